From an optimization exercise on the open Yosys and OpenROAD flow, aimed at small area, a short achievable clock period and few clock cycles; shortcuts taken in it are not production practice. Where RTL was checked, it was by simulation tests only, not by an equivalence proof against the original. Runs are listed by start time; runs that overlapped did not see each other's results, and the first one shown may already differ from the original design. The series may have gaps, and a smaller design here may also do less where the tests do not look. Function not checked in runs 2 to 4, 8 to 10, 12 to 14, 17 to 21, 24, 25, 27, 28 and 31: the RTL went through the layout flow alone. Power is estimated from default activity; no workload was simulated.

--- flow/run.sh ---
#!/bin/bash
# synth_recipe.tcl (not shown) runs the flow's synth.tcl, then flattens the netlist and writes it again
# the make line also repeats each setting of config.mk as NAME=value (left out here)
make -C /OpenROAD-flow-scripts/flow DESIGN_CONFIG=/design/flow/config.mk WORK_HOME=/design/flow/orfs CLKGATE_MAP_FILE= SYNTH_SCRIPT=/design/flow/synth_recipe.tcl finish
--- flow/config.mk ---
export PLATFORM = sky130hd
export DESIGN_NAME = hyb_encoder
export DESIGN_NICKNAME = hyb_encoder
export VERILOG_FILES = /design/flow/design.v
export SDC_FILE = /design/flow/constraint.sdc
export NUM_CORES = 4
export LEC_CHECK = 0
export CAP_MARGIN = 20
export CORE_MARGIN = 2
export CORE_UTILIZATION = 40
export SLEW_MARGIN = 20
--- flow/constraint.sdc ---
create_clock -name core_clock -period 10.0 [get_ports {clk}]
set_input_delay 2.0000 -clock core_clock [delete_from_list [all_inputs] [get_ports {clk}]]
set_output_delay 2.0000 -clock core_clock [all_outputs]
set_load 0.01 [all_outputs]
--- flow/design.v ---
module hyb_encoder (
    input  wire        clk,
    input  wire        rst,
    input  wire [19:0] cfg_knee0,        
    input  wire [19:0] cfg_knee1,        
    input  wire [19:0] cfg_knee2,        
    input  wire [2:0]  cfg_log2_s,       
    input  wire [25:0] cfg_period_ns,    
    input  wire [4:0]  cfg_width,        
    input  wire        cfg_dither_en,    
    input  wire        cfg_colour_rot,   
    input  wire [1:0]  cfg_fc,           
    input  wire        in_valid,
    output wire        in_ready,
    input  wire [19:0] in_p,
    input  wire [3:0]  in_trim,          
    input  wire [1:0]  in_colour,
    input  wire        in_x0,            
    input  wire        in_y0,            
    output reg         out_valid,
    output reg  [7:0]  out_a,
    output reg  [16:0] out_h,
    output reg  [9:0]  lad_addr,         
    input  wire [19:0] lad_rdata
);
    localparam [2:0] S_IDLE  = 3'd0,
                     S_ADDR  = 3'd1,    
                     S_CMP   = 3'd2,    
                     S_FETCH = 3'd3,    
                     S_LOAD  = 3'd4,    
                     S_DIV   = 3'd5,
                     S_DONE  = 3'd6;
    reg [2:0]  state;
    reg [19:0] p_r;
    reg [1:0]  col_r;
    reg [1:0]  phi_r;
    reg [2:0]  k_r;           
    reg [19:0] key_r;         
    reg        pass_r;        
    reg [7:0]  m_r;           
    reg [2:0]  bit_r;         
    reg [7:0]  n_r;           
    reg [7:0]  a_r;
    reg [19:0] l_r;           
    reg [38:0] num_r;         
    reg [19:0] rem_r;
    reg [18:0] q_r;
    reg [5:0]  cnt_r;
    assign in_ready = (state == S_IDLE);
    wire accept = in_valid && in_ready;
    reg [19:0] kc_raw;
    always @(*) begin
        case (in_colour)
            2'd0:    kc_raw = cfg_knee0;
            2'd1:    kc_raw = cfg_knee1;
            default: kc_raw = cfg_knee2;
        endcase
    end
    wire [19:0] kc = (kc_raw < 20'h01000) ? 20'h01000 :
                     (kc_raw > 20'h30000) ? 20'h30000 : kc_raw;
    wire signed [4:0]  trim_s  = {in_trim[3], in_trim};
    wire signed [25:0] tk      = trim_s * $signed({1'b0, kc});
    wire signed [25:0] tk_sh   = tk >>> 5;
    wire        [19:0] knee_k  = kc + tk_sh[19:0];
    wire [2:0] k_req = (cfg_log2_s == 3'd7) ? 3'd6 : cfg_log2_s;
    reg  [2:0] k_use;
    integer j;
    always @(*) begin
        k_use = 3'd0;
        for (j = 1; j <= 6; j = j + 1)
            if (j <= k_req && {6'd0, cfg_period_ns} >= (32'd130208 << j))
                k_use = j[2:0];
    end
    reg [1:0] m_dith;
    always @(*) begin
        case ({in_y0, in_x0})
            2'b00: m_dith = 2'd0;
            2'b01: m_dith = 2'd2;
            2'b10: m_dith = 2'd3;
            default: m_dith = 2'd1;
        endcase
    end
    wire [1:0] cr  = cfg_colour_rot ? in_colour : 2'd0;
    wire [1:0] phi = cfg_dither_en ? (m_dith + cfg_fc + cr) : 2'd0;
    wire [4:0] width = (cfg_width > 5'd16) ? 5'd16 : cfg_width;
    wire [6:0] wphi  = width * phi_r;
    wire [8:0] f_sum = {1'b0, n_r} + {4'd0, wphi[6:2]};
    wire [7:0] floor_f = f_sum[8] ? 8'd255 : f_sum[7:0];
    wire [7:0] cand  = m_r | (8'd1 << bit_r);
    wire [7:0] probe = cand - 8'd1;
    wire [7:0] a_sel = (floor_f > a_r) ? floor_f : a_r;
    always @(*) begin
        if (state == S_FETCH)
            lad_addr = {col_r, a_sel};
        else
            lad_addr = {col_r, probe};
    end
    wire [20:0] rem_sh  = {rem_r, num_r[38]};
    wire [20:0] rem_sub = rem_sh - {1'b0, l_r};
    wire        q_bit   = ~rem_sub[20];
    wire [18:0] h4   = q_r;
    wire [19:0] h4_r = {1'b0, h4} + (cfg_dither_en ? {18'd0, phi_r} : 20'd2);
    always @(posedge clk) begin
        if (rst) begin
            state     <= S_IDLE;
            out_valid <= 1'b0;
            col_r     <= 2'd0;
            m_r       <= 8'd0;
            bit_r     <= 3'd7;
        end else begin
            out_valid <= 1'b0;
            case (state)
                S_IDLE: begin
                    if (accept) begin
                        p_r    <= in_p;
                        col_r  <= in_colour;
                        phi_r  <= phi;
                        k_r    <= k_use;
                        key_r  <= knee_k;
                        pass_r <= 1'b0;
                        m_r    <= 8'd0;
                        bit_r  <= 3'd7;
                        if (in_p == 20'd0) begin
                            a_r   <= 8'd0;
                            q_r   <= 19'd0;
                            state <= S_DONE;
                        end else begin
                            state <= S_ADDR;
                        end
                    end
                end
                S_ADDR: begin
                    state    <= S_CMP;
                end
                S_CMP: begin
                    if (lad_rdata < key_r)
                        m_r <= cand;
                    if (bit_r != 3'd0) begin
                        bit_r <= bit_r - 3'd1;
                        state <= S_ADDR;
                    end else if (!pass_r) begin
                        n_r    <= (lad_rdata < key_r) ? cand : m_r;
                        key_r  <= p_r;
                        pass_r <= 1'b1;
                        m_r    <= 8'd0;
                        bit_r  <= 3'd7;
                        state  <= S_ADDR;
                    end else begin
                        a_r   <= (lad_rdata < key_r) ? cand : m_r;
                        state <= S_FETCH;
                    end
                end
                S_FETCH: begin
                    a_r   <= a_sel;
                    state <= S_LOAD;
                end
                S_LOAD: begin
                    l_r   <= lad_rdata;
                    num_r <= ({19'd0, p_r} << (5'd12 + {2'd0, k_r})) + {20'd0, lad_rdata[19:1]};
                    rem_r <= 20'd0;
                    q_r   <= 19'd0;
                    cnt_r <= 6'd0;
                    state <= S_DIV;
                end
                S_DIV: begin
                    if (q_bit)
                        rem_r <= rem_sub[19:0];
                    else
                        rem_r <= rem_sh[19:0];
                    num_r <= {num_r[37:0], 1'b0};
                    q_r   <= {q_r[17:0], q_bit};
                    cnt_r <= cnt_r + 6'd1;
                    if (cnt_r == 6'd38)
                        state <= S_DONE;
                end
                S_DONE: begin
                    out_valid <= 1'b1;
                    out_a     <= a_r;
                    out_h     <= h4_r[18:2];
                    state     <= S_IDLE;
                end
                default: state <= S_IDLE;
            endcase
        end
    end
endmodule
==> flow_summary.json, run 1 <==
{
  "outcome": "complete, no violations",
  "hold_violations": 0,
  "p_per_area_nw_per_um2": 133.6,
  "holdCritPathClass": "register to register",
  "cts.sinks": 208,
  "peakVddDrop_v": 0.0001068,
  "vias": 13414,
  "netlist_instances": 1700,
  "crit_slowest_cell": "fa_1",
  "hold_end": "col_r[1]$_SDFFE_PP0P_",
  "wire_per_inst_um": 15.88,
  "avgViaCountPerCell": 5.262,
  "fin_crit_ns": 9.613,
  "clk_latency_ns": 0.54,
  "grt_use_total_pct": 18.44,
  "synth_enable_flop_cells": 191,
  "root_buffer": "clkbuf_16",
  "slew_violations": 0,
  "grt_overflow_total": 0,
  "slew_headroom_pct": 34.56,
  "crit_arrival_ns": 9.89,
  "clock_power_share_pct": 32.1,
  "cap_violations": 0,
  "r2r_start": "phi_r[1]$_SDFFCE_PN0P_",
  "start_util_pct": 40.46,
  "grt_start_max_net_pins": 66,
  "die-width_um": 207.0,
  "firstDrtPassIters": 5,
  "fin_crit_sh_pct": 96.13,
  "synth_top_cell_by_area": "edfxtp_1",
  "final_nets": 2340,
  "gp_congestion": 0.8427,
  "area.growth.synth_to_final_pct": 27.20,
  "final_cells": 2549,
  "end_kind": "register",
  "path_buf_inv": 7,
  "final_core_util_pct": 51.47,
  "synth-seq-cells": 208,
  "r2r_cells": 29,
  "swShare_pct": 29.42,
  "ys_async_sr_fraction_pct": 0,
  "clock_skew_ns": 0.01879,
  "rsz0062_at_grt": "false",
  "drc": 0,
  "wirelength_um": 40480,
  "synth_top_area_share_pct": 34.79,
  "dp_slack_ns": -0.5116,
  "dp_hpwl_um": 32030,
  "rrSetupSlack_ns": 4.67,
  "synth_cell_types": 79,
  "crit_type": "primary input to register",
  "synth_ff_type": "edfxtp_1",
  "yosys_warnings": 1,
  "switchingPower_mw": 0.8240,
  "io_pins": 186,
  "fmax_mhz": 104.0,
  "grt_pass1_wl_um": 65930,
  "power_leakage_nw": 8.857,
  "critPathMaxStageDelay_ns": 0.55,
  "antenna_found_initial": 1,
  "worstHoldStart": "col_r[1]$_SDFFE_PP0P_",
  "ctsHoldBuffers": 0,
  "combPwrFrac_pct": 31.6,
  "h-tree-depth": 1,
  "io_buffers": 179,
  "synth_area_um2": 16480,
  "yosysSeqAreaShare_pct": 36.86,
  "clockBufferDepth": 3,
  "final_antenna_net_count": 0,
  "internal_power_mw": 1.977,
  "netlist_top_cells_area": "edfxtp_1 (35%), ha_1 (11%), fa_1 (5.1%)",
  "p_seq_share_pct": 36.3,
  "grt_pass1_vias": 13175,
  "hold_depth": 2,
  "setup_viol": 0,
  "layout-drive-gt1-share_pct": 13.34,
  "syn_avg_cell_area_um2": 9.697,
  "reg2reg_to": "a_r[7]$_DFFE_PP_",
  "cts_tree": "done",
  "die_area_um2": 42850,
  "row_count": 74,
  "start_kind": "primary input",
  "tightest_slew_ns": 0.9755,
  "critPathTopFamily": "simple AND/OR/NAND/NOR gates",
  "drt_iter0_markers": 575,
  "die_y_um": 207.0,
  "layout_setup_ws_ns": 0.3875,
  "dp.cells": 2503,
  "critical_path_required_ns": 10.28,
  "core-area_um2": 40740,
  "cp.depth": 35,
  "worstPathMaxFanout": 15,
  "cts_buffers": 23,
  "clk_pin_slew_ns": 0.07,
  "fin_worst_hold_slack_ns": 0.4529
}
cell families (layout without fill, tap and decap cells):
| kind of cell | count (synthesis) | in the layout | share of synthesized area, % |
|---|---|---|---|
| simple gates | 594 | 594 | 17.14 |
| other cells | 2 | 21 | 0.04556 |
| xor+xnor | 103 | 103 | 5.473 |
| flops | 208 | 208 | 36.86 |
| buf+inv | 158 | 456 | 3.833 |
| fa+ha+maj | 193 | 193 | 16.55 |
| mux | 83 | 83 | 6.201 |
| compound gates | 359 | 359 | 13.91 |
how the worst max path moves through the flow:
stage	start	slack (ns)	endpoint
finish	in_colour[0]	0.39	key_r[19]$_DFFE_PP_
global route	in_colour[0]	0.001	key_r[19]$_DFFE_PP_
CTS	in_colour[0]	0.06	key_r[19]$_DFFE_PP_
detailed placement	in_colour[0]	-0.51	key_r[19]$_DFFE_PP_
global placement	in_colour[0]	-0.38	key_r[19]$_DFFE_PP_
floorplan	in_colour[1]	0.04	key_r[19]$_DFFE_PP_
power by group through the flow:
stage | clock [mW] | sequential, mW | combinational (mW)
6_report | 0.900 | 1.02 | 0.884
5_1_grt | 0.957 | 1.02 | 0.992
4_1_cts | 0.923 | 1.02 | 0.833
3_5_place_dp | 0 | 1.04 | 0.827
3_3_place_gp | 0 | 1.04 | 0.809
2_1_floorplan | 0 | 1.02 | 0.515
flip-flops by register name (all words and copies together) (netlist names):
name       cells
bit_r          3
cnt_r          6
state          3
a_r            8
k_r            3
out_h         17
l_r           20
rem_r         20
p_r           20
m_r            8
out_a          8
out_valid      1
n_r            8
q_r           19
key_r         20
phi_r          2
num_r         39
pass_r         1
col_r          2
layer usage:
layer  share of wire (%)  track usage [%]  routed length [µm]
met4                 2.5            5.271                 996
met1                  46            24.50               18480
met3                 4.0            1.728                1612
met5                   0                0                   0
met2                  48            32.00               19390
metrics by stage:
step	total power [mW]	area, µm²	setup TNS (ns)
after detailed placement	1.864	19840	-2.077
final	2.801	20970	0
after CTS	2.775	20640	0
after global placement	1.846	19830	-1.520
after floorplan	1.540	16560	0
after global routing	2.970	20970	0
area by class of cell:
class / instances / area, µm²
fill: 3810 / 19770
clock inverter: 18 / 222.7
tap: 532 / 665.6
multi-input combinational: 1352 / 10180
timing repair buffer: 317 / 2880
sequential: 208 / 6076
antenna: 1 / 2.502
inverter: 97 / 364.1
clock buffer: 24 / 579.3
worst min-delay path: cells and delay by family, from the launching register on:
kind	cells	cell delay, ns
AOI/OAI and AO/OA	1	0.05
DFF	1	0.30
and+or+nand+nor	1	0.05
cells in the final DEF, fill, tap and decap left out, drive strengths merged, types with 31 or more instances in the layout:
cell type and count:
ha 150, clkdlybuf4s50 179, nand3 37, inv 99
o21ai 64, xnor2 59, a21oi 130, mux2i 62
a21o 31, nand2 125, fa 42, nor2 213
edfxtp 191, buf 138, nor3 50, xor2 44
synth_stat cells (10+ instances only):
cell type  instances
buf_1             11
a21oi_1          130
o21ai_0           62
a21o_1            31
nor2b_1           16
clkbuf_1          43
ha_1             150
and3_1            27
edfxtp_1         191
xor2_1            44
a211oi_1          19
a21boi_0          12
nand2_1          124
and2_1            23
fa_1              42
dfxtp_1           17
xnor2_1           59
nor4_1            16
nand2b_1          22
o21bai_1          11
mux2i_1           62
nand4_1           13
o31ai_1           19
inv_1             96
or2_2             14
o21a_1            11
a31oi_1           10
nor3_1            49
nand3_1           37
or3_1             15
nor2_1           212
what timing repair did:
action,CTS,global route
gates resized for setup,0,67
hold endpoints to repair,0,0
endpoints found under the setup margin,0,14
setup buffers,0,2
Testbench counts, summed over its fixed seeds: cycles 292,105.
==> run 2: changes to the inputs <==
==> flow/design.v (replaced) <==
module hyb_encoder (
    input  wire        clk,
    input  wire        rst,
    input  wire [19:0] cfg_knee0,        
    input  wire [19:0] cfg_knee1,        
    input  wire [19:0] cfg_knee2,        
    input  wire [2:0]  cfg_log2_s,       
    input  wire [25:0] cfg_period_ns,    
    input  wire [4:0]  cfg_width,        
    input  wire        cfg_dither_en,    
    input  wire        cfg_colour_rot,   
    input  wire [1:0]  cfg_fc,           
    input  wire        in_valid,
    output wire        in_ready,
    input  wire [19:0] in_p,
    input  wire [3:0]  in_trim,          
    input  wire [1:0]  in_colour,
    input  wire        in_x0,            
    input  wire        in_y0,            
    output reg         out_valid,
    output reg  [7:0]  out_a,
    output wire [16:0] out_h,
    output wire [9:0]  lad_addr,         
    input  wire [19:0] lad_rdata
);
    localparam integer R = 3;            
    localparam [2:0] S_IDLE = 3'd0,
                     S_P    = 3'd1,      
                     S_N    = 3'd2,      
                     S_F    = 3'd3,      
                     S_Z    = 3'd4,      
                     S_W    = 3'd5;      
    wire [2:0] k_req = (cfg_log2_s == 3'd7) ? 3'd6 : cfg_log2_s;
    reg  [2:0] k_use;
    integer j;
    always @(*) begin
        k_use = 3'd0;
        for (j = 1; j <= 6; j = j + 1)
            if (j <= k_req && {6'd0, cfg_period_ns} >= (32'd130208 << j))
                k_use = j[2:0];
    end
    wire [4:0] width = (cfg_width > 5'd16) ? 5'd16 : cfg_width;
    reg [19:0] kc_raw;
    always @(*) begin
        case (in_colour)
            2'd0:    kc_raw = cfg_knee0;
            2'd1:    kc_raw = cfg_knee1;
            default: kc_raw = cfg_knee2;
        endcase
    end
    wire [19:0] kc = (kc_raw < 20'h01000) ? 20'h01000 :
                     (kc_raw > 20'h30000) ? 20'h30000 : kc_raw;
    wire signed [4:0]  trim_s = {in_trim[3], in_trim};
    wire signed [25:0] tk     = trim_s * $signed({1'b0, kc});
    wire signed [25:0] tk_sh  = tk >>> 5;
    wire        [19:0] knee_k = kc + tk_sh[19:0];
    reg [1:0] m_dith;
    always @(*) begin
        case ({in_y0, in_x0})
            2'b00:   m_dith = 2'd0;
            2'b01:   m_dith = 2'd2;
            2'b10:   m_dith = 2'd3;
            default: m_dith = 2'd1;
        endcase
    end
    wire [1:0] cr     = cfg_colour_rot ? in_colour : 2'd0;
    wire [1:0] phi_in = cfg_dither_en ? (m_dith + cfg_fc + cr) : 2'd0;
    wire [6:0] wphi   = width * phi_in;
    wire [3:0] d_in   = wphi[5:2];       
    reg [2:0]  st;
    reg [19:0] p_r;
    reg [19:0] key_r;         
    reg [3:0]  d_r;
    reg [1:0]  phi_r;
    reg [1:0]  col_r;
    reg [7:0]  m_r;           
    reg [2:0]  b_r;           
    reg [7:0]  nmin_r;        
    reg [7:0]  nhi_r;
    reg [19:0] lpa_r;         
    reg        lpa_v;
    wire ltp = lad_rdata < p_r;
    wire ltk = lad_rdata < key_r;
    wire [7:0] mask_b  = (8'd1 << b_r) - 8'd1;
    wire [7:0] bit_b   = 8'd1 << b_r;
    wire [7:0] mask_b1 = mask_b >> 1;
    wire [8:0] nsum    = {1'b0, nmin_r} + {1'b0, nhi_r};
    wire [7:0] nmid    = nsum[8:1];
    localparam integer NW = 1 + 3 + 8 + 3 + 8 + 8 + 1 + 1 + 8;
    function [NW-1:0] decide;
        input [7:0] pa;
        input [7:0] nmin;
        input [7:0] nhi;
        input       lv;
        input       lsel;
        input [3:0] d;
        reg   [8:0] hi_d, lo_d, nsm;
        begin
            hi_d = {1'b0, nhi} + {5'd0, d};
            lo_d = {1'b0, nmin} + {5'd0, d};
            nsm  = {1'b0, nmin} + {1'b0, nhi};
            if (pa == 8'd255 || hi_d <= {1'b0, pa}) begin
                if (lv)
                    decide = {1'b1, S_IDLE, pa, 3'd0, nmin, nhi, lv, lsel, 8'd0};
                else
                    decide = {1'b0, S_F, pa, 3'd0, nmin, nhi, lv, lsel, pa};
            end else if (lo_d > {1'b0, pa}) begin
                if (lo_d >= 9'd255)
                    decide = {1'b0, S_F, 8'd255, 3'd0, nmin, nhi, lv, lsel, 8'd255};
                else if (nmin == nhi)
                    decide = {1'b0, S_F, lo_d[7:0], 3'd0, nmin, nhi, lv, lsel, lo_d[7:0]};
                else
                    decide = {1'b0, S_N, pa, 3'd0, nmin, nhi, lv, lsel, nsm[8:1]};
            end else begin
                decide = {1'b0, S_N, pa, 3'd0, nmin, nhi, lv, lsel, nsm[8:1]};
            end
        end
    endfunction
    function [NW-1:0] step;
        input tp;
        input tk;
        reg [7:0] m1, nmin1, nhi1, jj;
        reg       lv1;
        begin
            step = {NW{1'b0}};
            case (st)
                S_P: begin
                    jj    = m_r | mask_b;
                    m1    = tp ? (m_r | bit_b) : m_r;
                    nmin1 = (tk && (m_r | bit_b) > nmin_r) ? (m_r | bit_b) : nmin_r;
                    nhi1  = (!tk && jj < nhi_r) ? jj : nhi_r;
                    lv1   = lpa_v | !tp;
                    if (b_r != 3'd0)
                        step = {1'b0, S_P, m1, b_r - 3'd1, nmin1, nhi1, lv1, !tp, m1 | mask_b1};
                    else
                        step = decide(m1, nmin1, nhi1, lv1, !tp, d_r);
                end
                S_N: begin
                    nmin1 = tk ? nmid + 8'd1 : nmin_r;
                    nhi1  = tk ? nhi_r : nmid;
                    step  = decide(m_r, nmin1, nhi1, lpa_v, 1'b0, d_r);
                end
                S_F: step = {1'b1, S_IDLE, m_r, 3'd0, nmin_r, nhi_r, lpa_v, 1'b1, 8'd0};
                S_Z: step = {1'b1, S_IDLE, 8'd0, 3'd0, nmin_r, nhi_r, lpa_v, 1'b0, 8'd0};
                S_W: step = {1'b1, S_IDLE, m_r, 3'd0, nmin_r, nhi_r, lpa_v, 1'b0, 8'd0};
                default: step = {1'b0, S_IDLE, m_r, 3'd0, nmin_r, nhi_r, lpa_v, 1'b0, 8'd0};
            endcase
        end
    endfunction
    wire [NW-1:0] nx00 = step(1'b0, 1'b0);
    wire [NW-1:0] nx01 = step(1'b0, 1'b1);
    wire [NW-1:0] nx10 = step(1'b1, 1'b0);
    wire [NW-1:0] nx11 = step(1'b1, 1'b1);
    wire [NW-1:0] nx   = ltp ? (ltk ? nx11 : nx10) : (ltk ? nx01 : nx00);
    wire       n_done = nx[NW-1];
    wire [2:0] n_st   = nx[NW-2 -: 3];
    wire [7:0] n_m    = nx[NW-5 -: 8];
    wire [2:0] n_b    = nx[NW-13 -: 3];
    wire [7:0] n_nmin = nx[NW-16 -: 8];
    wire [7:0] n_nhi  = nx[NW-24 -: 8];
    wire       n_lv   = nx[9];
    wire       n_lsel = nx[8];
    wire [7:0] n_addr = nx[7:0];
    wire [19:0] l_now = n_lsel ? lad_rdata : lpa_r;    
    reg         dv_busy;
    reg  [2:0]  dv_cnt;
    reg  [19:0] dv_rem;
    reg  [19:0] dv_l;
    reg  [19:0] dv_q;
    reg  [R-1:0] dv_fb;
    reg  [7:0]  dv_a;
    reg  [1:0]  dv_c;
    reg  [19:0] q_o;
    reg  [1:0]  c_o;
    wire dv_last = dv_busy && (dv_cnt == 3'd1);
    wire dv_free = !dv_busy || (dv_cnt == 3'd1);
    wire handoff = n_done && dv_free;
    assign in_ready = (st == S_IDLE) || handoff;
    wire accept = in_valid && in_ready;
    assign lad_addr = in_ready ? {in_colour, 8'd127} : {col_r, n_addr};
    reg [2:0] c_cnt;
    reg [1:0] c_j;
    always @(*) begin
        case (k_use)
            3'd0: begin c_cnt = 3'd5; c_j = 2'd2; end
            3'd1: begin c_cnt = 3'd5; c_j = 2'd1; end
            3'd2: begin c_cnt = 3'd6; c_j = 2'd3; end
            3'd3: begin c_cnt = 3'd6; c_j = 2'd2; end
            3'd4: begin c_cnt = 3'd6; c_j = 2'd1; end
            3'd5: begin c_cnt = 3'd7; c_j = 2'd3; end
            default: begin c_cnt = 3'd7; c_j = 2'd2; end
        endcase
    end
    wire        zero_item = (st == S_Z) || (st == S_W && p_r == 20'd0);
    wire [19:0] ld_rem = p_r >> c_j;
    wire [R-1:0] ld_fb = p_r[R-1:0] << (R - c_j);
    reg [19:0] s_rem;
    reg [19:0] s_q;
    reg [20:0] s_sh;
    reg [21:0] s_sub;
    integer i;
    always @(*) begin
        s_rem = dv_rem;
        s_q   = dv_q;
        for (i = 0; i < R; i = i + 1) begin
            s_sh  = {s_rem, dv_fb[R-1-i]};
            s_sub = {1'b0, s_sh} - {2'b0, dv_l};
            if (!s_sub[21]) s_rem = s_sub[19:0];
            else            s_rem = s_sh[19:0];
            s_q = {s_q[18:0], !s_sub[21]};
        end
    end
    wire [19:0] h_sum = q_o + {17'd0, c_o, 1'b1};
    assign out_h = h_sum[19:3];
    always @(posedge clk) begin
        if (rst) begin
            st        <= S_IDLE;
            dv_busy   <= 1'b0;
            out_valid <= 1'b0;
        end else begin
            if (accept) begin
                p_r    <= in_p;
                key_r  <= knee_k;
                d_r    <= d_in;
                phi_r  <= phi_in;
                col_r  <= in_colour;
                m_r    <= 8'd0;
                b_r    <= 3'd7;
                nmin_r <= 8'd0;
                nhi_r  <= 8'd255;
                lpa_v  <= 1'b0;
                st     <= (in_p == 20'd0) ? S_Z : S_P;
            end else if (n_done) begin
                if (handoff) begin
                    st <= S_IDLE;
                end else begin
                    st    <= S_W;
                    m_r   <= n_m;
                    lpa_r <= l_now;
                end
            end else if (st != S_IDLE) begin
                st     <= n_st;
                m_r    <= n_m;
                b_r    <= n_b;
                nmin_r <= n_nmin;
                nhi_r  <= n_nhi;
                lpa_v  <= n_lv;
                lpa_r  <= l_now;
            end
            out_valid <= dv_last;
            if (dv_last) begin
                out_a <= dv_a;
                q_o   <= s_q;
                c_o   <= dv_c;
            end
            if (handoff) begin
                dv_busy <= 1'b1;
                dv_cnt  <= zero_item ? 3'd1 : c_cnt;
                dv_rem  <= ld_rem;
                dv_fb   <= ld_fb;
                dv_l    <= zero_item ? 20'hFFFFF : l_now;
                dv_q    <= 20'd0;
                dv_a    <= zero_item ? 8'd0 : n_m;
                dv_c    <= cfg_dither_en ? phi_r : 2'd2;
            end else if (dv_busy) begin
                dv_cnt  <= dv_cnt - 3'd1;
                dv_rem  <= s_rem;
                dv_q    <= s_q;
                dv_fb   <= {R{1'b0}};
                if (dv_last) dv_busy <= 1'b0;
            end
        end
    end
endmodule
==> flow_summary.json, run 2 <==
{
  "cts.sinks": 204,
  "critical_path_required_ns": 8.00,
  "fmax_mhz": 102.1,
  "synth_area_um2": 26100,
  "synthXorXnorAreaFrac_pct": 5.269,
  "crit_type": "register to output port",
  "ys_async_sr_fraction_pct": 0,
  "synthAdderAreaFrac_pct": 19.98,
  "syn_avg_cell_area_um2": 8.335,
  "synth.most_common_cell": "ha_1",
  "gp_congestion": 1.073,
  "area.growth.synth_to_final_pct": 20.58,
  "clockBufferDepth": 3,
  "slew_headroom_pct": 25.19,
  "clk_pin_slew_ns": 0.05,
  "tightest_slew_ns": 1.118,
  "netlist_top_cells_area": "edfxtp_1 (23%), ha_1 (16%), a21oi_1 (4.8%)",
  "synth-compound-area-share_pct": 23.50,
  "synth_ff_type": "edfxtp_1",
  "fin_crit_ns": 9.798,
  "cpMostUsedCell": "ha_1",
  "synth-seq-cells": 204,
  "core-area_um2": 64460,
  "crit_arrival_ns": 7.80,
  "final_core_util_pct": 48.82,
  "final_nets": 3990,
  "start_kind": "register",
  "firstDrtPassIters": 6,
  "cts_tree": "done",
  "rrSetupSlack_ns": 0.58,
  "drt_iter0_markers": 2484,
  "final_cell_mix": "ha_1 (331), nor2_1 (304), a21oi_1 (238)",
  "die_y_um": 259.4,
  "synth_comb_area_leader": "compound AO/OA/AOI/OAI gates",
  "avgViaCountPerCell": 5.941,
  "grt_start_max_net_pins": 47,
  "antenna_found_initial": 5,
  "dp_hpwl_um": 79260,
  "drc": 0,
  "clk_latency_ns": 0.55,
  "cap_violations": 0,
  "wire_per_inst_um": 22.99,
  "layout-drive-gt1-share_pct": 11.92,
  "root_buffer": "clkbuf_16",
  "dp.cells": 4268,
  "cts_buffers": 25,
  "multi_input_area_um2": 19050,
  "row_count": 93,
  "clock_skew_ns": 0.01225,
  "regArea_um2": 6076,
  "ys_top_cells_by_count": "ha_1 (332), nor2_1 (313), a21oi_1 (251), inv_1 (233), nand2_1 (218)",
  "h-tree-depth": 1,
  "die-width_um": 259.4,
  "fillerInstances": 6425,
  "yosys_warnings": 1,
  "synth_cell_types": 96,
  "final_cells": 4328,
  "setup_viol": 0,
  "fin_crit_sh_pct": 97.98,
  "critPathMaxStageDelay_ns": 0.50,
  "grt_pass1_wl_um": 148400,
  "start_util_pct": 40.48,
  "mostFrequentLayoutCell": "ha_1",
  "final_antenna_net_count": 0,
  "grt_overflow_total": 0,
  "crit_slowest_cell": "clkdlybuf4s50_1",
  "end_kind": "output port",
  "outcome": "complete, no violations",
  "synth_enable_flop_cells": 199,
  "wirelength_um": 99480,
  "diodes": 0,
  "worstPathMaxFanout": 16,
  "vias": 25711,
  "grt_pass1_vias": 24330,
  "synth_top_area_share_pct": 22.90,
  "yosysSeqAreaShare_pct": 23.28,
  "netlist_instances": 3131,
  "muxShareOfSynthArea_pct": 4.085,
  "hold_violations": 0,
  "slew_violations": 0,
  "grt_use_total_pct": 28.71,
  "die_area_um2": 67300,
  "synth_top_cell_by_area": "edfxtp_1",
  "io_pins": 186,
  "holdCritPathClass": "register to register",
  "synth-simple-area-share_pct": 18.68,
  "io_buffers": 179
}
## run 2: cells by family after synthesis
group,after synthesis
AO/OA/AOI/OAI,932
flip-flops,204
other,2
multiplexers,101
buffers and inverters,349
XOR/XNOR,157
AND/OR/NAND/NOR,1001
adder cells (fa/ha/maj),385
## run 2: cell type report
type | count | share of cell area, %
Inverter | 238 | 2.851
Sequential cell | 204 | 19.31
Timing Repair Buffer | 404 | 11.28
Multi-Input combinational cell | 2583 | 60.55
Clock inverter | 16 | 0.5924
Tap cell | 855 | 3.399
Clock buffer | 28 | 2.024
## run 2: repair_timing
item                       in CTS  in global routing
pin swaps                       3                 22
hold buffers                    0                  0
hold endpoints to repair        0                  0
setup buffers                   2                 14
resized for setup              18                 63
setup endpoints to repair      11                 36
## run 2: final timing paths
kind,from,endpoint,cells past startpoint
setup / recovery,b_r[2]$_SDFFCE_PP1P_,lad_addr[0],33
hold / removal,dv_a[3]$_SDFFCE_PN0P_,out_a[3]$_DFFE_PP_,0
setup reg to reg,dv_l[1]$_SDFFCE_PN1P_,dv_rem[14]$_DFFE_PP_,34
hold reg to reg,dv_a[3]$_SDFFCE_PN0P_,out_a[3]$_DFFE_PP_,0
## run 2: through the flow
step | cell area [µm²] | hold WS [ns] | setup WS (ns) | setup TNS, ns
finish | 31470 | 0.4168 | 0.2017 | 0
detailed placement | 30210 | 0.4057 | -0.2009 | -0.2011
CTS | 31110 | 0.4194 | 0.006005 | 0
floorplan | 26120 | 0.4003 | 0.2844 | 0
global placement | 30210 | 0.4003 | -0.2330 | -0.2346
global route | 31470 | 0.4203 | -0.04073 | -0.08333
## run 2: critical path: cells and delay by family (launching register included)
family                   cells  cell delay [ns]
AO/OA/AOI/OAI               11             2.10
flip-flops                   1             0.45
buffers and inverters        5             1.06
AND/OR/NAND/NOR             13             2.40
adder cells (fa/ha/maj)      4             1.24
## run 2: routing by layer
layer  track usage [%]  vias to the layer above  wire, µm
li1                  -                    12197         -
met1             39.79                    12029     43210
met2             43.23                     1195     41350
met3             5.253                      288      9439
met4             13.14                        2      5466
met5                 0                        -        13
Power of run 2 is not shown: default switching activity piles up to over one toggle a cycle in this logic, so the estimate is an artifact.
==> run 3: changes to the inputs <==
==> flow/design.v (replaced) <==
module hyb_encoder (
    input  wire        clk,
    input  wire        rst,
    input  wire [19:0] cfg_knee0,        
    input  wire [19:0] cfg_knee1,        
    input  wire [19:0] cfg_knee2,        
    input  wire [2:0]  cfg_log2_s,       
    input  wire [25:0] cfg_period_ns,    
    input  wire [4:0]  cfg_width,        
    input  wire        cfg_dither_en,    
    input  wire        cfg_colour_rot,   
    input  wire [1:0]  cfg_fc,           
    input  wire        in_valid,
    output wire        in_ready,
    input  wire [19:0] in_p,
    input  wire [3:0]  in_trim,          
    input  wire [1:0]  in_colour,
    input  wire        in_x0,            
    input  wire        in_y0,            
    output reg         out_valid,
    output reg  [7:0]  out_a,
    output reg  [16:0] out_h,
    output reg  [9:0]  lad_addr,         
    input  wire [19:0] lad_rdata
);
    localparam integer R = 2;            
    localparam [2:0] S_EMPTY = 3'd0,     
                     S_FIRST = 3'd1,     
                     S_P     = 3'd2,     
                     S_N     = 3'd3,     
                     S_F     = 3'd4,     
                     S_DONE  = 3'd5;     
    wire [2:0] k_req = (cfg_log2_s == 3'd7) ? 3'd6 : cfg_log2_s;
    reg  [2:0] k_use;
    integer jx;
    always @(*) begin
        k_use = 3'd0;
        for (jx = 1; jx <= 6; jx = jx + 1)
            if (jx <= k_req && {6'd0, cfg_period_ns} >= (32'd130208 << jx))
                k_use = jx[2:0];
    end
    wire [4:0] width = (cfg_width > 5'd16) ? 5'd16 : cfg_width;
    function [3:0] dval;
        input [1:0] ph;
        reg   [6:0] w;
        begin
            w    = width * ph;
            dval = w[5:2];
        end
    endfunction
    reg [19:0] kc_raw;
    always @(*) begin
        case (in_colour)
            2'd0:    kc_raw = cfg_knee0;
            2'd1:    kc_raw = cfg_knee1;
            default: kc_raw = cfg_knee2;
        endcase
    end
    wire [19:0] kc_in = (kc_raw < 20'h01000) ? 20'h01000 :
                        (kc_raw > 20'h30000) ? 20'h30000 : kc_raw;
    reg [1:0] m_dith;
    always @(*) begin
        case ({in_y0, in_x0})
            2'b00:   m_dith = 2'd0;
            2'b01:   m_dith = 2'd2;
            2'b10:   m_dith = 2'd3;
            default: m_dith = 2'd1;
        endcase
    end
    wire [1:0] cr     = cfg_colour_rot ? in_colour : 2'd0;
    wire [1:0] phi_in = cfg_dither_en ? (m_dith + cfg_fc + cr) : 2'd0;
    reg ph;           
    reg acc_turn;     
    reg div_turn;     
    reg [2:0]  t_st;
    reg [19:0] t_p;
    reg [19:0] t_k;           
    reg [3:0]  t_trim;
    reg [1:0]  t_phi;
    reg [1:0]  t_col;
    reg [7:0]  t_m;           
    reg [2:0]  t_b;
    reg [7:0]  t_j;           
    reg [7:0]  t_nmin;
    reg [7:0]  t_nhi;
    reg [19:0] t_lpa;         
    reg        t_lv;
    reg [2:0]  d_st;
    reg        d_first;
    reg [19:0] d_p;
    reg [19:0] d_k;
    reg [1:0]  d_phi;
    reg [3:0]  d_d;
    reg [1:0]  d_col;
    reg [7:0]  d_m;
    reg [2:0]  d_b;
    reg [7:0]  d_nmin;        
    reg [7:0]  d_nhi0;
    reg [7:0]  d_nmin1;       
    reg [7:0]  d_nhi;
    reg [19:0] d_lpa;
    reg        d_lv;
    reg [3:0]  d_c1;          
    reg [3:0]  d_c2;          
    reg [1:0]  d_c3;          
    reg [1:0]  d_c4;          
    wire [3:0]  t_d      = dval(t_phi);
    wire [7:0]  t_mask   = (8'd1 << t_b) - 8'd1;
    wire [7:0]  t_bit    = 8'd1 << t_b;
    wire [7:0]  t_probe  = t_m | t_mask;
    wire [7:0]  t_above  = t_m | t_bit;            
    wire        t_isp    = (t_st == S_P);
    wire [7:0]  t_nmin1  = t_isp ? ((t_above > t_nmin) ? t_above : t_nmin) : (t_j + 8'd1);
    wire [7:0]  t_nhi0   = t_isp ? ((t_probe < t_nhi) ? t_probe : t_nhi) : t_j;
    wire signed [4:0]  trim_s = {t_trim[3], t_trim};
    wire signed [25:0] tk_mul = trim_s * $signed({1'b0, t_k});
    wire signed [25:0] tk_sh  = tk_mul >>> 5;
    wire        [19:0] t_knee = t_k + tk_sh[19:0];
    wire               t_newk = t_isp && (t_b == 3'd6);
    reg [3:0] c1, c2;
    reg [1:0] c3, c4;
    reg [7:0] nmin_t, nhi_t;
    reg [8:0] pa_t, lo_d, hi_d;
    integer tp_i, tk_i;
    always @(*) begin
        for (tk_i = 0; tk_i < 2; tk_i = tk_i + 1) begin
            nmin_t = tk_i ? t_nmin1 : t_nmin;
            nhi_t  = tk_i ? t_nhi   : t_nhi0;
            lo_d   = {1'b0, nmin_t} + {5'd0, t_d};
            hi_d   = {1'b0, nhi_t} + {5'd0, t_d};
            c3[tk_i] = (lo_d >= 9'd255);
            c4[tk_i] = (nmin_t == nhi_t);
            for (tp_i = 0; tp_i < 2; tp_i = tp_i + 1) begin
                pa_t = {1'b0, t_m | ((t_isp && tp_i) ? 8'd1 : 8'd0)};
                c1[tp_i * 2 + tk_i] = (pa_t == 9'd255) || (hi_d <= pa_t);
                c2[tp_i * 2 + tk_i] = (lo_d > pa_t);
            end
        end
    end
    wire        id       = ph;
    wire        d_isfirst = (d_st == S_FIRST);
    wire [19:0] cmp_p    = d_isfirst ? in_p : d_p;
    wire        ltp      = lad_rdata < cmp_p;
    wire        ltk      = lad_rdata < d_k;
    wire [7:0]  d_bit    = 8'd1 << d_b;
    wire [7:0]  d_mask1  = (8'd1 << d_b) - 8'd1 >> 1;      
    wire [8:0]  d_mid0   = {1'b0, d_nmin}  + {1'b0, d_nhi0};
    wire [8:0]  d_mid1   = {1'b0, d_nmin1} + {1'b0, d_nhi};
    wire [7:0]  d_f0     = d_nmin  + {4'd0, d_d};
    wire [7:0]  d_f1     = d_nmin1 + {4'd0, d_d};
    wire dv_free;
    wire can_hand = (div_turn == id) && dv_free;
    wire claim_ok = in_valid && (acc_turn == id);
    localparam integer NW = 1 + 3 + 8 + 3 + 8 + 8 + 8 + 1 + 1 + 8;
    function [NW-1:0] dstep;
        input tp;
        input tk;
        reg [7:0] m1, pa, nmin1, nhi1, mid, ff;
        reg       lv1, lsel, dec;
        begin
            dstep = {1'b0, S_EMPTY, d_m, d_b, 8'd0, d_nmin, d_nhi, d_lv, 1'b0, 8'd0};
            nmin1 = tk ? d_nmin1 : d_nmin;
            nhi1  = tk ? d_nhi   : d_nhi0;
            mid   = tk ? d_mid1[8:1] : d_mid0[8:1];
            ff    = tk ? d_f1 : d_f0;
            dec   = 1'b0;
            pa    = d_m;
            lv1   = d_lv;
            lsel  = 1'b0;
            case (d_st)
                S_P: begin
                    m1   = tp ? (d_m | d_bit) : d_m;
                    lv1  = d_lv | !tp;
                    lsel = !tp;
                    if (d_b != 3'd0)
                        dstep = {1'b0, S_P, m1, d_b - 3'd1, 8'd0, nmin1, nhi1, lv1, lsel,
                                 m1 | d_mask1};
                    else begin
                        dec = 1'b1;
                        pa  = m1;
                    end
                end
                S_N: dec = 1'b1;
                S_F:    dstep = {1'b1, S_DONE, d_m, d_b, 8'd0, d_nmin, d_nhi, d_lv, 1'b1, 8'd0};
                S_DONE: dstep = {1'b1, S_DONE, d_m, d_b, 8'd0, d_nmin, d_nhi, d_lv, 1'b0, 8'd0};
                default: ;
            endcase
            if (dec) begin
                if (d_c1[{tp, tk}]) begin
                    if (lv1)
                        dstep = {1'b1, S_DONE, pa, d_b, 8'd0, nmin1, nhi1, lv1, lsel, 8'd0};
                    else
                        dstep = {1'b0, S_F, pa, d_b, 8'd0, nmin1, nhi1, lv1, lsel, pa};
                end else if (d_c2[{tp, tk}] && d_c3[tk])
                    dstep = {1'b0, S_F, 8'd255, d_b, 8'd0, nmin1, nhi1, lv1, lsel, 8'd255};
                else if (d_c2[{tp, tk}] && d_c4[tk])
                    dstep = {1'b0, S_F, ff, d_b, 8'd0, nmin1, nhi1, lv1, lsel, ff};
                else
                    dstep = {1'b0, S_N, pa, d_b, mid, nmin1, nhi1, lv1, lsel, mid};
            end
        end
    endfunction
    wire [NW-1:0] nx00 = dstep(1'b0, 1'b0);
    wire [NW-1:0] nx01 = dstep(1'b0, 1'b1);
    wire [NW-1:0] nx10 = dstep(1'b1, 1'b0);
    wire [NW-1:0] nx11 = dstep(1'b1, 1'b1);
    wire [NW-1:0] nx   = ltp ? (ltk ? nx11 : nx10) : (ltk ? nx01 : nx00);
    wire       n_hand = nx[NW-1];
    wire [2:0] n_st   = nx[NW-2 -: 3];
    wire [7:0] n_m    = nx[NW-5 -: 8];
    wire [2:0] n_b    = nx[NW-13 -: 3];
    wire [7:0] n_j    = nx[NW-16 -: 8];
    wire [7:0] n_nmin = nx[NW-24 -: 8];
    wire [7:0] n_nhi  = nx[NW-32 -: 8];
    wire       n_lv   = nx[9];
    wire       n_lsel = nx[8];
    wire [7:0] n_addr = nx[7:0];
    wire [19:0] n_lpa = n_lsel ? lad_rdata : d_lpa;
    wire first_zero = d_isfirst && (in_p == 20'd0);
    wire hand       = first_zero ? 1'b1 : (d_isfirst ? 1'b0 : n_hand);
    wire handoff    = hand && can_hand;
    wire accept     = d_isfirst && in_valid;
    wire claim      = claim_ok && !d_isfirst && ((d_st == S_EMPTY) || handoff);
    assign in_ready = d_first;
    reg          dv_busy;
    reg  [3:0]   dv_cnt;
    reg          dv_init;     
    reg  [19:0]  dv_rem;
    reg  [19:0]  dv_l;
    reg  [19:0]  dv_q;
    reg  [R-1:0] dv_fb;
    reg  [7:0]   dv_a;
    reg  [1:0]   dv_c;
    reg          dv_done;     
    reg  [1:0]   c_o;
    assign dv_free = !dv_busy || (dv_cnt == 4'd1);
    reg [3:0] c_cnt;
    reg [1:0] c_j;
    always @(*) begin
        case (k_use)
            3'd0: begin c_cnt = 4'd7;  c_j = 2'd1; end
            3'd1: begin c_cnt = 4'd8;  c_j = 2'd2; end
            3'd2: begin c_cnt = 4'd8;  c_j = 2'd1; end
            3'd3: begin c_cnt = 4'd9;  c_j = 2'd2; end
            3'd4: begin c_cnt = 4'd9;  c_j = 2'd1; end
            3'd5: begin c_cnt = 4'd10; c_j = 2'd2; end
            default: begin c_cnt = 4'd10; c_j = 2'd1; end
        endcase
    end
    wire [19:0]  h_p    = d_isfirst ? 20'd0 : d_p;
    wire [19:0]  ld_rem = h_p >> c_j;
    wire [R-1:0] ld_fb  = h_p[R-1:0] << (R - c_j);
    wire         h_zero = (h_p == 20'd0);
    wire [19:0]  h_l    = h_zero ? 20'hFFFFF : n_lpa;
    wire [7:0]   h_a    = h_zero ? 8'd0 : n_m;
    wire [1:0]   h_phi  = d_isfirst ? 2'd0 : d_phi;
    reg [19:0] s_rem;
    reg [19:0] s_q;
    reg [20:0] s_sh;
    reg [21:0] s_sub;
    integer i;
    always @(*) begin
        s_rem = dv_rem;
        s_q   = dv_init ? 20'd0 : dv_q;
        for (i = 0; i < R; i = i + 1) begin
            s_sh  = {s_rem, dv_fb[R-1-i]};
            s_sub = {1'b0, s_sh} - {2'b0, dv_l};
            if (!s_sub[21]) s_rem = s_sub[19:0];
            else            s_rem = s_sh[19:0];
            s_q = {s_q[18:0], !s_sub[21]};
        end
    end
    wire [19:0] h_sum = dv_q + {17'd0, c_o, 1'b1};
    always @(posedge clk) begin
        d_st    <= t_st;
        d_first <= (t_st == S_FIRST);
        d_p     <= t_p;
        d_k     <= t_newk ? t_knee : t_k;
        d_phi   <= t_phi;
        d_d     <= t_d;
        d_col   <= t_col;
        d_m     <= t_m;
        d_b     <= t_b;
        d_nmin  <= t_nmin;
        d_nhi0  <= t_nhi0;
        d_nmin1 <= t_nmin1;
        d_nhi   <= t_nhi;
        d_lpa   <= t_lpa;
        d_lv    <= t_lv;
        d_c1    <= c1;
        d_c2    <= c2;
        d_c3    <= c3;
        d_c4    <= c4;
        t_p    <= d_p;
        t_k    <= d_k;
        t_trim <= in_trim;
        t_phi  <= d_phi;
        t_col  <= d_col;
        t_m    <= n_m;
        t_b    <= n_b;
        t_j    <= n_j;
        t_nmin <= n_nmin;
        t_nhi  <= n_nhi;
        t_lpa  <= n_lpa;
        t_lv   <= n_lv;
        lad_addr <= {d_col, n_addr};
        if (d_isfirst) begin
            t_p    <= in_p;
            t_k    <= kc_in;
            t_phi  <= phi_in;
            t_col  <= in_colour;
            t_m    <= ltp ? 8'd128 : 8'd0;
            t_b    <= 3'd6;
            t_nmin <= 8'd0;
            t_nhi  <= 8'd255;
            t_lpa  <= lad_rdata;
            t_lv   <= !ltp;
            lad_addr <= {in_colour, ltp ? 8'd191 : 8'd63};
        end
        if (d_isfirst)
            t_st <= !in_valid ? S_EMPTY : first_zero ? (handoff ? S_EMPTY : S_DONE) : S_P;
        else if (claim) begin
            t_st     <= S_FIRST;
            lad_addr <= {in_colour, 8'd127};
        end else if (handoff)
            t_st <= S_EMPTY;
        else
            t_st <= n_st;
        dv_done <= dv_busy && (dv_cnt == 4'd1);
        if (handoff) begin
            dv_busy <= 1'b1;
            dv_cnt  <= h_zero ? 4'd2 : c_cnt;
            dv_init <= 1'b1;
            dv_rem  <= ld_rem;
            dv_fb   <= ld_fb;
            dv_l    <= h_l;
            dv_a    <= h_a;
            dv_c    <= cfg_dither_en ? h_phi : 2'd2;
        end else if (dv_busy) begin
            dv_cnt  <= dv_cnt - 4'd1;
            if (dv_cnt == 4'd1) dv_busy <= 1'b0;
        end
        if (dv_busy) begin
            dv_init <= handoff;
            dv_rem  <= handoff ? ld_rem : s_rem;
            dv_q    <= s_q;
            dv_fb   <= handoff ? ld_fb : {R{1'b0}};
        end
        if (dv_busy && dv_cnt == 4'd1) begin
            out_a <= dv_a;
            c_o   <= dv_c;
        end
        out_valid <= dv_done;
        out_h     <= h_sum[19:3];
        ph <= ~ph;
        if (accept)  acc_turn <= ~acc_turn;
        if (handoff) div_turn <= ~div_turn;
        if (rst) begin
            t_st      <= S_EMPTY;
            d_st      <= S_EMPTY;
            d_first   <= 1'b0;
            ph        <= 1'b0;
            acc_turn  <= 1'b0;
            div_turn  <= 1'b0;
            dv_busy   <= 1'b0;
            dv_done   <= 1'b0;
            out_valid <= 1'b0;
        end
    end
endmodule
==> flow_summary.json, run 3 <==
{
  "fillerInstances": 5790,
  "layout-drive-gt1-share_pct": 5.920,
  "dp.cells": 3701,
  "core-area_um2": 61370,
  "die_area_um2": 63700,
  "end_kind": "register",
  "fmax_mhz": 132.3,
  "io_buffers": 179,
  "synth_top_cell_by_area": "dfxtp_1",
  "synth_area_um2": 24680,
  "synth_ff_type": "dfxtp_1",
  "crit_slowest_cell": "nor2_1",
  "hold_end": "d_lpa[7]$_DFF_P_",
  "synth.most_common_cell": "nand2_1",
  "yosysSeqAreaShare_pct": 32.33,
  "worstPathMaxFanout": 23,
  "tightest_slew_ns": 1.073,
  "synth_cell_types": 84,
  "netlist_top_cells_area": "dfxtp_1 (22%), ha_1 (13%), edfxtp_1 (11%)",
  "crit_type": "register to register",
  "yosys_warnings": 1,
  "dp_hpwl_um": 59750,
  "slew_headroom_pct": 28.23,
  "regArea_um2": 7979,
  "synth_top_area_share_pct": 21.74,
  "avgViaCountPerCell": 5.592,
  "layout_setup_ws_ns": 2.440,
  "critical_path_required_ns": 10.44,
  "grt_overflow_total": 0,
  "fin_worst_hold_slack_ns": 0.3200,
  "mostFrequentLayoutCell": "nand2_1",
  "worstHoldStart": "t_lpa[7]$_DFF_P_",
  "cts.sinks": 355,
  "rsz0062_at_grt": "false",
  "routed.top_layer": "met4",
  "dp_slack_ns": 2.580,
  "power_leakage_nw": 12.45,
  "critPathTopFamily": "compound AO/OA/AOI/OAI gates",
  "start_kind": "register",
  "grt_pass1_wl_um": 118600,
  "final_cell_mix": "nand2_1 (290), dfxtp_1 (267), ha_1 (249)",
  "outcome": "complete, no violations",
  "die-width_um": 252.4,
  "antenna_found_initial": 0,
  "postCtsResizedCells": 0,
  "wl_met2_um": 34280,
  "cts_tree": "done",
  "synth-seq-cells": 355,
  "clockBufferDepth": 3,
  "path_buf_inv": 4,
  "cts_buffers": 42,
  "multi_input_area_um2": 15550,
  "crit_arrival_ns": 8.00,
  "gp_congestion": 0.9631,
  "grt_pass1_vias": 21043,
  "setup_tns_ns": 0,
  "wl_met3_um": 4870,
  "grt_start_max_net_pins": 60,
  "ys_async_sr_fraction_pct": 0,
  "ctsHoldBuffers": 0,
  "hold_depth": 0,
  "wirelength_um": 76230,
  "hold_violations": 0,
  "syn_avg_cell_area_um2": 8.763,
  "wire_per_inst_um": 20.16,
  "p_per_area_nw_per_um2": 253.0,
  "final_cells": 3782,
  "vias": 21149,
  "met1_length_um": 34460,
  "slew_violations": 0,
  "holdCritPathClass": "register to register",
  "clk_pin_slew_ns": 0.06,
  "cpMostUsedCell": "o21ai_0",
  "cts_setup_buffers": 0,
  "fin_crit_ns": 7.560,
  "start_util_pct": 40.21,
  "rrSetupSlack_ns": 2.44,
  "clk_latency_ns": 0.58,
  "grt_use_total_pct": 23.73,
  "drc": 0,
  "area.growth.synth_to_final_pct": 16.64,
  "root_buffer": "clkbuf_16",
  "io_pins": 186,
  "synth_enable_flop_cells": 87,
  "die_y_um": 252.4,
  "critPathMaxStageDelay_ns": 0.73,
  "reg2reg_to": "dv_rem[19]$_DFFE_PP_",
  "ys_top_cells_by_count": "nand2_1 (290), dfxtp_1 (268), ha_1 (249), inv_1 (196), nor2_1 (191)",
  "fin_crit_sh_pct": 75.60,
  "drt_iter0_markers": 1551,
  "h-tree-depth": 2,
  "row_count": 91,
  "setup_viol": 0,
  "netlist_instances": 2816,
  "final_antenna_net_count": 0,
  "r2r_cells": 26,
  "final_nets": 3403,
  "peakVddDrop_v": 0.0001505,
  "clock_skew_ns": 0.02593,
  "r2r_start": "dv_l[1]$_SDFFCE_PN1P_",
  "firstDrtPassIters": 5,
  "cap_violations": 0
}
[run 3: worst max path at each step]
stage                           end  cells after the start  slack [ns]             startpoint
3_3_place_gp    dv_rem[1]$_DFFE_PP_                     26        2.74  dv_l[1]$_SDFFCE_PN1P_
4_1_cts        dv_rem[19]$_DFFE_PP_                     26        2.54  dv_l[1]$_SDFFCE_PN1P_
5_1_grt        dv_rem[19]$_DFFE_PP_                     26        1.90  dv_l[1]$_SDFFCE_PN1P_
3_5_place_dp    dv_rem[1]$_DFFE_PP_                     26        2.58  dv_l[1]$_SDFFCE_PN1P_
6_report       dv_rem[19]$_DFFE_PP_                     26        2.44  dv_l[1]$_SDFFCE_PN1P_
2_1_floorplan       d_k[19]$_DFF_P_                     27        4.12      t_trim[3]$_DFF_P_
[run 3: power breakdown]
| part | leakage (nW) | switching, mW | internal (mW) |
|---|---|---|---|
| sequential | 3.01 | 0.291 | 1.74 |
| clock | 0.735 | 0.633 | 1.03 |
| combinational | 8.71 | 2.00 | 1.59 |
[run 3: stage by stage]
step / cell area, µm² / power [mW] / utilization (%)
after detailed placement: 27240 / 5.595 / 44.39
after floorplan: 24680 / 4.639 / -
final: 28780 / 7.281 / 46.90
after global placement: 27240 / 5.493 / 44.39
after global routing: 28780 / 7.843 / 46.89
after CTS: 28770 / 7.293 / 46.87
[run 3: logic make-up after synthesis]
logic type / synth area share [%]
AND/OR/NAND/NOR: 17.52
AO/OA/AOI/OAI: 17.04
flip-flops: 32.33
buffers and inverters: 4.837
adder cells (fa/ha/maj): 16.60
XOR/XNOR: 5.810
multiplexers: 5.866
[run 3: metal layers]
metal / global-route usage [%] / vias to the layer above
met4: 7.844 / 0
met2: 38.95 / 700
met3: 3.924 / 146
met1: 31.67 / 10055
li1: - / 10248
met5: 0 / -
[run 3: area by class of cell]
cell class / instances / share of cell area, %
diodes: 2 / 0.01739
clock buffers: 57 / 4.282
clock inverters: 21 / 0.9998
inverters: 199 / 2.595
multi-input cells: 2152 / 54.01
flip-flops and latches: 355 / 27.72
well taps: 790 / 3.434
repair buffers: 206 / 6.942
==> run 4: changes to the inputs <==
--- a/flow/config.mk
+++ b/flow/config.mk
@@ -5,7 +5,9 @@
 export SDC_FILE = /design/flow/constraint.sdc
 export NUM_CORES = 4
 export LEC_CHECK = 0
+export ABC_CLOCK_PERIOD_IN_PS = 3500
 export CAP_MARGIN = 20
 export CORE_MARGIN = 2
 export CORE_UTILIZATION = 40
+export SETUP_SLACK_MARGIN = 5
 export SLEW_MARGIN = 20
==> flow_summary.json, run 4 <==
{
  "netlist_top_cells_area": "dfxtp_1 (22%), ha_1 (13%), edfxtp_1 (11%)",
  "synth_area_um2": 24680,
  "final_core_util_pct": 52.07,
  "ctsHoldBuffers": 0,
  "synth_enable_flop_cells": 87,
  "yosysSeqAreaShare_pct": 32.33,
  "core-area_um2": 61370,
  "wl_met3_um": 5556,
  "synth_ff_type": "dfxtp_1",
  "cap_violations": 0,
  "p_per_area_nw_per_um2": 250.0,
  "tightest_slew_ns": 1.089,
  "antenna_found_initial": 2,
  "vias": 22311,
  "crit_type": "register to register",
  "io_buffers": 179,
  "setup_viol": 0,
  "diodes": 0,
  "met1_length_um": 36650,
  "row_count": 91,
  "grt_start_max_net_pins": 45,
  "drc": 0,
  "worstPathMaxFanout": 7,
  "syn_avg_cell_area_um2": 8.763,
  "wl_met2_um": 38790,
  "clock_skew_ns": 0.02590,
  "synth.most_common_cell": "nand2_1",
  "hold_violations": 0,
  "gp_congestion": 0.9896,
  "grt_use_total_pct": 25.79,
  "mostFrequentLayoutCell": "nand2_1",
  "end_kind": "register",
  "root_buffer": "clkbuf_16",
  "clk_pin_slew_ns": 0.07,
  "grt_overflow_total": 0,
  "layout_setup_ws_ns": 4.540,
  "yosys_warnings": 1,
  "crit_arrival_ns": 5.94,
  "avgViaCountPerCell": 5.654,
  "hold_depth": 0,
  "dp_hpwl_um": 60210,
  "start_util_pct": 40.21,
  "synth_top_area_share_pct": 21.74,
  "critical_path_required_ns": 10.48,
  "dp_slack_ns": 3.275,
  "netlist_instances": 2816,
  "routed.top_layer": "met5",
  "synth-seq-cells": 355,
  "firstDrtPassIters": 5,
  "drt_iter0_markers": 1726,
  "io_pins": 186,
  "r2r_cells": 25,
  "final_antenna_net_count": 0,
  "wire_per_inst_um": 21.42,
  "outcome": "complete, no violations",
  "fmax_mhz": 183.2,
  "die_area_um2": 63700,
  "clockBufferDepth": 3,
  "cts_buffers": 41,
  "die-width_um": 252.4,
  "rsz0062_at_grt": "true",
  "cts_tree": "done",
  "final_cell_mix": "nand2_1 (281), dfxtp_1 (254), ha_1 (207)",
  "start_kind": "register",
  "clk_latency_ns": 0.57,
  "fin_crit_sh_pct": 54.60,
  "slew_headroom_pct": 27.29,
  "die_y_um": 252.4,
  "ys_async_sr_fraction_pct": 0,
  "holdCritPathClass": "register to register",
  "ys_top_cells_by_count": "nand2_1 (290), dfxtp_1 (268), ha_1 (249), inv_1 (196), nor2_1 (191)",
  "area.growth.synth_to_final_pct": 29.50,
  "wirelength_um": 84520,
  "final_nets": 3574,
  "synth_cell_types": 84,
  "setup_tns_ns": 0,
  "fin_crit_ns": 5.460,
  "h-tree-depth": 2,
  "peakVddDrop_v": 0.0001705,
  "grt_pass1_wl_um": 128100,
  "slew_violations": 0,
  "synth_top_cell_by_area": "dfxtp_1",
  "layout-drive-gt1-share_pct": 18.44,
  "grt_pass1_vias": 22136,
  "cts.sinks": 355,
  "power_leakage_nw": 13.75
}
run 4: cell counts after synthesis:
No cell type changed its count.
run 4: through the flow:
step	hold WS [ns]	power [mW]	area, µm²	instances
4_1_cts	0.3241	7.610	30820	3894
3_3_place_gp	0.3101	5.618	27470	3699
2_1_floorplan	0.3096	4.743	24970	2816
5_1_grt	0.3290	8.567	31960	3946
3_5_place_dp	0.3121	5.724	27470	3699
6_report	0.3228	7.990	31960	3946
run 4: kinds of logic after synthesis:
| kind of cell | after synthesis | synth area share [%] |
|---|---|---|
| flip-flops | 355 | 32.33 |
| XOR/XNOR | 162 | 5.810 |
| buffers and inverters | 309 | 4.837 |
| adder cells (fa/ha/maj) | 298 | 16.60 |
| AND/OR/NAND/NOR | 896 | 17.52 |
| AO/OA/AOI/OAI | 658 | 17.04 |
| multiplexers | 138 | 5.866 |
run 4: critical path, stage by stage (launching register included):
cell      delay [ns]
dfxtp_4         0.35
buf_12          0.13
buf_4           0.12
nand2b_1        0.07
fa_1            0.54
inv_1           0.06
fa_1            0.49
ha_1            0.35
ha_4            0.27
a21o_1          0.17
a21oi_2         0.16
o21ai_1         0.10
a31oi_2         0.14
buf_4           0.16
a211oi_4        0.07
buf_4           0.15
buf_4           0.12
o31a_1          0.32
xor2_1          0.15
ha_1            0.35
and3_1          0.17
a211o_1         0.30
a21oi_2         0.14
xor3_1          0.23
nor2_1          0.12
xor2_1          0.14
run 4: routing by layer:
| metal | vias to the layer above | track usage, % |
|---|---|---|
| met5 | - | 0 |
| met4 | 4 | 10.04 |
| met3 | 195 | 3.811 |
| met2 | 820 | 42.52 |
| met1 | 10679 | 33.98 |
| li1 | 10613 | - |
run 4: path summary, 6_finish.rpt:
check                     from               to  slack [ns]
max          t_trim[3]$_DFF_P_  d_k[19]$_DFF_P_        4.54
min             t_p[1]$_DFF_P_   d_p[1]$_DFF_P_        0.32
max reg2reg  t_trim[3]$_DFF_P_  d_k[19]$_DFF_P_        4.54
min reg2reg     t_p[1]$_DFF_P_   d_p[1]$_DFF_P_        0.32
run 4: power breakdown:
group / total, mW / internal (mW) / switching [mW]
Sequential: 2.04 / 1.75 / 0.294
Combinational: 4.44 / 2.08 / 2.36
Clock: 1.50 / 0.888 / 0.616
Total: 7.99 / 4.72 / 3.27
run 4: repair_timing:
action	4_1_cts	5_1_grt
gates resized for setup	232	158
pin swaps	129	134
gates cloned	10	0
setup buffers	113	52
endpoints found under the setup margin	191	153
run 4: area by class of cell:
| class | instances | area [µm²] |
|---|---|---|
| well taps | 790 | 988.4 |
| clock inverters | 18 | 191.4 |
| repair buffers | 376 | 3645 |
| inverters | 199 | 792.0 |
| flip-flops and latches | 355 | 8015 |
| clock buffers | 54 | 1146 |
| multi-input cells | 2152 | 17160 |
| fillers | 5445 | 29410 |
| repair inverters | 2 | 23.77 |
==> run 5: changes to the inputs <==
==> flow/design.v (replaced) <==
module hyb_encoder (
    input  wire        clk,
    input  wire        rst,
    input  wire [19:0] cfg_knee0,        
    input  wire [19:0] cfg_knee1,        
    input  wire [19:0] cfg_knee2,        
    input  wire [2:0]  cfg_log2_s,       
    input  wire [25:0] cfg_period_ns,    
    input  wire [4:0]  cfg_width,        
    input  wire        cfg_dither_en,    
    input  wire        cfg_colour_rot,   
    input  wire [1:0]  cfg_fc,           
    input  wire        in_valid,
    output reg         in_ready,
    input  wire [19:0] in_p,
    input  wire [3:0]  in_trim,          
    input  wire [1:0]  in_colour,
    input  wire        in_x0,            
    input  wire        in_y0,            
    output reg         out_valid,
    output reg  [7:0]  out_a,
    output reg  [16:0] out_h,
    output reg  [9:0]  lad_addr,         
    input  wire [19:0] lad_rdata
);
    localparam [2:0] S_EMPTY = 3'd0,     
                     S_FIRST = 3'd1,     
                     S_P     = 3'd2,     
                     S_N     = 3'd3,     
                     S_F     = 3'd4,     
                     S_DONE  = 3'd5;     
    wire [2:0] k_req = (cfg_log2_s == 3'd7) ? 3'd6 : cfg_log2_s;
    reg  [2:0] k_use;
    integer jx;
    always @(*) begin
        k_use = 3'd0;
        for (jx = 1; jx <= 6; jx = jx + 1)
            if (jx <= k_req && {6'd0, cfg_period_ns} >= (32'd130208 << jx))
                k_use = jx[2:0];
    end
    reg [2:0] k_r;            
    always @(posedge clk) k_r <= k_use;
    reg [19:0] kc_raw;
    always @(*) begin
        case (in_colour)
            2'd0:    kc_raw = cfg_knee0;
            2'd1:    kc_raw = cfg_knee1;
            default: kc_raw = cfg_knee2;
        endcase
    end
    wire [17:0] kc_in = (kc_raw < 20'h01000) ? 18'h01000 :
                        (kc_raw > 20'h30000) ? 18'h30000 : kc_raw[17:0];
    reg [1:0] m_dith;
    always @(*) begin
        case ({in_y0, in_x0})
            2'b00:   m_dith = 2'd0;
            2'b01:   m_dith = 2'd2;
            2'b10:   m_dith = 2'd3;
            default: m_dith = 2'd1;
        endcase
    end
    wire [1:0] cr     = cfg_colour_rot ? in_colour : 2'd0;
    wire [1:0] phi_in = cfg_dither_en ? (m_dith + cfg_fc + cr) : 2'd0;
    wire [4:0] width  = (cfg_width > 5'd16) ? 5'd16 : cfg_width;
    wire [6:0] wphi   = width * phi_in;
    wire [3:0] d_in   = wphi[5:2];                           
    wire [1:0] c_in   = cfg_dither_en ? phi_in : 2'd2;       
    reg ph;           
    reg acc_turn;     
    reg out_turn;     
    reg [2:0]  t_st;
    reg        t_live;        
    reg [19:0] t_p;
    reg [17:0] t_k;           
    reg [3:0]  t_trim;
    reg [3:0]  t_d;           
    reg [1:0]  t_c;           
    reg [1:0]  t_col;
    reg [7:0]  t_m;           
    reg [2:0]  t_b;
    reg [7:0]  t_j;           
    reg [7:0]  t_nmin;
    reg [7:0]  t_nhi;
    reg [19:0] t_lpa;         
    reg        t_lv;
    reg [2:0]  d_st;
    reg        d_live;
    reg [19:0] d_p;
    reg [17:0] d_k;           
    reg [3:0]  d_d;
    reg [1:0]  d_c;
    reg [1:0]  d_col;
    reg [7:0]  d_m;
    reg [2:0]  d_b;
    reg [7:0]  d_nmin;        
    reg [7:0]  d_nhi0;
    reg [7:0]  d_nmin1;       
    reg [7:0]  d_nhi;
    reg [19:0] d_lpa;         
    reg        d_lv;
    reg [3:0]  d_c1;          
    reg [3:0]  d_c2;          
    reg [1:0]  d_c3;          
    reg [1:0]  d_c4;          
    wire [7:0]  t_mask   = (8'd1 << t_b) - 8'd1;
    wire [7:0]  t_bit    = 8'd1 << t_b;
    wire [7:0]  t_probe  = t_m | t_mask;
    wire [7:0]  t_above  = t_m | t_bit;            
    wire        t_isp    = (t_st == S_P);
    wire [7:0]  t_nmin1  = t_isp ? ((t_above > t_nmin) ? t_above : t_nmin) : (t_j + 8'd1);
    wire [7:0]  t_nhi0   = t_isp ? ((t_probe < t_nhi) ? t_probe : t_nhi) : t_j;
    wire        bneg0 = t_trim[1];
    wire        bone0 = t_trim[0];
    wire        btwo0 = t_trim[1] & ~t_trim[0];
    wire        bneg1 = t_trim[3] & ~(t_trim[2] & t_trim[1]);
    wire        bone1 = t_trim[2] ^ t_trim[1];
    wire        btwo1 = (t_trim[3] & ~t_trim[2] & ~t_trim[1]) | (~t_trim[3] & t_trim[2] & t_trim[1]);
    wire [19:0] bm0   = ({20{bone0}} & {2'b0, t_k}) | ({20{btwo0}} & {1'b0, t_k, 1'b0});
    wire [19:0] bm1   = ({20{bone1}} & {2'b0, t_k}) | ({20{btwo1}} & {1'b0, t_k, 1'b0});
    wire [22:0] kx    = {t_k, 3'b0, bneg0 & bneg1, bneg0 ^ bneg1};
    wire [22:0] ky    = bneg0 ? ~{3'b0, bm0} : {3'b0, bm0};
    wire [22:0] kz    = bneg1 ? ~{1'b0, bm1, 2'b0} : {1'b0, bm1, 2'b0};
    wire [22:0] ks    = kx ^ ky ^ kz;
    wire [22:0] kcy   = {(kx[21:0] & ky[21:0]) | (kx[21:0] & kz[21:0]) | (ky[21:0] & kz[21:0]), 1'b0};
    wire [5:0]  klow  = {1'b0, ks[4:0]} + {1'b0, kcy[4:0]};
    wire [9:0]  t_pd0  = {2'b0, t_m} - {6'd0, t_d};           
    wire [9:0]  t_pd1  = {2'b0, t_m | 8'd1} - {6'd0, t_d};    
    wire [7:0]  t_top  = ~{4'd0, t_d};                        
    reg [3:0] c1, c2;
    reg [1:0] c3, c4;
    reg [7:0] nmin_t, nhi_t;
    reg       hi_le0, lo_gt0;
    integer tk_i;
    always @(*) begin
        for (tk_i = 0; tk_i < 2; tk_i = tk_i + 1) begin
            nmin_t = (tk_i == 1) ? t_nmin1 : t_nmin;
            nhi_t  = (tk_i == 1) ? t_nhi   : t_nhi0;
            c3[tk_i] = (nmin_t >= t_top);
            c4[tk_i] = (nmin_t == nhi_t);
            hi_le0 = !t_pd0[9] && ({2'b0, nhi_t} <= t_pd0);
            lo_gt0 = t_pd0[9] || ({2'b0, nmin_t} > t_pd0);
            c1[tk_i]     = (t_m == 8'd255) || hi_le0;
            c2[tk_i]     = lo_gt0;
            c1[2 + tk_i] = t_isp ? ((t_m == 8'd254) || hi_le0 || ({2'b0, nhi_t} == t_pd1))
                                 : c1[tk_i];
            c2[2 + tk_i] = t_isp ? (lo_gt0 && ({2'b0, nmin_t} != t_pd1)) : c2[tk_i];
        end
    end
    wire        id        = ph;
    wire        d_isfirst = (d_st == S_FIRST);
    wire        d_isempty = (d_st == S_EMPTY);
    wire        f_live    = d_isfirst && d_live;
    wire [19:0] cmp_p     = f_live ? in_p : d_p;
    wire [1:0]  cmp_col   = f_live ? in_colour : d_col;
    wire        ltp       = lad_rdata < cmp_p;
    wire        ltk       = lad_rdata < {2'b0, d_k};
    wire [7:0]  d_bit    = 8'd1 << d_b;
    wire [7:0]  d_mask1  = ((8'd1 << d_b) - 8'd1) >> 1;    
    wire [8:0]  d_x0     = {1'b0, d_nmin}  + (d_c4[0] ? {5'd0, d_d} : {1'b0, d_nhi0});
    wire [8:0]  d_x1     = {1'b0, d_nmin1} + (d_c4[1] ? {5'd0, d_d} : {1'b0, d_nhi});
    wire [7:0]  d_y0     = d_c4[0] ? d_x0[7:0] : d_x0[8:1];
    wire [7:0]  d_y1     = d_c4[1] ? d_x1[7:0] : d_x1[8:1];
    wire [17:0] k_sum    = d_k + d_lpa[17:0] + {17'd0, d_lpa[18]};
    wire dfree0, dfree1;
    wire can_hand = id ? dfree1 : dfree0;
    localparam integer NW = 1 + 3 + 8 + 3 + 8 + 8 + 8 + 1 + 1 + 8;
    function [NW-1:0] dstep;
        input tp;
        input tk;
        reg [7:0] m1, pa, nmin1, nhi1, y;
        reg       lv1, lsel, dec;
        begin
            dstep = {1'b0, S_EMPTY, d_m, d_b, 8'd0, d_nmin, d_nhi, d_lv, 1'b0, 8'd0};
            nmin1 = tk ? d_nmin1 : d_nmin;
            nhi1  = tk ? d_nhi   : d_nhi0;
            y     = tk ? d_y1 : d_y0;
            dec   = 1'b0;
            pa    = d_m;
            lv1   = d_lv;
            lsel  = 1'b0;
            case (d_st)
                S_FIRST: begin
                    m1    = tp ? 8'd128 : 8'd0;
                    dstep = {1'b0, S_P, m1, 3'd6, 8'd0, 8'd0, 8'd255, !tp, !tp, m1 | 8'd63};
                end
                S_P: begin
                    m1   = tp ? (d_m | d_bit) : d_m;
                    lv1  = d_lv | !tp;
                    lsel = !tp;
                    if (d_b != 3'd0)
                        dstep = {1'b0, S_P, m1, d_b - 3'd1, 8'd0, nmin1, nhi1, lv1, lsel,
                                 m1 | d_mask1};
                    else begin
                        dec = 1'b1;
                        pa  = m1;
                    end
                end
                S_N: dec = 1'b1;
                S_F:    dstep = {1'b1, S_DONE, d_m, d_b, 8'd0, d_nmin, d_nhi, d_lv, 1'b1, 8'd0};
                S_DONE: dstep = {1'b1, S_DONE, d_m, d_b, 8'd0, d_nmin, d_nhi, d_lv, 1'b0, 8'd0};
                default: ;
            endcase
            if (dec) begin
                if (d_c1[{tp, tk}]) begin
                    if (lv1)
                        dstep = {1'b1, S_DONE, pa, d_b, 8'd0, nmin1, nhi1, lv1, lsel, 8'd0};
                    else
                        dstep = {1'b0, S_F, pa, d_b, 8'd0, nmin1, nhi1, lv1, lsel, pa};
                end else if (d_c2[{tp, tk}] && d_c3[tk])
                    dstep = {1'b0, S_F, 8'd255, d_b, 8'd0, nmin1, nhi1, lv1, lsel, 8'd255};
                else if (d_c2[{tp, tk}] && d_c4[tk])
                    dstep = {1'b0, S_F, y, d_b, 8'd0, nmin1, nhi1, lv1, lsel, y};
                else
                    dstep = {1'b0, S_N, pa, d_b, y, nmin1, nhi1, lv1, lsel, y};
            end
        end
    endfunction
    wire [NW-1:0] nx00 = dstep(1'b0, 1'b0);
    wire [NW-1:0] nx01 = dstep(1'b0, 1'b1);
    wire [NW-1:0] nx10 = dstep(1'b1, 1'b0);
    wire [NW-1:0] nx11 = dstep(1'b1, 1'b1);
    wire [NW-1:0] nx   = ltp ? (ltk ? nx11 : nx10) : (ltk ? nx01 : nx00);
    wire       n_hand = nx[NW-1];
    wire [2:0] n_st   = nx[NW-2 -: 3];
    wire [7:0] n_m    = nx[NW-5 -: 8];
    wire [2:0] n_b    = nx[NW-13 -: 3];
    wire [7:0] n_j    = nx[NW-16 -: 8];
    wire [7:0] n_nmin = nx[NW-24 -: 8];
    wire [7:0] n_nhi  = nx[NW-32 -: 8];
    wire       n_lv   = nx[9];
    wire       n_lsel = nx[8];
    wire [7:0] n_addr = nx[7:0];
    wire [19:0] n_lpa = n_lsel ? lad_rdata : d_lpa;
    wire p_zero     = (cmp_p == 20'd0);
    wire first_zero = d_isfirst && p_zero;
    wire hand       = d_isfirst ? p_zero : n_hand;
    wire handoff    = hand && can_hand;
    wire acc_now    = d_isempty && in_ready && in_valid;
    wire acc_live   = f_live && in_valid;
    wire accept     = acc_now || acc_live;
    wire claim      = in_valid && (acc_turn == id) && !d_isfirst && !d_isempty && handoff;
    wire        h_zero = d_isfirst || (d_p == 20'd0);
    wire [19:0] h_p    = h_zero ? 20'd0 : d_p;
    wire [19:0] h_l    = h_zero ? 20'hFFFFF : n_lpa;
    wire [7:0]  h_a    = h_zero ? 8'd0 : n_m;
    wire [4:0]  h_cnt  = h_zero ? 5'd1 : (5'd13 + {2'd0, k_r});
    reg  [1:0]  dv_busy;
    reg  [1:0]  dv_rdy;
    reg  [1:0]  dv_init;
    reg  [9:0]  dv_cnt;
    reg  [39:0] dv_rem;
    reg  [39:0] dv_l;
    reg  [39:0] dv_q;
    reg  [15:0] dv_a;
    reg  [3:0]  dv_c;
    assign dfree0 = !dv_busy[0] && (!dv_rdy[0] || out_turn == 1'b0);
    assign dfree1 = !dv_busy[1] && (!dv_rdy[1] || out_turn == 1'b1);
    wire        o_rdy = dv_rdy[out_turn];
    wire [19:0] o_q   = out_turn ? dv_q[39:20] : dv_q[19:0];
    wire [7:0]  o_a   = out_turn ? dv_a[15:8]  : dv_a[7:0];
    wire [1:0]  o_c   = out_turn ? dv_c[3:2]   : dv_c[1:0];
    wire [19:0] o_sum = o_q + {17'd0, o_c, 1'b1};
    genvar g;
    generate
        for (g = 0; g < 2; g = g + 1) begin : dv
            wire [19:0] rem  = dv_rem[g*20 +: 20];
            wire [19:0] q    = dv_q[g*20 +: 20];
            wire [21:0] sub  = {1'b0, rem, 1'b0} - {2'b0, dv_l[g*20 +: 20]};
            wire        qb   = !sub[21];
            wire        wr   = (id == g) && (g == 0 ? dfree0 : dfree1);
            wire        last = dv_busy[g] && (dv_cnt[g*5 +: 5] == 5'd1);
            always @(posedge clk) begin
                if (wr) begin
                    dv_cnt[g*5 +: 5]   <= h_cnt;
                    dv_init[g]         <= 1'b1;
                    dv_rem[g*20 +: 20] <= h_p;
                    dv_l[g*20 +: 20]   <= h_l;
                    dv_a[g*8 +: 8]     <= h_a;
                    dv_c[g*2 +: 2]     <= d_c;
                end else if (dv_busy[g]) begin
                    dv_cnt[g*5 +: 5]   <= dv_cnt[g*5 +: 5] - 5'd1;
                    dv_init[g]         <= 1'b0;
                    dv_rem[g*20 +: 20] <= qb ? sub[19:0] : {rem[18:0], 1'b0};
                    dv_q[g*20 +: 20]   <= {dv_init[g] ? 19'd0 : q[18:0], qb};
                end
                if (rst)
                    dv_busy[g] <= 1'b0;
                else if (wr)
                    dv_busy[g] <= handoff;
                else if (last)
                    dv_busy[g] <= 1'b0;
                if (rst)
                    dv_rdy[g] <= 1'b0;
                else if (last)
                    dv_rdy[g] <= 1'b1;
                else if (out_turn == g)
                    dv_rdy[g] <= 1'b0;
            end
        end
    endgenerate
    always @(posedge clk) begin
        d_st    <= t_st;
        d_live  <= t_live;
        d_p     <= t_p;
        d_k     <= t_k;
        d_d     <= t_d;
        d_c     <= t_c;
        d_col   <= t_col;
        d_m     <= t_m;
        d_b     <= t_b;
        d_nmin  <= t_nmin;
        d_nhi0  <= t_nhi0;
        d_nmin1 <= t_nmin1;
        d_nhi   <= t_nhi;
        d_lpa   <= t_lpa;
        d_lv    <= t_lv;
        d_c1    <= c1;
        d_c2    <= c2;
        d_c3    <= c3;
        d_c4    <= c4;
        if (t_st == S_FIRST) begin
            d_k   <= ks[22:5];
            d_lpa <= {1'b0, klow[5], kcy[22:5]};
        end
        t_live <= 1'b0;
        t_p    <= d_p;
        t_k    <= d_k;
        t_trim <= in_trim;
        t_d    <= d_d;
        t_c    <= d_c;
        t_col  <= d_col;
        t_m    <= n_m;
        t_b    <= n_b;
        t_j    <= n_j;
        t_nmin <= n_nmin;
        t_nhi  <= n_nhi;
        t_lpa  <= n_lpa;
        t_lv   <= n_lv;
        lad_addr <= {cmp_col, n_addr};
        if (d_isfirst) begin
            t_k <= k_sum;
            if (d_live) begin
                t_p   <= in_p;
                t_d   <= d_in;
                t_c   <= c_in;
                t_col <= in_colour;
            end
        end
        if (acc_now || claim) begin
            t_st     <= S_FIRST;
            t_live   <= claim;
            t_p      <= in_p;
            t_k      <= kc_in;
            t_d      <= d_in;
            t_c      <= c_in;
            t_col    <= in_colour;
            lad_addr <= {in_colour, 8'd127};
        end else if (d_isfirst && d_live && !in_valid)
            t_st <= S_EMPTY;
        else if (handoff)
            t_st <= S_EMPTY;
        else if (d_isfirst && p_zero)
            t_st <= S_DONE;
        else
            t_st <= n_st;
        out_valid <= o_rdy;
        out_a     <= o_a;
        out_h     <= o_sum[19:3];
        if (o_rdy) out_turn <= ~out_turn;
        ph <= ~ph;
        if (accept) acc_turn <= ~acc_turn;
        in_ready <= (t_st == S_FIRST) ? t_live
                  : (t_st == S_EMPTY) && ((acc_turn ^ accept) != ph);
        if (rst) begin
            t_st      <= S_EMPTY;
            d_st      <= S_EMPTY;
            ph        <= 1'b0;
            acc_turn  <= 1'b0;
            out_turn  <= 1'b0;
            out_valid <= 1'b0;
            in_ready  <= 1'b0;
        end
    end
endmodule
--- a/flow/config.mk
+++ b/flow/config.mk
@@ -5,7 +5,6 @@
 export SDC_FILE = /design/flow/constraint.sdc
 export NUM_CORES = 4
 export LEC_CHECK = 0
-export ABC_CLOCK_PERIOD_IN_PS = 3500
 export CAP_MARGIN = 20
 export CORE_MARGIN = 2
 export CORE_UTILIZATION = 40
==> flow_summary.json, run 5 <==
{
  "synth_enable_flop_cells": 150,
  "start_util_pct": 40.36,
  "die-width_um": 264.1,
  "fillerInstances": 6322,
  "gp_congestion": 0.9661,
  "firstDrtPassIters": 6,
  "total_power_mw": 9.391,
  "cts.sinks": 435,
  "grt_pass1_wl_um": 139600,
  "synth_top_area_share_pct": 21.08,
  "final_nets": 3549,
  "syn_avg_cell_area_um2": 8.993,
  "root_buffer": "clkbuf_16",
  "io_pins": 186,
  "synth-seq-cells": 435,
  "fmax_mhz": 199.2,
  "yosys_warnings": 1,
  "h-tree-depth": 2,
  "fin_crit_sh_pct": 50.19,
  "power_leakage_nw": 13.11,
  "area.growth.synth_to_final_pct": 18.79,
  "peakVddDrop_v": 0.0002088,
  "outcome": "complete, no violations",
  "ys_async_sr_fraction_pct": 0,
  "dp_slack_ns": 2.466,
  "drt_iter0_markers": 1966,
  "crit_type": "primary input to register",
  "slew_headroom_pct": 18.20,
  "critPathMaxStageDelay_ns": 0.39,
  "final_cell_mix": "nand2_1 (327), dfxtp_1 (279), a21oi_1 (263)",
  "synth_cell_types": 84,
  "grt_overflow_total": 0,
  "dp_hpwl_um": 66930,
  "start_kind": "primary input",
  "mostFrequentLayoutCell": "nand2_1",
  "holdCritPathClass": "register to register",
  "clk_latency_ns": 0.60,
  "diodes": 0,
  "avgViaCountPerCell": 5.791,
  "wire_per_inst_um": 22.42,
  "grt_pass1_vias": 23688,
  "clockBufferDepth": 3,
  "yosysSeqAreaShare_pct": 37.73,
  "final_antenna_net_count": 0,
  "row_count": 95,
  "p_per_area_nw_per_um2": 292.1,
  "netlist_top_cells_area": "dfxtp_1 (21%), edfxtp_1 (17%), ha_1 (9.1%)",
  "netlist_instances": 3009,
  "grt_start_max_net_pins": 73,
  "worstPathMaxFanout": 5,
  "grt_use_total_pct": 25.55,
  "setup_viol": 0,
  "die_y_um": 264.1,
  "io_buffers": 179,
  "cts_buffers": 46,
  "antenna_found_initial": 0,
  "rsz0062_at_grt": "false",
  "wirelength_um": 91630,
  "tightest_slew_ns": 1.222,
  "fin_worst_hold_slack_ns": 0.3205,
  "setup_tns_ns": 0,
  "vias": 23666,
  "ys_top_cells_by_count": "nand2_1 (330), dfxtp_1 (285), a21oi_1 (268), ha_1 (196), nor2_1 (190)",
  "crit_chain": "dlygate4sd2_1, mux2i_2, ha_1, and4_1, a221o_1, a221oi_4, a211oi_2, a211o_2, o21ai_4, buf_6, buf_16, mux2_4, a311o_1",
  "slew_violations": 0,
  "cap_violations": 0,
  "clock_skew_ns": 0.02273,
  "synth_area_um2": 27060,
  "crit_slowest_cell": "a221o_1",
  "fin_crit_ns": 5.019,
  "end_kind": "register",
  "largest_registers": "dv_l (40), dv_q (40), dv_rem (40)",
  "layout_setup_ws_ns": 4.981,
  "crit_arrival_ns": 5.34,
  "layout-drive-gt1-share_pct": 10.70,
  "ctsHoldBuffers": 0,
  "cts_tree": "done",
  "die_area_um2": 69750,
  "critical_path_required_ns": 10.33,
  "drc": 0,
  "synth_ff_type": "dfxtp_1",
  "hold_violations": 0,
  "synth_top_cell_by_area": "dfxtp_1",
  "core-area_um2": 67040,
  "clk_pin_slew_ns": 0.06,
  "synth.most_common_cell": "nand2_1"
}
[run 5: changes by cell type after synthesis, sizes merged, moves of 40 or more]
| cell | before | now |
|---|---|---|
| edfxtp | 87 | 150 |
| ha | 249 | 196 |
| clkbuf | 78 | 121 |
| inv | 198 | 151 |
| nand2 | 290 | 330 |
| a21oi | 178 | 270 |
[run 5: worst max-delay path, delay by kind of cell]
| kind | cells | cell delay (ns) |
|---|---|---|
| AOI/OAI and AO/OA | 6 | 1.69 |
| adders and majority gates | 1 | 0.30 |
| buffers and inverters | 3 | 0.58 |
| muxes | 2 | 0.60 |
| and+or+nand+nor | 1 | 0.18 |
[run 5: metrics by stage]
stage	cells	utilization [%]	area [µm²]
after floorplan	3009	-	27070
after global placement	3947	44.23	29650
after detailed placement	3947	44.23	29650
after CTS	4070	47.39	31770
after global routing	4087	47.95	32140
final	4087	47.95	32140
[run 5: what timing repair did]
item	CTS	global route
gates resized for setup	101	66
setup buffers	32	14
cloned	6	3
setup endpoints to repair	175	110
hold endpoints to repair	0	0
pin swaps	21	24
[run 5: kinds of logic after synthesis]
logic type / Yosys count / share of synthesized area, %
AO/OA/AOI/OAI: 795 / 18.70
adder cells (fa/ha/maj): 224 / 11.10
flip-flops: 435 / 37.73
AND/OR/NAND/NOR: 910 / 15.88
buffers and inverters: 300 / 4.319
XOR/XNOR: 176 / 5.697
multiplexers: 169 / 6.575
[run 5: per-layer routing]
metal	vias up	routed length, µm	track usage [%]
met5	-	0	0
met4	0	4745	11.86
met3	218	5142	3.579
met2	858	43250	43.51
met1	11417	38490	31.99
li1	11173	-	-
[run 5: layout make-up]
class                           count  area [µm²]  area share (%)
Multi-Input combinational cell   2279       16270           50.62
Clock buffer                       63        1308           4.068
Inverter                          152       570.5           1.775
Clock inverter                     22       141.4          0.4398
Timing Repair Buffer              263        2539           7.898
Tap cell                          873        1092           3.398
Sequential cell                   435       10220           31.80
[run 5: path summary, 6_finish.rpt]
kind	from	end	slack (ns)	depth (start not counted)
hold / removal	t_col[1]$_DFF_P_	d_col[1]$_DFF_P_	0.32	0
setup / recovery	in_p[16]	dv_l[37]$_DFFE_PP_	4.98	13
setup reg to reg	t_b[1]$_DFF_P_	d_c1[2]$_DFF_P_	5.12	21
hold reg to reg	t_col[1]$_DFF_P_	d_col[1]$_DFF_P_	0.32	0
[run 5: report_power, final]
| part | switching (mW) | internal, mW |
|---|---|---|
| Sequential | 0.511 | 2.40 |
| Combinational | 2.78 | 2.04 |
| Clock | 0.745 | 0.922 |
| Total | 4.03 | 5.36 |
Testbench counts for the RTL of run 5, summed over its fixed seeds: cycles 42,441.
==> run 6: changes to the inputs <==
--- a/flow/config.mk
+++ b/flow/config.mk
@@ -8,5 +8,4 @@
 export CAP_MARGIN = 20
 export CORE_MARGIN = 2
 export CORE_UTILIZATION = 40
-export SETUP_SLACK_MARGIN = 5
 export SLEW_MARGIN = 20
==> flow_summary.json, run 6 <==
{
  "tightest_slew_ns": 1.065,
  "wire_per_inst_um": 21.51,
  "layout-drive-gt1-share_pct": 7.335,
  "avgViaCountPerCell": 5.752,
  "h-tree-depth": 2,
  "top_usage_layer": "met2",
  "use_met1_pct": 31.87,
  "swShare_pct": 41.65,
  "gp_congestion": 0.9828,
  "combPwrFrac_pct": 47.8,
  "fin_crit_sh_pct": 69.40,
  "outcome": "complete, no violations",
  "final_antenna_net_count": 0,
  "grt_use_total_pct": 24.22,
  "wirelength_um": 86820,
  "ys_top_cells_by_count": "nand2_1 (330), dfxtp_1 (285), a21oi_1 (268), ha_1 (196), nor2_1 (190)",
  "syn_avg_cell_area_um2": 8.993,
  "clock_skew_ns": 0.02073,
  "p_seq_share_pct": 31.6,
  "fmax_mhz": 144.1,
  "synth.most_common_cell": "nand2_1",
  "fillerInstances": 6369,
  "end_kind": "register",
  "worstPathMaxFanout": 38,
  "ctsHoldBuffers": 0,
  "synth_top_cell_by_area": "dfxtp_1",
  "power_leakage_nw": 12.71,
  "slew_headroom_pct": 28.92,
  "drc": 0,
  "grt_start_max_net_pins": 73,
  "internal_power_mw": 5.384,
  "synth_area_um2": 27060,
  "clk_latency_ns": 0.60,
  "synth_top_area_share_pct": 21.08,
  "crit_chain": "clkdlybuf4s50_1, mux2i_1, ha_1, and4_1, a221o_1, a221oi_1, and2_1, nor4_2, o311ai_4, buf_4, and2_1, buf_4, mux2_2",
  "dp_hpwl_um": 65740,
  "cts_setup_buffers": 0,
  "crit_type": "primary input to register",
  "firstDrtPassIters": 5,
  "critPathTopFamily": "simple AND/OR/NAND/NOR gates",
  "final_nets": 3496,
  "synth_ff_type": "dfxtp_1",
  "antenna_found_initial": 5,
  "area.growth.synth_to_final_pct": 15.90,
  "critical_path_required_ns": 10.48,
  "hold_violations": 0,
  "largest_registers": "dv_l (40), dv_q (40), dv_rem (40)",
  "netlist_top_cells_area": "dfxtp_1 (21%), edfxtp_1 (17%), ha_1 (9.1%)",
  "io_pins": 186,
  "cts_tree": "done",
  "regArea_um2": 10210,
  "postCtsResizedCells": 0,
  "grt_pass1_wl_um": 133500,
  "rsz0062_at_grt": "false",
  "holdCritPathClass": "register to register",
  "cap_violations": 0,
  "die-width_um": 264.1,
  "core-area_um2": 67040,
  "use_met2_pct": 40.32,
  "setup_tns_ns": 0,
  "die_area_um2": 69750,
  "peakVddDrop_v": 0.0001679,
  "critPathMaxStageDelay_ns": 0.86,
  "path_buf_inv": 3,
  "final_core_util_pct": 46.78,
  "dp_slack_ns": 2.579,
  "synth-seq-cells": 435,
  "p_per_area_nw_per_um2": 294.2,
  "die_y_um": 264.1,
  "mostFrequentLayoutCell": "nand2_1",
  "start_util_pct": 40.36,
  "use_met3_pct": 3.496,
  "vias": 23222,
  "synth_cell_types": 84,
  "synth_enable_flop_cells": 150,
  "clockBufferDepth": 3,
  "layout_setup_ws_ns": 3.060,
  "row_count": 95,
  "multi_input_area_um2": 15740,
  "netlist_instances": 3009,
  "yosys_warnings": 1,
  "yosysSeqAreaShare_pct": 37.73,
  "cts.sinks": 435,
  "slew_violations": 0,
  "drt_iter0_markers": 2131,
  "clock_power_share_pct": 20.5,
  "cts_buffers": 48,
  "grt_pass1_vias": 22738,
  "root_buffer": "clkbuf_16",
  "switchingPower_mw": 3.843,
  "final_cell_mix": "nand2_1 (329), dfxtp_1 (284), a21oi_1 (268)",
  "clk_pin_slew_ns": 0.07,
  "crit_slowest_cell": "and2_1",
  "fin_crit_ns": 6.940,
  "crit_arrival_ns": 7.42,
  "io_buffers": 179,
  "setup_viol": 0,
  "start_kind": "primary input",
  "ys_async_sr_fraction_pct": 0,
  "grt_overflow_total": 0
}
## run 6: cell counts after synthesis
Identical to the previous run, type by type.
## run 6: worst paths after layout
kind	startpoint	end	slack, ns	cells after the start
max	in_p[15]	t_k[17]$_DFF_P_	3.06	13
min	t_p[18]$_DFF_P_	d_p[18]$_DFF_P_	0.32	0
max reg2reg	d_st[0]$_SDFF_PP0_	t_k[17]$_DFF_P_	3.57	14
min reg2reg	t_p[18]$_DFF_P_	d_p[18]$_DFF_P_	0.32	0
## run 6: cell type report
type                       instances  share of cell area [%]
clock inverter                    26                  0.8697
inverter                         152                   1.819
timing repair buffer             213                   6.527
multi-input combinational       2274                   50.20
clock buffer                      63                   4.540
sequential                       435                   32.56
antenna                            1                0.007979
tap                              873                   3.483
## run 6: kinds of logic after synthesis
kind of cell | count (synthesis) | share of synthesized area [%]
AND/OR/NAND/NOR | 910 | 15.88
XOR/XNOR | 176 | 5.697
buffers and inverters | 300 | 4.319
multiplexers | 169 | 6.575
AO/OA/AOI/OAI | 795 | 18.70
adder cells (fa/ha/maj) | 224 | 11.10
flip-flops | 435 | 37.73
## run 6: stage by stage
stage / power (mW) / cell area, µm² / hold slack [ns] / instances
finish: 9.227 / 31360 / 0.3174 / 4037
global route: 9.850 / 31360 / 0.3283 / 4037
CTS: 9.199 / 31340 / 0.3218 / 4036
detailed placement: 7.262 / 29640 / 0.3121 / 3947
global placement: 7.143 / 29640 / 0.3099 / 3947
floorplan: 5.929 / 27060 / 0.3096 / 3009
## run 6: per-layer routing
layer	vias to the layer above	part of all wire [%]	wire [µm]
met2	852	47	40510
met4	4	3.5	3045
met1	11147	44	37800
met5	-	0.031	27
li1	11039	-	-
met3	180	6.3	5446
## run 6: worst reg2reg max path, delay by kind of cell, from the launching register on
| kind | cells | cell delay [ns] |
|---|---|---|
| muxes | 2 | 0.86 |
| AOI/OAI and AO/OA | 3 | 1.20 |
| adders and majority gates | 1 | 0.33 |
| DFF | 1 | 0.64 |
| buffers and inverters | 3 | 1.30 |
| and+or+nand+nor | 5 | 1.99 |
## run 6: power groups by stage
stage | Sequential [mW] | Clock, mW | Combinational, mW
2_1_floorplan | 2.68 | 0 | 3.25
3_3_place_gp | 2.94 | 0 | 4.21
3_5_place_dp | 2.94 | 0 | 4.32
4_1_cts | 2.90 | 1.93 | 4.36
5_1_grt | 2.97 | 2.00 | 4.88
6_report | 2.92 | 1.89 | 4.41
==> run 7: changes to the inputs <==
==> flow/design.v (replaced) <==
module hyb_encoder (
    input  wire        clk,
    input  wire        rst,
    input  wire [19:0] cfg_knee0,        
    input  wire [19:0] cfg_knee1,        
    input  wire [19:0] cfg_knee2,        
    input  wire [2:0]  cfg_log2_s,       
    input  wire [25:0] cfg_period_ns,    
    input  wire [4:0]  cfg_width,        
    input  wire        cfg_dither_en,    
    input  wire        cfg_colour_rot,   
    input  wire [1:0]  cfg_fc,           
    input  wire        in_valid,
    output reg         in_ready,
    input  wire [19:0] in_p,
    input  wire [3:0]  in_trim,          
    input  wire [1:0]  in_colour,
    input  wire        in_x0,            
    input  wire        in_y0,            
    output reg         out_valid,
    output reg  [7:0]  out_a,
    output reg  [16:0] out_h,
    output reg  [9:0]  lad_addr,         
    input  wire [19:0] lad_rdata
);
    localparam [2:0] S_EMPTY = 3'd0,     
                     S_FIRST = 3'd1,     
                     S_P     = 3'd2,     
                     S_N     = 3'd3,     
                     S_F     = 3'd4,     
                     S_DONE  = 3'd5;     
    wire [2:0] k_req = (cfg_log2_s == 3'd7) ? 3'd6 : cfg_log2_s;
    reg  [2:0] k_use;
    integer jx;
    always @(*) begin
        k_use = 3'd0;
        for (jx = 1; jx <= 6; jx = jx + 1)
            if (jx <= k_req && {6'd0, cfg_period_ns} >= (32'd130208 << jx))
                k_use = jx[2:0];
    end
    reg [2:0] k_r;            
    always @(posedge clk) k_r <= k_use;
    reg [19:0] kc_raw;
    always @(*) begin
        case (t_col)
            2'd0:    kc_raw = cfg_knee0;
            2'd1:    kc_raw = cfg_knee1;
            default: kc_raw = cfg_knee2;
        endcase
    end
    wire [17:0] kc_t = (kc_raw < 20'h01000) ? 18'h01000 :
                       (kc_raw > 20'h30000) ? 18'h30000 : kc_raw[17:0];
    reg [1:0] m_dith;
    always @(*) begin
        case ({t_y0, t_x0})
            2'b00:   m_dith = 2'd0;
            2'b01:   m_dith = 2'd2;
            2'b10:   m_dith = 2'd3;
            default: m_dith = 2'd1;
        endcase
    end
    wire [1:0] cr     = cfg_colour_rot ? t_col : 2'd0;
    wire [1:0] phi_t  = cfg_dither_en ? (m_dith + cfg_fc + cr) : 2'd0;
    wire [4:0] width  = (cfg_width > 5'd16) ? 5'd16 : cfg_width;
    wire [6:0] wphi   = width * phi_t;
    wire [3:0] d_t    = wphi[5:2];                           
    wire [1:0] c_t    = cfg_dither_en ? phi_t : 2'd2;        
    reg ph;           
    reg acc_turn;     
    reg out_turn;     
    reg [2:0]  t_st;
    reg        t_live;        
    reg [19:0] t_p;
    reg [17:0] t_k;           
    reg [3:0]  t_trim;
    reg        t_x0, t_y0;
    reg [3:0]  t_d;           
    reg [1:0]  t_c;           
    reg [1:0]  t_col;
    reg [7:0]  t_m;           
    reg [2:0]  t_b;
    reg [7:0]  t_j;           
    reg [7:0]  t_nmin;
    reg [7:0]  t_nhi;
    reg [19:0] t_lpa;         
    reg        t_lv;
    reg [2:0]  d_st;
    reg        d_live;
    reg [19:0] d_p;
    reg [17:0] d_k;           
    reg [3:0]  d_trim;
    reg [3:0]  d_d;
    reg [1:0]  d_c;
    reg [1:0]  d_col;
    reg [7:0]  d_m;
    reg [2:0]  d_b;
    reg [7:0]  d_nmin;        
    reg [7:0]  d_nhi0;
    reg [7:0]  d_nmin1;       
    reg [7:0]  d_nhi;
    reg [19:0] d_lpa;
    reg        d_lv;
    reg [3:0]  d_c1;          
    reg [3:0]  d_c2;          
    reg [1:0]  d_c3;          
    reg [1:0]  d_c4;          
    wire [7:0]  t_mask   = (8'd1 << t_b) - 8'd1;
    wire [7:0]  t_bit    = 8'd1 << t_b;
    wire [7:0]  t_probe  = t_m | t_mask;
    wire [7:0]  t_above  = t_m | t_bit;            
    wire        t_isp    = (t_st == S_P);
    wire [7:0]  t_lo1    = t_isp ? t_above : (t_j + 8'd1);
    wire [7:0]  t_hi0    = t_isp ? t_probe : t_j;
    wire [7:0]  t_nmin1  = (t_lo1 > t_nmin) ? t_lo1 : t_nmin;
    wire [7:0]  t_nhi0   = (t_hi0 < t_nhi) ? t_hi0 : t_nhi;
    wire [9:0]  t_pd0  = {2'b0, t_m} - {6'd0, t_d};           
    wire [9:0]  t_pd1  = {2'b0, t_m | 8'd1} - {6'd0, t_d};    
    wire [7:0]  t_top  = ~{4'd0, t_d};                        
    wire        t_m255  = (t_m == 8'd255);
    wire        t_m254  = (t_m == 8'd254);
    wire        nhi_le  = !t_pd0[9] && ({2'b0, t_nhi}  <= t_pd0);
    wire        hi0_le  = !t_pd0[9] && ({2'b0, t_hi0}  <= t_pd0);
    wire        nmin_gt = t_pd0[9]  || ({2'b0, t_nmin} >  t_pd0);
    wire        lo1_gt  = t_pd0[9]  || ({2'b0, t_lo1}  >  t_pd0);
    wire        nhi_e1  = ({2'b0, t_nhi}  == t_pd1);
    wire        hi0_e1  = ({2'b0, t_hi0}  == t_pd1);
    wire        nmin_e1 = ({2'b0, t_nmin} == t_pd1);
    wire        lo1_e1  = ({2'b0, t_lo1}  == t_pd1);
    wire [3:0] c1, c2;
    wire [1:0] c3, c4;
    assign c1[0] = t_m255 || nhi_le || hi0_le;
    assign c1[1] = t_m255 || nhi_le;
    assign c1[2] = t_isp ? (t_m254 || nhi_le || hi0_le || nhi_e1 || hi0_e1) : c1[0];
    assign c1[3] = t_isp ? (t_m254 || nhi_le || nhi_e1) : c1[1];
    assign c2[0] = nmin_gt;
    assign c2[1] = nmin_gt || lo1_gt;
    assign c2[2] = t_isp ? (nmin_gt && !nmin_e1) : c2[0];
    assign c2[3] = t_isp ? ((nmin_gt && !nmin_e1) || (lo1_gt && !lo1_e1)) : c2[1];
    assign c3[0] = (t_nmin >= t_top);
    assign c3[1] = (t_nmin >= t_top) || (t_lo1 >= t_top);
    assign c4[0] = (t_nmin == t_nhi) || (t_nmin == t_hi0);
    assign c4[1] = (t_nmin == t_nhi) || (t_lo1 == t_nhi);
    wire        id        = ph;
    wire        d_isfirst = (d_st == S_FIRST);
    wire        d_isempty = (d_st == S_EMPTY);
    wire        ltp       = lad_rdata < d_p;
    wire        ltk       = lad_rdata < {2'b0, d_k};
    wire [7:0]  d_bit    = 8'd1 << d_b;
    wire [7:0]  d_mask1  = ((8'd1 << d_b) - 8'd1) >> 1;    
    wire [8:0]  d_x0     = {1'b0, d_nmin}  + (d_c4[0] ? {5'd0, d_d} : {1'b0, d_nhi0});
    wire [8:0]  d_x1     = {1'b0, d_nmin1} + (d_c4[1] ? {5'd0, d_d} : {1'b0, d_nhi});
    wire [7:0]  d_y0     = d_c4[0] ? d_x0[7:0] : d_x0[8:1];
    wire [7:0]  d_y1     = d_c4[1] ? d_x1[7:0] : d_x1[8:1];
    wire        bneg0 = d_trim[1];
    wire        bone0 = d_trim[0];
    wire        btwo0 = d_trim[1] & ~d_trim[0];
    wire        bneg1 = d_trim[3] & ~(d_trim[2] & d_trim[1]);
    wire        bone1 = d_trim[2] ^ d_trim[1];
    wire        btwo1 = (d_trim[3] & ~d_trim[2] & ~d_trim[1]) | (~d_trim[3] & d_trim[2] & d_trim[1]);
    wire [19:0] bm0   = ({20{bone0}} & {2'b0, d_k}) | ({20{btwo0}} & {1'b0, d_k, 1'b0});
    wire [19:0] bm1   = ({20{bone1}} & {2'b0, d_k}) | ({20{btwo1}} & {1'b0, d_k, 1'b0});
    wire [22:0] kx    = {d_k, 3'b0, bneg0 & bneg1, bneg0 ^ bneg1};
    wire [22:0] ky    = bneg0 ? ~{3'b0, bm0} : {3'b0, bm0};
    wire [22:0] kz    = bneg1 ? ~{1'b0, bm1, 2'b0} : {1'b0, bm1, 2'b0};
    wire [22:0] ks    = kx ^ ky ^ kz;
    wire [22:0] kcy   = {(kx[21:0] & ky[21:0]) | (kx[21:0] & kz[21:0]) | (ky[21:0] & kz[21:0]), 1'b0};
    wire [22:0] k32   = ks + kcy;
    wire dfree0, dfree1;
    wire can_hand = id ? dfree1 : dfree0;
    wire p_zero   = (d_p == 20'd0);
    wire take_ok  = in_valid && (acc_turn == id);     
    localparam integer NW = 1 + 1 + 3 + 8 + 3 + 8 + 8 + 8 + 1 + 1 + 8;
    function [NW-1:0] dstep;
        input tp;
        input tk;
        reg [7:0] m1, pa, nmin1, nhi1, y, addr, j1, nn, nh;
        reg [2:0] st, b1;
        reg       lv1, lsel, dec, hand, nw;
        begin
            nmin1 = tk ? d_nmin1 : d_nmin;
            nhi1  = tk ? d_nhi   : d_nhi0;
            y     = tk ? d_y1 : d_y0;
            dec   = 1'b0;
            hand  = 1'b0;
            nw    = 1'b0;
            st    = S_EMPTY;
            m1    = d_m;
            pa    = d_m;
            b1    = d_b;
            j1    = 8'd0;
            nn    = d_nmin;
            nh    = d_nhi;
            lv1   = d_lv;
            lsel  = 1'b0;
            addr  = 8'd0;
            case (d_st)
                S_EMPTY: begin
                    if (in_ready && in_valid) begin
                        nw   = 1'b1;
                        st   = S_FIRST;
                        addr = 8'd127;
                    end
                end
                S_FIRST: begin
                    m1   = tp ? 8'd128 : 8'd0;
                    b1   = 3'd6;
                    nn   = 8'd0;
                    nh   = 8'd255;
                    lv1  = !tp;
                    lsel = !tp;
                    addr = m1 | 8'd63;
                    if (d_live && !in_valid)
                        st = S_EMPTY;
                    else if (p_zero) begin
                        hand = 1'b1;
                        st   = S_DONE;
                        m1   = 8'd0;
                    end else
                        st = S_P;
                end
                S_P: begin
                    m1   = tp ? (d_m | d_bit) : d_m;
                    lv1  = d_lv | !tp;
                    lsel = !tp;
                    nn   = nmin1;
                    nh   = nhi1;
                    if (d_b != 3'd0) begin
                        st   = S_P;
                        b1   = d_b - 3'd1;
                        addr = m1 | d_mask1;
                    end else begin
                        dec = 1'b1;
                        pa  = m1;
                    end
                end
                S_N: begin
                    dec = 1'b1;
                    nn  = nmin1;
                    nh  = nhi1;
                end
                S_F: begin
                    hand = 1'b1;
                    st   = S_DONE;
                    lsel = 1'b1;
                end
                S_DONE: begin
                    hand = 1'b1;
                    st   = S_DONE;
                end
                default: ;
            endcase
            if (dec) begin
                if (d_c1[{tp, tk}]) begin
                    m1 = pa;
                    if (lv1)
                        hand = 1'b1;
                    addr = pa;
                    st   = lv1 ? S_DONE : S_F;
                end else if (d_c2[{tp, tk}] && d_c3[tk]) begin
                    m1   = 8'd255;
                    addr = 8'd255;
                    st   = S_F;
                end else if (d_c2[{tp, tk}] && d_c4[tk]) begin
                    m1   = y;
                    addr = y;
                    st   = S_F;
                end else begin
                    m1   = pa;
                    j1   = y;
                    addr = y;
                    st   = S_N;
                end
            end
            if (hand && can_hand) begin
                st = S_EMPTY;
                if (take_ok && !d_isfirst) begin
                    nw   = 1'b1;
                    st   = S_FIRST;
                    addr = 8'd127;
                end
            end
            dstep = {hand, nw, st, m1, b1, j1, nn, nh, lv1, lsel, addr};
        end
    endfunction
    wire [NW-1:0] nx00 = dstep(1'b0, 1'b0);
    wire [NW-1:0] nx01 = dstep(1'b0, 1'b1);
    wire [NW-1:0] nx10 = dstep(1'b1, 1'b0);
    wire [NW-1:0] nx11 = dstep(1'b1, 1'b1);
    wire [NW-1:0] nx   = ltp ? (ltk ? nx11 : nx10) : (ltk ? nx01 : nx00);
    wire       n_hand = nx[NW-1];
    wire       n_new  = nx[NW-2];
    wire [2:0] n_st   = nx[NW-3 -: 3];
    wire [7:0] n_m    = nx[NW-6 -: 8];
    wire [2:0] n_b    = nx[NW-14 -: 3];
    wire [7:0] n_j    = nx[NW-17 -: 8];
    wire [7:0] n_nmin = nx[NW-25 -: 8];
    wire [7:0] n_nhi  = nx[NW-33 -: 8];
    wire       n_lv   = nx[9];
    wire       n_lsel = nx[8];
    wire [7:0] n_addr = nx[7:0];
    wire [19:0] n_lpa   = n_lsel ? lad_rdata : d_lpa;
    wire        handoff = n_hand && can_hand;
    wire        accept  = in_ready && in_valid;
    wire        h_zero = p_zero;
    wire [19:0] h_p    = h_zero ? 20'd0 : d_p;
    wire [19:0] h_l    = h_zero ? 20'hFFFFF : n_lpa;
    wire [7:0]  h_a    = h_zero ? 8'd0 : n_m;
    wire [4:0]  h_cnt  = h_zero ? 5'd1 : (5'd13 + {2'd0, k_r});
    reg  [1:0]  dv_busy;
    reg  [1:0]  dv_rdy;
    reg  [1:0]  dv_init;
    reg  [9:0]  dv_cnt;
    reg  [39:0] dv_rem;
    reg  [39:0] dv_l;
    reg  [39:0] dv_q;
    reg  [15:0] dv_a;
    reg  [3:0]  dv_c;
    assign dfree0 = !dv_busy[0] && (!dv_rdy[0] || out_turn == 1'b0);
    assign dfree1 = !dv_busy[1] && (!dv_rdy[1] || out_turn == 1'b1);
    wire        o_rdy = dv_rdy[out_turn];
    wire [19:0] o_q   = out_turn ? dv_q[39:20] : dv_q[19:0];
    wire [7:0]  o_a   = out_turn ? dv_a[15:8]  : dv_a[7:0];
    wire [1:0]  o_c   = out_turn ? dv_c[3:2]   : dv_c[1:0];
    wire [19:0] o_sum = o_q + {17'd0, o_c, 1'b1};
    genvar g;
    generate
        for (g = 0; g < 2; g = g + 1) begin : dv
            wire [19:0] rem  = dv_rem[g*20 +: 20];
            wire [19:0] q    = dv_q[g*20 +: 20];
            wire [21:0] sub  = {1'b0, rem, 1'b0} - {2'b0, dv_l[g*20 +: 20]};
            wire        qb   = !sub[21];
            wire        wr   = (id == g) && (g == 0 ? dfree0 : dfree1);
            wire        last = dv_busy[g] && (dv_cnt[g*5 +: 5] == 5'd1);
            always @(posedge clk) begin
                if (wr) begin
                    dv_cnt[g*5 +: 5]   <= h_cnt;
                    dv_init[g]         <= 1'b1;
                    dv_rem[g*20 +: 20] <= h_p;
                    dv_l[g*20 +: 20]   <= h_l;
                    dv_a[g*8 +: 8]     <= h_a;
                    dv_c[g*2 +: 2]     <= d_c;
                end else if (dv_busy[g]) begin
                    dv_cnt[g*5 +: 5]   <= dv_cnt[g*5 +: 5] - 5'd1;
                    dv_init[g]         <= 1'b0;
                    dv_rem[g*20 +: 20] <= qb ? sub[19:0] : {rem[18:0], 1'b0};
                    dv_q[g*20 +: 20]   <= {dv_init[g] ? 19'd0 : q[18:0], qb};
                end
                if (rst)
                    dv_busy[g] <= 1'b0;
                else if (wr)
                    dv_busy[g] <= handoff;
                else if (last)
                    dv_busy[g] <= 1'b0;
                if (rst)
                    dv_rdy[g] <= 1'b0;
                else if (last)
                    dv_rdy[g] <= 1'b1;
                else if (out_turn == g)
                    dv_rdy[g] <= 1'b0;
            end
        end
    endgenerate
    always @(posedge clk) begin
        d_st    <= t_st;
        d_live  <= t_live;
        d_p     <= t_p;
        d_k     <= t_k;
        d_d     <= t_d;
        d_c     <= t_c;
        d_col   <= t_col;
        d_m     <= t_m;
        d_b     <= t_b;
        d_nmin  <= t_nmin;
        d_nhi0  <= t_nhi0;
        d_nmin1 <= t_nmin1;
        d_nhi   <= t_nhi;
        d_lpa   <= t_lpa;
        d_lv    <= t_lv;
        d_c1    <= c1;
        d_c2    <= c2;
        d_c3    <= c3;
        d_c4    <= c4;
        d_trim  <= t_trim;
        if (t_st == S_FIRST) begin
            d_k   <= kc_t;
            d_d   <= d_t;
            d_c   <= c_t;
        end
        t_st   <= n_st;
        t_live <= n_new && !d_isempty;
        t_trim <= in_trim;
        t_x0   <= in_x0;
        t_y0   <= in_y0;
        t_d    <= d_d;
        t_c    <= d_c;
        t_m    <= n_m;
        t_b    <= n_b;
        t_j    <= n_j;
        t_nmin <= n_nmin;
        t_nhi  <= n_nhi;
        t_lpa  <= n_lpa;
        t_lv   <= n_lv;
        t_p      <= n_new ? in_p : d_p;
        t_col    <= n_new ? in_colour : d_col;
        t_k      <= d_isfirst ? k32[22:5] : d_k;
        lad_addr <= {n_new ? in_colour : d_col, n_addr};
        out_valid <= o_rdy;
        out_a     <= o_a;
        out_h     <= o_sum[19:3];
        if (o_rdy) out_turn <= ~out_turn;
        ph <= ~ph;
        if (accept) acc_turn <= ~acc_turn;
        in_ready <= (t_st == S_FIRST) ? t_live
                  : (t_st == S_EMPTY) && ((acc_turn ^ accept) != ph);
        if (rst) begin
            t_st      <= S_EMPTY;
            d_st      <= S_EMPTY;
            ph        <= 1'b0;
            acc_turn  <= 1'b0;
            out_turn  <= 1'b0;
            out_valid <= 1'b0;
            in_ready  <= 1'b0;
        end
    end
endmodule
==> flow/flow/run.sh (new file) <==
#!/bin/bash
set -euo pipefail
export SETUP_SLACK_MARGIN=6.5
bash standard.sh > flow_make.log 2>&1
==> flow/standard.sh (new file) <==
#!/bin/bash
# synth_recipe.tcl (not shown) runs the flow's synth.tcl, then flattens the netlist and writes it again
# the make line also repeats each setting of config.mk as NAME=value (left out here)
make -C /OpenROAD-flow-scripts/flow DESIGN_CONFIG=/design/flow/config.mk WORK_HOME=/design/flow/orfs CLKGATE_MAP_FILE= SYNTH_SCRIPT=/design/flow/synth_recipe.tcl "${@:-finish}"
removed: flow/run.sh
==> flow_summary.json, run 7 <==
{
  "outcome": "complete, no violations",
  "ys_async_sr_fraction_pct": 0,
  "fin_crit_ns": 4.232,
  "crit_chain": "buf_8, ha_4, a21o_1, a21o_1, a221oi_2, a211o_1, buf_6, o211ai_4, buf_12, and3_4, a311oi_4, buf_6, buf_8, buf_12, mux2_4",
  "start_kind": "primary input",
  "drt_iter0_markers": 1699,
  "netlist_top_cells_area": "dfxtp_1 (22%), edfxtp_1 (17%), ha_1 (9.1%)",
  "slew_violations": 0,
  "die_y_um": 262.8,
  "core-area_um2": 65980,
  "r2r_start": "d_trim[1]$_DFF_P_",
  "die_area_um2": 69040,
  "critPathMaxStageDelay_ns": 0.30,
  "hold_violations": 0,
  "synth-seq-cells": 439,
  "slew_headroom_pct": 17.36,
  "fillerInstances": 5708,
  "grt_pass1_vias": 22854,
  "clockBufferDepth": 3,
  "firstDrtPassIters": 7,
  "synth_cell_types": 107,
  "grt_overflow_total": 0,
  "grt_pass1_wl_um": 130000,
  "crit_type": "primary input to register",
  "io_buffers": 179,
  "netlist_instances": 2837,
  "fmax_mhz": 236.3,
  "avgViaCountPerCell": 5.760,
  "clock_skew_ns": 0.02574,
  "clk_latency_ns": 0.61,
  "tightest_slew_ns": 1.240,
  "mostFrequentLayoutCell": "dfxtp_1",
  "setup_tns_ns": 0,
  "synth_top_area_share_pct": 21.60,
  "crit_path_start": "lad_rdata[9]",
  "clk_pin_slew_ns": 0.07,
  "ys_top_cells_by_count": "dfxtp_1 (289), nand2_1 (232), nor2_1 (203), ha_1 (195), a21oi_1 (179)",
  "yosysSeqAreaShare_pct": 38.42,
  "crit_arrival_ns": 4.71,
  "final_antenna_net_count": 0,
  "synth_top_cell_by_area": "dfxtp_1",
  "synth.most_common_cell": "dfxtp_1",
  "drc": 0,
  "reg2reg_to": "t_k[16]$_DFF_P_",
  "io_pins": 186,
  "h-tree-depth": 2,
  "grt_use_total_pct": 23.58,
  "cap_violations": 0,
  "die-width_um": 262.8,
  "vias": 23166,
  "grt_start_max_net_pins": 63,
  "r2r_cells": 13,
  "wire_per_inst_um": 21.44,
  "largest_registers": "dv_l (40), dv_q (40), dv_rem (40)",
  "critical_path_required_ns": 10.47,
  "start_util_pct": 40.59,
  "gp_congestion": 0.9497,
  "dp_hpwl_um": 58500,
  "cts.sinks": 439,
  "cts_tree": "done",
  "synth_enable_flop_cells": 150,
  "hold_depth": 0,
  "crit_slowest_cell": "mux2_4",
  "row_count": 94,
  "final_nets": 3487,
  "rsz0062_at_grt": "true",
  "area.growth.synth_to_final_pct": 31.43,
  "worstSetupEndpoint": "lad_addr[9]$_DFF_P_",
  "wirelength_um": 86220,
  "yosys_warnings": 1,
  "end_kind": "register",
  "antenna_found_initial": 2,
  "rrSetupSlack_ns": 6.19,
  "synth_ff_type": "dfxtp_1",
  "holdCritPathClass": "register to register",
  "cts_buffers": 48,
  "ctsHoldBuffers": 0,
  "setup_viol": 0,
  "worstPathMaxFanout": 6,
  "root_buffer": "clkbuf_16",
  "final_cell_mix": "dfxtp_1 (271), nand2_1 (220), nor2_1 (191)",
  "fin_crit_sh_pct": 42.32,
  "syn_avg_cell_area_um2": 9.440,
  "synth_area_um2": 26780,
  "layout-drive-gt1-share_pct": 22.90
}
==> run 7: changes by cell type in the layout (fill, tap and decap cells not counted), moves of 31 or more <==
cell             delta
a21oi_1           -139
a21oi_2            +46
buf_4              +57
buf_6              +60
clkdlybuf4s50_1    -48
mux2_2             -35
mux2_4             +48
mux2i_1            -38
nand2_1           -109
nand3_1            -48
o21ai_0            -71
o21ai_1            +40
xnor2_1            -31
==> run 7: cell type report <==
type	instances	area, µm²	area share, %
Inverter	156	598.1	1.699
Tap cell	864	1081	3.071
Clock buffer	60	1384	3.931
Clock inverter	29	390.4	1.109
Sequential cell	439	10320	29.32
Multi-Input combinational cell	2111	17460	49.61
Timing Repair Buffer	362	3960	11.25
Antenna cell	1	2.502	0.007109
==> run 7: how the worst min path moves through the flow <==
stage                              to               from
finish              d_lpa[13]$_DFF_P_  t_lpa[13]$_DFF_P_
global placement      d_p[19]$_DFF_P_    t_p[19]$_DFF_P_
detailed placement    d_p[17]$_DFF_P_    t_p[17]$_DFF_P_
global route           d_p[7]$_DFF_P_     t_p[7]$_DFF_P_
floorplan           d_trim[1]$_DFF_P_  t_trim[1]$_DFF_P_
CTS                  d_lpa[2]$_DFF_P_   t_lpa[2]$_DFF_P_
==> run 7: logic make-up (layout without fill, tap and decap cells) <==
logic type | count (synthesis) | count (layout) | synth area share [%]
and+or+nand+nor | 804 | 808 | 14.83
buffers and inverters | 292 | 607 | 4.513
DFF | 439 | 439 | 38.42
adders and majority gates | 221 | 221 | 11.02
AOI/OAI and AO/OA | 750 | 751 | 18.92
other | 0 | 1 | 0
muxes | 151 | 151 | 6.410
xor gates and xnor gates | 180 | 180 | 5.887
==> run 7: metrics by stage <==
stage	cells	utilization [%]	hold slack, ns	instance area (µm²)	setup WS (ns)
floorplan	2837	-	0.3095	27300	5.703
global placement	3769	44.94	0.3104	29650	3.880
detailed placement	3769	44.94	0.3121	29650	3.824
CTS	3973	51.42	0.3213	33930	5.832
global route	4022	53.35	0.3287	35200	5.739
finish	4022	53.35	0.3232	35200	5.768
==> run 7: worst max-delay path, delay by kind of cell <==
family / cells / cell delay [ns]
mux: 1 / 0.30
fa+ha+maj: 1 / 0.21
compound gates: 6 / 1.14
buf+inv: 6 / 0.85
simple gates: 1 / 0.19
==> run 7: timing repair <==
action / 4_1_cts / 5_1_grt
pin swaps: 109 / 97
gates resized for setup: 394 / 207
setup buffers: 101 / 41
endpoints found under the hold margin: 0 / 0
setup endpoints to repair: 211 / 211
gates cloned: 14 / 6
==> run 7: per-layer routing <==
metal  vias to the layer above  GRT usage [%]  share of wire [%]
met1                     11276          31.00                 43
met4                         0          10.81                4.3
met3                       228          2.989                5.6
met5                         -              0                  0
met2                       824          38.63                 47
li1                      10838              -                  -
Testbench counts for the RTL of run 7, summed over its fixed seeds: cycles 42,441.
Power of run 7 is not shown: the default activity estimate is doubtful for this run.
==> run 8: changes to the inputs <==
--- a/flow/design.v
+++ b/flow/design.v
@@ -38,45 +38,29 @@
             if (jx <= k_req && {6'd0, cfg_period_ns} >= (32'd130208 << jx))
                 k_use = jx[2:0];
     end
-    reg [2:0] k_r;            
-    always @(posedge clk) k_r <= k_use;
-    reg [19:0] kc_raw;
-    always @(*) begin
-        case (t_col)
-            2'd0:    kc_raw = cfg_knee0;
-            2'd1:    kc_raw = cfg_knee1;
-            default: kc_raw = cfg_knee2;
-        endcase
-    end
-    wire [17:0] kc_t = (kc_raw < 20'h01000) ? 18'h01000 :
-                       (kc_raw > 20'h30000) ? 18'h30000 : kc_raw[17:0];
-    reg [1:0] m_dith;
-    always @(*) begin
-        case ({t_y0, t_x0})
-            2'b00:   m_dith = 2'd0;
-            2'b01:   m_dith = 2'd2;
-            2'b10:   m_dith = 2'd3;
-            default: m_dith = 2'd1;
-        endcase
+    reg [2:0] k_r;
+    reg [4:0] width_r;
+    reg [1:0] fc_r;
+    reg       rot_r, dith_r;
+    always @(posedge clk) begin
+        k_r     <= k_use;
+        width_r <= (cfg_width > 5'd16) ? 5'd16 : cfg_width;
+        fc_r    <= cfg_fc;
+        rot_r   <= cfg_colour_rot;
+        dith_r  <= cfg_dither_en;
     end
-    wire [1:0] cr     = cfg_colour_rot ? t_col : 2'd0;
-    wire [1:0] phi_t  = cfg_dither_en ? (m_dith + cfg_fc + cr) : 2'd0;
-    wire [4:0] width  = (cfg_width > 5'd16) ? 5'd16 : cfg_width;
-    wire [6:0] wphi   = width * phi_t;
-    wire [3:0] d_t    = wphi[5:2];                           
-    wire [1:0] c_t    = cfg_dither_en ? phi_t : 2'd2;        
     reg ph;           
     reg acc_turn;     
     reg out_turn;     
     reg [2:0]  t_st;
     reg        t_live;        
+    reg        t_hand;        
     reg [19:0] t_p;
     reg [17:0] t_k;           
-    reg [3:0]  t_trim;
-    reg        t_x0, t_y0;
     reg [3:0]  t_d;           
     reg [1:0]  t_c;           
     reg [1:0]  t_col;
+    reg [9:0]  t_pd;          
     reg [7:0]  t_m;           
     reg [2:0]  t_b;
     reg [7:0]  t_j;           
@@ -84,6 +68,10 @@
     reg [7:0]  t_nhi;
     reg [19:0] t_lpa;         
     reg        t_lv;
+    reg [19:0] t_inp;
+    reg [3:0]  t_trim;
+    reg [1:0]  t_incol;
+    reg        t_x0, t_y0;
     reg [2:0]  d_st;
     reg        d_live;
     reg [19:0] d_p;
@@ -92,6 +80,7 @@
     reg [3:0]  d_d;
     reg [1:0]  d_c;
     reg [1:0]  d_col;
+    reg [9:0]  d_pd;
     reg [7:0]  d_m;
     reg [2:0]  d_b;
     reg [7:0]  d_nmin;        
@@ -104,24 +93,50 @@
     reg [3:0]  d_c2;          
     reg [1:0]  d_c3;          
     reg [1:0]  d_c4;          
+    wire        t_isp    = (t_st == S_P);
+    wire        t_isfirst = (t_st == S_FIRST);
+    reg [19:0] kc_raw;
+    always @(*) begin
+        case (t_incol)
+            2'd0:    kc_raw = cfg_knee0;
+            2'd1:    kc_raw = cfg_knee1;
+            default: kc_raw = cfg_knee2;
+        endcase
+    end
+    wire [17:0] kc_t = (kc_raw < 20'h01000) ? 18'h01000 :
+                       (kc_raw > 20'h30000) ? 18'h30000 : kc_raw[17:0];
+    reg [1:0] m_dith;
+    always @(*) begin
+        case ({t_y0, t_x0})
+            2'b00:   m_dith = 2'd0;
+            2'b01:   m_dith = 2'd2;
+            2'b10:   m_dith = 2'd3;
+            default: m_dith = 2'd1;
+        endcase
+    end
+    wire [1:0] cr    = rot_r ? t_incol : 2'd0;
+    wire [1:0] phi_t = dith_r ? (m_dith + fc_r + cr) : 2'd0;
+    wire [6:0] wphi  = width_r * phi_t;
+    wire [3:0] d_t   = wphi[5:2];                           
+    wire [1:0] c_t   = dith_r ? phi_t : 2'd2;               
+    wire        t_newk = t_isp && (t_b == 3'd6);
+    wire [17:0] k_add  = t_k + t_inp[17:0] + {17'd0, t_inp[18]};
     wire [7:0]  t_mask   = (8'd1 << t_b) - 8'd1;
     wire [7:0]  t_bit    = 8'd1 << t_b;
     wire [7:0]  t_probe  = t_m | t_mask;
     wire [7:0]  t_above  = t_m | t_bit;            
-    wire        t_isp    = (t_st == S_P);
     wire [7:0]  t_lo1    = t_isp ? t_above : (t_j + 8'd1);
     wire [7:0]  t_hi0    = t_isp ? t_probe : t_j;
     wire [7:0]  t_nmin1  = (t_lo1 > t_nmin) ? t_lo1 : t_nmin;
     wire [7:0]  t_nhi0   = (t_hi0 < t_nhi) ? t_hi0 : t_nhi;
-    wire [9:0]  t_pd0  = {2'b0, t_m} - {6'd0, t_d};           
-    wire [9:0]  t_pd1  = {2'b0, t_m | 8'd1} - {6'd0, t_d};    
-    wire [7:0]  t_top  = ~{4'd0, t_d};                        
+    wire [9:0]  t_pd1  = t_pd + 10'd1;                      
+    wire [7:0]  t_top  = ~{4'd0, t_d};                      
     wire        t_m255  = (t_m == 8'd255);
     wire        t_m254  = (t_m == 8'd254);
-    wire        nhi_le  = !t_pd0[9] && ({2'b0, t_nhi}  <= t_pd0);
-    wire        hi0_le  = !t_pd0[9] && ({2'b0, t_hi0}  <= t_pd0);
-    wire        nmin_gt = t_pd0[9]  || ({2'b0, t_nmin} >  t_pd0);
-    wire        lo1_gt  = t_pd0[9]  || ({2'b0, t_lo1}  >  t_pd0);
+    wire        nhi_le  = !t_pd[9] && ({2'b0, t_nhi}  <= t_pd);
+    wire        hi0_le  = !t_pd[9] && ({2'b0, t_hi0}  <= t_pd);
+    wire        nmin_gt = t_pd[9]  || ({2'b0, t_nmin} >  t_pd);
+    wire        lo1_gt  = t_pd[9]  || ({2'b0, t_lo1}  >  t_pd);
     wire        nhi_e1  = ({2'b0, t_nhi}  == t_pd1);
     wire        hi0_e1  = ({2'b0, t_hi0}  == t_pd1);
     wire        nmin_e1 = ({2'b0, t_nmin} == t_pd1);
@@ -151,6 +166,9 @@
     wire [8:0]  d_x1     = {1'b0, d_nmin1} + (d_c4[1] ? {5'd0, d_d} : {1'b0, d_nhi});
     wire [7:0]  d_y0     = d_c4[0] ? d_x0[7:0] : d_x0[8:1];
     wire [7:0]  d_y1     = d_c4[1] ? d_x1[7:0] : d_x1[8:1];
+    wire [9:0]  d_pdb    = d_pd + {2'b0, d_bit};
+    wire [9:0]  d_pd0f   = 10'd0   - {6'd0, d_d};           
+    wire [9:0]  d_pd1f   = 10'd128 - {6'd0, d_d};           
     wire        bneg0 = d_trim[1];
     wire        bone0 = d_trim[0];
     wire        btwo0 = d_trim[1] & ~d_trim[0];
@@ -164,16 +182,17 @@
     wire [22:0] kz    = bneg1 ? ~{1'b0, bm1, 2'b0} : {1'b0, bm1, 2'b0};
     wire [22:0] ks    = kx ^ ky ^ kz;
     wire [22:0] kcy   = {(kx[21:0] & ky[21:0]) | (kx[21:0] & kz[21:0]) | (ky[21:0] & kz[21:0]), 1'b0};
-    wire [22:0] k32   = ks + kcy;
+    wire [5:0]  klow  = {1'b0, ks[4:0]} + {1'b0, kcy[4:0]};
     wire dfree0, dfree1;
     wire can_hand = id ? dfree1 : dfree0;
     wire p_zero   = (d_p == 20'd0);
     wire take_ok  = in_valid && (acc_turn == id);     
-    localparam integer NW = 1 + 1 + 3 + 8 + 3 + 8 + 8 + 8 + 1 + 1 + 8;
+    localparam integer NW = 1 + 1 + 3 + 10 + 8 + 3 + 8 + 8 + 8 + 1 + 1 + 8;
     function [NW-1:0] dstep;
         input tp;
         input tk;
         reg [7:0] m1, pa, nmin1, nhi1, y, addr, j1, nn, nh;
+        reg [9:0] pd1;
         reg [2:0] st, b1;
         reg       lv1, lsel, dec, hand, nw;
         begin
@@ -184,6 +203,7 @@
             hand  = 1'b0;
             nw    = 1'b0;
             st    = S_EMPTY;
+            pd1   = d_pd;
             m1    = d_m;
             pa    = d_m;
             b1    = d_b;
@@ -203,6 +223,7 @@
                 end
                 S_FIRST: begin
                     m1   = tp ? 8'd128 : 8'd0;
+                    pd1  = tp ? d_pd1f : d_pd0f;
                     b1   = 3'd6;
                     nn   = 8'd0;
                     nh   = 8'd255;
@@ -220,6 +241,7 @@
                 end
                 S_P: begin
                     m1   = tp ? (d_m | d_bit) : d_m;
+                    pd1  = tp ? d_pdb : d_pd;
                     lv1  = d_lv | !tp;
                     lsel = !tp;
                     nn   = nmin1;
@@ -251,9 +273,8 @@
             endcase
             if (dec) begin
                 if (d_c1[{tp, tk}]) begin
-                    m1 = pa;
-                    if (lv1)
-                        hand = 1'b1;
+                    m1   = pa;
+                    hand = lv1;
                     addr = pa;
                     st   = lv1 ? S_DONE : S_F;
                 end else if (d_c2[{tp, tk}] && d_c3[tk]) begin
@@ -279,7 +300,7 @@
                     addr = 8'd127;
                 end
             end
-            dstep = {hand, nw, st, m1, b1, j1, nn, nh, lv1, lsel, addr};
+            dstep = {hand, nw, st, pd1, m1, b1, j1, nn, nh, lv1, lsel, addr};
         end
     endfunction
     wire [NW-1:0] nx00 = dstep(1'b0, 1'b0);
@@ -290,21 +311,22 @@
     wire       n_hand = nx[NW-1];
     wire       n_new  = nx[NW-2];
     wire [2:0] n_st   = nx[NW-3 -: 3];
-    wire [7:0] n_m    = nx[NW-6 -: 8];
-    wire [2:0] n_b    = nx[NW-14 -: 3];
-    wire [7:0] n_j    = nx[NW-17 -: 8];
-    wire [7:0] n_nmin = nx[NW-25 -: 8];
-    wire [7:0] n_nhi  = nx[NW-33 -: 8];
+    wire [9:0] n_pd   = nx[NW-6 -: 10];
+    wire [7:0] n_m    = nx[NW-16 -: 8];
+    wire [2:0] n_b    = nx[NW-24 -: 3];
+    wire [7:0] n_j    = nx[NW-27 -: 8];
+    wire [7:0] n_nmin = nx[NW-35 -: 8];
+    wire [7:0] n_nhi  = nx[NW-43 -: 8];
     wire       n_lv   = nx[9];
     wire       n_lsel = nx[8];
     wire [7:0] n_addr = nx[7:0];
     wire [19:0] n_lpa   = n_lsel ? lad_rdata : d_lpa;
     wire        handoff = n_hand && can_hand;
     wire        accept  = in_ready && in_valid;
-    wire        h_zero = p_zero;
-    wire [19:0] h_p    = h_zero ? 20'd0 : d_p;
-    wire [19:0] h_l    = h_zero ? 20'hFFFFF : n_lpa;
-    wire [7:0]  h_a    = h_zero ? 8'd0 : n_m;
+    wire        tid    = ~ph;                     
+    wire        h_zero = (t_p == 20'd0);
+    wire [19:0] h_l    = h_zero ? 20'hFFFFF : t_lpa;
+    wire [7:0]  h_a    = h_zero ? 8'd0 : t_m;
     wire [4:0]  h_cnt  = h_zero ? 5'd1 : (5'd13 + {2'd0, k_r});
     reg  [1:0]  dv_busy;
     reg  [1:0]  dv_rdy;
@@ -329,16 +351,16 @@
             wire [19:0] q    = dv_q[g*20 +: 20];
             wire [21:0] sub  = {1'b0, rem, 1'b0} - {2'b0, dv_l[g*20 +: 20]};
             wire        qb   = !sub[21];
-            wire        wr   = (id == g) && (g == 0 ? dfree0 : dfree1);
+            wire        ld   = t_hand && (tid == g);
             wire        last = dv_busy[g] && (dv_cnt[g*5 +: 5] == 5'd1);
             always @(posedge clk) begin
-                if (wr) begin
+                if (ld) begin
                     dv_cnt[g*5 +: 5]   <= h_cnt;
                     dv_init[g]         <= 1'b1;
-                    dv_rem[g*20 +: 20] <= h_p;
+                    dv_rem[g*20 +: 20] <= t_p;
                     dv_l[g*20 +: 20]   <= h_l;
                     dv_a[g*8 +: 8]     <= h_a;
-                    dv_c[g*2 +: 2]     <= d_c;
+                    dv_c[g*2 +: 2]     <= t_c;
                 end else if (dv_busy[g]) begin
                     dv_cnt[g*5 +: 5]   <= dv_cnt[g*5 +: 5] - 5'd1;
                     dv_init[g]         <= 1'b0;
@@ -347,8 +369,8 @@
                 end
                 if (rst)
                     dv_busy[g] <= 1'b0;
-                else if (wr)
-                    dv_busy[g] <= handoff;
+                else if (ld)
+                    dv_busy[g] <= 1'b1;
                 else if (last)
                     dv_busy[g] <= 1'b0;
                 if (rst)
@@ -363,11 +385,13 @@
     always @(posedge clk) begin
         d_st    <= t_st;
         d_live  <= t_live;
-        d_p     <= t_p;
-        d_k     <= t_k;
-        d_d     <= t_d;
-        d_c     <= t_c;
-        d_col   <= t_col;
+        d_p     <= t_isfirst ? t_inp : t_p;
+        d_col   <= t_isfirst ? t_incol : t_col;
+        d_k     <= t_isfirst ? kc_t : (t_newk ? k_add : t_k);
+        d_trim  <= t_trim;
+        d_d     <= t_isfirst ? d_t : t_d;
+        d_c     <= t_isfirst ? c_t : t_c;
+        d_pd    <= t_pd;
         d_m     <= t_m;
         d_b     <= t_b;
         d_nmin  <= t_nmin;
@@ -380,19 +404,14 @@
         d_c2    <= c2;
         d_c3    <= c3;
         d_c4    <= c4;
-        d_trim  <= t_trim;
-        if (t_st == S_FIRST) begin
-            d_k   <= kc_t;
-            d_d   <= d_t;
-            d_c   <= c_t;
-        end
         t_st   <= n_st;
         t_live <= n_new && !d_isempty;
-        t_trim <= in_trim;
-        t_x0   <= in_x0;
-        t_y0   <= in_y0;
+        t_hand <= handoff;
+        t_p    <= d_p;
         t_d    <= d_d;
         t_c    <= d_c;
+        t_col  <= d_col;
+        t_pd   <= n_pd;
         t_m    <= n_m;
         t_b    <= n_b;
         t_j    <= n_j;
@@ -400,9 +419,12 @@
         t_nhi  <= n_nhi;
         t_lpa  <= n_lpa;
         t_lv   <= n_lv;
-        t_p      <= n_new ? in_p : d_p;
-        t_col    <= n_new ? in_colour : d_col;
-        t_k      <= d_isfirst ? k32[22:5] : d_k;
+        t_k    <= d_isfirst ? ks[22:5] : d_k;
+        t_inp  <= d_isfirst ? {1'b0, klow[5], kcy[22:5]} : in_p;
+        t_trim  <= in_trim;
+        t_incol <= in_colour;
+        t_x0    <= in_x0;
+        t_y0    <= in_y0;
         lad_addr <= {n_new ? in_colour : d_col, n_addr};
         out_valid <= o_rdy;
         out_a     <= o_a;
@@ -415,6 +437,7 @@
         if (rst) begin
             t_st      <= S_EMPTY;
             d_st      <= S_EMPTY;
+            t_hand    <= 1'b0;
             ph        <= 1'b0;
             acc_turn  <= 1'b0;
             out_turn  <= 1'b0;
==> flow/run.sh (new file) <==
#!/bin/bash
# synth_recipe.tcl (not shown) runs the flow's synth.tcl, then flattens the netlist and writes it again
# the make line also repeats each setting of config.mk as NAME=value (left out here)
make -C /OpenROAD-flow-scripts/flow DESIGN_CONFIG=/design/flow/config.mk WORK_HOME=/design/flow/orfs CLKGATE_MAP_FILE= SYNTH_SCRIPT=/design/flow/synth_recipe.tcl finish
--- a/flow/config.mk
+++ b/flow/config.mk
@@ -8,4 +8,5 @@
 export CAP_MARGIN = 20
 export CORE_MARGIN = 2
 export CORE_UTILIZATION = 40
+export SETUP_SLACK_MARGIN = 5
 export SLEW_MARGIN = 20
removed: flow/flow/run.sh
removed: flow/standard.sh
==> flow_summary.json, run 8 <==
{
  "outcome": "complete, no violations",
  "clock_power_share_pct": 24.4,
  "slew_headroom_pct": 19.94,
  "grt_start_max_net_pins": 63,
  "layout-drive-gt1-share_pct": 7.520,
  "slew_violations": 0,
  "gp_congestion": 0.9187,
  "rsz0062_at_grt": "false",
  "yosys_warnings": 1,
  "io_buffers": 179,
  "io_pins": 186,
  "switchingPower_mw": 3.332,
  "synth.most_common_cell": "dfxtp_1",
  "fmax_mhz": 204.3,
  "regArea_um2": 11370,
  "synth_enable_flop_cells": 150,
  "final_antenna_net_count": 0,
  "hold_violations": 0,
  "wire_per_inst_um": 18.84,
  "yosysSeqAreaShare_pct": 40.18,
  "firstDrtPassIters": 6,
  "crit_slowest_cell": "clkdlybuf4s50_1",
  "swShare_pct": 38.29,
  "combPwrFrac_pct": 38.4,
  "setup_tns_ns": 0,
  "grt_pass1_vias": 21833,
  "synth_area_um2": 28300,
  "end_kind": "register",
  "avgViaCountPerCell": 5.451,
  "setup_viol": 0,
  "final_nets": 3628,
  "crit_type": "primary input to register",
  "crit_arrival_ns": 5.36,
  "synth_top_cell_by_area": "dfxtp_1",
  "p_per_area_nw_per_um2": 263.8,
  "netlist_instances": 3118,
  "die_y_um": 270.0,
  "synth_cell_types": 86,
  "path_buf_inv": 2,
  "die_area_um2": 72890,
  "cts_buffers": 54,
  "worstPathMaxFanout": 32,
  "antenna_found_initial": 1,
  "start_kind": "primary input",
  "h-tree-depth": 2,
  "diodes": 0,
  "core-area_um2": 70030,
  "fin_crit_sh_pct": 48.95,
  "wirelength_um": 79850,
  "critPathMaxStageDelay_ns": 0.51,
  "synth_ff_type": "dfxtp_1",
  "drc": 0,
  "fin_worst_hold_slack_ns": 0.3261,
  "cts.sinks": 493,
  "row_count": 97,
  "critical_path_required_ns": 10.47,
  "ys_async_sr_fraction_pct": 0,
  "grt_overflow_total": 0,
  "syn_avg_cell_area_um2": 9.076,
  "multi_input_area_um2": 15740,
  "start_util_pct": 40.41,
  "ys_top_cells_by_count": "dfxtp_1 (343), nand2_1 (316), nor2_1 (243), a21oi_1 (224), ha_1 (200)",
  "power_leakage_nw": 13.37,
  "root_buffer": "clkbuf_16",
  "grt_use_total_pct": 21.53,
  "placed_area_um2": 31020,
  "synth_top_area_share_pct": 24.26,
  "final_cell_area_um2": 33000,
  "vias": 23101,
  "tightest_slew_ns": 1.190,
  "mostFrequentLayoutCell": "dfxtp_1",
  "final_cell_mix": "dfxtp_1 (342), nand2_1 (314), nor2_1 (239)",
  "internal_power_mw": 5.371,
  "clockBufferDepth": 3,
  "cap_violations": 0,
  "ctsHoldBuffers": 0,
  "drt_iter0_markers": 1763,
  "crit_chain": "clkdlybuf4s50_1, ha_1, and3_1, a221oi_1, o21ai_2, a211oi_4, nor2_2, buf_4, mux2_2, nor3b_1, nor3_1, a2111oi_1",
  "clock_skew_ns": 0.01433,
  "synth-seq-cells": 493,
  "holdCritPathClass": "register to register",
  "p_seq_share_pct": 37.2,
  "grt_pass1_wl_um": 126300,
  "die-width_um": 270.0,
  "fillerInstances": 6755,
  "cts_tree": "done",
  "fin_crit_ns": 4.895,
  "clk_latency_ns": 0.61,
  "netlist_top_cells_area": "dfxtp_1 (24%), edfxtp_1 (16%), ha_1 (8.8%)",
  "largest_registers": "dv_l (40), dv_q (40), dv_rem (40)",
  "peakVddDrop_v": 0.0001239,
  "clk_pin_slew_ns": 0.06,
  "critPathTopFamily": "compound AO/OA/AOI/OAI gates",
  "dp_hpwl_um": 59200,
  "area.growth.synth_to_final_pct": 16.59
}
-- run 8: cell types whose count changed in the layout (fill, tap and decap cells not counted), moves of 34 or more --
cell / change
a21oi_2: -46
nand3_1: +35
o21ai_0: +48
mux2_4: -48
buf_6: -59
nor2_1: +48
dfxtp_1: +71
ha_1: +34
nand2_1: +94
a21oi_1: +94
inv_1: +36
xnor2_1: +43
buf_4: -54
clkdlybuf4s50_1: +48
-- run 8: area by class of cell --
| class | count | area share (%) |
|---|---|---|
| clock inverters | 23 | 0.9101 |
| clock buffers | 78 | 4.899 |
| repair buffers | 217 | 6.306 |
| inverters | 190 | 2.161 |
| flip-flops and latches | 493 | 34.47 |
| multi-input cells | 2297 | 47.69 |
| well taps | 940 | 3.565 |
-- run 8: worst reg2reg max path, delay by kind of cell (launching register included) --
family / cells / cell delay (ns)
AOI/OAI and AO/OA: 7 / 2.14
muxes: 2 / 0.73
adders and majority gates: 1 / 0.45
DFF: 1 / 0.34
buffers and inverters: 1 / 0.32
and+or+nand+nor: 1 / 0.07
-- run 8: cell families after synthesis --
kind of cell               after synthesis  share of synthesized area [%]
DFF                                    493                          40.18
muxes                                  131                          4.903
adders and majority gates              226                          10.68
buffers and inverters                  328                          4.435
and+or+nand+nor                        967                          16.12
AOI/OAI and AO/OA                      789                          17.99
xor gates and xnor gates               184                          5.695
-- run 8: path summary, 6_finish.rpt --
check / from / slack, ns / end / cells past startpoint
setup reg to reg: d_c4[1]$_DFF_P_ / 5.82 / lad_addr[6]$_DFF_P_ / 12
setup / recovery: lad_rdata[8] / 5.11 / t_st[1]$_SDFF_PP0_ / 12
hold / removal: t_trim[3]$_DFF_P_ / 0.33 / d_trim[3]$_DFF_P_ / 0
hold reg to reg: t_trim[3]$_DFF_P_ / 0.33 / d_trim[3]$_DFF_P_ / 0
-- run 8: what timing repair did --
item	in CTS	in global routing
setup endpoints to repair	0	27
gates resized for setup	0	5
setup buffers	0	2
-- run 8: metrics by stage --
step | util (%) | worst slack [ns] | power [mW] | cells
after floorplan | - | 5.588 | 5.474 | 3118
after global placement | 44.30 | 4.404 | 6.507 | 4135
after detailed placement | 44.30 | 4.360 | 6.529 | 4135
after CTS | 47.04 | 5.000 | 8.689 | 4236
after global routing | 47.12 | 5.012 | 9.273 | 4238
final | 47.12 | 5.105 | 8.704 | 4238
-- run 8: power groups by stage --
stage          Clock, mW  Combinational [mW]  Sequential (mW)
2_1_floorplan          0                2.51             2.97
3_3_place_gp           0                3.25             3.26
3_5_place_dp           0                3.27             3.26
4_1_cts             2.17                3.30             3.22
5_1_grt             2.24                3.73             3.30
6_report            2.12                3.34             3.24
-- run 8: layer usage --
layer  wire length (µm)  global-route usage [%]  vias up
met5                 16                       0        -
met4               1789                   5.044        2
met3               5100                   2.863      119
met2              34600                   33.61      803
met1              38340                   31.43    10756
li1                   -                       -    11421
==> run 9: changes to the inputs <==
--- a/flow/design.v
+++ b/flow/design.v
@@ -89,6 +89,11 @@
     reg [7:0]  d_nhi;
     reg [19:0] d_lpa;
     reg        d_lv;
+    reg [9:0]  d_pdb;         
+    reg [7:0]  d_a0;          
+    reg [7:0]  d_a1;          
+    reg [7:0]  d_y0;          
+    reg [7:0]  d_y1;          
     reg [3:0]  d_c1;          
     reg [3:0]  d_c2;          
     reg [1:0]  d_c3;          
@@ -155,20 +160,17 @@
     assign c3[1] = (t_nmin >= t_top) || (t_lo1 >= t_top);
     assign c4[0] = (t_nmin == t_nhi) || (t_nmin == t_hi0);
     assign c4[1] = (t_nmin == t_nhi) || (t_lo1 == t_nhi);
+    wire [8:0]  t_nx0     = {1'b0, t_nmin}  + (c4[0] ? {5'd0, t_d} : {1'b0, t_nhi0});
+    wire [8:0]  t_nx1     = {1'b0, t_nmin1} + (c4[1] ? {5'd0, t_d} : {1'b0, t_nhi});
+    wire [7:0]  t_ny0     = c4[0] ? t_nx0[7:0] : t_nx0[8:1];
+    wire [7:0]  t_ny1     = c4[1] ? t_nx1[7:0] : t_nx1[8:1];
+    wire [7:0]  t_mask1  = t_mask >> 1;                     
     wire        id        = ph;
     wire        d_isfirst = (d_st == S_FIRST);
     wire        d_isempty = (d_st == S_EMPTY);
     wire        ltp       = lad_rdata < d_p;
     wire        ltk       = lad_rdata < {2'b0, d_k};
     wire [7:0]  d_bit    = 8'd1 << d_b;
-    wire [7:0]  d_mask1  = ((8'd1 << d_b) - 8'd1) >> 1;    
-    wire [8:0]  d_x0     = {1'b0, d_nmin}  + (d_c4[0] ? {5'd0, d_d} : {1'b0, d_nhi0});
-    wire [8:0]  d_x1     = {1'b0, d_nmin1} + (d_c4[1] ? {5'd0, d_d} : {1'b0, d_nhi});
-    wire [7:0]  d_y0     = d_c4[0] ? d_x0[7:0] : d_x0[8:1];
-    wire [7:0]  d_y1     = d_c4[1] ? d_x1[7:0] : d_x1[8:1];
-    wire [9:0]  d_pdb    = d_pd + {2'b0, d_bit};
-    wire [9:0]  d_pd0f   = 10'd0   - {6'd0, d_d};           
-    wire [9:0]  d_pd1f   = 10'd128 - {6'd0, d_d};           
     wire        bneg0 = d_trim[1];
     wire        bone0 = d_trim[0];
     wire        btwo0 = d_trim[1] & ~d_trim[0];
@@ -221,35 +223,23 @@
                         addr = 8'd127;
                     end
                 end
-                S_FIRST: begin
-                    m1   = tp ? 8'd128 : 8'd0;
-                    pd1  = tp ? d_pd1f : d_pd0f;
-                    b1   = 3'd6;
-                    nn   = 8'd0;
-                    nh   = 8'd255;
-                    lv1  = !tp;
-                    lsel = !tp;
-                    addr = m1 | 8'd63;
-                    if (d_live && !in_valid)
-                        st = S_EMPTY;
-                    else if (p_zero) begin
-                        hand = 1'b1;
-                        st   = S_DONE;
-                        m1   = 8'd0;
-                    end else
-                        st = S_P;
-                end
-                S_P: begin
+                S_FIRST, S_P: begin
                     m1   = tp ? (d_m | d_bit) : d_m;
                     pd1  = tp ? d_pdb : d_pd;
                     lv1  = d_lv | !tp;
                     lsel = !tp;
                     nn   = nmin1;
                     nh   = nhi1;
-                    if (d_b != 3'd0) begin
+                    if (d_isfirst && d_live && !in_valid)
+                        st = S_EMPTY;
+                    else if (d_isfirst && p_zero) begin
+                        hand = 1'b1;
+                        st   = S_DONE;
+                        m1   = 8'd0;
+                    end else if (d_b != 3'd0) begin
                         st   = S_P;
                         b1   = d_b - 3'd1;
-                        addr = m1 | d_mask1;
+                        addr = tp ? d_a1 : d_a0;
                     end else begin
                         dec = 1'b1;
                         pa  = m1;
@@ -337,8 +327,9 @@
     reg  [39:0] dv_q;
     reg  [15:0] dv_a;
     reg  [3:0]  dv_c;
-    assign dfree0 = !dv_busy[0] && (!dv_rdy[0] || out_turn == 1'b0);
-    assign dfree1 = !dv_busy[1] && (!dv_rdy[1] || out_turn == 1'b1);
+    wire [1:0] dv_last;
+    assign dfree0 = (!dv_busy[0] && !dv_rdy[0]) || ((dv_rdy[0] || dv_last[0]) && out_turn == 1'b0);
+    assign dfree1 = (!dv_busy[1] && !dv_rdy[1]) || ((dv_rdy[1] || dv_last[1]) && out_turn == 1'b1);
     wire        o_rdy = dv_rdy[out_turn];
     wire [19:0] o_q   = out_turn ? dv_q[39:20] : dv_q[19:0];
     wire [7:0]  o_a   = out_turn ? dv_a[15:8]  : dv_a[7:0];
@@ -353,6 +344,7 @@
             wire        qb   = !sub[21];
             wire        ld   = t_hand && (tid == g);
             wire        last = dv_busy[g] && (dv_cnt[g*5 +: 5] == 5'd1);
+            assign dv_last[g] = last;
             always @(posedge clk) begin
                 if (ld) begin
                     dv_cnt[g*5 +: 5]   <= h_cnt;
@@ -392,6 +384,11 @@
         d_d     <= t_isfirst ? d_t : t_d;
         d_c     <= t_isfirst ? c_t : t_c;
         d_pd    <= t_pd;
+        d_pdb   <= t_pd + {2'b0, t_bit};
+        d_a0    <= t_m | t_mask1;
+        d_a1    <= t_m | t_bit | t_mask1;
+        d_y0    <= t_ny0;
+        d_y1    <= t_ny1;
         d_m     <= t_m;
         d_b     <= t_b;
         d_nmin  <= t_nmin;
@@ -400,6 +397,19 @@
         d_nhi   <= t_nhi;
         d_lpa   <= t_lpa;
         d_lv    <= t_lv;
+        if (t_isfirst) begin
+            d_pd    <= 10'd0 - {6'd0, d_t};
+            d_pdb   <= 10'd128 - {6'd0, d_t};
+            d_a0    <= 8'd63;
+            d_a1    <= 8'd191;
+            d_m     <= 8'd0;
+            d_b     <= 3'd7;
+            d_nmin  <= 8'd0;
+            d_nmin1 <= 8'd0;
+            d_nhi   <= 8'd255;
+            d_nhi0  <= 8'd255;
+            d_lv    <= 1'b0;
+        end
         d_c1    <= c1;
         d_c2    <= c2;
         d_c3    <= c3;
==> flow_summary.json, run 9 <==
{
  "outcome": "complete, no violations",
  "rsz0062_at_grt": "true",
  "tightest_slew_ns": 1.053,
  "p_per_area_nw_per_um2": 263.8,
  "power_leakage_nw": 14.48,
  "drt_iter0_markers": 2161,
  "die-width_um": 279.5,
  "syn_avg_cell_area_um2": 9.136,
  "ys_async_sr_fraction_pct": 0,
  "combPwrFrac_pct": 38.9,
  "start_kind": "primary input",
  "layout-drive-gt1-share_pct": 10.27,
  "netlist_top_cells_area": "dfxtp_1 (25%), edfxtp_1 (15%), ha_1 (8.2%)",
  "cts.sinks": 534,
  "row_count": 101,
  "slew_headroom_pct": 29.77,
  "largest_registers": "dv_l (40), dv_q (40), dv_rem (40)",
  "io_buffers": 179,
  "drc": 0,
  "slew_violations": 0,
  "switchingPower_mw": 3.584,
  "grt_use_total_pct": 21.26,
  "die_area_um2": 78120,
  "p_seq_share_pct": 36.3,
  "holdCritPathClass": "register to register",
  "swShare_pct": 38.14,
  "grt_pass1_wl_um": 133000,
  "hold_violations": 0,
  "start_util_pct": 40.18,
  "clk_latency_ns": 0.63,
  "cap_violations": 0,
  "regArea_um2": 12210,
  "die_y_um": 279.5,
  "cts_buffers": 59,
  "netlist_instances": 3323,
  "crit_type": "primary input to register",
  "avgViaCountPerCell": 5.477,
  "dp_hpwl_um": 61580,
  "crit_arrival_ns": 5.41,
  "synth_top_area_share_pct": 25.32,
  "wire_per_inst_um": 18.97,
  "multi_input_area_um2": 17080,
  "synth_cell_types": 96,
  "final_nets": 3830,
  "final_antenna_net_count": 0,
  "diodes": 0,
  "grt_start_max_net_pins": 53,
  "setup_tns_ns": 0,
  "ctsHoldBuffers": 0,
  "core-area_um2": 75570,
  "area.growth.synth_to_final_pct": 17.32,
  "cts_tree": "done",
  "fmax_mhz": 204.6,
  "synth_top_cell_by_area": "dfxtp_1",
  "clock_skew_ns": 0.02220,
  "root_buffer": "clkbuf_16",
  "io_pins": 186,
  "synth_ff_type": "dfxtp_1",
  "critical_path_required_ns": 10.52,
  "clk_pin_slew_ns": 0.06,
  "clockBufferDepth": 3,
  "yosys_warnings": 1,
  "peakVddDrop_v": 0.0001256,
  "synth_area_um2": 30360,
  "final_cell_mix": "nand2_1 (386), dfxtp_1 (378), nor2_1 (226)",
  "grt_pass1_vias": 23390,
  "fin_crit_sh_pct": 48.88,
  "worstPathMaxFanout": 47,
  "gp_congestion": 0.9139,
  "final_core_util_pct": 47.13,
  "internal_power_mw": 5.813,
  "antenna_found_initial": 3,
  "yosysSeqAreaShare_pct": 40.16,
  "setup_viol": 0,
  "synth_enable_flop_cells": 150,
  "clock_power_share_pct": 24.8,
  "grt_overflow_total": 0,
  "firstDrtPassIters": 6,
  "ys_top_cells_by_count": "nand2_1 (390), dfxtp_1 (384), nor2_1 (227), ha_1 (199), inv_1 (193)",
  "fin_crit_ns": 4.888,
  "wirelength_um": 85040,
  "vias": 24558,
  "synth-seq-cells": 534,
  "synth.most_common_cell": "nand2_1",
  "fillerInstances": 7216,
  "mostFrequentLayoutCell": "nand2_1",
  "end_kind": "register",
  "h-tree-depth": 2
}
run 9: timing repair:
item	CTS	global route
endpoints found under the setup margin	62	18
gates resized for setup	40	25
setup buffers	13	12
pin swaps	4	8
cloned	1	1
run 9: per-layer routing:
layer / vias to the layer above / share of wire [%] / track usage, %
li1: 12135 / - / -
met1: 11584 / 48 / 30.54
met2: 699 / 44 / 33.17
met3: 138 / 5.9 / 2.936
met4: 2 / 2.6 / 6.280
met5: - / 0.015 / 0
run 9: kinds of logic after synthesis:
| family | Yosys count | synth area share, % |
|---|---|---|
| flip-flops | 534 | 40.16 |
| adder cells (fa/ha/maj) | 225 | 9.916 |
| AND/OR/NAND/NOR | 1044 | 16.24 |
| XOR/XNOR | 188 | 5.469 |
| multiplexers | 156 | 5.597 |
| buffers and inverters | 363 | 4.657 |
| AO/OA/AOI/OAI | 813 | 17.97 |
run 9: final timing paths:
kind / startpoint / endpoint / slack, ns / depth (start not counted)
hold reg to reg: d_d[2]$_DFF_P_ / t_d[2]$_DFF_P_ / 0.32 / 0
setup reg to reg: t_b[0]$_DFF_P_ / d_y0[7]$_DFF_P_ / 5.12 / 20
hold / removal: d_d[2]$_DFF_P_ / t_d[2]$_DFF_P_ / 0.32 / 0
setup / recovery: lad_rdata[16] / lad_addr[9]$_DFF_P_ / 5.11 / 11
run 9: final cells by class:
| type | count | share of cell area, % |
|---|---|---|
| multi-input cells | 2428 | 47.95 |
| well taps | 978 | 3.436 |
| inverters | 196 | 2.073 |
| clock buffers | 84 | 4.925 |
| repair buffers | 237 | 6.334 |
| flip-flops and latches | 534 | 34.27 |
| clock inverters | 27 | 1.015 |
run 9: per-stage QoR:
| step | worst slack, ns | total power, mW | hold WS (ns) | cell area [µm²] | cells |
|---|---|---|---|---|---|
| floorplan | 5.041 | 5.738 | 0.3096 | 30400 | 3323 |
| global placement | 3.371 | 6.815 | 0.3107 | 33030 | 4346 |
| detailed placement | 3.368 | 6.853 | 0.3121 | 33030 | 4346 |
| CTS | 4.976 | 9.318 | 0.3262 | 35410 | 4471 |
| global route | 4.966 | 9.979 | 0.3307 | 35620 | 4484 |
| finish | 5.112 | 9.397 | 0.3248 | 35620 | 4484 |
run 9: power groups by stage:
stage          Combinational [mW]  Sequential (mW)  Clock (mW)
2_1_floorplan                2.66             3.08           0
3_3_place_gp                 3.38             3.44           0
3_5_place_dp                 3.41             3.44           0
4_1_cts                      3.54             3.39        2.38
5_1_grt                      4.05             3.47        2.46
6_report                     3.65             3.42        2.33
run 9: critical path: stages:
cell and delay [ns]:
clkdlybuf4s50_1 0.69, ha_1 0.32, a22oi_1 0.16, nand2_1 0.13, a211o_1 0.28, o21ai_1 0.27
a21o_4 0.26, buf_12 0.25, mux2i_4 0.34, a2bb2oi_4 0.30, mux2_2 0.37
==> run 10: changes to the inputs <==
==> flow/design.v (replaced) <==
module hyb_encoder (
    input  wire        clk,
    input  wire        rst,
    input  wire [19:0] cfg_knee0,        
    input  wire [19:0] cfg_knee1,        
    input  wire [19:0] cfg_knee2,        
    input  wire [2:0]  cfg_log2_s,       
    input  wire [25:0] cfg_period_ns,    
    input  wire [4:0]  cfg_width,        
    input  wire        cfg_dither_en,    
    input  wire        cfg_colour_rot,   
    input  wire [1:0]  cfg_fc,           
    input  wire        in_valid,
    output reg         in_ready,
    input  wire [19:0] in_p,
    input  wire [3:0]  in_trim,          
    input  wire [1:0]  in_colour,
    input  wire        in_x0,            
    input  wire        in_y0,            
    output reg         out_valid,
    output reg  [7:0]  out_a,
    output reg  [16:0] out_h,
    output reg  [9:0]  lad_addr,         
    input  wire [19:0] lad_rdata
);
    localparam [2:0] S_IDLE   = 3'd0,    
                     S_SEARCH = 3'd1,    
                     S_DEC    = 3'd2,    
                     S_FETCH  = 3'd3,    
                     S_WAIT   = 3'd4,    
                     S_ZERO   = 3'd5;    
    wire [2:0] k_req = (cfg_log2_s == 3'd7) ? 3'd6 : cfg_log2_s;
    reg  [2:0] k_use;
    integer jx;
    always @(*) begin
        k_use = 3'd0;
        for (jx = 1; jx <= 6; jx = jx + 1)
            if (jx <= k_req && {6'd0, cfg_period_ns} >= (32'd130208 << jx))
                k_use = jx[2:0];
    end
    reg [2:0] k_r;
    reg [4:0] width_r;
    reg [1:0] fc_r;
    reg       rot_r, dith_r;
    always @(posedge clk) begin
        k_r     <= k_use;
        width_r <= (cfg_width > 5'd16) ? 5'd16 : cfg_width;
        fc_r    <= cfg_fc;
        rot_r   <= cfg_colour_rot;
        dith_r  <= cfg_dither_en;
    end
    reg [2:0]  st;
    reg        fetch_r;       
    reg [4:0]  s;             
    reg [19:0] p_r;
    reg [17:0] k_r2;          
    reg [3:0]  trim_r;
    reg [1:0]  col_r;
    reg        x0_r, y0_r;
    reg [7:0]  mp;            
    reg [7:0]  mk;            
    reg [19:0] lpa;           
    reg        lv;
    reg [7:0]  a_r;
    reg        zero_r;
    reg [3:0]  d_r;           
    reg [19:0] kc_raw;
    always @(*) begin
        case (in_colour)
            2'd0:    kc_raw = cfg_knee0;
            2'd1:    kc_raw = cfg_knee1;
            default: kc_raw = cfg_knee2;
        endcase
    end
    wire [17:0] kc_in = (kc_raw < 20'h01000) ? 18'h01000 :
                        (kc_raw > 20'h30000) ? 18'h30000 : kc_raw[17:0];
    wire        bneg0 = trim_r[1];
    wire        bone0 = trim_r[0];
    wire        btwo0 = trim_r[1] & ~trim_r[0];
    wire        bneg1 = trim_r[3] & ~(trim_r[2] & trim_r[1]);
    wire        bone1 = trim_r[2] ^ trim_r[1];
    wire        btwo1 = (trim_r[3] & ~trim_r[2] & ~trim_r[1]) | (~trim_r[3] & trim_r[2] & trim_r[1]);
    wire [19:0] bm0   = ({20{bone0}} & {2'b0, k_r2}) | ({20{btwo0}} & {1'b0, k_r2, 1'b0});
    wire [19:0] bm1   = ({20{bone1}} & {2'b0, k_r2}) | ({20{btwo1}} & {1'b0, k_r2, 1'b0});
    wire [22:0] kx    = {k_r2, 3'b0, bneg0 & bneg1, bneg0 ^ bneg1};
    wire [22:0] ky    = bneg0 ? ~{3'b0, bm0} : {3'b0, bm0};
    wire [22:0] kz    = bneg1 ? ~{1'b0, bm1, 2'b0} : {1'b0, bm1, 2'b0};
    wire [22:0] ks    = kx ^ ky ^ kz;
    wire [22:0] kcy   = {(kx[21:0] & ky[21:0]) | (kx[21:0] & kz[21:0]) | (ky[21:0] & kz[21:0]), 1'b0};
    wire [5:0]  klow  = {1'b0, ks[4:0]} + {1'b0, kcy[4:0]};
    wire [17:0] k_add = k_r2 + lpa[17:0] + {17'd0, lpa[18]};
    reg [1:0] m_dith;
    always @(*) begin
        case ({y0_r, x0_r})
            2'b00:   m_dith = 2'd0;
            2'b01:   m_dith = 2'd2;
            2'b10:   m_dith = 2'd3;
            default: m_dith = 2'd1;
        endcase
    end
    wire [1:0] cr    = rot_r ? col_r : 2'd0;
    wire [1:0] phi   = dith_r ? (m_dith + fc_r + cr) : 2'd0;
    wire [6:0] wphi  = width_r * phi;
    wire [3:0] d_w   = wphi[5:2];                           
    wire [1:0] c_w   = dith_r ? phi : 2'd2;                 
    wire        s_p   = s[0];                     
    wire [4:0]  s_m1  = s - 5'd1;
    wire [2:0]  bidx  = 3'd7 - s_m1[3:1];         
    wire [7:0]  bit_b = 8'd1 << bidx;
    wire [7:0]  mask1 = ((8'd1 << bidx) - 8'd1) >> 1;       
    wire [7:0]  m_cur = s_p ? mp : mk;
    wire [19:0] key   = s_p ? p_r : {2'b0, k_r2};
    wire        lt    = lad_rdata < key;
    wire [7:0]  m_lt  = m_cur | bit_b;
    wire [7:0]  nx0   = m_cur | mask1;
    wire [7:0]  nx1   = m_cur | bit_b | mask1;
    wire [8:0]  f0s   = {1'b0, mk} + {5'd0, d_r};
    wire [8:0]  f1s   = {1'b0, mk | 8'd1} + {5'd0, d_r};
    wire [7:0]  f0    = f0s[8] ? 8'd255 : f0s[7:0];
    wire [7:0]  f1    = f1s[8] ? 8'd255 : f1s[7:0];
    wire        g0    = f0 > mp;                  
    wire        g1    = f1 > mp;
    wire [7:0]  a0    = g0 ? f0 : mp;
    wire [7:0]  a1    = g1 ? f1 : mp;
    wire        fetch0 = g0 || !lv;
    wire        fetch1 = g1 || !lv;
    reg         dv_busy;
    reg         dv_init;
    reg  [4:0]  dv_cnt;
    reg  [19:0] dv_rem;
    reg  [19:0] dv_l;
    reg  [19:0] dv_q;
    reg  [7:0]  dv_a;
    reg  [1:0]  dv_c;
    reg  [1:0]  c_r;
    wire [21:0] sub  = {1'b0, dv_rem, 1'b0} - {2'b0, dv_l};
    wire        qb   = !sub[21];
    wire        last = dv_busy && (dv_cnt == 5'd1);
    wire        dfree = !dv_busy || last;        
    wire        hand    = (st == S_ZERO) || (st == S_DEC && !fetch_r) ||
                          (st == S_FETCH) || (st == S_WAIT);
    wire        handoff = hand && dfree;
    wire        accept  = in_ready && in_valid;
    reg [2:0] st_n;
    always @(*) begin
        st_n = st;
        case (st)
            S_SEARCH: if (s == 5'd16) st_n = S_DEC;
            S_DEC:    st_n = fetch_r ? S_FETCH : (handoff ? S_IDLE : S_WAIT);
            S_FETCH, S_WAIT, S_ZERO: if (handoff) st_n = S_IDLE; else st_n = S_WAIT;
            default: ;
        endcase
        if (accept) st_n = (in_p == 20'd0) ? S_ZERO : S_SEARCH;
    end
    wire fetch_n = (st == S_SEARCH && s == 5'd16) ? (lt ? fetch1 : fetch0) : fetch_r;
    wire busy_n  = handoff || (dv_busy && !last);
    wire cnt1_n  = handoff ? 1'b0 : (dv_cnt == 5'd2);
    wire free_n  = !busy_n || cnt1_n;
    wire [19:0] o_sum = dv_q + {17'd0, c_o, 1'b1};
    reg  [1:0]  c_o;
    reg         last_q;
    always @(posedge clk) begin
        st <= st_n;
        fetch_r <= fetch_n;
        in_ready <= (st_n == S_IDLE) ||
                    (free_n && ((st_n == S_DEC && !fetch_n) || st_n == S_FETCH ||
                                st_n == S_WAIT || st_n == S_ZERO));
        s <= s + 5'd1;
        if (st == S_SEARCH) begin
            if (s == 5'd0) begin
                k_r2     <= ks[22:5];
                lpa      <= {1'b0, klow[5], kcy[22:5]};
                lad_addr <= {col_r, 8'd127};
                c_r      <= c_w;
                d_r      <= d_w;
            end else begin
                if (s == 5'd1)
                    k_r2 <= k_add;
                if (s_p) begin
                    if (lt) mp <= m_lt;
                    else begin
                        lpa <= lad_rdata;
                        lv  <= 1'b1;
                    end
                end else begin
                    if (lt) mk <= m_lt;
                end
                if (s <= 5'd14)
                    lad_addr <= {col_r, lt ? nx1 : nx0};
                if (s == 5'd16) begin
                    a_r      <= lt ? a1 : a0;
                    lad_addr <= {col_r, lt ? a1 : a0};
                end
            end
        end
        if (st == S_FETCH)
            lpa <= lad_rdata;
        if (accept) begin
            s        <= 5'd0;
            p_r      <= in_p;
            zero_r   <= (in_p == 20'd0);
            k_r2     <= kc_in;
            trim_r   <= in_trim;
            col_r    <= in_colour;
            x0_r     <= in_x0;
            y0_r     <= in_y0;
            mp       <= 8'd0;
            mk       <= 8'd0;
            lv       <= 1'b0;
            lad_addr <= {in_colour, 8'd127};
        end
        if (dv_busy)
            dv_q <= {dv_init ? 19'd0 : dv_q[18:0], qb};
        if (handoff) begin
            dv_cnt  <= zero_r ? 5'd2 : (5'd13 + {2'd0, k_r});
            dv_init <= 1'b1;
            dv_rem  <= p_r;
            dv_l    <= zero_r ? 20'hFFFFF : (st == S_FETCH) ? lad_rdata : lpa;
            dv_a    <= zero_r ? 8'd0 : a_r;
            dv_c    <= c_r;
        end else if (dv_busy) begin
            dv_cnt  <= dv_cnt - 5'd1;
            dv_init <= 1'b0;
            dv_rem  <= qb ? sub[19:0] : {dv_rem[18:0], 1'b0};
        end
        dv_busy <= busy_n;
        last_q <= last;
        if (last) begin
            out_a <= dv_a;
            c_o   <= dv_c;
        end
        out_valid <= last_q;
        out_h     <= o_sum[19:3];
        if (rst) begin
            st        <= S_IDLE;
            dv_busy   <= 1'b0;
            last_q    <= 1'b0;
            out_valid <= 1'b0;
            in_ready  <= 1'b0;
        end
    end
endmodule
==> flow_summary.json, run 10 <==
{
  "antenna_found_initial": 0,
  "synthXorXnorAreaFrac_pct": 4.987,
  "row_count": 71,
  "critical_path_required_ns": 10.50,
  "wirelength_um": 38120,
  "placed_area_um2": 17400,
  "power_leakage_nw": 7.237,
  "cts.sinks": 236,
  "final_cell_area_um2": 18350,
  "drc": 0,
  "holdCritPathClass": "register to register",
  "synth_area_um2": 15100,
  "clock_skew_ns": 0.01708,
  "synth_comb_area_leader": "simple AND/OR/NAND/NOR gates",
  "synth_top_area_share_pct": 33.40,
  "firstDrtPassIters": 7,
  "ys_top_cells_by_count": "edfxtp_1 (168), nand2_1 (151), nor2_1 (112), ha_1 (99), a21oi_1 (84)",
  "worstPathMaxFanout": 19,
  "setup_viol": 0,
  "slew_headroom_pct": 31.22,
  "cts_buffers": 28,
  "clockBufferDepth": 3,
  "die-width_um": 198.3,
  "die_y_um": 198.3,
  "slew_violations": 0,
  "cpMostUsedCell": "a21o_1",
  "clk_latency_ns": 0.56,
  "crit_arrival_ns": 5.15,
  "synth_cell_types": 80,
  "layout-drive-gt1-share_pct": 6.503,
  "peakVddDrop_v": 0.0001210,
  "avgViaCountPerCell": 5.331,
  "cap_violations": 0,
  "fmax_mhz": 214.8,
  "synth_top_cell_by_area": "edfxtp_1",
  "final_nets": 1957,
  "final_antenna_net_count": 0,
  "setup_tns_ns": 0,
  "start_util_pct": 40.39,
  "grt_pass1_vias": 11689,
  "syn_avg_cell_area_um2": 9.898,
  "h-tree-depth": 1,
  "fin_crit_ns": 4.656,
  "muxShareOfSynthArea_pct": 6.569,
  "critPathMaxStageDelay_ns": 0.75,
  "grt_pass1_wl_um": 61600,
  "wire_per_inst_um": 17.19,
  "yosysSeqAreaShare_pct": 42.41,
  "rsz0062_at_grt": "false",
  "synth_enable_flop_cells": 168,
  "tightest_slew_ns": 1.032,
  "synth-seq-cells": 236,
  "drt_iter0_markers": 925,
  "cts_tree": "done",
  "diodes": 0,
  "synth-simple-area-share_pct": 15.90,
  "core-area_um2": 37400,
  "ctsHoldBuffers": 0,
  "hold_violations": 0,
  "io_buffers": 179,
  "io_pins": 186,
  "clk_pin_slew_ns": 0.06,
  "netlist_top_cells_area": "edfxtp_1 (33%), dfxtp_1 (9.0%), ha_1 (8.2%)",
  "grt_overflow_total": 0,
  "gp_congestion": 0.8895,
  "start_kind": "primary input",
  "grt_start_max_net_pins": 50,
  "p_per_area_nw_per_um2": 200.5,
  "netlist_instances": 1526,
  "synth-compound-area-share_pct": 14.97,
  "grt_use_total_pct": 19.64,
  "ys_async_sr_fraction_pct": 0,
  "area.growth.synth_to_final_pct": 21.49,
  "end_kind": "register",
  "die_area_um2": 39330,
  "final_cell_mix": "clkdlybuf4s50_1 (177), edfxtp_1 (168), nand2_1 (151)",
  "synthAdderAreaFrac_pct": 11.38,
  "crit_slowest_cell": "nor3_2",
  "outcome": "complete, no violations",
  "crit_type": "primary input to register",
  "fillerInstances": 3520,
  "root_buffer": "clkbuf_16",
  "synth_ff_type": "edfxtp_1",
  "crit_chain": "clkdlybuf4s50_1, ha_1, a21o_1, a21o_1, a21o_1, a311oi_2, nand2_2, nor3_2, a31o_1, and2_1",
  "vias": 11825,
  "mostFrequentLayoutCell": "clkdlybuf4s50_1",
  "yosys_warnings": 1,
  "dp_hpwl_um": 29180,
  "fin_crit_sh_pct": 46.56,
  "synth.most_common_cell": "edfxtp_1"
}
-- run 10: changes by cell type after synthesis, moves of 41 or more --
cell,delta
dfxtp_1,-316
ha_1,-100
xnor2_1,-56
xor2_1,-45
a21oi_1,-87
nor2_1,-115
nand2_1,-239
mux2_2,-56
o22ai_1,-60
inv_1,-112
clkbuf_1,-73
o21ai_0,-97
o211ai_1,-41
-- run 10: kinds of logic (layout without fill, tap and decap cells) --
logic type      after synthesis  after routing
xor+xnor                     86             86
simple gates                495            495
flops                       236            236
buf+inv                     148            329
mux                          94             94
fa+ha+maj                   123            123
compound gates              344            344
-- run 10: layout make-up --
class,instances,area (µm²),share of cell area (%)
multi-input cells,1142,8142,44.37
flip-flops and latches,236,6407,34.92
repair buffers,193,1894,10.32
clock buffers,32,725.7,3.955
well taps,511,639.4,3.484
inverters,84,315.3,1.718
clock inverters,20,226.5,1.234
-- run 10: repair_timing --
action | 4_1_cts | 5_1_grt
setup buffers | 0 | 0
setup endpoints to repair | 0 | 14
endpoints found under the hold margin | 0 | 0
gates resized for setup | 0 | 1
-- run 10: worst max-delay path, delay by kind of cell --
family          cells  cell delay [ns]
fa+ha+maj           1             0.36
compound gates      5             1.07
simple gates        3             1.19
buf+inv             1             0.52
-- run 10: report_power, final --
group          total, mW  switching (mW)  internal [mW]
combinational       1.31           0.739          0.574
sequential          1.32           0.129           1.19
clock               1.04           0.417          0.627
-- run 10: metrics by stage --
step	power [mW]	setup WS (ns)	utilization (%)	hold WS, ns	std cells
floorplan	2.229	5.132	-	0.4003	1526
global placement	2.625	4.465	46.53	0.4029	2166
detailed placement	2.644	4.460	46.53	0.4045	2166
CTS	3.702	5.032	49.07	0.4187	2218
global route	3.922	5.123	49.06	0.4287	2218
finish	3.679	5.344	49.06	0.4185	2218
-- run 10: worst paths after layout --
kind / start / to / slack [ns] / cells after the start
setup reg to reg: d_r[0]$_DFFE_PP_ / lad_addr[7]$_SDFFE_PP0P_ / 5.74 / 15
hold / removal: dv_a[7]$_SDFFCE_PP0P_ / out_a[7]$_DFFE_PP_ / 0.42 / 0
hold reg to reg: dv_a[7]$_SDFFCE_PP0P_ / out_a[7]$_DFFE_PP_ / 0.42 / 0
setup / recovery: lad_rdata[17] / mp[6]$_SDFFE_PP0P_ / 5.34 / 10
-- run 10: metal layers --
layer	track usage, %	wire length, µm	vias to the layer above
met5	0	0	-
met4	4.511	754	0
met3	3.492	2367	52
met2	31.67	17200	340
met1	27.46	17800	5566
li1	-	-	5867
==> run 11: changes to the inputs <==
==> flow/design.v: back to that of run 7 <==
==> flow_summary.json, run 11 <==
{
  "crit_slowest_cell": "clkdlybuf4s50_1",
  "synth_cell_types": 107,
  "internal_power_mw": 6.254,
  "muxShareOfSynthArea_pct": 6.410,
  "tightest_slew_ns": 1.155,
  "crit_path_start": "lad_rdata[5]",
  "largest_registers": "dv_l (40), dv_q (40), dv_rem (40)",
  "synth-compound-area-share_pct": 18.92,
  "firstDrtPassIters": 5,
  "root_buffer": "clkbuf_16",
  "final_nets": 3341,
  "ctsHoldBuffers": 0,
  "final_antenna_net_count": 0,
  "cts_buffers": 50,
  "netlist_top_cells_area": "dfxtp_1 (22%), edfxtp_1 (17%), ha_1 (9.1%)",
  "die_y_um": 262.8,
  "total_power_mw": 11.17,
  "grt_start_max_net_pins": 63,
  "row_count": 94,
  "dp_hpwl_um": 58010,
  "cts_tree": "done",
  "fin_worst_hold_slack_ns": 0.3254,
  "hold_depth": 0,
  "grt_overflow_total": 0,
  "avgViaCountPerCell": 5.685,
  "clk_latency_ns": 0.61,
  "ys_top_cells_by_count": "dfxtp_1 (289), nand2_1 (232), nor2_1 (203), ha_1 (195), a21oi_1 (179)",
  "grt_use_total_pct": 22.07,
  "synth-simple-area-share_pct": 14.83,
  "final_cell_area_um2": 31250,
  "ys_async_sr_fraction_pct": 0,
  "synth.most_common_cell": "dfxtp_1",
  "r2r_start": "d_trim[1]$_DFF_P_",
  "drc": 0,
  "synth_comb_area_leader": "compound AO/OA/AOI/OAI gates",
  "p_per_area_nw_per_um2": 357.3,
  "start_util_pct": 40.59,
  "core-area_um2": 65980,
  "wire_per_inst_um": 20.41,
  "end_kind": "register",
  "fillerInstances": 6081,
  "gp_congestion": 0.9499,
  "syn_avg_cell_area_um2": 9.440,
  "io_pins": 186,
  "crit_chain": "clkdlybuf4s50_1, ha_1, and3_1, a2111oi_2, a21oi_1, o21ai_2, buf_12, o21ai_4, and3_4, a311oi_4, buf_12, clkbuf_16, mux2_2",
  "antenna_found_initial": 2,
  "wirelength_um": 79140,
  "worstHoldStart": "t_lpa[18]$_DFF_P_",
  "critPathMaxStageDelay_ns": 0.51,
  "setup_tns_ns": 0,
  "r2r_cells": 14,
  "drt_iter0_markers": 2031,
  "synthAdderAreaFrac_pct": 11.02,
  "h-tree-depth": 2,
  "clock_skew_ns": 0.01877,
  "setup_viol": 0,
  "layout-drive-gt1-share_pct": 9.094,
  "switchingPower_mw": 4.913,
  "mostFrequentLayoutCell": "dfxtp_1",
  "fin_crit_ns": 4.881,
  "cap_violations": 0,
  "start_kind": "primary input",
  "rsz0062_at_grt": "true",
  "synth_area_um2": 26780,
  "io_buffers": 179,
  "synth_top_area_share_pct": 21.60,
  "synth_enable_flop_cells": 150,
  "peakVddDrop_v": 0.0002334,
  "worstPathMaxFanout": 23,
  "clockBufferDepth": 3,
  "synthXorXnorAreaFrac_pct": 5.887,
  "netlist_instances": 2837,
  "crit_type": "primary input to register",
  "die-width_um": 262.8,
  "power_leakage_nw": 12.51,
  "grt_pass1_vias": 21542,
  "die_area_um2": 69040,
  "final_cell_mix": "dfxtp_1 (287), nand2_1 (232), nor2_1 (203)",
  "placed_area_um2": 29310,
  "fmax_mhz": 204.9,
  "yosysSeqAreaShare_pct": 38.42,
  "grt_pass1_wl_um": 122200,
  "slew_headroom_pct": 22.97,
  "cpMostUsedCell": "buf_12",
  "cts.sinks": 439,
  "synth_top_cell_by_area": "dfxtp_1",
  "clock_power_share_pct": 17.0,
  "synth-seq-cells": 439,
  "synth_ff_type": "dfxtp_1",
  "vias": 22048,
  "crit_arrival_ns": 5.38,
  "fin_crit_sh_pct": 48.81,
  "swShare_pct": 44.00,
  "holdCritPathClass": "register to register",
  "yosys_warnings": 1,
  "p_seq_share_pct": 27.5,
  "outcome": "complete, no violations",
  "hold_violations": 0,
  "critical_path_required_ns": 10.50,
  "clk_pin_slew_ns": 0.06,
  "slew_violations": 0,
  "area.growth.synth_to_final_pct": 16.70,
  "combPwrFrac_pct": 55.5
}
run 11: changes by cell type after synthesis, sizes merged, moves of 39 or more:
cell and change:
mux2 +45, ha +96, inv +72, dfxtp +221
nand2 +80, xor2 +64, o21ai +80, nor2 +92
clkbuf +39, a21oi +101, nor2b +44
run 11: final cells by class:
class,count,area (µm²),share of cell area (%)
Multi-Input combinational cell,2106,15340,49.09
Sequential cell,439,10290,32.93
Timing Repair Buffer,219,2223,7.114
Clock buffer,71,1486,4.756
Tap cell,864,1081,3.459
Inverter,156,590.6,1.890
Clock inverter,22,234.0,0.7487
Antenna cell,1,2.502,0.008007
run 11: critical path: cells and delay by family:
family	cells	cell delay, ns
simple gates	2	0.42
fa+ha+maj	1	0.36
compound gates	5	1.13
mux	1	0.34
buf+inv	4	1.10
run 11: final timing paths:
path | to | slack [ns]
worst min-delay path | d_lpa[18]$_DFF_P_ | 0.33
worst max register to register | t_k[16]$_DFF_P_ | 5.35
worst min register to register | d_lpa[18]$_DFF_P_ | 0.33
worst max-delay path | t_p[19]$_DFF_P_ | 5.12
run 11: cells by family (layout without fill, tap and decap cells):
kind of cell	Yosys count	in the layout
buf+inv	292	468
xor+xnor	180	180
fa+ha+maj	221	221
other cells	0	1
compound gates	750	750
simple gates	804	804
mux	151	151
flops	439	439
run 11: what timing repair did:
action / in CTS / in global routing
resized for setup: 13 / 12
pin swaps: 1 / 1
cloned: 1 / 2
endpoints found under the setup margin: 64 / 67
setup buffers: 1 / 2
run 11: metrics by stage:
stage	setup WS, ns	util, %	instances
finish	5.119	47.37	3878
global route	4.982	47.36	3877
CTS	5.033	47.17	3873
detailed placement	3.910	44.42	3778
global placement	3.934	44.42	3778
floorplan	5.491	-	2837
run 11: power groups by stage:
stage	clock network [mW]	logic (mW)	registers (mW)
after global routing	2.01	6.78	3.14
after CTS	1.94	6.07	3.06
after detailed placement	0	5.96	3.09
final	1.90	6.19	3.08
after global placement	0	5.80	3.08
after floorplan	0	4.52	2.82
run 11: layer usage:
layer | vias up | track usage (%) | share of wire, %
met5 | - | 0 | 0
met4 | 0 | 8.077 | 3.6
met1 | 10593 | 29.38 | 44
met3 | 152 | 2.999 | 5.8
met2 | 745 | 36.50 | 46
li1 | 10558 | - | -
Testbench counts for the RTL of run 11, summed over its fixed seeds: cycles 42,441.
==> run 12: changes to the inputs <==
==> flow/design.v: back to that of run 10 <==
==> flow/flow/run.sh (new file) <==
#!/bin/bash
set -euo pipefail
export SETUP_SLACK_MARGIN=6.5
bash standard.sh > flow_make.log 2>&1
==> flow/standard.sh (new file) <==
#!/bin/bash
# synth_recipe.tcl (not shown) runs the flow's synth.tcl, then flattens the netlist and writes it again
# the make line also repeats each setting of config.mk as NAME=value (left out here)
make -C /OpenROAD-flow-scripts/flow DESIGN_CONFIG=/design/flow/config.mk WORK_HOME=/design/flow/orfs CLKGATE_MAP_FILE= SYNTH_SCRIPT=/design/flow/synth_recipe.tcl "${@:-finish}"
--- a/flow/config.mk
+++ b/flow/config.mk
@@ -8,5 +8,4 @@
 export CAP_MARGIN = 20
 export CORE_MARGIN = 2
 export CORE_UTILIZATION = 40
-export SETUP_SLACK_MARGIN = 5
 export SLEW_MARGIN = 20
removed: flow/run.sh
==> flow_summary.json, run 12 <==
{
  "synth_top_area_share_pct": 33.40,
  "clock_skew_ns": 0.01801,
  "end_kind": "register",
  "crit_slowest_cell": "a311oi_4",
  "diodes": 0,
  "r2r_start": "d_r[0]$_DFFE_PP_",
  "area.growth.synth_to_final_pct": 34.69,
  "grt_pass1_wl_um": 64400,
  "root_buffer": "clkbuf_16",
  "crit_type": "primary input to register",
  "holdCritPathClass": "register to register",
  "layout-drive-gt1-share_pct": 20.22,
  "synth-seq-cells": 236,
  "drc": 0,
  "fin_crit_ns": 3.806,
  "p_per_area_nw_per_um2": 198.3,
  "ys_async_sr_fraction_pct": 0,
  "netlist_top_cells_area": "edfxtp_1 (33%), dfxtp_1 (9.0%), ha_1 (8.2%)",
  "rsz0062_at_grt": "true",
  "ctsHoldBuffers": 0,
  "io_buffers": 179,
  "tightest_slew_ns": 1.018,
  "outcome": "complete, no violations",
  "wire_per_inst_um": 17.62,
  "synth_cell_types": 80,
  "critical_path_required_ns": 10.45,
  "row_count": 71,
  "setup_tns_ns": 0,
  "yosys_warnings": 1,
  "fillerInstances": 3311,
  "cts_buffers": 28,
  "synth_ff_type": "edfxtp_1",
  "start_kind": "primary input",
  "wirelength_um": 41070,
  "cap_violations": 0,
  "rrSetupSlack_ns": 6.38,
  "wl_met3_um": 2357,
  "antenna_found_initial": 0,
  "drt_iter0_markers": 1089,
  "start_util_pct": 40.39,
  "grt_overflow_total": 0,
  "crit_chain": "buf_2, ha_1, inv_2, a211oi_2, a211o_1, a311oi_4, buf_4, buf_6, and2_4, o21ai_2, o221a_4, o221a_1",
  "crit_path_start": "lad_rdata[3]",
  "ys_top_cells_by_count": "edfxtp_1 (168), nand2_1 (151), nor2_1 (112), ha_1 (99), a21oi_1 (84)",
  "yosysSeqAreaShare_pct": 42.41,
  "synth_top_cell_by_area": "edfxtp_1",
  "setup_viol": 0,
  "cts.sinks": 236,
  "vias": 12513,
  "clk_pin_slew_ns": 0.06,
  "dp_hpwl_um": 29310,
  "cts_tree": "done",
  "peakVddDrop_v": 0.0001339,
  "final_core_util_pct": 54.40,
  "worstPathMaxFanout": 4,
  "routed.top_layer": "met4",
  "fin_crit_sh_pct": 38.06,
  "final_nets": 2070,
  "h-tree-depth": 1,
  "clockBufferDepth": 3,
  "slew_headroom_pct": 32.16,
  "critPathMaxStageDelay_ns": 0.35,
  "core-area_um2": 37400,
  "clk_latency_ns": 0.57,
  "grt_use_total_pct": 20.76,
  "synth_enable_flop_cells": 168,
  "netlist_instances": 1526,
  "syn_avg_cell_area_um2": 9.898,
  "gp_congestion": 0.8673,
  "die-width_um": 198.3,
  "firstDrtPassIters": 6,
  "wl_met2_um": 19440,
  "hold_violations": 0,
  "final_cell_mix": "edfxtp_1 (168), nand2_1 (147), clkdlybuf4s50_1 (111)",
  "slew_violations": 0,
  "crit_arrival_ns": 4.25,
  "avgViaCountPerCell": 5.368,
  "grt_pass1_vias": 12003,
  "total_power_mw": 4.035,
  "mostFrequentLayoutCell": "edfxtp_1",
  "power_leakage_nw": 8.140,
  "io_pins": 186,
  "synth.most_common_cell": "edfxtp_1",
  "grt_start_max_net_pins": 52,
  "met1_length_um": 18160,
  "die_y_um": 198.3,
  "fmax_mhz": 262.7,
  "worstHoldStart": "dv_a[1]$_SDFFCE_PP0P_",
  "synth_area_um2": 15100,
  "final_antenna_net_count": 0,
  "die_area_um2": 39330
}
-- run 12: cell types whose count changed in the layout (fill, tap and decap cells not counted), sizes merged, moves of 76 or more --
cell,before,now
ha,195,99
buf,37,138
nand2,232,152
inv,160,84
a21oi,185,84
o21ai,156,76
nor2,204,112
dfxtp,289,68
-- run 12: timing repair --
item | 4_1_cts | 5_1_grt
gates cloned | 8 | 0
setup buffers | 84 | 21
pin swaps | 47 | 64
gates resized for setup | 231 | 117
setup endpoints to repair | 116 | 102
-- run 12: kinds of logic (layout without fill, tap and decap cells) --
group / Yosys count / in the layout / share of synthesized area [%]
simple gates: 495 / 496 / 15.90
compound gates: 344 / 345 / 14.97
flops: 236 / 236 / 42.41
buf+inv: 148 / 440 / 3.777
fa+ha+maj: 123 / 123 / 11.38
xor+xnor: 86 / 86 / 4.987
mux: 94 / 94 / 6.569
-- run 12: path summary, 6_finish.rpt --
path                         endpoint  depth (start not counted)
min reg2reg        out_a[1]$_DFFE_PP_                          0
max reg2reg       in_ready$_SDFF_PP0_                         19
max          lad_addr[0]$_SDFFE_PP1P_                         12
min                out_a[1]$_DFFE_PP_                          0
-- run 12: cell type report --
type                            instances  area, µm²  share of cell area [%]
Clock buffer                           41      800.8                   3.936
Tap cell                              511      639.4                   3.143
Timing Repair Buffer                  304       2924                   14.37
Inverter                               84      319.1                   1.568
Clock inverter                         11      123.9                  0.6089
Sequential cell                       236       6410                   31.51
Multi-Input combinational cell       1144       9128                   44.86
-- run 12: where the power goes --
group          leakage, nW  total (mW)  internal (mW)  switching, mW
clock network        0.448        1.01          0.607          0.405
registers             2.10        1.33           1.19          0.131
logic                 5.59        1.70          0.793          0.904
-- run 12: per-layer routing --
layer	vias up	global-route usage, %
met1	5942	28.32
met5	-	0
met2	396	34.53
met4	0	5.013
li1	6105	-
met3	70	3.236
-- run 12: worst max-delay path: cells and delay by family --
family,cells,cell delay (ns)
AO/OA/AOI/OAI,6,1.31
adder cells (fa/ha/maj),1,0.30
buffers and inverters,4,0.44
AND/OR/NAND/NOR,1,0.19
-- run 12: metrics by stage --
stage	cell area (µm²)	instances	setup WS, ns	hold WS [ns]
after floorplan	15340	1526	5.943	0.4003
after global placement	17560	2166	4.503	0.4040
after detailed placement	17560	2166	4.497	0.4056
after CTS	19730	2310	6.178	0.4202
after global routing	20340	2331	6.120	0.4256
final	20340	2331	6.194	0.4185
==> run 13: changes to the inputs <==
--- a/flow/design.v
+++ b/flow/design.v
@@ -51,6 +51,7 @@
     end
     reg [2:0]  st;
     reg        fetch_r;       
+    reg        fast_r;        
     reg [4:0]  s;             
     reg [19:0] p_r;
     reg [17:0] k_r2;          
@@ -124,6 +125,10 @@
     wire [7:0]  a1    = g1 ? f1 : mp;
     wire        fetch0 = g0 || !lv;
     wire        fetch1 = g1 || !lv;
+    wire        h10   = (f0 > (mp | 8'd1)) || !lv;
+    wire        h11   = (f1 > (mp | 8'd1)) || !lv;
+    wire        fast0 = !(f0 > mp) && !(f1 > mp);    
+    wire        fast1 = !h10 && !h11;
     reg         dv_busy;
     reg         dv_init;
     reg  [4:0]  dv_cnt;
@@ -137,15 +142,16 @@
     wire        qb   = !sub[21];
     wire        last = dv_busy && (dv_cnt == 5'd1);
     wire        dfree = !dv_busy || last;        
+    wire        hand_f  = (st == S_SEARCH) && (s == 5'd16) && fast_r;
     wire        hand    = (st == S_ZERO) || (st == S_DEC && !fetch_r) ||
-                          (st == S_FETCH) || (st == S_WAIT);
+                          (st == S_FETCH) || (st == S_WAIT) || hand_f;
     wire        handoff = hand && dfree;
     wire        accept  = in_ready && in_valid;
     reg [2:0] st_n;
     always @(*) begin
         st_n = st;
         case (st)
-            S_SEARCH: if (s == 5'd16) st_n = S_DEC;
+            S_SEARCH: if (s == 5'd16) st_n = fast_r ? (handoff ? S_IDLE : S_WAIT) : S_DEC;
             S_DEC:    st_n = fetch_r ? S_FETCH : (handoff ? S_IDLE : S_WAIT);
             S_FETCH, S_WAIT, S_ZERO: if (handoff) st_n = S_IDLE; else st_n = S_WAIT;
             default: ;
@@ -153,18 +159,24 @@
         if (accept) st_n = (in_p == 20'd0) ? S_ZERO : S_SEARCH;
     end
     wire fetch_n = (st == S_SEARCH && s == 5'd16) ? (lt ? fetch1 : fetch0) : fetch_r;
+    wire fast_n  = (st == S_SEARCH && s == 5'd15) ? (lt ? fast1 : fast0) : fast_r;
     wire busy_n  = handoff || (dv_busy && !last);
     wire cnt1_n  = handoff ? 1'b0 : (dv_cnt == 5'd2);
     wire free_n  = !busy_n || cnt1_n;
+    wire        h_eq  = (st != S_FETCH) && (p_r == lpa);
+    reg         dv_eq, eq_o;
+    wire [16:0] h_pow = 17'd1024 << k_r;
     wire [19:0] o_sum = dv_q + {17'd0, c_o, 1'b1};
     reg  [1:0]  c_o;
     reg         last_q;
     always @(posedge clk) begin
         st <= st_n;
         fetch_r <= fetch_n;
+        fast_r  <= fast_n;
         in_ready <= (st_n == S_IDLE) ||
                     (free_n && ((st_n == S_DEC && !fetch_n) || st_n == S_FETCH ||
-                                st_n == S_WAIT || st_n == S_ZERO));
+                                st_n == S_WAIT || st_n == S_ZERO ||
+                                (st_n == S_SEARCH && s == 5'd15 && fast_n)));
         s <= s + 5'd1;
         if (st == S_SEARCH) begin
             if (s == 5'd0) begin
@@ -212,11 +224,12 @@
         if (dv_busy)
             dv_q <= {dv_init ? 19'd0 : dv_q[18:0], qb};
         if (handoff) begin
-            dv_cnt  <= zero_r ? 5'd2 : (5'd13 + {2'd0, k_r});
+            dv_cnt  <= (zero_r || h_eq) ? 5'd2 : (5'd13 + {2'd0, k_r});
+            dv_eq   <= h_eq && !zero_r;
             dv_init <= 1'b1;
             dv_rem  <= p_r;
             dv_l    <= zero_r ? 20'hFFFFF : (st == S_FETCH) ? lad_rdata : lpa;
-            dv_a    <= zero_r ? 8'd0 : a_r;
+            dv_a    <= zero_r ? 8'd0 : hand_f ? (lt ? a1 : a0) : a_r;
             dv_c    <= c_r;
         end else if (dv_busy) begin
             dv_cnt  <= dv_cnt - 5'd1;
@@ -228,9 +241,10 @@
         if (last) begin
             out_a <= dv_a;
             c_o   <= dv_c;
+            eq_o  <= dv_eq;
         end
         out_valid <= last_q;
-        out_h     <= o_sum[19:3];
+        out_h     <= eq_o ? h_pow : o_sum[19:3];
         if (rst) begin
             st        <= S_IDLE;
             dv_busy   <= 1'b0;
==> flow/flow/run.sh (replaced) <==
#!/bin/bash
set -euo pipefail
export SETUP_SLACK_MARGIN=7
bash standard.sh > flow_make.log 2>&1
==> flow_summary.json, run 13 <==
{
  "layout_setup_ws_ns": 5.970,
  "slew_violations": 0,
  "grt_pass1_wl_um": 70820,
  "cap_violations": 0,
  "slew_headroom_pct": 35.45,
  "clockBufferDepth": 3,
  "final_cell_mix": "nand2_1 (175), edfxtp_1 (170), nor2_1 (155)",
  "wirelength_um": 45810,
  "end_kind": "register",
  "yosys_warnings": 1,
  "h-tree-depth": 1,
  "synth.most_common_cell": "nand2_1",
  "critical_path_required_ns": 10.48,
  "io_pins": 186,
  "die_area_um2": 40640,
  "final_nets": 2177,
  "final_antenna_net_count": 0,
  "met1_length_um": 20240,
  "gp_congestion": 0.9001,
  "wl_met2_um": 21430,
  "cts_buffers": 26,
  "fin_crit_sh_pct": 40.30,
  "setup_tns_ns": 0,
  "fmax_mhz": 248.1,
  "synth_cell_types": 77,
  "start_kind": "register",
  "netlist_instances": 1628,
  "yosysSeqAreaShare_pct": 41.53,
  "power_leakage_nw": 8.370,
  "synth_enable_flop_cells": 170,
  "layout-drive-gt1-share_pct": 24.01,
  "setup_viol": 0,
  "row_count": 72,
  "hold_violations": 0,
  "crit_slowest_cell": "edfxtp_1",
  "worstPathMaxFanout": 6,
  "core-area_um2": 38560,
  "synth_area_um2": 15620,
  "clock_skew_ns": 0.02327,
  "cts_tree": "done",
  "synth-seq-cells": 239,
  "ys_top_cells_by_count": "nand2_1 (181), edfxtp_1 (170), nor2_1 (167), ha_1 (104), a21oi_1 (97)",
  "synth_top_cell_by_area": "edfxtp_1",
  "crit_type": "register to register",
  "p_per_area_nw_per_um2": 193.2,
  "synth_ff_type": "edfxtp_1",
  "root_buffer": "clkbuf_16",
  "rsz0062_at_grt": "true",
  "antenna_found_initial": 1,
  "critPathMaxStageDelay_ns": 0.48,
  "firstDrtPassIters": 5,
  "netlist_top_cells_area": "edfxtp_1 (33%), dfxtp_1 (8.8%), ha_1 (8.3%)",
  "cts.sinks": 239,
  "die_y_um": 201.6,
  "wire_per_inst_um": 18.78,
  "grt_start_max_net_pins": 41,
  "total_power_mw": 4.078,
  "crit_chain": "ha_2, fa_2, a21o_1, a21oi_4, nand2_1, mux2_4, ha_4, nand4_1, or2_4, nor2_4, a2bb2oi_2, a21bo_4, and2_4, a21oi_4, o22ai_2, o211ai_1",
  "start_util_pct": 40.50,
  "syn_avg_cell_area_um2": 9.593,
  "area.growth.synth_to_final_pct": 35.12,
  "avgViaCountPerCell": 5.468,
  "routed.top_layer": "met4",
  "critPathTopFamily": "compound AO/OA/AOI/OAI gates",
  "grt_overflow_total": 0,
  "grt_use_total_pct": 21.82,
  "peakVddDrop_v": 0.0001123,
  "clk_pin_slew_ns": 0.06,
  "outcome": "complete, no violations",
  "fin_crit_ns": 4.030,
  "io_buffers": 179,
  "ys_async_sr_fraction_pct": 0,
  "die-width_um": 201.6,
  "path_buf_inv": 0,
  "grt_pass1_vias": 13100,
  "tightest_slew_ns": 0.9614,
  "dp_slack_ns": 4.512,
  "mostFrequentLayoutCell": "nand2_1",
  "drt_iter0_markers": 1009,
  "vias": 13336,
  "holdCritPathClass": "register to register",
  "synth_top_area_share_pct": 32.69,
  "drc": 0,
  "dp_hpwl_um": 31870,
  "wl_met3_um": 2625,
  "cpMostUsedCell": "a21oi_4",
  "crit_arrival_ns": 4.51,
  "clk_latency_ns": 0.55
}
==> run 13: kinds of logic (layout without fill, tap and decap cells) <==
family | Yosys count | after routing | synth area share [%]
buffers and inverters | 141 | 428 | 3.669
xor gates and xnor gates | 105 | 105 | 5.888
muxes | 79 | 79 | 5.248
DFF | 239 | 239 | 41.53
other | 0 | 1 | 0
and+or+nand+nor | 573 | 574 | 17.35
AOI/OAI and AO/OA | 363 | 367 | 14.90
adders and majority gates | 128 | 128 | 11.41
==> run 13: stage by stage <==
step	area [µm²]	hold slack [ns]	std cells	util, %
final	21100	0.4181	2439	54.73
after global routing	21100	0.4242	2439	54.73
after CTS	20450	0.4192	2407	53.04
after detailed placement	18000	0.4054	2268	46.68
after global placement	18000	0.4023	2268	46.68
after floorplan	15840	0.4003	1628	-
==> run 13: final cells by class <==
cell class	instances	area [µm²]
inverters	74	310.3
clock inverters	9	102.6
repair inverters	1	6.256
diodes	1	2.502
fillers	3422	17450
well taps	518	648.1
clock buffers	39	719.4
flip-flops and latches	239	6511
multi-input cells	1253	9819
repair buffers	305	2983
==> run 13: repair_timing <==
item,4_1_cts,5_1_grt
hold buffers,0,0
setup buffers,79,29
pin swaps,96,56
setup endpoints to repair,285,188
gates resized for setup,503,102
gates cloned,12,2
==> run 13: power by group <==
group / switching, mW / leakage, nW / internal [mW] / total [mW]
registers: 0.135 / 2.12 / 1.20 / 1.33
logic: 0.980 / 5.85 / 0.836 / 1.82
clock network: 0.383 / 0.399 / 0.547 / 0.931
total: 1.50 / 8.37 / 2.58 / 4.08
==> run 13: worst paths after layout <==
path                            slack, ns             startpoint                  endpoint  cells past startpoint
worst min register to register       0.42  dv_a[4]$_SDFFCE_PP0P_        out_a[4]$_DFFE_PP_                      0
worst max-delay path                 5.97       d_r[0]$_DFFE_PP_  lad_addr[6]$_SDFFE_PP1P_                     16
worst min-delay path                 0.42  dv_a[4]$_SDFFCE_PP0P_        out_a[4]$_DFFE_PP_                      0
worst max register to register       5.97       d_r[0]$_DFFE_PP_  lad_addr[6]$_SDFFE_PP1P_                     16
==> run 13: layer usage <==
metal,vias to the layer above,track usage [%]
met5,-,0
met3,91,3.223
met4,0,8.062
li1,6442,-
met2,422,35.81
met1,6381,29.24
==> run 14: changes to the inputs <==
==> flow/flow/run.sh (replaced) <==
#!/bin/bash
set -euo pipefail
export SETUP_SLACK_MARGIN=6.5
export BUFFER_PORTS_ARGS="-buffer_cell sky130_fd_sc_hd__buf_4"
bash standard.sh > flow_make.log 2>&1
==> flow_summary.json, run 14 <==
{
  "outcome": "complete, no violations",
  "grt_pass1_wl_um": 66810,
  "die-width_um": 201.6,
  "wl_met3_um": 2493,
  "final_cell_mix": "buf_4 (213), nand2_1 (179), edfxtp_1 (170)",
  "vias": 12788,
  "synth_ff_type": "edfxtp_1",
  "area.growth.synth_to_final_pct": 26.15,
  "routed.top_layer": "met4",
  "grt_overflow_total": 0,
  "firstDrtPassIters": 6,
  "worstHoldStart": "dv_c[0]$_DFFE_PP_",
  "antenna_found_initial": 0,
  "io_pins": 186,
  "clockBufferDepth": 3,
  "die_area_um2": 40640,
  "holdCritPathClass": "register to register",
  "rrSetupSlack_ns": 6.02,
  "slew_violations": 0,
  "final_cell_area_um2": 19700,
  "clk_latency_ns": 0.57,
  "clock_skew_ns": 0.01599,
  "row_count": 72,
  "peakVddDrop_v": 0.0001140,
  "yosysSeqAreaShare_pct": 41.53,
  "placed_area_um2": 17530,
  "hold_depth": 0,
  "synth_top_cell_by_area": "edfxtp_1",
  "grt_start_max_net_pins": 54,
  "core-area_um2": 38560,
  "met1_length_um": 19440,
  "ys_top_cells_by_count": "nand2_1 (181), edfxtp_1 (170), nor2_1 (167), ha_1 (104), a21oi_1 (97)",
  "die_y_um": 201.6,
  "wire_per_inst_um": 17.83,
  "h-tree-depth": 1,
  "cap_violations": 0,
  "wl_met2_um": 19350,
  "synth-seq-cells": 239,
  "end_kind": "register",
  "netlist_top_cells_area": "edfxtp_1 (33%), dfxtp_1 (8.8%), ha_1 (8.3%)",
  "cts_buffers": 29,
  "r2r_start": "d_r[0]$_DFFE_PP_",
  "reg2reg_to": "lad_addr[6]$_SDFFE_PP1P_",
  "grt_pass1_vias": 12244,
  "fin_crit_sh_pct": 39.78,
  "syn_avg_cell_area_um2": 9.593,
  "rsz0062_at_grt": "true",
  "p_per_area_nw_per_um2": 205.9,
  "start_kind": "register",
  "hold_end": "c_o[0]$_DFFE_PP_",
  "layout-drive-gt1-share_pct": 23.80,
  "gp_congestion": 0.8711,
  "synth_top_area_share_pct": 32.69,
  "power_leakage_nw": 7.888,
  "cts.sinks": 239,
  "clk_pin_slew_ns": 0.06,
  "synth_enable_flop_cells": 170,
  "worstPathMaxFanout": 6,
  "netlist_instances": 1628,
  "final_nets": 2107,
  "hold_violations": 0,
  "mostFrequentLayoutCell": "buf_4",
  "drc": 0,
  "fin_crit_ns": 3.978,
  "critical_path_required_ns": 10.48,
  "synth.most_common_cell": "nand2_1",
  "slew_headroom_pct": 27.14,
  "fillerInstances": 3570,
  "fmax_mhz": 251.4,
  "tightest_slew_ns": 1.089,
  "yosys_warnings": 1,
  "ys_async_sr_fraction_pct": 0,
  "setup_viol": 0,
  "wirelength_um": 42280,
  "synth_area_um2": 15620,
  "start_util_pct": 40.50,
  "synth_cell_types": 77,
  "crit_arrival_ns": 4.46,
  "final_antenna_net_count": 0,
  "cts_tree": "done",
  "dp_hpwl_um": 30870,
  "setup_tns_ns": 0,
  "crit_type": "register to register",
  "avgViaCountPerCell": 5.394,
  "io_buffers": 179,
  "grt_use_total_pct": 20.37,
  "diodes": 0,
  "r2r_cells": 16,
  "root_buffer": "clkbuf_16",
  "drt_iter0_markers": 1048
}
-- run 14: repair_timing --
action	4_1_cts	5_1_grt
endpoints found under the setup margin	98	112
hold buffers	0	0
pin swaps	28	44
gates resized for setup	84	75
gates cloned	4	2
setup buffers	22	21
-- run 14: area by class of cell --
class                      instances  area [µm²]  area share (%)
clock inverter                    17       201.4           1.022
clock buffer                      37       765.7           3.887
timing repair buffer             233        1883           9.558
multi-input combinational       1253        9430           47.87
tap                              518       648.1           3.290
inverter                          74       284.0           1.442
sequential                       239        6489           32.94
-- run 14: cells by family after synthesis --
group,Yosys count,share of synthesized area (%)
AO/OA/AOI/OAI,363,14.90
multiplexers,79,5.248
adder cells (fa/ha/maj),128,11.41
buffers and inverters,141,3.669
flip-flops,239,41.53
XOR/XNOR,105,5.888
AND/OR/NAND/NOR,573,17.35
-- run 14: metal layers --
layer  track usage [%]  vias up
met5                 0        -
met4             4.884        0
met3             2.948       60
met2             33.07      423
met1             28.70     6003
li1                  -     6302
-- run 14: critical path, stage by stage, from the launching register on --
cell,delay [ns]
edfxtp_1,0.45
ha_4,0.20
fa_2,0.34
a21o_1,0.19
a21oi_4,0.23
nand2_1,0.08
mux2_4,0.31
ha_4,0.28
nand4_1,0.11
buf_4,0.16
o211ai_1,0.25
a2bb2oi_2,0.27
a21bo_4,0.31
and2_4,0.21
a21oi_4,0.18
o22ai_1,0.11
o211ai_1,0.19
-- run 14: per-stage QoR --
stage / setup slack [ns] / cells / power, mW / hold slack, ns / util, %
global route: 5.881 / 2371 / 4.304 / 0.4261 / 51.10
global placement: 5.114 / 2268 / 2.623 / 0.4021 / 45.46
CTS: 6.108 / 2348 / 3.959 / 0.4186 / 49.64
finish: 6.022 / 2371 / 4.057 / 0.4174 / 51.10
detailed placement: 5.132 / 2268 / 2.635 / 0.4045 / 45.46
floorplan: 6.074 / 1628 / 2.259 / 0.4003 / -
-- run 14: worst max path at each step --
| stage | startpoint | endpoint | slack (ns) | cells past startpoint |
|---|---|---|---|---|
| floorplan | lad_rdata[2] | dv_a[0]$_SDFFCE_PP0P_ | 6.07 | 11 |
| global placement | lad_rdata[2] | dv_a[7]$_SDFFCE_PP0P_ | 5.11 | 11 |
| detailed placement | lad_rdata[2] | dv_a[4]$_SDFFCE_PP0P_ | 5.13 | 11 |
| CTS | d_r[0]$_DFFE_PP_ | dv_a[1]$_SDFFCE_PP0P_ | 6.11 | 16 |
| global route | d_r[0]$_DFFE_PP_ | dv_a[1]$_SDFFCE_PP0P_ | 5.88 | 16 |
| finish | d_r[0]$_DFFE_PP_ | lad_addr[6]$_SDFFE_PP1P_ | 6.02 | 16 |
-- run 14: where the power goes --
| part | leakage (nW) | switching (mW) | internal, mW |
|---|---|---|---|
| clock | 0.463 | 0.413 | 0.645 |
| sequential | 2.12 | 0.148 | 1.19 |
| combinational | 5.31 | 0.895 | 0.763 |
==> run 15: changes to the inputs <==
--- a/flow/design.v
+++ b/flow/design.v
@@ -119,10 +119,11 @@
     wire [8:0]  f1s   = {1'b0, mk | 8'd1} + {5'd0, d_r};
     wire [7:0]  f0    = f0s[8] ? 8'd255 : f0s[7:0];
     wire [7:0]  f1    = f1s[8] ? 8'd255 : f1s[7:0];
-    wire        g0    = f0 > mp;                  
-    wire        g1    = f1 > mp;
-    wire [7:0]  a0    = g0 ? f0 : mp;
-    wire [7:0]  a1    = g1 ? f1 : mp;
+    reg  [7:0]  f0_r, f1_r;
+    wire        g0    = f0_r > mp;                
+    wire        g1    = f1_r > mp;
+    wire [7:0]  a0    = g0 ? f0_r : mp;
+    wire [7:0]  a1    = g1 ? f1_r : mp;
     wire        fetch0 = g0 || !lv;
     wire        fetch1 = g1 || !lv;
     wire        h10   = (f0 > (mp | 8'd1)) || !lv;
@@ -173,6 +174,8 @@
         st <= st_n;
         fetch_r <= fetch_n;
         fast_r  <= fast_n;
+        f0_r    <= f0;
+        f1_r    <= f1;
         in_ready <= (st_n == S_IDLE) ||
                     (free_n && ((st_n == S_DEC && !fetch_n) || st_n == S_FETCH ||
                                 st_n == S_WAIT || st_n == S_ZERO ||
==> flow_summary.json, run 15 <==
{
  "synth_top_area_share_pct": 31.22,
  "hold_violations": 0,
  "p_seq_share_pct": 34.5,
  "worstPathMaxFanout": 8,
  "r2r_cells": 16,
  "grt_use_total_pct": 20.13,
  "grt_start_max_net_pins": 49,
  "synth_top_cell_by_area": "edfxtp_1",
  "slew_headroom_pct": 40.51,
  "grt_pass1_wl_um": 67490,
  "netlist_top_cells_area": "edfxtp_1 (31%), dfxtp_1 (10%), ha_1 (9.2%)",
  "layout_setup_ws_ns": 6.009,
  "crit_chain": "buf_8, ha_4, a31o_4, a221o_1, a211oi_4, o211ai_4, buf_6, or2_4, o22ai_4, a21oi_4, a22o_1",
  "grt_overflow_total": 0,
  "dp_hpwl_um": 32770,
  "final_nets": 2120,
  "ys_async_sr_fraction_pct": 0,
  "cap_violations": 0,
  "start_kind": "primary input",
  "row_count": 74,
  "synth_ff_type": "edfxtp_1",
  "crit_slowest_cell": "a221o_1",
  "grt_pass1_vias": 12222,
  "holdCritPathClass": "register to register",
  "final_core_util_pct": 49.57,
  "final_antenna_net_count": 0,
  "netlist_instances": 1637,
  "critPathMaxStageDelay_ns": 0.32,
  "hold_depth": 0,
  "drc": 0,
  "critical_path_required_ns": 10.33,
  "synth.most_common_cell": "edfxtp_1",
  "die_y_um": 206.2,
  "synth_enable_flop_cells": 170,
  "die_area_um2": 42520,
  "core-area_um2": 40550,
  "synth_cell_types": 80,
  "combPwrFrac_pct": 39.8,
  "switchingPower_mw": 1.491,
  "outcome": "complete, no violations",
  "clk_pin_slew_ns": 0.06,
  "use_met3_pct": 3.075,
  "cts_buffers": 28,
  "setup_viol": 0,
  "drt_iter0_markers": 960,
  "synth_area_um2": 16350,
  "wirelength_um": 43490,
  "yosysSeqAreaShare_pct": 41.62,
  "fmax_mhz": 250.5,
  "use_met1_pct": 29.05,
  "clock_skew_ns": 0.02551,
  "yosys_warnings": 1,
  "io_pins": 186,
  "internal_power_mw": 2.624,
  "syn_avg_cell_area_um2": 9.990,
  "dp.cells": 2295,
  "clockBufferDepth": 3,
  "cts.sinks": 255,
  "area.growth.synth_to_final_pct": 22.93,
  "layout-drive-gt1-share_pct": 21.90,
  "crit_type": "primary input to register",
  "tightest_slew_ns": 0.8901,
  "avgViaCountPerCell": 5.426,
  "vias": 12924,
  "synth-seq-cells": 255,
  "p_per_area_nw_per_um2": 204.7,
  "ctsHoldBuffers": 0,
  "final_cells": 2382,
  "antenna_found_initial": 1,
  "h-tree-depth": 1,
  "gp_congestion": 0.8767,
  "slew_violations": 0,
  "root_buffer": "clkbuf_16",
  "peakVddDrop_v": 0.0001412,
  "fin_crit_sh_pct": 39.91,
  "cts_tree": "done",
  "mostFrequentLayoutCell": "buf_4",
  "swShare_pct": 36.23,
  "rsz0062_at_grt": "true",
  "clock_power_share_pct": 25.7,
  "setup_tns_ns": 0,
  "dp_slack_ns": 5.029,
  "firstDrtPassIters": 5,
  "io_buffers": 179,
  "crit_arrival_ns": 4.33,
  "ys_top_cells_by_count": "edfxtp_1 (170), nand2_1 (146), ha_1 (120), nor2_1 (117), a21oi_1 (106)",
  "die-width_um": 206.2,
  "clk_latency_ns": 0.58,
  "use_met2_pct": 31.52,
  "top_usage_layer": "met2",
  "power_leakage_nw": 8.146,
  "end_kind": "register",
  "start_util_pct": 40.32,
  "fillerInstances": 3749,
  "fin_crit_ns": 3.991,
  "final_cell_mix": "buf_4 (198), edfxtp_1 (170), nand2_1 (145)",
  "wire_per_inst_um": 18.26
}
==> run 15: power by group through the flow <==
stage,Clock [mW],Sequential (mW),Combinational (mW)
after floorplan,0,1.37,0.998
after global placement,0,1.43,1.32
after detailed placement,0,1.43,1.35
after CTS,1.08,1.42,1.57
after global routing,1.12,1.43,1.80
final,1.06,1.42,1.64
==> run 15: layout make-up <==
type                       instances  area [µm²]  area share [%]
multi-input combinational       1245        9598           47.74
sequential                       255        6809           33.87
timing repair buffer             223        1785           8.882
clock buffer                      39       842.1           4.189
tap                              532       665.6           3.311
inverter                          74       284.0           1.413
clock inverter                    13       116.4          0.5788
antenna                            1       2.502         0.01245
==> run 15: kinds of logic (layout without fill, tap and decap cells) <==
logic type	after synthesis	after routing	share of synthesized area [%]
AND/OR/NAND/NOR	526	526	16.04
AO/OA/AOI/OAI	366	369	14.76
flip-flops	255	255	41.62
adder cells (fa/ha/maj)	144	144	12.12
buffers and inverters	141	349	3.382
multiplexers	103	104	6.611
XOR/XNOR	102	102	5.463
other	0	1	0
==> run 15: stage by stage <==
step	hold WS, ns	power (mW)	instance area [µm²]
5_1_grt	0.4302	4.360	20100
2_1_floorplan	0.4003	2.368	16600
6_report	0.4166	4.115	20100
4_1_cts	0.4199	4.065	19920
3_5_place_dp	0.4056	2.784	18370
3_3_place_gp	0.4036	2.755	18370
==> run 15: metal layers <==
metal | part of all wire, % | routed length (µm)
met1 | 47 | 20500
met2 | 45 | 19570
met3 | 5.3 | 2312
met4 | 2.5 | 1102
met5 | 0 | 0
==> run 15: repair_timing <==
action / CTS / global route
setup buffers: 24 / 5
resized for setup: 73 / 31
gates cloned: 5 / 0
pin swaps: 24 / 11
endpoints found under the setup margin: 107 / 93
==> run 15: worst paths after layout <==
kind,start,to,slack [ns]
worst max-delay path,lad_rdata[12],dv_a[7]$_SDFFCE_PP0P_,6.01
worst min-delay path,dv_a[1]$_SDFFCE_PP0P_,out_a[1]$_DFFE_PP_,0.42
worst max register to register,d_r[0]$_DFFE_PP_,in_ready$_SDFF_PP0_,6.27
worst min register to register,dv_a[1]$_SDFFCE_PP0P_,out_a[1]$_DFFE_PP_,0.42
==> run 15: critical path, delay by kind of cell <==
kind / cells / cell delay [ns]
compound gates: 7 / 1.50
fa+ha+maj: 1 / 0.23
buf+inv: 2 / 0.26
simple gates: 1 / 0.32
Testbench counts for the RTL of run 15, summed over its fixed seeds: cycles 73,378.
==> run 16: changes to the inputs <==
--- a/flow/config.mk
+++ b/flow/config.mk
@@ -7,5 +7,5 @@
 export LEC_CHECK = 0
 export CAP_MARGIN = 20
 export CORE_MARGIN = 2
-export CORE_UTILIZATION = 40
+export CORE_UTILIZATION = 60
 export SLEW_MARGIN = 20
==> flow_summary.json, run 16 <==
{
  "ys_top_cells_by_count": "edfxtp_1 (170), nand2_1 (146), ha_1 (120), nor2_1 (117), a21oi_1 (106)",
  "row_count": 60,
  "cts_buffers": 28,
  "fin_worst_hold_slack_ns": 0.4178,
  "setup_viol": 0,
  "root_buffer": "clkbuf_16",
  "yosysSeqAreaShare_pct": 41.62,
  "synth_enable_flop_cells": 170,
  "cap_violations": 0,
  "synth_cell_types": 80,
  "gp_congestion": 0.9210,
  "muxShareOfSynthArea_pct": 6.611,
  "synth.most_common_cell": "edfxtp_1",
  "drc": 0,
  "antenna_found_initial": 1,
  "holdCritPathClass": "register to register",
  "die_area_um2": 28590,
  "io_pins": 186,
  "clockBufferDepth": 3,
  "avgViaCountPerCell": 6.089,
  "wire_per_inst_um": 19.13,
  "critPathMaxStageDelay_ns": 0.33,
  "end_kind": "register",
  "synth_top_cell_by_area": "edfxtp_1",
  "start_kind": "primary input",
  "grt_use_total_pct": 28.64,
  "synthAdderAreaFrac_pct": 12.12,
  "peakVddDrop_v": 0.0001399,
  "power_leakage_nw": 8.158,
  "fin_crit_ns": 4.008,
  "synthXorXnorAreaFrac_pct": 5.463,
  "mostFrequentLayoutCell": "buf_4",
  "dp_hpwl_um": 30350,
  "synth_ff_type": "edfxtp_1",
  "synth-compound-area-share_pct": 14.76,
  "cts_tree": "done",
  "grt_start_max_net_pins": 53,
  "grt_overflow_total": 0,
  "r2r_start": "d_r[0]$_DFFE_PP_",
  "final_nets": 2115,
  "firstDrtPassIters": 5,
  "synth_area_um2": 16350,
  "crit_type": "primary input to register",
  "worstPathMaxFanout": 8,
  "outcome": "complete, no violations",
  "fmax_mhz": 249.5,
  "clock_skew_ns": 0.01441,
  "ctsHoldBuffers": 0,
  "clk_pin_slew_ns": 0.06,
  "crit_arrival_ns": 4.32,
  "crit_chain": "buf_8, ha_4, a31o_4, a221o_1, a211oi_4, o211ai_4, buf_6, or2_4, o22ai_2, a21oi_2, a22o_1",
  "netlist_top_cells_area": "edfxtp_1 (31%), dfxtp_1 (10%), ha_1 (9.2%)",
  "synth_top_area_share_pct": 31.22,
  "area.growth.synth_to_final_pct": 21.68,
  "p_per_area_nw_per_um2": 211.0,
  "fin_crit_sh_pct": 40.08,
  "worstHoldStart": "dv_eq$_DFFE_PP_",
  "vias": 13311,
  "io_buffers": 179,
  "grt_pass1_vias": 12469,
  "grt_pass1_wl_um": 65470,
  "tightest_slew_ns": 0.8900,
  "crit_path_start": "lad_rdata[11]",
  "hold_violations": 0,
  "core-area_um2": 26880,
  "syn_avg_cell_area_um2": 9.990,
  "setup_tns_ns": 0,
  "cts.sinks": 255,
  "synth-seq-cells": 255,
  "die-width_um": 169.1,
  "die_y_um": 169.1,
  "start_util_pct": 60.85,
  "critical_path_required_ns": 10.31,
  "h-tree-depth": 1,
  "synth_comb_area_leader": "simple AND/OR/NAND/NOR gates",
  "synth-simple-area-share_pct": 16.04,
  "ys_async_sr_fraction_pct": 0,
  "final_cell_mix": "buf_4 (201), edfxtp_1 (170), nand2_1 (145)",
  "yosys_warnings": 1,
  "slew_headroom_pct": 40.50,
  "layout-drive-gt1-share_pct": 21.31,
  "slew_violations": 0,
  "drt_iter0_markers": 1209,
  "crit_slowest_cell": "a221o_1",
  "netlist_instances": 1637,
  "rsz0062_at_grt": "true",
  "clk_latency_ns": 0.56,
  "final_antenna_net_count": 0,
  "wirelength_um": 41820
}
[run 16: per-stage QoR]
| step | power, mW | cell area (µm²) | instances | worst slack (ns) | util [%] |
|---|---|---|---|---|---|
| finish | 4.199 | 19900 | 2186 | 5.992 | 74.04 |
| global placement | 2.733 | 18130 | 2104 | 5.118 | 67.44 |
| global route | 4.416 | 19900 | 2186 | 5.978 | 74.04 |
| detailed placement | 2.767 | 18130 | 2104 | 5.056 | 67.44 |
| floorplan | 2.368 | 16600 | 1637 | 5.808 | - |
| CTS | 4.105 | 19590 | 2178 | 6.054 | 72.87 |
[run 16: final cells by class]
type                            instances  area [µm²]
Sequential cell                       255        6809
Antenna cell                            1       2.502
Inverter                               74       285.3
Timing Repair Buffer                  219        1775
Clock buffer                           36       782.0
Fill cell                            1965        6978
Clock inverter                         16       266.5
Multi-Input combinational cell       1244        9550
Tap cell                              341       426.7
[run 16: timing repair]
action | in CTS | in global routing
pin swaps | 22 | 17
setup endpoints to repair | 82 | 119
resized for setup | 47 | 53
setup buffers | 19 | 6
cloned | 3 | 1
[run 16: final timing paths]
check	endpoint	slack, ns	cells after the start
max	dv_a[4]$_SDFFCE_PP0P_	5.99	11
min reg2reg	eq_o$_DFFE_PP_	0.42	0
max reg2reg	in_ready$_SDFF_PP0_	6.32	16
min	eq_o$_DFFE_PP_	0.42	0
[run 16: where the power goes]
part | total (mW) | switching, mW | internal [mW]
Clock | 1.15 | 0.436 | 0.712
Combinational | 1.63 | 0.890 | 0.739
Sequential | 1.42 | 0.148 | 1.27
Total | 4.20 | 1.47 | 2.72
[run 16: per-layer routing]
| metal | share of wire, % | global-route usage [%] |
|---|---|---|
| met2 | 46 | 45.62 |
| met4 | 2.7 | 7.618 |
| met1 | 45 | 41.63 |
| met5 | 0 | 0 |
| met3 | 6.8 | 3.601 |
[run 16: worst max-delay path, delay by kind of cell]
kind,cells,cell delay (ns)
buffers and inverters,2,0.25
AND/OR/NAND/NOR,1,0.31
adder cells (fa/ha/maj),1,0.23
AO/OA/AOI/OAI,7,1.53
[run 16: cell families after synthesis]
kind of cell / count (synthesis)
XOR/XNOR: 102
adder cells (fa/ha/maj): 144
multiplexers: 103
buffers and inverters: 141
AND/OR/NAND/NOR: 526
flip-flops: 255
AO/OA/AOI/OAI: 366
==> run 17: changes to the inputs <==
--- a/flow/design.v
+++ b/flow/design.v
@@ -170,7 +170,29 @@
     wire [19:0] o_sum = dv_q + {17'd0, c_o, 1'b1};
     reg  [1:0]  c_o;
     reg         last_q;
+    reg [7:0] la0, la1;
+    always @(*) begin
+        la0 = lad_addr[7:0];
+        la1 = lad_addr[7:0];
+        if (st == S_SEARCH) begin
+            if (s == 5'd0) begin
+                la0 = 8'd127;                     
+                la1 = 8'd127;
+            end else if (s <= 5'd14) begin
+                la0 = nx0;
+                la1 = nx1;
+            end else if (s == 5'd16) begin
+                la0 = a0;                         
+                la1 = a1;
+            end
+        end
+        if (accept) begin
+            la0 = 8'd127;                         
+            la1 = 8'd127;
+        end
+    end
     always @(posedge clk) begin
+        lad_addr <= {accept ? in_colour : col_r, lt ? la1 : la0};
         st <= st_n;
         fetch_r <= fetch_n;
         fast_r  <= fast_n;
@@ -185,7 +207,6 @@
             if (s == 5'd0) begin
                 k_r2     <= ks[22:5];
                 lpa      <= {1'b0, klow[5], kcy[22:5]};
-                lad_addr <= {col_r, 8'd127};
                 c_r      <= c_w;
                 d_r      <= d_w;
             end else begin
@@ -200,11 +221,8 @@
                 end else begin
                     if (lt) mk <= m_lt;
                 end
-                if (s <= 5'd14)
-                    lad_addr <= {col_r, lt ? nx1 : nx0};
                 if (s == 5'd16) begin
                     a_r      <= lt ? a1 : a0;
-                    lad_addr <= {col_r, lt ? a1 : a0};
                 end
             end
         end
@@ -222,7 +240,6 @@
             mp       <= 8'd0;
             mk       <= 8'd0;
             lv       <= 1'b0;
-            lad_addr <= {in_colour, 8'd127};
         end
         if (dv_busy)
             dv_q <= {dv_init ? 19'd0 : dv_q[18:0], qb};
--- a/flow/config.mk
+++ b/flow/config.mk
@@ -7,5 +7,5 @@
 export LEC_CHECK = 0
 export CAP_MARGIN = 20
 export CORE_MARGIN = 2
-export CORE_UTILIZATION = 60
+export CORE_UTILIZATION = 40
 export SLEW_MARGIN = 20
==> flow_summary.json, run 17 <==
{
  "fin_crit_ns": 3.850,
  "clk_latency_ns": 0.58,
  "tightest_slew_ns": 0.9670,
  "grt_pass1_wl_um": 69580,
  "rsz0062_at_grt": "true",
  "wire_per_inst_um": 18.43,
  "io_pins": 186,
  "met1_length_um": 21020,
  "ys_async_sr_fraction_pct": 0,
  "mostFrequentLayoutCell": "buf_4",
  "layout-drive-gt1-share_pct": 20.57,
  "grt_use_total_pct": 20.73,
  "wirelength_um": 44960,
  "fmax_mhz": 259.8,
  "setup_viol": 0,
  "firstDrtPassIters": 5,
  "fillerInstances": 3694,
  "final_nets": 2175,
  "start_kind": "primary input",
  "crit_type": "primary input to register",
  "total_power_mw": 4.326,
  "worstHoldStart": "dv_c[0]$_DFFE_PP_",
  "wl_met3_um": 2748,
  "worstPathMaxFanout": 5,
  "wl_met2_um": 19830,
  "vias": 13480,
  "slew_headroom_pct": 35.45,
  "clock_skew_ns": 0.01924,
  "start_util_pct": 40.31,
  "area.growth.synth_to_final_pct": 24.11,
  "h-tree-depth": 1,
  "cts.sinks": 253,
  "row_count": 74,
  "netlist_top_cells_area": "edfxtp_1 (32%), dfxtp_1 (9.4%), ha_1 (9.2%)",
  "holdCritPathClass": "register to register",
  "syn_avg_cell_area_um2": 9.667,
  "die_area_um2": 42600,
  "drt_iter0_markers": 955,
  "avgViaCountPerCell": 5.527,
  "synth_area_um2": 16390,
  "final_antenna_net_count": 0,
  "routed.top_layer": "met4",
  "synth_top_area_share_pct": 32.25,
  "ys_top_cells_by_count": "edfxtp_1 (176), nor2_1 (150), nand2_1 (149), a21oi_1 (128), ha_1 (120)",
  "slew_violations": 0,
  "clk_pin_slew_ns": 0.06,
  "io_buffers": 179,
  "synth_cell_types": 79,
  "grt_pass1_vias": 12670,
  "die-width_um": 206.4,
  "synth_top_cell_by_area": "edfxtp_1",
  "outcome": "complete, no violations",
  "final_cell_mix": "buf_4 (193), edfxtp_1 (176), nand2_1 (149)",
  "peakVddDrop_v": 0.0001299,
  "end_kind": "register",
  "cap_violations": 0,
  "setup_tns_ns": 0,
  "regArea_um2": 6828,
  "grt_overflow_total": 0,
  "grt_start_max_net_pins": 42,
  "synth_ff_type": "edfxtp_1",
  "crit_arrival_ns": 4.17,
  "power_leakage_nw": 8.097,
  "yosys_warnings": 1,
  "cts_tree": "done",
  "drc": 0,
  "antenna_found_initial": 0,
  "clockBufferDepth": 3,
  "crit_path_start": "lad_rdata[15]",
  "critical_path_required_ns": 10.32,
  "r2r_start": "d_r[0]$_DFFE_PP_",
  "yosysSeqAreaShare_pct": 41.66,
  "fin_crit_sh_pct": 38.50,
  "die_y_um": 206.4,
  "synth-seq-cells": 253,
  "root_buffer": "clkbuf_16",
  "gp_congestion": 0.9151,
  "p_per_area_nw_per_um2": 212.7,
  "dp_hpwl_um": 33180,
  "hold_violations": 0,
  "core-area_um2": 40650,
  "synth_enable_flop_cells": 176,
  "netlist_instances": 1695,
  "synth.most_common_cell": "edfxtp_1",
  "cts_buffers": 30,
  "multi_input_area_um2": 9608
}
-- run 17: changes by cell type after synthesis, moves of 10 or more --
cell	change
nand4_1	+10
inv_1	+15
nand2b_1	+13
nor2_1	+33
mux2i_1	-16
a21oi_1	+22
a211oi_1	+11
mux2_2	-14
-- run 17: layout make-up --
| class | instances | share of cell area [%] |
|---|---|---|
| diodes | 1 | 0.01231 |
| clock buffers | 34 | 3.975 |
| clock inverters | 22 | 1.526 |
| repair buffers | 218 | 8.669 |
| multi-input cells | 1288 | 47.25 |
| inverters | 91 | 1.723 |
| well taps | 532 | 3.273 |
| flip-flops and latches | 253 | 33.58 |
-- run 17: timing repair --
item,in CTS,in global routing
setup buffers,19,6
hold buffers,0,0
gates cloned,6,0
gates resized for setup,68,45
hold endpoints to repair,0,0
endpoints found under the setup margin,90,80
pin swaps,25,20
-- run 17: kinds of logic (layout without fill, tap and decap cells) --
family,Yosys count,in the layout,share of synthesized area [%]
AOI/OAI and AO/OA,387,391,14.98
DFF,253,253,41.66
xor gates and xnor gates,98,98,5.238
adders and majority gates,144,144,12.10
buffers and inverters,158,365,3.673
muxes,73,73,4.658
other,0,1,0
and+or+nand+nor,582,582,17.69
-- run 17: routing by layer --
| layer | up-vias | global-route usage, % |
|---|---|---|
| met5 | - | 0 |
| li1 | 6598 | - |
| met2 | 446 | 31.83 |
| met3 | 70 | 3.201 |
| met4 | 0 | 6.607 |
| met1 | 6366 | 29.87 |
-- run 17: final timing paths --
| path | cells past startpoint | to | slack (ns) |
|---|---|---|---|
| worst max register to register | 14 | in_ready$_SDFF_PP0_ | 6.36 |
| worst min register to register | 0 | c_o[0]$_DFFE_PP_ | 0.42 |
| worst max-delay path | 12 | dv_a[7]$_SDFFCE_PP0P_ | 6.15 |
| worst min-delay path | 0 | c_o[0]$_DFFE_PP_ | 0.42 |
-- run 17: critical path, cell delays in order --
cell and delay, ns:
buf_4 0.14, ha_4 0.23, nand4_1 0.15, o21bai_1 0.14
a211oi_4 0.30, o211ai_4 0.18, buf_8 0.18, buf_4 0.14
or3_1 0.37, o221ai_4 0.12, buf_4 0.17, o21ai_1 0.06
-- run 17: per-stage QoR --
stage                     utilization, %  instance area [µm²]  hold WS (ns)  setup slack (ns)  std cells
after detailed placement           45.31                18420        0.4075             4.819       2351
final                              50.03                20340        0.4166             6.150       2439
after global routing               50.02                20330        0.4175             6.118       2438
after floorplan                        -                16640        0.4003             6.079       1695
after CTS                          49.35                20060        0.4188             6.159       2432
after global placement             45.31                18420        0.4033             4.856       2351
-- run 17: power breakdown --
group          internal [mW]  leakage, nW  switching (mW)
combinational          0.711         5.32           0.985
clock                  0.743        0.542           0.463
sequential              1.28         2.24           0.146
total                   2.73         8.10            1.59
==> run 18: changes to the inputs <==
==> flow/flow/run.sh (replaced) <==
#!/bin/bash
set -euo pipefail
export SETUP_SLACK_MARGIN=6.0
export BUFFER_PORTS_ARGS="-buffer_cell sky130_fd_sc_hd__buf_4"
bash standard.sh > flow_make.log 2>&1
==> flow_summary.json, run 18 <==
{
  "peakVddDrop_v": 0.0001411,
  "firstDrtPassIters": 9,
  "final_cell_mix": "buf_4 (195), edfxtp_1 (176), nand2_1 (149)",
  "root_buffer": "clkbuf_16",
  "critPathTopFamily": "compound AO/OA/AOI/OAI gates",
  "vias": 13229,
  "antenna_found_initial": 2,
  "holdCritPathClass": "register to register",
  "tightest_slew_ns": 0.9738,
  "fin_crit_sh_pct": 39.49,
  "clk_latency_ns": 0.58,
  "yosysSeqAreaShare_pct": 41.66,
  "dp.cells": 2348,
  "synth_area_um2": 16390,
  "final_cells": 2416,
  "slew_headroom_pct": 35.08,
  "cts_tree": "done",
  "layout-drive-gt1-share_pct": 16.93,
  "clock_skew_ns": 0.02269,
  "synth-compound-area-share_pct": 14.98,
  "area.growth.synth_to_final_pct": 19.72,
  "avgViaCountPerCell": 5.476,
  "power_leakage_nw": 7.903,
  "crit_path_start": "lad_rdata[13]",
  "end_kind": "register",
  "h-tree-depth": 1,
  "gp_congestion": 0.8922,
  "drt_iter0_markers": 1011,
  "die-width_um": 206.4,
  "io_buffers": 179,
  "synth.most_common_cell": "edfxtp_1",
  "diodes": 0,
  "yosys_warnings": 1,
  "p_per_area_nw_per_um2": 213.2,
  "crit_chain": "buf_4, ha_1, nand4_1, o21bai_1, a211oi_2, o211ai_4, buf_6, buf_4, nor2_2, and4b_1, o41ai_1, o22ai_1",
  "fin_worst_hold_slack_ns": 0.4172,
  "netlist_top_cells_area": "edfxtp_1 (32%), dfxtp_1 (9.4%), ha_1 (9.2%)",
  "critPathMaxStageDelay_ns": 0.37,
  "synth_top_cell_by_area": "edfxtp_1",
  "cpMostUsedCell": "buf_4",
  "final_nets": 2154,
  "clockBufferDepth": 3,
  "crit_type": "primary input to register",
  "ys_async_sr_fraction_pct": 0,
  "grt_start_max_net_pins": 70,
  "rsz0062_at_grt": "true",
  "worstPathMaxFanout": 8,
  "clk_pin_slew_ns": 0.06,
  "crit_arrival_ns": 4.41,
  "io_pins": 186,
  "fmax_mhz": 253.2,
  "final_antenna_net_count": 0,
  "die_area_um2": 42600,
  "syn_avg_cell_area_um2": 9.667,
  "use_met3_pct": 2.365,
  "core-area_um2": 40650,
  "wire_per_inst_um": 17.77,
  "row_count": 74,
  "drc": 0,
  "wirelength_um": 42940,
  "cts.sinks": 253,
  "slew_violations": 0,
  "fillerInstances": 3783,
  "fin_crit_ns": 3.949,
  "cap_violations": 0,
  "muxShareOfSynthArea_pct": 4.658,
  "ys_top_cells_by_count": "edfxtp_1 (176), nor2_1 (150), nand2_1 (149), a21oi_1 (128), ha_1 (120)",
  "synth_cell_types": 79,
  "mostFrequentLayoutCell": "buf_4",
  "setup_tns_ns": 0,
  "r2r_start": "d_r[0]$_DFFE_PP_",
  "ctsHoldBuffers": 0,
  "start_kind": "primary input",
  "start_util_pct": 40.31,
  "grt_pass1_vias": 12678,
  "setup_viol": 0,
  "synth_ff_type": "edfxtp_1",
  "grt_use_total_pct": 19.92,
  "outcome": "complete, no violations",
  "path_buf_inv": 3,
  "synth_top_area_share_pct": 32.25,
  "synthAdderAreaFrac_pct": 12.10,
  "top_usage_layer": "met2",
  "hold_violations": 0,
  "critical_path_required_ns": 10.46,
  "netlist_instances": 1695,
  "use_met2_pct": 32.62,
  "worstHoldStart": "dv_a[6]$_SDFFCE_PP0P_",
  "synth_comb_area_leader": "simple AND/OR/NAND/NOR gates",
  "synth-simple-area-share_pct": 17.69,
  "synthXorXnorAreaFrac_pct": 5.238,
  "use_met1_pct": 27.82,
  "die_y_um": 206.4,
  "cts_buffers": 29,
  "crit_slowest_cell": "o41ai_1",
  "grt_pass1_wl_um": 67580,
  "synth-seq-cells": 253,
  "total_power_mw": 4.182,
  "synth_enable_flop_cells": 176,
  "dp_hpwl_um": 32620,
  "grt_overflow_total": 0
}
## run 18: cell counts after synthesis
No cell type changed its count.
## run 18: path summary, 6_finish.rpt
check	to	slack [ns]	depth (start not counted)
worst max register to register	in_ready$_SDFF_PP0_	6.33	14
worst min-delay path	out_a[6]$_DFFE_PP_	0.42	0
worst min register to register	out_a[6]$_DFFE_PP_	0.42	0
worst max-delay path	in_ready$_SDFF_PP0_	6.05	12
## run 18: repair_timing
item,4_1_cts,5_1_grt
endpoints found under the hold margin,0,0
cloned,0,1
endpoints found under the setup margin,45,48
resized for setup,1,26
pin swaps,1,9
setup buffers,4,9
## run 18: layout make-up
type | count | area, µm² | share of cell area, %
Clock inverter | 17 | 231.5 | 1.180
Clock buffer | 37 | 787.0 | 4.012
Inverter | 91 | 341.6 | 1.741
Tap cell | 532 | 665.6 | 3.393
Timing Repair Buffer | 201 | 1558 | 7.941
Sequential cell | 253 | 6830 | 34.82
Multi-Input combinational cell | 1285 | 9203 | 46.91
## run 18: metal layers
layer  up-vias  wire length, µm
met5         -               12
met2       401            19650
met4         2             1020
li1       6525                -
met3        67             2364
met1      6234            19900
## run 18: report_power, final
group	internal (mW)	switching, mW	total (mW)	leakage, nW
registers	1.28	0.161	1.44	2.24
logic	0.703	0.909	1.61	5.16
clock network	0.688	0.444	1.13	0.506
## run 18: cells by family (layout without fill, tap and decap cells)
kind of cell / count (synthesis) / count (layout)
buffers and inverters: 158 / 346
DFF: 253 / 253
AOI/OAI and AO/OA: 387 / 388
adders and majority gates: 144 / 144
xor gates and xnor gates: 98 / 98
muxes: 73 / 73
and+or+nand+nor: 582 / 582
## run 18: through the flow
| stage | cell area [µm²] | setup WS (ns) | utilization [%] |
|---|---|---|---|
| global placement | 18250 | 4.967 | 44.90 |
| global route | 19620 | 5.963 | 48.26 |
| detailed placement | 18250 | 4.939 | 44.90 |
| floorplan | 16440 | 6.018 | - |
| finish | 19620 | 6.051 | 48.26 |
| CTS | 19300 | 6.013 | 47.49 |
## run 18: worst register-to-register path, stage by stage, from the launching register on
cell	delay (ns)
edfxtp_1	0.46
ha_1	0.26
fa_1	0.42
nand3_1	0.12
and2_1	0.20
nand2_1	0.07
mux2_2	0.30
ha_1	0.32
nand4_1	0.13
or3_1	0.36
a22oi_1	0.21
nor3_1	0.12
a221o_1	0.32
a21boi_0	0.16
o22ai_1	0.11
==> run 19: changes to the inputs <==
==> flow/flow/run.sh (replaced) <==
#!/bin/bash
set -euo pipefail
export SETUP_SLACK_MARGIN=7.5
export BUFFER_PORTS_ARGS="-buffer_cell sky130_fd_sc_hd__buf_4"
bash standard.sh > flow_make.log 2>&1
==> flow_summary.json, run 19 <==
{
  "outcome": "complete, no violations",
  "fillerInstances": 3507,
  "start_kind": "primary input",
  "layout-drive-gt1-share_pct": 30.56,
  "slew_headroom_pct": 40.59,
  "synth_top_area_share_pct": 32.25,
  "diodes": 0,
  "fin_crit_ns": 3.828,
  "cts_buffers": 29,
  "grt_overflow_total": 0,
  "dp.cells": 2348,
  "cts_tree": "done",
  "netlist_instances": 1695,
  "firstDrtPassIters": 5,
  "start_util_pct": 40.31,
  "grt_pass1_vias": 13168,
  "mostFrequentLayoutCell": "buf_4",
  "synth-seq-cells": 253,
  "holdCritPathClass": "register to register",
  "layout_setup_ws_ns": 6.172,
  "avgViaCountPerCell": 5.556,
  "power_leakage_nw": 8.765,
  "grt_use_total_pct": 21.80,
  "synth_enable_flop_cells": 176,
  "grt_pass1_wl_um": 72730,
  "tightest_slew_ns": 0.8687,
  "synth_top_cell_by_area": "edfxtp_1",
  "peakVddDrop_v": 0.0001469,
  "synth.most_common_cell": "edfxtp_1",
  "placed_area_um2": 18590,
  "cap_violations": 0,
  "crit_slowest_cell": "a211oi_2",
  "clock_skew_ns": 0.01342,
  "grt_start_max_net_pins": 40,
  "final_antenna_net_count": 0,
  "io_buffers": 179,
  "h-tree-depth": 1,
  "synth_ff_type": "edfxtp_1",
  "synth_cell_types": 79,
  "crit_arrival_ns": 4.19,
  "final_cells": 2512,
  "gp_congestion": 0.9215,
  "wire_per_inst_um": 18.97,
  "area.growth.synth_to_final_pct": 35.76,
  "p_per_area_nw_per_um2": 197.2,
  "path_buf_inv": 3,
  "die-width_um": 206.4,
  "final_cell_area_um2": 22250,
  "dp_slack_ns": 4.908,
  "final_nets": 2250,
  "synth_area_um2": 16390,
  "drc": 0,
  "fmax_mhz": 261.2,
  "setup_viol": 0,
  "root_buffer": "clkbuf_16",
  "vias": 13957,
  "drt_iter0_markers": 1004,
  "core-area_um2": 40650,
  "ctsHoldBuffers": 0,
  "crit_type": "primary input to register",
  "fin_crit_sh_pct": 38.28,
  "cpMostUsedCell": "buf_12",
  "dp_hpwl_um": 32840,
  "clk_latency_ns": 0.58,
  "end_kind": "register",
  "row_count": 74,
  "hold_violations": 0,
  "die_area_um2": 42600,
  "ys_async_sr_fraction_pct": 0,
  "critPathMaxStageDelay_ns": 0.32,
  "io_pins": 186,
  "ys_top_cells_by_count": "edfxtp_1 (176), nor2_1 (150), nand2_1 (149), a21oi_1 (128), ha_1 (120)",
  "clockBufferDepth": 3,
  "crit_chain": "buf_6, ha_4, nand4_1, nor3_2, nand2_1, o211ai_4, buf_12, o311ai_4, o21ai_4, buf_12, o221ai_4, a211oi_2",
  "syn_avg_cell_area_um2": 9.667,
  "clk_pin_slew_ns": 0.06,
  "setup_tns_ns": 0,
  "cts.sinks": 253,
  "die_y_um": 206.4,
  "yosysSeqAreaShare_pct": 41.66,
  "worstPathMaxFanout": 8,
  "final_core_util_pct": 54.73,
  "rsz0062_at_grt": "true",
  "final_cell_mix": "buf_4 (204), edfxtp_1 (176), nor2_1 (138)",
  "wirelength_um": 47660,
  "slew_violations": 0,
  "critical_path_required_ns": 10.36,
  "antenna_found_initial": 0,
  "netlist_top_cells_area": "edfxtp_1 (32%), dfxtp_1 (9.4%), ha_1 (9.2%)",
  "yosys_warnings": 1,
  "critPathTopFamily": "compound AO/OA/AOI/OAI gates"
}
run 19: cell counts after synthesis:
Identical to the previous run, type by type.
run 19: logic make-up after synthesis:
| logic type | share of synthesized area (%) |
|---|---|
| mux | 4.658 |
| simple gates | 17.69 |
| flops | 41.66 |
| fa+ha+maj | 12.10 |
| compound gates | 14.98 |
| buf+inv | 3.673 |
| xor+xnor | 5.238 |
run 19: area by class of cell:
class | instances | area, µm² | area share [%]
clock buffers | 41 | 827.0 | 3.718
clock inverters | 13 | 126.4 | 0.5681
inverters | 91 | 396.6 | 1.783
multi-input cells | 1288 | 10500 | 47.18
flip-flops and latches | 253 | 6853 | 30.81
well taps | 532 | 665.6 | 2.992
repair buffers | 293 | 2864 | 12.87
repair inverters | 1 | 16.27 | 0.07312
run 19: worst paths after layout:
path	depth (start not counted)	from	slack, ns	to
worst max-delay path	12	lad_rdata[15]	6.17	lad_addr[7]$_DFFE_PP_
worst min-delay path	0	dv_a[5]$_SDFFCE_PP0P_	0.42	out_a[5]$_DFFE_PP_
worst max register to register	14	d_r[0]$_DFFE_PP_	6.46	in_ready$_SDFF_PP0_
worst min register to register	0	dv_a[5]$_SDFFCE_PP0P_	0.42	out_a[5]$_DFFE_PP_
run 19: repair_timing:
item | in CTS | in global routing
gates cloned | 16 | 0
endpoints found under the setup margin | 238 | 167
gates resized for setup | 247 | 107
setup buffers | 66 | 28
pin swaps | 88 | 78
run 19: stage by stage:
stage | power (mW) | hold WS, ns
2_1_floorplan | 2.449 | 0.4003
3_3_place_gp | 2.878 | 0.4053
3_5_place_dp | 2.898 | 0.4052
4_1_cts | 4.275 | 0.4186
5_1_grt | 4.635 | 0.4216
6_report | 4.386 | 0.4158
run 19: power by group:
group          total (mW)  switching, mW  internal [mW]
sequential           1.43          0.150           1.28
combinational        1.89           1.04          0.846
clock                1.07          0.439          0.629
run 19: layer usage:
| layer | global-route usage (%) | up-vias | part of all wire (%) |
|---|---|---|---|
| met5 | 0 | - | 0 |
| met4 | 7.245 | 0 | 3.5 |
| met3 | 3.611 | 92 | 6.6 |
| met2 | 33.92 | 443 | 45 |
| met1 | 30.76 | 6675 | 45 |
| li1 | - | 6747 | - |
==> run 20: changes to the inputs <==
--- a/flow/design.v
+++ b/flow/design.v
@@ -147,6 +147,8 @@
     wire        hand    = (st == S_ZERO) || (st == S_DEC && !fetch_r) ||
                           (st == S_FETCH) || (st == S_WAIT) || hand_f;
     wire        handoff = hand && dfree;
+    reg         zp;
+    wire        zskip   = (st == S_ZERO) && !dfree && !zp;
     wire        accept  = in_ready && in_valid;
     reg [2:0] st_n;
     always @(*) begin
@@ -154,7 +156,8 @@
         case (st)
             S_SEARCH: if (s == 5'd16) st_n = fast_r ? (handoff ? S_IDLE : S_WAIT) : S_DEC;
             S_DEC:    st_n = fetch_r ? S_FETCH : (handoff ? S_IDLE : S_WAIT);
-            S_FETCH, S_WAIT, S_ZERO: if (handoff) st_n = S_IDLE; else st_n = S_WAIT;
+            S_FETCH, S_WAIT: if (handoff) st_n = S_IDLE; else st_n = S_WAIT;
+            S_ZERO:   st_n = (handoff || zskip) ? S_IDLE : S_WAIT;
             default: ;
         endcase
         if (accept) st_n = (in_p == 20'd0) ? S_ZERO : S_SEARCH;
@@ -169,7 +172,8 @@
     wire [16:0] h_pow = 17'd1024 << k_r;
     wire [19:0] o_sum = dv_q + {17'd0, c_o, 1'b1};
     reg  [1:0]  c_o;
-    reg         last_q;
+    reg  [7:0]  a_o;
+    reg         last_q, zq;
     reg [7:0] la0, la1;
     always @(*) begin
         la0 = lad_addr[7:0];
@@ -198,9 +202,9 @@
         fast_r  <= fast_n;
         f0_r    <= f0;
         f1_r    <= f1;
-        in_ready <= (st_n == S_IDLE) ||
+        in_ready <= (st_n == S_IDLE) || (st_n == S_ZERO && !zp) ||
                     (free_n && ((st_n == S_DEC && !fetch_n) || st_n == S_FETCH ||
-                                st_n == S_WAIT || st_n == S_ZERO ||
+                                st_n == S_WAIT || (st_n == S_ZERO && !zp) ||
                                 (st_n == S_SEARCH && s == 5'd15 && fast_n)));
         s <= s + 5'd1;
         if (st == S_SEARCH) begin
@@ -259,16 +263,24 @@
         dv_busy <= busy_n;
         last_q <= last;
         if (last) begin
-            out_a <= dv_a;
-            c_o   <= dv_c;
-            eq_o  <= dv_eq;
-        end
-        out_valid <= last_q;
-        out_h     <= eq_o ? h_pow : o_sum[19:3];
+            a_o  <= dv_a;
+            c_o  <= dv_c;
+            eq_o <= dv_eq;
+        end
+        zq <= last_q && zp;
+        if (zskip)
+            zp <= 1'b1;
+        else if (zq)
+            zp <= 1'b0;
+        out_valid <= last_q || zq;
+        out_a     <= zq ? 8'd0 : a_o;
+        out_h     <= zq ? 17'd0 : eq_o ? h_pow : o_sum[19:3];
         if (rst) begin
             st        <= S_IDLE;
             dv_busy   <= 1'b0;
             last_q    <= 1'b0;
+            zq        <= 1'b0;
+            zp        <= 1'b0;
             out_valid <= 1'b0;
             in_ready  <= 1'b0;
         end
==> flow/flow/run.sh (replaced) <==
#!/bin/bash
set -euo pipefail
export SETUP_SLACK_MARGIN=6.5
export BUFFER_PORTS_ARGS="-buffer_cell sky130_fd_sc_hd__buf_4"
bash standard.sh > flow_make.log 2>&1
==> flow_summary.json, run 20 <==
{
  "outcome": "complete, no violations",
  "grt_overflow_total": 0,
  "firstDrtPassIters": 5,
  "core-area_um2": 40830,
  "cap_violations": 0,
  "grt_start_max_net_pins": 69,
  "syn_avg_cell_area_um2": 9.648,
  "avgViaCountPerCell": 5.430,
  "synth_area_um2": 16540,
  "worstPathMaxFanout": 5,
  "ys_async_sr_fraction_pct": 0,
  "die_y_um": 207.3,
  "p_per_area_nw_per_um2": 218.5,
  "fin_crit_sh_pct": 39.62,
  "antenna_found_initial": 1,
  "cts.sinks": 263,
  "setup_viol": 0,
  "synth.most_common_cell": "edfxtp_1",
  "crit_arrival_ns": 4.29,
  "synth-seq-cells": 263,
  "synth_enable_flop_cells": 176,
  "ctsHoldBuffers": 0,
  "synth_top_area_share_pct": 31.96,
  "dp_hpwl_um": 32470,
  "clk_pin_slew_ns": 0.06,
  "fmax_mhz": 252.4,
  "crit_slowest_cell": "or3_4",
  "netlist_top_cells_area": "edfxtp_1 (32%), dfxtp_1 (11%), ha_1 (9.1%)",
  "holdCritPathClass": "register to register",
  "cts_buffers": 29,
  "critPathMaxStageDelay_ns": 0.46,
  "slew_headroom_pct": 32.53,
  "fin_crit_ns": 3.962,
  "mostFrequentLayoutCell": "buf_4",
  "die_area_um2": 42990,
  "synth_top_cell_by_area": "edfxtp_1",
  "grt_use_total_pct": 19.58,
  "io_pins": 186,
  "start_kind": "primary input",
  "final_cell_mix": "buf_4 (199), edfxtp_1 (176), nand2_1 (171)",
  "wire_per_inst_um": 17.77,
  "io_buffers": 179,
  "diodes": 0,
  "tightest_slew_ns": 1.011,
  "yosys_warnings": 1,
  "end_kind": "register",
  "vias": 13386,
  "grt_pass1_vias": 13055,
  "total_power_mw": 4.481,
  "row_count": 74,
  "slew_violations": 0,
  "netlist_instances": 1714,
  "critical_path_required_ns": 10.33,
  "layout-drive-gt1-share_pct": 21.99,
  "clockBufferDepth": 3,
  "fin_worst_hold_slack_ns": 0.4190,
  "die-width_um": 207.3,
  "gp_congestion": 0.8832,
  "ys_top_cells_by_count": "edfxtp_1 (176), nand2_1 (173), nor2_1 (153), ha_1 (120), a21oi_1 (118)",
  "final_antenna_net_count": 0,
  "grt_pass1_wl_um": 68930,
  "drt_iter0_markers": 1014,
  "power_leakage_nw": 8.276,
  "hold_depth": 0,
  "wirelength_um": 43810,
  "clock_skew_ns": 0.009378,
  "final_nets": 2203,
  "clk_latency_ns": 0.57,
  "root_buffer": "clkbuf_16",
  "synth_ff_type": "edfxtp_1",
  "yosysSeqAreaShare_pct": 42.49,
  "hold_violations": 0,
  "rsz0062_at_grt": "true",
  "r2r_cells": 18,
  "crit_chain": "buf_8, ha_4, a21o_1, a21o_1, a21oi_2, o21ai_1, or3_4, a221o_2, o22a_1, o21ai_2, inv_2, o211a_1",
  "cpMostUsedCell": "a21o_1",
  "start_util_pct": 40.50,
  "peakVddDrop_v": 0.0001451,
  "h-tree-depth": 1,
  "cts_tree": "done",
  "setup_tns_ns": 0,
  "area.growth.synth_to_final_pct": 24.01,
  "crit_type": "primary input to register",
  "drc": 0,
  "synth_cell_types": 71
}
run 20: cell types whose count changed after synthesis, moves of 10 or more:
| cell | before | now |
|---|---|---|
| a21oi_1 | 128 | 118 |
| dfxtp_1 | 77 | 87 |
| nand2_1 | 149 | 173 |
| nand2b_1 | 29 | 11 |
| nand3_1 | 55 | 41 |
| nor2b_1 | 37 | 57 |
| o21ai_0 | 76 | 108 |
| o22a_1 | 0 | 10 |
run 20: logic make-up after synthesis:
family	count (synthesis)	share of synthesized area (%)
mux	76	4.774
buf+inv	159	3.760
fa+ha+maj	145	12.05
compound gates	397	14.92
simple gates	575	16.77
xor+xnor	99	5.243
flops	263	42.49
run 20: layout make-up:
cell class,count,area [µm²]
Multi-Input combinational cell,1296,9635
Clock inverter,10,71.32
Timing Repair Buffer,229,1917
Sequential cell,263,7030
Tap cell,532,665.6
Inverter,91,342.8
Fill cell,3681,20320
Clock buffer,44,844.6
run 20: metrics by stage:
step / area [µm²] / utilization [%] / worst slack (ns) / std cells
2_1_floorplan: 16670 / - / 5.664 / 1714
3_3_place_gp: 18430 / 45.13 / 4.565 / 2368
3_5_place_dp: 18430 / 45.14 / 4.543 / 2368
4_1_cts: 20030 / 49.04 / 6.106 / 2448
5_1_grt: 20510 / 50.22 / 5.987 / 2465
6_report: 20510 / 50.22 / 6.038 / 2465
run 20: worst paths after layout:
path,startpoint,to,slack (ns)
min reg2reg,dv_a[1]$_SDFFCE_PP0P_,a_o[1]$_DFFE_PP_,0.42
max reg2reg,d_r[0]$_DFFE_PP_,in_ready$_SDFF_PP0_,6.39
min,dv_a[1]$_SDFFCE_PP0P_,a_o[1]$_DFFE_PP_,0.42
max,lad_rdata[9],lad_addr[7]$_DFFE_PP_,6.04
run 20: per-layer routing:
| metal | GRT usage (%) | vias to the layer above | wire [µm] |
|---|---|---|---|
| met2 | 31.03 | 396 | 19500 |
| met5 | 0 | - | 0 |
| met3 | 2.829 | 71 | 2152 |
| met1 | 27.65 | 6342 | 20720 |
| met4 | 6.158 | 0 | 1438 |
| li1 | - | 6577 | - |
run 20: power breakdown:
group / internal [mW] / leakage (nW) / total [mW] / switching (mW)
clock network: 0.586 / 0.453 / 1.02 / 0.438
registers: 1.36 / 2.33 / 1.52 / 0.160
logic: 0.853 / 5.49 / 1.94 / 1.08
run 20: what timing repair did:
item,4_1_cts,5_1_grt
setup buffers,22,16
gates resized for setup,91,85
gates cloned,4,1
setup endpoints to repair,89,83
pin swaps,36,36
run 20: worst max-delay path: cells and delay by family:
| kind | cells | cell delay (ns) |
|---|---|---|
| buffers and inverters | 2 | 0.18 |
| adders and majority gates | 1 | 0.21 |
| AOI/OAI and AO/OA | 8 | 1.42 |
| and+or+nand+nor | 1 | 0.46 |
==> run 21: changes to the inputs <==
==> flow/flow/run.sh (replaced) <==
#!/bin/bash
set -euo pipefail
export SETUP_SLACK_MARGIN=6.0
export BUFFER_PORTS_ARGS="-buffer_cell sky130_fd_sc_hd__buf_4"
bash standard.sh > flow_make.log 2>&1
==> flow_summary.json, run 21 <==
{
  "outcome": "complete, no violations",
  "power_leakage_nw": 7.994,
  "h-tree-depth": 1,
  "drt_iter0_markers": 863,
  "fillerInstances": 3792,
  "cap_violations": 0,
  "p_per_area_nw_per_um2": 218.9,
  "holdCritPathClass": "register to register",
  "slew_violations": 0,
  "placed_area_um2": 18390,
  "die_y_um": 207.3,
  "final_cell_mix": "buf_4 (198), edfxtp_1 (176), nand2_1 (173)",
  "layout-drive-gt1-share_pct": 17.18,
  "yosys_warnings": 1,
  "synth-seq-cells": 263,
  "hold_violations": 0,
  "end_kind": "register",
  "start_kind": "primary input",
  "fin_worst_hold_slack_ns": 0.4174,
  "critical_path_required_ns": 10.32,
  "gp_congestion": 0.9047,
  "yosysSeqAreaShare_pct": 42.49,
  "synth_top_area_share_pct": 31.96,
  "fin_crit_sh_pct": 40.54,
  "clk_latency_ns": 0.59,
  "netlist_top_cells_area": "edfxtp_1 (32%), dfxtp_1 (11%), ha_1 (9.1%)",
  "worstPathMaxFanout": 10,
  "wire_per_inst_um": 17.50,
  "io_buffers": 179,
  "final_cell_area_um2": 19700,
  "mostFrequentLayoutCell": "buf_4",
  "dp_slack_ns": 4.469,
  "layout_setup_ws_ns": 5.946,
  "row_count": 74,
  "slew_headroom_pct": 27.52,
  "setup_viol": 0,
  "tightest_slew_ns": 1.084,
  "grt_pass1_wl_um": 67780,
  "synth_top_cell_by_area": "edfxtp_1",
  "setup_tns_ns": 0,
  "final_core_util_pct": 48.26,
  "cts.sinks": 263,
  "netlist_instances": 1714,
  "avgViaCountPerCell": 5.410,
  "regArea_um2": 7028,
  "root_buffer": "clkbuf_16",
  "cts_tree": "done",
  "cts_buffers": 30,
  "synth.most_common_cell": "edfxtp_1",
  "io_pins": 186,
  "synth_ff_type": "edfxtp_1",
  "crit_type": "primary input to register",
  "start_util_pct": 40.50,
  "final_nets": 2172,
  "peakVddDrop_v": 0.0001441,
  "ctsHoldBuffers": 0,
  "drc": 0,
  "fin_crit_ns": 4.054,
  "rsz0062_at_grt": "true",
  "firstDrtPassIters": 7,
  "vias": 13174,
  "synth_area_um2": 16540,
  "clock_skew_ns": 0.01661,
  "grt_pass1_vias": 12845,
  "wirelength_um": 42620,
  "grt_overflow_total": 0,
  "die-width_um": 207.3,
  "fmax_mhz": 246.7,
  "synth_cell_types": 71,
  "clockBufferDepth": 3,
  "dp_hpwl_um": 32720,
  "ys_top_cells_by_count": "edfxtp_1 (176), nand2_1 (173), nor2_1 (153), ha_1 (120), a21oi_1 (118)",
  "crit_arrival_ns": 4.37,
  "final_antenna_net_count": 0,
  "multi_input_area_um2": 9196,
  "area.growth.synth_to_final_pct": 19.15,
  "die_area_um2": 42990,
  "diodes": 0,
  "syn_avg_cell_area_um2": 9.648,
  "clk_pin_slew_ns": 0.06,
  "synth_enable_flop_cells": 176,
  "ys_async_sr_fraction_pct": 0,
  "grt_use_total_pct": 19.24,
  "grt_start_max_net_pins": 69,
  "antenna_found_initial": 0,
  "core-area_um2": 40830
}
==> run 21: worst paths after layout <==
check                                           start                    end  slack (ns)  depth (start not counted)
worst min register to register  dv_a[1]$_SDFFCE_PP0P_       a_o[1]$_DFFE_PP_        0.42                          0
worst max register to register       d_r[0]$_DFFE_PP_    in_ready$_SDFF_PP0_        6.18                         17
worst min-delay path            dv_a[1]$_SDFFCE_PP0P_       a_o[1]$_DFFE_PP_        0.42                          0
worst max-delay path                     lad_rdata[6]  lad_addr[7]$_DFFE_PP_        5.95                         13
==> run 21: per-layer routing <==
layer  global-route usage (%)  part of all wire, %  routed length [µm]
met1                    27.51                   48               20480
met2                    30.16                   44               18880
met3                    2.632                  4.7                1998
met4                    6.108                  3.0                1262
met5                        0                    0                   0
==> run 21: what timing repair did <==
item	in CTS	in global routing
setup buffers	8	2
pin swaps	9	12
cloned	0	1
resized for setup	29	30
setup endpoints to repair	49	48
==> run 21: power by group <==
part,internal [mW],switching (mW)
registers,1.36,0.156
clock network,0.617,0.436
logic,0.749,0.993
total,2.73,1.58
==> run 21: cells by family after synthesis <==
family	Yosys count	synth area share, %
AO/OA/AOI/OAI	397	14.92
flip-flops	263	42.49
multiplexers	76	4.774
buffers and inverters	159	3.760
adder cells (fa/ha/maj)	145	12.05
AND/OR/NAND/NOR	575	16.77
XOR/XNOR	99	5.243
==> run 21: area by class of cell <==
class	instances	area share, %
clock buffers	44	4.337
clock inverters	12	0.5334
inverters	91	1.753
multi-input cells	1293	46.67
flip-flops and latches	263	35.67
well taps	532	3.378
repair buffers	200	7.658
==> run 21: critical path: stages <==
cell	delay, ns
buf_4	0.14
ha_4	0.26
and4_4	0.22
nand2_1	0.05
a21o_1	0.18
a311oi_2	0.30
or3_4	0.25
a221o_2	0.19
buf_4	0.14
nand2_4	0.12
o21ai_4	0.19
inv_2	0.07
o211a_1	0.26
==> run 21: through the flow <==
stage	total power, mW	instances
2_1_floorplan	2.644	1714
3_3_place_gp	3.089	2368
3_5_place_dp	3.123	2368
4_1_cts	4.270	2432
5_1_grt	4.602	2435
6_report	4.312	2435
==> run 22: changes to the inputs <==
--- a/flow/design.v
+++ b/flow/design.v
@@ -167,9 +167,6 @@
     wire busy_n  = handoff || (dv_busy && !last);
     wire cnt1_n  = handoff ? 1'b0 : (dv_cnt == 5'd2);
     wire free_n  = !busy_n || cnt1_n;
-    wire        h_eq  = (st != S_FETCH) && (p_r == lpa);
-    reg         dv_eq, eq_o;
-    wire [16:0] h_pow = 17'd1024 << k_r;
     wire [19:0] o_sum = dv_q + {17'd0, c_o, 1'b1};
     reg  [1:0]  c_o;
     reg  [7:0]  a_o;
@@ -248,8 +245,7 @@
         if (dv_busy)
             dv_q <= {dv_init ? 19'd0 : dv_q[18:0], qb};
         if (handoff) begin
-            dv_cnt  <= (zero_r || h_eq) ? 5'd2 : (5'd13 + {2'd0, k_r});
-            dv_eq   <= h_eq && !zero_r;
+            dv_cnt  <= zero_r ? 5'd2 : (5'd13 + {2'd0, k_r});
             dv_init <= 1'b1;
             dv_rem  <= p_r;
             dv_l    <= zero_r ? 20'hFFFFF : (st == S_FETCH) ? lad_rdata : lpa;
@@ -265,7 +261,6 @@
         if (last) begin
             a_o  <= dv_a;
             c_o  <= dv_c;
-            eq_o <= dv_eq;
         end
         zq <= last_q && zp;
         if (zskip)
@@ -274,7 +269,7 @@
             zp <= 1'b0;
         out_valid <= last_q || zq;
         out_a     <= zq ? 8'd0 : a_o;
-        out_h     <= zq ? 17'd0 : eq_o ? h_pow : o_sum[19:3];
+        out_h     <= zq ? 17'd0 : o_sum[19:3];
         if (rst) begin
             st        <= S_IDLE;
             dv_busy   <= 1'b0;
==> flow/flow/run.sh (replaced) <==
#!/bin/bash
set -euo pipefail
export SETUP_SLACK_MARGIN=6.5
export BUFFER_PORTS_ARGS="-buffer_cell sky130_fd_sc_hd__buf_4"
bash standard.sh > flow_make.log 2>&1
==> flow_summary.json, run 22 <==
{
  "outcome": "complete, no violations",
  "path_buf_inv": 4,
  "avgViaCountPerCell": 5.538,
  "clk_pin_slew_ns": 0.06,
  "layout_setup_ws_ns": 6.000,
  "rsz0062_at_grt": "true",
  "ys_top_cells_by_count": "edfxtp_1 (174), nand2_1 (152), nor2_1 (141), ha_1 (116), a21oi_1 (98)",
  "slew_headroom_pct": 27.15,
  "netlist_instances": 1624,
  "area.growth.synth_to_final_pct": 27.17,
  "end_kind": "register",
  "diodes": 0,
  "power_leakage_nw": 8.406,
  "die-width_um": 206.4,
  "worstSetupEndpoint": "in_ready$_SDFF_PP0_",
  "crit_chain": "buf_8, ha_4, or3_1, o221a_1, nor4_4, o211ai_4, buf_4, buf_6, buf_12, or3_4, a21oi_4, o211ai_2, a221oi_2",
  "yosysSeqAreaShare_pct": 42.51,
  "start_util_pct": 40.32,
  "cts_tree": "done",
  "cts.sinks": 261,
  "slew_violations": 0,
  "dp_slack_ns": 4.471,
  "worstPathMaxFanout": 6,
  "peakVddDrop_v": 0.0001724,
  "wirelength_um": 46760,
  "holdCritPathClass": "register to register",
  "setup_viol": 0,
  "clk_latency_ns": 0.59,
  "grt_pass1_vias": 13192,
  "clockBufferDepth": 3,
  "multi_input_area_um2": 9688,
  "grt_use_total_pct": 21.63,
  "regArea_um2": 6970,
  "netlist_top_cells_area": "edfxtp_1 (32%), dfxtp_1 (11%), ha_1 (8.9%)",
  "synth_top_cell_by_area": "edfxtp_1",
  "vias": 13290,
  "cp.depth": 13,
  "die_area_um2": 42600,
  "r2r_start": "d_r[0]$_DFFE_PP_",
  "gp_congestion": 0.8977,
  "hold_violations": 0,
  "drc": 0,
  "final_cell_mix": "buf_4 (219), edfxtp_1 (174), nand2_1 (150)",
  "critical_path_required_ns": 10.50,
  "synth.most_common_cell": "edfxtp_1",
  "fin_crit_ns": 4.000,
  "layout-drive-gt1-share_pct": 25.37,
  "crit_slowest_cell": "or3_4",
  "final_nets": 2133,
  "setup_tns_ns": 0,
  "grt_start_max_net_pins": 65,
  "antenna_found_initial": 0,
  "syn_avg_cell_area_um2": 10.09,
  "synth-seq-cells": 261,
  "crit_type": "primary input to register",
  "start_kind": "primary input",
  "fillerInstances": 3657,
  "yosys_warnings": 1,
  "fmax_mhz": 250.0,
  "cap_violations": 0,
  "final_core_util_pct": 51.27,
  "die_y_um": 206.4,
  "tightest_slew_ns": 1.090,
  "final_antenna_net_count": 0,
  "clock_skew_ns": 0.03240,
  "ys_async_sr_fraction_pct": 0,
  "root_buffer": "clkbuf_16",
  "synth_cell_types": 77,
  "io_pins": 186,
  "p_per_area_nw_per_um2": 223.5,
  "wire_per_inst_um": 19.48,
  "cts_buffers": 30,
  "dp_hpwl_um": 33610,
  "mostFrequentLayoutCell": "buf_4",
  "rrSetupSlack_ns": 6.25,
  "critPathTopFamily": "simple AND/OR/NAND/NOR gates",
  "synth_top_area_share_pct": 31.89,
  "row_count": 74,
  "firstDrtPassIters": 6,
  "synth_enable_flop_cells": 174,
  "fin_crit_sh_pct": 40.00,
  "hold_depth": 0,
  "reg2reg_to": "in_ready$_SDFF_PP0_",
  "critPathMaxStageDelay_ns": 0.38,
  "grt_overflow_total": 0,
  "crit_path_start": "lad_rdata[2]",
  "drt_iter0_markers": 715,
  "io_buffers": 179,
  "crit_arrival_ns": 4.50,
  "synth_ff_type": "edfxtp_1",
  "r2r_cells": 16,
  "core-area_um2": 40650,
  "grt_pass1_wl_um": 71630,
  "h-tree-depth": 1,
  "synth_area_um2": 16390
}
[run 22: worst min path at each step]
| stage | end | startpoint |
|---|---|---|
| 2_1_floorplan | a_o[0]$_DFFE_PP_ | dv_a[0]$_SDFFCE_PP0P_ |
| 3_3_place_gp | c_o[1]$_DFFE_PP_ | dv_c[1]$_DFFE_PP_ |
| 3_5_place_dp | a_o[4]$_DFFE_PP_ | dv_a[4]$_SDFFCE_PP0P_ |
| 4_1_cts | dv_c[1]$_DFFE_PP_ | c_r[1]$_SDFFCE_PN1P_ |
| 5_1_grt | dv_c[1]$_DFFE_PP_ | c_r[1]$_SDFFCE_PN1P_ |
| 6_report | dv_c[1]$_DFFE_PP_ | c_r[1]$_SDFFCE_PN1P_ |
[run 22: worst reg2reg max path: stages, from the launching register on]
cell and delay (ns):
edfxtp_1 0.44, ha_4 0.18, inv_1 0.05, fa_1 0.41
nor2b_4 0.17, o22ai_2 0.13, nor2_1 0.13, mux2_2 0.36
ha_1 0.29, nand4_1 0.22, nor2_2 0.16, nand2_1 0.07
o32a_1 0.17, or3_4 0.40, a21oi_4 0.15, o211ai_2 0.09
a221oi_2 0.25
[run 22: metal layers]
layer	share of wire, %	track usage [%]	vias to the layer above	routed length [µm]
li1	-	-	6374	-
met1	43	27.09	6493	19960
met2	51	39.30	358	23660
met3	4.5	2.334	65	2126
met4	2.2	5.893	0	1006
met5	0	0	-	0
[run 22: area by class of cell]
class	count	area share, %
flip-flops and latches	261	33.45
repair buffers	254	10.42
multi-input cells	1218	46.49
clock buffers	35	3.693
clock inverters	21	1.321
well taps	532	3.194
inverters	79	1.435
[run 22: timing repair]
action,4_1_cts,5_1_grt
setup buffers,39,22
hold endpoints to repair,0,0
endpoints found under the setup margin,82,88
pin swaps,28,28
hold buffers,0,0
cloned,4,1
gates resized for setup,104,64
[run 22: kinds of logic (layout without fill, tap and decap cells)]
family	Yosys count	after routing	share of synthesized area (%)
DFF	261	261	42.51
xor gates and xnor gates	85	85	4.543
muxes	112	113	7.162
buffers and inverters	147	389	3.512
and+or+nand+nor	530	530	15.79
AOI/OAI and AO/OA	349	350	14.69
adders and majority gates	140	140	11.79
[run 22: per-stage QoR]
| stage | area, µm² | hold slack [ns] | cells | total power, mW |
|---|---|---|---|---|
| 2_1_floorplan | 16640 | 0.4003 | 1624 | 2.733 |
| 3_3_place_gp | 18400 | 0.4030 | 2278 | 3.176 |
| 3_5_place_dp | 18400 | 0.4066 | 2278 | 3.213 |
| 4_1_cts | 20370 | 0.4196 | 2377 | 4.565 |
| 5_1_grt | 20840 | 0.4188 | 2400 | 4.920 |
| 6_report | 20840 | 0.4188 | 2400 | 4.657 |
[run 22: power by group]
part | switching (mW) | internal [mW]
Clock | 0.456 | 0.706
Sequential | 0.153 | 1.35
Combinational | 1.08 | 0.909
Total | 1.69 | 2.96
Testbench counts for the RTL of run 22, summed over its fixed seeds: cycles 71,260.
==> run 23: changes to the inputs <==
==> flow/flow/run.sh (replaced) <==
#!/bin/bash
set -euo pipefail
export SETUP_SLACK_MARGIN=6.0
export BUFFER_PORTS_ARGS="-buffer_cell sky130_fd_sc_hd__buf_4"
bash standard.sh > flow_make.log 2>&1
==> flow_summary.json, run 23 <==
{
  "fmax_mhz": 249.4,
  "final_cells": 2344,
  "grt_pass1_vias": 12056,
  "critical_path_required_ns": 10.47,
  "swShare_pct": 36.78,
  "final_cell_mix": "buf_4 (196), edfxtp_1 (174), nand2_1 (151)",
  "grt_use_total_pct": 19.13,
  "layout_setup_ws_ns": 5.990,
  "internal_power_mw": 2.737,
  "fin_crit_ns": 4.010,
  "cap_violations": 0,
  "yosys_warnings": 1,
  "firstDrtPassIters": 5,
  "synth_enable_flop_cells": 174,
  "row_count": 74,
  "dp_hpwl_um": 31810,
  "antenna_found_initial": 2,
  "grt_pass1_wl_um": 64470,
  "clockBufferDepth": 3,
  "rrSetupSlack_ns": 6.11,
  "io_pins": 186,
  "die_area_um2": 42600,
  "die_y_um": 206.4,
  "clock_skew_ns": 0.01677,
  "start_kind": "primary input",
  "clk_latency_ns": 0.58,
  "worstPathMaxFanout": 6,
  "crit_type": "primary input to register",
  "vias": 12608,
  "netlist_top_cells_area": "edfxtp_1 (32%), dfxtp_1 (11%), ha_1 (8.9%)",
  "synth_area_um2": 16390,
  "crit_path_start": "lad_rdata[1]",
  "dp_slack_ns": 4.942,
  "yosysSeqAreaShare_pct": 42.51,
  "start_util_pct": 40.32,
  "wire_per_inst_um": 17.93,
  "wirelength_um": 42020,
  "p_per_area_nw_per_um2": 221.9,
  "ys_top_cells_by_count": "edfxtp_1 (174), nand2_1 (152), nor2_1 (141), ha_1 (116), a21oi_1 (98)",
  "area.growth.synth_to_final_pct": 19.05,
  "hold_violations": 0,
  "rsz0062_at_grt": "true",
  "r2r_cells": 16,
  "setup_viol": 0,
  "critPathTopFamily": "compound AO/OA/AOI/OAI gates",
  "core-area_um2": 40650,
  "crit_arrival_ns": 4.48,
  "die-width_um": 206.4,
  "synth_ff_type": "edfxtp_1",
  "setup_tns_ns": 0,
  "dp.cells": 2278,
  "final_antenna_net_count": 0,
  "grt_start_max_net_pins": 70,
  "ctsHoldBuffers": 0,
  "gp_congestion": 0.8927,
  "hold_depth": 0,
  "power_leakage_nw": 7.885,
  "r2r_start": "mk[0]$_SDFFE_PP0P_",
  "combPwrFrac_pct": 40.3,
  "placed_area_um2": 18360,
  "netlist_instances": 1624,
  "layout-drive-gt1-share_pct": 19.16,
  "final_nets": 2077,
  "slew_violations": 0,
  "reg2reg_to": "in_ready$_SDFF_PP0_",
  "worstHoldStart": "dv_a[6]$_SDFFCE_PP0P_",
  "clk_pin_slew_ns": 0.06,
  "path_buf_inv": 2,
  "root_buffer": "clkbuf_16",
  "slew_headroom_pct": 29.99,
  "synth.most_common_cell": "edfxtp_1",
  "p_seq_share_pct": 34.6,
  "synth_top_area_share_pct": 31.89,
  "fin_crit_sh_pct": 40.10,
  "cpMostUsedCell": "or3_1",
  "syn_avg_cell_area_um2": 10.09,
  "cts_tree": "done",
  "fin_worst_hold_slack_ns": 0.4186,
  "drc": 0,
  "critPathMaxStageDelay_ns": 0.37,
  "synth_cell_types": 77,
  "io_buffers": 179,
  "crit_chain": "buf_8, ha_4, or3_1, o221a_1, nor4_4, o211ai_4, buf_6, or3_1, a21oi_2, o211ai_2, a221oi_4",
  "ys_async_sr_fraction_pct": 0,
  "avgViaCountPerCell": 5.379,
  "grt_overflow_total": 0,
  "outcome": "complete, no violations",
  "synth_top_cell_by_area": "edfxtp_1",
  "fillerInstances": 3760,
  "holdCritPathClass": "register to register",
  "switchingPower_mw": 1.593,
  "cts.sinks": 261,
  "mostFrequentLayoutCell": "buf_4",
  "cts_buffers": 29,
  "peakVddDrop_v": 0.0001429,
  "crit_slowest_cell": "or3_1",
  "end_kind": "register",
  "synth-seq-cells": 261,
  "drt_iter0_markers": 785,
  "tightest_slew_ns": 1.047,
  "hold_end": "a_o[6]$_DFFE_PP_",
  "h-tree-depth": 1,
  "final_cell_area_um2": 19510,
  "clock_power_share_pct": 25.2
}
[run 23: cell counts after synthesis]
Identical to the previous run, type by type.
[run 23: power groups by stage]
stage | clock (mW) | combinational [mW] | sequential, mW
3_3_place_gp | 0 | 1.66 | 1.52
5_1_grt | 1.15 | 1.91 | 1.51
3_5_place_dp | 0 | 1.68 | 1.52
2_1_floorplan | 0 | 1.27 | 1.45
4_1_cts | 1.12 | 1.71 | 1.50
6_report | 1.09 | 1.74 | 1.50
[run 23: kinds of logic (layout without fill, tap and decap cells)]
group,Yosys count,in the layout,synth area share [%]
buffers and inverters,147,333,3.512
other,0,1,0
and+or+nand+nor,530,530,15.79
adders and majority gates,140,140,11.79
AOI/OAI and AO/OA,349,350,14.69
muxes,112,112,7.162
DFF,261,261,42.51
xor gates and xnor gates,85,85,4.543
[run 23: cell type report]
type | count | area (µm²) | area share (%)
inverter | 79 | 296.5 | 1.520
multi-input combinational | 1217 | 9077 | 46.53
timing repair buffer | 200 | 1520 | 7.792
clock buffer | 36 | 782.0 | 4.008
clock inverter | 18 | 196.4 | 1.007
sequential | 261 | 6968 | 35.72
tap | 532 | 665.6 | 3.412
antenna | 1 | 2.502 | 0.01283
[run 23: how the worst max path moves through the flow]
stage,to,slack [ns],cells after the start
floorplan,in_ready$_SDFF_PP0_,5.88,9
global placement,lad_addr[7]$_DFFE_PP_,4.95,10
detailed placement,lad_addr[7]$_DFFE_PP_,4.94,10
CTS,in_ready$_SDFF_PP0_,5.98,11
global route,in_ready$_SDFF_PP0_,5.89,16
finish,in_ready$_SDFF_PP0_,5.99,11
[run 23: what timing repair did]
action | 4_1_cts | 5_1_grt
setup buffers | 6 | 4
pin swaps | 2 | 4
cloned | 0 | 1
gates resized for setup | 7 | 14
endpoints found under the setup margin | 45 | 43
[run 23: through the flow]
step | power (mW) | utilization [%]
4_1_cts | 4.326 | 47.72
6_report | 4.330 | 48.00
3_5_place_dp | 3.199 | 45.16
2_1_floorplan | 2.725 | -
3_3_place_gp | 3.173 | 45.16
5_1_grt | 4.578 | 48.00
[run 23: layer usage]
metal	global-route usage [%]	wire, µm	vias to the layer above
li1	-	-	6241
met1	28.21	20210	5966
met2	29.60	18590	356
met3	2.775	2545	45
met4	4.133	677	0
met5	0	0	-
==> run 24: changes to the inputs <==
==> flow/design.v (replaced) <==
module hyb_encoder (
    input  wire        clk,
    input  wire        rst,
    input  wire [19:0] cfg_knee0,        
    input  wire [19:0] cfg_knee1,        
    input  wire [19:0] cfg_knee2,        
    input  wire [2:0]  cfg_log2_s,       
    input  wire [25:0] cfg_period_ns,    
    input  wire [4:0]  cfg_width,        
    input  wire        cfg_dither_en,    
    input  wire        cfg_colour_rot,   
    input  wire [1:0]  cfg_fc,           
    input  wire        in_valid,
    output wire        in_ready,
    input  wire [19:0] in_p,
    input  wire [3:0]  in_trim,          
    input  wire [1:0]  in_colour,
    input  wire        in_x0,            
    input  wire        in_y0,            
    output reg         out_valid,
    output reg  [7:0]  out_a,
    output reg  [16:0] out_h,
    output wire [9:0]  lad_addr,         
    input  wire [19:0] lad_rdata
);
    localparam integer R = 2;            
    localparam [2:0] S_IDLE = 3'd0,      
                     S_P    = 3'd1,      
                     S_DEC  = 3'd2,      
                     S_N    = 3'd3,      
                     S_FET  = 3'd4,      
                     S_WAIT = 3'd5,      
                     S_ZERO = 3'd6;      
    wire [2:0] k_req = (cfg_log2_s == 3'd7) ? 3'd6 : cfg_log2_s;
    reg  [2:0] k_use;
    integer jx;
    always @(*) begin
        k_use = 3'd0;
        for (jx = 1; jx <= 6; jx = jx + 1)
            if (jx <= k_req && {6'd0, cfg_period_ns} >= (32'd130208 << jx))
                k_use = jx[2:0];
    end
    reg [2:0] k_r;
    reg [4:0] width_r;
    reg [1:0] fc_r;
    reg       rot_r, dith_r;
    always @(posedge clk) begin
        k_r     <= k_use;
        width_r <= (cfg_width > 5'd16) ? 5'd16 : cfg_width;
        fc_r    <= cfg_fc;
        rot_r   <= cfg_colour_rot;
        dith_r  <= cfg_dither_en;
    end
    reg [2:0]  st;
    reg [19:0] p_r;
    reg [17:0] k_r2;          
    reg [3:0]  trim_r;
    reg [1:0]  col_r;
    reg        x0_r, y0_r;
    reg        zero_r;
    reg [7:0]  m;             
    reg [2:0]  b;             
    reg [19:0] lpa;           
    reg        lv;
    reg [7:0]  nmin, nhi;     
    reg [7:0]  j;             
    reg [3:0]  d_r;           
    reg [1:0]  c_r;           
    reg [7:0]  a_r;
    reg [19:0] kc_raw;
    always @(*) begin
        case (in_colour)
            2'd0:    kc_raw = cfg_knee0;
            2'd1:    kc_raw = cfg_knee1;
            default: kc_raw = cfg_knee2;
        endcase
    end
    wire [17:0] kc_in = (kc_raw < 20'h01000) ? 18'h01000 :
                        (kc_raw > 20'h30000) ? 18'h30000 : kc_raw[17:0];
    wire        bneg0 = trim_r[1];
    wire        bone0 = trim_r[0];
    wire        btwo0 = trim_r[1] & ~trim_r[0];
    wire        bneg1 = trim_r[3] & ~(trim_r[2] & trim_r[1]);
    wire        bone1 = trim_r[2] ^ trim_r[1];
    wire        btwo1 = (trim_r[3] & ~trim_r[2] & ~trim_r[1]) | (~trim_r[3] & trim_r[2] & trim_r[1]);
    wire [19:0] bm0   = ({20{bone0}} & {2'b0, k_r2}) | ({20{btwo0}} & {1'b0, k_r2, 1'b0});
    wire [19:0] bm1   = ({20{bone1}} & {2'b0, k_r2}) | ({20{btwo1}} & {1'b0, k_r2, 1'b0});
    wire [22:0] kx    = {k_r2, 3'b0, bneg0 & bneg1, bneg0 ^ bneg1};
    wire [22:0] ky    = bneg0 ? ~{3'b0, bm0} : {3'b0, bm0};
    wire [22:0] kz    = bneg1 ? ~{1'b0, bm1, 2'b0} : {1'b0, bm1, 2'b0};
    wire [22:0] ks    = kx ^ ky ^ kz;
    wire [22:0] kcy   = {(kx[21:0] & ky[21:0]) | (kx[21:0] & kz[21:0]) | (ky[21:0] & kz[21:0]), 1'b0};
    wire [5:0]  klow  = {1'b0, ks[4:0]} + {1'b0, kcy[4:0]};
    wire [18:0] kcar  = {j[2:0], nhi, nmin};
    wire [17:0] k_add = k_r2 + kcar[17:0] + {17'd0, kcar[18]};
    reg [1:0] m_dith;
    always @(*) begin
        case ({y0_r, x0_r})
            2'b00:   m_dith = 2'd0;
            2'b01:   m_dith = 2'd2;
            2'b10:   m_dith = 2'd3;
            default: m_dith = 2'd1;
        endcase
    end
    wire [1:0] cr    = rot_r ? col_r : 2'd0;
    wire [1:0] phi   = dith_r ? (m_dith + fc_r + cr) : 2'd0;
    wire [6:0] wphi  = width_r * phi;
    wire [3:0] d_w   = wphi[5:2];                           
    wire [1:0] c_w   = dith_r ? phi : 2'd2;                 
    wire        ltp   = lad_rdata < p_r;
    wire        ltk   = lad_rdata < {2'b0, k_r2};
    wire        kv    = (b <= 3'd5);              
    wire [7:0]  bit_b = 8'd1 << b;
    wire [7:0]  mask  = bit_b - 8'd1;
    wire [7:0]  probe = m | mask;
    wire [7:0]  above = m | bit_b;                
    wire [7:0]  np0   = m | (mask >> 1);          
    wire [7:0]  np1   = above | (mask >> 1);      
    wire [7:0]  up1   = (above > nmin) ? above : nmin;    
    wire [7:0]  dn0   = (probe < nhi) ? probe : nhi;      
    wire [7:0]  j1    = j + 8'd1;
    wire [8:0]  sumA  = {1'b0, j1} + {1'b0, nhi};
    wire [8:0]  sumB  = {1'b0, nmin} + {1'b0, j};
    wire [7:0]  midA  = sumA[8:1];                
    wire [7:0]  midB  = sumB[8:1];                
    wire        collA = (j1 == nhi);              
    wire        collB = (nmin == j);
    wire [8:0]  hi_d  = {1'b0, nhi} + {5'd0, d_r};
    wire [8:0]  lo_d  = {1'b0, nmin} + {5'd0, d_r};
    wire        dec_pa = (m == 8'd255) || (hi_d <= {1'b0, m});         
    wire        dec_n  = (nmin == nhi);                                
    wire [7:0]  dec_f  = lo_d[8] ? 8'd255 : lo_d[7:0];
    wire [8:0]  sumD  = {1'b0, nmin} + {1'b0, nhi};
    wire [7:0]  midD  = sumD[8:1];
    reg         dv_busy;
    reg         dv_init;
    reg  [4:0]  dv_cnt;
    reg  [19:0] dv_rem;
    reg  [19:0] dv_l;
    reg  [19:0] dv_q;
    reg  [R-1:0] dv_fb;
    reg  [7:0]  dv_a;
    reg  [1:0]  dv_c;
    reg [19:0] s_rem;
    reg [19:0] s_q;
    reg [20:0] s_sh;
    reg [21:0] s_sub;
    integer i;
    always @(*) begin
        s_rem = dv_rem;
        s_q   = dv_init ? 20'd0 : dv_q;
        for (i = 0; i < R; i = i + 1) begin
            s_sh  = {s_rem, dv_fb[R-1-i]};
            s_sub = {1'b0, s_sh} - {2'b0, dv_l};
            if (!s_sub[21]) s_rem = s_sub[19:0];
            else            s_rem = s_sh[19:0];
            s_q = {s_q[18:0], !s_sub[21]};
        end
    end
    reg [4:0] c_cnt;
    reg [1:0] c_j;
    integer kk;
    always @(*) begin
        kk    = k_r;
        c_cnt = (13 + kk + R - 1) / R;
        c_j   = R * ((13 + kk + R - 1) / R) - 13 - kk;
    end
    wire        last  = dv_busy && (dv_cnt == 5'd1);
    wire        dfree = !dv_busy || last;        
    wire        hand_d  = (st == S_DEC) && dec_pa && lv;
    wire        hand    = hand_d || (st == S_FET) || (st == S_WAIT) || (st == S_ZERO);
    wire        handoff = hand && dfree;
    reg         zp;
    wire        zskip   = (st == S_ZERO) && !dfree && !zp;
    assign in_ready = (st == S_IDLE) || handoff || zskip;
    wire   accept   = in_ready && in_valid;
    reg [7:0] an;
    always @(*) begin
        an = m;
        case (st)
            S_P:   an = ltp ? np1 : np0;
            S_DEC: an = dec_pa ? m : dec_n ? dec_f : midD;
            S_N:   an = ltk ? midA : midB;
            default: ;
        endcase
    end
    assign lad_addr = in_ready ? {in_colour, 8'd127} : {col_r, an};
    wire [19:0] o_sum = dv_q + {17'd0, c_o, 1'b1};
    reg  [1:0]  c_o;
    reg  [7:0]  a_o;
    reg         last_q, zq;
    always @(posedge clk) begin
        case (st)
            S_P: begin
                if (b == 3'd7) begin
                    k_r2 <= ks[22:5];
                    {j[2:0], nhi, nmin} <= {klow[5], kcy[22:5]};
                    c_r  <= c_w;
                    d_r  <= d_w;
                end else if (b == 3'd6) begin
                    k_r2 <= k_add;
                    nmin <= 8'd0;
                    nhi  <= 8'd255;
                end else if (kv) begin
                    if (ltk) nmin <= up1;
                    else     nhi  <= dn0;
                end
                if (ltp) m <= above;
                else begin
                    lpa <= lad_rdata;
                    lv  <= 1'b1;
                end
                b <= b - 3'd1;
                if (b == 3'd0) st <= S_DEC;
            end
            S_DEC: begin
                if (dec_pa) begin
                    a_r <= m;
                    if (!lv) st <= S_FET;
                    else st <= handoff ? S_IDLE : S_WAIT;
                end else if (dec_n) begin
                    a_r <= dec_f;
                    st  <= S_FET;
                end else begin
                    j  <= midD;
                    st <= S_N;
                end
            end
            S_N: begin
                if (ltk) begin
                    nmin <= j1;
                    j    <= midA;
                    if (collA) st <= S_DEC;
                end else begin
                    nhi  <= j;
                    j    <= midB;
                    if (collB) st <= S_DEC;
                end
            end
            S_FET: begin
                lpa <= lad_rdata;
                st  <= handoff ? S_IDLE : S_WAIT;
            end
            S_WAIT: if (handoff) st <= S_IDLE;
            S_ZERO: st <= (handoff || zskip) ? S_IDLE : S_WAIT;
            default: ;
        endcase
        if (accept) begin
            st     <= (in_p == 20'd0) ? S_ZERO : S_P;
            p_r    <= in_p;
            zero_r <= (in_p == 20'd0);
            k_r2   <= kc_in;
            trim_r <= in_trim;
            col_r  <= in_colour;
            x0_r   <= in_x0;
            y0_r   <= in_y0;
            m      <= 8'd0;
            b      <= 3'd7;
            lv     <= 1'b0;
        end
        if (dv_busy)
            dv_q <= s_q;
        if (handoff) begin
            dv_cnt  <= zero_r ? 5'd2 : c_cnt;
            dv_init <= 1'b1;
            dv_rem  <= p_r >> c_j;
            dv_fb   <= p_r[R-1:0] << (R - c_j);
            dv_l    <= zero_r ? 20'hFFFFF : (st == S_FET) ? lad_rdata : lpa;
            dv_a    <= zero_r ? 8'd0 : (st == S_DEC) ? m : a_r;
            dv_c    <= c_r;
        end else if (dv_busy) begin
            dv_cnt  <= dv_cnt - 5'd1;
            dv_init <= 1'b0;
            dv_rem  <= s_rem;
            dv_fb   <= {R{1'b0}};
        end
        if (handoff)
            dv_busy <= 1'b1;
        else if (last)
            dv_busy <= 1'b0;
        last_q <= last;
        if (last) begin
            a_o <= dv_a;
            c_o <= dv_c;
        end
        zq <= last_q && zp;
        if (zskip)
            zp <= 1'b1;
        else if (zq)
            zp <= 1'b0;
        out_valid <= last_q || zq;
        out_a     <= zq ? 8'd0 : a_o;
        out_h     <= zq ? 17'd0 : o_sum[19:3];
        if (rst) begin
            st        <= S_IDLE;
            dv_busy   <= 1'b0;
            last_q    <= 1'b0;
            zq        <= 1'b0;
            zp        <= 1'b0;
            out_valid <= 1'b0;
        end
    end
endmodule
==> flow/run.sh (new file) <==
#!/bin/bash
# synth_recipe.tcl (not shown) runs the flow's synth.tcl, then flattens the netlist and writes it again
# the make line also repeats each setting of config.mk as NAME=value (left out here)
make -C /OpenROAD-flow-scripts/flow DESIGN_CONFIG=/design/flow/config.mk WORK_HOME=/design/flow/orfs CLKGATE_MAP_FILE= SYNTH_SCRIPT=/design/flow/synth_recipe.tcl finish
--- a/flow/config.mk
+++ b/flow/config.mk
@@ -8,4 +8,5 @@
 export CAP_MARGIN = 20
 export CORE_MARGIN = 2
 export CORE_UTILIZATION = 40
+export SETUP_SLACK_MARGIN = 5
 export SLEW_MARGIN = 20
removed: flow/flow/run.sh
removed: flow/standard.sh
==> flow_summary.json, run 24 <==
{
  "synth_enable_flop_cells": 192,
  "antenna_found_initial": 0,
  "switchingPower_mw": 1.759,
  "final_cell_area_um2": 24260,
  "io_buffers": 179,
  "hold_end": "a_o[6]$_DFFE_PP_",
  "layout-drive-gt1-share_pct": 16.46,
  "total_power_mw": 4.646,
  "clockBufferDepth": 3,
  "area.growth.synth_to_final_pct": 27.39,
  "wire_per_inst_um": 20.65,
  "drt_iter0_markers": 1207,
  "internal_power_mw": 2.887,
  "grt_overflow_total": 0,
  "fin_crit_ns": 6.432,
  "syn_avg_cell_area_um2": 9.353,
  "netlist_top_cells_area": "edfxtp_1 (30%), ha_1 (11%), dfxtp_1 (6.1%)",
  "tightest_slew_ns": 1.100,
  "synth.most_common_cell": "edfxtp_1",
  "regArea_um2": 6927,
  "final_cell_mix": "edfxtp_1 (192), nand2_1 (178), clkdlybuf4s50_1 (147)",
  "cts_buffers": 31,
  "fillerInstances": 4294,
  "core-area_um2": 46750,
  "vias": 16758,
  "die_y_um": 222.2,
  "clock_skew_ns": 0.01692,
  "h-tree-depth": 1,
  "combPwrFrac_pct": 43.6,
  "mostFrequentLayoutCell": "edfxtp_1",
  "crit_arrival_ns": 4.43,
  "die_area_um2": 49370,
  "r2r_cells": 24,
  "cts.sinks": 250,
  "avgViaCountPerCell": 5.747,
  "firstDrtPassIters": 6,
  "synth_top_area_share_pct": 30.28,
  "ctsHoldBuffers": 0,
  "holdCritPathClass": "register to register",
  "reg2reg_to": "dv_rem[12]$_DFFE_PP_",
  "final_nets": 2632,
  "clock_power_share_pct": 25.8,
  "fin_crit_sh_pct": 64.32,
  "placed_area_um2": 21410,
  "synth_area_um2": 19040,
  "drc": 0,
  "cts_tree": "done",
  "peakVddDrop_v": 0.0001697,
  "p_seq_share_pct": 30.6,
  "ys_async_sr_fraction_pct": 0,
  "start_kind": "primary input",
  "outcome": "complete, no violations",
  "hold_depth": 0,
  "wirelength_um": 60210,
  "clk_pin_slew_ns": 0.06,
  "ys_top_cells_by_count": "edfxtp_1 (192), nand2_1 (189), ha_1 (171), inv_1 (145), a21oi_1 (138)",
  "netlist_instances": 2036,
  "end_kind": "output port",
  "synth_top_cell_by_area": "edfxtp_1",
  "final_antenna_net_count": 0,
  "synth-seq-cells": 250,
  "r2r_start": "dv_l[1]$_SDFFCE_PP1N_",
  "fmax_mhz": 155.5,
  "grt_start_max_net_pins": 54,
  "synth_ff_type": "edfxtp_1",
  "setup_tns_ns": 0,
  "rrSetupSlack_ns": 5.02,
  "root_buffer": "clkbuf_16",
  "clk_latency_ns": 0.61,
  "layout_setup_ws_ns": 3.568,
  "rsz0062_at_grt": "true",
  "grt_use_total_pct": 23.65,
  "crit_type": "primary input to output port",
  "diodes": 0,
  "io_pins": 186,
  "hold_violations": 0,
  "start_util_pct": 40.73,
  "yosysSeqAreaShare_pct": 36.38,
  "p_per_area_nw_per_um2": 191.5,
  "worstHoldStart": "dv_a[6]$_SDFFCE_PP0N_",
  "crit_path_start": "lad_rdata[16]",
  "dp_slack_ns": 2.318,
  "slew_violations": 0,
  "gp_congestion": 0.9519,
  "fin_worst_hold_slack_ns": 0.4202,
  "synth_cell_types": 87,
  "setup_viol": 0,
  "grt_pass1_vias": 16656,
  "power_leakage_nw": 9.652,
  "cap_violations": 0,
  "critical_path_required_ns": 8.00,
  "worstPathMaxFanout": 4,
  "row_count": 79,
  "grt_pass1_wl_um": 92400,
  "slew_headroom_pct": 26.25,
  "swShare_pct": 37.87,
  "dp_hpwl_um": 44110,
  "yosys_warnings": 1,
  "multi_input_area_um2": 12130,
  "die-width_um": 222.2
}
run 24: area by class of cell:
cell class | count | area share [%]
clock inverter | 16 | 0.9646
tap | 607 | 3.131
inverter | 152 | 2.533
sequential | 250 | 28.56
multi-input combinational | 1557 | 50.00
timing repair inverter | 2 | 0.08253
clock buffer | 42 | 3.451
timing repair buffer | 290 | 11.28
run 24: worst max-delay path by stage:
stage	to	cells after the start	slack, ns
2_1_floorplan	lad_addr[3]	9	4.09
3_3_place_gp	lad_addr[6]	11	2.32
3_5_place_dp	lad_addr[6]	11	2.32
4_1_cts	lad_addr[3]	11	3.53
5_1_grt	lad_addr[1]	20	3.44
6_report	lad_addr[0]	13	3.57
run 24: kinds of logic (layout without fill, tap and decap cells):
logic type | Yosys count | count (layout) | share of synthesized area (%)
and+or+nand+nor | 596 | 597 | 15.10
AOI/OAI and AO/OA | 564 | 565 | 19.76
DFF | 250 | 250 | 36.38
buffers and inverters | 231 | 502 | 4.882
adders and majority gates | 200 | 200 | 14.23
xor gates and xnor gates | 116 | 116 | 5.335
muxes | 78 | 78 | 4.291
other | 1 | 1 | 0.01969
run 24: stage by stage:
stage	utilization, %	cells
floorplan	-	2036
global placement	45.79	2758
detailed placement	45.80	2758
CTS	50.61	2890
global route	51.88	2916
finish	51.88	2916
run 24: timing repair:
action / 4_1_cts / 5_1_grt
gates resized for setup: 236 / 104
endpoints found under the setup margin: 141 / 42
cloned: 5 / 0
pin swaps: 70 / 63
setup buffers: 69 / 26
run 24: critical path, stage by stage:
cell and delay [ns]:
buf_12 0.11, ha_4 0.26, nand4_1 0.13, nor4_4 0.38
o311ai_2 0.18, o21ai_1 0.15, a221o_2 0.17, buf_6 0.12
buf_6 0.10, nor2_4 0.03, o211ai_1 0.33, nand4_1 0.25
buf_2 0.21
run 24: per-layer routing:
metal  routed length (µm)  GRT usage [%]  vias up
met1                25280          29.92     8012
met5                    0              0        -
met3                 4101          3.888      152
met4                 2597          8.609        0
li1                     -              -     7974
met2                28230          40.65      620
run 24: power by group through the flow:
| stage | logic, mW | registers, mW | clock network, mW |
|---|---|---|---|
| 6_report | 2.03 | 1.42 | 1.20 |
| 5_1_grt | 2.22 | 1.43 | 1.25 |
| 4_1_cts | 1.92 | 1.42 | 1.22 |
| 3_5_place_dp | 1.72 | 1.44 | 0 |
| 3_3_place_gp | 1.69 | 1.44 | 0 |
| 2_1_floorplan | 1.23 | 1.36 | 0 |
==> run 25: changes to the inputs <==
==> flow/flow/run.sh (new file) <==
#!/bin/bash
set -euo pipefail
export SETUP_SLACK_MARGIN=5
export BUFFER_PORTS_ARGS="-buffer_cell sky130_fd_sc_hd__buf_4"
bash standard.sh > flow_make.log 2>&1
==> flow/standard.sh (new file) <==
#!/bin/bash
# synth_recipe.tcl (not shown) runs the flow's synth.tcl, then flattens the netlist and writes it again
# the make line also repeats each setting of config.mk as NAME=value (left out here)
make -C /OpenROAD-flow-scripts/flow DESIGN_CONFIG=/design/flow/config.mk WORK_HOME=/design/flow/orfs CLKGATE_MAP_FILE= SYNTH_SCRIPT=/design/flow/synth_recipe.tcl "${@:-finish}"
--- a/flow/config.mk
+++ b/flow/config.mk
@@ -8,5 +8,4 @@
 export CAP_MARGIN = 20
 export CORE_MARGIN = 2
 export CORE_UTILIZATION = 40
-export SETUP_SLACK_MARGIN = 5
 export SLEW_MARGIN = 20
removed: flow/run.sh
==> flow_summary.json, run 25 <==
{
  "cap_violations": 0,
  "slew_headroom_pct": 27.55,
  "ys_async_sr_fraction_pct": 0,
  "fmax_mhz": 155.0,
  "row_count": 79,
  "final_cell_mix": "buf_4 (249), edfxtp_1 (192), nand2_1 (178)",
  "clockBufferDepth": 3,
  "ctsHoldBuffers": 0,
  "r2r_cells": 26,
  "end_kind": "output port",
  "syn_avg_cell_area_um2": 9.353,
  "io_pins": 186,
  "synth_cell_types": 87,
  "cts_buffers": 31,
  "final_antenna_net_count": 0,
  "clk_latency_ns": 0.62,
  "internal_power_mw": 2.716,
  "rrSetupSlack_ns": 4.89,
  "swShare_pct": 38.51,
  "layout-drive-gt1-share_pct": 22.04,
  "outcome": "complete, no violations",
  "start_kind": "primary input",
  "grt_overflow_total": 0,
  "antenna_found_initial": 0,
  "critical_path_required_ns": 8.00,
  "layout_setup_ws_ns": 3.548,
  "netlist_top_cells_area": "edfxtp_1 (30%), ha_1 (11%), dfxtp_1 (6.1%)",
  "mostFrequentLayoutCell": "buf_4",
  "power_leakage_nw": 9.718,
  "firstDrtPassIters": 6,
  "clk_pin_slew_ns": 0.06,
  "synth.most_common_cell": "edfxtp_1",
  "setup_viol": 0,
  "switchingPower_mw": 1.701,
  "synth_enable_flop_cells": 192,
  "combPwrFrac_pct": 43.0,
  "slew_violations": 0,
  "grt_pass1_wl_um": 90540,
  "setup_tns_ns": 0,
  "synth_ff_type": "edfxtp_1",
  "drc": 0,
  "drt_iter0_markers": 1331,
  "holdCritPathClass": "register to register",
  "cts_tree": "done",
  "gp_congestion": 0.9575,
  "die_area_um2": 49370,
  "start_util_pct": 40.73,
  "worstPathMaxFanout": 6,
  "fin_crit_sh_pct": 64.52,
  "grt_pass1_vias": 16320,
  "wire_per_inst_um": 20.48,
  "core-area_um2": 46750,
  "cts.sinks": 250,
  "wirelength_um": 59440,
  "clock_power_share_pct": 24.8,
  "dp_hpwl_um": 43410,
  "clock_skew_ns": 0.02291,
  "fin_worst_hold_slack_ns": 0.4173,
  "final_nets": 2619,
  "ys_top_cells_by_count": "edfxtp_1 (192), nand2_1 (189), ha_1 (171), inv_1 (145), a21oi_1 (138)",
  "worstHoldStart": "dv_a[6]$_SDFFCE_PP0N_",
  "fin_crit_ns": 6.452,
  "root_buffer": "clkbuf_16",
  "area.growth.synth_to_final_pct": 24.31,
  "dp_slack_ns": 3.095,
  "synth-seq-cells": 250,
  "p_seq_share_pct": 32.3,
  "yosys_warnings": 1,
  "die-width_um": 222.2,
  "grt_start_max_net_pins": 64,
  "crit_chain": "buf_4, ha_1, a21o_1, a21o_1, a21oi_2, o21ai_4, a221o_2, or4_4, a21oi_4, nand4b_1, buf_4",
  "netlist_instances": 2036,
  "io_buffers": 179,
  "synth_top_area_share_pct": 30.28,
  "p_per_area_nw_per_um2": 186.6,
  "r2r_start": "dv_l[1]$_SDFFCE_PP1N_",
  "grt_use_total_pct": 23.22,
  "vias": 16594,
  "peakVddDrop_v": 0.0001535,
  "dp.cells": 2756,
  "hold_violations": 0,
  "crit_slowest_cell": "or4_4",
  "synth_top_cell_by_area": "edfxtp_1",
  "tightest_slew_ns": 1.083,
  "crit_arrival_ns": 4.45,
  "avgViaCountPerCell": 5.716,
  "crit_type": "primary input to output port",
  "hold_depth": 0,
  "final_cells": 2903,
  "diodes": 0,
  "synth_area_um2": 19040,
  "reg2reg_to": "dv_rem[9]$_DFFE_PP_",
  "critPathMaxStageDelay_ns": 0.47,
  "rsz0062_at_grt": "true",
  "yosysSeqAreaShare_pct": 36.38,
  "h-tree-depth": 1,
  "die_y_um": 222.2,
  "hold_end": "a_o[6]$_DFFE_PP_"
}
-- run 25: cell count changes in the layout (fill, tap and decap cells not counted), sizes merged --
cell	before	now
a221o	4	3
buf	129	277
bufinv	5	2
clkbuf	46	42
clkdlybuf4s15	4	0
clkdlybuf4s50	147	0
clkinv	11	15
clkinvlp	3	1
dlygate4sd2	5	0
dlymetal6s2s	1	0
inv	151	154
or2	13	12
-- run 25: worst max-delay path, delay by kind of cell --
family                     cells  cell delay (ns)
AOI/OAI and AO/OA              6             1.18
adders and majority gates      1             0.31
buffers and inverters          2             0.29
and+or+nand+nor                2             0.68
-- run 25: metal layers --
layer	wire length (µm)	track usage (%)
met1	25420	29.95
met2	27510	38.90
met3	3662	3.597
met4	2849	9.459
met5	0	0
-- run 25: worst max-delay path by stage --
stage	startpoint	endpoint	slack [ns]
finish	lad_rdata[9]	lad_addr[3]	3.55
global route	nhi[0]$_DFFE_PP_	lad_addr[1]	3.43
CTS	nhi[0]$_DFFE_PP_	lad_addr[7]	3.55
detailed placement	lad_rdata[9]	lad_addr[7]	3.10
global placement	lad_rdata[9]	lad_addr[7]	3.17
floorplan	lad_rdata[13]	lad_addr[3]	4.09
-- run 25: power groups by stage --
| stage | combinational, mW | clock (mW) | sequential [mW] |
|---|---|---|---|
| final | 1.90 | 1.09 | 1.43 |
| after global routing | 2.09 | 1.15 | 1.44 |
| after CTS | 1.81 | 1.12 | 1.42 |
| after detailed placement | 1.69 | 0 | 1.45 |
| after global placement | 1.66 | 0 | 1.45 |
| after floorplan | 1.23 | 0 | 1.36 |
-- run 25: logic make-up after synthesis --
| family | share of synthesized area, % |
|---|---|
| compound gates | 19.76 |
| xor+xnor | 5.335 |
| fa+ha+maj | 14.23 |
| buf+inv | 4.882 |
| flops | 36.38 |
| mux | 4.291 |
| other cells | 0.01969 |
| simple gates | 15.10 |
-- run 25: repair_timing --
item	4_1_cts	5_1_grt
resized for setup	109	93
pin swaps	53	53
setup endpoints to repair	136	61
endpoints found under the hold margin	0	0
cloned	3	2
setup buffers	56	28
-- run 25: area by class of cell --
type	count	area [µm²]
multi-input combinational	1555	12090
sequential	250	6927
clock inverter	17	151.4
clock buffer	41	823.3
fill	4266	23080
timing repair buffer	278	2277
tap	607	759.5
inverter	152	604.3
timing repair inverter	3	36.28
-- run 25: metrics by stage --
| step | util, % | cell area, µm² | power [mW] |
|---|---|---|---|
| 4_1_cts | 49.14 | 22970 | 4.347 |
| 5_1_grt | 50.63 | 23670 | 4.674 |
| 2_1_floorplan | - | 19110 | 2.585 |
| 3_3_place_gp | 44.80 | 20950 | 3.110 |
| 3_5_place_dp | 44.80 | 20950 | 3.141 |
| 6_report | 50.63 | 23670 | 4.417 |
==> run 26: changes to the inputs <==
==> flow/design.v (replaced) <==
module hyb_encoder (
    input  wire        clk,
    input  wire        rst,
    input  wire [19:0] cfg_knee0,        
    input  wire [19:0] cfg_knee1,        
    input  wire [19:0] cfg_knee2,        
    input  wire [2:0]  cfg_log2_s,       
    input  wire [25:0] cfg_period_ns,    
    input  wire [4:0]  cfg_width,        
    input  wire        cfg_dither_en,    
    input  wire        cfg_colour_rot,   
    input  wire [1:0]  cfg_fc,           
    input  wire        in_valid,
    output reg         in_ready,
    input  wire [19:0] in_p,
    input  wire [3:0]  in_trim,          
    input  wire [1:0]  in_colour,
    input  wire        in_x0,            
    input  wire        in_y0,            
    output reg         out_valid,
    output reg  [7:0]  out_a,
    output reg  [16:0] out_h,
    output reg  [9:0]  lad_addr,         
    input  wire [19:0] lad_rdata
);
    localparam [2:0] S_IDLE   = 3'd0,    
                     S_SEARCH = 3'd1,    
                     S_DEC    = 3'd2,    
                     S_FETCH  = 3'd3,    
                     S_WAIT   = 3'd4,    
                     S_ZERO   = 3'd5;    
    wire [2:0] k_req = (cfg_log2_s == 3'd7) ? 3'd6 : cfg_log2_s;
    reg  [2:0] k_use;
    integer jx;
    always @(*) begin
        k_use = 3'd0;
        for (jx = 1; jx <= 6; jx = jx + 1)
            if (jx <= k_req && {6'd0, cfg_period_ns} >= (32'd130208 << jx))
                k_use = jx[2:0];
    end
    reg [2:0] k_r;
    always @(posedge clk) k_r <= k_use;
    reg [2:0]  st;
    reg        fetch_r;       
    reg        fast_r;        
    reg [4:0]  s;             
    reg [19:0] p_r;
    reg [17:0] k_r2;          
    reg [3:0]  trim_r;
    reg [1:0]  col_r;
    reg [7:0]  mp;            
    reg [7:0]  mk;            
    reg [19:0] lpa;           
    reg        lv;
    reg        zero_r;
    reg [3:0]  d_r;           
    reg [19:0] kc_raw;
    always @(*) begin
        case (in_colour)
            2'd0:    kc_raw = cfg_knee0;
            2'd1:    kc_raw = cfg_knee1;
            default: kc_raw = cfg_knee2;
        endcase
    end
    wire [17:0] kc_in = (kc_raw < 20'h01000) ? 18'h01000 :
                        (kc_raw > 20'h30000) ? 18'h30000 : kc_raw[17:0];
    wire        bneg0 = trim_r[1];
    wire        bone0 = trim_r[0];
    wire        btwo0 = trim_r[1] & ~trim_r[0];
    wire        bneg1 = trim_r[3] & ~(trim_r[2] & trim_r[1]);
    wire        bone1 = trim_r[2] ^ trim_r[1];
    wire        btwo1 = (trim_r[3] & ~trim_r[2] & ~trim_r[1]) | (~trim_r[3] & trim_r[2] & trim_r[1]);
    wire [19:0] bm0   = ({20{bone0}} & {2'b0, k_r2}) | ({20{btwo0}} & {1'b0, k_r2, 1'b0});
    wire [19:0] bm1   = ({20{bone1}} & {2'b0, k_r2}) | ({20{btwo1}} & {1'b0, k_r2, 1'b0});
    wire [22:0] kx    = {k_r2, 3'b0, bneg0 & bneg1, bneg0 ^ bneg1};
    wire [22:0] ky    = bneg0 ? ~{3'b0, bm0} : {3'b0, bm0};
    wire [22:0] kz    = bneg1 ? ~{1'b0, bm1, 2'b0} : {1'b0, bm1, 2'b0};
    wire [22:0] ks    = kx ^ ky ^ kz;
    wire [22:0] kcy   = {(kx[21:0] & ky[21:0]) | (kx[21:0] & kz[21:0]) | (ky[21:0] & kz[21:0]), 1'b0};
    wire [5:0]  klow  = {1'b0, ks[4:0]} + {1'b0, kcy[4:0]};
    wire [17:0] k_add = k_r2 + lpa[17:0] + {17'd0, lpa[18]};
    reg [1:0] m_dith;
    always @(*) begin
        case ({in_y0, in_x0})
            2'b00:   m_dith = 2'd0;
            2'b01:   m_dith = 2'd2;
            2'b10:   m_dith = 2'd3;
            default: m_dith = 2'd1;
        endcase
    end
    wire [4:0] width = (cfg_width > 5'd16) ? 5'd16 : cfg_width;
    wire [1:0] cr    = cfg_colour_rot ? in_colour : 2'd0;
    wire [1:0] phi   = cfg_dither_en ? (m_dith + cfg_fc + cr) : 2'd0;
    wire [6:0] wphi  = width * phi;
    wire [3:0] d_in  = wphi[5:2];                           
    wire [1:0] c_in  = cfg_dither_en ? phi : 2'd2;          
    wire        s_p   = s[0];                     
    wire [4:0]  s_m1  = s - 5'd1;
    wire [2:0]  bidx  = 3'd7 - s_m1[3:1];         
    wire [7:0]  bit_b = 8'd1 << bidx;
    wire [7:0]  mask1 = ((8'd1 << bidx) - 8'd1) >> 1;       
    wire [7:0]  m_cur = s_p ? mp : mk;
    wire [19:0] key   = s_p ? p_r : {2'b0, k_r2};
    wire        lt    = lad_rdata < key;
    wire [7:0]  m_lt  = m_cur | bit_b;
    wire [7:0]  nx0   = m_cur | mask1;
    wire [7:0]  nx1   = m_cur | bit_b | mask1;
    wire [8:0]  f0s   = {1'b0, mk} + {5'd0, d_r};
    wire [8:0]  f1s   = {1'b0, mk | 8'd1} + {5'd0, d_r};
    wire [7:0]  f0    = f0s[8] ? 8'd255 : f0s[7:0];
    wire [7:0]  f1    = f1s[8] ? 8'd255 : f1s[7:0];
    reg  [7:0]  f0_r, f1_r;
    wire        g0    = f0_r > mp;                
    wire        g1    = f1_r > mp;
    wire [7:0]  a0    = g0 ? f0_r : mp;
    wire [7:0]  a1    = g1 ? f1_r : mp;
    wire        fetch0 = g0 || !lv;
    wire        fetch1 = g1 || !lv;
    wire        h10   = (f0 > (mp | 8'd1)) || !lv;
    wire        h11   = (f1 > (mp | 8'd1)) || !lv;
    wire        fast0 = !(f0 > mp) && !(f1 > mp);    
    wire        fast1 = !h10 && !h11;
    reg         dv_busy;
    reg         dv_init;
    reg  [4:0]  dv_cnt;
    reg  [19:0] dv_rem;
    reg  [19:0] dv_l;
    reg  [19:0] dv_q;
    reg  [7:0]  dv_a;
    reg  [1:0]  dv_c;
    reg  [1:0]  c_r;
    wire [21:0] sub  = {1'b0, dv_rem, 1'b0} - {2'b0, dv_l};
    wire        qb   = !sub[21];
    wire        last = dv_busy && (dv_cnt == 5'd1);
    wire        dfree = !dv_busy || last;        
    wire        hand_f  = (st == S_SEARCH) && (s == 5'd16) && fast_r;
    wire        hand    = (st == S_ZERO) || (st == S_DEC && !fetch_r) ||
                          (st == S_FETCH) || (st == S_WAIT) || hand_f;
    wire        handoff = hand && dfree;
    reg         zp;
    wire        zskip   = (st == S_ZERO) && !dfree && !zp;
    wire        accept  = in_ready && in_valid;
    reg [2:0] st_n;
    always @(*) begin
        st_n = st;
        case (st)
            S_SEARCH: if (s == 5'd16) st_n = fast_r ? (handoff ? S_IDLE : S_WAIT) : S_DEC;
            S_DEC:    st_n = fetch_r ? S_FETCH : (handoff ? S_IDLE : S_WAIT);
            S_FETCH, S_WAIT: if (handoff) st_n = S_IDLE; else st_n = S_WAIT;
            S_ZERO:   st_n = (handoff || zskip) ? S_IDLE : S_WAIT;
            default: ;
        endcase
        if (accept) st_n = (in_p == 20'd0) ? S_ZERO : S_SEARCH;
    end
    wire fetch_n = (st == S_SEARCH && s == 5'd16) ? (lt ? fetch1 : fetch0) : fetch_r;
    wire fast_n  = (st == S_SEARCH && s == 5'd15) ? (lt ? fast1 : fast0) : fast_r;
    wire busy_n  = handoff || (dv_busy && !last);
    wire cnt1_n  = handoff ? 1'b0 : (dv_cnt == 5'd2);
    wire free_n  = !busy_n || cnt1_n;
    wire [19:0] o_sum = dv_q + {17'd0, c_o, 1'b1};
    reg  [1:0]  c_o;
    reg  [7:0]  a_o;
    reg         last_q, zq;
    reg [7:0] la0, la1;
    always @(*) begin
        la0 = lad_addr[7:0];
        la1 = lad_addr[7:0];
        if (st == S_SEARCH) begin
            if (s == 5'd0) begin
                la0 = 8'd127;                     
                la1 = 8'd127;
            end else if (s <= 5'd14) begin
                la0 = nx0;
                la1 = nx1;
            end else if (s == 5'd16) begin
                la0 = a0;                         
                la1 = a1;
            end
        end
        if (accept) begin
            la0 = 8'd127;                         
            la1 = 8'd127;
        end
    end
    always @(posedge clk) begin
        lad_addr <= {accept ? in_colour : col_r, lt ? la1 : la0};
        st <= st_n;
        fetch_r <= fetch_n;
        fast_r  <= fast_n;
        f0_r    <= f0;
        f1_r    <= f1;
        in_ready <= (st_n == S_IDLE) || (st_n == S_ZERO && !zp) ||
                    (free_n && ((st_n == S_DEC && !fetch_n) || st_n == S_FETCH ||
                                st_n == S_WAIT || (st_n == S_ZERO && !zp) ||
                                (st_n == S_SEARCH && s == 5'd15 && fast_n)));
        s <= s + 5'd1;
        if (st == S_SEARCH) begin
            if (s == 5'd0) begin
                k_r2     <= ks[22:5];
                lpa      <= {1'b0, klow[5], kcy[22:5]};
            end else begin
                if (s == 5'd1)
                    k_r2 <= k_add;
                if (s_p) begin
                    if (lt) mp <= m_lt;
                    else begin
                        lpa <= lad_rdata;
                        lv  <= 1'b1;
                    end
                end else begin
                    if (lt) mk <= m_lt;
                end
                if (s == 5'd16) begin
                    mp       <= lt ? a1 : a0;       
                end
            end
        end
        if (st == S_FETCH)
            lpa <= lad_rdata;
        if (accept) begin
            s        <= 5'd0;
            p_r      <= in_p;
            zero_r   <= (in_p == 20'd0);
            k_r2     <= kc_in;
            trim_r   <= in_trim;
            col_r    <= in_colour;
            d_r      <= d_in;
            c_r      <= c_in;
            mp       <= 8'd0;
            mk       <= 8'd0;
            lv       <= 1'b0;
        end
        if (dv_busy)
            dv_q <= {dv_init ? 19'd0 : dv_q[18:0], qb};
        if (handoff) begin
            dv_cnt  <= zero_r ? 5'd2 : (5'd13 + {2'd0, k_r});
            dv_init <= 1'b1;
            dv_rem  <= p_r;
            dv_l    <= zero_r ? 20'hFFFFF : (st == S_FETCH) ? lad_rdata : lpa;
            dv_a    <= zero_r ? 8'd0 : hand_f ? (lt ? a1 : a0) : mp;
            dv_c    <= c_r;
        end else if (dv_busy) begin
            dv_cnt  <= dv_cnt - 5'd1;
            dv_init <= 1'b0;
            dv_rem  <= qb ? sub[19:0] : {dv_rem[18:0], 1'b0};
        end
        dv_busy <= busy_n;
        last_q <= last;
        if (last) begin
            a_o  <= dv_a;
            c_o  <= dv_c;
        end
        zq <= last_q && zp;
        if (zskip)
            zp <= 1'b1;
        else if (zq)
            zp <= 1'b0;
        out_valid <= last_q || zq;
        out_a     <= zq ? 8'd0 : a_o;
        out_h     <= zq ? 17'd0 : o_sum[19:3];
        if (rst) begin
            st        <= S_IDLE;
            dv_busy   <= 1'b0;
            last_q    <= 1'b0;
            zq        <= 1'b0;
            zp        <= 1'b0;
            out_valid <= 1'b0;
            in_ready  <= 1'b0;
        end
    end
endmodule
==> flow/flow/run.sh (replaced) <==
#!/bin/bash
set -euo pipefail
export SETUP_SLACK_MARGIN=6.0
export BUFFER_PORTS_ARGS="-buffer_cell sky130_fd_sc_hd__buf_4"
bash standard.sh > flow_make.log 2>&1
==> flow_summary.json, run 26 <==
{
  "grt_use_total_pct": 20.46,
  "clock_skew_ns": 0.01114,
  "synth-seq-cells": 242,
  "fmax_mhz": 248.8,
  "synth_area_um2": 15630,
  "firstDrtPassIters": 5,
  "muxShareOfSynthArea_pct": 4.730,
  "die_y_um": 201.7,
  "antenna_found_initial": 1,
  "p_per_area_nw_per_um2": 223.1,
  "cts_buffers": 27,
  "top_usage_layer": "met2",
  "outcome": "complete, no violations",
  "setup_tns_ns": 0,
  "setup_viol": 0,
  "grt_pass1_wl_um": 66670,
  "die_area_um2": 40680,
  "rsz0062_at_grt": "true",
  "fin_crit_sh_pct": 40.20,
  "clockBufferDepth": 3,
  "layout-drive-gt1-share_pct": 19.17,
  "avgViaCountPerCell": 5.431,
  "start_util_pct": 40.45,
  "hold_violations": 0,
  "crit_type": "primary input to register",
  "row_count": 72,
  "synth_enable_flop_cells": 164,
  "ys_top_cells_by_count": "edfxtp_1 (164), nand2_1 (157), nor2_1 (150), a21oi_1 (124), ha_1 (116)",
  "worstPathMaxFanout": 3,
  "slew_headroom_pct": 32.29,
  "synth.most_common_cell": "edfxtp_1",
  "synth-compound-area-share_pct": 16.14,
  "synthAdderAreaFrac_pct": 12.36,
  "p_seq_share_pct": 33.0,
  "core-area_um2": 38650,
  "cts.sinks": 242,
  "netlist_top_cells_area": "edfxtp_1 (32%), dfxtp_1 (10%), ha_1 (9.3%)",
  "gp_congestion": 0.9099,
  "synth_ff_type": "edfxtp_1",
  "start_kind": "primary input",
  "combPwrFrac_pct": 43.3,
  "crit_arrival_ns": 4.34,
  "root_buffer": "clkbuf_16",
  "worstHoldStart": "dv_c[1]$_DFFE_PP_",
  "dp_hpwl_um": 31810,
  "vias": 12675,
  "use_met3_pct": 2.656,
  "holdCritPathClass": "register to register",
  "wirelength_um": 42600,
  "r2r_start": "d_r[0]$_DFFE_PP_",
  "tightest_slew_ns": 1.009,
  "path_buf_inv": 2,
  "netlist_instances": 1622,
  "cap_violations": 0,
  "hold_end": "c_o[1]$_DFFE_PP_",
  "cts_tree": "done",
  "ys_async_sr_fraction_pct": 0,
  "slew_violations": 0,
  "cp.depth": 15,
  "mostFrequentLayoutCell": "buf_4",
  "use_met2_pct": 32.12,
  "total_power_mw": 4.216,
  "critPathMaxStageDelay_ns": 0.35,
  "cpMostUsedCell": "xnor2_2",
  "clock_power_share_pct": 23.7,
  "synth_cell_types": 84,
  "end_kind": "register",
  "drt_iter0_markers": 1062,
  "clk_pin_slew_ns": 0.06,
  "synth_top_cell_by_area": "edfxtp_1",
  "swShare_pct": 38.60,
  "critical_path_required_ns": 10.32,
  "synth_top_area_share_pct": 31.50,
  "grt_start_max_net_pins": 74,
  "crit_chain": "buf_4, inv_4, ha_4, nor2_2, fa_2, xnor2_2, xnor2_2, xnor2_2, nand2_2, nor3b_4, and3_4, fa_2, a21o_1, a21oi_2, xor2_1",
  "grt_overflow_total": 0,
  "internal_power_mw": 2.589,
  "ctsHoldBuffers": 0,
  "io_buffers": 179,
  "hold_depth": 0,
  "clk_latency_ns": 0.57,
  "rrSetupSlack_ns": 6.02,
  "use_met1_pct": 29.84,
  "power_leakage_nw": 7.665,
  "h-tree-depth": 1,
  "wire_per_inst_um": 18.25,
  "die-width_um": 201.7,
  "drc": 0,
  "critPathTopFamily": "XOR/XNOR gates",
  "area.growth.synth_to_final_pct": 20.89,
  "crit_path_start": "in_x0",
  "yosysSeqAreaShare_pct": 41.49,
  "peakVddDrop_v": 0.0001313,
  "fin_crit_ns": 4.020,
  "io_pins": 186,
  "synth-simple-area-share_pct": 16.82,
  "switchingPower_mw": 1.627,
  "final_antenna_net_count": 0,
  "synth_comb_area_leader": "simple AND/OR/NAND/NOR gates",
  "final_cell_mix": "buf_4 (208), edfxtp_1 (164), nand2_1 (153)",
  "syn_avg_cell_area_um2": 9.638,
  "r2r_cells": 18,
  "grt_pass1_vias": 12258,
  "fillerInstances": 3566,
  "yosys_warnings": 1,
  "final_nets": 2085,
  "synthXorXnorAreaFrac_pct": 4.818,
  "crit_slowest_cell": "fa_2",
  "reg2reg_to": "in_ready$_SDFF_PP0_"
}
-- run 26: cell count changes in the layout (fill, tap and decap cells not counted), sizes merged, moves of 16 or more --
| cell | previous run | this run |
|---|---|---|
| ha | 171 | 116 |
| o211ai | 39 | 13 |
| nor2 | 132 | 150 |
| a21oi | 140 | 124 |
| nand2 | 190 | 157 |
| buf | 277 | 210 |
| inv | 154 | 79 |
| o21ai | 115 | 85 |
| edfxtp | 192 | 164 |
| dfxtp | 58 | 78 |
| o21a | 23 | 5 |
| xnor2 | 81 | 49 |
-- run 26: logic make-up (layout without fill, tap and decap cells) --
family          count (synthesis)  in the layout
simple gates                  548            550
compound gates                390            391
flops                         242            242
buf+inv                       145            335
fa+ha+maj                     140            140
xor+xnor                       86             86
mux                            71             71
other cells                     0              1
-- run 26: power groups by stage --
stage | Clock, mW | Combinational, mW | Sequential [mW]
2_1_floorplan | 0 | 1.25 | 1.33
3_3_place_gp | 0 | 1.63 | 1.41
3_5_place_dp | 0 | 1.67 | 1.41
4_1_cts | 1.02 | 1.72 | 1.39
5_1_grt | 1.06 | 2.00 | 1.41
6_report | 0.998 | 1.83 | 1.39
-- run 26: what timing repair did --
| action | in CTS | in global routing |
|---|---|---|
| cloned | 1 | 2 |
| pin swaps | 8 | 13 |
| setup buffers | 11 | 10 |
| resized for setup | 12 | 18 |
| endpoints found under the setup margin | 56 | 60 |
-- run 26: cell type report --
| type | instances | area [µm²] | share of cell area [%] |
|---|---|---|---|
| antenna | 1 | 2.502 | 0.01324 |
| clock buffer | 37 | 764.5 | 4.045 |
| clock inverter | 11 | 121.4 | 0.6422 |
| inverter | 77 | 291.5 | 1.543 |
| multi-input combinational | 1238 | 8995 | 47.60 |
| sequential | 242 | 6487 | 34.33 |
| tap | 518 | 648.1 | 3.430 |
| timing repair buffer | 210 | 1588 | 8.402 |
-- run 26: worst max path at each step --
stage	slack, ns	to
6_report	5.98	d_r[3]$_DFFE_PP_
3_3_place_gp	4.95	in_ready$_SDFF_PP0_
2_1_floorplan	5.58	d_r[3]$_DFFE_PP_
3_5_place_dp	4.97	in_ready$_SDFF_PP0_
4_1_cts	5.86	in_ready$_SDFF_PP0_
5_1_grt	5.82	in_ready$_SDFF_PP0_
-- run 26: worst register-to-register path, cell delays in order (launching register included) --
cell	delay, ns
edfxtp_1	0.43
ha_2	0.25
inv_1	0.06
fa_1	0.39
nor2b_2	0.14
o21ai_1	0.09
nand2_2	0.12
nand2_1	0.12
o21ai_0	0.15
ha_1	0.30
a21o_1	0.18
a21o_1	0.18
a21oi_1	0.16
o21ai_0	0.17
a2bb2oi_1	0.19
nor3_1	0.22
a221o_1	0.24
a31oi_1	0.12
a211oi_2	0.34
-- run 26: routing by layer --
layer,up-vias,part of all wire (%)
li1,6259,-
met1,5980,47
met2,388,45
met3,48,6.0
met4,0,1.9
met5,-,0
-- run 26: stage by stage --
stage | util (%) | setup slack, ns | area [µm²] | hold WS, ns | cells
finish | 48.90 | 5.980 | 18900 | 0.4173 | 2334
detailed placement | 45.73 | 4.969 | 17670 | 0.4045 | 2261
floorplan | - | 5.576 | 15910 | 0.4003 | 1622
CTS | 48.42 | 5.860 | 18710 | 0.4189 | 2321
global placement | 45.71 | 4.946 | 17670 | 0.4031 | 2261
global route | 48.90 | 5.820 | 18900 | 0.4219 | 2334
Testbench counts for the RTL of run 26, summed over its fixed seeds: cycles 71,260.
==> run 27: changes to the inputs <==
--- a/flow/design.v
+++ b/flow/design.v
@@ -109,11 +109,10 @@
     wire [8:0]  f1s   = {1'b0, mk | 8'd1} + {5'd0, d_r};
     wire [7:0]  f0    = f0s[8] ? 8'd255 : f0s[7:0];
     wire [7:0]  f1    = f1s[8] ? 8'd255 : f1s[7:0];
-    reg  [7:0]  f0_r, f1_r;
-    wire        g0    = f0_r > mp;                
-    wire        g1    = f1_r > mp;
-    wire [7:0]  a0    = g0 ? f0_r : mp;
-    wire [7:0]  a1    = g1 ? f1_r : mp;
+    wire        g0    = f0 > mp;                  
+    wire        g1    = f1 > mp;
+    wire [7:0]  a0    = g0 ? f0 : mp;
+    wire [7:0]  a1    = g1 ? f1 : mp;
     wire        fetch0 = g0 || !lv;
     wire        fetch1 = g1 || !lv;
     wire        h10   = (f0 > (mp | 8'd1)) || !lv;
@@ -159,7 +158,6 @@
     wire free_n  = !busy_n || cnt1_n;
     wire [19:0] o_sum = dv_q + {17'd0, c_o, 1'b1};
     reg  [1:0]  c_o;
-    reg  [7:0]  a_o;
     reg         last_q, zq;
     reg [7:0] la0, la1;
     always @(*) begin
@@ -187,8 +185,6 @@
         st <= st_n;
         fetch_r <= fetch_n;
         fast_r  <= fast_n;
-        f0_r    <= f0;
-        f1_r    <= f1;
         in_ready <= (st_n == S_IDLE) || (st_n == S_ZERO && !zp) ||
                     (free_n && ((st_n == S_DEC && !fetch_n) || st_n == S_FETCH ||
                                 st_n == S_WAIT || (st_n == S_ZERO && !zp) ||
@@ -233,7 +229,7 @@
         if (dv_busy)
             dv_q <= {dv_init ? 19'd0 : dv_q[18:0], qb};
         if (handoff) begin
-            dv_cnt  <= zero_r ? 5'd2 : (5'd13 + {2'd0, k_r});
+            dv_cnt  <= zero_r ? 5'd3 : (5'd13 + {2'd0, k_r});
             dv_init <= 1'b1;
             dv_rem  <= p_r;
             dv_l    <= zero_r ? 20'hFFFFF : (st == S_FETCH) ? lad_rdata : lpa;
@@ -246,17 +242,18 @@
         end
         dv_busy <= busy_n;
         last_q <= last;
-        if (last) begin
-            a_o  <= dv_a;
+        if (last)
             c_o  <= dv_c;
-        end
         zq <= last_q && zp;
         if (zskip)
             zp <= 1'b1;
         else if (zq)
             zp <= 1'b0;
         out_valid <= last_q || zq;
-        out_a     <= zq ? 8'd0 : a_o;
+        if (zq)
+            out_a <= 8'd0;
+        else if (last)
+            out_a <= dv_a;
         out_h     <= zq ? 17'd0 : o_sum[19:3];
         if (rst) begin
             st        <= S_IDLE;
==> flow_summary.json, run 27 <==
{
  "firstDrtPassIters": 5,
  "grt_use_total_pct": 21.00,
  "end_kind": "register",
  "rsz0062_at_grt": "true",
  "synth-compound-area-share_pct": 16.17,
  "synth-seq-cells": 218,
  "muxShareOfSynthArea_pct": 7.080,
  "slew_headroom_pct": 32.74,
  "ys_async_sr_fraction_pct": 0,
  "cap_violations": 0,
  "vias": 12767,
  "tightest_slew_ns": 1.007,
  "power_leakage_nw": 7.611,
  "yosysSeqAreaShare_pct": 38.94,
  "grt_start_max_net_pins": 54,
  "synthAdderAreaFrac_pct": 11.45,
  "fillerInstances": 3478,
  "final_nets": 2055,
  "cts_tree": "done",
  "critical_path_required_ns": 10.27,
  "area.growth.synth_to_final_pct": 22.42,
  "synth_top_area_share_pct": 30.79,
  "critPathMaxStageDelay_ns": 0.52,
  "grt_pass1_vias": 12173,
  "crit_arrival_ns": 4.46,
  "netlist_instances": 1605,
  "cpMostUsedCell": "buf_4",
  "crit_slowest_cell": "edfxtp_1",
  "synth_cell_types": 86,
  "cts_buffers": 25,
  "final_cell_mix": "buf_4 (214), nand2_1 (163), edfxtp_1 (156)",
  "setup_viol": 0,
  "die_y_um": 199.0,
  "clk_pin_slew_ns": 0.06,
  "die-width_um": 199.0,
  "synth-simple-area-share_pct": 17.99,
  "wirelength_um": 41990,
  "io_buffers": 179,
  "p_per_area_nw_per_um2": 226.7,
  "crit_type": "register to register",
  "clockBufferDepth": 3,
  "synthXorXnorAreaFrac_pct": 4.317,
  "syn_avg_cell_area_um2": 9.480,
  "netlist_top_cells_area": "edfxtp_1 (31%), ha_1 (8.2%), dfxtp_1 (8.2%)",
  "final_cell_area_um2": 18630,
  "ys_top_cells_by_count": "nand2_1 (166), edfxtp_1 (156), nor2_1 (129), ha_1 (100), a21oi_1 (79)",
  "holdCritPathClass": "register to register",
  "dp_slack_ns": 4.596,
  "slew_violations": 0,
  "fin_crit_ns": 4.188,
  "yosys_warnings": 1,
  "hold_violations": 0,
  "row_count": 71,
  "synth_top_cell_by_area": "edfxtp_1",
  "synth.most_common_cell": "nand2_1",
  "final_antenna_net_count": 0,
  "layout_setup_ws_ns": 5.812,
  "synth_enable_flop_cells": 156,
  "synth_ff_type": "edfxtp_1",
  "path_buf_inv": 5,
  "root_buffer": "clkbuf_16",
  "h-tree-depth": 1,
  "critPathTopFamily": "simple AND/OR/NAND/NOR gates",
  "io_pins": 186,
  "start_util_pct": 40.49,
  "grt_overflow_total": 0,
  "antenna_found_initial": 0,
  "layout-drive-gt1-share_pct": 21.82,
  "worstPathMaxFanout": 5,
  "cts.sinks": 218,
  "clock_skew_ns": 0.02626,
  "fmax_mhz": 238.8,
  "grt_pass1_wl_um": 65810,
  "start_kind": "register",
  "avgViaCountPerCell": 5.520,
  "mostFrequentLayoutCell": "buf_4",
  "drc": 0,
  "dp_hpwl_um": 30430,
  "core-area_um2": 37580,
  "crit_chain": "buf_4, inv_2, fa_2, nor2b_4, o21ai_2, and2_4, nor2_2, mux2_4, ha_4, nand4_1, or3_1, a22o_4, nor4_4, buf_4, buf_6, nor3_2, a221oi_2, buf_4, a2bb2oi_1",
  "die_area_um2": 39610,
  "fin_crit_sh_pct": 41.88,
  "peakVddDrop_v": 0.0001395,
  "gp_congestion": 0.8950,
  "synth_comb_area_leader": "simple AND/OR/NAND/NOR gates",
  "synth_area_um2": 15220,
  "wire_per_inst_um": 18.15,
  "clk_latency_ns": 0.56,
  "outcome": "complete, no violations",
  "drt_iter0_markers": 1089,
  "placed_area_um2": 17140,
  "setup_tns_ns": 0
}
run 27: changes by cell type after synthesis, sizes merged, moves of 9 or more:
| cell | delta |
|---|---|
| buf | +9 |
| mux2i | +18 |
| xor2 | -14 |
| nor2 | -21 |
| a21oi | -44 |
| nand3 | +15 |
| dfxtp | -16 |
| a31oi | +15 |
| nand2 | +10 |
| mux2 | +14 |
| nor2b | -13 |
| ha | -16 |
run 27: timing repair:
action | 4_1_cts | 5_1_grt
resized for setup | 60 | 29
hold buffers | 0 | 0
hold endpoints to repair | 0 | 0
endpoints found under the setup margin | 51 | 41
pin swaps | 31 | 17
cloned | 3 | 0
setup buffers | 26 | 4
run 27: where the power goes:
group	internal, mW	total, mW	switching [mW]
combinational	0.871	1.96	1.09
clock	0.544	0.926	0.382
sequential	1.17	1.33	0.160
run 27: layout make-up:
cell class	instances	area [µm²]	share of cell area, %
Antenna cell	1	2.502	0.01343
Clock buffer	35	703.2	3.775
Clock inverter	11	120.1	0.6448
Inverter	80	312.8	1.679
Multi-Input combinational cell	1233	9190	49.33
Sequential cell	218	5928	31.82
Tap cell	511	639.4	3.432
Timing Repair Buffer	224	1732	9.296
run 27: final timing paths:
check                         start                     to  slack [ns]  cells past startpoint
hold reg to reg   dv_c[0]$_DFFE_PP_       c_o[0]$_DFFE_PP_        0.42                      0
setup / recovery   d_r[0]$_DFFE_PP_  lad_addr[5]$_DFFE_PP_        5.81                     19
setup reg to reg   d_r[0]$_DFFE_PP_  lad_addr[5]$_DFFE_PP_        5.81                     19
hold / removal    dv_c[0]$_DFFE_PP_       c_o[0]$_DFFE_PP_        0.42                      0
run 27: routing by layer:
| metal | part of all wire [%] | global-route usage [%] | up-vias |
|---|---|---|---|
| li1 | - | - | 6251 |
| met1 | 47 | 30.16 | 6048 |
| met2 | 45 | 33.80 | 414 |
| met3 | 5.8 | 2.204 | 54 |
| met4 | 1.9 | 5.252 | 0 |
| met5 | 0 | 0 | - |
run 27: logic make-up after synthesis:
logic type               after synthesis
AND/OR/NAND/NOR                      556
AO/OA/AOI/OAI                        372
flip-flops                           218
buffers and inverters                156
adder cells (fa/ha/maj)              125
multiplexers                         103
XOR/XNOR                              75
run 27: worst reg2reg max path, stage by stage, from the launching register on:
cell	delay, ns
edfxtp_1	0.52
buf_4	0.18
inv_2	0.03
fa_2	0.35
nor2b_4	0.14
o21ai_2	0.07
and2_4	0.16
nor2_2	0.11
mux2_4	0.34
ha_4	0.27
nand4_1	0.10
or3_1	0.42
a22o_4	0.25
nor4_4	0.13
buf_4	0.18
buf_6	0.13
nor3_2	0.05
a221oi_2	0.21
buf_4	0.18
a2bb2oi_1	0.07
run 27: stage by stage:
stage	util (%)	total power [mW]	instances	hold slack (ns)
final	49.57	4.223	2313	0.4177
after global routing	49.57	4.496	2312	0.4273
after CTS	49.10	4.168	2308	0.4185
after detailed placement	45.61	3.027	2233	0.4045
after global placement	45.61	3.012	2233	0.4072
after floorplan	-	2.544	1605	0.4003
==> run 28: changes to the inputs <==
--- a/flow/design.v
+++ b/flow/design.v
@@ -109,10 +109,11 @@
     wire [8:0]  f1s   = {1'b0, mk | 8'd1} + {5'd0, d_r};
     wire [7:0]  f0    = f0s[8] ? 8'd255 : f0s[7:0];
     wire [7:0]  f1    = f1s[8] ? 8'd255 : f1s[7:0];
-    wire        g0    = f0 > mp;                  
-    wire        g1    = f1 > mp;
-    wire [7:0]  a0    = g0 ? f0 : mp;
-    wire [7:0]  a1    = g1 ? f1 : mp;
+    reg  [7:0]  f0_r, f1_r;
+    wire        g0    = f0_r > mp;                
+    wire        g1    = f1_r > mp;
+    wire [7:0]  a0    = g0 ? f0_r : mp;
+    wire [7:0]  a1    = g1 ? f1_r : mp;
     wire        fetch0 = g0 || !lv;
     wire        fetch1 = g1 || !lv;
     wire        h10   = (f0 > (mp | 8'd1)) || !lv;
@@ -185,6 +186,8 @@
         st <= st_n;
         fetch_r <= fetch_n;
         fast_r  <= fast_n;
+        f0_r    <= f0;
+        f1_r    <= f1;
         in_ready <= (st_n == S_IDLE) || (st_n == S_ZERO && !zp) ||
                     (free_n && ((st_n == S_DEC && !fetch_n) || st_n == S_FETCH ||
                                 st_n == S_WAIT || (st_n == S_ZERO && !zp) ||
==> flow_summary.json, run 28 <==
{
  "outcome": "complete, no violations",
  "cap_violations": 0,
  "synth_ff_type": "edfxtp_1",
  "slew_violations": 0,
  "wire_per_inst_um": 19.17,
  "fillerInstances": 3635,
  "peakVddDrop_v": 0.0001586,
  "ys_top_cells_by_count": "nand2_1 (173), edfxtp_1 (156), nor2_1 (155), a21oi_1 (117), ha_1 (116)",
  "synth_cell_types": 74,
  "p_per_area_nw_per_um2": 222.5,
  "fmax_mhz": 240.0,
  "clockBufferDepth": 3,
  "critical_path_required_ns": 10.34,
  "avgViaCountPerCell": 5.534,
  "die_area_um2": 40940,
  "layout-drive-gt1-share_pct": 20.26,
  "fin_crit_sh_pct": 41.66,
  "area.growth.synth_to_final_pct": 23.15,
  "clock_skew_ns": 0.01600,
  "synth_enable_flop_cells": 156,
  "reg2reg_to": "dv_a[6]$_SDFFCE_PP0P_",
  "crit_arrival_ns": 4.51,
  "root_buffer": "clkbuf_16",
  "hold_end": "c_o[1]$_DFFE_PP_",
  "firstDrtPassIters": 5,
  "power_leakage_nw": 8.075,
  "grt_pass1_vias": 13125,
  "final_antenna_net_count": 0,
  "netlist_top_cells_area": "edfxtp_1 (30%), dfxtp_1 (9.9%), ha_1 (9.2%)",
  "cts_tree": "done",
  "rsz0062_at_grt": "true",
  "setup_tns_ns": 0,
  "crit_slowest_cell": "or4_4",
  "mostFrequentLayoutCell": "buf_4",
  "grt_pass1_wl_um": 71750,
  "start_util_pct": 40.62,
  "drt_iter0_markers": 730,
  "io_buffers": 179,
  "worstHoldStart": "dv_c[1]$_DFFE_PP_",
  "yosysSeqAreaShare_pct": 39.69,
  "grt_use_total_pct": 21.87,
  "synth_top_area_share_pct": 29.77,
  "ctsHoldBuffers": 0,
  "antenna_found_initial": 0,
  "crit_path_start": "lad_rdata[2]",
  "start_kind": "primary input",
  "fin_crit_ns": 4.166,
  "hold_depth": 0,
  "ys_async_sr_fraction_pct": 0,
  "core-area_um2": 38740,
  "rrSetupSlack_ns": 6.22,
  "end_kind": "register",
  "synth-seq-cells": 234,
  "die-width_um": 202.3,
  "wirelength_um": 45790,
  "grt_overflow_total": 0,
  "synth.most_common_cell": "nand2_1",
  "cts.sinks": 234,
  "holdCritPathClass": "register to register",
  "h-tree-depth": 1,
  "path_buf_inv": 3,
  "clk_latency_ns": 0.55,
  "hold_violations": 0,
  "final_cell_mix": "buf_4 (207), nand2_1 (171), edfxtp_1 (156)",
  "crit_type": "primary input to register",
  "critPathMaxStageDelay_ns": 0.54,
  "critPathTopFamily": "compound AO/OA/AOI/OAI gates",
  "grt_start_max_net_pins": 47,
  "gp_congestion": 0.8807,
  "dp_hpwl_um": 33750,
  "die_y_um": 202.3,
  "fin_worst_hold_slack_ns": 0.4192,
  "io_pins": 186,
  "clk_pin_slew_ns": 0.06,
  "worstPathMaxFanout": 3,
  "synth_top_cell_by_area": "edfxtp_1",
  "netlist_instances": 1667,
  "row_count": 72,
  "cts_buffers": 28,
  "yosys_warnings": 1,
  "synth_area_um2": 15740,
  "drc": 0,
  "r2r_cells": 13,
  "setup_viol": 0,
  "slew_headroom_pct": 28.48,
  "diodes": 0,
  "tightest_slew_ns": 1.070,
  "r2r_start": "s[0]$_SDFF_PP0_",
  "crit_chain": "buf_8, ha_4, or4_4, a311oi_4, o211ai_1, buf_4, a21oi_4, mux2i_4, buf_12, a221oi_4, a211oi_4",
  "final_nets": 2138,
  "syn_avg_cell_area_um2": 9.440,
  "vias": 13221
}
## run 28: cell count changes after synthesis, moves of 9 or more
| cell | before | now |
|---|---|---|
| clkbuf_1 | 52 | 63 |
| and3_1 | 10 | 19 |
| a21oi_1 | 79 | 117 |
| mux2i_1 | 66 | 76 |
| ha_1 | 100 | 116 |
| nor2_1 | 129 | 155 |
| a31oi_1 | 30 | 12 |
| dfxtp_1 | 62 | 78 |
| mux2_1 | 9 | 0 |
| o21ai_0 | 78 | 87 |
## run 28: worst reg2reg max path, delay by kind of cell, from the launching register on
kind	cells	cell delay [ns]
compound gates	7	1.48
fa+ha+maj	1	0.24
buf+inv	3	0.86
flops	1	0.31
mux	2	0.68
## run 28: report_power, final
group          switching [mW]  total (mW)  internal, mW
Combinational            1.05        1.89         0.834
Clock                   0.428        1.06         0.634
Sequential              0.168        1.36          1.20
Total                    1.65        4.31          2.67
## run 28: logic make-up after synthesis
group           after synthesis  share of synthesized area, %
compound gates              392                         15.90
xor+xnor                     81                         4.508
fa+ha+maj                   140                         12.28
buf+inv                     152                         3.872
flops                       234                         39.69
mux                          98                         6.409
simple gates                570                         17.34
## run 28: metal layers
layer  part of all wire (%)  track usage (%)  wire length (µm)  vias up
li1                       -                -                 -     6441
met1                     42            27.45             19200     6373
met2                     51            39.48             23200      320
met3                    4.4            2.596              2020       87
met4                    3.0            6.100              1365        0
met5                      0                0                 0        -
## run 28: worst max-delay path by stage
stage                                       end  slack [ns]  cells past startpoint
after detailed placement  dv_a[5]$_SDFFCE_PP0P_        4.35                      9
after floorplan                d_r[3]$_DFFE_PP_        5.58                     13
final                     dv_a[6]$_SDFFCE_PP0P_        5.83                     11
after global placement    dv_a[5]$_SDFFCE_PP0P_        4.37                      9
after CTS                 lad_addr[5]$_DFFE_PP_        5.76                     10
after global routing      lad_addr[5]$_DFFE_PP_        5.82                     11
## run 28: what timing repair did
| item | in CTS | in global routing |
|---|---|---|
| setup buffers | 19 | 12 |
| gates cloned | 2 | 2 |
| pin swaps | 15 | 21 |
| endpoints found under the setup margin | 75 | 70 |
| gates resized for setup | 34 | 29 |
## run 28: through the flow
step	total power, mW	setup WS (ns)	instances	instance area (µm²)	util [%]
after global routing	4.597	5.825	2389	19380	50.03
final	4.312	5.834	2389	19380	50.03
after detailed placement	3.049	4.347	2301	17750	45.82
after global placement	3.010	4.370	2301	17750	45.82
after floorplan	2.581	5.584	1667	16020	-
after CTS	4.259	5.759	2374	19080	49.26
## run 28: final cells by class
class / count / area, µm² / share of cell area, %
Clock buffer: 40 / 838.3 / 4.326
Clock inverter: 12 / 121.4 / 0.6263
Inverter: 76 / 295.3 / 1.524
Multi-Input combinational cell: 1283 / 9366 / 48.33
Sequential cell: 234 / 6248 / 32.24
Tap cell: 518 / 648.1 / 3.344
Timing Repair Buffer: 226 / 1862 / 9.607
==> run 29: changes to the inputs <==
--- a/flow/design.v
+++ b/flow/design.v
@@ -159,6 +159,7 @@
     wire free_n  = !busy_n || cnt1_n;
     wire [19:0] o_sum = dv_q + {17'd0, c_o, 1'b1};
     reg  [1:0]  c_o;
+    reg  [7:0]  a_o;
     reg         last_q, zq;
     reg [7:0] la0, la1;
     always @(*) begin
@@ -232,7 +233,7 @@
         if (dv_busy)
             dv_q <= {dv_init ? 19'd0 : dv_q[18:0], qb};
         if (handoff) begin
-            dv_cnt  <= zero_r ? 5'd3 : (5'd13 + {2'd0, k_r});
+            dv_cnt  <= zero_r ? 5'd2 : (5'd13 + {2'd0, k_r});
             dv_init <= 1'b1;
             dv_rem  <= p_r;
             dv_l    <= zero_r ? 20'hFFFFF : (st == S_FETCH) ? lad_rdata : lpa;
@@ -245,18 +246,17 @@
         end
         dv_busy <= busy_n;
         last_q <= last;
-        if (last)
+        if (last) begin
+            a_o  <= dv_a;
             c_o  <= dv_c;
+        end
         zq <= last_q && zp;
         if (zskip)
             zp <= 1'b1;
         else if (zq)
             zp <= 1'b0;
         out_valid <= last_q || zq;
-        if (zq)
-            out_a <= 8'd0;
-        else if (last)
-            out_a <= dv_a;
+        out_a     <= zq ? 8'd0 : a_o;
         out_h     <= zq ? 17'd0 : o_sum[19:3];
         if (rst) begin
             st        <= S_IDLE;
==> flow/flow/run.sh (replaced) <==
#!/bin/bash
set -euo pipefail
export SETUP_SLACK_MARGIN=5.5
export BUFFER_PORTS_ARGS="-buffer_cell sky130_fd_sc_hd__buf_4"
bash standard.sh > flow_make.log 2>&1
==> flow_summary.json, run 29 <==
{
  "fmax_mhz": 224.1,
  "gp_congestion": 0.8755,
  "worstPathMaxFanout": 17,
  "grt_pass1_vias": 12247,
  "p_per_area_nw_per_um2": 221.2,
  "grt_start_max_net_pins": 73,
  "cts.sinks": 242,
  "start_kind": "primary input",
  "fillerInstances": 3623,
  "ctsHoldBuffers": 0,
  "holdCritPathClass": "register to register",
  "cts_buffers": 28,
  "mostFrequentLayoutCell": "buf_4",
  "cts_tree": "done",
  "worstSetupEndpoint": "dv_a[5]$_SDFFCE_PP0P_",
  "core-area_um2": 38650,
  "end_kind": "register",
  "rrSetupSlack_ns": 5.98,
  "tightest_slew_ns": 0.9905,
  "grt_pass1_wl_um": 66140,
  "synth_cell_types": 84,
  "start_util_pct": 40.45,
  "cap_violations": 0,
  "critical_path_required_ns": 10.28,
  "final_nets": 2067,
  "row_count": 72,
  "synth.most_common_cell": "edfxtp_1",
  "firstDrtPassIters": 7,
  "crit_slowest_cell": "o221ai_1",
  "critPathTopFamily": "compound AO/OA/AOI/OAI gates",
  "drc": 0,
  "wirelength_um": 41190,
  "crit_arrival_ns": 4.74,
  "cp.depth": 12,
  "synth_top_area_share_pct": 31.50,
  "drt_iter0_markers": 824,
  "slew_violations": 0,
  "yosysSeqAreaShare_pct": 41.49,
  "rsz0062_at_grt": "true",
  "final_cell_mix": "buf_4 (193), edfxtp_1 (164), nand2_1 (156)",
  "synth_enable_flop_cells": 164,
  "hold_violations": 0,
  "reg2reg_to": "in_ready$_SDFF_PP0_",
  "fin_crit_ns": 4.463,
  "power_leakage_nw": 7.588,
  "wire_per_inst_um": 17.77,
  "crit_path_start": "lad_rdata[9]",
  "io_buffers": 179,
  "root_buffer": "clkbuf_16",
  "outcome": "complete, no violations",
  "final_core_util_pct": 48.00,
  "yosys_warnings": 1,
  "layout-drive-gt1-share_pct": 16.89,
  "h-tree-depth": 1,
  "slew_headroom_pct": 33.53,
  "r2r_start": "d_r[0]$_DFFE_PP_",
  "final_antenna_net_count": 0,
  "grt_overflow_total": 0,
  "grt_use_total_pct": 20.12,
  "netlist_top_cells_area": "edfxtp_1 (32%), dfxtp_1 (10%), ha_1 (9.3%)",
  "die-width_um": 201.7,
  "area.growth.synth_to_final_pct": 18.66,
  "synth_area_um2": 15630,
  "r2r_cells": 17,
  "synth_ff_type": "edfxtp_1",
  "die_area_um2": 40680,
  "avgViaCountPerCell": 5.403,
  "antenna_found_initial": 1,
  "clock_skew_ns": 0.01133,
  "path_buf_inv": 2,
  "clk_pin_slew_ns": 0.06,
  "dp_hpwl_um": 31440,
  "setup_viol": 0,
  "synth_top_cell_by_area": "edfxtp_1",
  "die_y_um": 201.7,
  "peakVddDrop_v": 0.0001237,
  "critPathMaxStageDelay_ns": 0.48,
  "diodes": 0,
  "clk_latency_ns": 0.57,
  "io_pins": 186,
  "fin_worst_hold_slack_ns": 0.4182,
  "ys_top_cells_by_count": "edfxtp_1 (164), nand2_1 (157), nor2_1 (150), a21oi_1 (124), ha_1 (116)",
  "crit_chain": "buf_4, ha_1, a21o_1, a211oi_1, o21ai_0, a21oi_1, a31oi_2, buf_4, o211ai_2, nand2b_2, o221ai_1, o21ai_0",
  "syn_avg_cell_area_um2": 9.638,
  "synth-seq-cells": 242,
  "setup_tns_ns": 0,
  "crit_type": "primary input to register",
  "clockBufferDepth": 3,
  "vias": 12524,
  "fin_crit_sh_pct": 44.63,
  "ys_async_sr_fraction_pct": 0,
  "netlist_instances": 1622
}
[run 29: cell types whose count changed after synthesis, moves of 8 or more]
cell      before  now
nor2b_1       37   48
mux2i_1       76   48
xor2_1        27   37
and3_1        19   11
nor3_1        18   28
nand3_1       61   51
edfxtp_1     156  164
nand2_1      173  157
clkbuf_1      63   53
[run 29: worst min path at each step]
stage / startpoint / end / cells past startpoint
after floorplan: dv_a[0]$_SDFFCE_PP0P_ / a_o[0]$_DFFE_PP_ / 0
after global placement: dv_c[0]$_DFFE_PP_ / c_o[0]$_DFFE_PP_ / 0
after detailed placement: dv_a[4]$_SDFFCE_PP0P_ / a_o[4]$_DFFE_PP_ / 0
after CTS: dv_a[4]$_SDFFCE_PP0P_ / a_o[4]$_DFFE_PP_ / 0
after global routing: dv_c[0]$_DFFE_PP_ / c_o[0]$_DFFE_PP_ / 0
final: dv_a[4]$_SDFFCE_PP0P_ / a_o[4]$_DFFE_PP_ / 0
[run 29: cell type report]
cell class	count	area, µm²	share of cell area, %
inverters	77	289.0	1.558
flip-flops and latches	242	6487	34.97
multi-input cells	1235	8648	46.62
repair buffers	194	1460	7.872
clock buffers	33	782.0	4.216
well taps	518	648.1	3.494
clock inverters	19	234.0	1.261
[run 29: per-stage QoR]
stage	std cells	setup slack [ns]	power, mW	instance area (µm²)
4_1_cts	2317	5.557	4.085	18510
5_1_grt	2318	5.411	4.382	18550
6_report	2318	5.537	4.103	18550
3_5_place_dp	2265	4.729	2.954	17480
2_1_floorplan	1622	5.510	2.468	15650
3_3_place_gp	2265	4.807	2.918	17470
[run 29: routing by layer]
| layer | track usage, % | up-vias | wire length (µm) |
|---|---|---|---|
| li1 | - | 6210 | - |
| met1 | 29.62 | 5841 | 19470 |
| met2 | 30.87 | 423 | 17990 |
| met3 | 3.401 | 50 | 2965 |
| met4 | 4.543 | 0 | 765 |
| met5 | 0 | - | 0 |
[run 29: timing repair]
item	CTS	global route
resized for setup	2	8
pin swaps	0	1
setup buffers	0	1
setup endpoints to repair	14	16
[run 29: cells by family after synthesis]
| logic type | synth area share (%) |
|---|---|
| and+or+nand+nor | 16.82 |
| AOI/OAI and AO/OA | 16.14 |
| DFF | 41.49 |
| buffers and inverters | 3.642 |
| adders and majority gates | 12.36 |
| xor gates and xnor gates | 4.818 |
| muxes | 4.730 |
[run 29: where the power goes]
part	switching (mW)	total (mW)	internal (mW)
combinational	0.936	1.61	0.674
sequential	0.157	1.39	1.23
clock	0.440	1.11	0.667
total	1.53	4.10	2.57
Testbench counts for the RTL of run 29, summed over its fixed seeds: cycles 71,260.
==> run 30: changes to the inputs <==
==> flow/flow/run.sh (replaced) <==
#!/bin/bash
set -euo pipefail
export SETUP_SLACK_MARGIN=6.5
export BUFFER_PORTS_ARGS="-buffer_cell sky130_fd_sc_hd__buf_4"
bash standard.sh > flow_make.log 2>&1
==> flow_summary.json, run 30 <==
{
  "core-area_um2": 38650,
  "critical_path_required_ns": 10.31,
  "crit_chain": "buf_6, inv_4, ha_4, nor2_2, fa_2, xnor2_2, xnor2_1, xnor2_1, nand2_1, nor3b_4, and3_4, fa_2, a21o_1, a21oi_2, xor2_1",
  "clock_skew_ns": 0.01200,
  "h-tree-depth": 1,
  "critPathMaxStageDelay_ns": 0.34,
  "fin_crit_sh_pct": 39.20,
  "end_kind": "register",
  "setup_viol": 0,
  "rrSetupSlack_ns": 6.29,
  "cts_tree": "done",
  "worstHoldStart": "dv_a[6]$_SDFFCE_PP0P_",
  "io_buffers": 179,
  "cts.sinks": 242,
  "grt_pass1_wl_um": 66380,
  "drt_iter0_markers": 967,
  "syn_avg_cell_area_um2": 9.638,
  "grt_use_total_pct": 20.24,
  "die_y_um": 201.7,
  "layout_setup_ws_ns": 6.080,
  "ys_top_cells_by_count": "edfxtp_1 (164), nand2_1 (157), nor2_1 (150), a21oi_1 (124), ha_1 (116)",
  "synth_cell_types": 84,
  "dp.cells": 2263,
  "internal_power_mw": 2.654,
  "synth_top_cell_by_area": "edfxtp_1",
  "synth_enable_flop_cells": 164,
  "final_cells": 2375,
  "final_cell_mix": "buf_4 (220), edfxtp_1 (164), nand2_1 (154)",
  "worstPathMaxFanout": 3,
  "final_core_util_pct": 51.04,
  "antenna_found_initial": 1,
  "synth.most_common_cell": "edfxtp_1",
  "crit_type": "primary input to register",
  "grt_pass1_vias": 12264,
  "clk_pin_slew_ns": 0.06,
  "slew_violations": 0,
  "die_area_um2": 40680,
  "dp_slack_ns": 4.873,
  "yosys_warnings": 1,
  "slew_headroom_pct": 24.74,
  "yosysSeqAreaShare_pct": 41.49,
  "power_leakage_nw": 7.984,
  "reg2reg_to": "in_ready$_SDFF_PP0_",
  "wire_per_inst_um": 18.08,
  "drc": 0,
  "crit_slowest_cell": "fa_2",
  "crit_arrival_ns": 4.23,
  "r2r_start": "d_r[0]$_DFFE_PP_",
  "fmax_mhz": 255.1,
  "grt_overflow_total": 0,
  "fin_worst_hold_slack_ns": 0.4147,
  "swShare_pct": 38.81,
  "netlist_top_cells_area": "edfxtp_1 (32%), dfxtp_1 (10%), ha_1 (9.3%)",
  "tightest_slew_ns": 1.117,
  "synth-seq-cells": 242,
  "p_per_area_nw_per_um2": 219.9,
  "hold_violations": 0,
  "area.growth.synth_to_final_pct": 26.18,
  "start_util_pct": 40.45,
  "row_count": 72,
  "grt_start_max_net_pins": 74,
  "clockBufferDepth": 3,
  "switchingPower_mw": 1.683,
  "fillerInstances": 3498,
  "io_pins": 186,
  "fin_crit_ns": 3.920,
  "peakVddDrop_v": 0.0001096,
  "root_buffer": "clkbuf_16",
  "start_kind": "primary input",
  "firstDrtPassIters": 5,
  "clk_latency_ns": 0.56,
  "critPathTopFamily": "adder cells",
  "layout-drive-gt1-share_pct": 24.41,
  "combPwrFrac_pct": 45.8,
  "gp_congestion": 0.8725,
  "vias": 13025,
  "synth_area_um2": 15630,
  "dp_hpwl_um": 31190,
  "synth_ff_type": "edfxtp_1",
  "synth_top_area_share_pct": 31.50,
  "wirelength_um": 42940,
  "path_buf_inv": 2,
  "final_nets": 2124,
  "outcome": "complete, no violations",
  "rsz0062_at_grt": "true",
  "cap_violations": 0,
  "hold_end": "a_o[6]$_DFFE_PP_",
  "setup_tns_ns": 0,
  "ys_async_sr_fraction_pct": 0,
  "netlist_instances": 1622,
  "die-width_um": 201.7,
  "cts_buffers": 27,
  "mostFrequentLayoutCell": "buf_4",
  "avgViaCountPerCell": 5.484,
  "hold_depth": 0,
  "r2r_cells": 16,
  "clock_power_share_pct": 22.2,
  "final_antenna_net_count": 0,
  "p_seq_share_pct": 32.0,
  "holdCritPathClass": "register to register"
}
run 30: changes by cell type in the layout (fill, tap and decap cells not counted), moves of 8 or more:
cell,delta
a21oi_1,-24
o21ai_0,-13
buf_6,+15
a21oi_2,+24
buf_4,+27
a211oi_1,-8
o21ai_2,+10
nand2b_4,+9
ha_1,-11
ha_4,+9
run 30: timing repair:
item | CTS | global route
setup buffers | 40 | 15
gates cloned | 4 | 2
pin swaps | 32 | 27
gates resized for setup | 74 | 42
hold buffers | 0 | 0
setup endpoints to repair | 113 | 110
run 30: kinds of logic (layout without fill, tap and decap cells):
| logic type | Yosys count | in the layout | synth area share, % |
|---|---|---|---|
| flip-flops | 242 | 242 | 41.49 |
| adder cells (fa/ha/maj) | 140 | 140 | 12.36 |
| AND/OR/NAND/NOR | 548 | 552 | 16.82 |
| buffers and inverters | 145 | 375 | 3.642 |
| AO/OA/AOI/OAI | 390 | 390 | 16.14 |
| XOR/XNOR | 86 | 86 | 4.818 |
| other | 0 | 1 | 0 |
| multiplexers | 71 | 71 | 4.730 |
run 30: layout make-up:
class / count / area, µm² / area share, %
Multi-Input combinational cell: 1239 / 9387 / 47.59
Clock inverter: 18 / 152.6 / 0.7739
Clock buffer: 32 / 694.4 / 3.520
Sequential cell: 242 / 6489 / 32.90
Timing Repair Buffer: 247 / 2049 / 10.39
Inverter: 77 / 295.3 / 1.497
Antenna cell: 1 / 2.502 / 0.01269
Tap cell: 518 / 648.1 / 3.286
Timing Repair inverter: 1 / 7.507 / 0.03806
run 30: power groups by stage:
stage	clock (mW)	sequential [mW]	combinational (mW)
floorplan	0	1.33	1.32
global placement	0	1.40	1.69
detailed placement	0	1.40	1.72
CTS	0.985	1.38	1.92
global route	1.02	1.40	2.17
finish	0.965	1.39	1.98
run 30: how the worst max path moves through the flow:
| stage | from | endpoint | slack (ns) | cells past startpoint |
|---|---|---|---|---|
| global route | in_x0 | d_r[3]$_DFFE_PP_ | 5.98 | 15 |
| detailed placement | lad_rdata[3] | lad_addr[4]$_DFFE_PP_ | 4.87 | 10 |
| CTS | in_x0 | d_r[3]$_DFFE_PP_ | 6.10 | 15 |
| finish | in_x0 | d_r[3]$_DFFE_PP_ | 6.08 | 15 |
| global placement | lad_rdata[3] | lad_addr[4]$_DFFE_PP_ | 4.87 | 10 |
| floorplan | in_colour[0] | d_r[3]$_DFFE_PP_ | 5.58 | 13 |
run 30: metrics by stage:
stage               area (µm²)  power [mW]
finish                   19730       4.337
global route             19730       4.596
CTS                      19430       4.285
detailed placement       17830       3.124
global placement         17830       3.086
floorplan                16100       2.657
run 30: layer usage:
metal	wire length [µm]	share of wire, %	global-route usage [%]
met5	0	0	0
met3	2461	5.7	2.332
met2	19200	45	31.59
met4	821	1.9	4.622
met1	20460	48	30.03
==> run 31: changes to the inputs <==
--- a/flow/design.v
+++ b/flow/design.v
@@ -129,8 +129,15 @@
     reg  [7:0]  dv_a;
     reg  [1:0]  dv_c;
     reg  [1:0]  c_r;
-    wire [21:0] sub  = {1'b0, dv_rem, 1'b0} - {2'b0, dv_l};
-    wire        qb   = !sub[21];
+    reg         dv_fb;
+    wire [21:0] sub1 = {1'b0, dv_rem, dv_fb} - {2'b0, dv_l};
+    wire        qb1  = !sub1[21];
+    wire [19:0] r1   = qb1 ? sub1[19:0] : {dv_rem[18:0], dv_fb};
+    wire [21:0] sub2 = {1'b0, r1, 1'b0} - {2'b0, dv_l};
+    wire        qb2  = !sub2[21];
+    wire [19:0] r2   = qb2 ? sub2[19:0] : {r1[18:0], 1'b0};
+    wire        k_ev = !k_r[0];
+    wire [4:0]  c_cnt = (5'd14 + {2'd0, k_r}) >> 1;
     wire        last = dv_busy && (dv_cnt == 5'd1);
     wire        dfree = !dv_busy || last;        
     wire        hand_f  = (st == S_SEARCH) && (s == 5'd16) && fast_r;
@@ -231,18 +238,20 @@
             lv       <= 1'b0;
         end
         if (dv_busy)
-            dv_q <= {dv_init ? 19'd0 : dv_q[18:0], qb};
+            dv_q <= {dv_init ? 18'd0 : dv_q[17:0], qb1, qb2};
         if (handoff) begin
-            dv_cnt  <= zero_r ? 5'd2 : (5'd13 + {2'd0, k_r});
+            dv_cnt  <= zero_r ? 5'd2 : c_cnt;
             dv_init <= 1'b1;
-            dv_rem  <= p_r;
+            dv_rem  <= k_ev ? (p_r >> 1) : p_r;
+            dv_fb   <= k_ev & p_r[0];
             dv_l    <= zero_r ? 20'hFFFFF : (st == S_FETCH) ? lad_rdata : lpa;
             dv_a    <= zero_r ? 8'd0 : hand_f ? (lt ? a1 : a0) : mp;
             dv_c    <= c_r;
         end else if (dv_busy) begin
             dv_cnt  <= dv_cnt - 5'd1;
             dv_init <= 1'b0;
-            dv_rem  <= qb ? sub[19:0] : {dv_rem[18:0], 1'b0};
+            dv_rem  <= r2;
+            dv_fb   <= 1'b0;
         end
         dv_busy <= busy_n;
         last_q <= last;
==> flow/flow/run.sh (replaced) <==
#!/bin/bash
set -euo pipefail
export SETUP_SLACK_MARGIN=6.0
export BUFFER_PORTS_ARGS="-buffer_cell sky130_fd_sc_hd__buf_4"
bash standard.sh > flow_make.log 2>&1
==> flow_summary.json, run 31 <==
{
  "final_cells": 2631,
  "multi_input_area_um2": 10900,
  "hold_violations": 0,
  "synth_top_area_share_pct": 28.55,
  "r2r_start": "dv_l[1]$_SDFFCE_PP1N_",
  "fin_worst_hold_slack_ns": 0.4180,
  "final_nets": 2334,
  "crit_type": "register to register",
  "slew_violations": 0,
  "worstHoldStart": "dv_a[4]$_SDFFCE_PP0N_",
  "vias": 14564,
  "die_area_um2": 45060,
  "ctsHoldBuffers": 0,
  "synth.most_common_cell": "nand2_1",
  "avgViaCountPerCell": 5.536,
  "slew_headroom_pct": 28.43,
  "firstDrtPassIters": 6,
  "ys_top_cells_by_count": "nand2_1 (182), edfxtp_1 (165), ha_1 (135), nor2_1 (132), a21oi_1 (123)",
  "wire_per_inst_um": 18.46,
  "io_pins": 186,
  "cap_violations": 0,
  "crit_arrival_ns": 5.32,
  "yosys_warnings": 1,
  "ys_async_sr_fraction_pct": 0,
  "final_antenna_net_count": 0,
  "synth_enable_flop_cells": 165,
  "grt_pass1_vias": 13740,
  "clockBufferDepth": 3,
  "fmax_mhz": 200.4,
  "synth_cell_types": 85,
  "crit_chain": "inv_2, ha_4, nor2b_4, o2111a_2, nor4b_4, nor4_4, o211ai_1, nand2_2, buf_12, mux2_4, ha_4, or3_4, or4_4, o221ai_4, nor2_4, o31ai_4, o21ai_4, buf_4, xor2_1, a31oi_1, a21bo_1",
  "io_buffers": 179,
  "h-tree-depth": 1,
  "netlist_top_cells_area": "edfxtp_1 (29%), ha_1 (9.7%), dfxtp_1 (9.0%)",
  "fin_crit_ns": 4.991,
  "grt_pass1_wl_um": 74890,
  "dp_hpwl_um": 36130,
  "outcome": "complete, no violations",
  "placed_area_um2": 19470,
  "rrSetupSlack_ns": 5.01,
  "gp_congestion": 0.9319,
  "row_count": 76,
  "crit_path_start": "dv_l[1]$_SDFFCE_PP1N_",
  "final_cell_mix": "buf_4 (222), nand2_1 (177), edfxtp_1 (165)",
  "grt_start_max_net_pins": 44,
  "peakVddDrop_v": 0.0001441,
  "cpMostUsedCell": "ha_4",
  "synth_top_cell_by_area": "edfxtp_1",
  "worstPathMaxFanout": 4,
  "syn_avg_cell_area_um2": 9.477,
  "hold_end": "a_o[4]$_DFFE_PP_",
  "netlist_instances": 1831,
  "antenna_found_initial": 0,
  "end_kind": "register",
  "critPathMaxStageDelay_ns": 0.44,
  "core-area_um2": 42980,
  "clk_latency_ns": 0.57,
  "cts_tree": "done",
  "synth_ff_type": "edfxtp_1",
  "mostFrequentLayoutCell": "buf_4",
  "power_leakage_nw": 8.713,
  "layout_setup_ws_ns": 5.009,
  "fin_crit_sh_pct": 49.91,
  "root_buffer": "clkbuf_16",
  "cts.sinks": 243,
  "layout-drive-gt1-share_pct": 21.75,
  "cts_buffers": 28,
  "holdCritPathClass": "register to register",
  "clk_pin_slew_ns": 0.06,
  "start_kind": "register",
  "clock_skew_ns": 0.01299,
  "die-width_um": 212.3,
  "wirelength_um": 48580,
  "final_cell_area_um2": 21390,
  "r2r_cells": 21,
  "die_y_um": 212.3,
  "diodes": 0,
  "area.growth.synth_to_final_pct": 23.25,
  "dp_slack_ns": 4.308,
  "setup_viol": 0,
  "drc": 0,
  "regArea_um2": 6523,
  "synth-seq-cells": 243,
  "setup_tns_ns": 0,
  "crit_slowest_cell": "or4_4",
  "hold_depth": 0,
  "synth_area_um2": 17350,
  "yosysSeqAreaShare_pct": 37.55,
  "grt_overflow_total": 0,
  "drt_iter0_markers": 988,
  "reg2reg_to": "dv_rem[19]$_DFFE_PP_",
  "dp.cells": 2527,
  "fillerInstances": 3962,
  "p_per_area_nw_per_um2": 206.0,
  "rsz0062_at_grt": "true",
  "start_util_pct": 40.37,
  "critical_path_required_ns": 10.33,
  "grt_use_total_pct": 20.90,
  "tightest_slew_ns": 1.072
}
## run 31: logic make-up after synthesis
kind of cell,Yosys count,share of synthesized area (%)
adders and majority gates,161,12.68
DFF,243,37.55
xor gates and xnor gates,97,4.896
muxes,116,6.994
AOI/OAI and AO/OA,466,17.59
and+or+nand+nor,588,16.67
buffers and inverters,160,3.620
## run 31: how the worst max path moves through the flow
stage | end | slack [ns] | depth (start not counted)
after detailed placement | dv_rem[19]$_DFFE_PP_ | 4.31 | 20
after global routing | dv_rem[18]$_DFFE_PP_ | 4.85 | 21
final | dv_rem[19]$_DFFE_PP_ | 5.01 | 21
after floorplan | dv_rem[5]$_DFFE_PP_ | 5.28 | 21
after global placement | dv_rem[19]$_DFFE_PP_ | 4.33 | 20
after CTS | dv_rem[19]$_DFFE_PP_ | 5.00 | 20
## run 31: routing by layer
| layer | GRT usage, % | vias to the layer above | wire length (µm) |
|---|---|---|---|
| met5 | 0 | - | 0 |
| met1 | 30.28 | 6940 | 22780 |
| met2 | 32.67 | 428 | 21890 |
| met3 | 2.925 | 70 | 2816 |
| li1 | - | 7126 | - |
| met4 | 5.546 | 0 | 1093 |
## run 31: worst max-delay path: cells and delay by family (launching register included)
family,cells,cell delay [ns]
adders and majority gates,2,0.37
xor gates and xnor gates,1,0.13
buffers and inverters,3,0.43
muxes,1,0.33
DFF,1,0.37
AOI/OAI and AO/OA,7,1.52
and+or+nand+nor,7,1.61
## run 31: timing repair
action | in CTS | in global routing
gates cloned | 5 | 2
setup buffers | 23 | 23
gates resized for setup | 45 | 53
endpoints found under the hold margin | 0 | 0
pin swaps | 24 | 37
endpoints found under the setup margin | 87 | 66
## run 31: per-stage QoR
step | power, mW | utilization [%]
2_1_floorplan | 2.710 | -
3_3_place_gp | 3.190 | 45.30
3_5_place_dp | 3.214 | 45.30
4_1_cts | 4.301 | 48.70
5_1_grt | 4.684 | 49.76
6_report | 4.406 | 49.76
## run 31: report_power, final
group / leakage, nW / internal (mW) / total [mW] / switching [mW]
Sequential: 2.15 / 1.25 / 1.43 / 0.180
Combinational: 6.13 / 0.878 / 1.98 / 1.10
Clock: 0.431 / 0.573 / 0.998 / 0.425
Total: 8.71 / 2.70 / 4.41 / 1.71
## run 31: layout make-up
class	count	area share [%]
clock buffers	37	3.434
clock inverters	14	0.7430
inverters	79	1.463
multi-input cells	1432	50.98
flip-flops and latches	243	30.50
well taps	585	3.423
repair buffers	241	9.455

-- afterwards: timing with drivers on the ports --
No port has a modelled driver above. Below, the same layouts with a new extraction and two added sets of constraints. Step 1 (the two cells are an assumption about what drives the block):
set clk [get_ports {clk}]
set_driving_cell -lib_cell sky130_fd_sc_hd__clkbuf_16 $clk
set_driving_cell -lib_cell sky130_fd_sc_hd__buf_2 [delete_from_list [all_inputs] $clk]
Step 2 times the ports against the registers' clock, not the clock port: input delays grow and output delays shrink by t, the midpoint of the rising clock arrivals with the driver on. Slacks: no drivers / after step 1 / after step 2; pairs: no drivers / after step 1.
run | t, ns | setup WS [ns] | slew at the worst register clock pin (ns) | pins driven straight from the clock port
run 1 | 0.583 | 0.387 / 0.383 / -0.184 | 0.07 / 0.07 | 1
run 2 | 0.603 | 0.202 / 0.138 / -0.029 | 0.07 / 0.07 | 1
run 3 | 0.623 | 2.440 / 2.440 / 2.440 | 0.07 / 0.07 | 1
run 4 | 0.609 | 4.540 / 4.540 / 4.303 | 0.07 / 0.07 | 1
run 5 | 0.650 | 4.981 / 5.022 / 4.372 | 0.07 / 0.07 | 1
run 6 | 0.653 | 3.060 / 3.095 / 2.441 | 0.08 / 0.08 | 1
run 7 | 0.658 | 5.768 / 5.760 / 5.102 | 0.07 / 0.07 | 1
run 8 | 0.663 | 5.105 / 5.149 / 4.486 | 0.07 / 0.07 | 1
run 9 | 0.678 | 5.112 / 5.115 / 4.465 | 0.06 / 0.06 | 1
run 10 | 0.599 | 5.344 / 5.360 / 4.760 | 0.06 / 0.06 | 1
run 11 | 0.655 | 5.119 / 5.132 / 4.476 | 0.07 / 0.07 | 1
run 12 | 0.606 | 6.194 / 6.206 / 5.600 | 0.06 / 0.06 | 1
run 13 | 0.597 | 5.970 / 5.970 / 5.691 | 0.06 / 0.06 | 1
run 14 | 0.613 | 6.022 / 6.022 / 5.615 | 0.06 / 0.06 | 1
run 15 | 0.621 | 6.009 / 6.021 / 5.399 | 0.07 / 0.07 | 1
run 16 | 0.607 | 5.992 / 6.005 / 5.398 | 0.06 / 0.06 | 1
run 17 | 0.620 | 6.150 / 6.177 / 5.557 | 0.06 / 0.06 | 1
run 18 | 0.623 | 6.051 / 6.083 / 5.460 | 0.07 / 0.07 | 1
run 19 | 0.627 | 6.172 / 6.178 / 5.551 | 0.06 / 0.06 | 1
run 20 | 0.621 | 6.038 / 6.052 / 5.431 | 0.06 / 0.06 | 1
run 21 | 0.624 | 5.946 / 5.967 / 5.343 | 0.06 / 0.06 | 1
run 22 | 0.631 | 6.000 / 6.019 / 5.388 | 0.07 / 0.07 | 1
run 23 | 0.625 | 5.990 / 6.001 / 5.376 | 0.07 / 0.07 | 1
run 24 | 0.661 | 3.568 / 3.510 / 3.510 | 0.07 / 0.07 | 1
run 25 | 0.662 | 3.548 / 3.505 / 3.505 | 0.06 / 0.06 | 1
run 26 | 0.613 | 5.980 / 5.998 / 5.384 | 0.06 / 0.06 | 1
run 27 | 0.603 | 5.812 / 5.812 / 5.345 | 0.07 / 0.07 | 1
run 28 | 0.592 | 5.834 / 5.846 / 5.254 | 0.07 / 0.07 | 1
run 29 | 0.611 | 5.537 / 5.563 / 4.953 | 0.06 / 0.06 | 1
run 30 | 0.605 | 6.080 / 6.089 / 5.485 | 0.07 / 0.07 | 1
run 31 | 0.617 | 5.009 / 5.009 / 5.009 | 0.06 / 0.06 | 1
With both steps, setup timing fails in run 1 and run 2, where it was met with ideal ports. For run 7, which loses most, drivers alone change the setup slack by -0.008 ns; drivers and shift together by -0.666 ns.
